Background: an optimization exercise with open tools, aiming at small area, a short achievable clock period and few clock cycles per item. Do not read the settings as production practice. Where RTL was checked, it was by simulation tests only, not by an equivalence proof against the original. Runs are listed by start time; runs that overlapped did not see each other's results, and the first one shown may already differ from the original design. Some runs may be left out. An edit can pass the tests and still lose a function that they never use. Function not checked in runs 2 to 11, 13 to 15, 18, 21, 22, 26, 27, 33, 34 and 36: the RTL went through the layout flow alone. Power is estimated from default activity; no workload was simulated.

[flow/design.v]
module friction_interp (
    input  wire        clk,
    input  wire        rst,
    input  wire        start,
    input  wire [31:0] p,
    input  wire [31:0] pos_min,
    input  wire [31:0] span,
    input  wire        rotary,
    output wire        busy,
    output reg         done,
    output reg  [31:0] term,
    output wire        mem_req,
    output wire [7:0]  mem_addr,
    input  wire [31:0] mem_rdata
);
    localparam [3:0] S_IDLE  = 4'd0,
                     S_PREP  = 4'd1,    
                     S_DIV1  = 4'd2,    
                     S_WRAP  = 4'd3,    
                     S_DIV2  = 4'd4,    
                     S_RDI   = 4'd5,    
                     S_RDN   = 4'd6,    
                     S_CAPN  = 4'd7,    
                     S_INTP  = 4'd8;    
    reg [3:0] state;
    assign busy = (state != S_IDLE);
    reg signed [31:0] r_p, r_min;
    reg        [30:0] r_span;
    reg               r_rot;
    wire signed [32:0] r_w = {r_p[31], r_p} - {r_min[31], r_min};
    wire signed [32:0] r_neg = -r_w;
    wire        [31:0] r_mag = r_w[32] ? r_neg[31:0] : r_w[31:0];
    wire        [30:0] r_clamp = r_w[32] ? 31'd0 :
                                 (r_w > {2'b00, r_span}) ? r_span : r_w[30:0];
    reg  [55:0] dvd;      
    reg  [55:0] quo;
    reg  [31:0] rem;
    reg  [5:0]  cnt;
    wire [31:0] rem_sh  = {rem[30:0], dvd[55]};
    wire        rem_ge  = rem_sh >= {1'b0, r_span};
    wire [31:0] rem_nxt = rem_ge ? rem_sh - {1'b0, r_span} : rem_sh;
    wire [30:0] wrapped = (r_w[32] && rem != 32'd0) ? (r_span - rem[30:0]) : rem[30:0];
    wire [23:0] x    = quo[23:0];
    wire [7:0]  idx  = x[23:16];
    wire [7:0]  nxt  = r_rot ? (idx + 8'd1) : ((idx == 8'd255) ? 8'd255 : idx + 8'd1);
    wire [15:0] frac = x[15:0];
    reg signed [31:0] t_i, t_n;
    assign mem_req  = (state == S_RDI) || (state == S_RDN);
    assign mem_addr = (state == S_RDI) ? idx : nxt;
    wire signed [32:0] diff = {t_n[31], t_n} - {t_i[31], t_i};
    wire signed [49:0] prod = diff * $signed({1'b0, frac});
    wire signed [33:0] step = prod[49:16];
    wire signed [33:0] res  = {{2{t_i[31]}}, t_i} + step;
    always @(posedge clk) begin
        if (rst) begin
            state   <= S_IDLE;
            done    <= 1'b0;
        end else begin
            done    <= 1'b0;
            case (state)
                S_IDLE: begin
                    if (start) begin
                        r_p    <= p;
                        r_min  <= pos_min;
                        r_span <= span[30:0];
                        r_rot  <= rotary;
                        state  <= S_PREP;
                    end
                end
                S_PREP: begin
                    rem <= 32'd0;
                    quo <= 56'd0;
                    cnt <= 6'd0;
                    if (r_rot) begin
                        dvd   <= {24'd0, r_mag};
                        state <= S_DIV1;
                    end else begin
                        dvd   <= {1'b0, ({8'd0, r_clamp} * 39'd255), 16'd0};
                        state <= S_DIV2;
                    end
                end
                S_DIV1: begin
                    rem <= rem_nxt;
                    quo <= {quo[54:0], rem_ge};
                    dvd <= {dvd[54:0], 1'b0};
                    cnt <= cnt + 6'd1;
                    if (cnt == 6'd55) state <= S_WRAP;
                end
                S_WRAP: begin
                    dvd   <= {1'b0, wrapped, 24'd0};
                    rem   <= 32'd0;
                    quo   <= 56'd0;
                    cnt   <= 6'd0;
                    state <= S_DIV2;
                end
                S_DIV2: begin
                    rem <= rem_nxt;
                    quo <= {quo[54:0], rem_ge};
                    dvd <= {dvd[54:0], 1'b0};
                    cnt <= cnt + 6'd1;
                    if (cnt == 6'd55) state <= S_RDI;
                end
                S_RDI: begin
                    state <= S_RDN;
                end
                S_RDN: begin
                    t_i   <= mem_rdata;
                    state <= S_CAPN;
                end
                S_CAPN: begin
                    t_n   <= mem_rdata;
                    state <= S_INTP;
                end
                S_INTP: begin
                    term  <= res[31:0];
                    done  <= 1'b1;
                    state <= S_IDLE;
                end
                default: state <= S_IDLE;
            endcase
        end
    end
endmodule
[flow/run.sh]
#!/bin/bash
# synth_recipe.tcl (not shown) runs the flow's synth.tcl, then flattens the netlist and writes it again
# the make line also repeats each setting of config.mk as NAME=value (left out here)
make -C /OpenROAD-flow-scripts/flow DESIGN_CONFIG=/design/flow/config.mk WORK_HOME=/design/flow/orfs CLKGATE_MAP_FILE= SYNTH_SCRIPT=/design/flow/synth_recipe.tcl finish
[flow/config.mk]
export PLATFORM = sky130hd
export DESIGN_NAME = friction_interp
export DESIGN_NICKNAME = friction_interp
export VERILOG_FILES = /design/flow/design.v
export SDC_FILE = /design/flow/constraint.sdc
export NUM_CORES = 4
export LEC_CHECK = 0
export CAP_MARGIN = 20
export CORE_MARGIN = 2
export CORE_UTILIZATION = 40
export SLEW_MARGIN = 20
[flow/constraint.sdc]
create_clock -name core_clock -period 12.0 [get_ports {clk}]
set_input_delay 2.4000 -clock core_clock [delete_from_list [all_inputs] [get_ports {clk}]]
set_output_delay 2.4000 -clock core_clock [all_outputs]
set_load 0.01 [all_outputs]
==> flow_summary.ini, run 1 <==
[run_status]
status = finished clean

[grt]
grt_use_total_pct = 21.39
grt_first_pass_wirelength_mm = 195.6
antenna_found_initial = 5
grt_pass1_vias = 35700
grt_overflow = 0
grt_max_degree = 73

[critical_path]
crit_type = register to register
end_kind = register
r2r_start = t_n[0]$_DFFE_PP_
r2r_setup_slack_ns = 0.69
cpMaxStageDelayCell = fa_1
cp_slowest_stage_delay_ns = 0.55
start_kind = register
worstPathArrival_ns = 11.69
critical_path_required_ns = 12.37
crit_path_max_fanout = 15
r2r_cells = 46
cpMostUsedCell = fa_1
r2r-end = term[28]$_DFFE_PP_

[die]
core_area_um2 = 112200
ioPinCount = 175
dieArea_um2 = 115500
chipHeight_um = 339.8
start_util_pct = 40.20
row_count = 123
die_w_um = 339.8

[routing]
wl_per_cell_um = 18.47
wl_mm = 121.6
ant_nets = 0
drtIter0Drc = 2243
num_vias = 34220
drtPass1Iterations = 5
routed_via_density = 5.200
drc = 0

[sta]
fin_crit_sh_pct = 94.27
finClkSkew_ns = 0.05079
final_hold_viol_count = 0
timing.fmax_mhz = 88.40
rsz0062_at_grt = false
final-setup-viol-count = 0
slew_headroom_pct = 27.73
setup-tns-final_ns = 0
tightest_slew_ns = 1.081
min_period_ns = 11.31
drv_slew = 0

[logic_synthesis]
ys.flop_type = edfxtp_1
yosys-mux-area-fraction_pct = 0.9987
synth-simple-area-share_pct = 14.25
synth_nets = 5972
synth-edff-count = 310
synth_fa_ha_area_share_pct = 38.11
netlist_instances = 4845
synth_comb_area_leader = adder cells
synth_cell_type_count = 95
yosys_warnings = 1
synthXorXnorAreaFrac_pct = 4.483
synthArstFlopShare_pct = 0
ys_seq_area_share_pct = 20.86
ys_ff_latch = 315
syn_avg_cell_area_um2 = 9.309
synth_compound_area_share_pct = 11.82
netlist_area_um2 = 45100

[layout]
regMostFlops = dvd
largest_reg_flops = 56
final_nets = 6176
syn_to_final_growth_pct = 12.30
fillers = 10850
drive_gt1_share_pct = 5.533

[placed_design]
place_congestion = 0.9248
hpwl_mm = 97.83
numPortBuffers = 173

[clock_network]
cts_max_level = 2
cts_root_buf = clkbuf_16
cts_tree = done
cts_buffers = 41
clockBufferDepth = 3
clk_pin_slew_ns = 0.06
clkSinkCount = 315
insertion_delay_ns = 0.64

[hold_path]
min_path_cells = 2
hold_end = dvd[8]$_DFFE_PP_
hold_start = dvd[7]$_DFFE_PP_
hold_path_class = register to register

[run]
cap_viol_max_count = 0
## worst max-delay path, delay by kind of cell (launching register included)
kind / cells / cell delay (ns)
adder cells (fa/ha/maj): 10 / 4.27
flip-flops: 1 / 0.36
buffers and inverters: 8 / 0.74
XOR/XNOR: 2 / 0.25
AND/OR/NAND/NOR: 10 / 2.24
AO/OA/AOI/OAI: 16 / 3.22
## layout by cell type (no fill, tap or decap), types with 8 or more instances in the layout
cell type,instances
inv_1,969
fa_1,631
nand2_1,489
ha_1,364
edfxtp_1,310
nor2_1,242
a21oi_1,238
and2_1,186
clkdlybuf4s50_1,173
buf_4,142
o21ai_0,138
xnor2_1,136
a21o_1,106
xor2_1,91
nand3_1,66
nand2b_1,65
nor2b_1,53
nor3_1,51
o21a_1,49
clkbuf_16,41
mux2i_1,36
nand4_1,34
a31oi_1,30
a211oi_1,29
and3_1,29
or3_1,20
o31ai_1,20
o211ai_1,18
a22oi_1,18
o21bai_1,17
a211o_1,15
or2_2,14
nor4_1,13
clkbuf_1,12
o2111ai_1,10
o21ai_1,8
mux2_2,8
## per-layer routing
layer	wire length (um)	track usage (%)
met5	15	0
met3	7379	3.377
met4	3344	5.964
met1	53380	28.83
met2	57460	35.62
## logic make-up (layout without fill, tap and decap cells)
| group | count (synthesis) | in the layout |
|---|---|---|
| xor+xnor | 230 | 230 |
| buf+inv | 1127 | 1360 |
| other cells | 0 | 2 |
| fa+ha+maj | 995 | 995 |
| compound gates | 809 | 810 |
| flops | 315 | 315 |
| mux | 44 | 44 |
| simple gates | 1325 | 1325 |
## how the worst max path moves through the flow
stage               cells past startpoint             start                 end  slack (ns)
floorplan                              43  t_i[5]$_DFFE_PP_  term[31]$_DFFE_PP_        1.71
global placement                       42  t_i[1]$_DFFE_PP_  term[31]$_DFFE_PP_        0.45
detailed placement                     43  t_i[1]$_DFFE_PP_  term[28]$_DFFE_PP_        0.38
CTS                                    42  t_i[1]$_DFFE_PP_  term[31]$_DFFE_PP_        0.36
global route                           43  t_i[1]$_DFFE_PP_  term[28]$_DFFE_PP_        0.01
finish                                 46  t_n[0]$_DFFE_PP_  term[28]$_DFFE_PP_        0.69
## through the flow
step	instances	instance area (um2)	hold slack [ns]	utilization, %	setup slack [ns]
6_report	6581	50650	0.5238	45.14	0.6875
3_3_place_gp	6501	49200	0.5052	43.85	0.4451
3_5_place_dp	6501	49200	0.5156	43.85	0.3842
4_1_cts	6574	50540	0.5286	45.05	0.3573
2_1_floorplan	4845	45100	0.4963	-	1.713
5_1_grt	6579	50640	0.5561	45.14	0.01435
## cells in the mapped netlist (17+ instances only)
| library cell | n | area, um2 |
|---|---|---|
| edfxtp_1 | 310 | 9309 |
| a21o_1 | 106 | 795.8 |
| o211ai_1 | 18 | 135.1 |
| a211oi_1 | 29 | 217.7 |
| nand2b_1 | 65 | 406.6 |
| o21ai_0 | 139 | 695.7 |
| inv_1 | 969 | 3637 |
| o31ai_1 | 20 | 150.1 |
| a31oi_1 | 30 | 187.7 |
| and2_1 | 187 | 1170 |
| clkbuf_1 | 128 | 480.5 |
| buf_2 | 20 | 100.1 |
| or3_1 | 21 | 131.4 |
| xor2_1 | 92 | 805.8 |
| nand3_1 | 66 | 330.3 |
| nand4_1 | 34 | 212.7 |
| ha_1 | 364 | 4554 |
| nand2_1 | 490 | 1839 |
| a21oi_1 | 241 | 1206 |
| o21bai_1 | 17 | 127.6 |
| fa_1 | 631 | 12630 |
| nor2b_1 | 53 | 331.6 |
| and3_1 | 30 | 187.7 |
| mux2i_1 | 36 | 360.4 |
| nor3_1 | 55 | 275.3 |
| o21a_1 | 50 | 375.4 |
| nor2_1 | 245 | 919.6 |
| a22oi_1 | 18 | 135.1 |
| xnor2_1 | 137 | 1200 |
## cell type report
class / instances / area [um2] / share of cell area, %
multi-input cells: 3404 / 31550 / 62.28
diodes: 2 / 5.005 / 0.009882
repair buffers: 317 / 2824 / 5.576
clock buffers: 53 / 1071 / 2.115
clock inverters: 20 / 275.3 / 0.5435
flip-flops and latches: 315 / 9409 / 18.58
inverters: 970 / 3641 / 7.189
well taps: 1500 / 1877 / 3.706
## repair_timing
action	4_1_cts	5_1_grt
resized for setup	0	14
setup endpoints to repair	0	10
hold buffers	0	0
setup buffers	0	3
Testbench counts, summed over its fixed seeds: cycles 370,745, lookups 4,096.
Power of run 1 is left out: the tool's default activity adds up to more than one toggle a clock period on the data nets, which glitch-free logic cannot reach.
==> run 2, diff against run 1 <==
==> flow/design.v (replaced) <==
module friction_interp (
    input  wire        clk,
    input  wire        rst,
    input  wire        start,
    input  wire [31:0] p,
    input  wire [31:0] pos_min,
    input  wire [31:0] span,
    input  wire        rotary,
    output wire        busy,
    output reg         done,
    output wire [31:0] term,
    output wire        mem_req,
    output wire [7:0]  mem_addr,
    input  wire [31:0] mem_rdata
);
    localparam [1:0] S_IDLE = 2'd0,
                     S_SUB  = 2'd1,    
                     S_LIN  = 2'd2,    
                     S_RUN  = 2'd3;    
    reg  [1:0]  state;
    reg  [5:0]  cnt;
    reg  [30:0] s_span;
    reg         rot;
    reg         sgn;       
    reg         ovf;       
    reg  [47:0] acc;
    reg  [31:0] m;
    reg  [30:0] rem;
    reg  [31:0] a;
    reg  [7:0]  idx;
    reg  [7:0]  addr;
    wire idle = (state == S_IDLE);
    wire run  = (state == S_RUN);
    assign busy     = !idle;
    assign mem_req  = !idle;
    assign mem_addr = addr;
    assign term     = acc[47:16];
    wire        h_first = run && (cnt == 6'd17);
    wire        h_last  = run && (cnt == 6'd1);
    wire        h_dbl   = run && !h_last;
    wire [47:0] h_x     = h_first ? 48'd0 : h_dbl ? {acc[46:0], 1'b0} : acc;
    wire        lo_zero = (acc[7:0] == 8'd0);
    wire        h_cin   = (state == S_SUB) ? 1'b1 : (state == S_LIN) ? lo_zero : 1'b0;
    wire [47:0] sum     = h_x + {{16{m[31]}}, m} + {47'd0, h_cin};
    wire        r_neg   = sum[32];
    wire        fill    = rot & sgn;
    wire        modph   = rot && (cnt >= 6'd29);
    wire [31:0] rsh     = {rem, a[31]};
    wire [32:0] diff    = {1'b0, rsh} - {2'b00, s_span};
    wire        ge      = !diff[32];
    wire        lneg    = !rot & sgn;
    wire        qbit    = (((ge | ovf) & !lneg) ^ fill);
    wire        divph   = run && (cnt >= 6'd5);
    wire [7:0]  inc     = idx + 8'd1;
    wire [7:0]  nxt     = (!rot && idx == 8'd255) ? 8'd255 : inc;
    wire [7:0]  neg_lo  = ~acc[7:0] + 8'd1;
    always @(posedge clk) begin
        if (rst) begin
            state <= S_IDLE;
            done  <= 1'b0;
        end else begin
            done <= 1'b0;
            case (state)
                S_IDLE: if (start) state <= S_SUB;
                S_SUB:  begin
                    if (rot) begin
                        state <= S_RUN;
                        cnt   <= 6'd60;
                    end else begin
                        state <= S_LIN;
                    end
                end
                S_LIN:  begin
                    state <= S_RUN;
                    cnt   <= 6'd29;
                end
                S_RUN:  begin
                    cnt <= cnt - 6'd1;
                    if (cnt == 6'd1) begin
                        state <= S_IDLE;
                        done  <= 1'b1;
                    end
                end
            endcase
        end
    end
    always @(posedge clk) begin
        if (idle) begin
            s_span <= span[30:0];
            rot    <= rotary;
            acc    <= {{16{p[31]}}, p};
            m      <= ~pos_min;
        end else if (state == S_SUB) begin
            acc    <= sum;
            m      <= ~{8'd0, sum[31:8]};
        end else begin
            m      <= mem_rdata;
            if (run && cnt <= 6'd17) acc <= sum;
        end
        if (state == S_SUB) begin
            sgn <= r_neg;
            ovf <= 1'b0;
            rem <= 31'd0;
            a   <= sum[31:0] ^ {32{r_neg}};
        end else if (state == S_LIN) begin
            rem <= sum[31:1];
            a   <= {sum[0], neg_lo, 23'd0};
        end else if (divph) begin
            rem <= ge ? diff[30:0] : rsh[30:0];
            a   <= {a[30:0], modph ? fill : qbit};
            if (!rot && cnt == 6'd29) ovf <= ge;
        end
        if (run && cnt == 6'd21) idx <= {a[6:0], qbit};
        if (run && cnt <= 6'd20 && cnt >= 6'd5)
            addr <= qbit ? nxt : idx;
        else if (run && cnt == 6'd4)
            addr <= idx;
    end
endmodule
==> run 2 against run 1 <==
Still clean. Worst hold slack worse by 0.056 ns. Non-clock buffer count is 129 lower. Global-route usage rose by 0.75 points. Utilization is 2.9 points higher. Sequential cell count decreased by 113. Clock skew decreased by 0.031 ns. Die area down 68%. Fmax rose by 91%.
==> flow_summary.ini, run 2 <==
[layout]
n_antenna_cell = 0
layout_commonest_cell = nand2_1
seq_area_um2 = 5395
syn_to_final_growth_pct = 18.63
final_nets = 1971
reg_top3 = acc: 48 flops, a: 32 flops, m: 32 flops
drive_gt1_share_pct = 5.376
largest_reg_flops = 48
regMostFlops = acc
design_area_um2 = 17060
fillers = 3440
multi_input_area_um2 = 8174
layout_common_cells = 257 x nand2_1, 173 x clkdlybuf4s50_1, 168 x a21oi_1

[critical_path]
worstPathCellList = ha_1 -> nor2b_1 -> nand2_1 -> nor2_4 -> buf_4 -> or3_1 -> fa_1 -> inv_1 -> fa_1 -> a211oi_1 -> o21ai_0 -> a21oi_1 -> a21o_1 -> a21oi_1 -> nand2b_1 -> o311ai_2 -> xor2_1 -> o21ai_1
r2r_cells = 18
crit_start = state[0]$_SDFFE_PP0P_
crit_end = a[20]$_DFFE_PP_
worstPathArrival_ns = 6.19
cp_slowest_stage_delay_ns = 0.83
cpMaxStageDelayCell = o311ai_2
r2r-end = a[20]$_DFFE_PP_
critical_path_required_ns = 12.26
r2r_setup_slack_ns = 6.07
start_kind = register
crit_type = register to register
r2r_start = state[0]$_SDFFE_PP0P_
crit_path_max_fanout = 48
end_kind = register

[grt]
grt_use_total_pct = 22.14
grt_pass1_vias = 11720
grt_overflow = 0
grt_max_degree = 88
antenna_found_initial = 0
grt_first_pass_wirelength_mm = 66.56

[die]
ioPinCount = 175
chipHeight_um = 193.6
start_util_pct = 40.52
die_w_um = 193.6
row_count = 69
core_area_um2 = 35480
dieArea_um2 = 37470

[clock_network]
cts_max_level = 1
hold_buffers = 0
cts_root_buf = clkbuf_16
cts_tree = done
clkSinkCount = 202
post-cts-setup-buffers = 0
cts_buffers = 24
clockBufferDepth = 3
cts-resized-gates = 0
clk_pin_slew_ns = 0.06
insertion_delay_ns = 0.53

[placed_design]
numPortBuffers = 173
dpl_cell_area_um2 = 16250
hpwl_mm = 31.16
place_congestion = 0.9126

[logic_synthesis]
synth.area.top_cells = edfxtp_1 28%, dfxtp_1 9.3%, ha_1 7.6%
synth-edff-count = 135
synth_top_area_share_pct = 28.20
ys_seq_area_share_pct = 37.53
post-synth-top-area-cell = edfxtp_1
ys_top_cells_by_count = 257 x nand2_1, 169 x a21oi_1, 135 x edfxtp_1, 106 x nor2_1, 93 x o21ai_0
synthArstFlopShare_pct = 0
yosys_warnings = 1
synth_cell_type_count = 86
netlist_area_um2 = 14380
yosysMostFrequentCell = nand2_1
netlist_instances = 1660
ys.flop_type = edfxtp_1
ys_ff_latch = 202
syn_avg_cell_area_um2 = 8.660
synth_nets = 1882

[routing]
wl_mm = 42.98
routed_via_density = 5.671
drtPass1Iterations = 5
drc = 0
drtIter0Drc = 1008
wl_per_cell_um = 19.29
num_vias = 12630
ant_nets = 0

[sta]
rsz0062_at_grt = false
final_hold_viol_count = 0
setup-tns-final_ns = 0
fin_crit_sh_pct = 49.41
finClkSkew_ns = 0.01934
min_period_ns = 5.929
slew_headroom_pct = 24.18
drv_slew = 0
timing.fmax_mhz = 168.7
final-setup-viol-count = 0
tightest_slew_ns = 1.129

[hold_path]
hold_path_class = register to register

[run_status]
status = finished clean

[run]
cap_viol_max_count = 0
[run 2: changes by cell type after synthesis, sizes merged, moves of 52 or more]
cell and change:
a21oi -71, clkbuf -52, edfxtp -175, ha -277, and2 -178, a21o -67, nor2 -139, inv -902
fa -628, dfxtp +62, nand2b -56, nand2 -232, xor2 -64, xnor2 -65
[run 2: final cells by class]
type,count,area share [%]
multi-input combinational,1263,47.93
sequential,202,31.63
timing repair buffer,188,10.81
clock buffer,34,4.050
tap,461,3.382
inverter,70,1.541
clock inverter,10,0.6529
[run 2: critical path: cells and delay by family (launching register included)]
family	cells	cell delay [ns]
AO/OA/AOI/OAI	7	2.21
flip-flops	1	0.45
XOR/XNOR	1	0.19
AND/OR/NAND/NOR	5	1.13
buffers and inverters	2	0.55
adder cells (fa/ha/maj)	3	1.11
[run 2: logic make-up (layout without fill, tap and decap cells)]
| group | count (synthesis) | count (layout) | synth area share (%) |
|---|---|---|---|
| muxes | 37 | 37 | 2.741 |
| AOI/OAI and AO/OA | 530 | 530 | 23.83 |
| xor gates and xnor gates | 101 | 101 | 6.284 |
| adders and majority gates | 90 | 90 | 7.990 |
| buffers and inverters | 195 | 302 | 6.179 |
| and+or+nand+nor | 505 | 505 | 15.45 |
| DFF | 202 | 202 | 37.53 |
[run 2: worst min-delay path by stage]
stage | from | endpoint | slack, ns | cells after the start
floorplan | a[0]$_DFFE_PP_ | idx[1]$_DFFE_PP_ | 0.43 | 0
global placement | a[5]$_DFFE_PP_ | idx[6]$_DFFE_PP_ | 0.44 | 0
detailed placement | a[1]$_DFFE_PP_ | idx[2]$_DFFE_PP_ | 0.45 | 0
CTS | a[1]$_DFFE_PP_ | idx[2]$_DFFE_PP_ | 0.47 | 0
global route | a[5]$_DFFE_PP_ | idx[6]$_DFFE_PP_ | 0.48 | 0
finish | a[1]$_DFFE_PP_ | idx[2]$_DFFE_PP_ | 0.47 | 0
[run 2: metrics by stage]
step	hold slack, ns	worst slack [ns]	utilization [%]	cells
after floorplan	0.4262	7.147	-	1660
after global placement	0.4442	6.062	45.77	2184
after detailed placement	0.4519	6.183	45.79	2184
after CTS	0.4659	6.146	48.05	2228
after global routing	0.4812	5.761	48.07	2228
final	0.4676	6.071	48.07	2228
[run 2: routing by layer]
metal	part of all wire [%]	wire length, um	GRT usage, %	vias to the layer above
met3	5.6	2427	3.208	68
li1	-	-	-	6177
met1	48	20510	32.39	6003
met2	44	18750	33.77	386
met5	0	0	0	-
met4	3.0	1294	6.559	0
Power of run 2 is left out for the same reason.
==> run 3, diff against run 2 <==
==> flow/design.v (replaced) <==
module friction_interp (
    input  wire        clk,
    input  wire        rst,
    input  wire        start,
    input  wire [31:0] p,
    input  wire [31:0] pos_min,
    input  wire [31:0] span,
    input  wire        rotary,
    output wire        busy,
    output reg         done,
    output wire [31:0] term,
    output wire        mem_req,
    output wire [7:0]  mem_addr,
    input  wire [31:0] mem_rdata
);
    reg         idle, sub, lin, run;
    reg  [5:0]  cnt;           
    reg         divq;          
    reg         modq;          
    reg         firstq;        
    reg         hornq;         
    reg         idxq;          
    reg         selq;          
    reg  [31:0] s_reg;         
    reg         rot;
    reg         sgn;           
    reg         big;           
    reg         ovf;           
    reg  [31:0] rem;           
    reg         b0;            
    reg  [31:0] a;             
    reg  [31:0] m;             
    reg  [47:0] acc;
    reg  [15:0] fr;
    reg  [7:0]  idx;
    reg  [7:0]  addr;
    assign busy     = !idle;
    assign mem_req  = run;
    assign mem_addr = addr;
    assign term     = acc[47:16];
    wire        fill  = rot & sgn;
    wire        bin   = divq ? (a[31] ^ fill) : b0;
    wire        addm  = rem[31];                   
    wire [31:0] x1    = {rem[30:0], bin};
    wire [31:0] x2    = s_reg ^ {32{!addm}};
    wire        lo_z  = ({rem[6:0], b0} == 8'd0);
    wire        cin   = lin ? lo_z : !addm;
    wire [32:0] y     = {1'b0, x1} + {1'b0, x2} + {32'd0, cin};
    wire        r_neg = x1[31] ^ x2[31] ^ y[32];    
    wire        ge    = !y[31];
    wire        lneg  = !rot & sgn;
    wire        qbit  = (((ge | ovf) & !lneg) ^ fill);
    wire [7:0]  neg_lo = ~{rem[6:0], b0} + 8'd1;
    wire [32:0] lo    = {1'b0, acc[30:0], fr[15]} + {1'b0, m};
    wire [15:0] u2    = acc[46:31];
    wire [15:0] u2p   = u2 + 16'd1;
    wire [15:0] u2m   = u2 - 16'd1;
    wire [15:0] hi    = (lo[32] & !m[31]) ? u2p : (!lo[32] & m[31]) ? u2m : u2;
    wire [7:0]  inc   = idx + 8'd1;
    wire [7:0]  nxt   = (!rot && idx == 8'd255) ? 8'd255 : inc;
    wire [5:0]  cnt_n = cnt - 6'd1;
    always @(posedge clk) begin
        if (rst) begin
            idle <= 1'b1;
            sub  <= 1'b0;
            lin  <= 1'b0;
            run  <= 1'b0;
            done <= 1'b0;
            divq <= 1'b0;
        end else begin
            done <= 1'b0;
            if (idle) begin
                if (start) begin
                    idle <= 1'b0;
                    sub  <= 1'b1;
                end
            end
            if (sub) begin
                sub  <= 1'b0;
                lin  <= !rot;
                run  <= rot;
                divq <= rot;
                cnt  <= 6'd59;
            end
            if (lin) begin
                lin  <= 1'b0;
                run  <= 1'b1;
                divq <= 1'b1;
                cnt  <= 6'd28;
            end
            if (run) begin
                cnt  <= cnt_n;
                divq <= (cnt_n >= 6'd4);
                if (cnt == 6'd1) begin
                    run  <= 1'b0;
                    idle <= 1'b1;
                    done <= 1'b1;
                end
            end
        end
    end
    always @(posedge clk) begin
        modq   <= sub ? rot : (run & rot & (cnt_n >= 6'd28));
        idxq   <= run & (cnt_n == 6'd20);
        selq   <= run & (cnt_n <= 6'd19) & (cnt_n >= 6'd4);
        firstq <= run & (cnt_n == 6'd17);
        hornq  <= run & (cnt_n <= 6'd16) & (cnt_n >= 6'd1);
    end
    always @(posedge clk) begin
        if (idle) begin
            s_reg <= pos_min;
            m     <= span;
            rot   <= rotary;
            rem   <= {1'b0, p[31:1]};
            b0    <= p[0];
            sgn   <= 1'b0;
        end
        if (sub) begin
            sgn   <= r_neg;
            big   <= y[31];
            ovf   <= 1'b0;
            a     <= y[31:0];
            b0    <= y[0];
            rem   <= rot ? 32'd0 : {1'b0, y[31:1]};
            s_reg <= rot ? {1'b0, m[30:0]} : {8'd0, y[31:8]};
        end
        if (lin) begin
            rem   <= {1'b0, y[31:1]};
            a     <= {y[0], neg_lo, 23'd0};
            s_reg <= {1'b0, m[30:0]};
            ovf   <= big;
        end
        if (divq) begin
            rem   <= y[31:0];
            a     <= {a[30:0], modq ? 1'b0 : qbit};
            if (!rot && cnt == 6'd28) ovf <= ovf | ge;
        end
        if (run) m <= mem_rdata;
        if (idxq) idx <= {a[6:0], qbit};
        if (idxq)
            addr <= {a[6:0], qbit};
        else if (selq)
            addr <= qbit ? nxt : idx;
        if (firstq) begin
            acc <= {{16{m[31]}}, m[31:16]};
            fr  <= m[15:0];
        end else if (hornq) begin
            acc <= {hi, lo[31:0]};
            fr  <= {fr[14:0], 1'b0};
        end
    end
endmodule
==> run 3 against run 2 <==
Critical path depth down 4. Register-to-register slack better by 1.5 ns. Area after synthesis grew 2.9%. Non-clock buffer count did not move. Global-route usage rose by 0.093 points. First-iteration DRC count decreased by 9.2%. Utilization up 0.24 points. Clock skew down 0.0079 ns. Die area rose by 2.8%. Routed wire length increased by 1.7%.
==> flow_summary.ini, run 3 <==
[sta]
setup-tns-final_ns = 0
fin_crit_sh_pct = 37.11
rsz0062_at_grt = false
final_hold_viol_count = 0
final-setup-viol-count = 0
slew_headroom_pct = 27.85
min_period_ns = 4.453
tightest_slew_ns = 1.081
timing.fmax_mhz = 224.6
finClkSkew_ns = 0.01143
drv_slew = 0

[logic_synthesis]
ys.flop_type = edfxtp_1
synthXorXnorAreaFrac_pct = 5.862
synth_nets = 1608
synth.area.top_cells = edfxtp_1 41%, ha_1 6.1%, xnor2_1 4.2%
netlist_instances = 1401
yosysMostFrequentCell = edfxtp_1
synth-simple-area-share_pct = 12.44
synth_compound_area_share_pct = 19.66
ys_seq_area_share_pct = 44.73
synth_cell_type_count = 86
synth-edff-count = 201
ys_top_cells_by_count = 201 x edfxtp_1, 103 x nand2_1, 82 x o21ai_0, 79 x a21oi_1, 72 x ha_1
yosys-mux-area-fraction_pct = 5.617
ys_ff_latch = 230
yosys_warnings = 1
synthArstFlopShare_pct = 0
synth_comb_area_leader = compound AO/OA/AOI/OAI gates
synth_fa_ha_area_share_pct = 6.496
syn_avg_cell_area_um2 = 10.56
netlist_area_um2 = 14790
synth_top_area_share_pct = 40.81
post-synth-top-area-cell = edfxtp_1

[grt]
grt_pass1_vias = 11080
grt_use_total_pct = 22.23
grt_overflow = 0
grt_max_degree = 102
antenna_found_initial = 0
grt_first_pass_wirelength_mm = 66.10

[routing]
wl_mm = 43.71
drtPass1Iterations = 5
wl_per_cell_um = 21.84
drc = 0
routed_via_density = 5.802
num_vias = 11610
ant_nets = 0
drtIter0Drc = 915

[placed_design]
place_congestion = 0.9160
placed_cells = 1947
dpl_cell_area_um2 = 16670
numPortBuffers = 174
hpwl_mm = 31.15

[critical_path]
cp_slowest_stage_delay_ns = 0.95
critical_path_required_ns = 12.31
crit_type = register to register
worstPathCellList = nand2_1 -> o21ai_0 -> fa_1 -> inv_1 -> fa_1 -> a21o_1 -> a221oi_1 -> o211a_1 -> a211o_1 -> nand2_1 -> a211oi_2 -> xor2_1 -> o21ai_0 -> mux2_2
r2r_start = divq$_SDFFE_PP0N_
start_kind = register
worstPathArrival_ns = 4.77
r2r-end = a[28]$_DFFE_PP_
cpMaxStageDelayCell = dfxtp_2
crit_path_max_fanout = 57
r2r_setup_slack_ns = 7.55
r2r_cells = 14
end_kind = register

[clock_network]
clk_pin_slew_ns = 0.06
cts_max_level = 1
cts_root_buf = clkbuf_16
hold_buffers = 0
clockBufferDepth = 3
insertion_delay_ns = 0.56
post-cts-setup-buffers = 0
cts_tree = done
cts_buffers = 29
cts-resized-gates = 0
clkSinkCount = 230

[pwr]
power_mw = 3.593
powerDensity_nw_per_um2 = 203.7
cellLeakagePower_nw = 6.481
peakVddDrop_uv = 125.2

[die]
ioPinCount = 175
dieArea_um2 = 38530
row_count = 70
die_w_um = 196.3
start_util_pct = 40.50
core_area_um2 = 36520
chipHeight_um = 196.3

[layout]
syn_to_final_growth_pct = 19.27
final_nets = 1718
final_cells = 2001
drive_gt1_share_pct = 10.18
layout_common_cells = 201 x edfxtp_1, 174 x clkdlybuf4s50_1, 102 x nand2_1
layout_commonest_cell = edfxtp_1
design_area_um2 = 17640
largest_reg_flops = 48
regMostFlops = acc
fillers = 3362
utilization_pct = 48.30
n_antenna_cell = 0

[hold_path]
hold_end = idx[2]$_DFFE_PP_
min_path_cells = 0
hold_path_class = register to register
hold_start = a[1]$_DFFE_PP_

[run]
cap_viol_max_count = 0

[run_status]
status = finished clean
run 3: critical path: cells and delay by family (launching register included):
| family | cells | cell delay [ns] |
|---|---|---|
| AO/OA/AOI/OAI | 7 | 1.74 |
| XOR/XNOR | 1 | 0.30 |
| adder cells (fa/ha/maj) | 2 | 0.64 |
| buffers and inverters | 1 | 0.06 |
| flip-flops | 1 | 0.95 |
| multiplexers | 1 | 0.27 |
| AND/OR/NAND/NOR | 2 | 0.25 |
run 3: kinds of logic (layout without fill, tap and decap cells):
logic type	Yosys count	in the layout
AND/OR/NAND/NOR	352	352
buffers and inverters	160	292
XOR/XNOR	99	99
multiplexers	76	76
AO/OA/AOI/OAI	409	409
adder cells (fa/ha/maj)	75	75
flip-flops	230	230
run 3: area by class of cell:
| cell class | count | area (um2) | share of cell area, % |
|---|---|---|---|
| clock buffers | 37 | 785.8 | 4.454 |
| multi-input cells | 1011 | 7431 | 42.12 |
| clock inverters | 16 | 165.2 | 0.9362 |
| well taps | 468 | 585.6 | 3.319 |
| flip-flops and latches | 230 | 6624 | 37.55 |
| inverters | 51 | 191.4 | 1.085 |
| repair buffers | 188 | 1859 | 10.54 |
run 3: worst max path at each step:
| stage | start | cells after the start | endpoint |
|---|---|---|---|
| after floorplan | lin$_SDFF_PP0_ | 17 | a[28]$_DFFE_PP_ |
| after global placement | divq$_SDFFE_PP0N_ | 14 | a[28]$_DFFE_PP_ |
| after detailed placement | divq$_SDFFE_PP0N_ | 14 | a[28]$_DFFE_PP_ |
| after CTS | run$_SDFF_PP0_ | 1 | mem_req |
| after global routing | divq$_SDFFE_PP0N_ | 14 | a[28]$_DFFE_PP_ |
| final | divq$_SDFFE_PP0N_ | 14 | a[28]$_DFFE_PP_ |
run 3: per-layer routing:
layer  vias up  part of all wire (%)  track usage [%]
met3        66                   6.8            4.177
met1      5599                    44            30.41
met4         0                   2.9            7.015
met5         -                     0                0
met2       416                    46            35.64
li1       5528                     -                -
run 3: metrics by stage:
step,hold WS (ns),setup WS [ns]
CTS,0.5124,7.192
finish,0.5103,7.547
floorplan,0.4324,7.915
global placement,0.4849,7.686
global route,0.5241,7.055
detailed placement,0.4915,7.637
run 3: power breakdown:
part           internal (mW)  switching [mW]  leakage [nW]
Combinational          0.622           0.881          3.82
Clock                  0.526           0.352         0.475
Sequential              1.09           0.121          2.18
==> run 4, diff against run 3 <==
--- a/flow/design.v
+++ b/flow/design.v
@@ -28,5 +28,4 @@
     reg         ovf;           
     reg  [31:0] rem;           
-    reg         b0;            
     reg  [31:0] a;             
     reg  [31:0] m;             
@@ -40,9 +39,9 @@
     assign term     = acc[47:16];
     wire        fill  = rot & sgn;
-    wire        bin   = divq ? (a[31] ^ fill) : b0;
+    wire        bin   = a[31] ^ fill;
     wire        addm  = rem[31];                   
     wire [31:0] x1    = {rem[30:0], bin};
     wire [31:0] x2    = s_reg ^ {32{!addm}};
-    wire        lo_z  = ({rem[6:0], b0} == 8'd0);
+    wire        lo_z  = ({rem[6:0], a[31]} == 8'd0);
     wire        cin   = lin ? lo_z : !addm;
     wire [32:0] y     = {1'b0, x1} + {1'b0, x2} + {32'd0, cin};
@@ -51,5 +50,5 @@
     wire        lneg  = !rot & sgn;
     wire        qbit  = (((ge | ovf) & !lneg) ^ fill);
-    wire [7:0]  neg_lo = ~{rem[6:0], b0} + 8'd1;
+    wire [7:0]  neg_lo = ~{rem[6:0], a[31]} + 8'd1;
     wire [32:0] lo    = {1'b0, acc[30:0], fr[15]} + {1'b0, m};
     wire [15:0] u2    = acc[46:31];
@@ -113,5 +112,5 @@
             rot   <= rotary;
             rem   <= {1'b0, p[31:1]};
-            b0    <= p[0];
+            a[31] <= p[0];
             sgn   <= 1'b0;
         end
@@ -120,6 +119,5 @@
             big   <= y[31];
             ovf   <= 1'b0;
-            a     <= y[31:0];
-            b0    <= y[0];
+            a     <= {rot ? y[31] : y[0], y[30:0]};
             rem   <= rot ? 32'd0 : {1'b0, y[31:1]};
             s_reg <= rot ? {1'b0, m[30:0]} : {8'd0, y[31:8]};
--- a/flow/config.mk
+++ b/flow/config.mk
@@ -6,6 +6,6 @@
 export NUM_CORES = 4
 export LEC_CHECK = 0
-export CAP_MARGIN = 20
+export CAP_MARGIN = 70
 export CORE_MARGIN = 2
 export CORE_UTILIZATION = 40
-export SLEW_MARGIN = 20
+export SLEW_MARGIN = 70
==> run 4 against run 3 <==
Die area is 2.5% lower. Sequential share of layout area fell by 0.091 points. Sequential cell count shrank 1. Clock-buffer cell count increased by 2. Worst hold slack got worse by 0.017 ns. First-iteration DRC count shrank 24%. Fmax fell by 7.0%. Clock skew rose by 0.016 ns. Critical path type unchanged. Largest cell class unchanged. Largest power group unchanged.
==> flow_summary.ini, run 4 <==
[clock_network]
cts_max_level = 1
clk_pin_slew_ns = 0.06
post-cts-setup-buffers = 0
cts_root_buf = clkbuf_16
clockBufferDepth = 3
insertion_delay_ns = 0.55
cts_buffers = 28
hold_buffers = 0
clkSinkCount = 229
cts_tree = done
cts-resized-gates = 0

[sta]
tightest_slew_ns = 0.4401
finClkSkew_ns = 0.02767
timing.fmax_mhz = 208.8
rsz0062_at_grt = false
slew_headroom_pct = 70.56
fin_crit_sh_pct = 39.91
final_hold_viol_count = 0
min_period_ns = 4.789
drv_slew = 0
final-setup-viol-count = 0
setup-tns-final_ns = 0

[grt]
grt_max_degree = 54
use_met3_pct = 4.157
grt_pass1_vias = 11180
grt_use_total_pct = 21.14
use_met2_pct = 34.23
antenna_found_initial = 1
grt_first_pass_wirelength_mm = 63.42
grtUsageMet1_pct = 29.15
grt_overflow = 0
top_usage_layer = met2

[logic_synthesis]
synth-simple-area-share_pct = 10.77
synth_nets = 1573
netlist_area_um2 = 14410
ys_top_cells_by_count = 200 x edfxtp_1, 101 x nand2_1, 100 x o21ai_0, 88 x nor2_1, 84 x a21oi_1
synth_top_area_share_pct = 41.68
synth_fa_ha_area_share_pct = 6.668
post-synth-top-area-cell = edfxtp_1
ys_ff_latch = 229
synth_compound_area_share_pct = 19.87
synth-edff-count = 200
yosys_warnings = 1
yosys-mux-area-fraction_pct = 5.496
ys.flop_type = edfxtp_1
syn_avg_cell_area_um2 = 10.55
ys_seq_area_share_pct = 45.71
synthArstFlopShare_pct = 0
synth.area.top_cells = edfxtp_1 42%, ha_1 6.3%, xnor2_1 4.7%
netlist_instances = 1366
synth_comb_area_leader = compound AO/OA/AOI/OAI gates
synthXorXnorAreaFrac_pct = 6.807
synth_cell_type_count = 84
yosysMostFrequentCell = edfxtp_1

[placed_design]
place_congestion = 0.8985
hpwl_mm = 29.46
dpl_cell_area_um2 = 16590
numPortBuffers = 174

[pwr]
powerDensity_nw_per_um2 = 211.9
cellLeakagePower_nw = 6.470
peakVddDrop_uv = 157.8
power_mw = 3.733

[layout]
regMostFlops = acc
largest_reg_flops = 48
syn_to_final_growth_pct = 22.24
final_nets = 1700
design_area_um2 = 17610
n_antenna_cell = 0
drive_gt1_share_pct = 12.01
layout_common_cells = 200 x edfxtp_1, 174 x clkdlybuf4s50_1, 100 x nand2_1
layout_commonest_cell = edfxtp_1

[critical_path]
worstPathCellList = inv_1 -> ha_1 -> nand2b_1 -> nor2_1 -> a31oi_1 -> fa_1 -> inv_1 -> fa_1 -> a21o_1 -> a221oi_2 -> a2bb2oi_2 -> a31o_2 -> o21ai_2 -> o41ai_4 -> buf_1 -> o31ai_2 -> a31oi_1 -> xor2_1 -> o21ai_1 -> mux2_2
cpMaxStageDelayCell = edfxtp_1
crit_path_max_fanout = 4
critical_path_required_ns = 12.29
cp_slowest_stage_delay_ns = 0.44
worstPathArrival_ns = 5.08
start_kind = register
crit_type = register to register
end_kind = register

[routing]
wl_per_cell_um = 20.41
drtIter0Drc = 697
drc = 0
num_vias = 11190
wl_mm = 40.33
ant_nets = 0
drtPass1Iterations = 4
routed_via_density = 5.663

[die]
die_w_um = 193.8
start_util_pct = 40.61
core_area_um2 = 35480
ioPinCount = 175
dieArea_um2 = 37560
chipHeight_um = 193.8
row_count = 69

[hold_path]
hold_path_class = register to register

[run_status]
status = finished clean

[run]
cap_viol_max_count = 0
run 4: path summary, 6_finish.rpt:
path	from	end	slack [ns]	cells past startpoint
hold reg to reg	a[1]$_DFFE_PP_	idx[2]$_DFFE_PP_	0.49	0
setup / recovery	a[31]$_DFFE_PP_	a[30]$_DFFE_PP_	7.21	20
setup reg to reg	a[31]$_DFFE_PP_	a[30]$_DFFE_PP_	7.21	20
hold / removal	a[1]$_DFFE_PP_	idx[2]$_DFFE_PP_	0.49	0
run 4: critical path, delay by kind of cell (launching register included):
family                   cells  cell delay, ns
adder cells (fa/ha/maj)      3            0.84
buffers and inverters        3            0.37
AND/OR/NAND/NOR              2            0.23
multiplexers                 1            0.26
flip-flops                   1            0.44
AO/OA/AOI/OAI               10            2.09
XOR/XNOR                     1            0.30
run 4: kinds of logic (layout without fill, tap and decap cells):
family | Yosys count | count (layout)
xor+xnor | 112 | 112
compound gates | 415 | 415
fa+ha+maj | 75 | 75
flops | 229 | 229
buf+inv | 142 | 291
simple gates | 321 | 321
mux | 72 | 72
run 4: per-layer routing:
layer  vias up  routed length, um
met5         -                  0
met4         0                959
li1       5358                  -
met1      5378              17910
met2       393              18480
met3        61               2981
run 4: stage by stage:
step | hold WS (ns) | utilization, % | setup WS (ns) | cells
floorplan | 0.4324 | - | 7.848 | 1366
global placement | 0.4830 | 45.94 | 7.258 | 1908
detailed placement | 0.4884 | 46.75 | 7.266 | 1920
CTS | 0.5019 | 49.35 | 7.210 | 1972
global route | 0.5230 | 49.64 | 6.923 | 1976
finish | 0.4933 | 49.64 | 7.211 | 1976
run 4: final cells by class:
| class | count | area (um2) |
|---|---|---|
| Clock buffer | 39 | 834.6 |
| Clock inverter | 13 | 90.09 |
| Fill cell | 3241 | 17870 |
| Inverter | 37 | 138.9 |
| Multi-Input combinational cell | 995 | 7323 |
| Sequential cell | 229 | 6598 |
| Tap cell | 461 | 576.8 |
| Timing Repair Buffer | 202 | 2053 |
run 4: where the power goes:
| part | leakage [nW] | switching, mW | internal [mW] |
|---|---|---|---|
| Clock | 0.448 | 0.343 | 0.504 |
| Combinational | 3.85 | 0.959 | 0.733 |
| Sequential | 2.17 | 0.104 | 1.09 |
| Total | 6.47 | 1.41 | 2.33 |
==> run 5, diff against run 4 <==
--- a/flow/config.mk
+++ b/flow/config.mk
@@ -6,6 +6,6 @@
 export NUM_CORES = 4
 export LEC_CHECK = 0
-export CAP_MARGIN = 70
+export CAP_MARGIN = 20
 export CORE_MARGIN = 2
 export CORE_UTILIZATION = 40
-export SLEW_MARGIN = 70
+export SLEW_MARGIN = 20
==> run 5 against run 4 <==
Non-clock buffer count shrank 16. First-iteration DRC count decreased by 7.7%. Still clean. Synthesized cell count stayed put. Via count fell by 0.82%. Clock-buffer cell count fell by 7. Register-to-register slack lost 0.08 ns. Setup slack lost 0.082 ns.
==> flow_summary.ini, run 5 <==
[run_status]
status = finished clean

[die]
die_w_um = 193.8
start_util_pct = 40.61
chipHeight_um = 193.8
core_area_um2 = 35480
ioPinCount = 175
row_count = 69
dieArea_um2 = 37560

[critical_path]
r2r_start = rem[31]$_SDFFCE_PN0P_
r2r_setup_slack_ns = 7.13
end_kind = register
cp_slowest_stage_delay_ns = 0.93
start_kind = register
cpMaxStageDelayCell = edfxtp_1
r2r-end = addr[2]$_DFFE_PP_
worstPathCellList = buf_4 -> xnor2_1 -> ha_1 -> nand2_1 -> nand2b_1 -> o21bai_1 -> a221oi_1 -> nand3b_1 -> o221ai_2 -> a31o_2 -> mux2_4 -> mux2i_2 -> and2_1 -> a221oi_1
crit_type = register to register
cpMostUsedCell = a221oi_1
crit_path_max_fanout = 18
critical_path_required_ns = 12.26
worstPathArrival_ns = 5.13
r2r_cells = 14

[grt]
grtUsageMet1_pct = 29.44
grt_overflow = 0
grt_first_pass_wirelength_mm = 63.09
antenna_found_initial = 0
use_met2_pct = 33.93
top_usage_layer = met2
use_met3_pct = 4.035
grt_max_degree = 105
grt_pass1_vias = 11100
grt_use_total_pct = 21.16

[layout]
layout_common_cells = 200 x edfxtp_1, 174 x clkdlybuf4s50_1, 101 x nand2_1
utilization_pct = 48.39
syn_to_final_growth_pct = 19.15
final_nets = 1684
design_area_um2 = 17170
layout_commonest_cell = edfxtp_1
largest_reg_flops = 48
regMostFlops = acc
drive_gt1_share_pct = 9.673
final_cells = 1960
n_antenna_cell = 0

[sta]
tightest_slew_ns = 1.008
drv_slew = 0
min_period_ns = 4.871
setup-tns-final_ns = 0
rsz0062_at_grt = false
fin_crit_sh_pct = 40.59
final-setup-viol-count = 0
finClkSkew_ns = 0.01784
final_hold_viol_count = 0
timing.fmax_mhz = 205.3
slew_headroom_pct = 32.81

[routing]
routed_via_density = 5.662
wl_per_cell_um = 20.56
num_vias = 11100
drc = 0
ant_nets = 0
drtPass1Iterations = 5
drtIter0Drc = 643
wl_mm = 40.30

[clock_network]
hold_buffers = 0
cts_max_level = 1
clkSinkCount = 229
clk_pin_slew_ns = 0.07
post-cts-setup-buffers = 0
clockBufferDepth = 3
insertion_delay_ns = 0.57
cts_tree = done
cts_buffers = 28
cts_root_buf = clkbuf_16
cts-resized-gates = 0

[pwr]
cellLeakagePower_nw = 6.278
powerDensity_nw_per_um2 = 210.8
power_mw = 3.619
peakVddDrop_uv = 127.1

[logic_synthesis]
ys_seq_area_share_pct = 45.71
synthArstFlopShare_pct = 0
yosys_warnings = 1
netlist_area_um2 = 14410
ys.flop_type = edfxtp_1
ys_ff_latch = 229
synth.area.top_cells = edfxtp_1 42%, ha_1 6.3%, xnor2_1 4.7%
post-synth-top-area-cell = edfxtp_1
synth_nets = 1573
netlist_instances = 1366
synth-edff-count = 200
synth_cell_type_count = 84
ys_top_cells_by_count = 200 x edfxtp_1, 101 x nand2_1, 100 x o21ai_0, 88 x nor2_1, 84 x a21oi_1
synth_top_area_share_pct = 41.68
syn_avg_cell_area_um2 = 10.55
yosysMostFrequentCell = edfxtp_1

[run]
cap_viol_max_count = 0

[hold_path]
hold_path_class = register to register
hold_end = idx[5]$_DFFE_PP_
hold_start = a[4]$_DFFE_PP_
min_path_cells = 0

[placed_design]
hpwl_mm = 28.88
numPortBuffers = 174
placed_cells = 1908
place_congestion = 0.8985
dpl_cell_area_um2 = 16300
-- run 5: cell counts after synthesis --
No cell type changed its count.
-- run 5: cells by family (layout without fill, tap and decap cells) --
logic type      Yosys count  in the layout  share of synthesized area (%)
mux                      72             72                          5.496
xor+xnor                112            112                          6.807
simple gates            321            321                          10.77
flops                   229            229                          45.71
compound gates          415            415                          19.87
fa+ha+maj                75             75                          6.668
buf+inv                 142            275                          4.680
-- run 5: routing by layer --
metal	vias up	part of all wire, %
met4	0	2.5
met3	62	6.0
met5	-	0
li1	5323	-
met1	5365	46
met2	348	46
-- run 5: where the power goes --
| group | switching, mW | internal (mW) | leakage (nW) | total [mW] |
|---|---|---|---|---|
| Combinational | 0.928 | 0.687 | 3.70 | 1.61 |
| Sequential | 0.109 | 1.09 | 2.17 | 1.20 |
| Clock | 0.353 | 0.451 | 0.413 | 0.804 |
-- run 5: area by class of cell --
cell class,count,area (um2)
multi-input combinational,995,7168
tap,461,576.8
timing repair buffer,186,1832
clock buffer,32,715.7
sequential,229,6590
fill,3284,18310
clock inverter,20,147.6
inverter,37,138.9
-- run 5: critical path, delay by kind of cell (launching register included) --
kind,cells,cell delay (ns)
buffers and inverters,1,0.42
muxes,2,0.84
AOI/OAI and AO/OA,5,1.20
DFF,1,0.93
adders and majority gates,1,0.35
xor gates and xnor gates,1,0.14
and+or+nand+nor,4,0.68
-- run 5: worst max path at each step --
stage / from / end / slack [ns] / cells past startpoint
after floorplan: lin$_SDFF_PP0_ / a[30]$_DFFE_PP_ / 7.85 / 18
after global placement: rem[31]$_SDFFCE_PN0P_ / addr[4]$_DFFE_PP_ / 7.26 / 13
after detailed placement: rem[31]$_SDFFCE_PN0P_ / addr[3]$_DFFE_PP_ / 7.17 / 14
after CTS: rem[31]$_SDFFCE_PN0P_ / addr[3]$_DFFE_PP_ / 7.15 / 14
after global routing: rem[31]$_SDFFCE_PN0P_ / addr[4]$_DFFE_PP_ / 6.75 / 14
final: rem[31]$_SDFFCE_PN0P_ / addr[2]$_DFFE_PP_ / 7.13 / 14
-- run 5: metrics by stage --
stage / hold WS, ns / setup WS [ns]
after floorplan: 0.4324 / 7.848
after global placement: 0.4830 / 7.258
after detailed placement: 0.4816 / 7.170
after CTS: 0.4958 / 7.150
after global routing: 0.5023 / 6.750
final: 0.4945 / 7.129
==> run 6, diff against run 5 <==
--- a/flow/design.v
+++ b/flow/design.v
@@ -18,4 +18,5 @@
     reg         divq;          
     reg         modq;          
+    reg         alnq;          
     reg         firstq;        
     reg         hornq;         
@@ -38,17 +39,23 @@
     assign mem_addr = addr;
     assign term     = acc[47:16];
-    wire        fill  = rot & sgn;
-    wire        bin   = a[31] ^ fill;
     wire        addm  = rem[31];                   
-    wire [31:0] x1    = {rem[30:0], bin};
+    wire [31:0] x1    = {rem[30:0], a[31]};
     wire [31:0] x2    = s_reg ^ {32{!addm}};
-    wire        lo_z  = ({rem[6:0], a[31]} == 8'd0);
+    wire        lo_z  = (x1[7:0] == 8'd0);
     wire        cin   = lin ? lo_z : !addm;
     wire [32:0] y     = {1'b0, x1} + {1'b0, x2} + {32'd0, cin};
     wire        r_neg = x1[31] ^ x2[31] ^ y[32];    
     wire        ge    = !y[31];
-    wire        lneg  = !rot & sgn;
-    wire        qbit  = (((ge | ovf) & !lneg) ^ fill);
-    wire [7:0]  neg_lo = ~{rem[6:0], a[31]} + 8'd1;
+    wire        qbit  = ge;
+    wire [7:0]  neg_lo = ~x1[7:0] + 8'd1;
+    reg  [31:0] s_top;         
+    integer k;
+    always @(*) begin
+        s_top[31] = s_reg[31];
+        for (k = 30; k >= 0; k = k - 1) s_top[k] = s_top[k+1] | s_reg[k];
+    end
+    wire [30:0] r_diff = rem[30:0] ^ {31{rem[31]}};
+    wire        wide   = |(r_diff & ~s_top[31:1]);
+    wire        shr    = alnq & wide;
     wire [32:0] lo    = {1'b0, acc[30:0], fr[15]} + {1'b0, m};
     wire [15:0] u2    = acc[46:31];
@@ -58,5 +65,7 @@
     wire [7:0]  inc   = idx + 8'd1;
     wire [7:0]  nxt   = (!rot && idx == 8'd255) ? 8'd255 : inc;
-    wire [5:0]  cnt_n = cnt - 6'd1;
+    wire [7:0]  addr1 = idxq ? ({a[6:0], 1'b1} | {8{ovf}}) : nxt;
+    wire [7:0]  addr0 = idxq ? ({a[6:0], 1'b0} | {8{ovf}}) : idx;
+    wire [5:0]  cnt_n = shr ? cnt + 6'd1 : cnt - 6'd1;
     always @(posedge clk) begin
         if (rst) begin
@@ -80,5 +89,4 @@
                 run  <= rot;
                 divq <= rot;
-                cnt  <= 6'd59;
             end
             if (lin) begin
@@ -86,8 +94,6 @@
                 run  <= 1'b1;
                 divq <= 1'b1;
-                cnt  <= 6'd28;
             end
             if (run) begin
-                cnt  <= cnt_n;
                 divq <= (cnt_n >= 6'd4);
                 if (cnt == 6'd1) begin
@@ -100,4 +106,7 @@
     end
     always @(posedge clk) begin
+        if (sub) cnt <= 6'd28;
+        else if (run) cnt <= cnt_n;
+        alnq   <= sub ? rot : (alnq & wide);
         modq   <= sub ? rot : (run & rot & (cnt_n >= 6'd28));
         idxq   <= run & (cnt_n == 6'd20);
@@ -113,21 +122,23 @@
             rem   <= {1'b0, p[31:1]};
             a[31] <= p[0];
-            sgn   <= 1'b0;
         end
         if (sub) begin
             sgn   <= r_neg;
-            big   <= y[31];
+            big   <= y[31] & !r_neg;
             ovf   <= 1'b0;
-            a     <= {rot ? y[31] : y[0], y[30:0]};
-            rem   <= rot ? 32'd0 : {1'b0, y[31:1]};
+            rem   <= {r_neg, y[31:1]};
+            a     <= {y[0], 31'd0};
             s_reg <= rot ? {1'b0, m[30:0]} : {8'd0, y[31:8]};
         end
         if (lin) begin
-            rem   <= {1'b0, y[31:1]};
-            a     <= {y[0], neg_lo, 23'd0};
+            rem   <= sgn ? 32'd0 : {1'b0, y[31:1]};
+            a     <= sgn ? 32'd0 : {y[0], neg_lo, 23'd0};
             s_reg <= {1'b0, m[30:0]};
             ovf   <= big;
         end
-        if (divq) begin
+        if (shr) begin
+            rem   <= {rem[31], rem[31:1]};
+            a     <= {rem[0], a[31:1]};
+        end else if (divq) begin
             rem   <= y[31:0];
             a     <= {a[30:0], modq ? 1'b0 : qbit};
@@ -135,9 +146,7 @@
         end
         if (run) m <= mem_rdata;
-        if (idxq) idx <= {a[6:0], qbit};
-        if (idxq)
-            addr <= {a[6:0], qbit};
-        else if (selq)
-            addr <= qbit ? nxt : idx;
+        if (idxq) idx <= {a[6:0], qbit} | {8{ovf}};
+        if (idxq | selq)
+            addr <= qbit ? addr1 : addr0;
         if (firstq) begin
             acc <= {{16{m[31]}}, m[31:16]};
==> run 6 against run 5 <==
Highest routed layer is now met5. Largest cell class unchanged. Sequential power is 11% higher. Cell area rose by 8.9%. Area after synthesis increased by 10%. Fmax shrank 5.2%. Combinational power is 39% higher. Utilization decreased by 1.0 points. Clock skew is 0.0018 ns lower. Critical path type unchanged. Non-clock buffer count grew 4.
==> flow_summary.ini, run 6 <==
[run_status]
status = finished clean

[sta]
min_period_ns = 5.137
timing.fmax_mhz = 194.7
drv_slew = 0
finClkSkew_ns = 0.01602
setup-tns-final_ns = 0
rsz0062_at_grt = false
fin_crit_sh_pct = 42.81
final_hold_viol_count = 0
tightest_slew_ns = 1.058
final-setup-viol-count = 0
slew_headroom_pct = 28.98

[routing]
routed_via_density = 5.844
wl_mm = 47.96
drc = 0
drtPass1Iterations = 5
wl_per_cell_um = 21.05
num_vias = 13310
drtIter0Drc = 1019
ant_nets = 0

[clock_network]
cts_max_level = 1
cts-resized-gates = 0
post-cts-setup-buffers = 0
cts_tree = done
clkSinkCount = 230
insertion_delay_ns = 0.56
cts_root_buf = clkbuf_16
cts_buffers = 28
clockBufferDepth = 3
clk_pin_slew_ns = 0.07
hold_buffers = 0

[critical_path]
crit_type = register to register
crit_start = rem[31]$_DFFE_PP_
cp_top_family = simple AND/OR/NAND/NOR gates
worstPathCellList = buf_4 -> xnor2_1 -> fa_1 -> a21oi_1 -> nor2_1 -> or4b_1 -> nand4_1 -> a21oi_1 -> a31oi_1 -> o31ai_1 -> xnor2_1 -> and3_1 -> o31ai_1
cp_slowest_stage_delay_ns = 0.86
crit_path_max_fanout = 68
worst-path-buf-inv = 1
start_kind = register
r2r_start = rem[31]$_DFFE_PP_
end_kind = register
critical_path_required_ns = 12.26
worstPathArrival_ns = 5.40
cpMaxStageDelayCell = xnor2_1

[logic_synthesis]
synthArstFlopShare_pct = 0
post-synth-top-area-cell = edfxtp_1
yosys_warnings = 1
synth_top_area_share_pct = 36.66
yosysMostFrequentCell = edfxtp_1
ys_seq_area_share_pct = 41.20
synth-edff-count = 194
ys_ff_latch = 230
synth_nets = 1845
synth_cell_type_count = 87
ys_top_cells_by_count = 194 x edfxtp_1, 156 x nand2_1, 155 x o21ai_0, 110 x nor2_1, 82 x xnor2_1
netlist_area_um2 = 15890
synth.area.top_cells = edfxtp_1 37%, ha_1 5.6%, o21ai_0 4.9%
ys.flop_type = edfxtp_1
syn_avg_cell_area_um2 = 9.694
netlist_instances = 1639

[layout]
layout_common_cells = 194 x edfxtp_1, 174 x clkdlybuf4s50_1, 156 x nand2_1
layout_commonest_cell = edfxtp_1
seq_area_um2 = 6551
drive_gt1_share_pct = 8.386
syn_to_final_growth_pct = 17.62
final_cells = 2278
largest_reg_flops = 48
fillers = 3797
regMostFlops = acc
final_nets = 1937
n_antenna_cell = 0
multi_input_area_um2 = 8554

[hold_path]
hold_path_class = register to register
hold_start = acc[47]$_SDFFE_PP0P_

[die]
core_area_um2 = 39460
row_count = 73
dieArea_um2 = 41330
chipHeight_um = 203.3
ioPinCount = 175
die_w_um = 203.3
start_util_pct = 40.27

[pwr]
cellLeakagePower_nw = 6.686
peakVddDrop_uv = 120.4
powerDensity_nw_per_um2 = 237.1
power_mw = 4.431

[grt]
grt_max_degree = 120
grtUsageMet1_pct = 32.30
antenna_found_initial = 4
use_met2_pct = 35.08
top_usage_layer = met2
use_met3_pct = 4.219
grt_first_pass_wirelength_mm = 73.24
grt_overflow = 0
grt_pass1_vias = 12470
grt_use_total_pct = 22.61

[placed_design]
placed_cells = 2226
place_congestion = 0.8973
hpwl_mm = 34.28
numPortBuffers = 174

[run]
cap_viol_max_count = 0
==> run 6: cell types whose count changed in the layout (fill, tap and decap cells not counted), sizes merged, moves of 10 or more <==
cell	delta
or2	+10
o22a	-28
nand4	+12
o21ai	+54
a22oi	+17
nor3	+13
a21oi	-12
a211oi	+11
nand2	+56
o31ai	+15
a221o	+18
a22o	-16
nor2	+22
==> run 6: path summary, 6_finish.rpt <==
path	to	slack (ns)	cells after the start
worst max-delay path	addr[0]$_DFFE_PP_	6.86	13
worst min-delay path	acc[47]$_SDFFE_PP0P_	0.48	2
worst max register to register	addr[0]$_DFFE_PP_	6.86	13
worst min register to register	acc[47]$_SDFFE_PP0P_	0.48	2
==> run 6: final cells by class <==
type	instances	area share, %
multi-input cells	1245	45.77
flip-flops and latches	230	35.05
repair buffers	190	9.982
clock buffers	38	4.171
well taps	525	3.515
clock inverters	14	0.7833
inverters	36	0.7230
==> run 6: where the power goes <==
part / switching [mW] / leakage [nW] / internal, mW
Combinational: 1.33 / 4.04 / 0.906
Clock: 0.350 / 0.455 / 0.517
Sequential: 0.233 / 2.19 / 1.10
==> run 6: layer usage <==
layer | up-vias | wire length (um)
met5 | - | 46
met3 | 76 | 3807
met2 | 495 | 21330
li1 | 6354 | -
met4 | 6 | 1122
met1 | 6382 | 21650
==> run 6: logic make-up (layout without fill, tap and decap cells) <==
family,count (synthesis),in the layout,synth area share (%)
AOI/OAI and AO/OA,503,503,21.61
and+or+nand+nor,486,486,15.06
DFF,230,230,41.20
buffers and inverters,164,278,5.032
xor gates and xnor gates,115,115,6.434
adders and majority gates,74,74,5.969
muxes,67,67,4.701
==> run 6: per-stage QoR <==
step                cell area (um2)  setup slack [ns]  hold WS [ns]  utilization, %
floorplan                     15890             7.353        0.4500               -
global placement              17760             7.024        0.4648           45.01
detailed placement            17760             6.962        0.4819           45.01
CTS                           18690             6.909        0.4887           47.36
global route                  18690             6.421        0.5143           47.36
finish                        18690             6.863        0.4788           47.36
==> run 6: tightest hold or removal path: cells and delay by family (launching register included) <==
family	cells	cell delay [ns]
AND/OR/NAND/NOR	1	0.06
AO/OA/AOI/OAI	1	0.06
flip-flops	1	0.31
==> run 7, diff against run 6 <==
--- a/flow/design.v
+++ b/flow/design.v
@@ -44,5 +44,6 @@
     wire        lo_z  = (x1[7:0] == 8'd0);
     wire        cin   = lin ? lo_z : !addm;
-    wire [32:0] y     = {1'b0, x1} + {1'b0, x2} + {32'd0, cin};
+    wire [33:0] y_c   = {1'b0, x1, 1'b1} + {1'b0, x2, cin};
+    wire [32:0] y     = y_c[33:1];
     wire        r_neg = x1[31] ^ x2[31] ^ y[32];    
     wire        ge    = !y[31];
@@ -55,5 +56,5 @@
         for (k = 30; k >= 0; k = k - 1) s_top[k] = s_top[k+1] | s_reg[k];
     end
-    wire [30:0] r_diff = rem[30:0] ^ {31{rem[31]}};
+    wire [30:0] r_diff = rem[30:0] ^ {31{sgn}};      
     wire        wide   = |(r_diff & ~s_top[31:1]);
     wire        shr    = alnq & wide;
==> run 7 against run 6 <==
Sequential cell count stayed put. Clock skew is 0.0023 ns lower. First-iteration DRC count is 31% higher. Critical endpoint is now addr[7]$_DFFE_PP_. Highest routed layer is now met4. Worst hold slack better by 0.050 ns. Routed wire length is 4.5% higher. Register-to-register slack worse by 0.03 ns.
==> flow_summary.ini, run 7 <==
[grt]
antenna_found_initial = 0
grt_pass1_vias = 13360
grt_use_total_pct = 23.77
grt_first_pass_wirelength_mm = 77.69
grt_max_degree = 88
grt_overflow = 0

[logic_synthesis]
synth_compound_area_share_pct = 22.38
synth-simple-area-share_pct = 15.81
ys_seq_area_share_pct = 40.83
ys.flop_type = edfxtp_1
ys_ff_latch = 230
syn_avg_cell_area_um2 = 9.555
yosys_warnings = 1
synthArstFlopShare_pct = 0
synth-edff-count = 194
yosysMostFrequentCell = edfxtp_1
synth_nets = 1884
synth.area.top_cells = edfxtp_1 36%, ha_1 5.6%, dfxtp_1 4.5%
synth_fa_ha_area_share_pct = 5.869
post-synth-top-area-cell = edfxtp_1
yosys-mux-area-fraction_pct = 4.261
netlist_area_um2 = 16030
synth_top_area_share_pct = 36.34
synthXorXnorAreaFrac_pct = 5.900
ys_top_cells_by_count = 194 x edfxtp_1, 172 x nand2_1, 126 x o21ai_0, 87 x nor2_1, 82 x a21oi_1
synth_comb_area_leader = compound AO/OA/AOI/OAI gates
synth_cell_type_count = 87
netlist_instances = 1678

[routing]
wl_mm = 50.11
drtPass1Iterations = 8
drtIter0Drc = 1332
drc = 0
routed_via_density = 6.012
ant_nets = 0
num_vias = 13920
wl_per_cell_um = 21.64

[clock_network]
cts_buffers = 28
cts_tree = done
post-cts-setup-buffers = 0
hold_buffers = 0
clockBufferDepth = 3
cts-resized-gates = 0
clk_pin_slew_ns = 0.06
insertion_delay_ns = 0.56
cts_max_level = 1
clkSinkCount = 230
cts_root_buf = clkbuf_16

[critical_path]
critical_path_required_ns = 12.39
crit_start = a[31]$_DFFE_PP_
cpMostUsedCell = a211oi_1
cp_slowest_stage_delay_ns = 0.67
crit_path_max_fanout = 14
end_kind = register
start_kind = register
cpMaxStageDelayCell = or4_1
crit_type = register to register
worstPathArrival_ns = 5.55
r2r_start = a[31]$_DFFE_PP_
worstPathCellList = inv_1 -> ha_1 -> nor4bb_1 -> a21o_1 -> fa_1 -> a21oi_1 -> o211ai_1 -> a211oi_1 -> a211oi_1 -> o21ai_1 -> a2111o_1 -> nand3_1 -> or4_1 -> a32oi_1

[run_status]
status = finished clean

[placed_design]
numPortBuffers = 174
dp_slack_ns = 7.001
place_congestion = 0.9384
hpwl_mm = 36.55
dpl_cell_area_um2 = 17960

[layout]
utilization_pct = 47.50
final_nets = 1975
layout_commonest_cell = edfxtp_1
layout_common_cells = 194 x edfxtp_1, 174 x clkdlybuf4s50_1, 172 x nand2_1
syn_to_final_growth_pct = 17.43
drive_gt1_share_pct = 8.040
largest_reg_flops = 48
design_area_um2 = 18830
n_antenna_cell = 0
regMostFlops = acc

[hold_path]
hold_start = acc[47]$_SDFFE_PP0P_
hold_path_class = register to register

[die]
ioPinCount = 175
core_area_um2 = 39640
die_w_um = 204.2
dieArea_um2 = 41700
chipHeight_um = 204.2
row_count = 73
start_util_pct = 40.45

[sta]
final-setup-viol-count = 0
finalWorstSetupSlack_ns = 6.837
setup-tns-final_ns = 0
min_period_ns = 5.163
timing.fmax_mhz = 193.7
rsz0062_at_grt = false
drv_slew = 0
final_hold_viol_count = 0
slew_headroom_pct = 28.56
timing.hold.ws_ns = 0.5284
fin_crit_sh_pct = 43.03
finClkSkew_ns = 0.01375
tightest_slew_ns = 1.072

[run]
cap_viol_max_count = 0

[pwr]
peakVddDrop_uv = 122.0
powerDensity_nw_per_um2 = 245.1
cellLeakagePower_nw = 7.019
run 7: cell types whose count changed after synthesis, sizes merged, moves of 13 or more:
cell	change
nor2	-23
o21ai	-27
nand2	+15
or3	+17
nand3	+31
a221o	-13
a32oi	+14
a21o	+15
run 7: layout make-up:
cell class | instances | area, um2
Inverter | 46 | 172.7
Clock inverter | 12 | 81.33
Sequential cell | 230 | 6550
Timing Repair Buffer | 190 | 1862
Clock buffer | 40 | 787.0
Multi-Input combinational cell | 1273 | 8718
Tap cell | 525 | 656.9
Fill cell | 3761 | 20810
run 7: final timing paths:
| check | end | cells after the start | slack, ns |
|---|---|---|---|
| worst min-delay path | acc[47]$_SDFFE_PP0P_ | 2 | 0.53 |
| worst max-delay path | addr[7]$_DFFE_PP_ | 14 | 6.84 |
| worst min register to register | acc[47]$_SDFFE_PP0P_ | 2 | 0.53 |
| worst max register to register | addr[7]$_DFFE_PP_ | 14 | 6.84 |
run 7: cell families (layout without fill, tap and decap cells):
group / after synthesis / in the layout
AO/OA/AOI/OAI: 516 / 516
XOR/XNOR: 108 / 108
adder cells (fa/ha/maj): 74 / 74
buffers and inverters: 175 / 288
flip-flops: 230 / 230
multiplexers: 62 / 62
AND/OR/NAND/NOR: 513 / 513
run 7: per-stage QoR:
stage / power [mW] / cells
after floorplan: 3.040 / 1678
after global placement: 3.734 / 2264
after detailed placement: 3.750 / 2264
after CTS: 4.584 / 2316
after global routing: 4.915 / 2316
final: 4.616 / 2316
run 7: report_power, final:
group	switching, mW	internal [mW]	leakage [nW]
clock	0.344	0.474	0.424
combinational	1.47	0.952	4.40
sequential	0.253	1.12	2.20
run 7: worst max-delay path, delay by kind of cell, from the launching register on:
kind / cells / cell delay [ns]
adders and majority gates: 2 / 0.64
and+or+nand+nor: 3 / 1.31
DFF: 1 / 0.47
AOI/OAI and AO/OA: 8 / 2.45
buffers and inverters: 1 / 0.11
run 7: metal layers:
layer / up-vias / part of all wire (%) / track usage (%) / wire length (um)
li1: 6531 / - / - / -
met3: 77 / 6.6 / 2.742 / 3290
met1: 6776 / 45 / 33.93 / 22640
met2: 539 / 46 / 38.22 / 22930
met4: 0 / 2.5 / 6.237 / 1256
met5: - / 0 / 0 / 0
==> run 8, diff against run 7 <==
--- a/flow/design.v
+++ b/flow/design.v
@@ -22,4 +22,5 @@
     reg         hornq;         
     reg         idxq;          
+    reg         qshq;          
     reg         selq;          
     reg  [31:0] s_reg;         
@@ -32,7 +33,6 @@
     reg  [31:0] m;             
     reg  [47:0] acc;
-    reg  [15:0] fr;
-    reg  [7:0]  idx;
     reg  [7:0]  addr;
+    reg         qd;            
     assign busy     = !idle;
     assign mem_req  = run;
@@ -59,13 +59,12 @@
     wire        wide   = |(r_diff & ~s_top[31:1]);
     wire        shr    = alnq & wide;
-    wire [32:0] lo    = {1'b0, acc[30:0], fr[15]} + {1'b0, m};
+    wire [32:0] lo    = {1'b0, acc[30:0], a[23]} + {1'b0, m};
     wire [15:0] u2    = acc[46:31];
     wire [15:0] u2p   = u2 + 16'd1;
     wire [15:0] u2m   = u2 - 16'd1;
     wire [15:0] hi    = (lo[32] & !m[31]) ? u2p : (!lo[32] & m[31]) ? u2m : u2;
+    wire [7:0]  idx   = a[7:0] | {8{ovf}};     
     wire [7:0]  inc   = idx + 8'd1;
     wire [7:0]  nxt   = (!rot && idx == 8'd255) ? 8'd255 : inc;
-    wire [7:0]  addr1 = idxq ? ({a[6:0], 1'b1} | {8{ovf}}) : nxt;
-    wire [7:0]  addr0 = idxq ? ({a[6:0], 1'b0} | {8{ovf}}) : idx;
     wire [5:0]  cnt_n = shr ? cnt + 6'd1 : cnt - 6'd1;
     always @(posedge clk) begin
@@ -97,5 +96,5 @@
             end
             if (run) begin
-                divq <= (cnt_n >= 6'd4);
+                divq <= (cnt_n >= 6'd5);
                 if (cnt == 6'd1) begin
                     run  <= 1'b0;
@@ -107,9 +106,10 @@
     end
     always @(posedge clk) begin
-        if (sub) cnt <= 6'd28;
+        if (sub) cnt <= 6'd29;
         else if (run) cnt <= cnt_n;
         alnq   <= sub ? rot : (alnq & wide);
-        modq   <= sub ? rot : (run & rot & (cnt_n >= 6'd28));
-        idxq   <= run & (cnt_n == 6'd20);
+        modq   <= sub ? rot : (run & rot & (cnt_n >= 6'd29));
+        idxq   <= run & (cnt_n == 6'd20);    
+        qshq   <= sub | lin | (run & (cnt_n >= 6'd21));
         selq   <= run & (cnt_n <= 6'd19) & (cnt_n >= 6'd4);
         firstq <= run & (cnt_n == 6'd17);
@@ -143,17 +143,19 @@
         end else if (divq) begin
             rem   <= y[31:0];
-            a     <= {a[30:0], modq ? 1'b0 : qbit};
-            if (!rot && cnt == 6'd28) ovf <= ovf | ge;
+            if (qshq) a <= {a[30:0], modq ? 1'b0 : qbit};
+            if (!rot && cnt == 6'd29) ovf <= ovf | ge;
         end
         if (run) m <= mem_rdata;
-        if (idxq) idx <= {a[6:0], qbit} | {8{ovf}};
-        if (idxq | selq)
-            addr <= qbit ? addr1 : addr0;
+        qd <= qbit;
+        if (idxq)
+            addr <= idx;
+        else if (selq)
+            addr <= qd ? nxt : idx;
         if (firstq) begin
-            acc <= {{16{m[31]}}, m[31:16]};
-            fr  <= m[15:0];
+            acc     <= {{16{m[31]}}, m[31:16]};
+            a[23:8] <= m[15:0];
         end else if (hornq) begin
-            acc <= {hi, lo[31:0]};
-            fr  <= {fr[14:0], 1'b0};
+            acc     <= {hi, lo[31:0]};
+            a[23:8] <= {a[22:8], 1'b0};
         end
     end
==> run 8 against run 7 <==
Fmax increased by 17%. Cell area down 6.6%. Clock power fell by 5.1%. Largest power group unchanged.
==> flow_summary.ini, run 8 <==
[run_status]
status = finished clean

[sta]
setup-tns-final_ns = 0
final-setup-viol-count = 0
fin_crit_sh_pct = 36.86
final_hold_viol_count = 0
tightest_slew_ns = 1.047
finalWorstSetupSlack_ns = 7.577
finClkSkew_ns = 0.01235
drv_slew = 0
timing.fmax_mhz = 226.1
min_period_ns = 4.423
rsz0062_at_grt = false
slew_headroom_pct = 30.17

[logic_synthesis]
synth_cell_type_count = 85
netlist_area_um2 = 14880
netlist_instances = 1625
yosysMostFrequentCell = edfxtp_1
ys_seq_area_share_pct = 37.26
synthArstFlopShare_pct = 0
ys_top_cells_by_count = 138 x edfxtp_1, 129 x nand2_1, 127 x nor2_1, 118 x o21ai_0, 114 x a21oi_1
synth.area.top_cells = edfxtp_1 28%, dfxtp_1 9.4%, ha_1 6.0%
syn_avg_cell_area_um2 = 9.159
ys_ff_latch = 208
post-synth-top-area-cell = edfxtp_1
synth_top_area_share_pct = 27.84
ys.flop_type = edfxtp_1
synth-edff-count = 138
synth_nets = 1830
yosys_warnings = 1

[pwr]
combPwrFrac_pct = 52.8
p_int_mw = 2.409
switching_share_pct = 44.56
power.switching_mw = 1.936
powerDensity_nw_per_um2 = 247.1
peakVddDrop_uv = 108.6
p_clk_share_pct = 17.9
p_seq_share_pct = 29.3
cellLeakagePower_nw = 6.541

[placed_design]
hpwl_mm = 33.81
numPortBuffers = 174
placed_cells = 2161
place_congestion = 0.9265
dp_slack_ns = 7.303

[layout]
layout_common_cells = 174 x clkdlybuf4s50_1, 138 x edfxtp_1, 129 x nand2_1
layout_commonest_cell = clkdlybuf4s50_1
syn_to_final_growth_pct = 18.13
n_antenna_cell = 0
largest_reg_flops = 48
regMostFlops = acc
drive_gt1_share_pct = 7.993
final_nets = 1926
final_cells = 2207

[routing]
num_vias = 13140
drc = 0
drtIter0Drc = 1209
ant_nets = 0
drtPass1Iterations = 7
wl_mm = 46.54
routed_via_density = 5.956
wl_per_cell_um = 21.09

[grt]
grt_use_total_pct = 23.64
grt_overflow = 0
use_met2_pct = 38.74
top_usage_layer = met2
use_met3_pct = 3.696
grt_max_degree = 94
antenna_found_initial = 0
grtUsageMet1_pct = 32.32
grt_first_pass_wirelength_mm = 72.30
grt_pass1_vias = 12650

[die]
start_util_pct = 40.65
chipHeight_um = 196.9
die_w_um = 196.9
core_area_um2 = 36610
ioPinCount = 175
dieArea_um2 = 38770
row_count = 70

[hold_path]
hold_path_class = register to register

[critical_path]
worstPathArrival_ns = 4.87
crit_path_max_fanout = 60
start_kind = register
critical_path_required_ns = 12.45
crit_type = register to register
end_kind = register

[clock_network]
cts_tree = done
cts_max_level = 1
hold_buffers = 0
clockBufferDepth = 3
post-cts-setup-buffers = 0
cts_root_buf = clkbuf_16
cts-resized-gates = 0
insertion_delay_ns = 0.52
clkSinkCount = 208
clk_pin_slew_ns = 0.06
cts_buffers = 25

[run]
cap_viol_max_count = 0
run 8: cells by family (layout without fill, tap and decap cells):
family          after synthesis  in the layout  synth area share (%)
xor+xnor                    115            115                 6.868
fa+ha+maj                    73             73                 6.238
flops                       208            208                 37.26
compound gates              547            547                 24.88
buf+inv                     167            281                 5.221
mux                          68             68                 5.095
simple gates                447            447                 14.44
run 8: layout make-up:
class	count	area (um2)
tap	468	585.6
sequential	208	5548
inverter	45	168.9
clock buffer	34	690.7
multi-input combinational	1250	8571
fill	3469	19030
clock inverter	11	141.4
timing repair buffer	191	1877
run 8: per-layer routing:
| layer | vias to the layer above | part of all wire [%] |
|---|---|---|
| met5 | - | 0 |
| met4 | 0 | 2.6 |
| met3 | 67 | 7.8 |
| met2 | 499 | 46 |
| met1 | 6281 | 44 |
| li1 | 6297 | - |
run 8: through the flow:
step	instance area [um2]	power (mW)	utilization (%)	hold slack, ns
floorplan	14880	2.837	-	0.4621
global placement	16730	3.483	45.71	0.5069
detailed placement	16730	3.508	45.71	0.5044
CTS	17570	4.309	47.98	0.5181
global route	17580	4.632	48.02	0.5302
finish	17580	4.344	48.02	0.5112
run 8: final timing paths:
check / slack [ns] / endpoint / depth (start not counted) / startpoint
min reg2reg: 0.51 / ovf$_DFF_P_ / 2 / big$_DFFE_PP_
max reg2reg: 7.58 / selq$_DFF_P_ / 11 / sgn$_DFFE_PP_
max: 7.58 / selq$_DFF_P_ / 11 / sgn$_DFFE_PP_
min: 0.51 / ovf$_DFF_P_ / 2 / big$_DFFE_PP_
run 8: worst max-delay path: stages, from the launching register on:
cell and delay (ns):
edfxtp_1 0.62, or4_1 0.62, nor3_2 0.12, o22a_1 0.18, a2111oi_2 0.07, o31a_4 0.34, nor2_8 0.62, buf_4 0.66
mux2i_1 0.33, xor2_1 0.18, or3_1 0.40, mux2i_1 0.13
run 8: power groups by stage:
| stage | clock network [mW] | registers, mW | logic [mW] |
|---|---|---|---|
| 2_1_floorplan | 0 | 1.15 | 1.69 |
| 3_3_place_gp | 0 | 1.28 | 2.20 |
| 3_5_place_dp | 0 | 1.28 | 2.23 |
| 4_1_cts | 0.794 | 1.27 | 2.24 |
| 5_1_grt | 0.822 | 1.30 | 2.51 |
| 6_report | 0.777 | 1.27 | 2.29 |
==> run 9, diff against run 8 <==
--- a/flow/design.v
+++ b/flow/design.v
@@ -34,5 +34,4 @@
     reg  [47:0] acc;
     reg  [7:0]  addr;
-    reg         qd;            
     assign busy     = !idle;
     assign mem_req  = run;
@@ -67,4 +66,6 @@
     wire [7:0]  inc   = idx + 8'd1;
     wire [7:0]  nxt   = (!rot && idx == 8'd255) ? 8'd255 : inc;
+    wire [7:0]  addr1 = idxq ? ({a[6:0], 1'b1} | {8{ovf}}) : nxt;
+    wire [7:0]  addr0 = idxq ? ({a[6:0], 1'b0} | {8{ovf}}) : idx;
     wire [5:0]  cnt_n = shr ? cnt + 6'd1 : cnt - 6'd1;
     always @(posedge clk) begin
@@ -96,5 +97,5 @@
             end
             if (run) begin
-                divq <= (cnt_n >= 6'd5);
+                divq <= (cnt_n >= 6'd4);
                 if (cnt == 6'd1) begin
                     run  <= 1'b0;
@@ -106,10 +107,10 @@
     end
     always @(posedge clk) begin
-        if (sub) cnt <= 6'd29;
+        if (sub) cnt <= 6'd28;
         else if (run) cnt <= cnt_n;
         alnq   <= sub ? rot : (alnq & wide);
-        modq   <= sub ? rot : (run & rot & (cnt_n >= 6'd29));
-        idxq   <= run & (cnt_n == 6'd20);    
-        qshq   <= sub | lin | (run & (cnt_n >= 6'd21));
+        modq   <= sub ? rot : (run & rot & (cnt_n >= 6'd28));
+        idxq   <= run & (cnt_n == 6'd20);
+        qshq   <= sub | lin | (run & (cnt_n >= 6'd20));
         selq   <= run & (cnt_n <= 6'd19) & (cnt_n >= 6'd4);
         firstq <= run & (cnt_n == 6'd17);
@@ -144,12 +145,9 @@
             rem   <= y[31:0];
             if (qshq) a <= {a[30:0], modq ? 1'b0 : qbit};
-            if (!rot && cnt == 6'd29) ovf <= ovf | ge;
+            if (!rot && cnt == 6'd28) ovf <= ovf | ge;
         end
         if (run) m <= mem_rdata;
-        qd <= qbit;
-        if (idxq)
-            addr <= idx;
-        else if (selq)
-            addr <= qd ? nxt : idx;
+        if (idxq | selq)
+            addr <= qbit ? addr1 : addr0;
         if (firstq) begin
             acc     <= {{16{m[31]}}, m[31:16]};
==> run 9 against run 8 <==
Routed wire length grew 3.9%. Critical path depth grew 6. Cell area grew 1.1%. Via count grew 3.4%. Non-clock buffer count grew 3. Critical path type unchanged. Largest power group unchanged.
==> flow_summary.ini, run 9 <==
[run_status]
status = finished clean

[layout]
layout_commonest_cell = clkdlybuf4s50_1
regMostFlops = acc
n_antenna_cell = 0
layout_common_cells = 174 x clkdlybuf4s50_1, 138 x edfxtp_1, 135 x o21ai_0
syn_to_final_growth_pct = 18.02
final_nets = 1963
design_area_um2 = 17770
largest_reg_flops = 48
drive_gt1_share_pct = 7.432

[grt]
use_met2_pct = 39.48
antenna_found_initial = 0
grt_use_total_pct = 24.56
grt_max_degree = 102
grt_overflow = 0
top_usage_layer = met2
grt_first_pass_wirelength_mm = 74.89
grt_pass1_vias = 13150
grtUsageMet1_pct = 33.59
use_met3_pct = 3.747

[clock_network]
post-cts-setup-buffers = 0
clk_pin_slew_ns = 0.06
cts_root_buf = clkbuf_16
hold_buffers = 0
insertion_delay_ns = 0.55
clockBufferDepth = 3
cts_buffers = 25
clkSinkCount = 207
cts-resized-gates = 0
cts_tree = done
cts_max_level = 1

[critical_path]
critical_path_required_ns = 12.27
cp_top_family = compound AO/OA/AOI/OAI gates
worstPathArrival_ns = 4.98
end_kind = register
worst-path-buf-inv = 2
cp_slowest_stage_delay_ns = 0.49
cpMaxStageDelayCell = or3b_2
worstPathCellList = inv_1 -> ha_1 -> nor4b_1 -> and2_1 -> a21o_1 -> fa_1 -> a21o_1 -> a221o_1 -> o221ai_1 -> nand4_1 -> a22oi_1 -> nor2_1 -> a311o_1 -> buf_4 -> or3b_2 -> a22oi_1 -> a32oi_1
r2r_cells = 17
start_kind = register
crit_path_max_fanout = 19
crit_type = register to register
cp.depth = 17

[pwr]
powerDensity_nw_per_um2 = 254.9
cellLeakagePower_nw = 6.534
peakVddDrop_uv = 125.3

[routing]
drc = 0
drtIter0Drc = 1109
ant_nets = 0
wl_mm = 48.33
drtPass1Iterations = 5
routed_via_density = 5.944
num_vias = 13590
wl_per_cell_um = 21.13

[sta]
final-setup-viol-count = 0
setup-tns-final_ns = 0
timing.fmax_mhz = 212.3
finalWorstSetupSlack_ns = 7.290
slew_headroom_pct = 30.34
min_period_ns = 4.710
timing.hold.ws_ns = 0.4866
fin_crit_sh_pct = 39.25
finClkSkew_ns = 0.01691
drv_slew = 0
tightest_slew_ns = 1.041
final_hold_viol_count = 0
rsz0062_at_grt = false

[hold_path]
min_path_cells = 2
hold_path_class = register to register

[placed_design]
hpwl_mm = 34.81
dp_slack_ns = 7.309
dpl_cell_area_um2 = 16950
numPortBuffers = 174
place_congestion = 0.9350

[logic_synthesis]
ys_seq_area_share_pct = 36.70
ys_ff_latch = 207
syn_avg_cell_area_um2 = 9.005
yosysMostFrequentCell = edfxtp_1
synth_top_area_share_pct = 27.52
synth-edff-count = 138
synth_nets = 1878
netlist_instances = 1672
netlist_area_um2 = 15060
post-synth-top-area-cell = edfxtp_1
ys_top_cells_by_count = 138 x edfxtp_1, 135 x o21ai_0, 134 x nand2_1, 126 x nor2_1, 108 x a21oi_1
ys.flop_type = edfxtp_1
synthArstFlopShare_pct = 0
synth_cell_type_count = 86
synth.area.top_cells = edfxtp_1 28%, dfxtp_1 9.2%, ha_1 6.0%
yosys_warnings = 1

[die]
dieArea_um2 = 39210
ioPinCount = 175
row_count = 71
start_util_pct = 40.26
core_area_um2 = 37400
die_w_um = 198.0
chipHeight_um = 198.0

[run]
cap_viol_max_count = 0
run 9: changes by cell type after synthesis, moves of 13 or more:
cell,previous run,this run
a221oi_1,13,46
clkbuf_1,61,89
o21ai_0,118,135
a211oi_1,31,16
nor3_1,37,57
mux2_2,52,37
a22oi_1,63,40
nand3_1,33,20
run 9: through the flow:
stage | std cells | util, % | power (mW)
2_1_floorplan | 1672 | - | 3.008
4_1_cts | 2287 | 47.51 | 4.506
5_1_grt | 2287 | 47.51 | 4.864
3_5_place_dp | 2241 | 45.32 | 3.724
3_3_place_gp | 2241 | 45.31 | 3.704
6_report | 2287 | 47.51 | 4.529
run 9: path summary, 6_finish.rpt:
check / startpoint / to / slack [ns]
setup / recovery: a[31]$_DFF_P_ / addr[4]$_DFFE_PP_ / 7.29
hold / removal: a[28]$_DFF_P_ / a[27]$_DFF_P_ / 0.49
setup reg to reg: a[31]$_DFF_P_ / addr[4]$_DFFE_PP_ / 7.29
hold reg to reg: a[28]$_DFF_P_ / a[27]$_DFF_P_ / 0.49
run 9: final cells by class:
type                            instances  area, um2
Clock inverter                         15      86.33
Fill cell                            3599      19630
Multi-Input combinational cell       1283       8720
Timing Repair Buffer                  194       1892
Tap cell                              511      639.4
Sequential cell                       207       5528
Inverter                               46      172.7
Clock buffer                           31      732.0
run 9: cells by family (layout without fill, tap and decap cells):
logic type	count (synthesis)	count (layout)	share of synthesized area [%]
AO/OA/AOI/OAI	565	565	25.69
XOR/XNOR	118	118	6.914
adder cells (fa/ha/maj)	74	74	6.249
buffers and inverters	182	286	5.501
flip-flops	207	207	36.70
multiplexers	49	49	3.565
AND/OR/NAND/NOR	477	477	15.38
run 9: worst register-to-register path, stage by stage, from the launching register on:
cell and delay (ns):
dfxtp_1 0.45, inv_1 0.10, ha_1 0.24, nor4b_1 0.17, and2_1 0.20, a21o_1 0.17, fa_1 0.40, a21o_1 0.21
a221o_1 0.38, o221ai_1 0.29, nand4_1 0.15, a22oi_1 0.25, nor2_1 0.08, a311o_1 0.32, buf_4 0.21, or3b_2 0.50
a22oi_1 0.19, a32oi_1 0.13
run 9: per-layer routing:
| metal | vias to the layer above | wire length (um) |
|---|---|---|
| met4 | 0 | 1770 |
| met3 | 86 | 3334 |
| li1 | 6479 | - |
| met2 | 533 | 21500 |
| met1 | 6495 | 21730 |
| met5 | - | 0 |
run 9: report_power, final:
| part | internal, mW | switching [mW] |
|---|---|---|
| clock | 0.434 | 0.321 |
| combinational | 1.02 | 1.45 |
| sequential | 1.01 | 0.286 |
| total | 2.47 | 2.06 |
==> run 10, diff against run 9 <==
--- a/flow/design.v
+++ b/flow/design.v
@@ -34,4 +34,5 @@
     reg  [47:0] acc;
     reg  [7:0]  addr;
+    reg         qd;            
     assign busy     = !idle;
     assign mem_req  = run;
@@ -66,7 +67,6 @@
     wire [7:0]  inc   = idx + 8'd1;
     wire [7:0]  nxt   = (!rot && idx == 8'd255) ? 8'd255 : inc;
-    wire [7:0]  addr1 = idxq ? ({a[6:0], 1'b1} | {8{ovf}}) : nxt;
-    wire [7:0]  addr0 = idxq ? ({a[6:0], 1'b0} | {8{ovf}}) : idx;
-    wire [5:0]  cnt_n = shr ? cnt + 6'd1 : cnt - 6'd1;
+    wire [5:0]  cnt_d = cnt - 6'd1;
+    wire [5:0]  cnt_n = shr ? cnt + 6'd1 : cnt_d;
     always @(posedge clk) begin
         if (rst) begin
@@ -97,5 +97,5 @@
             end
             if (run) begin
-                divq <= (cnt_n >= 6'd4);
+                divq <= (cnt_d >= 6'd5);
                 if (cnt == 6'd1) begin
                     run  <= 1'b0;
@@ -107,13 +107,13 @@
     end
     always @(posedge clk) begin
-        if (sub) cnt <= 6'd28;
+        if (sub) cnt <= 6'd29;
         else if (run) cnt <= cnt_n;
         alnq   <= sub ? rot : (alnq & wide);
-        modq   <= sub ? rot : (run & rot & (cnt_n >= 6'd28));
-        idxq   <= run & (cnt_n == 6'd20);
-        qshq   <= sub | lin | (run & (cnt_n >= 6'd20));
-        selq   <= run & (cnt_n <= 6'd19) & (cnt_n >= 6'd4);
-        firstq <= run & (cnt_n == 6'd17);
-        hornq  <= run & (cnt_n <= 6'd16) & (cnt_n >= 6'd1);
+        modq   <= sub ? rot : (run & rot & ((cnt_d >= 6'd29) | shr));
+        idxq   <= run & (cnt_d == 6'd20);    
+        qshq   <= sub | lin | (run & (cnt_d >= 6'd21));
+        selq   <= run & (cnt_d <= 6'd19) & (cnt_d >= 6'd4);
+        firstq <= run & (cnt_d == 6'd17);
+        hornq  <= run & (cnt_d <= 6'd16) & (cnt_d >= 6'd1);
     end
     always @(posedge clk) begin
@@ -145,9 +145,12 @@
             rem   <= y[31:0];
             if (qshq) a <= {a[30:0], modq ? 1'b0 : qbit};
-            if (!rot && cnt == 6'd28) ovf <= ovf | ge;
+            if (!rot && cnt == 6'd29) ovf <= ovf | ge;
         end
         if (run) m <= mem_rdata;
-        if (idxq | selq)
-            addr <= qbit ? addr1 : addr0;
+        qd <= qbit;
+        if (idxq)
+            addr <= idx;
+        else if (selq)
+            addr <= qd ? nxt : idx;
         if (firstq) begin
             acc     <= {{16{m[31]}}, m[31:16]};
==> run 10 against run 9 <==
Via count is 4.8% higher. Sequential share of layout area is 0.98 points lower. Clock-buffer cell count is 2 lower. Routed wire length is 5.5% higher. Critical endpoint is now a[0]$_DFF_P_. Critical path type unchanged. Fmax is 11% higher. Still clean. Power is 1.2% higher.
==> flow_summary.ini, run 10 <==
[sta]
slew_headroom_pct = 28.18
fin_crit_sh_pct = 35.39
timing.hold.ws_ns = 0.4929
final-setup-viol-count = 0
finClkSkew_ns = 0.01177
final_hold_viol_count = 0
timing.fmax_mhz = 235.5
drv_slew = 0
tightest_slew_ns = 1.073
min_period_ns = 4.247
rsz0062_at_grt = false
setup-tns-final_ns = 0

[critical_path]
r2r_cells = 14
crit_end = a[0]$_DFF_P_
crit_type = register to register
r2r_start = rem[0]$_DFFE_PP_
r2r-end = a[0]$_DFF_P_
r2r_setup_slack_ns = 7.75
crit_path_max_fanout = 5
crit_start = rem[0]$_DFFE_PP_
critical_path_required_ns = 12.43
start_kind = register
worstPathArrival_ns = 4.68
end_kind = register

[routing]
drt-met1-wl_mm = 22.53
routed-wl-met2_mm = 23.08
drtIter0Drc = 1101
wl_mm = 50.99
topRoutingLayerUsed = met4
routed_via_density = 5.995
num_vias = 14250
ant_nets = 0
wl_met3_mm = 4.248
wl_per_cell_um = 21.45
drtPass1Iterations = 5
drc = 0

[logic_synthesis]
netlist_instances = 1761
synth_cell_type_count = 89
yosys_warnings = 1
syn_avg_cell_area_um2 = 8.920
netlist_area_um2 = 15710
ys.flop_type = edfxtp_1
synthArstFlopShare_pct = 0
ys_top_cells_by_count = 164 x nand2_1, 138 x edfxtp_1, 121 x o21ai_0, 115 x nor2_1, 111 x a21oi_1
ys_ff_latch = 208
synth.area.top_cells = edfxtp_1 26%, dfxtp_1 8.9%, ha_1 5.8%
synth_nets = 1968
synth_top_area_share_pct = 26.38
synth-edff-count = 138
ys_seq_area_share_pct = 35.30
yosysMostFrequentCell = nand2_1
post-synth-top-area-cell = edfxtp_1

[placed_design]
numPortBuffers = 174
place_congestion = 0.9724
hpwl_mm = 37.39

[layout]
syn_to_final_growth_pct = 17.22
utilization_pct = 47.53
n_antenna_cell = 0
regMostFlops = acc
final_nets = 2047
layout_commonest_cell = clkdlybuf4s50_1
drive_gt1_share_pct = 9.198
layout_common_cells = 174 x clkdlybuf4s50_1, 164 x nand2_1, 138 x edfxtp_1
largest_reg_flops = 48

[clock_network]
cts_tree = done
clk_pin_slew_ns = 0.06
post-cts-setup-buffers = 0
clockBufferDepth = 3
cts_root_buf = clkbuf_16
insertion_delay_ns = 0.54
hold_buffers = 0
cts_buffers = 25
cts_max_level = 1
clkSinkCount = 208
cts-resized-gates = 0

[die]
chipHeight_um = 202.2
die_w_um = 202.2
dieArea_um2 = 40870
core_area_um2 = 38740
ioPinCount = 175
row_count = 72
start_util_pct = 40.55

[grt]
grt_pass1_vias = 13680
grt_use_total_pct = 24.13
grt_max_degree = 76
antenna_found_initial = 0
grt_overflow = 0
grt_first_pass_wirelength_mm = 78.16

[pwr]
cellLeakagePower_nw = 6.992
peakVddDrop_uv = 105.0
powerDensity_nw_per_um2 = 249.0

[run_status]
status = finished clean

[hold_path]
hold_start = a[28]$_DFF_P_
hold_path_class = register to register

[run]
cap_viol_max_count = 0
-- run 10: report_power, final --
| group | internal, mW | switching, mW | total (mW) |
|---|---|---|---|
| registers | 0.984 | 0.260 | 1.24 |
| logic | 1.02 | 1.52 | 2.54 |
| clock network | 0.479 | 0.325 | 0.803 |
| total | 2.48 | 2.11 | 4.58 |
-- run 10: cell type report --
type                    count  area (um2)
clock buffers              29       693.2
repair buffers            195        1899
clock inverters            17       170.2
flip-flops and latches    208        5548
fillers                  3749       20320
well taps                 518       648.1
inverters                  53       198.9
multi-input cells        1357        9255
-- run 10: through the flow --
step | instance area, um2 | setup slack [ns] | total power, mW | instances
global route | 18410 | 7.434 | 4.876 | 2377
floorplan | 15710 | 8.254 | 3.007 | 1761
global placement | 17550 | 7.851 | 3.721 | 2331
detailed placement | 17550 | 7.825 | 3.724 | 2331
CTS | 18410 | 7.786 | 4.549 | 2377
finish | 18410 | 7.753 | 4.585 | 2377
-- run 10: worst min path at each step --
stage                    end  slack [ns]  depth (start not counted)
2_1_floorplan  a[25]$_DFF_P_        0.46                          2
3_3_place_gp   a[29]$_DFF_P_        0.49                          2
3_5_place_dp   a[27]$_DFF_P_        0.48                          2
4_1_cts        a[27]$_DFF_P_        0.50                          2
5_1_grt        a[24]$_DFF_P_        0.53                          2
6_report       a[27]$_DFF_P_        0.49                          2
-- run 10: kinds of logic (layout without fill, tap and decap cells) --
| logic type | count (synthesis) | count (layout) | share of synthesized area [%] |
|---|---|---|---|
| DFF | 208 | 208 | 35.30 |
| buffers and inverters | 196 | 294 | 5.871 |
| xor gates and xnor gates | 106 | 106 | 5.910 |
| adders and majority gates | 75 | 75 | 6.070 |
| AOI/OAI and AO/OA | 559 | 559 | 24.30 |
| and+or+nand+nor | 528 | 528 | 16.33 |
| muxes | 89 | 89 | 6.221 |
-- run 10: routing by layer --
| metal | track usage, % | vias up |
|---|---|---|
| li1 | - | 6751 |
| met1 | 33.08 | 6830 |
| met2 | 39.16 | 588 |
| met3 | 4.482 | 80 |
| met4 | 6.257 | 0 |
| met5 | 0 | - |
-- run 10: critical path, cell delays in order (launching register included) --
cell	delay (ns)
edfxtp_1	0.45
inv_1	0.13
ha_1	0.20
or4bb_1	0.42
o22ai_2	0.25
fa_1	0.31
a211oi_2	0.11
o21ai_0	0.25
a221oi_2	0.15
a211oi_1	0.57
nor2_1	0.09
a221oi_1	0.35
xor2_1	0.50
o311ai_0	0.21
o21a_1	0.16
==> run 11, diff against run 10 <==
--- a/flow/design.v
+++ b/flow/design.v
@@ -21,5 +21,4 @@
     reg         firstq;        
     reg         hornq;         
-    reg         idxq;          
     reg         qshq;          
     reg         selq;          
@@ -33,9 +32,10 @@
     reg  [31:0] m;             
     reg  [47:0] acc;
-    reg  [7:0]  addr;
+    reg  [7:0]  nxtq;          
     reg         qd;            
-    assign busy     = !idle;
+    reg         busy_r;
+    assign busy     = busy_r;
     assign mem_req  = run;
-    assign mem_addr = addr;
+    assign mem_addr = (qd & selq) ? nxtq : a[7:0];
     assign term     = acc[47:16];
     wire        addm  = rem[31];                   
@@ -64,5 +64,5 @@
     wire [15:0] u2m   = u2 - 16'd1;
     wire [15:0] hi    = (lo[32] & !m[31]) ? u2p : (!lo[32] & m[31]) ? u2m : u2;
-    wire [7:0]  idx   = a[7:0] | {8{ovf}};     
+    wire [7:0]  idx   = a[7:0];
     wire [7:0]  inc   = idx + 8'd1;
     wire [7:0]  nxt   = (!rot && idx == 8'd255) ? 8'd255 : inc;
@@ -77,4 +77,5 @@
             done <= 1'b0;
             divq <= 1'b0;
+            busy_r <= 1'b0;
         end else begin
             done <= 1'b0;
@@ -83,4 +84,5 @@
                     idle <= 1'b0;
                     sub  <= 1'b1;
+                    busy_r <= 1'b1;
                 end
             end
@@ -97,9 +99,10 @@
             end
             if (run) begin
-                divq <= (cnt_d >= 6'd5);
+                divq <= (cnt_d >= 6'd4);
                 if (cnt == 6'd1) begin
                     run  <= 1'b0;
                     idle <= 1'b1;
                     done <= 1'b1;
+                    busy_r <= 1'b0;
                 end
             end
@@ -107,11 +110,10 @@
     end
     always @(posedge clk) begin
-        if (sub) cnt <= 6'd29;
+        if (sub) cnt <= 6'd28;
         else if (run) cnt <= cnt_n;
         alnq   <= sub ? rot : (alnq & wide);
-        modq   <= sub ? rot : (run & rot & ((cnt_d >= 6'd29) | shr));
-        idxq   <= run & (cnt_d == 6'd20);    
-        qshq   <= sub | lin | (run & (cnt_d >= 6'd21));
-        selq   <= run & (cnt_d <= 6'd19) & (cnt_d >= 6'd4);
+        modq   <= sub ? rot : (run & rot & ((cnt_d >= 6'd28) | shr));
+        qshq   <= sub | lin | (run & (cnt_d >= 6'd20));
+        selq   <= run & (cnt_d <= 6'd18) & (cnt_d >= 6'd3);
         firstq <= run & (cnt_d == 6'd17);
         hornq  <= run & (cnt_d <= 6'd16) & (cnt_d >= 6'd1);
@@ -144,13 +146,10 @@
         end else if (divq) begin
             rem   <= y[31:0];
-            if (qshq) a <= {a[30:0], modq ? 1'b0 : qbit};
-            if (!rot && cnt == 6'd29) ovf <= ovf | ge;
+            if (qshq) a <= {a[30:0], modq ? 1'b0 : (qbit | ovf)};
+            if (!rot && cnt == 6'd28) ovf <= ovf | ge;
         end
         if (run) m <= mem_rdata;
-        qd <= qbit;
-        if (idxq)
-            addr <= idx;
-        else if (selq)
-            addr <= qd ? nxt : idx;
+        qd   <= qbit;
+        nxtq <= nxt;
         if (firstq) begin
             acc     <= {{16{m[31]}}, m[31:16]};
==> run 11 against run 10 <==
Sequential cell count unchanged. Area after synthesis down 3.1%. Critical path depth down 11. Utilization about the same. Via count down 6.7%. Die area down 3.0%. Clock-buffer cell count up 5. Largest cell class unchanged. Highest routed layer is now met5.
==> flow_summary.ini, run 11 <==
[clock_network]
cts_tree = done
cts-resized-gates = 0
clk_pin_slew_ns = 0.06
post-cts-setup-buffers = 0
cts_buffers = 25
clkSinkCount = 208
cts_root_buf = clkbuf_16
insertion_delay_ns = 0.55
clockBufferDepth = 3
hold_buffers = 0
cts_max_level = 1

[run_status]
status = finished clean

[placed_design]
placed_cells = 2219
numPortBuffers = 174
hpwl_mm = 34.51
dpl_cell_area_um2 = 17020
place_congestion = 0.9173
dp_slack_ns = 7.625

[layout]
layout_commonest_cell = clkdlybuf4s50_1
final_cells = 2267
syn_to_final_growth_pct = 17.21
largest_reg_flops = 48
final_nets = 1944
layout_common_cells = 174 x clkdlybuf4s50_1, 137 x nand2_1, 130 x edfxtp_1
fillers = 3617
drive_gt1_share_pct = 9.573
design_area_um2 = 17840
regMostFlops = acc

[grt]
grt_max_degree = 72
antenna_found_initial = 2
grt_first_pass_wirelength_mm = 73.35
grt_use_total_pct = 23.75
grt_overflow = 0
grt_pass1_vias = 12960

[die]
ioPinCount = 175
row_count = 71
die_w_um = 199.1
core_area_um2 = 37580
dieArea_um2 = 39630
start_util_pct = 40.51
chipHeight_um = 199.1

[critical_path]
r2r_setup_slack_ns = 7.80
end_kind = output pin
crit_path_max_fanout = 8
start_kind = register
crit_type = register to output pin
cp_top_family = buffers and inverters
critical_path_required_ns = 9.60
worst-path-buf-inv = 1
cp_slowest_stage_delay_ns = 0.48
worstPathCellList = nand2_1 -> mux2_2 -> clkdlybuf4s50_1
worstPathArrival_ns = 2.03
cpMaxStageDelayCell = clkdlybuf4s50_1

[logic_synthesis]
yosysMostFrequentCell = nand2_1
synth-edff-count = 130
yosys_warnings = 1
synth_nets = 1853
synth_fa_ha_area_share_pct = 6.345
netlist_area_um2 = 15220
ys_seq_area_share_pct = 35.90
ys_top_cells_by_count = 137 x nand2_1, 130 x edfxtp_1, 121 x nor2_1, 106 x o21ai_0, 94 x a21oi_1
synthXorXnorAreaFrac_pct = 6.789
synth_comb_area_leader = compound AO/OA/AOI/OAI gates
synth_cell_type_count = 92
syn_avg_cell_area_um2 = 9.254
synthArstFlopShare_pct = 0
synth_compound_area_share_pct = 23.37
netlist_instances = 1645
ys_ff_latch = 208
ys.flop_type = edfxtp_1
post-synth-top-area-cell = edfxtp_1
synth.area.top_cells = edfxtp_1 26%, dfxtp_1 10%, ha_1 6.1%
synth-simple-area-share_pct = 15.16
synth_top_area_share_pct = 25.64
yosys-mux-area-fraction_pct = 6.485

[routing]
num_vias = 13290
drc = 0
routed_via_density = 5.864
wl_mm = 47.25
wl_per_cell_um = 20.84
ant_nets = 0
drtPass1Iterations = 5
drtIter0Drc = 964

[sta]
final_hold_viol_count = 0
setup-tns-final_ns = 0
timing.fmax_mhz = 225.8
finalWorstSetupSlack_ns = 7.572
final-setup-viol-count = 0
fin_crit_sh_pct = 36.90
tightest_slew_ns = 0.8905
rsz0062_at_grt = false
timing.hold.ws_ns = 0.4706
slew_headroom_pct = 40.63
min_period_ns = 4.428
drv_slew = 0
finClkSkew_ns = 0.01445

[pwr]
cellLeakagePower_nw = 6.596
powerDensity_nw_per_um2 = 253.4
peakVddDrop_uv = 105.3

[hold_path]
hold_path_class = register to register

[run]
cap_viol_max_count = 0
run 11: power breakdown:
| group | leakage (nW) | internal, mW | switching [mW] | total, mW |
|---|---|---|---|---|
| clock network | 0.410 | 0.435 | 0.320 | 0.755 |
| registers | 1.94 | 1.01 | 0.289 | 1.29 |
| logic | 4.25 | 1.03 | 1.45 | 2.47 |
| total | 6.60 | 2.47 | 2.05 | 4.52 |
run 11: stage by stage:
step / total power, mW / utilization (%)
2_1_floorplan: 3.029 / -
4_1_cts: 4.506 / 47.44
6_report: 4.522 / 47.48
3_5_place_dp: 3.736 / 45.28
5_1_grt: 4.849 / 47.48
3_3_place_gp: 3.712 / 45.28
run 11: kinds of logic (layout without fill, tap and decap cells):
kind of cell / after synthesis / in the layout
compound gates: 511 / 511
simple gates: 468 / 468
flops: 208 / 208
buf+inv: 174 / 284
xor+xnor: 118 / 118
mux: 90 / 90
fa+ha+maj: 76 / 76
other cells: 0 / 1
run 11: cell type report:
| type | count | area (um2) | area share, % |
|---|---|---|---|
| repair buffers | 192 | 1884 | 10.56 |
| multi-input cells | 1263 | 8865 | 49.68 |
| inverters | 46 | 172.7 | 0.9677 |
| clock buffers | 34 | 743.2 | 4.165 |
| diodes | 1 | 2.502 | 0.01402 |
| well taps | 511 | 639.4 | 3.583 |
| clock inverters | 12 | 67.56 | 0.3787 |
| flip-flops and latches | 208 | 5469 | 30.65 |
run 11: worst paths after layout:
path                            cells past startpoint         startpoint                end
worst max register to register                      9      sgn$_DFFE_PP_  rem[15]$_DFFE_PP_
worst max-delay path                                3         qd$_DFF_P_        mem_addr[2]
worst min register to register                      2  busy_r$_SDFF_PP0_  busy_r$_SDFF_PP0_
worst min-delay path                                2  busy_r$_SDFF_PP0_  busy_r$_SDFF_PP0_
run 11: metal layers:
layer | global-route usage, % | part of all wire (%) | vias up
li1 | - | - | 6334
met1 | 31.60 | 43 | 6418
met2 | 39.11 | 47 | 460
met3 | 3.747 | 6.6 | 79
met4 | 8.292 | 3.3 | 2
met5 | 0 | 0.028 | -
run 11: worst reg2reg max path: stages, from the launching register on:
cell and delay [ns]:
edfxtp_1 0.79, buf_4 0.42, and4_1 0.27, mux2i_1 0.07, a31oi_1 0.14, o21ai_1 0.09, a41o_1 0.29, a22o_2 0.46
buf_4 0.34, or3_2 0.90
==> run 12, diff against run 11 <==
--- a/flow/design.v
+++ b/flow/design.v
@@ -112,5 +112,5 @@
         if (sub) cnt <= 6'd28;
         else if (run) cnt <= cnt_n;
-        alnq   <= sub ? rot : (alnq & wide);
+        alnq   <= sub ? rot : (run & alnq & wide);
         modq   <= sub ? rot : (run & rot & ((cnt_d >= 6'd28) | shr));
         qshq   <= sub | lin | (run & (cnt_d >= 6'd20));
==> run 12 against run 11 <==
Still clean. Sequential power fell by 5%. Clock power is 6.8% higher. Cell area rose by 0.37%. Non-clock buffer count decreased by 1. Fmax down 2.3%. Clock skew up 0.016 ns. Synthesized cell count increased by 3.3%. Clock-buffer cell count grew 1. Area after synthesis down 0.26%. Largest power group unchanged.
==> flow_summary.ini, run 12 <==
[run_status]
status = finished clean

[clock_network]
cts-resized-gates = 0
cts_max_level = 1
cts_buffers = 26
hold_buffers = 0
clockBufferDepth = 3
cts_tree = done
clk_pin_slew_ns = 0.06
insertion_delay_ns = 0.56
cts_root_buf = clkbuf_16
post-cts-setup-buffers = 0
clkSinkCount = 208

[routing]
topRoutingLayerUsed = met4
wl_met3_mm = 3.548
drtPass1Iterations = 7
drtIter0Drc = 845
wl_mm = 47.54
routed_via_density = 5.913
num_vias = 13660
drc = 0
wl_per_cell_um = 20.58
routed-wl-met2_mm = 21.56
drt-met1-wl_mm = 20.79
ant_nets = 0

[pwr]
cellLeakagePower_nw = 6.676
powerDensity_nw_per_um2 = 244.2
peakVddDrop_uv = 116.0

[grt]
antenna_found_initial = 0
grt_overflow = 0
grt_max_degree = 99
grt_use_total_pct = 23.77
grt_first_pass_wirelength_mm = 73.54
grt_pass1_vias = 13100

[critical_path]
crit_path_max_fanout = 19
start_kind = register
crit_type = register to register
end_kind = register
worstPathArrival_ns = 4.84
critical_path_required_ns = 12.31

[die]
die_w_um = 198.8
ioPinCount = 175
start_util_pct = 40.50
dieArea_um2 = 39530
row_count = 71
chipHeight_um = 198.8
core_area_um2 = 37490

[hold_path]
hold_path_class = register to register

[placed_design]
numPortBuffers = 174
placed_cells = 2262
hpwl_mm = 34.66
dp_slack_ns = 7.476
place_congestion = 0.9495

[logic_synthesis]
synth_cell_type_count = 94
post-synth-top-area-cell = edfxtp_1
ys_top_cells_by_count = 158 x nand2_1, 142 x o21ai_0, 130 x edfxtp_1, 112 x a21oi_1, 104 x nor2_1
netlist_area_um2 = 15180
synthArstFlopShare_pct = 0
yosys_warnings = 1
syn_avg_cell_area_um2 = 8.937
ys.flop_type = edfxtp_1
ys_ff_latch = 208
synth.area.top_cells = edfxtp_1 26%, dfxtp_1 10%, ha_1 6.1%
ys_seq_area_share_pct = 36.00
synth_nets = 1907
yosysMostFrequentCell = nand2_1
synth-edff-count = 130
synth_top_area_share_pct = 25.71
netlist_instances = 1699

[layout]
regMostFlops = acc
final_nets = 1987
n_antenna_cell = 0
final_cells = 2310
seq_area_um2 = 5469
largest_reg_flops = 48
drive_gt1_share_pct = 7.727
layout_commonest_cell = clkdlybuf4s50_1
layout_common_cells = 174 x clkdlybuf4s50_1, 158 x nand2_1, 142 x o21ai_0
syn_to_final_growth_pct = 17.96
multi_input_area_um2 = 8817
fillers = 3637

[sta]
drv_slew = 0
final_hold_viol_count = 0
slew_headroom_pct = 31.28
final-setup-viol-count = 0
min_period_ns = 4.531
finalWorstSetupSlack_ns = 7.469
fin_crit_sh_pct = 37.76
setup-tns-final_ns = 0
finClkSkew_ns = 0.03065
timing.fmax_mhz = 220.7
rsz0062_at_grt = false
tightest_slew_ns = 1.031

[run]
cap_viol_max_count = 0
==> run 12: changes by cell type after synthesis, moves of 17 or more <==
cell,change
a22oi_1,+17
clkbuf_1,+20
o21ai_0,+36
mux2_2,-18
nand2_1,+21
a21oi_1,+18
nor2_1,-17
a211oi_1,+18
==> run 12: cell type report <==
type,count,area share [%]
clock buffers,35,4.171
clock inverters,13,0.7335
inverters,63,1.320
multi-input cells,1289,49.23
flip-flops and latches,208,30.54
well taps,511,3.570
repair buffers,191,10.44
==> run 12: routing by layer <==
metal  vias to the layer above  track usage, %
met5                         -               0
met3                        92           4.273
met2                       514           39.10
met1                      6542           31.41
li1                       6510               -
met4                         0           8.181
==> run 12: critical path, cell delays in order (launching register included) <==
cell and delay [ns]:
edfxtp_1 0.86, buf_4 0.46, xnor2_1 0.13, ha_1 0.42
and3_1 0.28, nand4_2 0.13, o22ai_1 0.09, a311o_1 0.38
a221o_1 0.42, a311oi_2 0.37, xor2_2 0.32, o21ai_1 0.12
a221oi_2 0.26, nor2_1 0.06
==> run 12: metrics by stage <==
step | utilization (%) | power, mW | hold WS, ns | area, um2
global placement | 45.43 | 3.509 | 0.4687 | 17030
finish | 47.77 | 4.373 | 0.4734 | 17910
global route | 47.77 | 4.678 | 0.5020 | 17910
detailed placement | 45.43 | 3.530 | 0.4671 | 17030
CTS | 47.77 | 4.357 | 0.4810 | 17910
floorplan | - | 2.885 | 0.4048 | 15180
==> run 12: worst paths after layout <==
| path | from | endpoint | slack (ns) | cells after the start |
|---|---|---|---|---|
| worst max-delay path | rem[31]$_DFFE_PP_ | rem[30]$_DFFE_PP_ | 7.47 | 13 |
| worst min-delay path | busy_r$_SDFF_PP0_ | busy_r$_SDFF_PP0_ | 0.47 | 2 |
| worst max register to register | rem[31]$_DFFE_PP_ | rem[30]$_DFFE_PP_ | 7.47 | 13 |
| worst min register to register | busy_r$_SDFF_PP0_ | busy_r$_SDFF_PP0_ | 0.47 | 2 |
==> run 12: cell families after synthesis <==
family,count (synthesis),share of synthesized area [%]
adders and majority gates,76,6.362
buffers and inverters,202,6.024
AOI/OAI and AO/OA,579,25.71
DFF,208,36.00
xor gates and xnor gates,120,7.062
muxes,59,4.310
and+or+nand+nor,455,14.54
==> run 12: report_power, final <==
part           switching (mW)  total (mW)  leakage [nW]  internal (mW)
clock                   0.326       0.806         0.424          0.480
combinational            1.37        2.33          4.32          0.966
sequential              0.256        1.23          1.93          0.978
total                    1.95        4.37          6.68           2.42
Testbench counts for the RTL of run 12, summed over its fixed seeds: cycles 124,973, lookups 4,096.
==> run 13, diff against run 12 <==
--- a/flow/design.v
+++ b/flow/design.v
@@ -33,9 +33,9 @@
     reg  [47:0] acc;
     reg  [7:0]  nxtq;          
-    reg         qd;            
+    reg         msel;          
     reg         busy_r;
     assign busy     = busy_r;
     assign mem_req  = run;
-    assign mem_addr = (qd & selq) ? nxtq : a[7:0];
+    assign mem_addr = msel ? nxtq : a[7:0];
     assign term     = acc[47:16];
     wire        addm  = rem[31];                   
@@ -69,4 +69,5 @@
     wire [5:0]  cnt_d = cnt - 6'd1;
     wire [5:0]  cnt_n = shr ? cnt + 6'd1 : cnt_d;
+    wire        selq_n = run & (cnt_d <= 6'd18) & (cnt_d >= 6'd3);
     always @(posedge clk) begin
         if (rst) begin
@@ -115,5 +116,5 @@
         modq   <= sub ? rot : (run & rot & ((cnt_d >= 6'd28) | shr));
         qshq   <= sub | lin | (run & (cnt_d >= 6'd20));
-        selq   <= run & (cnt_d <= 6'd18) & (cnt_d >= 6'd3);
+        selq   <= selq_n;
         firstq <= run & (cnt_d == 6'd17);
         hornq  <= run & (cnt_d <= 6'd16) & (cnt_d >= 6'd1);
@@ -124,5 +125,4 @@
             m     <= span;
             rot   <= rotary;
-            rem   <= {1'b0, p[31:1]};
             a[31] <= p[0];
         end
@@ -131,24 +131,30 @@
             big   <= y[31] & !r_neg;
             ovf   <= 1'b0;
-            rem   <= {r_neg, y[31:1]};
             a     <= {y[0], 31'd0};
             s_reg <= rot ? {1'b0, m[30:0]} : {8'd0, y[31:8]};
         end
         if (lin) begin
-            rem   <= sgn ? 32'd0 : {1'b0, y[31:1]};
             a     <= sgn ? 32'd0 : {y[0], neg_lo, 23'd0};
             s_reg <= {1'b0, m[30:0]};
             ovf   <= big;
         end
+        if (idle)
+            rem <= {1'b0, p[31:1]};
+        else if (sub)
+            rem <= {r_neg, y[31:1]};
+        else if (lin)
+            rem <= sgn ? 32'd0 : {1'b0, y[31:1]};
+        else if (shr)
+            rem <= {rem[31], rem[31:1]};
+        else
+            rem <= y[31:0];
         if (shr) begin
-            rem   <= {rem[31], rem[31:1]};
             a     <= {rem[0], a[31:1]};
         end else if (divq) begin
-            rem   <= y[31:0];
             if (qshq) a <= {a[30:0], modq ? 1'b0 : (qbit | ovf)};
             if (!rot && cnt == 6'd28) ovf <= ovf | ge;
         end
         if (run) m <= mem_rdata;
-        qd   <= qbit;
+        msel <= qbit & selq_n;
         nxtq <= nxt;
         if (firstq) begin
==> run 13 against run 12 <==
Area after synthesis shrank 2.4%. Sequential cell count is 1 lower. Worst hold slack worse by 0.052 ns. Power down 9.6%. Routed wire length fell by 2.6%. Setup slack gained 0.053 ns. First-iteration DRC count grew 31%. Clock skew down 0.017 ns. Sequential share of layout area decreased by 1.2 points. Critical path depth increased by 1. Largest cell class unchanged. Highest routed layer unchanged.
==> flow_summary.ini, run 13 <==
[pwr]
peakVddDrop_uv = 133.4
power.switching_mw = 1.686
p_int_mw = 2.266
p_seq_share_pct = 29.6
switching_share_pct = 42.67
p_clk_share_pct = 20.9
powerDensity_nw_per_um2 = 226.1
cellLeakagePower_nw = 6.510
combPwrFrac_pct = 49.5

[critical_path]
cp_top_family = simple AND/OR/NAND/NOR gates
start_kind = register
critical_path_required_ns = 12.30
end_kind = register
worstPathArrival_ns = 4.78
worst-path-buf-inv = 2
cpMaxStageDelayCell = or4_1
cpMostUsedCell = inv_1
worstPathCellList = inv_1 -> ha_1 -> nor3b_1 -> a41oi_1 -> inv_1 -> fa_1 -> a211oi_1 -> o21ai_0 -> nand4_1 -> nand3_1 -> a22o_1 -> or4_1 -> and3_1 -> a221o_1
crit_type = register to register
crit_path_max_fanout = 7
cp_slowest_stage_delay_ns = 0.50

[logic_synthesis]
syn_avg_cell_area_um2 = 8.983
synth-edff-count = 98
synth.area.top_cells = edfxtp_1 20%, dfxtp_1 15%, ha_1 6.2%
synth_fa_ha_area_share_pct = 6.517
synthArstFlopShare_pct = 0
yosys_warnings = 1
ys_ff_latch = 207
yosys-mux-area-fraction_pct = 6.686
synthXorXnorAreaFrac_pct = 7.209
ys_seq_area_share_pct = 34.58
synth_comb_area_leader = compound AO/OA/AOI/OAI gates
synth_nets = 1858
netlist_instances = 1650
synth_compound_area_share_pct = 23.75
post-synth-top-area-cell = edfxtp_1
ys.flop_type = dfxtp_1
netlist_area_um2 = 14820
ys_top_cells_by_count = 123 x o21ai_0, 119 x nand2_1, 115 x a21oi_1, 109 x dfxtp_1, 100 x nor2_1
yosysMostFrequentCell = o21ai_0
synth_cell_type_count = 76
synth-simple-area-share_pct = 15.17
synth_top_area_share_pct = 19.85

[die]
start_util_pct = 40.58
dieArea_um2 = 38610
die_w_um = 196.5
core_area_um2 = 36520
ioPinCount = 175
chipHeight_um = 196.5
row_count = 70

[routing]
wl_per_cell_um = 20.79
wl_mm = 46.29
drtPass1Iterations = 5
drc = 0
num_vias = 13270
drtIter0Drc = 1111
routed_via_density = 5.960
ant_nets = 0

[clock_network]
cts_root_buf = clkbuf_16
clkSinkCount = 207
clk_pin_slew_ns = 0.06
post-cts-setup-buffers = 0
cts-resized-gates = 0
clockBufferDepth = 3
cts_buffers = 26
cts_max_level = 1
hold_buffers = 0
cts_tree = done
insertion_delay_ns = 0.56

[layout]
largest_reg_flops = 48
layout_commonest_cell = clkdlybuf4s50_1
final_nets = 1947
fillers = 3486
n_antenna_cell = 0
layout_common_cells = 174 x clkdlybuf4s50_1, 123 x o21ai_0, 119 x nand2_1
regMostFlops = acc
drive_gt1_share_pct = 7.163
syn_to_final_growth_pct = 17.93

[sta]
min_period_ns = 4.479
final-setup-viol-count = 0
rsz0062_at_grt = false
fin_crit_sh_pct = 37.32
setup-tns-final_ns = 0
timing.fmax_mhz = 223.3
tightest_slew_ns = 1.113
slew_headroom_pct = 25.55
drv_slew = 0
finClkSkew_ns = 0.01382
final_hold_viol_count = 0
timing.hold.ws_ns = 0.4218

[placed_design]
hpwl_mm = 33.51
place_congestion = 0.9354
numPortBuffers = 174

[grt]
grt_max_degree = 96
antenna_found_initial = 0
grt_use_total_pct = 23.34
grt_overflow = 0
grt_pass1_vias = 12730
grt_first_pass_wirelength_mm = 71.47

[run_status]
status = finished clean

[hold_path]
hold_path_class = register to register

[run]
cap_viol_max_count = 0
## run 13: cell count changes after synthesis, moves of 11 or more
cell and change:
nand2_1 -39, buf_2 -11, dfxtp_1 +31, o21ai_0 -19
mux2i_1 +28, a211oi_1 -17, edfxtp_1 -32, a211o_1 +20
## run 13: power groups by stage
stage | registers, mW | clock network, mW | logic [mW]
2_1_floorplan | 1.06 | 0 | 1.48
3_3_place_gp | 1.18 | 0 | 1.89
3_5_place_dp | 1.18 | 0 | 1.91
4_1_cts | 1.17 | 0.845 | 1.92
5_1_grt | 1.20 | 0.867 | 2.14
6_report | 1.17 | 0.826 | 1.96
## run 13: kinds of logic after synthesis
family | after synthesis
muxes | 92
buffers and inverters | 188
AOI/OAI and AO/OA | 521
adders and majority gates | 76
xor gates and xnor gates | 122
DFF | 207
and+or+nand+nor | 444
## run 13: path summary, 6_finish.rpt
kind | startpoint | endpoint | slack (ns) | cells past startpoint
setup reg to reg | a[31]$_DFF_P_ | s_reg[23]$_DFFE_PP_ | 7.52 | 14
setup / recovery | a[31]$_DFF_P_ | s_reg[23]$_DFFE_PP_ | 7.52 | 14
hold / removal | modq$_DFF_P_ | a[0]$_DFF_P_ | 0.42 | 1
hold reg to reg | modq$_DFF_P_ | a[0]$_DFF_P_ | 0.42 | 1
## run 13: per-layer routing
metal,part of all wire [%],global-route usage (%),vias up
li1,-,-,6328
met1,43,30.93,6370
met2,46,38.42,486
met3,7.0,3.782,90
met4,3.9,8.558,0
met5,0,0,-
## run 13: final cells by class
class,instances,area (um2),area share (%)
Clock inverter,12,170.2,0.9735
Tap cell,468,585.6,3.350
Multi-Input combinational cell,1255,8802,50.36
Clock buffer,36,708.2,4.052
Timing Repair Buffer,189,1854,10.61
Sequential cell,207,5134,29.37
Inverter,60,225.2,1.288
## run 13: metrics by stage
stage	setup WS, ns	total power, mW	util [%]	std cells	area, um2
3_5_place_dp	7.580	3.087	45.45	2179	16600
4_1_cts	7.511	3.935	47.86	2227	17480
2_1_floorplan	8.186	2.543	-	1650	14820
5_1_grt	7.185	4.206	47.86	2227	17480
3_3_place_gp	7.601	3.073	45.45	2179	16600
6_report	7.521	3.952	47.86	2227	17480
==> run 14, diff against run 13 <==
==> flow/flow/run.sh (new file) <==
#!/bin/bash
set -euo pipefail
bash standard.sh SETUP_SLACK_MARGIN=8.3 finish > make_finish.log 2>&1
==> flow/standard.sh (new file) <==
#!/bin/bash
# synth_recipe.tcl (not shown) runs the flow's synth.tcl, then flattens the netlist and writes it again
# the make line also repeats each setting of config.mk as NAME=value (left out here)
make -C /OpenROAD-flow-scripts/flow DESIGN_CONFIG=/design/flow/config.mk WORK_HOME=/design/flow/orfs CLKGATE_MAP_FILE= SYNTH_SCRIPT=/design/flow/synth_recipe.tcl "${@:-finish}"
removed: flow/run.sh
==> run 14 against run 13 <==
Worst hold slack improved by 0.033 ns. Sequential cell count unchanged. Critical endpoint is now mem_addr[4]. Clock-buffer cell count increased by 2. Setup slack improved by 0.59 ns. Fmax increased by 15%. Clock power increased by 4.7%.
==> flow_summary.ini, run 14 <==
[logic_synthesis]
synth_cell_type_count = 76
synthArstFlopShare_pct = 0
netlist_instances = 1650
netlist_area_um2 = 14820
syn_avg_cell_area_um2 = 8.983
ys_seq_area_share_pct = 34.58
synth-edff-count = 98
yosys_warnings = 1
ys.flop_type = dfxtp_1
synth_top_area_share_pct = 19.85
yosysMostFrequentCell = o21ai_0
synth.area.top_cells = edfxtp_1 20%, dfxtp_1 15%, ha_1 6.2%
post-synth-top-area-cell = edfxtp_1
ys_ff_latch = 207
synth_nets = 1858
ys_top_cells_by_count = 123 x o21ai_0, 119 x nand2_1, 115 x a21oi_1, 109 x dfxtp_1, 100 x nor2_1

[clock_network]
cts_max_level = 1
cts_root_buf = clkbuf_16
clockBufferDepth = 3
cts_tree = done
insertion_delay_ns = 0.56
hold_buffers = 0
cts_buffers = 27
clk_pin_slew_ns = 0.06
clkSinkCount = 207

[hold_path]
hold_end = nxtq[0]$_SDFF_PP1_
min_path_cells = 1
hold_path_class = register to register
hold_start = a[0]$_DFF_P_

[critical_path]
r2r-end = s_reg[23]$_DFFE_PP_
critical_path_required_ns = 9.60
worstPathArrival_ns = 1.49
end_kind = output pin
r2r_cells = 14
r2r_start = rem[0]$_DFF_P_
worstPathCellList = buf_6 -> mux2_4 -> buf_6
cpMostUsedCell = buf_6
crit_path_max_fanout = 5
crit_type = register to output pin
start_kind = register
cp_slowest_stage_delay_ns = 0.39
cpMaxStageDelayCell = dfxtp_4
r2r_setup_slack_ns = 8.25

[pwr]
peakVddDrop_uv = 105.2
cellLeakagePower_nw = 6.927
powerDensity_nw_per_um2 = 228.5

[die]
die_w_um = 196.5
core_area_um2 = 36520
dieArea_um2 = 38610
start_util_pct = 40.58
chipHeight_um = 196.5
ioPinCount = 175
row_count = 70

[run]
cap_viol_max_count = 0

[layout]
layout_common_cells = 131 x clkdlybuf4s50_1, 119 x o21ai_0, 119 x nand2_1
syn_to_final_growth_pct = 23.31
largest_reg_flops = 48
regMostFlops = acc
drive_gt1_share_pct = 12.87
layout_commonest_cell = clkdlybuf4s50_1
fillers = 3466
final_cells = 2278
n_antenna_cell = 0
final_nets = 1997

[run_status]
status = finished clean

[sta]
finClkSkew_ns = 0.01048
min_period_ns = 3.892
drv_slew = 0
tightest_slew_ns = 1.065
final_hold_viol_count = 0
slew_headroom_pct = 28.74
finalWorstSetupSlack_ns = 8.108
fin_crit_sh_pct = 32.44
rsz0062_at_grt = true
timing.fmax_mhz = 256.9
final-setup-viol-count = 0
setup-tns-final_ns = 0
timing.hold.ws_ns = 0.4543

[grt]
antenna_found_initial = 1
grt_use_total_pct = 24.10
grt_pass1_vias = 12810
grt_first_pass_wirelength_mm = 73.36
grt_overflow = 0
grt_max_degree = 100

[routing]
drc = 0
num_vias = 13450
routed_via_density = 5.905
wl_per_cell_um = 21.36
wl_mm = 48.65
drtIter0Drc = 1032
drtPass1Iterations = 5
ant_nets = 0

[placed_design]
place_congestion = 0.9934
dp_slack_ns = 7.486
placed_cells = 2180
numPortBuffers = 174
hpwl_mm = 33.71
-- run 14: metrics by stage --
| step | utilization, % | instance area [um2] | power (mW) |
|---|---|---|---|
| floorplan | - | 14830 | 2.545 |
| global placement | 45.50 | 16620 | 3.075 |
| detailed placement | 45.50 | 16620 | 3.095 |
| CTS | 48.99 | 17890 | 4.007 |
| global route | 50.04 | 18280 | 4.442 |
| finish | 50.04 | 18280 | 4.176 |
-- run 14: layer usage --
metal / track usage [%] / up-vias / wire length, um
met5: 0 / - / 0
met4: 8.923 / 0 / 1852
met3: 3.354 / 104 / 2811
met2: 39.76 / 423 / 22700
met1: 32.16 / 6494 / 21280
li1: - / 6431 / -
-- run 14: how the worst max path moves through the flow --
stage	startpoint	end	slack, ns	cells past startpoint
5_1_grt	msel$_DFF_P_	mem_addr[4]	8.07	3
4_1_cts	msel$_DFF_P_	mem_addr[4]	8.08	3
2_1_floorplan	a[31]$_DFF_P_	s_reg[23]$_DFFE_PP_	8.33	14
3_3_place_gp	rem[31]$_SDFFE_PP0P_	s_reg[23]$_DFFE_PP_	7.55	13
3_5_place_dp	sgn$_DFFE_PP_	rem[19]$_DFF_P_	7.49	11
6_report	msel$_DFF_P_	mem_addr[4]	8.11	3
-- run 14: layout make-up --
class	instances	area (um2)	share of cell area, %
clock buffer	38	747.0	4.087
clock inverter	12	185.2	1.013
inverter	60	227.7	1.246
multi-input combinational	1256	9054	49.54
sequential	207	5176	28.32
tap	468	585.6	3.204
timing repair buffer	237	2301	12.59
-- run 14: cell families after synthesis --
kind of cell | after synthesis | share of synthesized area, %
AOI/OAI and AO/OA | 521 | 23.75
and+or+nand+nor | 444 | 15.17
DFF | 207 | 34.58
buffers and inverters | 188 | 6.086
xor gates and xnor gates | 122 | 7.209
muxes | 92 | 6.686
adders and majority gates | 76 | 6.517
-- run 14: timing repair --
| action | CTS | global route |
|---|---|---|
| pin swaps | 4 | 16 |
| gates cloned | 3 | 1 |
| setup buffers | 18 | 26 |
| endpoints found under the setup margin | 138 | 53 |
| gates resized for setup | 138 | 42 |
-- run 14: critical path: cells and delay by family (launching register included) --
kind                   cells  cell delay (ns)
DFF                        1             0.39
buffers and inverters      2             0.24
muxes                      1             0.30
-- run 14: power breakdown --
group	switching (mW)	internal, mW	leakage [nW]
clock network	0.326	0.538	0.455
logic	1.19	0.938	4.61
registers	0.247	0.934	1.87
==> run 15, diff against run 14 <==
--- a/flow/design.v
+++ b/flow/design.v
@@ -22,5 +22,4 @@
     reg         hornq;         
     reg         qshq;          
-    reg         selq;          
     reg  [31:0] s_reg;         
     reg         rot;
@@ -116,5 +115,4 @@
         modq   <= sub ? rot : (run & rot & ((cnt_d >= 6'd28) | shr));
         qshq   <= sub | lin | (run & (cnt_d >= 6'd20));
-        selq   <= selq_n;
         firstq <= run & (cnt_d == 6'd17);
         hornq  <= run & (cnt_d <= 6'd16) & (cnt_d >= 6'd1);
@@ -158,11 +156,9 @@
         msel <= qbit & selq_n;
         nxtq <= nxt;
-        if (firstq) begin
-            acc     <= {{16{m[31]}}, m[31:16]};
+        acc <= firstq ? {{16{m[31]}}, m[31:16]} : {hi, lo[31:0]};
+        if (firstq)
             a[23:8] <= m[15:0];
-        end else if (hornq) begin
-            acc     <= {hi, lo[31:0]};
+        else if (hornq)
             a[23:8] <= {a[22:8], 1'b0};
-        end
     end
 endmodule
==> flow/flow/run.sh (replaced) <==
#!/bin/bash
set -euo pipefail
bash standard.sh SETUP_SLACK_MARGIN=8.6 finish > make_finish.log 2>&1
==> run 15 against run 14 <==
Highest routed layer is now met5. First-iteration DRC count rose by 1.6%. Still clean on timing, DRC and antenna. Worst hold slack improved by 0.029 ns. Via count increased by 1.5%. Cell area fell by 0.19%. Clock-buffer cell count decreased by 3. Global-route usage is 0.40 points higher. Combinational power increased by 53%. Routed wire length decreased by 1.9%.
==> flow_summary.ini, run 15 <==
[critical_path]
cp_top_family = flip-flops
end_kind = output pin
critical_path_required_ns = 9.60
crit_type = register to output pin
worst-path-buf-inv = 2
cp_slowest_stage_delay_ns = 0.40
worstPathCellList = buf_6 -> mux2_4 -> buf_6
worstPathArrival_ns = 1.49
crit_path_max_fanout = 5
r2r_cells = 13
cpMostUsedCell = buf_6
cp.depth = 3
start_kind = register
cpMaxStageDelayCell = dfxtp_4

[sta]
finClkSkew_ns = 0.01153
min_period_ns = 3.893
final_hold_viol_count = 0
slew_headroom_pct = 28.41
fin_crit_sh_pct = 32.44
timing.fmax_mhz = 256.9
final-setup-viol-count = 0
tightest_slew_ns = 1.070
setup-tns-final_ns = 0
timing.hold.ws_ns = 0.4831
rsz0062_at_grt = true
drv_slew = 0

[pwr]
power_mw = 5.292
cellLeakagePower_nw = 7.177
powerDensity_nw_per_um2 = 290.1
peakVddDrop_uv = 145.6

[grt]
grt_max_degree = 88
grt_use_total_pct = 24.49
grt_pass1_vias = 13010
antenna_found_initial = 1
grt_first_pass_wirelength_mm = 71.39
grt_overflow = 0

[layout]
final_nets = 2017
syn_to_final_growth_pct = 28.28
design_area_um2 = 18240
layout_commonest_cell = clkdlybuf4s50_1
regMostFlops = acc
final_cells = 2290
layout_common_cells = 131 x clkdlybuf4s50_1, 119 x nand2_1, 108 x o21ai_0
n_antenna_cell = 0
drive_gt1_share_pct = 19.74
largest_reg_flops = 48

[logic_synthesis]
ys_ff_latch = 207
synth-edff-count = 66
post-synth-top-area-cell = dfxtp_1
synth_nets = 1838
synth_top_area_share_pct = 19.85
ys.flop_type = dfxtp_1
ys_top_cells_by_count = 141 x dfxtp_1, 121 x nand2_1, 115 x o21ai_0, 111 x nor2_1, 110 x a21oi_1
synth.area.top_cells = dfxtp_1 20%, edfxtp_1 14%, ha_1 6.5%
netlist_area_um2 = 14220
yosysMostFrequentCell = dfxtp_1
syn_avg_cell_area_um2 = 8.724
netlist_instances = 1630
ys_seq_area_share_pct = 33.79
yosys_warnings = 1
synthArstFlopShare_pct = 0
synth_cell_type_count = 79

[die]
row_count = 69
dieArea_um2 = 37070
die_w_um = 192.5
start_util_pct = 40.27
core_area_um2 = 35310
ioPinCount = 175
chipHeight_um = 192.5

[routing]
ant_nets = 0
drtPass1Iterations = 6
wl_per_cell_um = 20.83
wl_mm = 47.71
routed_via_density = 5.965
drtIter0Drc = 1048
drc = 0
num_vias = 13660

[clock_network]
cts_tree = done
insertion_delay_ns = 0.54
clockBufferDepth = 3
clk_pin_slew_ns = 0.06
clkSinkCount = 207
cts_buffers = 26
cts_max_level = 1
cts_root_buf = clkbuf_16

[placed_design]
dpl_cell_area_um2 = 16050
numPortBuffers = 174
hpwl_mm = 32.93
place_congestion = 1.001
placed_cells = 2153

[run]
cap_viol_max_count = 0

[hold_path]
min_path_cells = 2
hold_path_class = register to register

[run_status]
status = finished clean
-- run 15: cell count changes after synthesis, moves of 12 or more --
cell and delta:
a211o_1 -22, a22oi_1 +12, dfxtp_1 +32, edfxtp_1 -32, inv_1 -22, nor3b_1 -17
o211ai_1 +15, o21ai_1 +17
-- run 15: cell families after synthesis --
group	count (synthesis)	share of synthesized area [%]
flops	207	33.79
simple gates	434	14.84
xor+xnor	121	7.453
mux	77	5.869
buf+inv	164	5.385
compound gates	550	25.81
fa+ha+maj	77	6.863
-- run 15: worst paths after layout --
check / from / endpoint / slack (ns)
max: msel$_DFF_P_ / mem_addr[6] / 8.11
min: busy_r$_SDFF_PP0_ / busy_r$_SDFF_PP0_ / 0.48
max reg2reg: rem[31]$_SDFFE_PP0P_ / s_reg[12]$_DFFE_PP_ / 8.61
min reg2reg: busy_r$_SDFF_PP0_ / busy_r$_SDFF_PP0_ / 0.48
-- run 15: layer usage --
layer | wire length (um) | global-route usage, %
met1 | 19920 | 31.88
met5 | 13 | 0
met4 | 1596 | 7.369
met3 | 3839 | 3.637
met2 | 22340 | 41.86
-- run 15: cell type report --
class                      count  area [um2]
inverter                      38       146.4
timing repair inverter         1       5.005
timing repair buffer         276        2659
sequential                   207        4901
tap                          461       576.8
multi-input combinational   1259        9134
clock buffer                  35       735.7
clock inverter                13       83.83
fill                        3321       17070
-- run 15: power breakdown --
part	switching [mW]	total (mW)	leakage [nW]	internal (mW)
clock	0.315	0.763	0.403	0.447
sequential	0.270	1.28	1.86	1.01
combinational	1.76	3.25	4.92	1.49
-- run 15: tightest hold or removal path, delay by kind of cell, from the launching register on --
family / cells / cell delay, ns
flip-flops: 1 / 0.34
AND/OR/NAND/NOR: 1 / 0.07
AO/OA/AOI/OAI: 1 / 0.04
-- run 15: metrics by stage --
step / utilization [%] / worst slack (ns)
after floorplan: - / 8.596
after global placement: 45.46 / 7.904
after detailed placement: 45.46 / 7.881
after CTS: 49.83 / 8.079
after global routing: 51.66 / 8.069
final: 51.66 / 8.107
-- run 15: timing repair --
action	in CTS	in global routing
gates cloned	1	5
setup buffers	47	36
hold buffers	0	0
pin swaps	13	31
resized for setup	316	65
endpoints found under the setup margin	126	95
==> run 16, diff against run 15 <==
--- a/flow/design.v
+++ b/flow/design.v
@@ -22,4 +22,6 @@
     reg         hornq;         
     reg         qshq;          
+    reg         idxq;          
+    reg         selq;          
     reg  [31:0] s_reg;         
     reg         rot;
@@ -31,10 +33,10 @@
     reg  [31:0] m;             
     reg  [47:0] acc;
-    reg  [7:0]  nxtq;          
-    reg         msel;          
+    reg  [7:0]  addr;
+    reg         qd;            
     reg         busy_r;
     assign busy     = busy_r;
     assign mem_req  = run;
-    assign mem_addr = msel ? nxtq : a[7:0];
+    assign mem_addr = addr;
     assign term     = acc[47:16];
     wire        addm  = rem[31];                   
@@ -68,5 +70,4 @@
     wire [5:0]  cnt_d = cnt - 6'd1;
     wire [5:0]  cnt_n = shr ? cnt + 6'd1 : cnt_d;
-    wire        selq_n = run & (cnt_d <= 6'd18) & (cnt_d >= 6'd3);
     always @(posedge clk) begin
         if (rst) begin
@@ -99,5 +100,5 @@
             end
             if (run) begin
-                divq <= (cnt_d >= 6'd4);
+                divq <= (cnt_d >= 6'd5);
                 if (cnt == 6'd1) begin
                     run  <= 1'b0;
@@ -110,9 +111,11 @@
     end
     always @(posedge clk) begin
-        if (sub) cnt <= 6'd28;
+        if (sub) cnt <= 6'd29;
         else if (run) cnt <= cnt_n;
         alnq   <= sub ? rot : (run & alnq & wide);
-        modq   <= sub ? rot : (run & rot & ((cnt_d >= 6'd28) | shr));
-        qshq   <= sub | lin | (run & (cnt_d >= 6'd20));
+        modq   <= sub ? rot : (run & rot & ((cnt_d >= 6'd29) | shr));
+        qshq   <= sub | lin | (run & (cnt_d >= 6'd21));
+        idxq   <= run & (cnt_d == 6'd20);
+        selq   <= run & (cnt_d <= 6'd19) & (cnt_d >= 6'd4);
         firstq <= run & (cnt_d == 6'd17);
         hornq  <= run & (cnt_d <= 6'd16) & (cnt_d >= 6'd1);
@@ -151,9 +154,12 @@
         end else if (divq) begin
             if (qshq) a <= {a[30:0], modq ? 1'b0 : (qbit | ovf)};
-            if (!rot && cnt == 6'd28) ovf <= ovf | ge;
+            if (!rot && cnt == 6'd29) ovf <= ovf | ge;
         end
         if (run) m <= mem_rdata;
-        msel <= qbit & selq_n;
-        nxtq <= nxt;
+        qd <= qbit;
+        if (idxq)
+            addr <= idx;
+        else if (selq)
+            addr <= qd ? nxt : idx;
         acc <= firstq ? {{16{m[31]}}, m[31:16]} : {hi, lo[31:0]};
         if (firstq)
==> run 16 against run 15 <==
Sequential cell count grew 2. Sequential share of layout area grew 0.80 points. Clock-buffer cell count grew 4. Sequential power is essentially flat. Power shrank 0.26%. Worst hold slack lost 0.035 ns. Largest power group unchanged. Critical endpoint is now mem_addr[7]. Final cell count shrank 0.26%.
==> flow_summary.ini, run 16 <==
[run_status]
status = finished clean

[sta]
tightest_slew_ns = 1.144
final_hold_viol_count = 0
final-setup-viol-count = 0
fin_crit_sh_pct = 28.69
min_period_ns = 3.443
finClkSkew_ns = 0.01801
timing.fmax_mhz = 290.4
setup-tns-final_ns = 0
finalWorstSetupSlack_ns = 8.557
drv_slew = 0
rsz0062_at_grt = true
slew_headroom_pct = 23.60

[routing]
wl_per_cell_um = 21.14
drtIter0Drc = 1079
wl_mm = 48.28
drtPass1Iterations = 7
wl_met3_mm = 3.982
drc = 0
num_vias = 13740
routed_via_density = 6.015
ant_nets = 0
routed-wl-met2_mm = 22.86
drt-met1-wl_mm = 20.06
topRoutingLayerUsed = met4

[logic_synthesis]
synth_top_area_share_pct = 18.74
netlist_area_um2 = 14420
syn_avg_cell_area_um2 = 8.777
synth_nets = 1850
yosys_warnings = 1
synth-edff-count = 74
post-synth-top-area-cell = dfxtp_1
ys_ff_latch = 209
netlist_instances = 1643
synth.area.top_cells = dfxtp_1 19%, edfxtp_1 15%, ha_1 6.3%
ys_seq_area_share_pct = 34.15
synth_cell_type_count = 90
synthArstFlopShare_pct = 0
ys_top_cells_by_count = 138 x a21oi_1, 135 x dfxtp_1, 133 x o21ai_0, 120 x nand2_1, 92 x nor2_1
yosysMostFrequentCell = a21oi_1
ys.flop_type = dfxtp_1

[critical_path]
worstPathCellList = buf_2
worst-path-buf-inv = 1
cp_slowest_stage_delay_ns = 0.37
cpMaxStageDelayCell = edfxtp_1
end_kind = output pin
crit_path_max_fanout = 1
worstPathArrival_ns = 1.04
cp_top_family = flip-flops
start_kind = register
crit_type = register to output pin
r2r_setup_slack_ns = 8.66
critical_path_required_ns = 9.60

[grt]
grt_pass1_vias = 12960
grt_use_total_pct = 24.34
antenna_found_initial = 0
grt_overflow = 0
grt_max_degree = 74
grt_first_pass_wirelength_mm = 73.53

[clock_network]
clk_pin_slew_ns = 0.06
cts_tree = done
cts_max_level = 1
cts_root_buf = clkbuf_16
cts_buffers = 26
clkSinkCount = 209
clockBufferDepth = 3
insertion_delay_ns = 0.54

[pwr]
peakVddDrop_uv = 183.9
powerDensity_nw_per_um2 = 290.7
p_int_mw = 2.893
cellLeakagePower_nw = 7.018
switching_share_pct = 45.20
p_seq_share_pct = 23.8
power.switching_mw = 2.386
combPwrFrac_pct = 61.9
p_clk_share_pct = 14.3

[placed_design]
place_congestion = 0.9370
hpwl_mm = 33.45
dp_slack_ns = 7.801
numPortBuffers = 174
placed_cells = 2171

[layout]
drive_gt1_share_pct = 17.55
final_nets = 2010
layout_common_cells = 135 x a21oi_1, 131 x clkdlybuf4s50_1, 128 x o21ai_0
n_antenna_cell = 0
layout_commonest_cell = a21oi_1
fillers = 3319
syn_to_final_growth_pct = 25.92
utilization_pct = 51.05
regMostFlops = acc
final_cells = 2284
largest_reg_flops = 48

[die]
ioPinCount = 175
chipHeight_um = 193.9
die_w_um = 193.9
core_area_um2 = 35570
start_util_pct = 40.54
dieArea_um2 = 37590
row_count = 69

[run]
cap_viol_max_count = 0

[hold_path]
hold_path_class = register to register
-- run 16: final timing paths --
check,from,end,cells after the start
max,addr[7]$_DFFE_PP_,mem_addr[7],1
min,modq$_DFF_P_,a[0]$_DFF_P_,1
max reg2reg,rem[31]$_SDFFE_PP0P_,s_reg[22]$_DFFE_PP_,11
min reg2reg,modq$_DFF_P_,a[0]$_DFF_P_,1
-- run 16: logic make-up (layout without fill, tap and decap cells) --
kind of cell	count (synthesis)	after routing	synth area share, %
AO/OA/AOI/OAI	572	572	26.47
XOR/XNOR	117	117	7.106
adder cells (fa/ha/maj)	76	76	6.689
buffers and inverters	171	350	5.657
flip-flops	209	209	34.15
multiplexers	64	64	4.806
AND/OR/NAND/NOR	434	435	15.12
-- run 16: power by group through the flow --
stage	combinational (mW)	sequential, mW	clock (mW)
6_report	3.27	1.26	0.757
2_1_floorplan	2.18	1.13	0
5_1_grt	3.55	1.28	0.800
4_1_cts	3.02	1.26	0.772
3_5_place_dp	2.79	1.26	0
3_3_place_gp	2.75	1.26	0
-- run 16: per-stage QoR --
stage | hold slack, ns | cell area (um2) | power [mW]
floorplan | 0.4281 | 14430 | 3.316
global placement | 0.4434 | 16270 | 4.018
detailed placement | 0.4508 | 16270 | 4.049
CTS | 0.4540 | 17700 | 5.052
global route | 0.4738 | 18160 | 5.632
finish | 0.4484 | 18160 | 5.278
-- run 16: final cells by class --
| class | count | area (um2) | area share [%] |
|---|---|---|---|
| flip-flops and latches | 209 | 5024 | 27.66 |
| clock buffers | 39 | 740.7 | 4.079 |
| repair buffers | 259 | 2501 | 13.77 |
| multi-input cells | 1264 | 9082 | 50.02 |
| clock inverters | 9 | 72.57 | 0.3996 |
| inverters | 43 | 161.4 | 0.8889 |
| well taps | 461 | 576.8 | 3.176 |
-- run 16: timing repair --
action	CTS	global route
endpoints found under the setup margin	148	94
setup buffers	38	25
resized for setup	295	52
pin swaps	14	25
hold buffers	0	0
cloned	1	1
-- run 16: routing by layer --
metal	global-route usage, %	vias up
met5	0	-
met4	6.790	0
met3	3.670	101
met2	41.14	617
met1	32.35	6584
li1	-	6437
Testbench counts for the RTL of run 16, summed over its fixed seeds: cycles 129,069, lookups 4,096.
==> run 17, diff against run 16 <==
--- a/flow/config.mk
+++ b/flow/config.mk
@@ -9,3 +9,5 @@
 export CORE_MARGIN = 2
 export CORE_UTILIZATION = 40
+export CTS_CLUSTER_DIAMETER = 100
+export CTS_CLUSTER_SIZE = 24
 export SLEW_MARGIN = 20
==> run 17 against run 16 <==
Still clean on timing, DRC and antenna. Combinational power about the same. Via count decreased by 0.75%. Utilization decreased by 0.96 points.
==> flow_summary.ini, run 17 <==
[logic_synthesis]
yosys_warnings = 1
synthArstFlopShare_pct = 0
netlist_area_um2 = 14420
syn_avg_cell_area_um2 = 8.777
yosysMostFrequentCell = a21oi_1
ys_ff_latch = 209
post-synth-top-area-cell = dfxtp_1
netlist_instances = 1643
synth_nets = 1850
synth_top_area_share_pct = 18.74
synth.area.top_cells = dfxtp_1 19%, edfxtp_1 15%, ha_1 6.3%
synth-edff-count = 74
ys_top_cells_by_count = 138 x a21oi_1, 135 x dfxtp_1, 133 x o21ai_0, 120 x nand2_1, 92 x nor2_1
ys.flop_type = dfxtp_1
synth_cell_type_count = 90
ys_seq_area_share_pct = 34.15

[routing]
drtIter0Drc = 1208
wl_per_cell_um = 21.04
num_vias = 13640
routed_via_density = 6.004
wl_mm = 47.77
drc = 0
ant_nets = 0
drtPass1Iterations = 6

[critical_path]
crit_path_max_fanout = 1
cp_slowest_stage_delay_ns = 0.38
worstPathCellList = buf_2
r2r_start = rem[31]$_SDFFE_PP0P_
r2r_cells = 13
worst-path-buf-inv = 1
cpMaxStageDelayCell = edfxtp_1
crit_start = addr[7]$_DFFE_PP_
r2r_setup_slack_ns = 8.69
end_kind = output pin
cp.depth = 1
critical_path_required_ns = 9.60
r2r-end = s_reg[22]$_DFFE_PP_
crit_type = register to output pin
cp_top_family = flip-flops
start_kind = register
crit_end = mem_addr[7]
worstPathArrival_ns = 1.02

[grt]
grt_max_degree = 74
grt_use_total_pct = 24.28
grt_pass1_vias = 12970
grt_first_pass_wirelength_mm = 73.20
grt_overflow = 0
antenna_found_initial = 0

[layout]
fillers = 3370
largest_reg_flops = 48
layout_commonest_cell = a21oi_1
n_antenna_cell = 0
layout_common_cells = 135 x a21oi_1, 131 x clkdlybuf4s50_1, 128 x o21ai_0
drive_gt1_share_pct = 17.73
seq_area_um2 = 5022
multi_input_area_um2 = 9044
final_nets = 2009
syn_to_final_growth_pct = 23.56
regMostFlops = acc
final_cells = 2271

[die]
chipHeight_um = 193.9
row_count = 69
core_area_um2 = 35570
ioPinCount = 175
start_util_pct = 40.54
die_w_um = 193.9
dieArea_um2 = 37590

[placed_design]
place_congestion = 0.9370
numPortBuffers = 174
dp_slack_ns = 7.801
placed_cells = 2171
hpwl_mm = 33.45

[run_status]
status = finished clean

[sta]
finClkSkew_ns = 0.02300
drv_slew = 0
min_period_ns = 3.417
setup-tns-final_ns = 0
final-setup-viol-count = 0
timing.fmax_mhz = 292.7
fin_crit_sh_pct = 28.47
slew_headroom_pct = 35.01
tightest_slew_ns = 0.9738
rsz0062_at_grt = true
final_hold_viol_count = 0
finalWorstSetupSlack_ns = 8.583
timing.hold.ws_ns = 0.4476

[clock_network]
clockBufferDepth = 3
clkSinkCount = 209
cts_tree = done
cts_max_level = 1
insertion_delay_ns = 0.51
clk_pin_slew_ns = 0.10
cts_root_buf = clkbuf_16
hold_buffers = 0
cts_buffers = 14

[hold_path]
hold_path_class = register to register

[pwr]
powerDensity_nw_per_um2 = 284.3
cellLeakagePower_nw = 6.880
peakVddDrop_uv = 177.4

[run]
cap_viol_max_count = 0
## run 17: cell counts after synthesis
Identical to the previous run, type by type.
## run 17: per-layer routing
layer  up-vias  wire length [um]  global-route usage, %
li1       6403                 -                      -
met5         -                 0                      0
met3        75              3844                  3.114
met4         0              1157                  6.285
met1      6548             20000                  32.30
met2       610             22770                  41.63
## run 17: worst min path at each step
stage | from | end | cells after the start
finish | modq$_DFF_P_ | a[0]$_DFF_P_ | 1
global route | modq$_DFF_P_ | a[0]$_DFF_P_ | 1
CTS | modq$_DFF_P_ | a[0]$_DFF_P_ | 1
detailed placement | modq$_DFF_P_ | a[0]$_DFF_P_ | 1
global placement | modq$_DFF_P_ | a[0]$_DFF_P_ | 1
floorplan | modq$_DFF_P_ | a[0]$_DFF_P_ | 1
## run 17: cell type report
class / count / share of cell area (%)
Clock buffer: 19 / 2.549
Clock inverter: 5 / 0.3160
Inverter: 43 / 0.9058
Multi-Input combinational cell: 1264 / 50.75
Sequential cell: 209 / 28.19
Tap cell: 461 / 3.237
Timing Repair Buffer: 270 / 14.05
## run 17: worst reg2reg max path: stages (launching register included)
cell and delay, ns:
dfxtp_4 0.38, buf_4 0.14, buf_8 0.17, xnor2_1 0.15
ha_1 0.39, and3_1 0.24, and2_4 0.18, o21ai_0 0.14
a21oi_4 0.23, o211ai_1 0.11, buf_4 0.17, a211oi_4 0.29
a211oi_1 0.14, a221o_1 0.34
## run 17: through the flow
| stage | total power, mW | instance area (um2) | util [%] |
|---|---|---|---|
| floorplan | 3.316 | 14430 | - |
| global placement | 4.018 | 16270 | 45.73 |
| detailed placement | 4.049 | 16270 | 45.73 |
| CTS | 4.862 | 17410 | 48.96 |
| global route | 5.419 | 17820 | 50.10 |
| finish | 5.065 | 17820 | 50.10 |
## run 17: logic make-up (layout without fill, tap and decap cells)
| logic type | count (synthesis) | count (layout) | synth area share, % |
|---|---|---|---|
| muxes | 64 | 64 | 4.806 |
| buffers and inverters | 171 | 337 | 5.657 |
| adders and majority gates | 76 | 76 | 6.689 |
| and+or+nand+nor | 434 | 435 | 15.12 |
| AOI/OAI and AO/OA | 572 | 572 | 26.47 |
| xor gates and xnor gates | 117 | 117 | 7.106 |
| DFF | 209 | 209 | 34.15 |
## run 17: power breakdown
group	switching (mW)	total [mW]	internal [mW]	leakage [nW]
logic	1.81	3.26	1.45	4.76
registers	0.241	1.24	1.00	1.87
clock network	0.286	0.563	0.277	0.250
total	2.33	5.06	2.73	6.88
## run 17: what timing repair did
| item | CTS | global route |
|---|---|---|
| endpoints found under the setup margin | 148 | 69 |
| pin swaps | 11 | 32 |
| gates cloned | 1 | 1 |
| setup buffers | 54 | 20 |
| gates resized for setup | 276 | 54 |
==> run 18, diff against run 17 <==
--- a/flow/design.v
+++ b/flow/design.v
@@ -27,5 +27,4 @@
     reg         rot;
     reg         sgn;           
-    reg         big;           
     reg         ovf;           
     reg  [31:0] rem;           
@@ -130,22 +129,16 @@
         if (sub) begin
             sgn   <= r_neg;
-            big   <= y[31] & !r_neg;
-            ovf   <= 1'b0;
-            a     <= {y[0], 31'd0};
-            s_reg <= rot ? {1'b0, m[30:0]} : {8'd0, y[31:8]};
+            ovf   <= !rot & !r_neg & y[31];      
         end
-        if (lin) begin
-            a     <= sgn ? 32'd0 : {y[0], neg_lo, 23'd0};
-            s_reg <= {1'b0, m[30:0]};
-            ovf   <= big;
+        if (sub | lin) begin
+            a     <= {y[0], (lin ? neg_lo : 8'd0), 23'd0} & {32{!(lin & sgn)}};
+            s_reg <= (sub & !rot) ? {8'd0, y[31:8]} : {1'b0, m[30:0]};
         end
         if (idle)
             rem <= {1'b0, p[31:1]};
-        else if (sub)
-            rem <= {r_neg, y[31:1]};
-        else if (lin)
-            rem <= sgn ? 32'd0 : {1'b0, y[31:1]};
         else if (shr)
             rem <= {rem[31], rem[31:1]};
+        else if (sub | lin)
+            rem <= {sub & r_neg, y[31:1]} & {32{!(lin & sgn)}};
         else
             rem <= y[31:0];
==> run 18 against run 17 <==
Setup slack got worse by 0.064 ns. Synthesized cell count increased by 2.6%. Non-clock buffer count decreased by 27.
==> flow_summary.ini, run 18 <==
[critical_path]
cpMaxStageDelayCell = dfxtp_4
end_kind = output pin
start_kind = register
crit_path_max_fanout = 3
cp.depth = 2
r2r_cells = 14
cp_top_family = flip-flops
cp_slowest_stage_delay_ns = 0.36
worst-path-buf-inv = 2
worstPathArrival_ns = 1.08
worstPathCellList = buf_12 -> buf_6
r2r_setup_slack_ns = 8.69
critical_path_required_ns = 9.60
crit_type = register to output pin

[clock_network]
clk_pin_slew_ns = 0.09
clkSinkCount = 208
cts_max_level = 1
cts_buffers = 15
insertion_delay_ns = 0.50
cts_tree = done
clockBufferDepth = 3
cts_root_buf = clkbuf_16

[layout]
syn_to_final_growth_pct = 22.45
drive_gt1_share_pct = 16.21
regMostFlops = acc
layout_common_cells = 173 x nand2_1, 131 x clkdlybuf4s50_1, 130 x a21oi_1
layout_commonest_cell = nand2_1
final_nets = 2025
n_antenna_cell = 0
largest_reg_flops = 48

[die]
dieArea_um2 = 37330
chipHeight_um = 193.2
core_area_um2 = 35400
row_count = 69
die_w_um = 193.2
ioPinCount = 175
start_util_pct = 40.46

[routing]
drc = 0
wl_mm = 46.40
ant_nets = 0
num_vias = 13470
wl_per_cell_um = 20.29
routed_via_density = 5.891
drtIter0Drc = 1112
drtPass1Iterations = 5

[logic_synthesis]
post-synth-top-area-cell = dfxtp_1
ys_ff_latch = 208
netlist_instances = 1686
ys_top_cells_by_count = 175 x nand2_1, 134 x a21oi_1, 134 x dfxtp_1, 128 x nor2_1, 93 x o21ai_0
ys_seq_area_share_pct = 34.25
synth_top_area_share_pct = 18.73
ys.flop_type = dfxtp_1
synth_nets = 1893
synthArstFlopShare_pct = 0
yosys_warnings = 1
synth_cell_type_count = 82
syn_avg_cell_area_um2 = 8.494
synth.area.top_cells = dfxtp_1 19%, edfxtp_1 16%, ha_1 6.4%
synth-edff-count = 74
yosysMostFrequentCell = nand2_1
netlist_area_um2 = 14320

[hold_path]
min_path_cells = 1
hold_path_class = register to register

[sta]
fin_crit_sh_pct = 29.01
timing.fmax_mhz = 287.3
setup-tns-final_ns = 0
final-setup-viol-count = 0
final_hold_viol_count = 0
finClkSkew_ns = 0.02284
rsz0062_at_grt = true
finalWorstSetupSlack_ns = 8.519
timing.hold.ws_ns = 0.4614
drv_slew = 0
slew_headroom_pct = 32.12
min_period_ns = 3.481
tightest_slew_ns = 1.018

[pwr]
power_mw = 5.208
cellLeakagePower_nw = 6.694
powerDensity_nw_per_um2 = 297.0
peakVddDrop_uv = 202.1

[run_status]
status = finished clean

[grt]
grt_use_total_pct = 23.39
antenna_found_initial = 0
grt_max_degree = 76
grt_pass1_vias = 12890
grt_first_pass_wirelength_mm = 71.16
grt_overflow = 0

[run]
cap_viol_max_count = 0

[placed_design]
hpwl_mm = 31.99
dp_slack_ns = 7.878
numPortBuffers = 174
place_congestion = 0.9401
## run 18: cell types whose count changed in the layout (fill, tap and decap cells not counted), moves of 12 or more
cell / before / now
buf_4: 84 / 57
o31ai_1: 7 / 23
a22oi_1: 55 / 14
o21ai_0: 128 / 89
nor2_1: 89 / 125
nand2_1: 119 / 173
o31a_1: 18 / 3
o211ai_2: 0 / 12
a221oi_1: 7 / 19
a22o_1: 31 / 1
nor2b_1: 27 / 40
and3_1: 16 / 31
mux2i_1: 21 / 5
a31oi_1: 12 / 25
## run 18: cell type report
type,instances,area [um2]
clock buffer,18,417.9
clock inverter,7,76.32
fill,3416,17860
inverter,40,150.1
multi-input combinational,1310,8932
sequential,208,4997
tap,461,576.8
timing repair buffer,243,2386
## run 18: final timing paths
kind	end	start
max	mem_req	run$_SDFF_PP0_
min	a[0]$_DFF_P_	modq$_DFF_P_
max reg2reg	s_reg[9]$_DFFE_PP_	rem[31]$_SDFFE_PP0N_
min reg2reg	a[0]$_DFF_P_	modq$_DFF_P_
## run 18: metal layers
layer / track usage (%) / share of wire (%)
met5: 0 / 0
met4: 8.425 / 4.3
met3: 4.062 / 6.7
met2: 38.39 / 46
met1: 30.94 / 43
## run 18: worst reg2reg max path: stages, from the launching register on
cell,delay (ns)
dfxtp_4,0.39
buf_12,0.15
buf_4,0.15
xnor2_1,0.13
ha_1,0.40
nand3_1,0.16
o22ai_4,0.31
o21bai_4,0.13
o31ai_4,0.35
nand3_2,0.11
a32oi_2,0.27
xor2_2,0.25
buf_4,0.16
nor2_1,0.04
a31oi_1,0.14
## run 18: logic make-up (layout without fill, tap and decap cells)
kind of cell / Yosys count / after routing / share of synthesized area (%)
adders and majority gates: 75 / 75 / 6.657
DFF: 208 / 208 / 34.25
muxes: 47 / 47 / 3.652
and+or+nand+nor: 559 / 559 / 18.93
buffers and inverters: 168 / 308 / 5.609
xor gates and xnor gates: 109 / 109 / 6.666
AOI/OAI and AO/OA: 520 / 520 / 24.24
## run 18: power breakdown
group          leakage, nW  internal [mW]  switching, mW  total [mW]
registers             1.87           1.00          0.267        1.27
clock network        0.243          0.261          0.289       0.550
logic                 4.58           1.50           1.88        3.39
## run 18: stage by stage
stage	cells	utilization, %	instance area (um2)
4_1_cts	2266	48.14	17040
6_report	2287	49.54	17540
5_1_grt	2287	49.54	17540
3_3_place_gp	2208	45.53	16120
3_5_place_dp	2208	45.53	16120
2_1_floorplan	1686	-	14330
## run 18: what timing repair did
item	in CTS	in global routing
resized for setup	270	62
hold endpoints to repair	0	0
setup buffers	31	17
setup endpoints to repair	135	68
hold buffers	0	0
cloned	2	3
pin swaps	10	16
==> run 19, diff against run 18 <==
--- a/flow/design.v
+++ b/flow/design.v
@@ -33,5 +33,4 @@
     reg  [47:0] acc;
     reg  [7:0]  addr;
-    reg         qd;            
     reg         busy_r;
     assign busy     = busy_r;
@@ -99,5 +98,5 @@
             end
             if (run) begin
-                divq <= (cnt_d >= 6'd5);
+                divq <= (cnt_d >= 6'd4);
                 if (cnt == 6'd1) begin
                     run  <= 1'b0;
@@ -110,9 +109,9 @@
     end
     always @(posedge clk) begin
-        if (sub) cnt <= 6'd29;
+        if (sub) cnt <= 6'd28;
         else if (run) cnt <= cnt_n;
         alnq   <= sub ? rot : (run & alnq & wide);
-        modq   <= sub ? rot : (run & rot & ((cnt_d >= 6'd29) | shr));
-        qshq   <= sub | lin | (run & (cnt_d >= 6'd21));
+        modq   <= sub ? rot : (run & rot & ((cnt_d >= 6'd28) | shr));
+        qshq   <= sub | lin | (run & (cnt_d >= 6'd20));
         idxq   <= run & (cnt_d == 6'd20);
         selq   <= run & (cnt_d <= 6'd19) & (cnt_d >= 6'd4);
@@ -147,12 +146,11 @@
         end else if (divq) begin
             if (qshq) a <= {a[30:0], modq ? 1'b0 : (qbit | ovf)};
-            if (!rot && cnt == 6'd29) ovf <= ovf | ge;
+            if (!rot && cnt == 6'd28) ovf <= ovf | ge;
         end
         if (run) m <= mem_rdata;
-        qd <= qbit;
         if (idxq)
-            addr <= idx;
+            addr <= {a[6:0], qbit | ovf};
         else if (selq)
-            addr <= qd ? nxt : idx;
+            addr <= qbit ? nxt : idx;
         acc <= firstq ? {{16{m[31]}}, m[31:16]} : {hi, lo[31:0]};
         if (firstq)
==> run 19 against run 18 <==
Critical path depth down 1. Sequential share of layout area about the same. Area after synthesis down 0.90%. Worst hold slack worse by 0.0023 ns. Register-to-register slack worse by 0.09 ns. Final cell count down 1.4%. Critical endpoint is now mem_addr[0].
==> flow_summary.ini, run 19 <==
[critical_path]
cp_top_family = flip-flops
end_kind = output pin
worstPathCellList = buf_2
start_kind = register
worst-path-buf-inv = 1
worstPathArrival_ns = 1.05
cp_slowest_stage_delay_ns = 0.40
crit_path_max_fanout = 1
crit_type = register to output pin
cpMaxStageDelayCell = edfxtp_1
critical_path_required_ns = 9.60

[placed_design]
dpl_cell_area_um2 = 15960
placed_cells = 2168
dp_slack_ns = 7.516
place_congestion = 0.8923
numPortBuffers = 174
hpwl_mm = 31.18

[die]
start_util_pct = 40.88
core_area_um2 = 34710
dieArea_um2 = 37000
chipHeight_um = 192.4
die_w_um = 192.4
ioPinCount = 175
row_count = 68

[logic_synthesis]
yosys_warnings = 1
post-synth-top-area-cell = dfxtp_1
ys.flop_type = dfxtp_1
synthXorXnorAreaFrac_pct = 8.075
synthArstFlopShare_pct = 0
yosysMostFrequentCell = nand2_1
synth.area.top_cells = dfxtp_1 19%, edfxtp_1 16%, ha_1 6.5%
ys_seq_area_share_pct = 34.42
synth-edff-count = 74
synth_compound_area_share_pct = 24.68
synth_top_area_share_pct = 18.76
netlist_instances = 1659
yosys-mux-area-fraction_pct = 4.073
ys_ff_latch = 207
ys_top_cells_by_count = 207 x nand2_1, 133 x dfxtp_1, 127 x a21oi_1, 112 x nor2_1, 110 x o21ai_0
synth_fa_ha_area_share_pct = 6.806
syn_avg_cell_area_um2 = 8.555
synth_comb_area_leader = compound AO/OA/AOI/OAI gates
netlist_area_um2 = 14190
synth_cell_type_count = 87
synth-simple-area-share_pct = 15.85
synth_nets = 1867

[grt]
grt_use_total_pct = 23.68
grt_overflow = 0
grt_max_degree = 90
antenna_found_initial = 0
grt_first_pass_wirelength_mm = 69.35
grt_pass1_vias = 12370

[sta]
drv_slew = 0
rsz0062_at_grt = true
slew_headroom_pct = 33.98
tightest_slew_ns = 0.9889
finClkSkew_ns = 0.02311
fin_crit_sh_pct = 28.78
setup-tns-final_ns = 0
finalWorstSetupSlack_ns = 8.546
min_period_ns = 3.454
timing.fmax_mhz = 289.5
final_hold_viol_count = 0
final-setup-viol-count = 0

[layout]
fillers = 3307
syn_to_final_growth_pct = 22.94
n_antenna_cell = 0
final_nets = 2000
regMostFlops = acc
largest_reg_flops = 48
layout_commonest_cell = nand2_1
drive_gt1_share_pct = 16.94
final_cells = 2256
design_area_um2 = 17450
layout_common_cells = 205 x nand2_1, 131 x clkdlybuf4s50_1, 119 x a21oi_1

[run]
cap_viol_max_count = 0

[routing]
wl_mm = 44.56
routed_via_density = 5.824
wl_per_cell_um = 19.75
drc = 0
num_vias = 13140
drtPass1Iterations = 5
ant_nets = 0
drtIter0Drc = 923

[clock_network]
cts_tree = done
cts_max_level = 1
insertion_delay_ns = 0.51
cts_buffers = 15
clk_pin_slew_ns = 0.10
cts_root_buf = clkbuf_16
clkSinkCount = 207
clockBufferDepth = 3

[pwr]
p_clk_share_pct = 11.6
power_mw = 4.876
cellLeakagePower_nw = 6.667
peakVddDrop_uv = 148.3
switching_share_pct = 45.14
p_int_mw = 2.675
combPwrFrac_pct = 62.8
power.switching_mw = 2.201
powerDensity_nw_per_um2 = 279.5
p_seq_share_pct = 25.6

[hold_path]
hold_path_class = register to register

[run_status]
status = finished clean
-- run 19: cell count changes in the layout (fill, tap and decap cells not counted), sizes merged, moves of 10 or more --
cell / change
xnor2: +12
a221oi: +28
mux2i: +10
nor2: -15
buf: +11
nor2b: -29
o211ai: -23
o21a: -10
nand2: +32
o22ai: +11
xor2: +10
nor3: -19
o31a: +14
-- run 19: per-layer routing --
layer  part of all wire (%)  GRT usage [%]  vias up  wire length, um
met5                      0              0        -                0
met4                    2.9          5.989        0             1289
met3                    7.0          3.546       76             3140
met2                     45          38.49      454            20230
met1                     45          32.87     6304            19900
li1                       -              -     6305                -
-- run 19: timing repair --
| item | in CTS | in global routing |
|---|---|---|
| hold buffers | 0 | 0 |
| pin swaps | 24 | 17 |
| resized for setup | 296 | 42 |
| endpoints found under the setup margin | 145 | 91 |
| setup buffers | 46 | 14 |
| cloned | 2 | 0 |
-- run 19: power groups by stage --
stage / registers [mW] / logic [mW] / clock network [mW]
final: 1.25 / 3.06 / 0.566
after global routing: 1.28 / 3.36 / 0.601
after CTS: 1.24 / 2.90 / 0.579
after detailed placement: 1.26 / 2.51 / 0
after global placement: 1.26 / 2.49 / 0
after floorplan: 1.13 / 2.04 / 0
-- run 19: per-stage QoR --
step           util [%]  hold slack (ns)
6_report          50.26           0.4592
5_1_grt           50.26           0.4965
4_1_cts           49.40           0.4645
3_5_place_dp      45.98           0.4562
3_3_place_gp      45.98           0.4535
2_1_floorplan         -           0.4324
-- run 19: final cells by class --
class                           instances  area, um2  share of cell area (%)
Multi-Input combinational cell       1270       8826                   50.58
Sequential cell                       207       4980                   28.54
Timing Repair Buffer                  248       2356                   13.50
Tap cell                              455      569.3                   3.263
Clock buffer                           16      379.1                   2.173
Inverter                               50      192.7                   1.104
Clock inverter                         10      145.1                  0.8318
-- run 19: path summary, 6_finish.rpt --
path / cells past startpoint / startpoint / slack (ns) / endpoint
hold / removal: 2 / busy_r$_SDFF_PP0_ / 0.46 / busy_r$_SDFF_PP0_
setup / recovery: 1 / addr[0]$_DFFE_PP_ / 8.55 / mem_addr[0]
hold reg to reg: 2 / busy_r$_SDFF_PP0_ / 0.46 / busy_r$_SDFF_PP0_
setup reg to reg: 17 / a[31]$_DFF_P_ / 8.60 / addr[4]$_DFFE_PP_
-- run 19: cells by family after synthesis --
| logic type | count (synthesis) |
|---|---|
| compound gates | 520 |
| flops | 207 |
| simple gates | 489 |
| buf+inv | 184 |
| mux | 53 |
| xor+xnor | 130 |
| fa+ha+maj | 76 |
Testbench counts for the RTL of run 19, summed over its fixed seeds: cycles 124,973, lookups 4,096.
==> run 20, diff against run 19 <==
--- a/flow/config.mk
+++ b/flow/config.mk
@@ -8,6 +8,6 @@
 export CAP_MARGIN = 20
 export CORE_MARGIN = 2
-export CORE_UTILIZATION = 40
-export CTS_CLUSTER_DIAMETER = 100
-export CTS_CLUSTER_SIZE = 24
+export CORE_UTILIZATION = 55
+export CTS_CLUSTER_DIAMETER = 120
+export CTS_CLUSTER_SIZE = 30
 export SLEW_MARGIN = 20
==> run 20 against run 19 <==
Combinational power rose by 2%. Clock skew fell by 0.0055 ns. Synthesized cell count did not move. Non-clock buffer count rose by 7. Cell area fell by 1.4%. Area after synthesis did not move. Critical path depth rose by 1. Power fell by 1.3%. Highest routed layer unchanged. Setup slack got worse by 0.027 ns. Critical path type unchanged. Critical endpoint is now mem_req. Routed wire length fell by 2.2%.
==> flow_summary.ini, run 20 <==
[grt]
grt_pass1_vias = 12260
grt_use_total_pct = 31.10
grt_overflow = 0
antenna_found_initial = 0
grt_max_degree = 75
grt_first_pass_wirelength_mm = 66.52

[critical_path]
cpMaxStageDelayCell = dfxtp_4
critical_path_required_ns = 9.60
crit_path_max_fanout = 2
start_kind = register
worst-path-buf-inv = 2
end_kind = output pin
cp_top_family = flip-flops
cp_slowest_stage_delay_ns = 0.37
worstPathArrival_ns = 1.08
worstPathCellList = buf_12 -> buf_6
crit_type = register to output pin

[layout]
final_cells = 2128
drive_gt1_share_pct = 16.91
layout_commonest_cell = nand2_1
multi_input_area_um2 = 8827
layout_common_cells = 206 x nand2_1, 131 x clkdlybuf4s50_1, 120 x a21oi_1
largest_reg_flops = 48
seq_area_um2 = 4986
n_antenna_cell = 0
syn_to_final_growth_pct = 21.18
final_nets = 2002
regMostFlops = acc
fillers = 2113

[pwr]
p_seq_share_pct = 25.8
switching_share_pct = 45.68
peakVddDrop_uv = 221.6
p_clk_share_pct = 9.2
powerDensity_nw_per_um2 = 279.8
power.switching_mw = 2.199
cellLeakagePower_nw = 6.655
p_int_mw = 2.614
combPwrFrac_pct = 64.9

[clock_network]
clk_pin_slew_ns = 0.12
cts_tree = done
clockBufferDepth = 3
cts_buffers = 11
cts_max_level = 1
cts_root_buf = clkbuf_16
insertion_delay_ns = 0.49
clkSinkCount = 207

[die]
core_area_um2 = 25250
start_util_pct = 56.20
die_w_um = 164.6
ioPinCount = 175
row_count = 58
chipHeight_um = 164.6
dieArea_um2 = 27100

[routing]
wl_mm = 43.58
topRoutingLayerUsed = met4
drc = 0
wl_per_cell_um = 20.48
routed_via_density = 6.203
routed-wl-met2_mm = 20.51
drt-met1-wl_mm = 18.65
ant_nets = 0
drtPass1Iterations = 6
wl_met3_mm = 3.220
drtIter0Drc = 1216
num_vias = 13200

[sta]
final-setup-viol-count = 0
fin_crit_sh_pct = 29.00
final_hold_viol_count = 0
drv_slew = 0
finClkSkew_ns = 0.01758
timing.fmax_mhz = 287.3
setup-tns-final_ns = 0
rsz0062_at_grt = true
min_period_ns = 3.480
slew_headroom_pct = 31.37
tightest_slew_ns = 1.028

[run]
cap_viol_max_count = 0

[logic_synthesis]
synthArstFlopShare_pct = 0
synth_top_area_share_pct = 18.76
yosys_warnings = 1
synth.area.top_cells = dfxtp_1 19%, edfxtp_1 16%, ha_1 6.5%
post-synth-top-area-cell = dfxtp_1
ys_top_cells_by_count = 207 x nand2_1, 133 x dfxtp_1, 127 x a21oi_1, 112 x nor2_1, 110 x o21ai_0
synth_nets = 1867
synth-edff-count = 74
ys.flop_type = dfxtp_1
netlist_instances = 1659
ys_seq_area_share_pct = 34.42
netlist_area_um2 = 14190
syn_avg_cell_area_um2 = 8.555
yosysMostFrequentCell = nand2_1
ys_ff_latch = 207
synth_cell_type_count = 87

[run_status]
status = finished clean

[hold_path]
hold_path_class = register to register

[placed_design]
placed_cells = 2042
hpwl_mm = 29.69
numPortBuffers = 174
place_congestion = 0.9344
==> run 20: cell counts after synthesis <==
Identical to the previous run, type by type.
==> run 20: kinds of logic after synthesis <==
| logic type | share of synthesized area (%) |
|---|---|
| compound gates | 24.68 |
| xor+xnor | 8.076 |
| flops | 34.42 |
| buf+inv | 6.101 |
| mux | 4.073 |
| simple gates | 15.85 |
| fa+ha+maj | 6.806 |
==> run 20: power groups by stage <==
stage                     clock network [mW]  registers [mW]  logic, mW
final                                  0.445            1.24       3.13
after detailed placement                   0            1.27       2.49
after floorplan                            0            1.13       2.04
after global routing                   0.468            1.26       3.40
after CTS                              0.449            1.22       2.87
after global placement                     0            1.27       2.46
==> run 20: stage by stage <==
| step | worst slack [ns] | utilization, % | instance area (um2) | hold WS (ns) | power [mW] |
|---|---|---|---|---|---|
| 2_1_floorplan | 8.600 | - | 14210 | 0.4324 | 3.166 |
| 3_3_place_gp | 7.575 | 62.54 | 15790 | 0.4612 | 3.727 |
| 3_5_place_dp | 7.570 | 62.57 | 15800 | 0.4817 | 3.756 |
| 4_1_cts | 8.511 | 66.42 | 16770 | 0.4987 | 4.537 |
| 5_1_grt | 8.458 | 68.10 | 17200 | 0.5248 | 5.130 |
| 6_report | 8.520 | 68.10 | 17200 | 0.4966 | 4.813 |
==> run 20: final timing paths <==
check                           slack (ns)         endpoint           start  cells past startpoint
worst max-delay path                  8.52          mem_req  run$_SDFF_PP0_                      2
worst min-delay path                  0.50    a[27]$_DFF_P_   a[28]$_DFF_P_                      2
worst max register to register        8.58  rem[17]$_DFF_P_  rem[0]$_DFF_P_                     17
worst min register to register        0.50    a[27]$_DFF_P_   a[28]$_DFF_P_                      2
==> run 20: worst min-delay path, cell delays in order (launching register included) <==
cell and delay [ns]:
dfxtp_1 0.34, nand2_1 0.06, o31ai_1 0.06
==> run 20: layout make-up <==
type | instances | area share, %
clock buffers | 14 | 1.790
flip-flops and latches | 207 | 28.99
well taps | 330 | 2.401
inverters | 50 | 1.106
multi-input cells | 1269 | 51.32
repair buffers | 255 | 14.17
clock inverters | 3 | 0.2182
==> run 20: layer usage <==
metal	vias to the layer above	global-route usage, %
li1	6306	-
met1	6293	41.90
met2	522	52.85
met3	78	3.993
met4	0	8.142
met5	-	0
==> run 20: timing repair <==
action / CTS / global route
setup endpoints to repair: 156 / 83
hold buffers: 0 / 0
cloned: 4 / 1
setup buffers: 47 / 17
pin swaps: 20 / 25
gates resized for setup: 267 / 58
==> run 21, diff against run 20 <==
--- a/flow/design.v
+++ b/flow/design.v
@@ -23,5 +23,4 @@
     reg         qshq;          
     reg         idxq;          
-    reg         selq;          
     reg  [31:0] s_reg;         
     reg         rot;
@@ -35,5 +34,5 @@
     reg         busy_r;
     assign busy     = busy_r;
-    assign mem_req  = run;
+    assign mem_req  = busy_r;
     assign mem_addr = addr;
     assign term     = acc[47:16];
@@ -115,5 +114,4 @@
         qshq   <= sub | lin | (run & (cnt_d >= 6'd20));
         idxq   <= run & (cnt_d == 6'd20);
-        selq   <= run & (cnt_d <= 6'd19) & (cnt_d >= 6'd4);
         firstq <= run & (cnt_d == 6'd17);
         hornq  <= run & (cnt_d <= 6'd16) & (cnt_d >= 6'd1);
@@ -151,5 +149,5 @@
         if (idxq)
             addr <= {a[6:0], qbit | ovf};
-        else if (selq)
+        else
             addr <= qbit ? nxt : idx;
         acc <= firstq ? {{16{m[31]}}, m[31:16]} : {hi, lo[31:0]};
==> flow/flow/run.sh (replaced) <==
#!/bin/bash
set -euo pipefail
bash standard.sh SETUP_SLACK_MARGIN=8.75 finish > make_finish.log 2>&1
--- a/flow/config.mk
+++ b/flow/config.mk
@@ -8,6 +8,6 @@
 export CAP_MARGIN = 20
 export CORE_MARGIN = 2
-export CORE_UTILIZATION = 55
-export CTS_CLUSTER_DIAMETER = 120
-export CTS_CLUSTER_SIZE = 30
+export CORE_UTILIZATION = 40
+export CTS_CLUSTER_DIAMETER = 100
+export CTS_CLUSTER_SIZE = 24
 export SLEW_MARGIN = 20
==> run 21 against run 20 <==
Cell area rose by 12%. Utilization down 12 points. Clock power grew 22%. Critical path type is now register to register. Largest cell class unchanged. Largest power group unchanged. Highest routed layer unchanged.
==> flow_summary.ini, run 21 <==
[run_status]
status = finished clean

[logic_synthesis]
synth_top_area_share_pct = 19.81
synth_compound_area_share_pct = 23.88
ys_ff_latch = 206
synth-simple-area-share_pct = 18.21
synth-edff-count = 66
synth_fa_ha_area_share_pct = 6.828
synth.area.top_cells = dfxtp_1 20%, edfxtp_1 14%, ha_1 6.5%
ys.flop_type = dfxtp_1
netlist_instances = 1692
synthXorXnorAreaFrac_pct = 7.120
ys_top_cells_by_count = 200 x nand2_1, 140 x dfxtp_1, 128 x nor2_1, 122 x o21ai_0, 119 x a21oi_1
post-synth-top-area-cell = dfxtp_1
synth_comb_area_leader = compound AO/OA/AOI/OAI gates
yosysMostFrequentCell = nand2_1
netlist_area_um2 = 14150
synth_cell_type_count = 86
yosys_warnings = 1
synth_nets = 1900
synthArstFlopShare_pct = 0
ys_seq_area_share_pct = 33.82
syn_avg_cell_area_um2 = 8.361
yosys-mux-area-fraction_pct = 4.060

[routing]
wl_mm = 49.78
drtPass1Iterations = 5
routed_via_density = 5.906
num_vias = 14010
drc = 0
wl_per_cell_um = 20.99
drtIter0Drc = 1105
ant_nets = 0

[hold_path]
hold_end = a[27]$_DFF_P_
hold_path_class = register to register
hold_start = a[28]$_DFF_P_
min_path_cells = 2

[sta]
setup-tns-final_ns = 0
fin_crit_sh_pct = 33.01
final-setup-viol-count = 0
rsz0062_at_grt = true
final_hold_viol_count = 0
timing.fmax_mhz = 252.4
slew_headroom_pct = 6.114
tightest_slew_ns = 1.407
min_period_ns = 3.962
timing.hold.ws_ns = 0.4832
finClkSkew_ns = 0.03147
finalWorstSetupSlack_ns = 8.038
drv_slew = 0

[die]
chipHeight_um = 192.1
core_area_um2 = 34710
ioPinCount = 175
dieArea_um2 = 36890
start_util_pct = 40.75
die_w_um = 192.1
row_count = 68

[critical_path]
cpMaxStageDelayCell = a311o_2
cp_top_family = compound AO/OA/AOI/OAI gates
worst-path-buf-inv = 3
r2r_cells = 17
worstPathCellList = inv_2 -> ha_4 -> or4b_4 -> o32ai_4 -> fa_2 -> a21o_1 -> a221oi_4 -> nor3_4 -> o2111ai_2 -> a211oi_4 -> nor2_4 -> a311o_2 -> nor2_4 -> buf_4 -> buf_6 -> o2bb2a_4 -> a21oi_2
r2r_setup_slack_ns = 8.04
worstPathArrival_ns = 4.36
cpMostUsedCell = nor2_4
r2r_start = rem[0]$_DFF_P_
crit_path_max_fanout = 8
r2r-end = rem[30]$_DFF_P_
crit_type = register to register
end_kind = register
cp_slowest_stage_delay_ns = 0.51
critical_path_required_ns = 12.40
start_kind = register

[clock_network]
cts_buffers = 14
clkSinkCount = 206
cts_max_level = 1
cts_root_buf = clkbuf_16
clk_pin_slew_ns = 0.10
clockBufferDepth = 3
insertion_delay_ns = 0.51
cts_tree = done

[pwr]
cellLeakagePower_nw = 7.548
combPwrFrac_pct = 67.1
powerDensity_nw_per_um2 = 283.0
p_seq_share_pct = 22.9
power.switching_mw = 2.498
p_int_mw = 2.976
p_clk_share_pct = 10.0
peakVddDrop_uv = 159.4
switching_share_pct = 45.63

[layout]
n_antenna_cell = 0
fillers = 3148
syn_to_final_growth_pct = 36.73
largest_reg_flops = 48
multi_input_area_um2 = 9691
regMostFlops = acc
layout_common_cells = 198 x nand2_1, 131 x clkdlybuf4s50_1, 112 x nor2_1
drive_gt1_share_pct = 26.08
seq_area_um2 = 4883
final_nets = 2117
layout_commonest_cell = nand2_1

[placed_design]
numPortBuffers = 174
place_congestion = 0.8922
dp_slack_ns = 7.616
hpwl_mm = 31.61

[grt]
grt_max_degree = 104
grt_use_total_pct = 25.18
antenna_found_initial = 1
grt_pass1_vias = 13320
grt_first_pass_wirelength_mm = 72.88
grt_overflow = 0

[run]
cap_viol_max_count = 0
## run 21: area by class of cell
class / instances / share of cell area, %
clock buffer: 18 / 2.109
tap: 455 / 2.943
sequential: 206 / 25.25
multi-input combinational: 1297 / 50.10
clock inverter: 6 / 0.3622
timing repair buffer: 331 / 18.08
inverter: 59 / 1.158
## run 21: cells by family (layout without fill, tap and decap cells)
family / after synthesis / count (layout)
and+or+nand+nor: 549 / 549
AOI/OAI and AO/OA: 505 / 505
DFF: 206 / 206
buffers and inverters: 189 / 414
xor gates and xnor gates: 115 / 115
adders and majority gates: 76 / 76
muxes: 52 / 52
## run 21: what timing repair did
item / in CTS / in global routing
pin swaps: 63 / 98
cloned: 9 / 6
gates resized for setup: 377 / 183
hold buffers: 0 / 0
setup buffers: 88 / 41
setup endpoints to repair: 161 / 147
hold endpoints to repair: 0 / 0
## run 21: power by group through the flow
stage               sequential (mW)  combinational [mW]  clock (mW)
finish                         1.25                3.67       0.545
global route                   1.28                3.96       0.580
CTS                            1.23                3.18       0.553
detailed placement             1.23                2.58           0
global placement               1.24                2.55           0
floorplan                      1.12                2.03           0
## run 21: metrics by stage
stage	power, mW	area (um2)	utilization (%)	cells
floorplan	3.149	14240	-	1692
global placement	3.782	16030	46.17	2204
detailed placement	3.813	16030	46.17	2204
CTS	4.968	18090	52.11	2325
global route	5.823	19340	55.72	2372
finish	5.474	19340	55.72	2372
## run 21: worst min-delay path, cell delays in order (launching register included)
cell	delay, ns
dfxtp_1	0.33
nand2_1	0.05
o21ai_0	0.06
## run 21: worst max path at each step
stage	from	to	slack [ns]	depth (start not counted)
after floorplan	a[31]$_DFF_P_	addr[4]$_DFF_P_	8.49	16
after global placement	rem[31]$_SDFFE_PP0N_	addr[0]$_DFF_P_	7.72	13
after detailed placement	sgn$_DFFE_PP_	rem[10]$_DFF_P_	7.62	12
after CTS	a[31]$_DFF_P_	addr[2]$_DFF_P_	8.04	16
after global routing	rem[0]$_DFF_P_	addr[2]$_DFF_P_	7.91	16
final	rem[0]$_DFF_P_	rem[30]$_DFF_P_	8.04	17
## run 21: metal layers
layer / global-route usage [%] / vias to the layer above / wire [um]
met5: 0 / - / 0
li1: - / 6583 / -
met1: 33.72 / 6799 / 21270
met3: 3.947 / 94 / 3573
met2: 41.10 / 533 / 23240
met4: 8.925 / 0 / 1700
==> run 22, diff against run 21 <==
==> flow/flow/run.sh (replaced) <==
#!/bin/bash
set -euo pipefail
bash standard.sh SETUP_SLACK_MARGIN=8.6 finish > make_finish.log 2>&1
==> run 22 against run 21 <==
Still clean on timing, DRC and antenna. Cell area is 4.7% lower. Register-to-register slack better by 0.03 ns. Final cell count is 1.6% lower. Sequential power hardly changed. Area after synthesis stayed put. Critical endpoint is now addr[2]$_DFF_P_. Largest cell class unchanged.
==> flow_summary.ini, run 22 <==
[logic_synthesis]
synth-edff-count = 66
yosysMostFrequentCell = nand2_1
netlist_area_um2 = 14150
ys_ff_latch = 206
ys_top_cells_by_count = 200 x nand2_1, 140 x dfxtp_1, 128 x nor2_1, 122 x o21ai_0, 119 x a21oi_1
synth.area.top_cells = dfxtp_1 20%, edfxtp_1 14%, ha_1 6.5%
synth_nets = 1900
yosys_warnings = 1
ys_seq_area_share_pct = 33.82
syn_avg_cell_area_um2 = 8.361
synth_cell_type_count = 86
post-synth-top-area-cell = dfxtp_1
ys.flop_type = dfxtp_1
synth_top_area_share_pct = 19.81
netlist_instances = 1692
synthArstFlopShare_pct = 0

[routing]
routed-wl-met2_mm = 21.59
topRoutingLayerUsed = met4
wl_met3_mm = 3.350
wl_per_cell_um = 20.07
routed_via_density = 5.790
drtPass1Iterations = 5
wl_mm = 46.86
ant_nets = 0
drtIter0Drc = 1124
drt-met1-wl_mm = 20.58
drc = 0
num_vias = 13520

[critical_path]
worst-path-buf-inv = 2
end_kind = register
cp_top_family = compound AO/OA/AOI/OAI gates
crit_start = a[31]$_DFF_P_
crit_type = register to register
cpMostUsedCell = nor2_4
start_kind = register
critical_path_required_ns = 12.36
crit_path_max_fanout = 4
r2r_start = a[31]$_DFF_P_
cpMaxStageDelayCell = a311o_2
worstPathArrival_ns = 4.29
cp_slowest_stage_delay_ns = 0.51
worstPathCellList = inv_4 -> ha_4 -> or4b_4 -> o32ai_4 -> fa_2 -> a21o_1 -> a221oi_4 -> nor3_4 -> o2111ai_2 -> a211oi_2 -> nor2_4 -> a311o_2 -> buf_12 -> nor2_4 -> nor3b_4 -> o31ai_2

[layout]
final_nets = 2081
design_area_um2 = 18420
n_antenna_cell = 0
regMostFlops = acc
syn_to_final_growth_pct = 30.24
layout_common_cells = 198 x nand2_1, 131 x clkdlybuf4s50_1, 111 x nor2_1, 111 x o21ai_0, 108 x a21oi_1
layout_commonest_cell = nand2_1
drive_gt1_share_pct = 22.02
fillers = 3254
largest_reg_flops = 48

[placed_design]
numPortBuffers = 174
hpwl_mm = 31.71
place_congestion = 0.9068
dpl_cell_area_um2 = 16030

[sta]
final-setup-viol-count = 0
tightest_slew_ns = 1.354
drv_slew = 0
timing.fmax_mhz = 254.6
min_period_ns = 3.928
slew_headroom_pct = 9.613
fin_crit_sh_pct = 32.74
rsz0062_at_grt = true
final_hold_viol_count = 0
setup-tns-final_ns = 0
finClkSkew_ns = 0.02460
timing.hold.ws_ns = 0.4779

[clock_network]
cts_tree = done
clk_pin_slew_ns = 0.10
insertion_delay_ns = 0.50
cts_root_buf = clkbuf_16
cts_max_level = 1
clkSinkCount = 206
cts_buffers = 13
clockBufferDepth = 3

[grt]
grt_pass1_vias = 12610
grt_first_pass_wirelength_mm = 69.98
antenna_found_initial = 0
grt_max_degree = 104
grt_overflow = 0
grt_use_total_pct = 24.24

[run]
cap_viol_max_count = 0

[pwr]
powerDensity_nw_per_um2 = 284.2
cellLeakagePower_nw = 7.191
peakVddDrop_uv = 145.8

[hold_path]
hold_path_class = register to register
hold_start = idle$_SDFF_PP1_

[run_status]
status = finished clean

[die]
dieArea_um2 = 36890
die_w_um = 192.1
row_count = 68
chipHeight_um = 192.1
ioPinCount = 175
core_area_um2 = 34710
start_util_pct = 40.75
==> run 22: cell counts after synthesis <==
Identical to the previous run, type by type.
==> run 22: cell type report <==
type | instances | area [um2] | area share, %
Clock buffer | 17 | 350.3 | 1.902
Clock inverter | 5 | 50.05 | 0.2716
Inverter | 59 | 226.5 | 1.229
Multi-Input combinational cell | 1298 | 9407 | 51.06
Sequential cell | 206 | 4877 | 26.47
Tap cell | 455 | 569.3 | 3.090
Timing Repair Buffer | 295 | 2944 | 15.98
==> run 22: what timing repair did <==
item / CTS / global route
hold buffers: 0 / 0
endpoints found under the setup margin: 151 / 122
setup buffers: 64 / 35
cloned: 6 / 4
pin swaps: 56 / 76
resized for setup: 324 / 120
==> run 22: worst paths after layout <==
| check | to | cells after the start | slack [ns] |
|---|---|---|---|
| min | sub$_SDFF_PP0_ | 2 | 0.48 |
| max | addr[2]$_DFF_P_ | 16 | 8.07 |
| max reg2reg | addr[2]$_DFF_P_ | 16 | 8.07 |
| min reg2reg | sub$_SDFF_PP0_ | 2 | 0.48 |
==> run 22: power breakdown <==
group | total (mW) | internal, mW | leakage [nW] | switching, mW
combinational | 3.52 | 1.66 | 5.16 | 1.86
clock | 0.477 | 0.215 | 0.192 | 0.262
sequential | 1.24 | 0.984 | 1.84 | 0.258
==> run 22: tightest hold or removal path, stage by stage, from the launching register on <==
cell,delay (ns)
dfxtp_2,0.35
nand2_1,0.06
nor3_1,0.03
==> run 22: stage by stage <==
step / utilization [%] / setup slack, ns / cells / power (mW)
after global placement: 46.17 / 7.731 / 2204 / 3.802
after detailed placement: 46.17 / 7.598 / 2204 / 3.811
after global routing: 53.07 / 7.961 / 2335 / 5.583
after CTS: 50.36 / 8.048 / 2296 / 4.811
after floorplan: - / 8.486 / 1692 / 3.149
final: 53.07 / 8.072 / 2335 / 5.236
==> run 22: routing by layer <==
layer | GRT usage [%] | vias to the layer above
li1 | - | 6493
met5 | 0 | -
met1 | 32.96 | 6424
met3 | 3.307 | 80
met4 | 7.868 | 0
met2 | 39.67 | 522
==> run 22: kinds of logic (layout without fill, tap and decap cells) <==
kind of cell,count (synthesis),in the layout,synth area share (%)
and+or+nand+nor,549,550,18.21
AOI/OAI and AO/OA,505,505,23.88
DFF,206,206,33.82
buffers and inverters,189,376,6.076
xor gates and xnor gates,115,115,7.120
adders and majority gates,76,76,6.828
muxes,52,52,4.060
==> run 23, diff against run 22 <==
--- a/flow/design.v
+++ b/flow/design.v
@@ -23,4 +23,5 @@
     reg         qshq;          
     reg         idxq;          
+    reg         selq;          
     reg  [31:0] s_reg;         
     reg         rot;
@@ -34,5 +35,5 @@
     reg         busy_r;
     assign busy     = busy_r;
-    assign mem_req  = busy_r;
+    assign mem_req  = run;
     assign mem_addr = addr;
     assign term     = acc[47:16];
@@ -114,4 +115,5 @@
         qshq   <= sub | lin | (run & (cnt_d >= 6'd20));
         idxq   <= run & (cnt_d == 6'd20);
+        selq   <= run & (cnt_d <= 6'd19) & (cnt_d >= 6'd4);
         firstq <= run & (cnt_d == 6'd17);
         hornq  <= run & (cnt_d <= 6'd16) & (cnt_d >= 6'd1);
@@ -149,5 +151,5 @@
         if (idxq)
             addr <= {a[6:0], qbit | ovf};
-        else
+        else if (selq)
             addr <= qbit ? nxt : idx;
         acc <= firstq ? {{16{m[31]}}, m[31:16]} : {hi, lo[31:0]};
==> flow/flow/run.sh (replaced) <==
#!/bin/bash
set -euo pipefail
bash standard.sh SETUP_SLACK_MARGIN=8.6 \
  'BUFFER_PORTS_ARGS=-buffer_cell sky130_fd_sc_hd__buf_1' finish > make_finish.log 2>&1
==> run 23 against run 22 <==
Cell area is 8.4% lower. Global-route usage down 0.47 points. Sequential share of layout area up 3.1 points. Worst hold slack worse by 0.012 ns. Routed wire length is 3.2% lower. Clock skew shrank 0.0063 ns. Via count down 2.2%. Setup slack improved by 0.44 ns. Fmax grew 13%. Clock power rose by 9.9%. Sequential cell count increased by 1. Clock-buffer cell count rose by 1.
==> flow_summary.ini, run 23 <==
[grt]
grt_first_pass_wirelength_mm = 69.29
grt_overflow = 0
antenna_found_initial = 0
grt_use_total_pct = 23.77
grt_max_degree = 76
grt_pass1_vias = 12350

[critical_path]
r2r_setup_slack_ns = 8.57
r2r-end = rem[17]$_DFF_P_
critical_path_required_ns = 9.60
r2r_cells = 18
crit_type = register to output pin
end_kind = output pin
r2r_start = a[31]$_DFF_P_
crit_end = mem_req
crit_start = run$_SDFF_PP0_
start_kind = register
worstPathArrival_ns = 1.08
crit_path_max_fanout = 2

[pwr]
cellLeakagePower_nw = 6.374
p_clk_share_pct = 10.5
switching_share_pct = 45.73
p_int_mw = 2.716
powerDensity_nw_per_um2 = 296.7
peakVddDrop_uv = 153.1
p_seq_share_pct = 24.9
combPwrFrac_pct = 64.7
power.switching_mw = 2.289

[layout]
layout_common_cells = 205 x nand2_1, 131 x buf_1, 116 x a21oi_1
final_nets = 2009
fillers = 3354
layout_commonest_cell = nand2_1
drive_gt1_share_pct = 19.18
multi_input_area_um2 = 9071
largest_reg_flops = 48
n_antenna_cell = 0
syn_to_final_growth_pct = 18.85
final_cells = 2264
seq_area_um2 = 4984
regMostFlops = acc

[sta]
tightest_slew_ns = 1.007
rsz0062_at_grt = true
final_hold_viol_count = 0
min_period_ns = 3.484
final-setup-viol-count = 0
timing.fmax_mhz = 287.0
fin_crit_sh_pct = 29.04
slew_headroom_pct = 32.79
drv_slew = 0
finClkSkew_ns = 0.01832
setup-tns-final_ns = 0

[clock_network]
clockBufferDepth = 3
cts_buffers = 14
clk_pin_slew_ns = 0.10
cts_root_buf = clkbuf_16
insertion_delay_ns = 0.51
cts_max_level = 1
cts_tree = done
clkSinkCount = 207

[logic_synthesis]
ys_seq_area_share_pct = 34.42
ys_ff_latch = 207
post-synth-top-area-cell = dfxtp_1
synthArstFlopShare_pct = 0
yosysMostFrequentCell = nand2_1
syn_avg_cell_area_um2 = 8.555
synth_cell_type_count = 87
netlist_instances = 1659
yosys_warnings = 1
synth_top_area_share_pct = 18.76
ys.flop_type = dfxtp_1
netlist_area_um2 = 14190
synth-edff-count = 74
ys_top_cells_by_count = 207 x nand2_1, 133 x dfxtp_1, 127 x a21oi_1, 112 x nor2_1, 110 x o21ai_0
synth.area.top_cells = dfxtp_1 19%, edfxtp_1 16%, ha_1 6.5%
synth_nets = 1867

[routing]
num_vias = 13220
routed_via_density = 5.839
drc = 0
ant_nets = 0
drtIter0Drc = 1070
drtPass1Iterations = 5
wl_mm = 45.36
wl_per_cell_um = 20.04

[die]
core_area_um2 = 34710
ioPinCount = 175
chipHeight_um = 192.4
start_util_pct = 40.88
dieArea_um2 = 37000
row_count = 68
die_w_um = 192.4

[placed_design]
numPortBuffers = 174
hpwl_mm = 31.08
placed_cells = 2164
place_congestion = 0.9165

[hold_path]
min_path_cells = 2
hold_path_class = register to register

[run_status]
status = finished clean

[run]
cap_viol_max_count = 0
-- run 23: cell types whose count changed in the layout (fill, tap and decap cells not counted), moves of 10 or more --
| cell | change |
|---|---|
| buf_1 | +131 |
| clkdlybuf4s50_1 | -131 |
| nor2b_1 | -28 |
| buf_6 | -24 |
| a221oi_2 | -20 |
| nor3_1 | -18 |
| buf_4 | -15 |
| o31a_1 | +15 |
| a221oi_1 | +13 |
| o22ai_1 | +12 |
| xnor2_1 | +10 |
-- run 23: power groups by stage --
stage	sequential (mW)	combinational, mW	clock, mW
after floorplan	1.13	2.04	0
after global placement	1.28	2.39	0
final	1.25	3.24	0.524
after CTS	1.23	2.88	0.537
after global routing	1.27	3.53	0.556
after detailed placement	1.27	2.41	0
-- run 23: stage by stage --
stage               power [mW]  instance area, um2  util, %  setup slack, ns  hold slack [ns]
floorplan                3.166               14210        -            8.600           0.4324
global placement         3.663               14840    42.76            7.508           0.4529
detailed placement       3.678               14850    42.77            7.357           0.4576
CTS                      4.650               16250    46.81            8.488           0.4799
global route             5.359               16870    48.59            8.360           0.5064
finish                   5.005               16870    48.59            8.516           0.4664
-- run 23: kinds of logic after synthesis --
logic type	Yosys count	synth area share, %
AOI/OAI and AO/OA	520	24.68
xor gates and xnor gates	130	8.076
adders and majority gates	76	6.806
buffers and inverters	184	6.101
DFF	207	34.42
muxes	53	4.073
and+or+nand+nor	489	15.85
-- run 23: how the worst min path moves through the flow --
stage / startpoint / to / slack (ns)
2_1_floorplan: idle$_SDFF_PP1_ / rot$_DFFE_PP_ / 0.43
3_3_place_gp: busy_r$_SDFF_PP0_ / busy_r$_SDFF_PP0_ / 0.45
3_5_place_dp: busy_r$_SDFF_PP0_ / busy_r$_SDFF_PP0_ / 0.46
4_1_cts: busy_r$_SDFF_PP0_ / busy_r$_SDFF_PP0_ / 0.48
5_1_grt: busy_r$_SDFF_PP0_ / busy_r$_SDFF_PP0_ / 0.51
6_report: busy_r$_SDFF_PP0_ / busy_r$_SDFF_PP0_ / 0.47
-- run 23: area by class of cell --
type	instances	area share [%]
clock inverters	6	0.4302
clock buffers	18	2.292
well taps	455	3.375
repair buffers	257	9.450
multi-input cells	1271	53.78
inverters	50	1.128
flip-flops and latches	207	29.55
-- run 23: what timing repair did --
action,4_1_cts,5_1_grt
cloned,4,1
hold buffers,0,0
pin swaps,24,29
setup buffers,49,22
resized for setup,147,94
setup endpoints to repair,158,81
-- run 23: worst max-delay path, stage by stage (launching register included) --
cell,delay (ns)
dfxtp_4,0.36
buf_12,0.12
buf_6,0.11
-- run 23: metal layers --
metal	global-route usage [%]	part of all wire [%]
met2	38.35	46
met4	6.635	3.0
met1	33.03	44
met5	0	0
met3	3.510	7.4
Testbench counts for the RTL of run 23, summed over its fixed seeds: cycles 124,973, lookups 4,096.
==> run 24, diff against run 23 <==
--- a/flow/config.mk
+++ b/flow/config.mk
@@ -8,5 +8,5 @@
 export CAP_MARGIN = 20
 export CORE_MARGIN = 2
-export CORE_UTILIZATION = 40
+export CORE_UTILIZATION = 65
 export CTS_CLUSTER_DIAMETER = 100
 export CTS_CLUSTER_SIZE = 24
==> run 24 against run 23 <==
Clock-buffer cell count grew 1. Clock skew up 0.0029 ns. Critical path type unchanged. Highest routed layer is now met5. Still clean. Non-clock buffer count down 20. Clock power fell by about 10%. Final cell count is 8.9% lower. Synthesized cell count did not move. Fmax rose by 0.18%. Sequential power hardly changed. Area after synthesis unchanged. Register-to-register slack got worse by 0.03 ns. Worst hold slack better by 0.022 ns. Power shrank 8.1%. Largest power group unchanged.
==> flow_summary.ini, run 24 <==
[die]
ioPinCount = 175
row_count = 54
chipHeight_um = 151.8
dieArea_um2 = 23030
core_area_um2 = 21620
start_util_pct = 65.64
die_w_um = 151.8

[sta]
tightest_slew_ns = 1.028
min_period_ns = 3.478
finClkSkew_ns = 0.02118
setup-tns-final_ns = 0
fin_crit_sh_pct = 28.98
final_hold_viol_count = 0
drv_slew = 0
timing.fmax_mhz = 287.5
slew_headroom_pct = 31.40
rsz0062_at_grt = true
final-setup-viol-count = 0

[clock_network]
cts_buffers = 12
hold_buffers = 0
clkSinkCount = 207
cts_max_level = 1
cts_tree = done
clk_pin_slew_ns = 0.10
cts_root_buf = clkbuf_16
clockBufferDepth = 3
insertion_delay_ns = 0.49

[placed_design]
place_congestion = 0.9301
dpl_cell_area_um2 = 14640
numPortBuffers = 174
hpwl_mm = 28.96

[hold_path]
hold_start = a[27]$_DFF_P_
min_path_cells = 2
hold_path_class = register to register
hold_end = a[26]$_DFF_P_

[layout]
final_nets = 1984
layout_commonest_cell = nand2_1
n_antenna_cell = 0
regMostFlops = acc
drive_gt1_share_pct = 15.10
fillers = 1676
design_area_um2 = 16020
largest_reg_flops = 48
layout_common_cells = 206 x nand2_1, 132 x buf_1, 122 x a21oi_1
syn_to_final_growth_pct = 12.85

[logic_synthesis]
ys_ff_latch = 207
synth_nets = 1867
netlist_area_um2 = 14190
yosysMostFrequentCell = nand2_1
synthArstFlopShare_pct = 0
synth.area.top_cells = dfxtp_1 19%, edfxtp_1 16%, ha_1 6.5%
syn_avg_cell_area_um2 = 8.555
synth_cell_type_count = 87
netlist_instances = 1659
synth_top_area_share_pct = 18.76
ys.flop_type = dfxtp_1
post-synth-top-area-cell = dfxtp_1
ys_top_cells_by_count = 207 x nand2_1, 133 x dfxtp_1, 127 x a21oi_1, 112 x nor2_1, 110 x o21ai_0
synth-edff-count = 74
yosys_warnings = 1
ys_seq_area_share_pct = 34.42

[critical_path]
critical_path_required_ns = 9.60
start_kind = register
end_kind = output pin
r2r_start = a[31]$_DFF_P_
r2r_cells = 17
r2r-end = addr[1]$_DFFE_PP_
worstPathArrival_ns = 1.08
crit_path_max_fanout = 2
crit_type = register to output pin
r2r_setup_slack_ns = 8.54

[routing]
ant_nets = 0
routed_via_density = 6.443
num_vias = 13290
wl_per_cell_um = 20.10
drtIter0Drc = 1049
drc = 0
drtPass1Iterations = 6
wl_mm = 41.45

[grt]
grt_pass1_vias = 11740
grt_max_degree = 66
antenna_found_initial = 1
grt_first_pass_wirelength_mm = 62.49
grt_use_total_pct = 34.67
grt_overflow = 0

[pwr]
power_mw = 4.599
peakVddDrop_uv = 228.3
powerDensity_nw_per_um2 = 287.1
cellLeakagePower_nw = 6.171

[run]
cap_viol_max_count = 0

[run_status]
status = finished clean
-- run 24: worst max path at each step --
stage / slack (ns) / to / startpoint / depth (start not counted)
2_1_floorplan: 8.60 / addr[6]$_DFFE_PP_ / a[31]$_DFF_P_ / 16
3_3_place_gp: 7.67 / addr[0]$_DFFE_PP_ / rem[31]$_SDFFE_PP0N_ / 12
3_5_place_dp: 7.54 / addr[2]$_DFFE_PP_ / rem[31]$_SDFFE_PP0N_ / 12
4_1_cts: 8.52 / mem_req / run$_SDFF_PP0_ / 2
5_1_grt: 8.45 / addr[4]$_DFFE_PP_ / a[31]$_DFF_P_ / 17
6_report: 8.52 / mem_req / run$_SDFF_PP0_ / 2
-- run 24: cells by family (layout without fill, tap and decap cells) --
| logic type | after synthesis | in the layout | share of synthesized area [%] |
|---|---|---|---|
| compound gates | 520 | 520 | 24.68 |
| simple gates | 489 | 489 | 15.85 |
| flops | 207 | 207 | 34.42 |
| buf+inv | 184 | 307 | 6.101 |
| xor+xnor | 130 | 130 | 8.076 |
| fa+ha+maj | 76 | 76 | 6.806 |
| mux | 53 | 53 | 4.073 |
-- run 24: cell type report --
type | instances | area, um2 | area share, %
well taps | 280 | 350.3 | 2.187
multi-input cells | 1268 | 8737 | 54.55
clock inverters | 1 | 3.754 | 0.02344
flip-flops and latches | 207 | 4972 | 31.04
repair buffers | 237 | 1370 | 8.554
inverters | 50 | 192.7 | 1.203
clock buffers | 19 | 390.4 | 2.437
-- run 24: routing by layer --
layer | track usage, % | part of all wire, %
met5 | 0 | 0.022
met1 | 47.39 | 41
met2 | 55.38 | 46
met4 | 14.12 | 3.9
met3 | 4.940 | 8.7
-- run 24: what timing repair did --
| action | in CTS | in global routing |
|---|---|---|
| resized for setup | 97 | 64 |
| gates cloned | 2 | 0 |
| pin swaps | 14 | 22 |
| endpoints found under the setup margin | 147 | 121 |
| setup buffers | 35 | 13 |
-- run 24: where the power goes --
group | internal, mW | switching (mW)
Combinational | 1.28 | 1.61
Sequential | 0.995 | 0.244
Clock | 0.228 | 0.242
-- run 24: metrics by stage --
stage / hold WS, ns / instances / setup WS [ns] / util [%]
3_3_place_gp: 0.4547 / 1992 / 7.671 / 67.73
4_1_cts: 0.4875 / 2049 / 8.518 / 72.46
6_report: 0.4888 / 2062 / 8.522 / 74.08
5_1_grt: 0.5155 / 2062 / 8.446 / 74.08
3_5_place_dp: 0.4734 / 1992 / 7.540 / 67.73
2_1_floorplan: 0.4324 / 1659 / 8.600 / -
-- run 24: worst max-delay path, stage by stage (launching register included) --
cell and delay [ns]:
dfxtp_4 0.37, buf_12 0.12, buf_6 0.11
==> run 25, diff against run 24 <==
--- a/flow/design.v
+++ b/flow/design.v
@@ -35,5 +35,5 @@
     reg         busy_r;
     assign busy     = busy_r;
-    assign mem_req  = run;
+    assign mem_req  = busy_r;
     assign mem_addr = addr;
     assign term     = acc[47:16];
==> run 25 against run 24 <==
Clock power down 5.7%. Sequential cell count unchanged. Cell area is 0.16% lower. Register-to-register slack about the same. Highest routed layer is now met4.
==> flow_summary.ini, run 25 <==
[clock_network]
cts_root_buf = clkbuf_16
cts_buffers = 12
cts_tree = done
clkSinkCount = 207
cts_max_level = 1
insertion_delay_ns = 0.49
clockBufferDepth = 3
clk_pin_slew_ns = 0.10
hold_buffers = 0

[critical_path]
crit_type = register to register
critical_path_required_ns = 12.23
end_kind = register
worstPathArrival_ns = 3.69
crit_path_max_fanout = 5
start_kind = register

[routing]
drc = 0
ant_nets = 0
drtPass1Iterations = 5
num_vias = 13220
drtIter0Drc = 1027
wl_mm = 41.10
routed_via_density = 6.434
wl_per_cell_um = 20.01

[pwr]
p_clk_share_pct = 9.5
peakVddDrop_uv = 224.3
power_mw = 4.653
cellLeakagePower_nw = 6.127
combPwrFrac_pct = 63.9
powerDensity_nw_per_um2 = 291.0
power.switching_mw = 2.134
p_int_mw = 2.519
switching_share_pct = 45.87
p_seq_share_pct = 26.6

[layout]
final_nets = 1976
syn_to_final_growth_pct = 12.61
drive_gt1_share_pct = 15.33
largest_reg_flops = 48
regMostFlops = acc
layout_common_cells = 206 x nand2_1, 134 x buf_1, 118 x a21oi_1
layout_commonest_cell = nand2_1
n_antenna_cell = 0

[sta]
tightest_slew_ns = 1.029
fin_crit_sh_pct = 28.85
drv_slew = 0
timing.fmax_mhz = 288.9
min_period_ns = 3.462
slew_headroom_pct = 31.32
finClkSkew_ns = 0.01623
setup-tns-final_ns = 0
rsz0062_at_grt = true
final_hold_viol_count = 0
final-setup-viol-count = 0

[logic_synthesis]
synthArstFlopShare_pct = 0
ys.flop_type = dfxtp_1
synth_top_area_share_pct = 18.75
netlist_area_um2 = 14200
ys_seq_area_share_pct = 34.40
post-synth-top-area-cell = dfxtp_1
netlist_instances = 1660
synth_cell_type_count = 87
synth-edff-count = 74
ys_top_cells_by_count = 207 x nand2_1, 133 x dfxtp_1, 127 x a21oi_1, 112 x nor2_1, 110 x o21ai_0
yosysMostFrequentCell = nand2_1
yosys_warnings = 1
ys_ff_latch = 207
synth.area.top_cells = dfxtp_1 19%, edfxtp_1 16%, ha_1 6.5%
synth_nets = 1868
syn_avg_cell_area_um2 = 8.554

[run_status]
status = finished clean

[die]
chipHeight_um = 151.8
dieArea_um2 = 23040
core_area_um2 = 21620
ioPinCount = 175
die_w_um = 151.8
start_util_pct = 65.68
row_count = 54

[placed_design]
hpwl_mm = 28.86
numPortBuffers = 174
place_congestion = 0.9530

[grt]
grt_overflow = 0
grt_first_pass_wirelength_mm = 65.05
grt_max_degree = 97
grt_pass1_vias = 12430
antenna_found_initial = 0
grt_use_total_pct = 34.26

[hold_path]
hold_path_class = register to register

[run]
cap_viol_max_count = 0
[run 25: cell types whose count changed after synthesis, sizes merged]
cell / change
buf: +1
[run 25: cell type report]
type	instances	area (um2)
sequential	207	4972
tap	280	350.3
clock buffer	18	344.1
timing repair buffer	229	1315
inverter	50	190.2
multi-input combinational	1268	8805
fill	1695	5630
clock inverter	2	13.76
[run 25: metal layers]
layer | vias up | track usage, % | part of all wire [%]
li1 | 6256 | - | -
met1 | 6219 | 46.64 | 42
met4 | 0 | 15.09 | 4.3
met3 | 117 | 4.649 | 8.3
met2 | 624 | 54.85 | 46
met5 | - | 0 | 0
[run 25: power by group through the flow]
stage	combinational, mW	sequential, mW	clock, mW
detailed placement	2.39	1.27	0
floorplan	2.04	1.13	0
CTS	2.73	1.23	0.450
global placement	2.34	1.27	0
global route	3.23	1.26	0.473
finish	2.97	1.24	0.443
[run 25: critical path, stage by stage, from the launching register on]
cell	delay, ns
dfxtp_4	0.38
inv_4	0.04
ha_4	0.15
nor4bb_1	0.13
a21oi_1	0.19
inv_1	0.10
fa_2	0.38
a21oi_4	0.18
o21ai_4	0.08
a221oi_4	0.39
o211ai_4	0.14
a31oi_4	0.21
xor2_4	0.18
buf_12	0.14
buf_12	0.11
nand4_1	0.11
xor2_1	0.19
a2bb2oi_2	0.09
[run 25: timing repair]
action | in CTS | in global routing
setup endpoints to repair | 135 | 108
gates cloned | 1 | 0
gates resized for setup | 99 | 79
setup buffers | 34 | 8
pin swaps | 21 | 20
[run 25: logic make-up after synthesis]
| kind of cell | count (synthesis) | synth area share [%] |
|---|---|---|
| compound gates | 520 | 24.66 |
| xor+xnor | 130 | 8.071 |
| fa+ha+maj | 76 | 6.802 |
| buf+inv | 185 | 6.150 |
| flops | 207 | 34.40 |
| mux | 53 | 4.071 |
| simple gates | 489 | 15.84 |
[run 25: worst paths after layout]
kind,from,endpoint,slack (ns),depth (start not counted)
max reg2reg,rem[0]$_DFF_P_,addr[4]$_DFFE_PP_,8.54,17
max,rem[0]$_DFF_P_,addr[4]$_DFFE_PP_,8.54,17
min reg2reg,a[25]$_DFF_P_,a[24]$_DFF_P_,0.49,2
min,a[25]$_DFF_P_,a[24]$_DFF_P_,0.49,2
[run 25: through the flow]
step	std cells	hold WS [ns]	util [%]	instance area, um2	setup WS (ns)
after global placement	1991	0.4723	67.69	14640	7.659
after CTS	2046	0.4868	72.07	15580	8.509
final	2054	0.4936	73.96	15990	8.538
after floorplan	1660	0.4324	-	14210	8.600
after detailed placement	1991	0.4726	67.69	14640	7.438
after global routing	2054	0.5292	73.96	15990	8.392
Testbench counts for the RTL of run 25, summed over its fixed seeds: cycles 124,973, lookups 4,096.
==> run 26, diff against run 25 <==
--- a/flow/design.v
+++ b/flow/design.v
@@ -65,5 +65,7 @@
     wire [7:0]  idx   = a[7:0];
     wire [7:0]  inc   = idx + 8'd1;
-    wire [7:0]  nxt   = (!rot && idx == 8'd255) ? 8'd255 : inc;
+    wire        lneg  = !rot & sgn;                 
+    wire        qfix  = (qbit | ovf) & !lneg;
+    wire [7:0]  nxt   = ((!rot && idx == 8'd255) || lneg) ? idx : inc;
     wire [5:0]  cnt_d = cnt - 6'd1;
     wire [5:0]  cnt_n = shr ? cnt + 6'd1 : cnt_d;
@@ -109,5 +111,5 @@
     end
     always @(posedge clk) begin
-        if (sub) cnt <= 6'd28;
+        if (sub) cnt <= rot ? 6'd28 : 6'd27;
         else if (run) cnt <= cnt_n;
         alnq   <= sub ? rot : (run & alnq & wide);
@@ -128,16 +130,19 @@
         if (sub) begin
             sgn   <= r_neg;
-            ovf   <= !rot & !r_neg & y[31];      
+            ovf   <= 1'b0;
+            a     <= {y[0], 7'd0, !y[0] & !rot, 23'd0};
         end
-        if (sub | lin) begin
-            a     <= {y[0], (lin ? neg_lo : 8'd0), 23'd0} & {32{!(lin & sgn)}};
+        if (lin) begin
+            ovf   <= !lo[32];                    
+            a     <= {neg_lo, 24'd0};
+        end
+        if (sub | lin)
             s_reg <= (sub & !rot) ? {8'd0, y[31:8]} : {1'b0, m[30:0]};
-        end
         if (idle)
             rem <= {1'b0, p[31:1]};
         else if (shr)
             rem <= {rem[31], rem[31:1]};
-        else if (sub | lin)
-            rem <= {sub & r_neg, y[31:1]} & {32{!(lin & sgn)}};
+        else if (sub)
+            rem <= {r_neg, y[31:1]};
         else
             rem <= y[31:0];
@@ -145,13 +150,14 @@
             a     <= {rem[0], a[31:1]};
         end else if (divq) begin
-            if (qshq) a <= {a[30:0], modq ? 1'b0 : (qbit | ovf)};
-            if (!rot && cnt == 6'd28) ovf <= ovf | ge;
+            if (qshq) a <= {a[30:0], modq ? 1'b0 : qfix};
         end
         if (run) m <= mem_rdata;
         if (idxq)
-            addr <= {a[6:0], qbit | ovf};
+            addr <= {a[6:0], qfix};
         else if (selq)
             addr <= qbit ? nxt : idx;
         acc <= firstq ? {{16{m[31]}}, m[31:16]} : {hi, lo[31:0]};
+        if (sub)
+            acc[30:0] <= ~y[31:1];
         if (firstq)
             a[23:8] <= m[15:0];
==> run 26 against run 25 <==
Register-to-register slack worse by 0.43 ns. Die area increased by 0.64%. Utilization rose by 3.5 points. Global-route usage rose by 2.8 points. Setup slack lost 0.43 ns. Via count up 3.9%. Fmax shrank 11%. Clock-buffer cell count unchanged. First-iteration DRC count grew 44%. Clock skew up 0.012 ns. Still clean on timing, DRC and antenna. Cell area rose by 5.0%.
==> flow_summary.ini, run 26 <==
[logic_synthesis]
synth_nets = 1860
synth_compound_area_share_pct = 24.40
ys_seq_area_share_pct = 34.66
synth-simple-area-share_pct = 15.73
netlist_area_um2 = 14290
synth_fa_ha_area_share_pct = 6.723
post-synth-top-area-cell = dfxtp_1
yosys-mux-area-fraction_pct = 5.751
ys.flop_type = dfxtp_1
synthXorXnorAreaFrac_pct = 7.292
synth-edff-count = 81
netlist_instances = 1654
ys_ff_latch = 207
ys_top_cells_by_count = 160 x nand2_1, 147 x o21ai_0, 127 x a21oi_1, 126 x dfxtp_1, 125 x nor2_1
syn_avg_cell_area_um2 = 8.642
synth_comb_area_leader = compound AO/OA/AOI/OAI gates
yosys_warnings = 1
synth_cell_type_count = 83
synth_top_area_share_pct = 17.65
synthArstFlopShare_pct = 0
synth.area.top_cells = dfxtp_1 18%, edfxtp_1 17%, ha_1 6.3%
yosysMostFrequentCell = nand2_1

[routing]
routed_via_density = 6.532
wl_mm = 46.01
drtIter0Drc = 1480
num_vias = 13730
ant_nets = 0
drc = 0
wl_per_cell_um = 21.89
drtPass1Iterations = 8

[layout]
syn_to_final_growth_pct = 17.50
drive_gt1_share_pct = 18.61
regMostFlops = acc
n_antenna_cell = 0
layout_common_cells = 155 x nand2_1, 137 x buf_1, 134 x o21ai_0
layout_commonest_cell = nand2_1
largest_reg_flops = 48
final_nets = 2021
fillers = 1584
final_cells = 2102

[grt]
grt_overflow = 0
grt_pass1_vias = 12660
antenna_found_initial = 2
grt_first_pass_wirelength_mm = 69.01
grt_max_degree = 86
grt_use_total_pct = 37.06

[sta]
slew_headroom_pct = 26.25
rsz0062_at_grt = true
tightest_slew_ns = 1.106
setup-tns-final_ns = 0
final-setup-viol-count = 0
timing.hold.ws_ns = 0.4949
min_period_ns = 3.893
drv_slew = 0
final_hold_viol_count = 0
timing.fmax_mhz = 256.9
fin_crit_sh_pct = 32.44
finClkSkew_ns = 0.02828

[die]
row_count = 54
core_area_um2 = 21690
ioPinCount = 175
die_w_um = 152.3
chipHeight_um = 152.3
dieArea_um2 = 23190
start_util_pct = 65.91

[clock_network]
cts_tree = done
insertion_delay_ns = 0.51
cts_root_buf = clkbuf_16
clockBufferDepth = 3
cts_max_level = 1
cts_buffers = 13
hold_buffers = 0
clk_pin_slew_ns = 0.10
clkSinkCount = 207

[critical_path]
crit_path_max_fanout = 4
worstPathArrival_ns = 4.23
end_kind = register
r2r_cells = 17
start_kind = register
crit_type = register to register
critical_path_required_ns = 12.34

[placed_design]
place_congestion = 1.009
hpwl_mm = 31.80
numPortBuffers = 174
placed_cells = 1995

[run]
cap_viol_max_count = 0

[hold_path]
hold_path_class = register to register
min_path_cells = 2

[run_status]
status = finished clean
==> run 26: cell types whose count changed in the layout (fill, tap and decap cells not counted), moves of 12 or more <==
cell and delta:
a221o_1 +17, a221oi_1 -33, buf_4 +40, dfxtp_1 -12, mux2i_1 +26, nand2_1 -51, nor2_1 +14, o21ai_0 +28
o22ai_1 -14, o31a_1 -12, xnor2_1 -12
==> run 26: what timing repair did <==
item / 4_1_cts / 5_1_grt
setup endpoints to repair: 151 / 102
hold endpoints to repair: 0 / 0
setup buffers: 46 / 36
pin swaps: 23 / 28
resized for setup: 134 / 102
cloned: 1 / 2
==> run 26: cell type report <==
class	count	area, um2	area share [%]
Sequential cell	207	5049	30.06
Timing Repair Buffer	271	1599	9.521
Clock buffer	18	354.1	2.108
Tap cell	280	350.3	2.086
Clock inverter	4	45.04	0.2682
Multi-Input combinational cell	1283	9246	55.05
Inverter	39	151.4	0.9014
==> run 26: routing by layer <==
layer  track usage [%]  part of all wire, %
met1             52.26                   41
met2             58.11                   45
met3             7.480                   11
met4             10.68                  2.8
met5                 0                    0
==> run 26: final timing paths <==
path | slack (ns) | startpoint | to
max | 8.11 | a[31]$_DFF_P_ | addr[5]$_DFFE_PP_
max reg2reg | 8.11 | a[31]$_DFF_P_ | addr[5]$_DFFE_PP_
min | 0.49 | a[28]$_DFF_P_ | a[27]$_DFF_P_
min reg2reg | 0.49 | a[28]$_DFF_P_ | a[27]$_DFF_P_
==> run 26: cell families after synthesis <==
family	count (synthesis)
DFF	207
and+or+nand+nor	473
AOI/OAI and AO/OA	536
buffers and inverters	166
muxes	77
adders and majority gates	76
xor gates and xnor gates	119
==> run 26: critical path, cell delays in order, from the launching register on <==
cell,delay (ns)
dfxtp_4,0.37
inv_4,0.06
ha_4,0.12
nor4bb_4,0.22
and2_4,0.20
nor2_2,0.04
fa_2,0.34
and2b_2,0.25
o31a_4,0.14
o41ai_2,0.06
a2111o_1,0.43
nand4_2,0.13
nand2_2,0.07
a21bo_4,0.26
buf_6,0.13
mux2_4,0.32
o41a_1,0.44
a41oi_2,0.16
==> run 26: through the flow <==
step	setup WS, ns	area (um2)	util [%]
6_report	8.107	16790	77.44
2_1_floorplan	8.203	14350	-
5_1_grt	8.018	16790	77.44
3_3_place_gp	7.652	14840	68.44
4_1_cts	8.153	16010	73.83
3_5_place_dp	7.591	14840	68.44
Power of run 26 is not shown: the default activity estimate is doubtful for this run.
==> run 27, diff against run 26 <==
--- a/flow/design.v
+++ b/flow/design.v
@@ -66,6 +66,6 @@
     wire [7:0]  inc   = idx + 8'd1;
     wire        lneg  = !rot & sgn;                 
-    wire        qfix  = (qbit | ovf) & !lneg;
-    wire [7:0]  nxt   = ((!rot && idx == 8'd255) || lneg) ? idx : inc;
+    wire        qfix  = qbit | ovf;
+    wire [7:0]  nxt   = (!rot && idx == 8'd255) ? 8'd255 : inc;
     wire [5:0]  cnt_d = cnt - 6'd1;
     wire [5:0]  cnt_n = shr ? cnt + 6'd1 : cnt_d;
@@ -134,6 +134,6 @@
         end
         if (lin) begin
-            ovf   <= !lo[32];                    
-            a     <= {neg_lo, 24'd0};
+            ovf   <= !lo[32] & !sgn;             
+            a     <= {neg_lo & {8{!sgn}}, 24'd0};
         end
         if (sub | lin)
@@ -146,5 +146,5 @@
             rem <= {r_neg, y[31:1]};
         else
-            rem <= y[31:0];
+            rem <= y[31:0] & {32{!(lin & sgn)}};
         if (shr) begin
             a     <= {rem[0], a[31:1]};
==> run 27 against run 26 <==
Sequential share of layout area is 0.069 points higher. Final cell count increased by 1.1%. Fmax increased by 3.9%. Area after synthesis grew 0.11%. First-iteration DRC count rose by 5.4%. Die area up 0.11%. Utilization shrank 0.20 points. Critical path depth unchanged. Setup slack improved by 0.15 ns. Sequential cell count unchanged. Clock skew increased by 0.0043 ns.
==> flow_summary.ini, run 27 <==
[critical_path]
start_kind = register
critical_path_required_ns = 12.23
crit_path_max_fanout = 3
worstPathArrival_ns = 3.98
crit_type = register to register
end_kind = register
r2r_cells = 17
r2r_setup_slack_ns = 8.25
r2r_start = a[31]$_DFF_P_
r2r-end = addr[7]$_DFFE_PP_

[routing]
ant_nets = 0
routed_via_density = 6.646
drtPass1Iterations = 6
wl_per_cell_um = 21.86
drc = 0
wl_mm = 46.48
drtIter0Drc = 1560
num_vias = 14130

[die]
start_util_pct = 65.98
ioPinCount = 175
core_area_um2 = 21690
chipHeight_um = 152.4
die_w_um = 152.4
dieArea_um2 = 23220
row_count = 54

[clock_network]
clkSinkCount = 207
insertion_delay_ns = 0.51
clockBufferDepth = 3
cts_tree = done
hold_buffers = 0
clk_pin_slew_ns = 0.10
cts_buffers = 12
cts_max_level = 1
cts_root_buf = clkbuf_16

[run_status]
status = finished clean

[layout]
fillers = 1545
drive_gt1_share_pct = 17.72
regMostFlops = acc
layout_commonest_cell = nand2_1
design_area_um2 = 16750
largest_reg_flops = 48
layout_common_cells = 194 x nand2_1, 139 x nor2_1, 136 x a21oi_1, 136 x buf_1, 82 x dfxtp_1
final_nets = 2045
syn_to_final_growth_pct = 17.07

[sta]
tightest_slew_ns = 1.131
final-setup-viol-count = 0
fin_crit_sh_pct = 31.23
rsz0062_at_grt = true
timing.hold.ws_ns = 0.4864
slew_headroom_pct = 24.49
min_period_ns = 3.747
drv_slew = 0
final_hold_viol_count = 0
finalWorstSetupSlack_ns = 8.253
finClkSkew_ns = 0.03257
timing.fmax_mhz = 266.9
setup-tns-final_ns = 0

[logic_synthesis]
synth_cell_type_count = 80
ys_top_cells_by_count = 196 x nand2_1, 144 x a21oi_1, 142 x nor2_1, 126 x dfxtp_1, 86 x xnor2_1
netlist_area_um2 = 14310
synth-edff-count = 81
netlist_instances = 1693
ys.flop_type = dfxtp_1
synth_nets = 1899
ys_ff_latch = 207
synth.area.top_cells = dfxtp_1 18%, edfxtp_1 17%, ha_1 6.3%
synth_top_area_share_pct = 17.63
syn_avg_cell_area_um2 = 8.452
yosysMostFrequentCell = nand2_1
ys_seq_area_share_pct = 34.62
synthArstFlopShare_pct = 0
post-synth-top-area-cell = dfxtp_1
yosys_warnings = 1

[grt]
grt_first_pass_wirelength_mm = 70.02
grt_use_total_pct = 37.37
antenna_found_initial = 2
grt_max_degree = 71
grt_pass1_vias = 13040
grt_overflow = 0

[placed_design]
hpwl_mm = 31.62
dpl_cell_area_um2 = 14860
numPortBuffers = 174
place_congestion = 0.9841
dp_slack_ns = 7.416

[hold_path]
min_path_cells = 2
hold_path_class = register to register
hold_start = a[25]$_DFF_P_
hold_end = a[24]$_DFF_P_

[pwr]
peakVddDrop_uv = 181.0
cellLeakagePower_nw = 6.600
powerDensity_nw_per_um2 = 311.9
power_mw = 5.226

[run]
cap_viol_max_count = 0
## run 27: cell types whose count changed in the layout (fill, tap and decap cells not counted), sizes merged, moves of 13 or more
cell	before	now
a221o	23	1
nand2	161	196
mux2i	39	7
a22oi	16	31
a211o	4	20
o21ai	148	92
a21oi	127	146
nor2	125	142
a31oi	26	39
a221oi	10	24
a2bb2oi	1	15
## run 27: worst max-delay path, stage by stage (launching register included)
cell and delay, ns:
dfxtp_4 0.37, inv_2 0.04, ha_4 0.16, nor4bb_4 0.15, nand2_1 0.10, o21ai_2 0.06
fa_2 0.37, a21oi_4 0.15, o211ai_2 0.11, a211o_4 0.37, a31oi_4 0.19, a211oi_2 0.10
and4bb_1 0.27, xnor2_1 0.07, buf_4 0.15, or3b_4 0.38, and3_1 0.15, or3_1 0.30
## run 27: logic make-up (layout without fill, tap and decap cells)
kind of cell    Yosys count  after routing  share of synthesized area [%]
fa+ha+maj                74             74                          6.575
simple gates            529            529                          17.24
compound gates          536            536                          24.85
buf+inv                 178            330                          5.657
other cells               0              1                              0
flops                   207            207                          34.62
mux                      44             44                          3.401
xor+xnor                125            125                          7.651
## run 27: layer usage
metal | vias to the layer above | track usage (%) | routed length, um
met4 | 0 | 15.53 | 2046
met3 | 157 | 5.205 | 5008
met1 | 6654 | 51.66 | 18100
li1 | 6449 | - | -
met2 | 869 | 59.29 | 21320
met5 | - | 0 | 0
## run 27: metrics by stage
stage               util, %  cells
floorplan                 -   1693
global placement      68.51   2030
detailed placement    68.51   2030
CTS                   73.51   2094
global route          77.24   2126
finish                77.24   2126
## run 27: power by group
group | leakage, nW | switching (mW) | internal, mW
Sequential | 1.87 | 0.262 | 0.999
Clock | 0.179 | 0.247 | 0.213
Combinational | 4.55 | 1.94 | 1.57
## run 27: repair_timing
| item | in CTS | in global routing |
|---|---|---|
| gates resized for setup | 122 | 103 |
| pin swaps | 17 | 38 |
| cloned | 0 | 0 |
| setup endpoints to repair | 156 | 96 |
| setup buffers | 44 | 31 |
## run 27: worst max path at each step
stage / to / startpoint / depth (start not counted) / slack [ns]
after floorplan: addr[7]$_DFFE_PP_ / a[31]$_DFF_P_ / 16 / 8.34
after global placement: addr[7]$_DFFE_PP_ / rem[31]$_SDFFE_PP0N_ / 13 / 7.54
after detailed placement: addr[7]$_DFFE_PP_ / rem[31]$_SDFFE_PP0N_ / 13 / 7.42
after CTS: addr[7]$_DFFE_PP_ / a[31]$_DFF_P_ / 17 / 8.31
after global routing: addr[5]$_DFFE_PP_ / a[31]$_DFF_P_ / 20 / 8.06
final: addr[7]$_DFFE_PP_ / a[31]$_DFF_P_ / 17 / 8.25
## run 27: area by class of cell
type / instances / area [um2] / share of cell area [%]
Clock buffer: 17 / 319.1 / 1.905
Inverter: 45 / 171.4 / 1.023
Multi-Input combinational cell: 1308 / 9190 / 54.86
Sequential cell: 207 / 5047 / 30.13
Timing Repair Buffer: 265 / 1619 / 9.665
Tap cell: 280 / 350.3 / 2.091
Antenna cell: 1 / 2.502 / 0.01494
Clock inverter: 3 / 52.55 / 0.3137
==> run 28, diff against run 27 <==
--- a/flow/design.v
+++ b/flow/design.v
@@ -65,6 +65,4 @@
     wire [7:0]  idx   = a[7:0];
     wire [7:0]  inc   = idx + 8'd1;
-    wire        lneg  = !rot & sgn;                 
-    wire        qfix  = qbit | ovf;
     wire [7:0]  nxt   = (!rot && idx == 8'd255) ? 8'd255 : inc;
     wire [5:0]  cnt_d = cnt - 6'd1;
@@ -111,5 +109,5 @@
     end
     always @(posedge clk) begin
-        if (sub) cnt <= rot ? 6'd28 : 6'd27;
+        if (sub) cnt <= 6'd28;
         else if (run) cnt <= cnt_n;
         alnq   <= sub ? rot : (run & alnq & wide);
@@ -130,34 +128,30 @@
         if (sub) begin
             sgn   <= r_neg;
-            ovf   <= 1'b0;
-            a     <= {y[0], 7'd0, !y[0] & !rot, 23'd0};
+            ovf   <= !rot & !r_neg & y[31];      
         end
-        if (lin) begin
-            ovf   <= !lo[32] & !sgn;             
-            a     <= {neg_lo & {8{!sgn}}, 24'd0};
+        if (sub | lin) begin
+            a     <= {y[0], (lin ? neg_lo : 8'd0), 23'd0} & {32{!(lin & sgn)}};
+            s_reg <= (sub & !rot) ? {8'd0, y[31:8]} : {1'b0, m[30:0]};
         end
-        if (sub | lin)
-            s_reg <= (sub & !rot) ? {8'd0, y[31:8]} : {1'b0, m[30:0]};
         if (idle)
             rem <= {1'b0, p[31:1]};
         else if (shr)
             rem <= {rem[31], rem[31:1]};
-        else if (sub)
-            rem <= {r_neg, y[31:1]};
+        else if (sub | lin)
+            rem <= {sub & r_neg, y[31:1]} & {32{!(lin & sgn)}};
         else
-            rem <= y[31:0] & {32{!(lin & sgn)}};
+            rem <= y[31:0];
         if (shr) begin
             a     <= {rem[0], a[31:1]};
         end else if (divq) begin
-            if (qshq) a <= {a[30:0], modq ? 1'b0 : qfix};
+            if (qshq) a <= {a[30:0], modq ? 1'b0 : (qbit | ovf)};
+            if (!rot && cnt == 6'd28) ovf <= ovf | ge;
         end
         if (run) m <= mem_rdata;
         if (idxq)
-            addr <= {a[6:0], qfix};
+            addr <= {a[6:0], qbit | ovf};
         else if (selq)
             addr <= qbit ? nxt : idx;
         acc <= firstq ? {{16{m[31]}}, m[31:16]} : {hi, lo[31:0]};
-        if (sub)
-            acc[30:0] <= ~y[31:1];
         if (firstq)
             a[23:8] <= m[15:0];
--- a/flow/config.mk
+++ b/flow/config.mk
@@ -8,5 +8,5 @@
 export CAP_MARGIN = 20
 export CORE_MARGIN = 2
-export CORE_UTILIZATION = 65
+export CORE_UTILIZATION = 72
 export CTS_CLUSTER_DIAMETER = 100
 export CTS_CLUSTER_SIZE = 24
==> run 28 against run 27 <==
Non-clock buffer count fell by 37. Synthesized cell count down 1.9%. Clock skew shrank 0.013 ns. Routed wire length is 11% lower. Sequential share of layout area increased by 1.3 points. Still clean. Clock-buffer cell count increased by 1. Global-route usage rose by 0.54 points.
==> flow_summary.ini, run 28 <==
[grt]
grt_max_degree = 64
antenna_found_initial = 0
grt_first_pass_wirelength_mm = 62.74
grt_pass1_vias = 12180
grt_overflow = 0
grt_use_total_pct = 37.91

[layout]
largest_reg_flops = 48
n_antenna_cell = 0
syn_to_final_growth_pct = 11.57
layout_common_cells = 206 x nand2_1, 133 x buf_1, 118 x a21oi_1
final_nets = 1976
layout_commonest_cell = nand2_1
design_area_um2 = 15840
drive_gt1_share_pct = 14.88
regMostFlops = acc

[pwr]
peakVddDrop_uv = 228.8
p_clk_share_pct = 9.6
powerDensity_nw_per_um2 = 292.3
combPwrFrac_pct = 63.4
p_seq_share_pct = 27.1
switching_share_pct = 46.35
p_int_mw = 2.485
cellLeakagePower_nw = 6.076
power.switching_mw = 2.147

[critical_path]
crit_type = register to register
start_kind = register
cpMaxStageDelayCell = dfxtp_4
critical_path_required_ns = 12.23
cp_top_family = compound AO/OA/AOI/OAI gates
worst-path-buf-inv = 4
crit_path_max_fanout = 5
worstPathCellList = inv_4 -> ha_4 -> nor4bb_4 -> a21oi_2 -> inv_2 -> fa_2 -> a21oi_4 -> o21ai_4 -> a221oi_4 -> buf_6 -> o211ai_4 -> a31oi_4 -> buf_12 -> xor2_4 -> nand3_2 -> mux2i_1 -> a21oi_1
worstPathArrival_ns = 3.68
cp_slowest_stage_delay_ns = 0.37
end_kind = register

[routing]
num_vias = 13490
drc = 0
drtIter0Drc = 1376
ant_nets = 0
drtPass1Iterations = 6
routed_via_density = 6.617
wl_mm = 41.35
wl_per_cell_um = 20.28

[logic_synthesis]
netlist_area_um2 = 14200
yosys_warnings = 1
syn_avg_cell_area_um2 = 8.554
ys.flop_type = dfxtp_1
ys_ff_latch = 207
synth_nets = 1868
synth.area.top_cells = dfxtp_1 19%, edfxtp_1 16%, ha_1 6.5%
ys_top_cells_by_count = 207 x nand2_1, 133 x dfxtp_1, 127 x a21oi_1, 112 x nor2_1, 110 x o21ai_0
synth-edff-count = 74
yosysMostFrequentCell = nand2_1
synth_cell_type_count = 87
synth_top_area_share_pct = 18.75
post-synth-top-area-cell = dfxtp_1
synthArstFlopShare_pct = 0
netlist_instances = 1660
ys_seq_area_share_pct = 34.40

[die]
dieArea_um2 = 20860
row_count = 51
die_w_um = 144.4
start_util_pct = 73.20
core_area_um2 = 19400
ioPinCount = 175
chipHeight_um = 144.4

[hold_path]
hold_path_class = register to register

[sta]
slew_headroom_pct = 31.48
final_hold_viol_count = 0
setup-tns-final_ns = 0
drv_slew = 0
final-setup-viol-count = 0
min_period_ns = 3.450
rsz0062_at_grt = true
fin_crit_sh_pct = 28.75
timing.fmax_mhz = 289.8
tightest_slew_ns = 1.028
finClkSkew_ns = 0.01927

[placed_design]
hpwl_mm = 28.95
dpl_cell_area_um2 = 14620
numPortBuffers = 174
place_congestion = 0.9749

[clock_network]
insertion_delay_ns = 0.49
cts_root_buf = clkbuf_16
cts_tree = done
clockBufferDepth = 3
cts_buffers = 12
clkSinkCount = 207
cts_max_level = 1
clk_pin_slew_ns = 0.11

[run_status]
status = finished clean

[run]
cap_viol_max_count = 0
==> run 28: changes by cell type after synthesis, sizes merged, moves of 10 or more <==
cell	delta
a221oi	+24
a21oi	-19
o22ai	+14
nand2	+12
o21ai	+27
nor2	-29
a211o	-17
buf	+10
a22oi	-21
a31oi	-10
o31ai	-10
nor2b	-10
a21boi	-12
==> run 28: layer usage <==
layer	routed length [um]	up-vias	share of wire, %	GRT usage, %
met5	0	-	0	0
met4	2070	0	5.0	16.86
met3	3844	155	9.3	5.000
met2	19280	734	47	62.23
met1	16160	6329	39	50.20
li1	-	6274	-	-
==> run 28: kinds of logic (layout without fill, tap and decap cells) <==
family	count (synthesis)	in the layout	share of synthesized area, %
AOI/OAI and AO/OA	520	520	24.66
xor gates and xnor gates	130	131	8.071
adders and majority gates	76	76	6.802
buffers and inverters	185	298	6.150
DFF	207	207	34.40
muxes	53	53	4.071
and+or+nand+nor	489	489	15.84
==> run 28: path summary, 6_finish.rpt <==
| kind | to | slack [ns] | cells after the start | from |
|---|---|---|---|---|
| hold reg to reg | a[28]$_DFF_P_ | 0.48 | 2 | a[29]$_DFF_P_ |
| hold / removal | a[28]$_DFF_P_ | 0.48 | 2 | a[29]$_DFF_P_ |
| setup reg to reg | addr[7]$_DFFE_PP_ | 8.55 | 17 | rem[0]$_DFF_P_ |
| setup / recovery | addr[7]$_DFFE_PP_ | 8.55 | 17 | rem[0]$_DFF_P_ |
==> run 28: power by group through the flow <==
stage / Combinational, mW / Clock (mW) / Sequential (mW)
after floorplan: 2.04 / 0 / 1.13
after global placement: 2.31 / 0 / 1.26
after detailed placement: 2.38 / 0 / 1.27
after CTS: 2.65 / 0.447 / 1.24
after global routing: 3.18 / 0.471 / 1.27
final: 2.93 / 0.444 / 1.25
==> run 28: area by class of cell <==
type / instances / area [um2]
Fill cell: 1352 / 3556
Timing Repair Buffer: 228 / 1212
Inverter: 50 / 190.2
Sequential cell: 207 / 4974
Tap cell: 265 / 331.6
Clock buffer: 18 / 344.1
Multi-Input combinational cell: 1269 / 8777
Clock inverter: 2 / 13.76
==> run 28: worst register-to-register path, delay by kind of cell (launching register included) <==
| kind | cells | cell delay [ns] |
|---|---|---|
| buffers and inverters | 4 | 0.40 |
| multiplexers | 1 | 0.20 |
| adder cells (fa/ha/maj) | 2 | 0.52 |
| AO/OA/AOI/OAI | 7 | 1.13 |
| XOR/XNOR | 1 | 0.28 |
| AND/OR/NAND/NOR | 2 | 0.29 |
| flip-flops | 1 | 0.37 |
==> run 28: what timing repair did <==
item,4_1_cts,5_1_grt
endpoints found under the setup margin,142,95
resized for setup,88,78
setup buffers,24,18
hold buffers,0,0
hold endpoints to repair,0,0
gates cloned,1,0
pin swaps,14,24
==> run 28: through the flow <==
stage	utilization (%)	power [mW]	std cells	hold slack, ns	setup slack [ns]
floorplan	-	3.166	1660	0.4324	8.600
global placement	75.35	3.572	1976	0.4645	7.667
detailed placement	75.35	3.648	1976	0.4692	7.556
CTS	79.52	4.340	2021	0.4879	8.561
global route	81.67	4.923	2039	0.5012	8.444
finish	81.67	4.632	2039	0.4850	8.550
Testbench counts for the RTL of run 28, summed over its fixed seeds: cycles 124,973, lookups 4,096.
==> run 29, diff against run 28 <==
==> flow/flow/run.sh (replaced) <==
#!/bin/bash
set -euo pipefail
bash standard.sh SETUP_SLACK_MARGIN=8.7 \
  'BUFFER_PORTS_ARGS=-buffer_cell sky130_fd_sc_hd__buf_1' finish > make_finish.log 2>&1
==> run 29 against run 28 <==
Still clean. Global-route usage up 3.3 points. Synthesized cell count did not move. Combinational power is about 20% higher. Routed wire length increased by 16%. Die area stayed put. Register-to-register slack lost 0.15 ns. Power increased by 13%. Critical path type unchanged. Largest power group unchanged.
==> flow_summary.ini, run 29 <==
[critical_path]
r2r_start = a[31]$_DFF_P_
r2r-end = addr[3]$_DFFE_PP_
crit_type = register to register
r2r_cells = 16
worstPathArrival_ns = 3.83
start_kind = register
crit_end = addr[3]$_DFFE_PP_
crit_path_max_fanout = 7
end_kind = register
r2r_setup_slack_ns = 8.40
critical_path_required_ns = 12.23
crit_start = a[31]$_DFF_P_

[routing]
wl_mm = 47.79
wl_per_cell_um = 22.85
routed_via_density = 7.001
drc = 0
drtIter0Drc = 1855
num_vias = 14650
drtPass1Iterations = 8
ant_nets = 0

[logic_synthesis]
synth-edff-count = 74
synth_top_area_share_pct = 18.75
synthArstFlopShare_pct = 0
ys_seq_area_share_pct = 34.40
synth.area.top_cells = dfxtp_1 19%, edfxtp_1 16%, ha_1 6.5%
ys.flop_type = dfxtp_1
netlist_instances = 1660
synth_cell_type_count = 87
yosys-mux-area-fraction_pct = 4.071
synth-simple-area-share_pct = 15.84
synth_comb_area_leader = compound AO/OA/AOI/OAI gates
synth_fa_ha_area_share_pct = 6.802
ys_ff_latch = 207
synth_compound_area_share_pct = 24.66
yosysMostFrequentCell = nand2_1
synth_nets = 1868
synthXorXnorAreaFrac_pct = 8.071
ys_top_cells_by_count = 207 x nand2_1, 133 x dfxtp_1, 127 x a21oi_1, 112 x nor2_1, 110 x o21ai_0
netlist_area_um2 = 14200
syn_avg_cell_area_um2 = 8.554
yosys_warnings = 1
post-synth-top-area-cell = dfxtp_1

[die]
core_area_um2 = 19400
row_count = 51
die_w_um = 144.4
dieArea_um2 = 20860
ioPinCount = 175
start_util_pct = 73.20
chipHeight_um = 144.4

[sta]
finClkSkew_ns = 0.02309
timing.hold.ws_ns = 0.4921
final_hold_viol_count = 0
finalWorstSetupSlack_ns = 8.402
tightest_slew_ns = 1.062
timing.fmax_mhz = 277.9
rsz0062_at_grt = true
slew_headroom_pct = 29.18
drv_slew = 0
fin_crit_sh_pct = 29.99
final-setup-viol-count = 0
setup-tns-final_ns = 0
min_period_ns = 3.598

[layout]
design_area_um2 = 16930
largest_reg_flops = 48
layout_common_cells = 206 x nand2_1, 131 x buf_1, 111 x a21oi_1
drive_gt1_share_pct = 20.91
utilization_pct = 87.25
regMostFlops = acc
layout_commonest_cell = nand2_1
syn_to_final_growth_pct = 19.19
n_antenna_cell = 0
final_nets = 2029
final_cells = 2092

[pwr]
powerDensity_nw_per_um2 = 309.3
cellLeakagePower_nw = 6.519
power_mw = 5.236
peakVddDrop_uv = 231.3

[clock_network]
clk_pin_slew_ns = 0.10
hold_buffers = 0
clkSinkCount = 207
cts_root_buf = clkbuf_16
cts_tree = done
cts_max_level = 1
insertion_delay_ns = 0.49
cts_buffers = 12
clockBufferDepth = 3

[grt]
grt_overflow = 0
grt_pass1_vias = 12780
antenna_found_initial = 0
grt_max_degree = 97
grt_use_total_pct = 41.21
top_usage_layer = met2
grtUsageMet1_pct = 53.15
grt_first_pass_wirelength_mm = 67.39
use_met2_pct = 66.65
use_met3_pct = 6.921

[placed_design]
place_congestion = 0.9770
numPortBuffers = 174
hpwl_mm = 29.04
dpl_cell_area_um2 = 14630
placed_cells = 1976
dp_slack_ns = 7.613

[hold_path]
hold_path_class = register to register

[run]
cap_viol_max_count = 0

[run_status]
status = finished clean
==> run 29: changes by cell type in the layout (fill, tap and decap cells not counted), sizes merged <==
cell / before / now
clkinv: 2 / 0
o21ai: 119 / 120
buf: 213 / 271
inv: 50 / 51
bufbuf: 0 / 1
clkbuf: 33 / 27
==> run 29: logic make-up after synthesis <==
kind of cell / Yosys count
multiplexers: 53
buffers and inverters: 185
AO/OA/AOI/OAI: 520
adder cells (fa/ha/maj): 76
XOR/XNOR: 130
AND/OR/NAND/NOR: 489
flip-flops: 207
==> run 29: routing by layer <==
layer | vias to the layer above | share of wire, %
li1 | 6374 | -
met2 | 1230 | 46
met4 | 0 | 6.8
met3 | 306 | 12
met1 | 6737 | 35
met5 | - | 0
==> run 29: layout make-up <==
class	instances	area, um2
tap	265	331.6
clock inverter	1	8.758
fill	1032	2474
timing repair buffer	280	1863
inverter	50	190.2
sequential	207	4977
clock buffer	19	347.8
multi-input combinational	1270	9206
==> run 29: worst min-delay path by stage <==
| stage | to | startpoint | cells past startpoint |
|---|---|---|---|
| floorplan | rot$_DFFE_PP_ | idle$_SDFF_PP1_ | 0 |
| global placement | a[29]$_DFF_P_ | a[30]$_DFF_P_ | 2 |
| detailed placement | a[26]$_DFF_P_ | a[27]$_DFF_P_ | 2 |
| CTS | a[29]$_DFF_P_ | a[30]$_DFF_P_ | 2 |
| global route | a[29]$_DFF_P_ | a[30]$_DFF_P_ | 2 |
| finish | a[26]$_DFF_P_ | a[27]$_DFF_P_ | 2 |
==> run 29: what timing repair did <==
action                                  in CTS  in global routing
gates resized for setup                    171                119
pin swaps                                   24                 57
setup buffers                               63                 30
cloned                                       3                  0
endpoints found under the setup margin     163                120
==> run 29: report_power, final <==
group	switching, mW	total, mW	internal [mW]
Combinational	1.97	3.53	1.56
Sequential	0.266	1.26	0.997
Clock	0.241	0.445	0.204
==> run 29: critical path: stages (launching register included) <==
cell and delay [ns]:
dfxtp_4 0.38, inv_4 0.04, ha_4 0.15, nor4bb_4 0.15, a21oi_2 0.20, inv_2 0.09
fa_2 0.44, a21oi_4 0.23, o21ai_4 0.09, a221oi_4 0.38, o211ai_4 0.15, a31oi_4 0.25
xor2_4 0.19, buf_12 0.17, nand4_1 0.14, xor2_1 0.19, a2bb2oi_1 0.08
==> run 30, diff against run 29 <==
==> flow/flow/run.sh (replaced) <==
#!/bin/bash
set -euo pipefail
bash standard.sh SETUP_SLACK_MARGIN=8.4 \
  'BUFFER_PORTS_ARGS=-buffer_cell sky130_fd_sc_hd__buf_1' finish > make_finish.log 2>&1
==> run 30 against run 29 <==
Sequential share of layout area is 2.3 points higher. First-iteration DRC count is 35% lower. Utilization is 7.3 points lower. Combinational power is 22% lower. Area after synthesis stayed put. Power is 14% lower. Largest cell class unchanged.
==> flow_summary.ini, run 30 <==
[critical_path]
worstPathCellList = inv_4 -> ha_4 -> nor4bb_4 -> a21oi_2 -> inv_2 -> fa_2 -> a21oi_4 -> o21ai_4 -> a221oi_4 -> buf_6 -> o211ai_4 -> a31oi_4 -> buf_12 -> xor2_4 -> a41oi_1 -> o31ai_1
cpMaxStageDelayCell = fa_2
worstPathArrival_ns = 3.85
start_kind = register
cp_top_family = compound AO/OA/AOI/OAI gates
cp.depth = 16
r2r_setup_slack_ns = 8.46
crit_type = register to register
cp_slowest_stage_delay_ns = 0.41
end_kind = register
r2r_cells = 16
crit_path_max_fanout = 7
critical_path_required_ns = 12.31
worst-path-buf-inv = 4

[die]
dieArea_um2 = 20860
chipHeight_um = 144.4
core_area_um2 = 19400
row_count = 51
ioPinCount = 175
start_util_pct = 73.20
die_w_um = 144.4

[sta]
drv_slew = 0
timing.fmax_mhz = 282.3
fin_crit_sh_pct = 29.52
tightest_slew_ns = 1.167
finalWorstSetupSlack_ns = 8.458
timing.hold.ws_ns = 0.4869
min_period_ns = 3.542
finClkSkew_ns = 0.02045
setup-tns-final_ns = 0
rsz0062_at_grt = true
slew_headroom_pct = 22.18
final_hold_viol_count = 0
final-setup-viol-count = 0

[placed_design]
dpl_cell_area_um2 = 14610
dp_slack_ns = 7.433
numPortBuffers = 174
place_congestion = 0.9828
hpwl_mm = 29.47

[logic_synthesis]
netlist_area_um2 = 14200
synth_cell_type_count = 87
synth_top_area_share_pct = 18.75
syn_avg_cell_area_um2 = 8.554
netlist_instances = 1660
synth-edff-count = 74
synth.area.top_cells = dfxtp_1 19%, edfxtp_1 16%, ha_1 6.5%
synthArstFlopShare_pct = 0
post-synth-top-area-cell = dfxtp_1
ys.flop_type = dfxtp_1
ys_seq_area_share_pct = 34.40
synth_nets = 1868
ys_top_cells_by_count = 207 x nand2_1, 133 x dfxtp_1, 127 x a21oi_1, 112 x nor2_1, 110 x o21ai_0
yosys_warnings = 1
yosysMostFrequentCell = nand2_1
ys_ff_latch = 207

[clock_network]
clockBufferDepth = 3
insertion_delay_ns = 0.49
cts_max_level = 1
clk_pin_slew_ns = 0.10
clkSinkCount = 207
cts_buffers = 12
hold_buffers = 0
cts_root_buf = clkbuf_16
cts_tree = done

[routing]
wl_per_cell_um = 20.60
drtIter0Drc = 1213
ant_nets = 0
drc = 0
num_vias = 13490
wl_mm = 41.68
drtPass1Iterations = 6
routed_via_density = 6.669

[pwr]
powerDensity_nw_per_um2 = 289.1
cellLeakagePower_nw = 5.867
peakVddDrop_uv = 212.9

[grt]
grt_max_degree = 69
grt_use_total_pct = 38.34
grt_first_pass_wirelength_mm = 63.28
grt_overflow = 0
grt_pass1_vias = 12170
antenna_found_initial = 0

[run_status]
status = finished clean

[layout]
design_area_um2 = 15500
regMostFlops = acc
fillers = 1357
largest_reg_flops = 48
layout_commonest_cell = nand2_1
syn_to_final_growth_pct = 9.181
final_nets = 1960
multi_input_area_um2 = 8692
seq_area_um2 = 4910
layout_common_cells = 207 x nand2_1, 174 x buf_1, 124 x a21oi_1
n_antenna_cell = 0
drive_gt1_share_pct = 9.329

[run]
cap_viol_max_count = 0

[hold_path]
hold_path_class = register to register
min_path_cells = 2
[run 30: kinds of logic (layout without fill, tap and decap cells)]
family | Yosys count | count (layout) | share of synthesized area [%]
compound gates | 520 | 520 | 24.66
simple gates | 489 | 490 | 15.84
flops | 207 | 207 | 34.40
buf+inv | 185 | 281 | 6.150
xor+xnor | 130 | 131 | 8.071
fa+ha+maj | 76 | 76 | 6.802
mux | 53 | 53 | 4.071
[run 30: power breakdown]
part	internal (mW)	switching (mW)
Sequential	0.977	0.286
Clock	0.205	0.241
Combinational	1.20	1.58
[run 30: repair_timing]
| item | CTS | global route |
|---|---|---|
| cloned | 1 | 1 |
| setup buffers | 12 | 12 |
| gates resized for setup | 20 | 38 |
| hold endpoints to repair | 0 | 0 |
| setup endpoints to repair | 92 | 45 |
| pin swaps | 7 | 18 |
[run 30: worst paths after layout]
kind / from / end
max: rem[0]$_DFF_P_ / addr[6]$_DFFE_PP_
min: a[30]$_DFF_P_ / a[29]$_DFF_P_
max reg2reg: rem[0]$_DFF_P_ / addr[6]$_DFFE_PP_
min reg2reg: a[30]$_DFF_P_ / a[29]$_DFF_P_
[run 30: tightest hold or removal path: stages (launching register included)]
cell and delay [ns]:
dfxtp_1 0.34, nand2_1 0.06, o31ai_1 0.05
[run 30: area by class of cell]
cell class | count | area share (%)
multi-input cells | 1270 | 56.06
clock inverters | 1 | 0.07263
inverters | 50 | 1.227
repair buffers | 211 | 6.585
clock buffers | 19 | 2.244
well taps | 265 | 2.139
flip-flops and latches | 207 | 31.67
[run 30: routing by layer]
metal	wire length, um	global-route usage (%)	part of all wire [%]
met5	0	0	0
met4	1672	16.04	4.0
met3	4122	5.298	9.9
met2	19530	63.28	47
met1	16360	50.74	39
[run 30: metrics by stage]
stage               power [mW]  instances  util, %
floorplan                3.160       1660        -
global placement         3.575       1977    75.33
detailed placement       3.645       1977    75.33
CTS                      4.268       2010    78.44
global route             4.774       2023    79.92
finish                   4.482       2023    79.92
==> run 31, diff against run 30 <==
==> flow/flow/run.sh (replaced) <==
#!/bin/bash
set -euo pipefail
bash standard.sh SETUP_SLACK_MARGIN=8.5 \
  'BUFFER_PORTS_ARGS=-buffer_cell sky130_fd_sc_hd__buf_1' finish > make_finish.log 2>&1
==> run 31 against run 30 <==
Area after synthesis stayed put. Still clean. Setup slack worse by 0.11 ns. Clock skew is 0.0047 ns higher. Global-route usage is 0.47 points higher. Largest cell class unchanged. Largest power group unchanged. Combinational power is 6% higher. Sequential power hardly changed. Final cell count is 0.94% higher. Non-clock buffer count is 19 higher. Utilization is 1.5 points higher. Worst hold slack better by 0.0011 ns. Power is 3.9% higher. Via count is 1.1% higher.
==> flow_summary.ini, run 31 <==
[clock_network]
clkSinkCount = 207
cts_max_level = 1
cts_tree = done
cts_buffers = 12
hold_buffers = 0
insertion_delay_ns = 0.49
cts_root_buf = clkbuf_16
clockBufferDepth = 3
clk_pin_slew_ns = 0.11

[routing]
wl_per_cell_um = 20.89
wl_mm = 42.65
routed_via_density = 6.681
drtPass1Iterations = 6
ant_nets = 0
drtIter0Drc = 1387
drc = 0
num_vias = 13640

[layout]
syn_to_final_growth_pct = 11.30
n_antenna_cell = 0
final_nets = 1979
layout_commonest_cell = nand2_1
regMostFlops = acc
utilization_pct = 81.47
largest_reg_flops = 48
layout_common_cells = 206 x nand2_1, 172 x buf_1, 121 x a21oi_1
multi_input_area_um2 = 8816
design_area_um2 = 15800
seq_area_um2 = 4932
drive_gt1_share_pct = 12.04
fillers = 1354

[logic_synthesis]
ys_ff_latch = 207
synth-edff-count = 74
yosys_warnings = 1
ys_seq_area_share_pct = 34.40
post-synth-top-area-cell = dfxtp_1
netlist_area_um2 = 14200
yosysMostFrequentCell = nand2_1
synthArstFlopShare_pct = 0
synth_nets = 1868
synth.area.top_cells = dfxtp_1 19%, edfxtp_1 16%, ha_1 6.5%
ys_top_cells_by_count = 207 x nand2_1, 133 x dfxtp_1, 127 x a21oi_1, 112 x nor2_1, 110 x o21ai_0
synth_top_area_share_pct = 18.75
netlist_instances = 1660
ys.flop_type = dfxtp_1
synth_cell_type_count = 87
syn_avg_cell_area_um2 = 8.554

[sta]
finClkSkew_ns = 0.02512
final_hold_viol_count = 0
tightest_slew_ns = 0.9788
min_period_ns = 3.657
drv_slew = 0
fin_crit_sh_pct = 30.48
slew_headroom_pct = 34.66
rsz0062_at_grt = true
setup-tns-final_ns = 0
timing.fmax_mhz = 273.4
final-setup-viol-count = 0

[critical_path]
worstPathCellList = inv_4 -> ha_4 -> nor4bb_4 -> a21oi_2 -> inv_2 -> fa_2 -> a21oi_4 -> o21ai_4 -> a221oi_4 -> buf_4 -> o211ai_4 -> a31oi_4 -> buf_6 -> xor2_4 -> buf_12 -> nand4_1 -> xor2_1 -> a2bb2oi_1
crit_path_max_fanout = 6
start_kind = register
critical_path_required_ns = 12.23
end_kind = register
cp_slowest_stage_delay_ns = 0.43
crit_type = register to register
worstPathArrival_ns = 3.88
r2r_setup_slack_ns = 8.34
cpMaxStageDelayCell = fa_2

[die]
chipHeight_um = 144.4
row_count = 51
core_area_um2 = 19400
dieArea_um2 = 20860
ioPinCount = 175
start_util_pct = 73.20
die_w_um = 144.4

[pwr]
powerDensity_nw_per_um2 = 294.7
combPwrFrac_pct = 63.1
p_clk_share_pct = 9.7
cellLeakagePower_nw = 5.983
switching_share_pct = 47.19
p_int_mw = 2.459
power.switching_mw = 2.198
peakVddDrop_uv = 183.7
p_seq_share_pct = 27.2

[placed_design]
dpl_cell_area_um2 = 14610
numPortBuffers = 174
place_congestion = 0.9555
hpwl_mm = 29.00

[grt]
antenna_found_initial = 0
use_met2_pct = 64.73
grt_pass1_vias = 12090
grt_first_pass_wirelength_mm = 63.76
grtUsageMet1_pct = 52.37
grt_use_total_pct = 38.81
grt_max_degree = 74
top_usage_layer = met2
use_met3_pct = 5.000
grt_overflow = 0

[run_status]
status = finished clean

[run]
cap_viol_max_count = 0

[hold_path]
hold_path_class = register to register
run 31: critical path, delay by kind of cell, from the launching register on:
kind	cells	cell delay, ns
buf+inv	5	0.59
simple gates	2	0.27
fa+ha+maj	2	0.58
flops	1	0.39
xor+xnor	2	0.38
compound gates	7	1.17
run 31: final cells by class:
type / instances / share of cell area, %
clock inverter: 1 / 0.05542
clock buffer: 19 / 2.209
sequential: 207 / 31.21
multi-input combinational: 1270 / 55.78
timing repair buffer: 230 / 7.442
tap: 265 / 2.098
inverter: 50 / 1.203
run 31: final timing paths:
path                                     endpoint           start  depth (start not counted)
worst max-delay path            addr[3]$_DFFE_PP_  rem[0]$_DFF_P_                         18
worst min-delay path                a[27]$_DFF_P_   a[28]$_DFF_P_                          2
worst max register to register  addr[3]$_DFFE_PP_  rem[0]$_DFF_P_                         18
worst min register to register      a[27]$_DFF_P_   a[28]$_DFF_P_                          2
run 31: metal layers:
layer | part of all wire (%) | vias up
li1 | - | 6269
met4 | 4.3 | 0
met1 | 39 | 6400
met5 | 0 | -
met3 | 10 | 144
met2 | 47 | 829
run 31: power groups by stage:
stage                     clock network, mW  logic, mW  registers (mW)
after CTS                             0.451       2.63            1.25
final                                 0.450       2.94            1.27
after global placement                    0       2.31            1.26
after floorplan                           0       2.03            1.13
after global routing                  0.470       3.17            1.29
after detailed placement                  0       2.38            1.27
run 31: kinds of logic after synthesis:
logic type / share of synthesized area (%)
XOR/XNOR: 8.071
flip-flops: 34.40
AND/OR/NAND/NOR: 15.84
multiplexers: 4.071
adder cells (fa/ha/maj): 6.802
buffers and inverters: 6.150
AO/OA/AOI/OAI: 24.66
run 31: metrics by stage:
stage               cells  worst slack, ns  total power [mW]  hold WS [ns]
floorplan            1660            8.517             3.160        0.4324
global placement     1977            7.495             3.576        0.4662
detailed placement   1977            7.395             3.642        0.4751
CTS                  2022            8.463             4.330        0.4930
global route         2042            8.244             4.926        0.5213
finish               2042            8.343             4.657        0.4881
run 31: timing repair:
item,CTS,global route
setup endpoints to repair,116,72
gates cloned,2,0
pin swaps,9,24
gates resized for setup,43,61
setup buffers,23,20
==> run 32, diff against run 31 <==
==> flow/flow/run.sh (replaced) <==
#!/bin/bash
set -euo pipefail
bash standard.sh SETUP_SLACK_MARGIN=8.6 \
  'BUFFER_PORTS_ARGS=-buffer_cell sky130_fd_sc_hd__buf_1' finish > make_finish.log 2>&1
--- a/flow/config.mk
+++ b/flow/config.mk
@@ -11,3 +11,4 @@
 export CTS_CLUSTER_DIAMETER = 100
 export CTS_CLUSTER_SIZE = 24
+export PLACE_DENSITY = 0.85
 export SLEW_MARGIN = 20
==> run 32 against run 31 <==
Die area unchanged. Clock-buffer cell count is the same. Area after synthesis unchanged. Final cell count grew 0.34%.
==> flow_summary.ini, run 32 <==
[run_status]
status = finished clean

[logic_synthesis]
yosys_warnings = 1
synth_compound_area_share_pct = 24.66
synth-edff-count = 74
synth_fa_ha_area_share_pct = 6.802
ys_seq_area_share_pct = 34.40
synth_comb_area_leader = compound AO/OA/AOI/OAI gates
synth_cell_type_count = 87
syn_avg_cell_area_um2 = 8.554
yosys-mux-area-fraction_pct = 4.071
ys.flop_type = dfxtp_1
netlist_area_um2 = 14200
yosysMostFrequentCell = nand2_1
ys_top_cells_by_count = 207 x nand2_1, 133 x dfxtp_1, 127 x a21oi_1, 112 x nor2_1, 110 x o21ai_0
synth.area.top_cells = dfxtp_1 19%, edfxtp_1 16%, ha_1 6.5%
synth_top_area_share_pct = 18.75
synthXorXnorAreaFrac_pct = 8.071
synthArstFlopShare_pct = 0
ys_ff_latch = 207
synth_nets = 1868
netlist_instances = 1660
post-synth-top-area-cell = dfxtp_1
synth-simple-area-share_pct = 15.84

[critical_path]
worstPathArrival_ns = 1.03
crit_end = mem_addr[6]
cpMaxStageDelayCell = edfxtp_1
r2r-end = addr[4]$_DFFE_PP_
critical_path_required_ns = 9.60
cp_top_family = flip-flops
crit_path_max_fanout = 1
r2r_setup_slack_ns = 8.57
crit_type = register to output pin
r2r_start = rem[31]$_SDFFE_PP0N_
r2r_cells = 13
end_kind = output pin
worst-path-buf-inv = 1
cp_slowest_stage_delay_ns = 0.41
worstPathCellList = clkbuf_2
start_kind = register
crit_start = addr[6]$_DFFE_PP_
cp.depth = 1

[pwr]
peakVddDrop_uv = 181.2
powerDensity_nw_per_um2 = 299.7
cellLeakagePower_nw = 6.178

[sta]
finalWorstSetupSlack_ns = 8.566
min_period_ns = 3.434
slew_headroom_pct = 31.75
setup-tns-final_ns = 0
timing.fmax_mhz = 291.2
final_hold_viol_count = 0
final-setup-viol-count = 0
tightest_slew_ns = 1.022
rsz0062_at_grt = true
fin_crit_sh_pct = 28.62
finClkSkew_ns = 0.02861
drv_slew = 0

[routing]
drtIter0Drc = 1391
ant_nets = 0
drtPass1Iterations = 5
wl_per_cell_um = 20.58
num_vias = 13520
routed_via_density = 6.597
drc = 0
wl_mm = 42.17

[grt]
grt_pass1_vias = 12030
grtUsageMet1_pct = 51.60
grt_overflow = 0
use_met2_pct = 62.01
grt_first_pass_wirelength_mm = 62.77
use_met3_pct = 6.358
grt_use_total_pct = 38.03
antenna_found_initial = 0
grt_max_degree = 97
top_usage_layer = met2

[layout]
layout_commonest_cell = nand2_1
layout_common_cells = 206 x nand2_1, 133 x buf_1, 118 x a21oi_1
fillers = 1236
seq_area_um2 = 4972
drive_gt1_share_pct = 16.09
largest_reg_flops = 48
regMostFlops = acc
final_nets = 1985
n_antenna_cell = 0
syn_to_final_growth_pct = 13.59
design_area_um2 = 16130
multi_input_area_um2 = 8875

[clock_network]
clk_pin_slew_ns = 0.09
hold_buffers = 0
insertion_delay_ns = 0.50
cts_root_buf = clkbuf_16
cts_max_level = 1
clkSinkCount = 207
cts_tree = done
cts_buffers = 13
clockBufferDepth = 3

[die]
row_count = 51
ioPinCount = 175
chipHeight_um = 144.4
core_area_um2 = 19400
dieArea_um2 = 20860
start_util_pct = 73.20
die_w_um = 144.4

[placed_design]
place_congestion = 0.9592
dpl_cell_area_um2 = 14620
dp_slack_ns = 7.520
hpwl_mm = 28.19
numPortBuffers = 174

[hold_path]
hold_path_class = register to register

[run]
cap_viol_max_count = 0
-- run 32: cell count changes in the layout (fill, tap and decap cells not counted), sizes merged --
cell    delta
clkbuf     +8
buf        -3
or2        +1
clkinv     +2
xor2       -1
-- run 32: cell type report --
type | instances | share of cell area, %
timing repair buffer | 235 | 8.401
sequential | 207 | 30.83
multi-input combinational | 1270 | 55.02
tap | 265 | 2.056
clock buffer | 19 | 2.157
inverter | 50 | 1.195
clock inverter | 3 | 0.3413
-- run 32: through the flow --
step / power [mW] / hold slack, ns / util, % / cells
after floorplan: 3.166 / 0.4324 / - / 1660
after global placement: 3.605 / 0.4653 / 75.37 / 1977
after detailed placement: 3.657 / 0.4760 / 75.37 / 1977
final: 4.834 / 0.4857 / 83.15 / 2049
after CTS: 4.493 / 0.4855 / 80.42 / 2032
after global routing: 5.127 / 0.5158 / 83.15 / 2049
-- run 32: cells by family after synthesis --
family                   count (synthesis)
AO/OA/AOI/OAI                          520
XOR/XNOR                               130
adder cells (fa/ha/maj)                 76
buffers and inverters                  185
flip-flops                             207
multiplexers                            53
AND/OR/NAND/NOR                        489
-- run 32: metal layers --
layer  wire, um  part of all wire (%)  vias to the layer above
met3       4529                    11                      135
met1      16270                    39                     6294
met5          0                     0                        -
met2      19630                    47                      820
li1           -                     -                     6268
met4       1746                   4.1                        0
-- run 32: worst min-delay path by stage --
stage	start	end	slack (ns)	depth (start not counted)
after global routing	a[30]$_DFF_P_	a[29]$_DFF_P_	0.52	2
after detailed placement	a[28]$_DFF_P_	a[27]$_DFF_P_	0.48	2
after global placement	a[30]$_DFF_P_	a[29]$_DFF_P_	0.47	2
final	a[27]$_DFF_P_	a[26]$_DFF_P_	0.49	2
after floorplan	idle$_SDFF_PP1_	rot$_DFFE_PP_	0.43	0
after CTS	a[27]$_DFF_P_	a[26]$_DFF_P_	0.49	2
-- run 32: report_power, final --
group	total, mW	switching (mW)	internal (mW)
registers	1.24	0.243	0.995
logic	3.13	1.75	1.38
clock network	0.471	0.258	0.213
total	4.83	2.25	2.58
-- run 32: timing repair --
action                                  in CTS  in global routing
resized for setup                           97                 91
setup buffers                               31                 15
gates cloned                                 2                  2
endpoints found under the hold margin        0                  0
endpoints found under the setup margin     147                 90
pin swaps                                   13                 15
==> run 33, diff against run 32 <==
--- a/flow/design.v
+++ b/flow/design.v
@@ -24,4 +24,6 @@
     reg         idxq;          
     reg         selq;          
+    reg         clampq;        
+    reg         chi;           
     reg  [31:0] s_reg;         
     reg         rot;
@@ -66,5 +68,6 @@
     wire [7:0]  inc   = idx + 8'd1;
     wire [7:0]  nxt   = (!rot && idx == 8'd255) ? 8'd255 : inc;
-    wire [5:0]  cnt_d = cnt - 6'd1;
+    wire        jump  = !rot & ovf & (cnt == 6'd27);
+    wire [5:0]  cnt_d = jump ? 6'd4 : cnt - 6'd1;
     wire [5:0]  cnt_n = shr ? cnt + 6'd1 : cnt_d;
     always @(posedge clk) begin
@@ -110,5 +113,10 @@
     always @(posedge clk) begin
         if (sub) cnt <= 6'd28;
+        else if (lin & (sgn | ovf)) cnt <= 6'd4;    
         else if (run) cnt <= cnt_n;
+        if (sub) clampq <= 1'b0;
+        else if ((lin & (sgn | ovf)) | (run & jump)) clampq <= 1'b1;
+        if (lin) chi <= !sgn;
+        else if (run & jump) chi <= 1'b1;
         alnq   <= sub ? rot : (run & alnq & wide);
         modq   <= sub ? rot : (run & rot & ((cnt_d >= 6'd28) | shr));
@@ -149,9 +157,12 @@
         end
         if (run) m <= mem_rdata;
-        if (idxq)
+        if (clampq)
+            addr <= {8{chi}};
+        else if (idxq)
             addr <= {a[6:0], qbit | ovf};
         else if (selq)
             addr <= qbit ? nxt : idx;
-        acc <= firstq ? {{16{m[31]}}, m[31:16]} : {hi, lo[31:0]};
+        acc <= clampq ? {m, 16'd0} :
+               firstq ? {{16{m[31]}}, m[31:16]} : {hi, lo[31:0]};
         if (firstq)
             a[23:8] <= m[15:0];
--- a/flow/config.mk
+++ b/flow/config.mk
@@ -11,4 +11,3 @@
 export CTS_CLUSTER_DIAMETER = 100
 export CTS_CLUSTER_SIZE = 24
-export PLACE_DENSITY = 0.85
 export SLEW_MARGIN = 20
==> run 33 against run 32 <==
Clock skew is 0.0074 ns lower. Cell area grew 5.8%. Area after synthesis is 5.0% higher. Global-route usage increased by 4.0 points. Critical endpoint is now addr[7]$_DFFE_PP_. Highest routed layer unchanged.
==> flow_summary.ini, run 33 <==
[sta]
drv_slew = 0
timing.fmax_mhz = 276.1
finClkSkew_ns = 0.02122
rsz0062_at_grt = true
slew_headroom_pct = 27.90
final-setup-viol-count = 0
setup-tns-final_ns = 0
min_period_ns = 3.622
fin_crit_sh_pct = 30.19
tightest_slew_ns = 1.081
final_hold_viol_count = 0

[placed_design]
place_congestion = 1.015
dpl_cell_area_um2 = 15460
hpwl_mm = 32.86
numPortBuffers = 174

[run_status]
status = finished clean

[critical_path]
start_kind = register
end_kind = register
r2r-end = addr[7]$_DFFE_PP_
worstPathArrival_ns = 3.86
r2r_cells = 12
r2r_start = rem[31]$_SDFFE_PP0N_
r2r_setup_slack_ns = 8.38
crit_type = register to register
critical_path_required_ns = 12.24
crit_path_max_fanout = 20

[die]
chipHeight_um = 147.9
die_w_um = 147.9
dieArea_um2 = 21880
row_count = 52
start_util_pct = 73.48
ioPinCount = 175
core_area_um2 = 20300

[logic_synthesis]
synth.area.top_cells = dfxtp_1 18%, edfxtp_1 15%, ha_1 6.1%
synth-simple-area-share_pct = 18.02
post-synth-top-area-cell = dfxtp_1
synth-edff-count = 75
synthXorXnorAreaFrac_pct = 6.812
synth_nets = 1989
syn_avg_cell_area_um2 = 8.370
netlist_area_um2 = 14920
synth_compound_area_share_pct = 25.88
ys_ff_latch = 209
synth_top_area_share_pct = 17.99
synthArstFlopShare_pct = 0
netlist_instances = 1782
ys.flop_type = dfxtp_1
yosysMostFrequentCell = nand2_1
ys_seq_area_share_pct = 33.08
yosys-mux-area-fraction_pct = 3.867
synth_fa_ha_area_share_pct = 6.459
ys_top_cells_by_count = 213 x nand2_1, 142 x a21oi_1, 140 x nor2_1, 134 x dfxtp_1, 97 x xnor2_1
synth_comb_area_leader = compound AO/OA/AOI/OAI gates
synth_cell_type_count = 93
yosys_warnings = 1

[clock_network]
cts_root_buf = clkbuf_16
cts_max_level = 1
cts_buffers = 12
clkSinkCount = 209
insertion_delay_ns = 0.50
clk_pin_slew_ns = 0.10
cts_tree = done
clockBufferDepth = 3
hold_buffers = 0

[routing]
wl_per_cell_um = 22.42
wl_mm = 49.42
routed_via_density = 6.992
drc = 0
ant_nets = 0
drtPass1Iterations = 6
drtIter0Drc = 1871
num_vias = 15410

[layout]
layout_common_cells = 211 x nand2_1, 135 x a21oi_1, 135 x nor2_1
layout_commonest_cell = nand2_1
fillers = 1219
drive_gt1_share_pct = 16.70
regMostFlops = acc
design_area_um2 = 17070
n_antenna_cell = 0
syn_to_final_growth_pct = 14.46
largest_reg_flops = 48
final_nets = 2135

[pwr]
powerDensity_nw_per_um2 = 294.6
cellLeakagePower_nw = 6.687
peakVddDrop_uv = 170.9

[hold_path]
hold_path_class = register to register
min_path_cells = 1
hold_end = a[0]$_DFF_P_
hold_start = modq$_DFF_P_

[grt]
grt_pass1_vias = 14020
grt_max_degree = 74
grt_use_total_pct = 42.01
grt_overflow = 0
antenna_found_initial = 0
grt_first_pass_wirelength_mm = 73.40

[run]
cap_viol_max_count = 0
-- run 33: cell count changes in the layout (fill, tap and decap cells not counted), sizes merged, moves of 15 or more --
cell	before	now
a211o	3	20
a21oi	127	143
o211ai	7	29
xor2	41	19
a221oi	48	18
a22oi	10	25
nor2	113	140
nor3	31	57
buf	225	251
-- run 33: per-layer routing --
metal  part of all wire [%]  global-route usage (%)
met1                     36                   52.51
met2                     45                   67.40
met3                     12                   8.796
met4                    7.3                   24.81
met5                      0                       0
-- run 33: worst max-delay path by stage --
stage / startpoint / to / slack [ns]
6_report: rem[31]$_SDFFE_PP0N_ / addr[7]$_DFFE_PP_ / 8.38
5_1_grt: rem[0]$_DFF_P_ / addr[7]$_DFFE_PP_ / 8.25
4_1_cts: rem[0]$_DFF_P_ / addr[2]$_DFFE_PP_ / 8.42
3_5_place_dp: sgn$_DFFE_PP_ / ovf$_DFF_P_ / 7.53
3_3_place_gp: sgn$_DFFE_PP_ / ovf$_DFF_P_ / 7.63
2_1_floorplan: a[31]$_DFF_P_ / addr[7]$_DFFE_PP_ / 8.50
-- run 33: metrics by stage --
step                hold slack [ns]  total power [mW]  std cells  util [%]  setup WS [ns]
floorplan                    0.3968             3.371       1782         -          8.496
global placement             0.4046             3.873       2108     76.17          7.630
detailed placement           0.4176             3.937       2108     76.17          7.527
CTS                          0.4439             4.638       2168     81.12          8.424
global route                 0.4783             5.316       2204     84.10          8.250
finish                       0.4543             5.030       2204     84.10          8.378
-- run 33: kinds of logic after synthesis --
logic type	Yosys count
AO/OA/AOI/OAI	561
XOR/XNOR	116
adder cells (fa/ha/maj)	76
buffers and inverters	194
flip-flops	209
multiplexers	53
AND/OR/NAND/NOR	573
-- run 33: cell type report --
cell class	instances	area, um2	area share (%)
inverters	61	237.7	1.392
repair buffers	262	1449	8.487
multi-input cells	1382	9657	56.56
flip-flops and latches	209	5019	29.40
clock buffers	19	367.9	2.155
clock inverters	1	5.005	0.02931
well taps	270	337.8	1.979
-- run 33: what timing repair did --
item,4_1_cts,5_1_grt
cloned,2,1
pin swaps,29,24
setup buffers,38,35
gates resized for setup,104,76
endpoints found under the setup margin,152,108
-- run 33: critical path: stages, from the launching register on --
cell and delay [ns]:
dfxtp_4 0.37, buf_12 0.17, xnor2_1 0.14, ha_1 0.39, o21ai_1 0.21, o21ai_1 0.08
a221o_1 0.37, and2_4 0.19, or4_4 0.57, a21o_4 0.29, a2111oi_4 0.31, xnor2_1 0.18
a21oi_2 0.09
-- run 33: where the power goes --
| part | switching [mW] | internal [mW] |
|---|---|---|
| clock network | 0.246 | 0.214 |
| registers | 0.285 | 1.01 |
| logic | 1.86 | 1.42 |
| total | 2.39 | 2.64 |
==> run 34, diff against run 33 <==
--- a/flow/design.v
+++ b/flow/design.v
@@ -65,7 +65,7 @@
     wire [15:0] u2m   = u2 - 16'd1;
     wire [15:0] hi    = (lo[32] & !m[31]) ? u2p : (!lo[32] & m[31]) ? u2m : u2;
-    wire [7:0]  idx   = a[7:0];
-    wire [7:0]  inc   = idx + 8'd1;
-    wire [7:0]  nxt   = (!rot && idx == 8'd255) ? 8'd255 : inc;
+    wire [7:0]  idx   = clampq ? {8{chi}} : a[7:0];
+    wire [7:0]  inc   = a[7:0] + 8'd1;
+    wire [7:0]  nxt   = (clampq || (!rot && a[7:0] == 8'd255)) ? idx : inc;
     wire        jump  = !rot & ovf & (cnt == 6'd27);
     wire [5:0]  cnt_d = jump ? 6'd4 : cnt - 6'd1;
@@ -123,5 +123,5 @@
         qshq   <= sub | lin | (run & (cnt_d >= 6'd20));
         idxq   <= run & (cnt_d == 6'd20);
-        selq   <= run & (cnt_d <= 6'd19) & (cnt_d >= 6'd4);
+        selq   <= (run & (cnt_d <= 6'd19) & (cnt_d >= 6'd4)) | (lin & (sgn | ovf));
         firstq <= run & (cnt_d == 6'd17);
         hornq  <= run & (cnt_d <= 6'd16) & (cnt_d >= 6'd1);
@@ -157,7 +157,5 @@
         end
         if (run) m <= mem_rdata;
-        if (clampq)
-            addr <= {8{chi}};
-        else if (idxq)
+        if (idxq)
             addr <= {a[6:0], qbit | ovf};
         else if (selq)
==> run 34 against run 33 <==
Still clean. Worst hold slack better by 0.028 ns. First-iteration DRC count rose by 18%. Sequential share of layout area is 0.42 points lower. Synthesized cell count grew 1.6%. Sequential power barely moved. Non-clock buffer count increased by 17. Via count grew 2.8%. Clock skew barely moved. Final cell count is 1.2% higher. Utilization increased by 1.4 points. Critical path type unchanged. Largest power group unchanged.
==> flow_summary.ini, run 34 <==
[logic_synthesis]
synth_cell_type_count = 82
synth_top_area_share_pct = 18.00
synth.area.top_cells = dfxtp_1 18%, edfxtp_1 15%, ha_1 6.0%
synth-edff-count = 75
netlist_area_um2 = 14900
ys_top_cells_by_count = 214 x nand2_1, 163 x a21oi_1, 144 x nor2_1, 134 x dfxtp_1, 107 x o21ai_0
ys_ff_latch = 209
ys.flop_type = dfxtp_1
syn_avg_cell_area_um2 = 8.234
synth_nets = 2016
netlist_instances = 1810
ys_seq_area_share_pct = 33.11
yosysMostFrequentCell = nand2_1
post-synth-top-area-cell = dfxtp_1
synthArstFlopShare_pct = 0
yosys_warnings = 1

[critical_path]
worstPathArrival_ns = 4.03
cp_top_family = compound AO/OA/AOI/OAI gates
cp_slowest_stage_delay_ns = 0.43
end_kind = register
cpMostUsedCell = nand4_1
worst-path-buf-inv = 3
worstPathCellList = inv_4 -> ha_4 -> nor3b_4 -> a31oi_4 -> inv_2 -> fa_2 -> a211oi_4 -> o21ba_4 -> a211o_1 -> nand3_2 -> nand4_1 -> buf_4 -> nand4_1 -> and3_4 -> a2111o_1 -> and3_1
cpMaxStageDelayCell = fa_2
crit_type = register to register
start_kind = register
crit_path_max_fanout = 5
critical_path_required_ns = 12.24

[clock_network]
cts_buffers = 12
insertion_delay_ns = 0.48
cts_root_buf = clkbuf_16
cts_tree = done
clkSinkCount = 209
clk_pin_slew_ns = 0.10
cts_max_level = 1
clockBufferDepth = 3

[sta]
final_hold_viol_count = 0
min_period_ns = 3.788
setup-tns-final_ns = 0
finClkSkew_ns = 0.02116
rsz0062_at_grt = true
timing.hold.ws_ns = 0.4819
drv_slew = 0
fin_crit_sh_pct = 31.57
timing.fmax_mhz = 264.0
tightest_slew_ns = 1.020
slew_headroom_pct = 31.91
finalWorstSetupSlack_ns = 8.212
final-setup-viol-count = 0

[placed_design]
dp_slack_ns = 6.992
numPortBuffers = 174
hpwl_mm = 33.18
place_congestion = 0.9953

[die]
dieArea_um2 = 21870
chipHeight_um = 147.9
start_util_pct = 73.42
row_count = 52
core_area_um2 = 20300
ioPinCount = 175
die_w_um = 147.9

[pwr]
p_seq_share_pct = 24.8
combPwrFrac_pct = 66.4
cellLeakagePower_nw = 6.848
peakVddDrop_uv = 190.8
p_clk_share_pct = 8.9
powerDensity_nw_per_um2 = 302.5
power.switching_mw = 2.505
switching_share_pct = 47.71
p_int_mw = 2.746

[grt]
grt_pass1_vias = 14220
antenna_found_initial = 0
grt_first_pass_wirelength_mm = 75.23
grt_overflow = 0
grt_max_degree = 73
grt_use_total_pct = 42.93

[routing]
ant_nets = 0
wl_per_cell_um = 23.00
num_vias = 15840
wl_mm = 51.31
drc = 0
drtIter0Drc = 2207
routed_via_density = 7.099
drtPass1Iterations = 12

[layout]
final_nets = 2161
layout_commonest_cell = nand2_1
regMostFlops = acc
n_antenna_cell = 0
layout_common_cells = 213 x nand2_1, 149 x a21oi_1, 142 x nor2_1
drive_gt1_share_pct = 17.70
largest_reg_flops = 48
syn_to_final_growth_pct = 16.45

[run_status]
status = finished clean

[run]
cap_viol_max_count = 0

[hold_path]
hold_path_class = register to register
## run 34: cells by family (layout without fill, tap and decap cells)
group,after synthesis,count (layout),share of synthesized area (%)
buf+inv,190,341,5.725
simple gates,599,599,18.90
mux,42,42,3.115
compound gates,590,590,26.52
fa+ha+maj,74,74,6.313
xor+xnor,106,106,6.321
flops,209,209,33.11
## run 34: stage by stage
step	utilization [%]	total power, mW	instances	cell area (um2)
finish	85.50	5.251	2231	17360
global route	85.50	5.507	2231	17360
CTS	81.72	4.672	2196	16590
detailed placement	75.73	3.892	2121	15370
global placement	75.73	3.822	2121	15370
floorplan	-	3.298	1810	14960
## run 34: path summary, 6_finish.rpt
| check | from | depth (start not counted) | to | slack [ns] |
|---|---|---|---|---|
| hold reg to reg | busy_r$_SDFF_PP0_ | 2 | busy_r$_SDFF_PP0_ | 0.48 |
| setup / recovery | a[31]$_DFF_P_ | 16 | addr[7]$_DFFE_PP_ | 8.21 |
| setup reg to reg | a[31]$_DFF_P_ | 16 | addr[7]$_DFFE_PP_ | 8.21 |
| hold / removal | busy_r$_SDFF_PP0_ | 2 | busy_r$_SDFF_PP0_ | 0.48 |
## run 34: cell type report
type | instances | area, um2
tap | 270 | 337.8
multi-input combinational | 1411 | 9778
timing repair buffer | 279 | 1664
fill | 1147 | 2943
sequential | 209 | 5029
clock buffer | 20 | 382.9
inverter | 42 | 165.2
## run 34: layer usage
metal  vias up  track usage, %  share of wire (%)
li1       6960               -                  -
met1      7296           56.56                 36
met2      1314           68.12                 44
met3       268           7.994                 13
met4         0           21.43                6.0
met5         -               0                  0
## run 34: power groups by stage
stage / clock network (mW) / logic, mW / registers [mW]
floorplan: 0 / 2.15 / 1.15
CTS: 0.459 / 2.94 / 1.27
finish: 0.465 / 3.49 / 1.30
global placement: 0 / 2.53 / 1.29
detailed placement: 0 / 2.59 / 1.30
global route: 0.487 / 3.71 / 1.31
## run 34: repair_timing
action                     4_1_cts  5_1_grt
pin swaps                       29       39
hold buffers                     0        0
cloned                           1        3
setup buffers                   54       32
setup endpoints to repair      153      105
resized for setup              125      117
## run 34: worst reg2reg max path, delay by kind of cell (launching register included)
family          cells  cell delay (ns)
compound gates      5             1.22
simple gates        6             1.09
fa+ha+maj           2             0.58
buf+inv             3             0.27
flops               1             0.38
==> run 35, diff against run 34 <==
--- a/flow/design.v
+++ b/flow/design.v
@@ -25,5 +25,4 @@
     reg         selq;          
     reg         clampq;        
-    reg         chi;           
     reg  [31:0] s_reg;         
     reg         rot;
@@ -65,9 +64,11 @@
     wire [15:0] u2m   = u2 - 16'd1;
     wire [15:0] hi    = (lo[32] & !m[31]) ? u2p : (!lo[32] & m[31]) ? u2m : u2;
-    wire [7:0]  idx   = clampq ? {8{chi}} : a[7:0];
-    wire [7:0]  inc   = a[7:0] + 8'd1;
-    wire [7:0]  nxt   = (clampq || (!rot && a[7:0] == 8'd255)) ? idx : inc;
+    wire [7:0]  idx   = a[7:0];
+    wire [7:0]  inc   = idx + 8'd1;
+    wire [7:0]  nxt   = (!rot && idx == 8'd255) ? 8'd255 : inc;
     wire        jump  = !rot & ovf & (cnt == 6'd27);
-    wire [5:0]  cnt_d = jump ? 6'd4 : cnt - 6'd1;
+    wire        clamp = (lin & (sgn | ovf)) | (run & jump);
+    wire        c_hi  = !(lin & sgn);
+    wire [5:0]  cnt_d = jump ? 6'd3 : cnt - 6'd1;
     wire [5:0]  cnt_n = shr ? cnt + 6'd1 : cnt_d;
     always @(posedge clk) begin
@@ -113,15 +114,13 @@
     always @(posedge clk) begin
         if (sub) cnt <= 6'd28;
-        else if (lin & (sgn | ovf)) cnt <= 6'd4;    
+        else if (clamp) cnt <= 6'd3;
         else if (run) cnt <= cnt_n;
         if (sub) clampq <= 1'b0;
-        else if ((lin & (sgn | ovf)) | (run & jump)) clampq <= 1'b1;
-        if (lin) chi <= !sgn;
-        else if (run & jump) chi <= 1'b1;
+        else if (clamp) clampq <= 1'b1;
         alnq   <= sub ? rot : (run & alnq & wide);
         modq   <= sub ? rot : (run & rot & ((cnt_d >= 6'd28) | shr));
         qshq   <= sub | lin | (run & (cnt_d >= 6'd20));
         idxq   <= run & (cnt_d == 6'd20);
-        selq   <= (run & (cnt_d <= 6'd19) & (cnt_d >= 6'd4)) | (lin & (sgn | ovf));
+        selq   <= run & (cnt_d <= 6'd19) & (cnt_d >= 6'd4);
         firstq <= run & (cnt_d == 6'd17);
         hornq  <= run & (cnt_d <= 6'd16) & (cnt_d >= 6'd1);
@@ -157,5 +156,9 @@
         end
         if (run) m <= mem_rdata;
-        if (idxq)
+        if (clamp)
+            addr <= {8{c_hi}};
+        else if (clampq)
+            addr <= addr;
+        else if (idxq)
             addr <= {a[6:0], qbit | ovf};
         else if (selq)
==> run 35 against run 34 <==
Worst hold slack gained 0.0041 ns. Synthesized cell count decreased by 7.0%. Clock power rose by 2%. Cell area down 5.2%. Clock skew down 0.0043 ns. Critical path depth is 1 higher. Final cell count down 6.3%. Sequential power shrank 5%. First-iteration DRC count down 30%. Via count down 9.9%. Setup slack better by 0.35 ns. Largest power group unchanged. Highest routed layer is now met5.
==> flow_summary.ini, run 35 <==
[run_status]
status = finished clean

[pwr]
p_seq_share_pct = 26.5
switching_share_pct = 46.07
peakVddDrop_uv = 190.4
power.switching_mw = 2.149
power_mw = 4.665
p_int_mw = 2.516
cellLeakagePower_nw = 6.671
powerDensity_nw_per_um2 = 283.4
p_clk_share_pct = 10.1
combPwrFrac_pct = 63.4

[placed_design]
place_congestion = 0.9821
dpl_cell_area_um2 = 14970
numPortBuffers = 174
hpwl_mm = 29.57
placed_cells = 2007

[critical_path]
critical_path_required_ns = 12.24
start_kind = register
end_kind = register
worstPathArrival_ns = 3.67
crit_path_max_fanout = 6
crit_type = register to register

[layout]
final_cells = 2090
syn_to_final_growth_pct = 14.20
largest_reg_flops = 48
utilization_pct = 84.31
design_area_um2 = 16460
layout_common_cells = 147 x nor2_1, 136 x buf_1, 128 x nand2_1
regMostFlops = acc
drive_gt1_share_pct = 15.24
layout_commonest_cell = nor2_1
final_nets = 2026

[sta]
min_period_ns = 3.435
tightest_slew_ns = 1.021
finClkSkew_ns = 0.01685
setup-tns-final_ns = 0
slew_headroom_pct = 31.86
drv_slew = 0
rsz0062_at_grt = true
final_hold_viol_count = 0
fin_crit_sh_pct = 28.63
final-setup-viol-count = 0
timing.fmax_mhz = 291.1

[routing]
num_vias = 14270
ant_nets = 0
drtIter0Drc = 1538
drc = 0
wl_per_cell_um = 21.73
routed_via_density = 6.830
wl_mm = 45.42
drtPass1Iterations = 6

[clock_network]
clockBufferDepth = 3
cts_buffers = 12
clk_pin_slew_ns = 0.10
cts_root_buf = clkbuf_16
insertion_delay_ns = 0.49
hold_buffers = 0
cts_max_level = 1
clkSinkCount = 208
cts_tree = done

[grt]
grt_pass1_vias = 12890
grt_max_degree = 79
grt_first_pass_wirelength_mm = 67.58
grt_use_total_pct = 39.04
grt_overflow = 0
antenna_found_initial = 1

[logic_synthesis]
synth-edff-count = 74
netlist_instances = 1683
syn_avg_cell_area_um2 = 8.565
post-synth-top-area-cell = dfxtp_1
ys_ff_latch = 208
netlist_area_um2 = 14420
synth_top_area_share_pct = 18.61
synth_cell_type_count = 66
ys_seq_area_share_pct = 34.02
ys_top_cells_by_count = 150 x nor2_1, 134 x dfxtp_1, 131 x a21oi_1, 130 x nand2_1, 106 x o21ai_0
yosys_warnings = 1
synthArstFlopShare_pct = 0
yosysMostFrequentCell = nor2_1
synth.area.top_cells = dfxtp_1 19%, edfxtp_1 15%, ha_1 6.4%
synth_nets = 1891
ys.flop_type = dfxtp_1

[die]
die_w_um = 145.5
row_count = 51
dieArea_um2 = 21170
chipHeight_um = 145.5
ioPinCount = 175
core_area_um2 = 19530
start_util_pct = 73.82

[hold_path]
hold_path_class = register to register

[run]
cap_viol_max_count = 0
## run 35: cell type report
type                    instances  area, um2
multi-input cells            1304       9169
flip-flops and latches        208       4991
fillers                      1188       3064
repair buffers                255       1433
clock buffers                  20      394.1
well taps                     265      331.6
inverters                      37      141.4
diodes                          1      2.502
## run 35: final timing paths
path	slack [ns]	depth (start not counted)	from	to
worst max-delay path	8.56	17	rem[0]$_DFF_P_	addr[3]$_DFFE_PP_
worst min-delay path	0.49	2	busy_r$_SDFF_PP0_	busy_r$_SDFF_PP0_
worst max register to register	8.56	17	rem[0]$_DFF_P_	addr[3]$_DFFE_PP_
worst min register to register	0.49	2	busy_r$_SDFF_PP0_	busy_r$_SDFF_PP0_
## run 35: metrics by stage
stage	hold WS, ns	setup slack (ns)
2_1_floorplan	0.4458	8.599
3_3_place_gp	0.4761	7.745
3_5_place_dp	0.4823	7.691
4_1_cts	0.4989	8.562
5_1_grt	0.5308	8.418
6_report	0.4860	8.565
## run 35: worst max-delay path, cell delays in order, from the launching register on
cell	delay, ns
dfxtp_2	0.36
inv_2	0.05
ha_4	0.15
nor3b_4	0.15
nand4_1	0.16
o21ai_2	0.08
fa_2	0.38
a211oi_4	0.24
o21ai_2	0.11
nand4_1	0.11
nand2_2	0.10
a221oi_4	0.37
a21oi_4	0.12
xor2_2	0.26
buf_6	0.21
o21a_4	0.17
a21o_1	0.12
a21oi_1	0.04
## run 35: kinds of logic (layout without fill, tap and decap cells)
group,count (synthesis),in the layout,share of synthesized area (%)
XOR/XNOR,114,114,6.926
buffers and inverters,171,312,5.416
adder cells (fa/ha/maj),77,77,6.770
flip-flops,208,208,34.02
other,0,1,0
multiplexers,74,74,5.442
AND/OR/NAND/NOR,514,514,17.07
AO/OA/AOI/OAI,525,525,24.35
## run 35: layer usage
layer	global-route usage, %	vias to the layer above	share of wire [%]	routed length, um
met5	0	-	0.031	14
met4	17.84	2	5.2	2362
met3	7.085	184	12	5275
met2	64.12	954	46	21040
met1	50.44	6665	37	16720
li1	-	6469	-	-
## run 35: power by group through the flow
stage	sequential [mW]	clock [mW]	combinational, mW
detailed placement	1.24	0	2.34
CTS	1.22	0.470	2.58
global placement	1.24	0	2.28
floorplan	1.13	0	1.94
finish	1.24	0.472	2.96
global route	1.25	0.491	3.18
## run 35: repair_timing
action / 4_1_cts / 5_1_grt
setup endpoints to repair: 132 / 84
cloned: 3 / 0
pin swaps: 20 / 33
setup buffers: 26 / 33
gates resized for setup: 104 / 76
Testbench counts for the RTL of run 35, summed over its fixed seeds: cycles 111,305, lookups 4,096.
==> run 36, diff against run 35 <==
--- a/flow/design.v
+++ b/flow/design.v
@@ -138,5 +138,5 @@
         end
         if (sub | lin) begin
-            a     <= {y[0], (lin ? neg_lo : 8'd0), 23'd0} & {32{!(lin & sgn)}};
+            a     <= {y[0], (lin ? neg_lo : 8'd0), 23'd0};
             s_reg <= (sub & !rot) ? {8'd0, y[31:8]} : {1'b0, m[30:0]};
         end
@@ -146,5 +146,5 @@
             rem <= {rem[31], rem[31:1]};
         else if (sub | lin)
-            rem <= {sub & r_neg, y[31:1]} & {32{!(lin & sgn)}};
+            rem <= {sub & r_neg, y[31:1]};
         else
             rem <= y[31:0];
@@ -152,5 +152,5 @@
             a     <= {rem[0], a[31:1]};
         end else if (divq) begin
-            if (qshq) a <= {a[30:0], modq ? 1'b0 : (qbit | ovf)};
+            if (qshq) a <= {a[30:0], qbit & !modq};
             if (!rot && cnt == 6'd28) ovf <= ovf | ge;
         end
@@ -161,5 +161,5 @@
             addr <= addr;
         else if (idxq)
-            addr <= {a[6:0], qbit | ovf};
+            addr <= {a[6:0], qbit};
         else if (selq)
             addr <= qbit ? nxt : idx;
==> run 36 against run 35 <==
Still clean. Register-to-register slack got worse by 0.43 ns. Die area rose by 5.2%. Global-route usage rose by 4.2 points. First-iteration DRC count rose by 54%. Critical endpoint is now acc[43]$_DFF_P_. Highest routed layer is now met4.
==> flow_summary.ini, run 36 <==
[run_status]
status = finished clean

[routing]
routed_via_density = 7.291
drc = 0
drt-met1-wl_mm = 18.99
wl_mm = 57.17
routed-wl-met2_mm = 24.66
wl_per_cell_um = 25.05
drtIter0Drc = 2376
num_vias = 16640
topRoutingLayerUsed = met4
drtPass1Iterations = 9
wl_met3_mm = 7.940
ant_nets = 0

[sta]
drv_slew = 0
rsz0062_at_grt = true
min_period_ns = 3.861
fin_crit_sh_pct = 32.18
setup-tns-final_ns = 0
final-setup-viol-count = 0
finClkSkew_ns = 0.03417
tightest_slew_ns = 1.375
final_hold_viol_count = 0
timing.fmax_mhz = 259.0
slew_headroom_pct = 8.166

[layout]
layout_common_cells = 206 x nand2_1, 151 x nor2_1, 151 x a21oi_1
regMostFlops = acc
final_cells = 2282
n_antenna_cell = 0
design_area_um2 = 18020
drive_gt1_share_pct = 21.43
final_nets = 2208
syn_to_final_growth_pct = 18.63
seq_area_um2 = 5007
largest_reg_flops = 48
layout_commonest_cell = nand2_1
fillers = 1163
multi_input_area_um2 = 10170

[logic_synthesis]
post-synth-top-area-cell = dfxtp_1
synth-edff-count = 74
synthArstFlopShare_pct = 0
synth_cell_type_count = 90
ys_seq_area_share_pct = 32.29
netlist_instances = 1823
yosys_warnings = 1
synth_nets = 2031
netlist_area_um2 = 15190
ys.flop_type = dfxtp_1
synth.area.top_cells = dfxtp_1 18%, edfxtp_1 15%, ha_1 6.1%
yosysMostFrequentCell = nand2_1
synth_top_area_share_pct = 17.66
syn_avg_cell_area_um2 = 8.331
ys_ff_latch = 208
ys_top_cells_by_count = 208 x nand2_1, 160 x a21oi_1, 155 x nor2_1, 134 x dfxtp_1, 106 x o21ai_0

[critical_path]
r2r-end = acc[43]$_DFF_P_
critical_path_required_ns = 12.41
worstPathArrival_ns = 4.27
crit_type = register to register
end_kind = register
start_kind = register
r2r_cells = 8
r2r_start = m[29]$_DFFE_PP_
cp.depth = 8
worstPathCellList = ha_1 -> a21o_1 -> a21oi_1 -> o21ba_2 -> nor2b_1 -> nor4b_2 -> or3_1 -> a32o_1
r2r_setup_slack_ns = 8.14
crit_path_max_fanout = 11
worst-path-buf-inv = 0
cp_slowest_stage_delay_ns = 1.06
cp_top_family = simple AND/OR/NAND/NOR gates
cpMaxStageDelayCell = nor2b_1

[pwr]
p_int_mw = 2.729
p_clk_share_pct = 9.1
p_seq_share_pct = 23.2
powerDensity_nw_per_um2 = 295.7
peakVddDrop_uv = 207.3
combPwrFrac_pct = 67.7
switching_share_pct = 48.78
power.switching_mw = 2.599
cellLeakagePower_nw = 6.944

[placed_design]
numPortBuffers = 174
hpwl_mm = 33.00
dpl_cell_area_um2 = 15650
place_congestion = 0.9723
placed_cells = 2143

[die]
ioPinCount = 175
die_w_um = 149.2
start_util_pct = 72.71
row_count = 53
core_area_um2 = 20890
dieArea_um2 = 22270
chipHeight_um = 149.2

[clock_network]
insertion_delay_ns = 0.51
hold_buffers = 0
cts_root_buf = clkbuf_16
cts_buffers = 13
clkSinkCount = 208
cts_max_level = 1
clockBufferDepth = 3
cts_tree = done
clk_pin_slew_ns = 0.11

[hold_path]
hold_start = a[28]$_DFF_P_
min_path_cells = 2
hold_end = a[27]$_DFF_P_
hold_path_class = register to register

[grt]
grt_pass1_vias = 14500
grt_max_degree = 59
grt_use_total_pct = 43.22
grt_first_pass_wirelength_mm = 76.69
grt_overflow = 0
antenna_found_initial = 0

[run]
cap_viol_max_count = 0
## run 36: cells by family after synthesis
logic type	count (synthesis)	synth area share [%]
buf+inv	190	5.734
simple gates	593	18.30
compound gates	578	25.83
xor+xnor	89	5.132
flops	208	32.29
mux	89	6.351
fa+ha+maj	76	6.360
## run 36: cell type report
class,count,share of cell area [%]
well taps,275,1.910
flip-flops and latches,208,27.79
inverters,45,0.9652
multi-input cells,1428,56.47
repair buffers,304,10.71
clock buffers,18,1.910
clock inverters,4,0.2500
## run 36: worst max-delay path by stage
stage,start,to,slack (ns)
2_1_floorplan,rem[31]$_SDFFE_PP0N_,addr[5]$_DFFE_PP_,8.61
3_3_place_gp,rem[31]$_SDFFE_PP0N_,addr[1]$_DFFE_PP_,7.74
3_5_place_dp,rem[31]$_SDFFE_PP0N_,addr[5]$_DFFE_PP_,7.51
4_1_cts,s_reg[24]$_DFFE_PP_,a[23]$_DFF_P_,8.45
5_1_grt,m[0]$_DFFE_PP_,acc[46]$_DFF_P_,8.16
6_report,m[29]$_DFFE_PP_,acc[43]$_DFF_P_,8.14
## run 36: per-stage QoR
step / utilization [%] / worst slack, ns / hold WS (ns) / power (mW)
after global routing: 86.26 / 8.163 / 0.5211 / 5.554
after detailed placement: 74.94 / 7.508 / 0.4796 / 3.779
after CTS: 81.19 / 8.453 / 0.4935 / 4.603
after floorplan: - / 8.611 / 0.4324 / 3.226
after global placement: 74.90 / 7.735 / 0.4735 / 3.715
final: 86.26 / 8.139 / 0.4916 / 5.328
## run 36: worst reg2reg max path, delay by kind of cell, from the launching register on
kind	cells	cell delay, ns
simple gates	3	1.74
flops	1	0.60
compound gates	4	0.97
fa+ha+maj	1	0.48
## run 36: timing repair
| action | 4_1_cts | 5_1_grt |
|---|---|---|
| cloned | 2 | 3 |
| setup buffers | 52 | 60 |
| resized for setup | 150 | 119 |
| pin swaps | 33 | 69 |
| endpoints found under the setup margin | 153 | 118 |
## run 36: power groups by stage
stage / Combinational, mW / Sequential (mW) / Clock, mW
after floorplan: 2.13 / 1.10 / 0
after global placement: 2.49 / 1.22 / 0
after detailed placement: 2.55 / 1.23 / 0
after CTS: 2.92 / 1.20 / 0.478
after global routing: 3.80 / 1.24 / 0.506
final: 3.61 / 1.24 / 0.485
## run 36: routing by layer
layer,GRT usage (%),vias to the layer above
met3,7.187,496
met5,0,-
li1,-,7058
met2,69.86,1580
met4,25.52,0
met1,54.55,7505
==> run 37, diff against run 36 <==
--- a/flow/design.v
+++ b/flow/design.v
@@ -138,5 +138,5 @@
         end
         if (sub | lin) begin
-            a     <= {y[0], (lin ? neg_lo : 8'd0), 23'd0};
+            a     <= {y[0], (lin ? neg_lo : 8'd0), 23'd0} & {32{!(lin & sgn)}};
             s_reg <= (sub & !rot) ? {8'd0, y[31:8]} : {1'b0, m[30:0]};
         end
@@ -146,5 +146,5 @@
             rem <= {rem[31], rem[31:1]};
         else if (sub | lin)
-            rem <= {sub & r_neg, y[31:1]};
+            rem <= {sub & r_neg, y[31:1]} & {32{!(lin & sgn)}};
         else
             rem <= y[31:0];
@@ -152,5 +152,5 @@
             a     <= {rem[0], a[31:1]};
         end else if (divq) begin
-            if (qshq) a <= {a[30:0], qbit & !modq};
+            if (qshq) a <= {a[30:0], modq ? 1'b0 : (qbit | ovf)};
             if (!rot && cnt == 6'd28) ovf <= ovf | ge;
         end
@@ -161,5 +161,5 @@
             addr <= addr;
         else if (idxq)
-            addr <= {a[6:0], qbit};
+            addr <= {a[6:0], qbit | ovf};
         else if (selq)
             addr <= qbit ? nxt : idx;
--- a/flow/config.mk
+++ b/flow/config.mk
@@ -8,5 +8,5 @@
 export CAP_MARGIN = 20
 export CORE_MARGIN = 2
-export CORE_UTILIZATION = 72
+export CORE_UTILIZATION = 68
 export CTS_CLUSTER_DIAMETER = 100
 export CTS_CLUSTER_SIZE = 24
==> run 37 against run 36 <==
Combinational power down 17%. Routed wire length is 21% lower. Fmax is 11% higher. Critical path depth rose by 7. Via count shrank 15%. Sequential share of layout area rose by 2.2 points. Area after synthesis decreased by 5.1%. Non-clock buffer count is 37 lower. Sequential power is essentially flat. Die area grew 0.48%. Utilization decreased by 6.7 points. Register-to-register slack improved by 0.38 ns.
==> flow_summary.ini, run 37 <==
[placed_design]
numPortBuffers = 174
placed_cells = 2014
place_congestion = 0.9461
hpwl_mm = 29.81
dp_slack_ns = 7.349
dpl_cell_area_um2 = 14960

[grt]
grt_use_total_pct = 37.75
grt_pass1_vias = 12550
use_met3_pct = 6.067
antenna_found_initial = 1
top_usage_layer = met2
grt_overflow = 0
grtUsageMet1_pct = 49.85
use_met2_pct = 61.79
grt_max_degree = 108
grt_first_pass_wirelength_mm = 66.85

[logic_synthesis]
post-synth-top-area-cell = dfxtp_1
syn_avg_cell_area_um2 = 8.565
yosysMostFrequentCell = nor2_1
synth_fa_ha_area_share_pct = 6.770
synthXorXnorAreaFrac_pct = 6.926
netlist_instances = 1683
netlist_area_um2 = 14420
yosys-mux-area-fraction_pct = 5.442
synthArstFlopShare_pct = 0
synth-simple-area-share_pct = 17.07
synth_top_area_share_pct = 18.61
synth_comb_area_leader = compound AO/OA/AOI/OAI gates
synth.area.top_cells = dfxtp_1 19%, edfxtp_1 15%, ha_1 6.4%
synth-edff-count = 74
yosys_warnings = 1
synth_compound_area_share_pct = 24.35
ys_top_cells_by_count = 150 x nor2_1, 134 x dfxtp_1, 131 x a21oi_1, 130 x nand2_1, 106 x o21ai_0
ys.flop_type = dfxtp_1
ys_seq_area_share_pct = 34.02
synth_cell_type_count = 66
ys_ff_latch = 208
synth_nets = 1891

[sta]
finClkSkew_ns = 0.04286
finalWorstSetupSlack_ns = 8.514
final_hold_viol_count = 0
rsz0062_at_grt = true
timing.fmax_mhz = 286.9
slew_headroom_pct = 35.33
final-setup-viol-count = 0
fin_crit_sh_pct = 29.05
tightest_slew_ns = 0.9700
min_period_ns = 3.486
timing.hold.ws_ns = 0.4765
drv_slew = 0
setup-tns-final_ns = 0

[layout]
drive_gt1_share_pct = 16.07
largest_reg_flops = 48
fillers = 1409
design_area_um2 = 16620
layout_common_cells = 148 x nor2_1, 135 x buf_1, 127 x a21oi_1, 127 x nand2_1, 98 x o21ai_0
syn_to_final_growth_pct = 15.29
utilization_pct = 79.56
regMostFlops = acc
layout_commonest_cell = nor2_1
final_nets = 2038
final_cells = 2112

[clock_network]
clk_pin_slew_ns = 0.10
hold_buffers = 0
cts_max_level = 1
clockBufferDepth = 3
cts_root_buf = clkbuf_16
cts_buffers = 12
clkSinkCount = 208
insertion_delay_ns = 0.50
cts_tree = done

[hold_path]
hold_path_class = register to register
min_path_cells = 2

[pwr]
power.switching_mw = 2.116
cellLeakagePower_nw = 6.711
p_int_mw = 2.586
powerDensity_nw_per_um2 = 282.9
peakVddDrop_uv = 212.8
combPwrFrac_pct = 63.7
switching_share_pct = 45.01
power_mw = 4.702
p_clk_share_pct = 10.1
p_seq_share_pct = 26.2

[die]
dieArea_um2 = 22380
start_util_pct = 69.01
ioPinCount = 175
chipHeight_um = 149.6
row_count = 53
die_w_um = 149.6
core_area_um2 = 20890

[critical_path]
end_kind = register
crit_path_max_fanout = 6
critical_path_required_ns = 12.44
worstPathArrival_ns = 3.92
r2r_cells = 15
crit_type = register to register
start_kind = register

[routing]
drtIter0Drc = 1454
drc = 0
wl_mm = 45.36
routed_via_density = 6.685
ant_nets = 0
wl_per_cell_um = 21.47
num_vias = 14120
drtPass1Iterations = 5

[run_status]
status = finished clean

[run]
cap_viol_max_count = 0
[run 37: cell count changes in the layout (fill, tap and decap cells not counted), sizes merged, moves of 17 or more]
cell,previous run,this run
nand2,210,130
buf,293,258
a21oi,160,131
mux2,59,35
a22oi,13,33
xor2,10,27
[run 37: routing by layer]
metal / wire length [um] / part of all wire [%] / up-vias
li1: - / - / 6497
met1: 17720 / 39 / 6599
met2: 20810 / 46 / 880
met3: 4681 / 10 / 142
met4: 2136 / 4.7 / 0
met5: 0 / 0 / -
[run 37: area by class of cell]
cell class | instances | area [um2] | share of cell area, %
Tap cell | 275 | 344.1 | 2.070
Antenna cell | 1 | 2.502 | 0.01506
Multi-Input combinational cell | 1304 | 9169 | 55.17
Clock buffer | 20 | 394.1 | 2.371
Sequential cell | 208 | 4986 | 30.00
Timing Repair Buffer | 267 | 1583 | 9.523
Inverter | 37 | 141.4 | 0.8507
[run 37: critical path: stages (launching register included)]
cell	delay [ns]
edfxtp_1	0.47
ha_2	0.22
inv_2	0.05
fa_2	0.19
nor2b_2	0.05
o21a_1	0.18
o21a_1	0.18
o31a_1	0.35
o21ai_1	0.14
o211ai_1	0.21
o41ai_2	0.42
buf_6	0.20
buf_4	0.12
mux2i_1	0.08
or4_1	0.43
nand3_1	0.11
[run 37: path summary, 6_finish.rpt]
check,from,to,slack (ns)
worst max-delay path,m[0]$_DFFE_PP_,acc[47]$_DFF_P_,8.51
worst min-delay path,busy_r$_SDFF_PP0_,busy_r$_SDFF_PP0_,0.48
worst max register to register,m[0]$_DFFE_PP_,acc[47]$_DFF_P_,8.51
worst min register to register,busy_r$_SDFF_PP0_,busy_r$_SDFF_PP0_,0.48
[run 37: kinds of logic after synthesis]
kind of cell               Yosys count
AOI/OAI and AO/OA                  525
and+or+nand+nor                    514
muxes                               74
buffers and inverters              171
DFF                                208
adders and majority gates           77
xor gates and xnor gates           114
[run 37: what timing repair did]
action | in CTS | in global routing
gates resized for setup | 101 | 84
setup endpoints to repair | 146 | 106
setup buffers | 38 | 37
gates cloned | 0 | 2
pin swaps | 14 | 44
[run 37: power groups by stage]
stage                     Clock [mW]  Sequential [mW]  Combinational (mW)
after floorplan                    0             1.13                1.94
after global placement             0             1.24                2.28
after detailed placement           0             1.25                2.32
after CTS                      0.473             1.21                2.64
after global routing           0.503             1.25                3.24
final                          0.476             1.23                2.99
Testbench counts for the RTL of run 37, summed over its fixed seeds: cycles 111,305, lookups 4,096.
==> run 38, diff against run 37 <==
==> flow/flow/run.sh (replaced) <==
#!/bin/bash
set -euo pipefail
bash standard.sh SETUP_SLACK_MARGIN=8.65 \
  'BUFFER_PORTS_ARGS=-buffer_cell sky130_fd_sc_hd__buf_1' finish > make_finish.log 2>&1
--- a/flow/config.mk
+++ b/flow/config.mk
@@ -8,5 +8,5 @@
 export CAP_MARGIN = 20
 export CORE_MARGIN = 2
-export CORE_UTILIZATION = 68
+export CORE_UTILIZATION = 72
 export CTS_CLUSTER_DIAMETER = 100
 export CTS_CLUSTER_SIZE = 24
==> run 38 against run 37 <==
Clock skew shrank 0.0020 ns. Clock power shrank 4%. Critical path depth shrank 3. Power grew 5.2%. Synthesized cell count is the same. Die area shrank 5.4%. First-iteration DRC count grew 46%. Fmax shrank 13%. Worst hold slack gained 0.020 ns. Clock-buffer cell count shrank 2. Routed wire length grew 15%. Largest cell class unchanged.
==> flow_summary.ini, run 38 <==
[clock_network]
cts_root_buf = clkbuf_16
clkSinkCount = 208
insertion_delay_ns = 0.51
hold_buffers = 0
clk_pin_slew_ns = 0.11
cts_max_level = 1
clockBufferDepth = 3
cts_tree = done
cts_buffers = 12

[hold_path]
hold_path_class = register to register
hold_end = a[24]$_DFF_P_
hold_start = a[25]$_DFF_P_
min_path_cells = 2

[layout]
layout_common_cells = 146 x nor2_1, 134 x buf_1, 127 x nand2_1
largest_reg_flops = 48
final_cells = 2097
regMostFlops = acc
design_area_um2 = 16850
utilization_pct = 86.32
drive_gt1_share_pct = 17.30
syn_to_final_growth_pct = 16.93
layout_commonest_cell = nor2_1
n_antenna_cell = 0
final_nets = 2035

[sta]
timing.fmax_mhz = 249.4
setup-tns-final_ns = 0
final_hold_viol_count = 0
drv_slew = 0
finClkSkew_ns = 0.04090
tightest_slew_ns = 0.9810
final-setup-viol-count = 0
fin_crit_sh_pct = 33.42
rsz0062_at_grt = true
slew_headroom_pct = 34.60
finalWorstSetupSlack_ns = 7.990
min_period_ns = 4.010

[critical_path]
critical_path_required_ns = 12.44
crit_path_max_fanout = 7
r2r_cells = 12
r2r-end = acc[36]$_DFF_P_
worstPathArrival_ns = 4.45
r2r_start = m[10]$_DFFE_PP_
crit_type = register to register
end_kind = register
r2r_setup_slack_ns = 7.99
start_kind = register

[placed_design]
hpwl_mm = 29.79
placed_cells = 2005
dp_slack_ns = 7.805
place_congestion = 1.006
dpl_cell_area_um2 = 14980
numPortBuffers = 174

[logic_synthesis]
ys_ff_latch = 208
synth.area.top_cells = dfxtp_1 19%, edfxtp_1 15%, ha_1 6.4%
syn_avg_cell_area_um2 = 8.565
yosysMostFrequentCell = nor2_1
ys_top_cells_by_count = 150 x nor2_1, 134 x dfxtp_1, 131 x a21oi_1, 130 x nand2_1, 106 x o21ai_0
netlist_area_um2 = 14420
ys_seq_area_share_pct = 34.02
synth_nets = 1891
ys.flop_type = dfxtp_1
yosys_warnings = 1
synth-edff-count = 74
post-synth-top-area-cell = dfxtp_1
synth_cell_type_count = 66
synthArstFlopShare_pct = 0
netlist_instances = 1683
synth_top_area_share_pct = 18.61

[routing]
num_vias = 15120
wl_per_cell_um = 24.77
drtPass1Iterations = 11
ant_nets = 0
drc = 0
wl_mm = 51.95
routed_via_density = 7.209
drtIter0Drc = 2130

[pwr]
cellLeakagePower_nw = 6.764
powerDensity_nw_per_um2 = 293.6
peakVddDrop_uv = 230.6

[die]
ioPinCount = 175
die_w_um = 145.5
core_area_um2 = 19530
dieArea_um2 = 21170
row_count = 51
chipHeight_um = 145.5
start_util_pct = 73.82

[run]
cap_viol_max_count = 0

[grt]
grt_use_total_pct = 41.83
grt_overflow = 0
grt_pass1_vias = 13650
grt_max_degree = 79
antenna_found_initial = 0
grt_first_pass_wirelength_mm = 71.90

[run_status]
status = finished clean
run 38: per-layer routing:
metal,up-vias,GRT usage [%],wire length (um)
met1,6889,52.30,17620
met5,-,0,0
li1,6484,-,-
met2,1330,67.91,22970
met4,0,25.64,4840
met3,414,7.179,6520
run 38: area by class of cell:
class	count	area [um2]
clock buffer	18	354.1
clock inverter	1	6.256
fill	1059	2671
inverter	37	141.4
multi-input combinational	1304	9339
sequential	208	4997
tap	265	331.6
timing repair buffer	264	1685
run 38: kinds of logic (layout without fill, tap and decap cells):
| family | after synthesis | count (layout) | share of synthesized area (%) |
|---|---|---|---|
| mux | 74 | 74 | 5.442 |
| buf+inv | 171 | 320 | 5.416 |
| xor+xnor | 114 | 114 | 6.926 |
| flops | 208 | 208 | 34.02 |
| simple gates | 514 | 514 | 17.07 |
| fa+ha+maj | 77 | 77 | 6.770 |
| compound gates | 525 | 525 | 24.35 |
run 38: power by group:
part           total (mW)  switching, mW  internal [mW]
Clock               0.458          0.250          0.208
Combinational        3.22           1.81           1.41
Sequential           1.27          0.279          0.987
run 38: per-stage QoR:
step	power, mW	hold WS, ns
floorplan	3.077	0.4458
global placement	3.514	0.4781
detailed placement	3.571	0.4793
CTS	4.270	0.4967
global route	5.147	0.5408
finish	4.949	0.4969
run 38: worst max-delay path: stages (launching register included):
cell and delay [ns]:
edfxtp_1 0.60, ha_1 0.49, a21o_1 0.23, a21oi_1 0.30, nor2b_1 0.13, a21oi_1 0.22, o211ai_1 0.17, o41ai_2 0.71
buf_6 0.25, buf_4 0.13, mux2i_2 0.26, xor2_1 0.24, a22o_1 0.22
run 38: what timing repair did:
item                       CTS  global route
setup endpoints to repair  136           120
setup buffers               39            33
resized for setup          128           120
cloned                       0             1
pin swaps                    8            49
run 38: worst max-delay path by stage:
stage	start	to	slack, ns	cells past startpoint
6_report	m[10]$_DFFE_PP_	acc[36]$_DFF_P_	7.99	12
5_1_grt	m[10]$_DFFE_PP_	acc[36]$_DFF_P_	7.97	12
4_1_cts	addr[1]$_DFFE_PP_	mem_addr[1]	8.59	1
3_5_place_dp	rem[31]$_SDFFE_PP0N_	addr[6]$_DFFE_PP_	7.81	12
3_3_place_gp	rem[31]$_SDFFE_PP0N_	addr[6]$_DFFE_PP_	7.93	12
2_1_floorplan	a[31]$_DFF_P_	addr[7]$_DFFE_PP_	8.63	17

-- separate check: timing with driven ports --
No port has a modelled driver above. Below, the same layouts with a new extraction and two added sets of constraints.
Step 1 assumes that a clkbuf_16 drives the clock port and a buf_2 every other input.
Step 2 moves the port delays by t, midway between the first and last clock arrival at a register: inputs arrive t later, outputs are due t later. That takes back most of the time a late clock gives input paths.
Three values: ideal ports, drivers, drivers and shift; two values: the first two.
| run | t, ns | setup WS [ns] | hold slack, ns | worst setup path at the end |
|---|---|---|---|---|
| run 1 | 0.678 | 0.688 / 0.688 / 0.688 | 0.524 / 0.524 / 0.524 | register to register |
| run 2 | 0.572 | 6.071 / 6.071 / 6.071 | 0.468 / 0.468 / 0.468 | register to register |
| run 3 | 0.611 | 7.547 / 7.547 / 7.547 | 0.510 / 0.510 / 0.510 | register to register |
| run 4 | 0.591 | 7.211 / 7.211 / 7.211 | 0.493 / 0.493 / 0.493 | register to register |
| run 5 | 0.609 | 7.129 / 7.129 / 7.129 | 0.494 / 0.494 / 0.494 | register to register |
| run 6 | 0.604 | 6.863 / 6.863 / 6.863 | 0.479 / 0.479 / 0.479 | register to register |
| run 7 | 0.608 | 6.837 / 6.837 / 6.837 | 0.528 / 0.528 / 0.528 | register to register |
| run 8 | 0.569 | 7.577 / 7.577 / 7.577 | 0.511 / 0.511 / 0.511 | register to register |
| run 9 | 0.589 | 7.290 / 7.290 / 7.290 | 0.487 / 0.487 / 0.487 | register to register |
| run 10 | 0.583 | 7.753 / 7.753 / 7.753 | 0.493 / 0.493 / 0.493 | register to register |
| run 11 | 0.595 | 7.572 / 7.518 / 7.800 | 0.471 / 0.471 / 0.471 | register to register |
| run 12 | 0.597 | 7.469 / 7.469 / 7.469 | 0.473 / 0.473 / 0.473 | register to register |
| run 13 | 0.604 | 7.521 / 7.521 / 7.521 | 0.422 / 0.422 / 0.422 | register to register |
| run 14 | 0.605 | 8.108 / 8.056 / 8.254 | 0.454 / 0.454 / 0.454 | register to register |
| run 15 | 0.591 | 8.107 / 8.056 / 8.323 | 0.483 / 0.483 / 0.483 | input to register |
| run 16 | 0.578 | 8.557 / 8.506 / 8.314 | 0.448 / 0.448 / 0.448 | input to register |
| run 17 | 0.548 | 8.583 / 8.531 / 8.317 | 0.448 / 0.448 / 0.448 | input to register |
| run 18 | 0.546 | 8.519 / 8.466 / 8.230 | 0.461 / 0.461 / 0.461 | input to register |
| run 19 | 0.550 | 8.546 / 8.498 / 8.444 | 0.459 / 0.459 / 0.459 | input to register |
| run 20 | 0.530 | 8.520 / 8.468 / 8.447 | 0.497 / 0.497 / 0.497 | input to register |
| run 21 | 0.549 | 8.038 / 8.038 / 8.038 | 0.483 / 0.483 / 0.483 | register to register |
| run 22 | 0.538 | 8.072 / 8.072 / 8.072 | 0.478 / 0.478 / 0.478 | register to register |
| run 23 | 0.547 | 8.516 / 8.467 / 8.566 | 0.466 / 0.466 / 0.466 | register to register |
| run 24 | 0.529 | 8.522 / 8.473 / 8.535 | 0.489 / 0.489 / 0.489 | register to register |
| run 25 | 0.526 | 8.538 / 8.538 / 8.538 | 0.494 / 0.494 / 0.494 | register to register |
| run 26 | 0.546 | 8.107 / 8.107 / 8.107 | 0.495 / 0.495 / 0.495 | register to register |
| run 27 | 0.540 | 8.253 / 8.253 / 8.253 | 0.486 / 0.486 / 0.486 | register to register |
| run 28 | 0.530 | 8.550 / 8.506 / 8.550 | 0.485 / 0.485 / 0.485 | register to register |
| run 29 | 0.523 | 8.402 / 8.402 / 8.402 | 0.492 / 0.492 / 0.492 | register to register |
| run 30 | 0.524 | 8.458 / 8.420 / 8.458 | 0.487 / 0.487 / 0.487 | register to register |
| run 31 | 0.528 | 8.343 / 8.343 / 8.343 | 0.488 / 0.488 / 0.488 | register to register |
| run 32 | 0.528 | 8.566 / 8.521 / 8.572 | 0.486 / 0.486 / 0.486 | register to register |
| run 33 | 0.534 | 8.378 / 8.378 / 8.378 | 0.454 / 0.454 / 0.454 | register to register |
| run 34 | 0.522 | 8.212 / 8.212 / 8.212 | 0.482 / 0.482 / 0.482 | register to register |
| run 35 | 0.526 | 8.565 / 8.565 / 8.565 | 0.486 / 0.486 / 0.486 | register to register |
| run 36 | 0.548 | 8.139 / 8.139 / 8.139 | 0.492 / 0.492 / 0.492 | register to register |
| run 37 | 0.532 | 8.514 / 8.514 / 8.514 | 0.476 / 0.476 / 0.476 | register to register |
| run 38 | 0.536 | 7.990 / 7.990 / 7.990 | 0.497 / 0.497 / 0.497 | register to register |
After both steps setup and hold are still met in every run listed. For run 18, which loses most, drivers alone change the setup slack by -0.053 ns; drivers and shift together by -0.289 ns.
